This design comes from an exercise in tuning for small area and a short achievable clock period on the open sky130 flow, not from production work.
RTL that was checked went through simulation tests only; none was proved equivalent to the original.
Runs are listed by start time; runs that overlapped did not see each other's results, and the first one shown may already differ from the original design.
Some runs may be left out. An edit can pass the tests and still lose a function that they never use.
Function not checked in runs 2, 3, 10 and 11: the RTL went through the layout flow alone.
Power figures rest on the tool's default switching activity, not on a simulated workload.

===== flow/design.v =====
module lane_symbol_path (
    input  wire        clk,
    input  wire        rst,            
    input  wire        rx_valid,       
    input  wire [19:0] rx_bits,
    input  wire        cdr_lock,       
    input  wire        comma_align,    
    input  wire        bitslip,        
    input  wire        decode_check,   
    output reg         tx_valid,       
    output reg  [19:0] tx_bits,        
    output reg  [1:0]  code_err,       
    output reg  [1:0]  disp_err,       
    output reg         sym_lock,       
    output reg  [3:0]  word_phase      
);
    localparam [9:0] K30_7_NEG = 10'b0001011110;    
    localparam [9:0] K30_7_POS = 10'b1110100001;    
    function [1:0] code_class(input [9:0] c);
        begin
            case (c)
      10'b0001001011: code_class = 2'b10;
      10'b0001001101: code_class = 2'b10;
      10'b0001001110: code_class = 2'b10;
      10'b0001010111: code_class = 2'b01;
      10'b0001011011: code_class = 2'b01;
      10'b0001011101: code_class = 2'b01;
      10'b0001011110: code_class = 2'b01;
      10'b0001111100: code_class = 2'b01;
      10'b0010001011: code_class = 2'b10;
      10'b0010001101: code_class = 2'b10;
      10'b0010001110: code_class = 2'b10;
      10'b0010010011: code_class = 2'b10;
      10'b0010010101: code_class = 2'b10;
      10'b0010010110: code_class = 2'b10;
      10'b0010010111: code_class = 2'b01;
      10'b0010011001: code_class = 2'b10;
      10'b0010011010: code_class = 2'b10;
      10'b0010011011: code_class = 2'b01;
      10'b0010011100: code_class = 2'b10;
      10'b0010011101: code_class = 2'b01;
      10'b0010011110: code_class = 2'b01;
      10'b0010100011: code_class = 2'b10;
      10'b0010100101: code_class = 2'b10;
      10'b0010100110: code_class = 2'b10;
      10'b0010100111: code_class = 2'b01;
      10'b0010101001: code_class = 2'b10;
      10'b0010101010: code_class = 2'b10;
      10'b0010101011: code_class = 2'b01;
      10'b0010101100: code_class = 2'b10;
      10'b0010101101: code_class = 2'b01;
      10'b0010101110: code_class = 2'b01;
      10'b0010110001: code_class = 2'b10;
      10'b0010110010: code_class = 2'b10;
      10'b0010110011: code_class = 2'b01;
      10'b0010110100: code_class = 2'b10;
      10'b0010110101: code_class = 2'b01;
      10'b0010110110: code_class = 2'b01;
      10'b0010111000: code_class = 2'b10;
      10'b0010111001: code_class = 2'b01;
      10'b0010111010: code_class = 2'b01;
      10'b0010111100: code_class = 2'b01;
      10'b0011000011: code_class = 2'b10;
      10'b0011000101: code_class = 2'b10;
      10'b0011000110: code_class = 2'b10;
      10'b0011000111: code_class = 2'b01;
      10'b0011001001: code_class = 2'b10;
      10'b0011001010: code_class = 2'b10;
      10'b0011001011: code_class = 2'b01;
      10'b0011001100: code_class = 2'b10;
      10'b0011001101: code_class = 2'b01;
      10'b0011001110: code_class = 2'b01;
      10'b0011010001: code_class = 2'b10;
      10'b0011010010: code_class = 2'b10;
      10'b0011010011: code_class = 2'b01;
      10'b0011010100: code_class = 2'b10;
      10'b0011010101: code_class = 2'b01;
      10'b0011010110: code_class = 2'b01;
      10'b0011011000: code_class = 2'b10;
      10'b0011011001: code_class = 2'b01;
      10'b0011011010: code_class = 2'b01;
      10'b0011011100: code_class = 2'b01;
      10'b0011100001: code_class = 2'b10;
      10'b0011100010: code_class = 2'b10;
      10'b0011100011: code_class = 2'b01;
      10'b0011100100: code_class = 2'b10;
      10'b0011100101: code_class = 2'b01;
      10'b0011100110: code_class = 2'b01;
      10'b0011101000: code_class = 2'b10;
      10'b0011101001: code_class = 2'b01;
      10'b0011101010: code_class = 2'b01;
      10'b0011101100: code_class = 2'b01;
      10'b0011110001: code_class = 2'b01;
      10'b0011110010: code_class = 2'b01;
      10'b0011110100: code_class = 2'b01;
      10'b0100001011: code_class = 2'b10;
      10'b0100001101: code_class = 2'b10;
      10'b0100001110: code_class = 2'b10;
      10'b0100010011: code_class = 2'b10;
      10'b0100010101: code_class = 2'b10;
      10'b0100010110: code_class = 2'b10;
      10'b0100010111: code_class = 2'b01;
      10'b0100011001: code_class = 2'b10;
      10'b0100011010: code_class = 2'b10;
      10'b0100011011: code_class = 2'b01;
      10'b0100011100: code_class = 2'b10;
      10'b0100011101: code_class = 2'b01;
      10'b0100011110: code_class = 2'b01;
      10'b0100100011: code_class = 2'b10;
      10'b0100100101: code_class = 2'b10;
      10'b0100100110: code_class = 2'b10;
      10'b0100100111: code_class = 2'b01;
      10'b0100101001: code_class = 2'b10;
      10'b0100101010: code_class = 2'b10;
      10'b0100101011: code_class = 2'b01;
      10'b0100101100: code_class = 2'b10;
      10'b0100101101: code_class = 2'b01;
      10'b0100101110: code_class = 2'b01;
      10'b0100110001: code_class = 2'b10;
      10'b0100110010: code_class = 2'b10;
      10'b0100110011: code_class = 2'b01;
      10'b0100110100: code_class = 2'b10;
      10'b0100110101: code_class = 2'b01;
      10'b0100110110: code_class = 2'b01;
      10'b0100111000: code_class = 2'b10;
      10'b0100111001: code_class = 2'b01;
      10'b0100111010: code_class = 2'b01;
      10'b0100111100: code_class = 2'b01;
      10'b0101000011: code_class = 2'b10;
      10'b0101000101: code_class = 2'b10;
      10'b0101000110: code_class = 2'b10;
      10'b0101000111: code_class = 2'b01;
      10'b0101001001: code_class = 2'b10;
      10'b0101001010: code_class = 2'b10;
      10'b0101001011: code_class = 2'b11;
      10'b0101001100: code_class = 2'b10;
      10'b0101001101: code_class = 2'b11;
      10'b0101001110: code_class = 2'b11;
      10'b0101010001: code_class = 2'b10;
      10'b0101010010: code_class = 2'b10;
      10'b0101010011: code_class = 2'b11;
      10'b0101010100: code_class = 2'b10;
      10'b0101010101: code_class = 2'b11;
      10'b0101010110: code_class = 2'b11;
      10'b0101010111: code_class = 2'b01;
      10'b0101011000: code_class = 2'b10;
      10'b0101011001: code_class = 2'b11;
      10'b0101011010: code_class = 2'b11;
      10'b0101011011: code_class = 2'b01;
      10'b0101011100: code_class = 2'b11;
      10'b0101011101: code_class = 2'b01;
      10'b0101011110: code_class = 2'b01;
      10'b0101100001: code_class = 2'b10;
      10'b0101100010: code_class = 2'b10;
      10'b0101100011: code_class = 2'b11;
      10'b0101100100: code_class = 2'b10;
      10'b0101100101: code_class = 2'b11;
      10'b0101100110: code_class = 2'b11;
      10'b0101100111: code_class = 2'b01;
      10'b0101101000: code_class = 2'b10;
      10'b0101101001: code_class = 2'b11;
      10'b0101101010: code_class = 2'b11;
      10'b0101101011: code_class = 2'b01;
      10'b0101101100: code_class = 2'b11;
      10'b0101101101: code_class = 2'b01;
      10'b0101101110: code_class = 2'b01;
      10'b0101110001: code_class = 2'b11;
      10'b0101110010: code_class = 2'b11;
      10'b0101110011: code_class = 2'b01;
      10'b0101110100: code_class = 2'b11;
      10'b0101110101: code_class = 2'b01;
      10'b0101110110: code_class = 2'b01;
      10'b0101111000: code_class = 2'b10;
      10'b0101111001: code_class = 2'b01;
      10'b0101111010: code_class = 2'b01;
      10'b0101111100: code_class = 2'b01;
      10'b0110000011: code_class = 2'b10;
      10'b0110000101: code_class = 2'b10;
      10'b0110000110: code_class = 2'b10;
      10'b0110000111: code_class = 2'b01;
      10'b0110001001: code_class = 2'b10;
      10'b0110001010: code_class = 2'b10;
      10'b0110001011: code_class = 2'b11;
      10'b0110001100: code_class = 2'b10;
      10'b0110001101: code_class = 2'b11;
      10'b0110001110: code_class = 2'b11;
      10'b0110010001: code_class = 2'b10;
      10'b0110010010: code_class = 2'b10;
      10'b0110010011: code_class = 2'b11;
      10'b0110010100: code_class = 2'b10;
      10'b0110010101: code_class = 2'b11;
      10'b0110010110: code_class = 2'b11;
      10'b0110010111: code_class = 2'b01;
      10'b0110011000: code_class = 2'b10;
      10'b0110011001: code_class = 2'b11;
      10'b0110011010: code_class = 2'b11;
      10'b0110011011: code_class = 2'b01;
      10'b0110011100: code_class = 2'b11;
      10'b0110011101: code_class = 2'b01;
      10'b0110011110: code_class = 2'b01;
      10'b0110100001: code_class = 2'b10;
      10'b0110100010: code_class = 2'b10;
      10'b0110100011: code_class = 2'b11;
      10'b0110100100: code_class = 2'b10;
      10'b0110100101: code_class = 2'b11;
      10'b0110100110: code_class = 2'b11;
      10'b0110100111: code_class = 2'b01;
      10'b0110101000: code_class = 2'b10;
      10'b0110101001: code_class = 2'b11;
      10'b0110101010: code_class = 2'b11;
      10'b0110101011: code_class = 2'b01;
      10'b0110101100: code_class = 2'b11;
      10'b0110101101: code_class = 2'b01;
      10'b0110101110: code_class = 2'b01;
      10'b0110110001: code_class = 2'b11;
      10'b0110110010: code_class = 2'b11;
      10'b0110110011: code_class = 2'b01;
      10'b0110110100: code_class = 2'b11;
      10'b0110110101: code_class = 2'b01;
      10'b0110110110: code_class = 2'b01;
      10'b0110111000: code_class = 2'b10;
      10'b0110111001: code_class = 2'b01;
      10'b0110111010: code_class = 2'b01;
      10'b0110111100: code_class = 2'b01;
      10'b0111000101: code_class = 2'b10;
      10'b0111000110: code_class = 2'b10;
      10'b0111000111: code_class = 2'b01;
      10'b0111001001: code_class = 2'b10;
      10'b0111001010: code_class = 2'b10;
      10'b0111001011: code_class = 2'b01;
      10'b0111001100: code_class = 2'b10;
      10'b0111001101: code_class = 2'b01;
      10'b0111001110: code_class = 2'b01;
      10'b0111010001: code_class = 2'b10;
      10'b0111010010: code_class = 2'b10;
      10'b0111010011: code_class = 2'b01;
      10'b0111010100: code_class = 2'b10;
      10'b0111010101: code_class = 2'b01;
      10'b0111010110: code_class = 2'b01;
      10'b0111011000: code_class = 2'b10;
      10'b0111011001: code_class = 2'b01;
      10'b0111011010: code_class = 2'b01;
      10'b0111011100: code_class = 2'b01;
      10'b0111100001: code_class = 2'b10;
      10'b0111100010: code_class = 2'b10;
      10'b0111100011: code_class = 2'b01;
      10'b0111100100: code_class = 2'b10;
      10'b0111100101: code_class = 2'b01;
      10'b0111100110: code_class = 2'b01;
      10'b0111101000: code_class = 2'b10;
      10'b0111101001: code_class = 2'b01;
      10'b0111101010: code_class = 2'b01;
      10'b0111101100: code_class = 2'b01;
      10'b1000010011: code_class = 2'b10;
      10'b1000010101: code_class = 2'b10;
      10'b1000010110: code_class = 2'b10;
      10'b1000010111: code_class = 2'b01;
      10'b1000011001: code_class = 2'b10;
      10'b1000011010: code_class = 2'b10;
      10'b1000011011: code_class = 2'b01;
      10'b1000011100: code_class = 2'b10;
      10'b1000011101: code_class = 2'b01;
      10'b1000011110: code_class = 2'b01;
      10'b1000100011: code_class = 2'b10;
      10'b1000100101: code_class = 2'b10;
      10'b1000100110: code_class = 2'b10;
      10'b1000100111: code_class = 2'b01;
      10'b1000101001: code_class = 2'b10;
      10'b1000101010: code_class = 2'b10;
      10'b1000101011: code_class = 2'b01;
      10'b1000101100: code_class = 2'b10;
      10'b1000101101: code_class = 2'b01;
      10'b1000101110: code_class = 2'b01;
      10'b1000110001: code_class = 2'b10;
      10'b1000110010: code_class = 2'b10;
      10'b1000110011: code_class = 2'b01;
      10'b1000110100: code_class = 2'b10;
      10'b1000110101: code_class = 2'b01;
      10'b1000110110: code_class = 2'b01;
      10'b1000111000: code_class = 2'b10;
      10'b1000111001: code_class = 2'b01;
      10'b1000111010: code_class = 2'b01;
      10'b1001000011: code_class = 2'b10;
      10'b1001000101: code_class = 2'b10;
      10'b1001000110: code_class = 2'b10;
      10'b1001000111: code_class = 2'b01;
      10'b1001001001: code_class = 2'b10;
      10'b1001001010: code_class = 2'b10;
      10'b1001001011: code_class = 2'b11;
      10'b1001001100: code_class = 2'b10;
      10'b1001001101: code_class = 2'b11;
      10'b1001001110: code_class = 2'b11;
      10'b1001010001: code_class = 2'b10;
      10'b1001010010: code_class = 2'b10;
      10'b1001010011: code_class = 2'b11;
      10'b1001010100: code_class = 2'b10;
      10'b1001010101: code_class = 2'b11;
      10'b1001010110: code_class = 2'b11;
      10'b1001010111: code_class = 2'b01;
      10'b1001011000: code_class = 2'b10;
      10'b1001011001: code_class = 2'b11;
      10'b1001011010: code_class = 2'b11;
      10'b1001011011: code_class = 2'b01;
      10'b1001011100: code_class = 2'b11;
      10'b1001011101: code_class = 2'b01;
      10'b1001011110: code_class = 2'b01;
      10'b1001100001: code_class = 2'b10;
      10'b1001100010: code_class = 2'b10;
      10'b1001100011: code_class = 2'b11;
      10'b1001100100: code_class = 2'b10;
      10'b1001100101: code_class = 2'b11;
      10'b1001100110: code_class = 2'b11;
      10'b1001100111: code_class = 2'b01;
      10'b1001101000: code_class = 2'b10;
      10'b1001101001: code_class = 2'b11;
      10'b1001101010: code_class = 2'b11;
      10'b1001101011: code_class = 2'b01;
      10'b1001101100: code_class = 2'b11;
      10'b1001101101: code_class = 2'b01;
      10'b1001101110: code_class = 2'b01;
      10'b1001110001: code_class = 2'b11;
      10'b1001110010: code_class = 2'b11;
      10'b1001110011: code_class = 2'b01;
      10'b1001110100: code_class = 2'b11;
      10'b1001110101: code_class = 2'b01;
      10'b1001110110: code_class = 2'b01;
      10'b1001111000: code_class = 2'b10;
      10'b1001111001: code_class = 2'b01;
      10'b1001111010: code_class = 2'b01;
      10'b1001111100: code_class = 2'b01;
      10'b1010000011: code_class = 2'b10;
      10'b1010000101: code_class = 2'b10;
      10'b1010000110: code_class = 2'b10;
      10'b1010000111: code_class = 2'b01;
      10'b1010001001: code_class = 2'b10;
      10'b1010001010: code_class = 2'b10;
      10'b1010001011: code_class = 2'b11;
      10'b1010001100: code_class = 2'b10;
      10'b1010001101: code_class = 2'b11;
      10'b1010001110: code_class = 2'b11;
      10'b1010010001: code_class = 2'b10;
      10'b1010010010: code_class = 2'b10;
      10'b1010010011: code_class = 2'b11;
      10'b1010010100: code_class = 2'b10;
      10'b1010010101: code_class = 2'b11;
      10'b1010010110: code_class = 2'b11;
      10'b1010010111: code_class = 2'b01;
      10'b1010011000: code_class = 2'b10;
      10'b1010011001: code_class = 2'b11;
      10'b1010011010: code_class = 2'b11;
      10'b1010011011: code_class = 2'b01;
      10'b1010011100: code_class = 2'b11;
      10'b1010011101: code_class = 2'b01;
      10'b1010011110: code_class = 2'b01;
      10'b1010100001: code_class = 2'b10;
      10'b1010100010: code_class = 2'b10;
      10'b1010100011: code_class = 2'b11;
      10'b1010100100: code_class = 2'b10;
      10'b1010100101: code_class = 2'b11;
      10'b1010100110: code_class = 2'b11;
      10'b1010100111: code_class = 2'b01;
      10'b1010101000: code_class = 2'b10;
      10'b1010101001: code_class = 2'b11;
      10'b1010101010: code_class = 2'b11;
      10'b1010101011: code_class = 2'b01;
      10'b1010101100: code_class = 2'b11;
      10'b1010101101: code_class = 2'b01;
      10'b1010101110: code_class = 2'b01;
      10'b1010110001: code_class = 2'b11;
      10'b1010110010: code_class = 2'b11;
      10'b1010110011: code_class = 2'b01;
      10'b1010110100: code_class = 2'b11;
      10'b1010110101: code_class = 2'b01;
      10'b1010110110: code_class = 2'b01;
      10'b1010111000: code_class = 2'b10;
      10'b1010111001: code_class = 2'b01;
      10'b1010111010: code_class = 2'b01;
      10'b1010111100: code_class = 2'b01;
      10'b1011000011: code_class = 2'b10;
      10'b1011000101: code_class = 2'b10;
      10'b1011000110: code_class = 2'b10;
      10'b1011000111: code_class = 2'b01;
      10'b1011001001: code_class = 2'b10;
      10'b1011001010: code_class = 2'b10;
      10'b1011001011: code_class = 2'b01;
      10'b1011001100: code_class = 2'b10;
      10'b1011001101: code_class = 2'b01;
      10'b1011001110: code_class = 2'b01;
      10'b1011010001: code_class = 2'b10;
      10'b1011010010: code_class = 2'b10;
      10'b1011010011: code_class = 2'b01;
      10'b1011010100: code_class = 2'b10;
      10'b1011010101: code_class = 2'b01;
      10'b1011010110: code_class = 2'b01;
      10'b1011011000: code_class = 2'b10;
      10'b1011011001: code_class = 2'b01;
      10'b1011011010: code_class = 2'b01;
      10'b1011011100: code_class = 2'b01;
      10'b1011100001: code_class = 2'b10;
      10'b1011100010: code_class = 2'b10;
      10'b1011100011: code_class = 2'b01;
      10'b1011100100: code_class = 2'b10;
      10'b1011100101: code_class = 2'b01;
      10'b1011100110: code_class = 2'b01;
      10'b1011101000: code_class = 2'b10;
      10'b1011101001: code_class = 2'b01;
      10'b1011101010: code_class = 2'b01;
      10'b1011101100: code_class = 2'b01;
      10'b1011110001: code_class = 2'b01;
      10'b1011110010: code_class = 2'b01;
      10'b1011110100: code_class = 2'b01;
      10'b1100001011: code_class = 2'b10;
      10'b1100001101: code_class = 2'b10;
      10'b1100001110: code_class = 2'b10;
      10'b1100010011: code_class = 2'b10;
      10'b1100010101: code_class = 2'b10;
      10'b1100010110: code_class = 2'b10;
      10'b1100010111: code_class = 2'b01;
      10'b1100011001: code_class = 2'b10;
      10'b1100011010: code_class = 2'b10;
      10'b1100011011: code_class = 2'b01;
      10'b1100011100: code_class = 2'b10;
      10'b1100011101: code_class = 2'b01;
      10'b1100011110: code_class = 2'b01;
      10'b1100100011: code_class = 2'b10;
      10'b1100100101: code_class = 2'b10;
      10'b1100100110: code_class = 2'b10;
      10'b1100100111: code_class = 2'b01;
      10'b1100101001: code_class = 2'b10;
      10'b1100101010: code_class = 2'b10;
      10'b1100101011: code_class = 2'b01;
      10'b1100101100: code_class = 2'b10;
      10'b1100101101: code_class = 2'b01;
      10'b1100101110: code_class = 2'b01;
      10'b1100110001: code_class = 2'b10;
      10'b1100110010: code_class = 2'b10;
      10'b1100110011: code_class = 2'b01;
      10'b1100110100: code_class = 2'b10;
      10'b1100110101: code_class = 2'b01;
      10'b1100110110: code_class = 2'b01;
      10'b1100111000: code_class = 2'b10;
      10'b1100111001: code_class = 2'b01;
      10'b1100111010: code_class = 2'b01;
      10'b1100111100: code_class = 2'b01;
      10'b1101000011: code_class = 2'b10;
      10'b1101000101: code_class = 2'b10;
      10'b1101000110: code_class = 2'b10;
      10'b1101000111: code_class = 2'b01;
      10'b1101001001: code_class = 2'b10;
      10'b1101001010: code_class = 2'b10;
      10'b1101001011: code_class = 2'b01;
      10'b1101001100: code_class = 2'b10;
      10'b1101001101: code_class = 2'b01;
      10'b1101001110: code_class = 2'b01;
      10'b1101010001: code_class = 2'b10;
      10'b1101010010: code_class = 2'b10;
      10'b1101010011: code_class = 2'b01;
      10'b1101010100: code_class = 2'b10;
      10'b1101010101: code_class = 2'b01;
      10'b1101010110: code_class = 2'b01;
      10'b1101011000: code_class = 2'b10;
      10'b1101011001: code_class = 2'b01;
      10'b1101011010: code_class = 2'b01;
      10'b1101011100: code_class = 2'b01;
      10'b1101100001: code_class = 2'b10;
      10'b1101100010: code_class = 2'b10;
      10'b1101100011: code_class = 2'b01;
      10'b1101100100: code_class = 2'b10;
      10'b1101100101: code_class = 2'b01;
      10'b1101100110: code_class = 2'b01;
      10'b1101101000: code_class = 2'b10;
      10'b1101101001: code_class = 2'b01;
      10'b1101101010: code_class = 2'b01;
      10'b1101101100: code_class = 2'b01;
      10'b1101110001: code_class = 2'b01;
      10'b1101110010: code_class = 2'b01;
      10'b1101110100: code_class = 2'b01;
      10'b1110000011: code_class = 2'b10;
      10'b1110100001: code_class = 2'b10;
      10'b1110100010: code_class = 2'b10;
      10'b1110100100: code_class = 2'b10;
      10'b1110101000: code_class = 2'b10;
      10'b1110110001: code_class = 2'b01;
      10'b1110110010: code_class = 2'b01;
      10'b1110110100: code_class = 2'b01;
            default: code_class = 2'b00;
            endcase
        end
    endfunction
    function [3:0] ones10(input [9:0] c);
        integer k;
        begin
            ones10 = 4'd0;
            for (k = 0; k < 10; k = k + 1)
                ones10 = ones10 + {3'd0, c[k]};
        end
    endfunction
    function rd_after(input rd, input [3:0] n);
        begin
            if (n > 4'd5)
                rd_after = 1'b1;
            else if (n < 4'd5)
                rd_after = 1'b0;
            else
                rd_after = rd;
        end
    endfunction
    reg [19:0] prev_word;
    reg        have_prev;
    reg        have_bnd;       
    reg [1:0]  good_cnt;       
    reg [3:0]  oth_phase;      
    reg [2:0]  oth_cnt;        
    reg        rx_rd;          
    reg        rx_rd_known;
    reg        out_rd;         
    wire        take   = rx_valid && have_prev;
    wire [39:0] window = {rx_bits, prev_word};
    reg        n_lock, n_have_bnd;
    reg [3:0]  n_phase, n_oth_phase;
    reg [1:0]  n_good;
    reg [2:0]  n_oth_cnt;
    reg [3:0]  q;
    reg [6:0]  pat;
    integer    s;
    always @(*) begin
        n_lock      = sym_lock;
        n_have_bnd  = have_bnd;
        n_phase     = word_phase;
        n_good      = good_cnt;
        n_oth_phase = oth_phase;
        n_oth_cnt   = oth_cnt;
        q           = 4'd0;
        pat         = 7'd0;
        if (!comma_align) begin
            n_lock     = 1'b0;
            n_have_bnd = 1'b0;
            n_good     = 2'd0;
            n_oth_cnt  = 3'd0;
            if (bitslip)
                n_phase = (word_phase == 4'd9) ? 4'd0 : word_phase + 4'd1;
        end else if (!cdr_lock) begin
            n_lock     = 1'b0;
            n_have_bnd = 1'b0;
            n_good     = 2'd0;
            n_oth_cnt  = 3'd0;
        end else if (take) begin
            for (s = 0; s < 20; s = s + 1) begin
                pat = window[s +: 7];
                q   = (s < 10) ? s[3:0] : s[3:0] - 4'd10;    
                if (pat == 7'b1111100 || pat == 7'b0000011) begin
                    if (!n_have_bnd) begin
                        n_have_bnd = 1'b1;
                        n_phase    = q;
                        n_good     = 2'd0;
                        n_oth_cnt  = 3'd0;
                    end else if (q == n_phase) begin
                        n_oth_cnt = 3'd0;
                        if (!n_lock) begin
                            n_good = n_good + 2'd1;
                            if (n_good == 2'd2)
                                n_lock = 1'b1;
                        end
                    end else if (!n_lock) begin
                        n_phase   = q;
                        n_good    = 2'd0;
                        n_oth_cnt = 3'd0;
                    end else begin
                        if (n_oth_cnt != 3'd0 && n_oth_phase == q)
                            n_oth_cnt = n_oth_cnt + 3'd1;
                        else begin
                            n_oth_phase = q;
                            n_oth_cnt   = 3'd1;
                        end
                        if (n_oth_cnt == 3'd4) begin
                            n_lock    = 1'b0;
                            n_phase   = q;
                            n_good    = 2'd0;
                            n_oth_cnt = 3'd0;
                        end
                    end
                end
            end
        end
    end
    reg [9:0]  grp;
    reg [1:0]  cls;
    reg [3:0]  n1;
    reg        col, col_known, fwd;
    reg        n_rx_rd, n_rx_rd_known, n_out_rd;
    reg [19:0] n_tx_bits;
    reg [1:0]  n_code_err, n_disp_err;
    integer    i;
    always @(*) begin
        n_rx_rd       = rx_rd;
        n_rx_rd_known = rx_rd_known && decode_check;
        n_out_rd      = out_rd;
        n_tx_bits     = 20'd0;
        n_code_err    = 2'b00;
        n_disp_err    = 2'b00;
        grp           = 10'd0;
        cls           = 2'b00;
        n1            = 4'd0;
        col           = 1'b0;
        col_known     = 1'b0;
        fwd           = 1'b0;
        for (i = 0; i < 2; i = i + 1) begin
            grp = window[({28'd0, n_phase} + i * 10) +: 10];
            cls = code_class(grp);
            n1  = ones10(grp);
            if (!decode_check) begin
                n_tx_bits[i*10 +: 10] = grp;
                n_out_rd = rd_after(n_out_rd, n1);
            end else begin
                fwd       = 1'b0;
                col       = 1'b0;
                col_known = 1'b0;
                if (cls == 2'b00) begin
                    n_code_err[i]  = 1'b1;
                    n_rx_rd_known  = 1'b0;
                end else begin
                    if (n_rx_rd_known) begin
                        if (cls[n_rx_rd]) begin
                            col = n_rx_rd;
                            fwd = (n_rx_rd == n_out_rd);
                        end else begin
                            n_disp_err[i] = 1'b1;
                            col = cls[1];
                        end
                        col_known = 1'b1;
                    end else if (cls != 2'b11) begin
                        col       = cls[1];
                        col_known = 1'b1;
                    end
                    if (col_known) begin
                        n_rx_rd       = rd_after(col, n1);
                        n_rx_rd_known = 1'b1;
                    end
                end
                if (fwd) begin
                    n_tx_bits[i*10 +: 10] = grp;
                    n_out_rd = rd_after(n_out_rd, n1);
                end else begin
                    n_tx_bits[i*10 +: 10] = n_out_rd ? K30_7_POS : K30_7_NEG;
                end
            end
        end
    end
    always @(posedge clk) begin
        if (rst) begin
            prev_word   <= 20'd0;
            have_prev   <= 1'b0;
            sym_lock    <= 1'b0;
            have_bnd    <= 1'b0;
            word_phase  <= 4'd0;
            good_cnt    <= 2'd0;
            oth_phase   <= 4'd0;
            oth_cnt     <= 3'd0;
            rx_rd       <= 1'b0;
            rx_rd_known <= 1'b0;
            out_rd      <= 1'b0;
            tx_valid    <= 1'b0;
            tx_bits     <= 20'd0;
            code_err    <= 2'b00;
            disp_err    <= 2'b00;
        end else begin
            sym_lock   <= n_lock;
            have_bnd   <= n_have_bnd;
            word_phase <= n_phase;
            good_cnt   <= n_good;
            oth_phase  <= n_oth_phase;
            oth_cnt    <= n_oth_cnt;
            tx_valid   <= take;
            if (rx_valid) begin
                prev_word <= rx_bits;
                have_prev <= 1'b1;
            end
            if (take) begin
                rx_rd       <= n_rx_rd;
                rx_rd_known <= n_rx_rd_known;
                out_rd      <= n_out_rd;
                tx_bits     <= n_tx_bits;
                code_err    <= n_code_err;
                disp_err    <= n_disp_err;
            end else if (!decode_check) begin
                rx_rd_known <= 1'b0;
            end
        end
    end
endmodule

===== flow/run.sh =====
#!/bin/bash
# synth_recipe.tcl (not shown) runs the flow's synth.tcl, then flattens the netlist and writes it again
# the make line also repeats each setting of config.mk as NAME=value (left out here)
make -C /OpenROAD-flow-scripts/flow DESIGN_CONFIG=/design/flow/config.mk WORK_HOME=/design/flow/orfs CLKGATE_MAP_FILE= SYNTH_SCRIPT=/design/flow/synth_recipe.tcl finish

===== flow/config.mk =====
export PLATFORM = sky130hd
export DESIGN_NAME = lane_symbol_path
export DESIGN_NICKNAME = lane_symbol_path
export VERILOG_FILES = /design/flow/design.v
export SDC_FILE = /design/flow/constraint.sdc
export NUM_CORES = 4
export LEC_CHECK = 0
export CAP_MARGIN = 20
export CORE_MARGIN = 2
export CORE_UTILIZATION = 40
export SLEW_MARGIN = 20

===== flow/constraint.sdc =====
create_clock -name core_clock -period 34.0 [get_ports {clk}]
set_input_delay 6.8000 -clock core_clock [delete_from_list [all_inputs] [get_ports {clk}]]
set_output_delay 6.8000 -clock core_clock [all_outputs]
set_load 0.01 [all_outputs]

==> flow_summary.json, run 1 <==
{
  "end_kind": "register",
  "antenna_found_initial": 0,
  "portBuffers": 56,
  "yosysWarnings": 1,
  "yosys.area.top_type": "dfxtp_1",
  "relSlewSlack": 0.236,
  "ys_types": 166,
  "avgSynthCellArea_um2": 7.16,
  "dpl_worst_slack_ps": 5380,
  "synth_ff_type": "dfxtp_1",
  "synth_top_area_share": 0.0778,
  "grt-ovfl-total": 0,
  "clk_path_buf_depth": 2,
  "die_area_um2": 42800,
  "drcViolationCount": 0,
  "tightest_slew_ps": 1140,
  "ys_seq_elements": 64,
  "fmax_mhz": 34.1,
  "routed_wl_um": 60200,
  "cts.repair.resized": 0,
  "utilization": 0.427,
  "final_common_cell": "nor2_1",
  "finalSetupViolCount": 0,
  "dr.pass1.iters": 6,
  "placed_cell_area_um2": 17100,
  "grt_max_degree": 56,
  "cts_buffers": 9,
  "syn_area_um2": 16500,
  "cpMaxStageDelayCell": "o311ai_0",
  "multi_input_area_um2": 13900,
  "cts_tree": "done",
  "rsz0062_at_grt": "false",
  "clock-root-buffer": "clkbuf_16",
  "die_w_um": 207,
  "drt_iter0_drc": 1857,
  "ant_nets": 0,
  "dp_hpwl_um": 47300,
  "ios": 57,
  "nets": 2391,
  "drive_above_1_share": 0.131,
  "cpPeakStageDelay_ps": 800,
  "async_reset_ff_frac": 0,
  "finalCriticalPeriod_ps": 29350,
  "synth.top_cells.by_area": "dfxtp_1 7.8%, nor2_1 5.3%, ha_1 5.2%",
  "synth_nets": 2407,
  "grt_pass1_wl_um": 95200,
  "timing.rr.end": "tx_bits[12]$_SDFFE_PP0P_",
  "grt_util_all_layers": 0.273,
  "num_vias": 18900,
  "seq_area_frac_synth": 0.0778,
  "hold_class": "reg -> reg",
  "grt_pass1_vias": 17700,
  "path_common_cell": "inv_1",
  "die_y_um": 207,
  "crit_fanout": 29,
  "coreArea_um2": 40700,
  "whs_endpoint": "disp_err[0]$_SDFFE_PP0P_",
  "htreeDepth": 3,
  "final_cell_mix": "233 x nor2_1, 218 x nand2_1, 141 x a21oi_1",
  "cts.clk_slew.worst_paths_ps": 60,
  "cap_viol_max_count": 0,
  "synthCells": 2300,
  "diodes": 0,
  "outcome": "timing/DRC/antenna clean",
  "fin_ws_ps": 4650,
  "finClkSkew_ps": 13.2,
  "r2r_start": "prev_word[4]$_SDFFE_PP0P_",
  "postCtsHoldBufs": 0,
  "min_delay_path_depth": 2,
  "leakage_nw": 6.48,
  "fin_area_um2": 17400,
  "final-max-slew-violation-count": 0,
  "seq_area_um2": 1280,
  "cts.sinks": 64,
  "period_share": 0.863,
  "r2r_cells": 124,
  "num_rows": 74,
  "area_growth_pct": 5.54,
  "path_class": "reg -> reg",
  "hold_viol": 0,
  "nFillCells": 4251,
  "place_congestion": 0.950,
  "clock_latency_ps": 350,
  "cp-start-kind": "register",
  "initial_utilization": 0.404,
  "synth_edf_count": 0,
  "wl_per_cell_um": 21.3,
  "r2r_setup_slack_ps": 4650,
  "peakVddDrop_v": 0.0000280,
  "tns_ps": 0,
  "post-cts-setup-buffers": 0,
  "arrival_ps": 29620,
  "crit_required_ps": 34270,
  "hp-start": "disp_err[0]$_SDFFE_PP0P_",
  "post_drt_via_cell_ratio": 6.70,
  "p_per_area_nw_per_um2": 25.1
}
[kinds of logic after synthesis]
kind of cell,count (synthesis),synth area share
buf+inv,243,0.0795
xor+xnor,15,0.00798
simple gates,966,0.312
compound gates,833,0.393
flops,64,0.0778
mux,99,0.0631
fa+ha+maj,80,0.0658
[state kept, by name, summed over array words and instances, names as in the netlist]
| signal | cells |
|---|---|
| rx_rd_known | 1 |
| word_phase | 4 |
| code_err | 2 |
| tx_valid | 1 |
| oth_cnt | 3 |
| have_prev | 1 |
| rx_rd | 1 |
| out_rd | 1 |
| prev_word | 20 |
| disp_err | 2 |
| oth_phase | 4 |
| sym_lock | 1 |
| have_bnd | 1 |
| tx_bits | 20 |
| good_cnt | 2 |
[worst max-delay path by stage]
stage	from	end	slack (ps)
2_1_floorplan	prev_word[5]$_SDFFE_PP0P_	tx_bits[12]$_SDFFE_PP0P_	9820
3_3_place_gp	prev_word[4]$_SDFFE_PP0P_	tx_bits[12]$_SDFFE_PP0P_	5860
3_5_place_dp	prev_word[4]$_SDFFE_PP0P_	tx_bits[12]$_SDFFE_PP0P_	5380
4_1_cts	prev_word[4]$_SDFFE_PP0P_	tx_bits[12]$_SDFFE_PP0P_	5270
5_1_grt	prev_word[4]$_SDFFE_PP0P_	tx_bits[13]$_SDFFE_PP0P_	2480
6_report	prev_word[4]$_SDFFE_PP0P_	tx_bits[12]$_SDFFE_PP0P_	4650
[worst max-delay path, delay by kind of cell (launching register included)]
family,cells,cell delay (ps)
compound gates,51,12630
simple gates,34,8360
fa+ha+maj,18,5110
buf+inv,17,1620
mux,4,930
flops,1,600
[stage by stage]
step / total power [mW] / hold WS, ps / instances
floorplan: 0.280 / 449 / 2300
global placement: 0.333 / 447 / 2805
detailed placement: 0.336 / 450 / 2805
CTS: 0.433 / 464 / 2821
global route: 0.467 / 487 / 2821
finish: 0.436 / 459 / 2821
[synthesized netlist by cell type, drive strengths merged, types with 26 or more instances]
library cell and instances:
a211oi 56, a21o 29, a21oi 148, a22oi 27, a31oi 46, and2 29, and3 28, buf 51
clkbuf 53, dfxtp 64, ha 69, inv 132, mux2i 77, nand2 220, nand3 103, nand4 37
nor2 245, nor3 98, nor4 41, o211ai 36, o21a 26, o21ai 127, o22ai 28, o31ai 30
or3 32
[cell type report]
type                            count  area share
Clock buffer                       10      0.0137
Clock inverter                      6     0.00396
Inverter                          137      0.0299
Multi-Input combinational cell   1993       0.799
Sequential cell                    64      0.0737
Tap cell                          532      0.0383
Timing Repair Buffer               79      0.0419
[power breakdown]
part | switching [mW] | total [mW] | internal (mW)
Combinational | 0.162 | 0.252 | 0.0901
Sequential | 0.00791 | 0.0867 | 0.0788
Clock | 0.0384 | 0.0974 | 0.0590
[layer usage]
metal	wire length, um	part of all wire	GRT usage	vias up
met5	0	0	0	-
met3	3920	0.065	0.0312	128
li1	-	-	-	8896
met4	1670	0.028	0.0811	0
met2	28800	0.48	0.475	858
met1	25800	0.43	0.351	9012
==> run 2, diff against run 1 <==
==> flow/design.v (replaced) <==
module lane_symbol_path (
    input  wire        clk,
    input  wire        rst,            
    input  wire        rx_valid,       
    input  wire [19:0] rx_bits,
    input  wire        cdr_lock,       
    input  wire        comma_align,    
    input  wire        bitslip,        
    input  wire        decode_check,   
    output reg         tx_valid,       
    output reg  [19:0] tx_bits,        
    output reg  [1:0]  code_err,       
    output reg  [1:0]  disp_err,       
    output reg         sym_lock,       
    output reg  [3:0]  word_phase      
);
    localparam [63:0] V6N = 64'h167e7ee87ee86880;
    localparam [63:0] V6P = 64'h0116177e177e7e68;
    localparam [63:0] BAL6 = 64'h0116166816686880;
    localparam [63:0] KX7N = 64'h1000000068800000;
    localparam [63:0] KX7P = 64'h0000011600000008;
    localparam [63:0] K28N = 64'h1000000000000000;
    localparam [63:0] K28P = 64'h0000000000000008;
    localparam [63:0] T6_1 = 64'hfffffffffffffffe;
    localparam [63:0] T6_2 = 64'hfffffffefffefee8;
    localparam [63:0] T6_3 = 64'hfffefee8fee8e880;
    localparam [63:0] T6_4 = 64'hfee8e880e8808000;
    localparam [63:0] T6_5 = 64'he880800080000000;
    localparam [63:0] T6_6 = 64'h8000000000000000;
    function [3:0] group_info(input [9:0] c);
        reg [5:0] s6;
        reg [3:0] s;            
        reg       e, i, v6n, v6p, bal6, kx7n, kx7p, k28n, k28p;
        reg [6:1] t6;
        reg [4:1] t4;
        reg       b2, vn, vp, hi, ge5;
        begin
            s6   = c[5:0];
            e    = c[4];
            i    = c[5];
            s    = {c[6], c[7], c[8], c[9]};
            v6n  = V6N[s6];
            v6p  = V6P[s6];
            bal6 = BAL6[s6];
            kx7n = KX7N[s6];
            kx7p = KX7P[s6];
            k28n = K28N[s6];
            k28p = K28P[s6];
            t6   = {T6_6[s6], T6_5[s6], T6_4[s6], T6_3[s6], T6_2[s6], T6_1[s6]};
            t4[1] = |s;
            t4[2] = (s[0] & s[1]) | (s[0] & s[2]) | (s[0] & s[3]) |
                    (s[1] & s[2]) | (s[1] & s[3]) | (s[2] & s[3]);
            t4[3] = (s[0] & s[1] & s[2]) | (s[0] & s[1] & s[3]) |
                    (s[0] & s[2] & s[3]) | (s[1] & s[2] & s[3]);
            t4[4] = &s;
            b2 = t4[2] & !t4[3];
            vn = v6n & (bal6 ?
                 ((b2 && s != 4'b0011) || s == 4'b1011 || s == 4'b1101 ||
                  (s == 4'b1110 && !(e & i)) || (s == 4'b0111 && (e & i))) :
                 ((b2 && s != 4'b1100) || s == 4'b0100 || s == 4'b0010 ||
                  (s == 4'b0001 && !k28n) || (s == 4'b1000 && kx7n)));
            vp = v6p & (bal6 ?
                 ((b2 && s != 4'b1100) || s == 4'b0100 || s == 4'b0010 ||
                  (s == 4'b0001 && (e | i)) || (s == 4'b1000 && !(e | i))) :
                 ((b2 && s != 4'b0011) || s == 4'b1011 || s == 4'b1101 ||
                  (s == 4'b1110 && !k28p) || (s == 4'b0111 && kx7p)));
            hi  = t6[6] | (t6[5] & t4[1]) | (t6[4] & t4[2]) | (t6[3] & t4[3]) | (t6[2] & t4[4]);
            ge5 = t6[5] | (t6[4] & t4[1]) | (t6[3] & t4[2]) | (t6[2] & t4[3]) | (t6[1] & t4[4]);
            group_info = {hi, hi | !ge5, vp, vn};
        end
    endfunction
    reg [19:0] prev_word;
    reg        have_prev;
    reg        have_bnd;       
    reg        good_cnt;       
    reg [3:0]  oth_phase;      
    reg [1:0]  oth_cnt;        
    reg [19:0] grp_q;          
    reg        dc_q;           
    reg        b_rx_rd;        
    reg        b_rx_known;
    reg        b_out_rd;
    reg        kill;           
    wire        take   = rx_valid && have_prev;
    wire [39:0] window = {rx_bits, prev_word};
    reg  [24:0] dif;
    reg  [19:0] cf;
    integer     s;
    always @(*) begin
        for (s = 0; s < 25; s = s + 1)
            dif[s] = window[s] ^ window[s+1];
        for (s = 0; s < 20; s = s + 1)
            cf[s] = !dif[s] && dif[s+1] && !(|dif[s+2 +: 4]);
    end
    reg  [9:0]  ph0_oh, oph0_oh;
    integer     v;
    always @(*)
        for (v = 0; v < 10; v = v + 1) begin
            ph0_oh[v]  = (word_phase == v[3:0]);
            oph0_oh[v] = (oth_phase == v[3:0]);
        end
    reg  [3:0]  pres, eq_ph0, eq_oph0;
    reg  [3:0]  qv [0:3];      
    reg         e02, e13;      
    integer     b, j;
    always @(*) begin
        for (b = 0; b < 4; b = b + 1) begin
            pres[b]    = |cf[b*5 +: 5];
            eq_ph0[b]  = 1'b0;
            eq_oph0[b] = 1'b0;
            qv[b]      = 4'd0;
            for (j = 0; j < 5; j = j + 1) begin
                eq_ph0[b]  = eq_ph0[b]  | (cf[b*5 + j] & ph0_oh[(b % 2) * 5 + j]);
                eq_oph0[b] = eq_oph0[b] | (cf[b*5 + j] & oph0_oh[(b % 2) * 5 + j]);
                qv[b]      = qv[b] | ({4{cf[b*5 + j]}} & ((b % 2) * 5 + j));
            end
        end
        e02 = |(cf[4:0] & cf[14:10]);
        e13 = |(cf[9:5] & cf[19:15]);
    end
    reg        c_bnd, c_lk, c_gd;
    reg [1:0]  c_oc;
    reg [4:0]  c_phs, c_ophs;    
    reg        eqp, eqo, s_set, s_on, s_mov, s_oth, s_cnt, s_unl, s_new, s_jmp;
    always @(*) begin
        c_bnd  = have_bnd;
        c_lk   = sym_lock;
        c_gd   = good_cnt;
        c_oc   = oth_cnt;
        c_phs  = 5'b00001;
        c_ophs = 5'b00001;
        for (b = 0; b < 4; b = b + 1) begin
            eqp = (c_phs[0] & eq_ph0[b]) |
                  (b == 2 ? c_phs[1] & e02 : 1'b0) | (b == 3 ? c_phs[2] & e13 : 1'b0);
            eqo = (c_ophs[0] & eq_oph0[b]) |
                  (b == 2 ? c_ophs[1] & e02 : 1'b0) | (b == 3 ? c_ophs[2] & e13 : 1'b0);
            s_set = pres[b] & !c_bnd;                       
            s_on  = pres[b] & c_bnd & eqp;                  
            s_mov = pres[b] & c_bnd & !eqp & !c_lk;         
            s_oth = pres[b] & c_bnd & !eqp & c_lk;          
            s_cnt = s_oth & (c_oc != 2'd0) & eqo;           
            s_unl = s_cnt & (c_oc == 2'd3);                 
            s_new = s_oth & !((c_oc != 2'd0) & eqo);        
            s_jmp = s_set | s_mov | s_unl;
            c_lk  = (c_lk & !s_unl) | (s_on & c_gd);
            c_gd  = !s_jmp & (c_gd | s_on);
            c_oc  = s_on ? 2'd0 : s_new ? 2'd1 : s_cnt ? {c_oc[1] ^ c_oc[0], !c_oc[0]} : c_oc;
            c_bnd = c_bnd | pres[b];
            c_phs  = s_jmp ? (5'b00010 << b) : c_phs;
            c_ophs = s_new ? (5'b00010 << b) : c_ophs;
        end
    end
    reg [3:0] c_ph, c_oph;
    always @(*) begin
        c_ph  = {4{c_phs[0]}} & word_phase;
        c_oph = {4{c_ophs[0]}} & oth_phase;
        for (b = 0; b < 4; b = b + 1) begin
            c_ph  = c_ph  | ({4{c_phs[b+1]}} & qv[b]);
            c_oph = c_oph | ({4{c_ophs[b+1]}} & qv[b]);
        end
    end
    wire       run_chain = comma_align && cdr_lock && take;
    reg        n_lock, n_have_bnd, n_good;
    reg [3:0]  n_phase, n_oth_phase;
    reg [1:0]  n_oth_cnt;
    always @(*) begin
        if (run_chain) begin
            n_have_bnd  = c_bnd;
            n_lock      = c_lk;
            n_good      = c_gd;
            n_phase     = c_ph;
            n_oth_phase = c_oph;
            n_oth_cnt   = c_oc;
        end else begin
            n_have_bnd  = have_bnd && comma_align && cdr_lock;
            n_lock      = sym_lock && comma_align && cdr_lock;
            n_good      = good_cnt;
            n_oth_phase = oth_phase;
            n_oth_cnt   = oth_cnt;
            n_phase     = word_phase;
            if (!comma_align && bitslip)
                n_phase = (word_phase == 4'd9) ? 4'd0 : word_phase + 4'd1;
        end
    end
    wire [39:0] shifted = window >> n_phase;
    reg [9:0]  grp;
    reg [3:0]  inf;
    reg        vn, vp, unb, hi, inr, fwd;
    reg        a_rx_rd, a_rx_known, a_out_rd;
    integer    k;
    always @(*) begin
        a_rx_rd    = b_rx_rd;
        a_rx_known = b_rx_known && dc_q;
        a_out_rd   = b_out_rd;
        tx_bits    = 20'd0;
        code_err   = 2'b00;
        disp_err   = 2'b00;
        for (k = 0; k < 2; k = k + 1) begin
            grp = grp_q[k*10 +: 10];
            inf = group_info(grp);
            {hi, unb, vp, vn} = inf;
            inr = a_rx_rd ? vp : vn;
            fwd = !dc_q || (a_rx_known && inr && (a_rx_rd == a_out_rd));
            if (dc_q) begin
                if (!(vn || vp)) begin
                    code_err[k] = 1'b1;
                    a_rx_known  = 1'b0;
                end else if (a_rx_known) begin
                    disp_err[k] = !inr;
                    a_rx_rd     = a_rx_rd ^ !inr ^ unb;
                end else if (!(vn && vp)) begin
                    a_rx_rd     = vp ^ unb;
                    a_rx_known  = 1'b1;
                end
            end
            tx_bits[k*10 +: 10] = fwd ? grp : (a_out_rd ? 10'b1110100001 : 10'b0001011110);
            if (fwd && unb)
                a_out_rd = hi;
        end
    end
    always @(posedge clk)
        if (rx_valid)
            prev_word <= rx_bits;
    always @(posedge clk) begin
        if (rst) begin
            have_prev   <= 1'b0;
            sym_lock    <= 1'b0;
            have_bnd    <= 1'b0;
            word_phase  <= 4'd0;
            good_cnt    <= 1'b0;
            oth_phase   <= 4'd0;
            oth_cnt     <= 2'd0;
            tx_valid    <= 1'b0;
            grp_q       <= 20'd0;
            dc_q        <= 1'b0;
            b_rx_rd     <= 1'b0;
            b_rx_known  <= 1'b0;
            b_out_rd    <= 1'b0;
            kill        <= 1'b0;
        end else begin
            sym_lock   <= n_lock;
            have_bnd   <= n_have_bnd;
            word_phase <= n_phase;
            good_cnt   <= n_good;
            oth_phase  <= n_oth_phase;
            oth_cnt    <= n_oth_cnt;
            tx_valid   <= take;
            if (rx_valid)
                have_prev <= 1'b1;
            if (take) begin
                grp_q      <= shifted[19:0];
                dc_q       <= decode_check;
                b_rx_rd    <= a_rx_rd;
                b_rx_known <= a_rx_known && !kill;
                b_out_rd   <= a_out_rd;
                kill       <= 1'b0;
            end else if (!decode_check) begin
                kill       <= 1'b1;
            end
        end
    end
endmodule
--- a/flow/config.mk
+++ b/flow/config.mk
@@ -5,6 +5,7 @@
 export SDC_FILE = /design/flow/constraint.sdc
 export NUM_CORES = 4
 export LEC_CHECK = 0
+export ABC_AREA = 1
 export CAP_MARGIN = 20
 export CORE_MARGIN = 2
 export CORE_UTILIZATION = 40
==> run 2 against run 1 <==
Compared with the run above: still clean on timing, DRC and antenna; worst hold slack improved by 1.0 ps; global-route usage decreased by 2.6 points; synthesized cell count decreased by 46%; design area decreased by 53%; clock-buffer cell count decreased by 1; sequential cell count decreased by 4; non-clock buffer count decreased by 15; setup slack improved by 17000 ps; wire length decreased by 60%; critical path type is now reg -> out; critical endpoint is now tx_bits[15]; largest cell class unchanged; largest power group unchanged.
==> flow_summary.json, run 2 <==
{
  "outcome": "timing/DRC/antenna clean",
  "diodes": 0,
  "seq_area_frac_synth": 0.195,
  "dr.pass1.iters": 6,
  "period_share": 0.356,
  "final_common_cell": "nand2_1",
  "path_class": "reg -> out",
  "synthTopCellsByCount": "274 x nand2_1, 264 x nand3_1, 160 x inv_1",
  "cap_viol_max_count": 0,
  "routed_wl_um": 24000,
  "hold_class": "reg -> reg",
  "num_vias": 8515,
  "cts.sinks": 60,
  "area_growth_pct": 14.0,
  "clock_latency_ps": 340,
  "die_area_um2": 19100,
  "r2r_start": "prev_word[5]$_DFFE_PP_",
  "place_congestion": 0.962,
  "nets": 1332,
  "cts.clk_slew.worst_paths_ps": 60,
  "postCtsHoldBufs": 0,
  "num_rows": 49,
  "ios": 57,
  "utilization": 0.461,
  "clock-root-buffer": "clkbuf_16",
  "drt_iter0_drc": 842,
  "cts_tree": "done",
  "grt_pass1_wl_um": 38900,
  "async_reset_ff_frac": 0,
  "min_delay_path_depth": 2,
  "end_kind": "primary output",
  "clk_path_buf_depth": 2,
  "synth.top_cells.by_area": "nand3_1 18%, nand2_1 14%, dfxtp_1 11%",
  "syn_area_um2": 7190,
  "fmax_mhz": 82.6,
  "timing.rr.end": "grp_q[16]$_SDFFE_PP0P_",
  "synth_nets": 1293,
  "synth_ff_type": "dfxtp_1",
  "ant_nets": 0,
  "hold-worst-slack_ps": 460,
  "yosysMostFrequentCell": "nand2_1",
  "finalCriticalPeriod_ps": 12100,
  "grt_util_all_layers": 0.247,
  "cts.repair.resized": 0,
  "coreArea_um2": 17800,
  "post_drt_via_cell_ratio": 5.58,
  "startpoint": "grp_q[1]$_SDFFE_PP0P_",
  "tns_ps": 0,
  "relSlewSlack": 0.416,
  "drcViolationCount": 0,
  "yosys.area.top_type": "nand3_1",
  "r2r_setup_slack_ps": 27440,
  "leakage_nw": 3.67,
  "htreeDepth": 3,
  "reg.largest.list": "grp_q (20), prev_word (20)",
  "hold_viol": 0,
  "grt_pass1_vias": 7821,
  "drive_above_1_share": 0.0617,
  "cts_buffers": 9,
  "portBuffers": 56,
  "avgSynthCellArea_um2": 5.74,
  "final-max-slew-violation-count": 0,
  "die_w_um": 138,
  "tightest_slew_ps": 864,
  "wl_per_cell_um": 15.8,
  "synth_edf_count": 20,
  "initial_utilization": 0.404,
  "peakVddDrop_v": 0.0000268,
  "finalSetupViolCount": 0,
  "r2r_cells": 41,
  "post-cts-setup-buffers": 0,
  "yosysWarnings": 2,
  "p_per_area_nw_per_um2": 32.9,
  "crit_required_ps": 27200,
  "cp-start-kind": "register",
  "ys_types": 53,
  "arrival_ps": 5300,
  "critPathCapture": "tx_bits[15]",
  "dp_hpwl_um": 18700,
  "ys_seq_elements": 60,
  "rsz0062_at_grt": "false",
  "antenna_found_initial": 0,
  "final_cell_mix": "274 x nand2_1, 264 x nand3_1, 160 x inv_1",
  "finClkSkew_ps": 9.63,
  "die_y_um": 138,
  "crit_fanout": 13,
  "grt-ovfl-total": 0,
  "synth_top_area_share": 0.184,
  "synthCells": 1252,
  "grt_max_degree": 36,
  "p_total_uw": 270
}
-- run 2: cell count changes after synthesis, sizes merged, moves of 64 or more --
cell and change:
nand2 +64, mux2i -77, a21oi -92, nand3 +166, nor3 -69, nor2 -83, o21ai -68
-- run 2: worst min-delay path by stage --
stage                            from                      end  slack, ps
global placement    kill$_SDFFE_PP0N_        kill$_SDFFE_PP0N_        450
finish              kill$_SDFFE_PP0N_        kill$_SDFFE_PP0N_        460
detailed placement  kill$_SDFFE_PP0N_        kill$_SDFFE_PP0N_        450
CTS                 kill$_SDFFE_PP0N_        kill$_SDFFE_PP0N_        460
global route        kill$_SDFFE_PP0N_  b_rx_known$_SDFFE_PP0P_        480
floorplan           kill$_SDFFE_PP0N_  b_rx_known$_SDFFE_PP0P_        420
-- run 2: critical path, cell delays in order (launching register included) --
cell,delay (ps)
dfxtp_1,370
inv_1,110
ha_1,310
nor2_1,120
nor2_1,60
o21ai_0,250
nand2_1,110
nand3_1,160
a2111oi_0,100
nor4b_1,270
nand2_1,190
o21ai_0,270
nand3_1,100
nand2_1,290
nand2_1,110
o21ai_0,490
a21oi_1,140
o211ai_1,110
nand2_1,290
nor2_1,520
a21oi_1,80
clkdlybuf4s50_1,500
-- run 2: metrics by stage --
| stage | area, um2 | instances | worst slack [ps] |
|---|---|---|---|
| finish | 8190 | 1525 | 21900 |
| detailed placement | 7910 | 1509 | 22130 |
| global placement | 7910 | 1509 | 22270 |
| CTS | 8190 | 1525 | 21870 |
| global route | 8190 | 1525 | 21250 |
| floorplan | 7190 | 1252 | 23690 |
-- run 2: final cells by class --
type	instances	area, um2
clock buffer	9	225
clock inverter	7	57.6
fill	1938	9590
inverter	175	659
multi-input combinational	981	4940
sequential	60	1400
tap	229	287
timing repair buffer	64	621
-- run 2: kinds of logic after synthesis --
| family | after synthesis | synth area share |
|---|---|---|
| and+or+nand+nor | 771 | 0.487 |
| buffers and inverters | 211 | 0.118 |
| AOI/OAI and AO/OA | 181 | 0.157 |
| DFF | 60 | 0.195 |
| xor gates and xnor gates | 15 | 0.0183 |
| adders and majority gates | 14 | 0.0244 |
-- run 2: report_power, final --
| part | total (mW) | internal, mW | switching [mW] |
|---|---|---|---|
| Clock | 0.0880 | 0.0504 | 0.0376 |
| Sequential | 0.0868 | 0.0787 | 0.00810 |
| Combinational | 0.0948 | 0.0332 | 0.0615 |
-- run 2: metal layers --
metal / global-route usage / share of wire
met5: 0 / 0
met4: 0.0892 / 0.031
met3: 0.0378 / 0.068
met2: 0.394 / 0.45
met1: 0.339 / 0.46
==> run 3, diff against run 2 <==
==> flow/design.v (replaced) <==
module lane_symbol_path (
    input  wire        clk,
    input  wire        rst,            
    input  wire        rx_valid,       
    input  wire [19:0] rx_bits,
    input  wire        cdr_lock,       
    input  wire        comma_align,    
    input  wire        bitslip,        
    input  wire        decode_check,   
    output reg         tx_valid,       
    output reg  [19:0] tx_bits,        
    output reg  [1:0]  code_err,       
    output reg  [1:0]  disp_err,       
    output reg         sym_lock,       
    output reg  [3:0]  word_phase      
);
    function [3:0] group_info(input [9:0] c);
        reg a, b, cc, d, e, i, f, g, h, j;
        reg s1, c1, s2, c2, s3, c3, s4, c4, s5, c5;
        reg w2, w3, w4, bal4;
        reg k28n, k28p, kx7n, kx7p;
        reg xm, xp, ym, yp, bm, bp, pm, am, pp, ap;
        reg vn, vp, hi, n5;
        reg [2:0] tw;
        begin
            {j, h, g, f, i, e, d, cc, b, a} = c;
            {c1, s1} = {1'b0, a} + {1'b0, b} + {1'b0, cc};
            {c2, s2} = {1'b0, d} + {1'b0, e} + {1'b0, i};
            {c3, s3} = {1'b0, f} + {1'b0, g} + {1'b0, h};
            w3 = (s1 ^ s2) & (c1 ^ c2);
            w4 = (s1 & s2 & (c1 ^ c2)) | (!s1 & !s2 & c1 & c2);
            w2 = (s1 & s2 & !c1 & !c2) | (!s1 & !s2 & (c1 ^ c2));
            k28n = !a & !b & cc & d & e & i;
            k28p = a & b & !cc & !d & !e & !i;
            kx7n = (e & !i & ((a & b & cc & !d) | (a & b & !cc & d) | (a & !b & cc & d) | (!a & b & cc & d))) | k28n;
            kx7p = (!e & i & ((!a & !b & !cc & d) | (!a & !b & cc & !d) | (!a & b & !cc & !d) | (a & !b & !cc & !d))) | k28p;
            xm = w3 & !(!a & !b & !cc);           
            yp = w3 & !(a & b & cc);              
            xp = w4 & !(a & b & cc & d);          
            ym = w2 & !(!a & !b & !cc & !d);      
            bal4 = ((f ^ g) & (h ^ j)) | ((f ~^ g) & (h ~^ j) & (f ^ h));
            bm = (bal4 & !(!f & !g)) | (f & !g & h & j) | (f & g & !h & j);
            bp = (bal4 & !(f & g)) | (!f & g & !h & !j) | (!f & !g & h & !j);
            pm = f & g & h & !j;
            am = !f & g & h & j;
            pp = !f & !g & !h & j;
            ap = f & !g & !h & !j;
            vn = (xm & (bm | (pm & !(e & i)) | (am & e & i))) |
                 (xp & (bp | (pp & !k28n) | (ap & kx7n)));
            vp = (yp & (bp | (pp & (e | i)) | (ap & !e & !i))) |
                 (ym & (bm | (pm & !k28p) | (am & kx7p)));
            {c4, s4} = {1'b0, s1} + {1'b0, s2} + {1'b0, s3};
            {c5, s5} = {1'b0, s4} + {1'b0, j};
            tw = {2'b0, c1} + {2'b0, c2} + {2'b0, c3} + {2'b0, c4} + {2'b0, c5};
            hi = (tw >= 3'd3);
            n5 = (tw == 3'd2) & s5;
            group_info = {hi, !n5, vp, vn};
        end
    endfunction
    reg [19:0] prev_word;
    reg        have_prev;
    reg        ph_half;        
    reg [2:0]  ph_idx;
    reg        have_bnd;       
    reg        good_cnt;       
    reg        oph_half;       
    reg [2:0]  oph_idx;
    reg [1:0]  oth_cnt;        
    reg [19:0] grp_q;          
    reg        dc_q;           
    reg        b_rx_rd;        
    reg        b_rx_known;
    reg        b_out_rd;
    reg        kill;           
    wire        take   = rx_valid && have_prev;
    wire [25:0] window = {rx_bits[5:0], prev_word};
    reg  [24:0] dif;
    reg  [19:0] cf;
    integer     s;
    always @(*) begin
        for (s = 0; s < 25; s = s + 1)
            dif[s] = window[s] ^ window[s+1];
        for (s = 0; s < 20; s = s + 1)
            cf[s] = !dif[s] && dif[s+1] && !(|dif[s+2 +: 4]);
    end
    reg  [3:0]  pres, eq_ph0, eq_oph0;
    reg  [2:0]  qi [0:3];      
    reg         e02, e13;      
    reg  [4:0]  blk;
    integer     b;
    always @(*) begin
        for (b = 0; b < 4; b = b + 1) begin
            blk        = cf[b*5 +: 5];
            pres[b]    = |blk;
            qi[b]      = {blk[4], blk[3] | blk[2], blk[3] | blk[1]};
            eq_ph0[b]  = (ph_half == b[0]) && (ph_idx == qi[b]);
            eq_oph0[b] = (oph_half == b[0]) && (oph_idx == qi[b]);
        end
        e02 = |(cf[4:0] & cf[14:10]);
        e13 = |(cf[9:5] & cf[19:15]);
    end
    reg        c_bnd, c_lk, c_gd;
    reg [1:0]  c_oc;
    reg [4:0]  c_phs, c_ophs;    
    reg        eqp, eqo, s_set, s_on, s_mov, s_oth, s_cnt, s_unl, s_new, s_jmp;
    always @(*) begin
        c_bnd  = have_bnd;
        c_lk   = sym_lock;
        c_gd   = good_cnt;
        c_oc   = oth_cnt;
        c_phs  = 5'b00001;
        c_ophs = 5'b00001;
        for (b = 0; b < 4; b = b + 1) begin
            eqp = (c_phs[0] & eq_ph0[b]) |
                  (b == 2 ? c_phs[1] & e02 : 1'b0) | (b == 3 ? c_phs[2] & e13 : 1'b0);
            eqo = (c_ophs[0] & eq_oph0[b]) |
                  (b == 2 ? c_ophs[1] & e02 : 1'b0) | (b == 3 ? c_ophs[2] & e13 : 1'b0);
            s_set = pres[b] & !c_bnd;                       
            s_on  = pres[b] & c_bnd & eqp;                  
            s_mov = pres[b] & c_bnd & !eqp & !c_lk;         
            s_oth = pres[b] & c_bnd & !eqp & c_lk;          
            s_cnt = s_oth & (c_oc != 2'd0) & eqo;           
            s_unl = s_cnt & (c_oc == 2'd3);                 
            s_new = s_oth & !((c_oc != 2'd0) & eqo);        
            s_jmp = s_set | s_mov | s_unl;
            c_lk  = (c_lk & !s_unl) | (s_on & c_gd);
            c_gd  = !s_jmp & (c_gd | s_on);
            c_oc  = s_on ? 2'd0 : s_new ? 2'd1 : s_cnt ? {c_oc[1] ^ c_oc[0], !c_oc[0]} : c_oc;
            c_bnd = c_bnd | pres[b];
            c_phs  = s_jmp ? (5'b00010 << b) : c_phs;
            c_ophs = s_new ? (5'b00010 << b) : c_ophs;
        end
    end
    reg        c_half, c_ohalf;
    reg [2:0]  c_idx, c_oidx;
    always @(*) begin
        c_half  = (c_phs[0] & ph_half) | c_phs[2] | c_phs[4];
        c_ohalf = (c_ophs[0] & oph_half) | c_ophs[2] | c_ophs[4];
        c_idx   = {3{c_phs[0]}} & ph_idx;
        c_oidx  = {3{c_ophs[0]}} & oph_idx;
        for (b = 0; b < 4; b = b + 1) begin
            c_idx  = c_idx  | ({3{c_phs[b+1]}} & qi[b]);
            c_oidx = c_oidx | ({3{c_ophs[b+1]}} & qi[b]);
        end
    end
    wire       run_chain = comma_align && cdr_lock && take;
    reg        n_lock, n_have_bnd, n_good, n_half, n_ohalf;
    reg [2:0]  n_idx, n_oidx;
    reg [1:0]  n_oth_cnt;
    always @(*) begin
        if (run_chain) begin
            n_have_bnd = c_bnd;
            n_lock     = c_lk;
            n_good     = c_gd;
            n_half     = c_half;
            n_idx      = c_idx;
            n_ohalf    = c_ohalf;
            n_oidx     = c_oidx;
            n_oth_cnt  = c_oc;
        end else begin
            n_have_bnd = have_bnd && comma_align && cdr_lock;
            n_lock     = sym_lock && comma_align && cdr_lock;
            n_good     = good_cnt;
            n_ohalf    = oph_half;
            n_oidx     = oph_idx;
            n_oth_cnt  = oth_cnt;
            n_half     = ph_half;
            n_idx      = ph_idx;
            if (!comma_align && bitslip) begin
                if (ph_idx == 3'd4) begin
                    n_half = !ph_half;
                    n_idx  = 3'd0;
                end else
                    n_idx  = ph_idx + 3'd1;
            end
        end
    end
    wire [38:0] win_full = {rx_bits[18:0], prev_word};
    wire [23:0] sh5      = n_half ? win_full[28:5] : win_full[23:0];
    reg  [19:0] groups;
    integer     m;
    always @(*)
        for (m = 0; m < 20; m = m + 1)
            case (n_idx)
                3'd0:    groups[m] = sh5[m];
                3'd1:    groups[m] = sh5[m+1];
                3'd2:    groups[m] = sh5[m+2];
                3'd3:    groups[m] = sh5[m+3];
                default: groups[m] = sh5[m+4];
            endcase
    reg [9:0]  grp;
    reg        vn, vp, unb, hi, inr, fwd;
    reg        a_rx_rd, a_rx_known, a_out_rd;
    integer    k;
    always @(*) begin
        a_rx_rd    = b_rx_rd;
        a_rx_known = b_rx_known && dc_q;
        a_out_rd   = b_out_rd;
        tx_bits    = 20'd0;
        code_err   = 2'b00;
        disp_err   = 2'b00;
        for (k = 0; k < 2; k = k + 1) begin
            grp = grp_q[k*10 +: 10];
            {hi, unb, vp, vn} = group_info(grp);
            inr = a_rx_rd ? vp : vn;
            fwd = !dc_q || (a_rx_known && inr && (a_rx_rd == a_out_rd));
            if (dc_q) begin
                if (!(vn || vp)) begin
                    code_err[k] = 1'b1;
                    a_rx_known  = 1'b0;
                end else if (a_rx_known) begin
                    disp_err[k] = !inr;
                    a_rx_rd     = a_rx_rd ^ !inr ^ unb;
                end else if (!(vn && vp)) begin
                    a_rx_rd     = vp ^ unb;
                    a_rx_known  = 1'b1;
                end
            end
            tx_bits[k*10 +: 10] = fwd ? grp : (a_out_rd ? 10'b1110100001 : 10'b0001011110);
            if (fwd && unb)
                a_out_rd = hi;
        end
    end
    always @(*)
        word_phase = ph_half ? {1'b0, ph_idx} + 4'd5 : {1'b0, ph_idx};
    always @(posedge clk)
        if (rx_valid)
            prev_word <= rx_bits;
    always @(posedge clk) begin
        if (rst) begin
            have_prev   <= 1'b0;
            sym_lock    <= 1'b0;
            have_bnd    <= 1'b0;
            ph_half     <= 1'b0;
            ph_idx      <= 3'd0;
            good_cnt    <= 1'b0;
            oph_half    <= 1'b0;
            oph_idx     <= 3'd0;
            oth_cnt     <= 2'd0;
            tx_valid    <= 1'b0;
            grp_q       <= 20'd0;
            dc_q        <= 1'b0;
            b_rx_rd     <= 1'b0;
            b_rx_known  <= 1'b0;
            b_out_rd    <= 1'b0;
            kill        <= 1'b0;
        end else begin
            sym_lock   <= n_lock;
            have_bnd   <= n_have_bnd;
            ph_half    <= n_half;
            ph_idx     <= n_idx;
            good_cnt   <= n_good;
            oph_half   <= n_ohalf;
            oph_idx    <= n_oidx;
            oth_cnt    <= n_oth_cnt;
            tx_valid   <= take;
            if (rx_valid)
                have_prev <= 1'b1;
            if (take) begin
                grp_q      <= groups;
                dc_q       <= decode_check;
                b_rx_rd    <= a_rx_rd;
                b_rx_known <= a_rx_known && !kill;
                b_out_rd   <= a_out_rd;
                kill       <= 1'b0;
            end else if (!decode_check) begin
                kill       <= 1'b1;
            end
        end
    end
endmodule
==> run 3 against run 2 <==
Compared with the run above: still clean on timing, DRC and antenna; global-route usage down 3.3 points; sequential cell count unchanged; clock power up 6.4%; design area about the same; via count down 12%; non-clock buffer count down 1; register-to-register slack worse by 350 ps; clock-buffer cell count up 3; cell count down 7.7%; first-iteration DRC count down 28%; synthesized cell count down 9.0%; wire length down 16%; critical path type unchanged; largest power group unchanged; highest routed layer unchanged.
==> flow_summary.json, run 3 <==
{
  "portBuffers": 56,
  "finalSetupViolCount": 0,
  "routed_wl_um": 20200,
  "finalCriticalPeriod_ps": 12370,
  "cpPeakStageDelay_ps": 530,
  "reg.largest.list": "grp_q (20), prev_word (20)",
  "async_reset_ff_frac": 0,
  "seq_area_frac_synth": 0.194,
  "drive_above_1_share": 0.0789,
  "num_vias": 7503,
  "synth_edf_count": 20,
  "grt_max_degree": 49,
  "num_rows": 49,
  "postCtsHoldBufs": 0,
  "final-max-slew-violation-count": 0,
  "avgSynthCellArea_um2": 6.33,
  "tightest_slew_ps": 878,
  "syn_area_um2": 7210,
  "seq_area_um2": 1400,
  "synth_top_area_share": 0.137,
  "grt_pass1_vias": 6836,
  "nets": 1243,
  "finClkSkew_ps": 8.34,
  "clock_latency_ps": 350,
  "cp-start-kind": "register",
  "synth_nets": 1209,
  "die_y_um": 138,
  "tns_ps": 0,
  "end_kind": "primary output",
  "die_area_um2": 19100,
  "yosys.area.top_type": "nand2_1",
  "post_drt_via_cell_ratio": 5.33,
  "nFillCells": 1869,
  "crit_fanout": 10,
  "synth_ff_type": "dfxtp_1",
  "cap_viol_max_count": 0,
  "final_common_cell": "nand2_1",
  "drt_iter0_drc": 603,
  "cpMaxStageDelayCell": "dfxtp_1",
  "path_cells": "fa_1 -> fa_1 -> fa_1 -> fa_1 -> ha_1 -> nand4_1 -> inv_1 -> o21ai_0 -> nor2_1 -> o221ai_1 -> o21ai_0 -> o21ai_0 -> nor2_1 -> o21ai_0 -> nand2_1 -> nor2_1 -> nor2_1 -> clkdlybuf4s50_1",
  "arrival_ps": 5570,
  "crit_required_ps": 27200,
  "dr.pass1.iters": 5,
  "synth.top_cells.by_area": "nand2_1 14%, dfxtp_1 11%, nand3_1 10%",
  "cts.sinks": 60,
  "utilization": 0.459,
  "initial_utilization": 0.404,
  "period_share": 0.364,
  "path_class": "reg -> out",
  "clk_path_buf_depth": 2,
  "drcViolationCount": 0,
  "place_congestion": 0.966,
  "cts_buffers": 9,
  "outcome": "timing/DRC/antenna clean",
  "relSlewSlack": 0.413,
  "diodes": 0,
  "final_cell_mix": "263 x nand2_1, 145 x nand3_1, 124 x inv_1",
  "grt_util_all_layers": 0.214,
  "cts.repair.resized": 0,
  "wl_per_cell_um": 14.3,
  "dp_hpwl_um": 15600,
  "synthCells": 1139,
  "leakage_nw": 3.94,
  "fmax_mhz": 80.9,
  "antenna_found_initial": 0,
  "yosysWarnings": 2,
  "cts_tree": "done",
  "ys_seq_elements": 60,
  "ant_nets": 0,
  "hold_class": "reg -> reg",
  "synthTopCellsByCount": "263 x nand2_1, 145 x nand3_1, 124 x inv_1",
  "p_per_area_nw_per_um2": 33.6,
  "yosysMostFrequentCell": "nand2_1",
  "hold_viol": 0,
  "grt-ovfl-total": 0,
  "area_growth_pct": 13.5,
  "multi_input_area_um2": 5050,
  "clock-root-buffer": "clkbuf_16",
  "ios": 57,
  "die_w_um": 138,
  "coreArea_um2": 17800,
  "peakVddDrop_v": 0.0000249,
  "rsz0062_at_grt": "false",
  "r2r_setup_slack_ps": 27090,
  "htreeDepth": 3,
  "cts.clk_slew.worst_paths_ps": 50,
  "grt_pass1_wl_um": 33900,
  "ys_types": 56,
  "post-cts-setup-buffers": 0
}
-- run 3: cell families after synthesis --
group,count (synthesis),share of synthesized area
XOR/XNOR,30,0.0365
adder cells (fa/ha/maj),43,0.0871
buffers and inverters,182,0.105
AND/OR/NAND/NOR,624,0.405
flip-flops,60,0.194
AO/OA/AOI/OAI,200,0.172
-- run 3: final cells by class --
type,instances,share of cell area
Multi-Input combinational cell,897,0.618
Sequential cell,60,0.171
Timing Repair Buffer,63,0.0749
Inverter,142,0.0651
Tap cell,229,0.0350
Clock buffer,12,0.0301
Clock inverter,4,0.00596
-- run 3: critical path: cells and delay by family (launching register included) --
kind,cells,cell delay (ps)
fa+ha+maj,5,2160
buf+inv,2,580
compound gates,5,910
flops,1,530
simple gates,6,1040
-- run 3: layer usage --
layer	vias to the layer above	part of all wire	wire length (um)	track usage
met5	-	0	0	0
met4	0	0.020	406	0.0714
met2	224	0.47	9430	0.353
met1	3368	0.46	9350	0.288
li1	3878	-	-	-
met3	33	0.048	974	0.0305
-- run 3: final timing paths --
path	from	end	depth (start not counted)
max	grp_q[8]$_SDFFE_PP0P_	tx_bits[11]	18
max reg2reg	prev_word[6]$_DFFE_PP_	grp_q[1]$_SDFFE_PP0P_	42
min	kill$_SDFFE_PP0N_	kill$_SDFFE_PP0N_	2
min reg2reg	kill$_SDFFE_PP0N_	kill$_SDFFE_PP0N_	2
-- run 3: metrics by stage --
stage,hold WS [ps],instances,total power [mW],worst slack [ps],instance area [um2]
after floorplan,435,1139,0.156,23090,7210
after global placement,445,1391,0.182,22050,7890
final,458,1407,0.275,21630,8180
after global routing,489,1407,0.294,21090,8180
after detailed placement,453,1391,0.182,21990,7890
after CTS,462,1407,0.276,21610,8180
-- run 3: power by group --
group	switching [mW]	internal [mW]
combinational	0.0606	0.0336
sequential	0.00782	0.0788
clock	0.0352	0.0585
total	0.104	0.171
==> run 4, diff against run 3 <==
--- a/flow/design.v
+++ b/flow/design.v
@@ -83,96 +83,81 @@
         for (s = 0; s < 20; s = s + 1)
             cf[s] = !dif[s] && dif[s+1] && !(|dif[s+2 +: 4]);
     end
-    reg  [3:0]  pres, eq_ph0, eq_oph0;
+    reg  [3:0]  pres, eqp, eqo;
     reg  [2:0]  qi [0:3];      
-    reg         e02, e13;      
     reg  [4:0]  blk;
     integer     b;
     always @(*) begin
         for (b = 0; b < 4; b = b + 1) begin
-            blk        = cf[b*5 +: 5];
-            pres[b]    = |blk;
-            qi[b]      = {blk[4], blk[3] | blk[2], blk[3] | blk[1]};
-            eq_ph0[b]  = (ph_half == b[0]) && (ph_idx == qi[b]);
-            eq_oph0[b] = (oph_half == b[0]) && (oph_idx == qi[b]);
-        end
-        e02 = |(cf[4:0] & cf[14:10]);
-        e13 = |(cf[9:5] & cf[19:15]);
-    end
-    reg        c_bnd, c_lk, c_gd;
-    reg [1:0]  c_oc;
-    reg [4:0]  c_phs, c_ophs;    
-    reg        eqp, eqo, s_set, s_on, s_mov, s_oth, s_cnt, s_unl, s_new, s_jmp;
-    always @(*) begin
-        c_bnd  = have_bnd;
-        c_lk   = sym_lock;
-        c_gd   = good_cnt;
-        c_oc   = oth_cnt;
-        c_phs  = 5'b00001;
-        c_ophs = 5'b00001;
-        for (b = 0; b < 4; b = b + 1) begin
-            eqp = (c_phs[0] & eq_ph0[b]) |
-                  (b == 2 ? c_phs[1] & e02 : 1'b0) | (b == 3 ? c_phs[2] & e13 : 1'b0);
-            eqo = (c_ophs[0] & eq_oph0[b]) |
-                  (b == 2 ? c_ophs[1] & e02 : 1'b0) | (b == 3 ? c_ophs[2] & e13 : 1'b0);
-            s_set = pres[b] & !c_bnd;                       
-            s_on  = pres[b] & c_bnd & eqp;                  
-            s_mov = pres[b] & c_bnd & !eqp & !c_lk;         
-            s_oth = pres[b] & c_bnd & !eqp & c_lk;          
-            s_cnt = s_oth & (c_oc != 2'd0) & eqo;           
-            s_unl = s_cnt & (c_oc == 2'd3);                 
-            s_new = s_oth & !((c_oc != 2'd0) & eqo);        
-            s_jmp = s_set | s_mov | s_unl;
-            c_lk  = (c_lk & !s_unl) | (s_on & c_gd);
-            c_gd  = !s_jmp & (c_gd | s_on);
-            c_oc  = s_on ? 2'd0 : s_new ? 2'd1 : s_cnt ? {c_oc[1] ^ c_oc[0], !c_oc[0]} : c_oc;
-            c_bnd = c_bnd | pres[b];
-            c_phs  = s_jmp ? (5'b00010 << b) : c_phs;
-            c_ophs = s_new ? (5'b00010 << b) : c_ophs;
-        end
-    end
-    reg        c_half, c_ohalf;
-    reg [2:0]  c_idx, c_oidx;
-    always @(*) begin
-        c_half  = (c_phs[0] & ph_half) | c_phs[2] | c_phs[4];
-        c_ohalf = (c_ophs[0] & oph_half) | c_ophs[2] | c_ophs[4];
-        c_idx   = {3{c_phs[0]}} & ph_idx;
-        c_oidx  = {3{c_ophs[0]}} & oph_idx;
-        for (b = 0; b < 4; b = b + 1) begin
-            c_idx  = c_idx  | ({3{c_phs[b+1]}} & qi[b]);
-            c_oidx = c_oidx | ({3{c_ophs[b+1]}} & qi[b]);
-        end
-    end
-    wire       run_chain = comma_align && cdr_lock && take;
+            blk     = cf[b*5 +: 5];
+            pres[b] = |blk;
+            qi[b]   = {blk[4], blk[3] | blk[2], blk[3] | blk[1]};
+            eqp[b]  = (ph_half == b[0]) && (ph_idx == qi[b]);     
+            eqo[b]  = (oph_half == b[0]) && (oph_idx == qi[b]);   
+        end
+    end
+    wire [3:0] fst = {pres[3] & ~|pres[2:0], pres[2] & ~|pres[1:0], pres[1] & !pres[0], pres[0]};
+    wire [3:0] lst = {pres[3], pres[2] & !pres[3], pres[1] & ~|pres[3:2], pres[0] & ~|pres[3:1]};
+    wire       any_c = |pres;
+    wire       one_c = |(fst & lst);
+    wire       e02   = |(cf[4:0] & cf[14:10]);
+    wire       e13   = |(cf[9:5] & cf[19:15]);
+    wire       sm2   = pres[0] & !pres[1] & pres[2] & e02;    
+    wire       sm3   = pres[1] & !pres[2] & pres[3] & e13;    
+    wire       same_fs   = sm2 | (!pres[0] & sm3);            
+    wire       same_last = (sm2 & !pres[3]) | sm3;            
+    wire       two_same  = (sm2 & !pres[3]) | (!pres[0] & sm3);
+    wire       eqp_f = |(fst & eqp);
+    wire       eqo_f = |(fst & eqo);
+    wire       eqp_l = |(lst & eqp);
+    wire       unlocked_ok = have_bnd & !sym_lock;
+    wire       oth_run = sym_lock & eqo_f & (oth_cnt != 2'd0);   
+    wire       unl   = oth_run & ((oth_cnt == 2'd3) | ((oth_cnt == 2'd2) & same_fs));
+    wire       unl2  = oth_run & (oth_cnt == 2'd2) & same_fs;
+    wire       c_lk  = (unlocked_ok & eqp_f & (good_cnt | same_fs)) | (sym_lock & !unl);
+    wire       c_gd  = one_c ? (unlocked_ok & eqp_f) : (same_last & !unl2);
+    wire       l_half = lst[1] | lst[3];
+    wire [2:0] l_idx  = ({3{lst[0]}} & qi[0]) | ({3{lst[1]}} & qi[1]) |
+                        ({3{lst[2]}} & qi[2]) | ({3{lst[3]}} & qi[3]);
+    reg  [1:0] c_oc;
+    always @(*) begin
+        if (eqp_l)
+            c_oc = 2'd0;
+        else if (same_last)
+            c_oc = (two_same & oth_run) ? 2'd3 : 2'd2;
+        else
+            c_oc = (one_c & oth_run) ? oth_cnt + 2'd1 : 2'd1;
+    end
+    wire       run_chain = comma_align && cdr_lock && take && any_c;
     reg        n_lock, n_have_bnd, n_good, n_half, n_ohalf;
     reg [2:0]  n_idx, n_oidx;
     reg [1:0]  n_oth_cnt;
     always @(*) begin
+        n_have_bnd = have_bnd && comma_align && cdr_lock;
+        n_lock     = sym_lock && comma_align && cdr_lock;
+        n_good     = good_cnt;
+        n_ohalf    = oph_half;
+        n_oidx     = oph_idx;
+        n_oth_cnt  = oth_cnt;
+        n_half     = ph_half;
+        n_idx      = ph_idx;
         if (run_chain) begin
-            n_have_bnd = c_bnd;
+            n_have_bnd = 1'b1;
             n_lock     = c_lk;
             n_good     = c_gd;
-            n_half     = c_half;
-            n_idx      = c_idx;
-            n_ohalf    = c_ohalf;
-            n_oidx     = c_oidx;
+            n_ohalf    = l_half;
+            n_oidx     = l_idx;
             n_oth_cnt  = c_oc;
-        end else begin
-            n_have_bnd = have_bnd && comma_align && cdr_lock;
-            n_lock     = sym_lock && comma_align && cdr_lock;
-            n_good     = good_cnt;
-            n_ohalf    = oph_half;
-            n_oidx     = oph_idx;
-            n_oth_cnt  = oth_cnt;
-            n_half     = ph_half;
-            n_idx      = ph_idx;
-            if (!comma_align && bitslip) begin
-                if (ph_idx == 3'd4) begin
-                    n_half = !ph_half;
-                    n_idx  = 3'd0;
-                end else
-                    n_idx  = ph_idx + 3'd1;
+            if (!c_lk) begin
+                n_half = l_half;
+                n_idx  = l_idx;
             end
+        end else if (!comma_align && bitslip) begin
+            if (ph_idx == 3'd4) begin
+                n_half = !ph_half;
+                n_idx  = 3'd0;
+            end else
+                n_idx  = ph_idx + 3'd1;
         end
     end
     wire [38:0] win_full = {rx_bits[18:0], prev_word};
==> run 4 against run 3 <==
Compared with the run above: still clean on timing, DRC and antenna; cell count increased by 9.8%; fmax increased by 2.5%; utilization increased by 0.39 points; clock power decreased by 12%; synthesized cell count increased by 12%; first-iteration DRC count increased by 2.0%; register-to-register slack improved by 2400 ps; critical path type unchanged.
==> flow_summary.json, run 4 <==
{
  "cp_num_buf_inv": 4,
  "synth_compound_area_frac": 0.112,
  "nFillCells": 1972,
  "synth_ff_type": "dfxtp_1",
  "cts.sinks": 60,
  "syn_area_um2": 7340,
  "synthAdderAreaFrac": 0.0788,
  "peakVddDrop_v": 0.0000249,
  "synth.top_cells.by_area": "nand2_1 25%, dfxtp_1 11%, edfxtp_1 8.2%",
  "die_w_um": 139,
  "hold_viol": 0,
  "final-max-slew-violation-count": 0,
  "leakage_nw": 4.27,
  "dpl.cell_count": 1529,
  "portBuffers": 56,
  "multi_input_area_um2": 5190,
  "area_growth_pct": 13.3,
  "htreeDepth": 3,
  "r2r_setup_slack_ps": 29480,
  "placed_cell_area_um2": 8050,
  "crit_family": "adder cells",
  "cts_tree": "done",
  "grt-ovfl-total": 0,
  "post_drt_via_cell_ratio": 5.08,
  "yosysMostFrequentCell": "nand2_1",
  "clock-root-buffer": "clkbuf_16",
  "postCtsHoldBufs": 0,
  "crit_fanout": 13,
  "avgSynthCellArea_um2": 5.76,
  "cts.repair.resized": 0,
  "cp-start-kind": "register",
  "initial_utilization": 0.408,
  "async_reset_ff_frac": 0,
  "drcViolationCount": 0,
  "place_congestion": 0.943,
  "min_delay_path_depth": 2,
  "ant_nets": 0,
  "timing.rr.end": "b_out_rd$_SDFFE_PP0P_",
  "synth_comb_area_leader": "simple AND/OR/NAND/NOR gates",
  "hold_class": "reg -> reg",
  "seq_area_um2": 1400,
  "cpMaxStageDelayCell": "clkdlybuf4s50_1",
  "coreArea_um2": 18000,
  "die_area_um2": 19400,
  "outcome": "timing/DRC/antenna clean",
  "finalCriticalPeriod_ps": 12060,
  "final_common_cell": "nand2_1",
  "synth-simple-area-share": 0.489,
  "fmax_mhz": 82.9,
  "cap_viol_max_count": 0,
  "num_vias": 7841,
  "grt_util_all_layers": 0.221,
  "nets": 1377,
  "synth_edf_count": 20,
  "reg.largest.list": "grp_q (20), prev_word (20)",
  "cpPeakStageDelay_ps": 550,
  "seq_area_frac_synth": 0.191,
  "drt_iter0_drc": 615,
  "ys_types": 48,
  "path_class": "reg -> out",
  "path_cells": "inv_1 -> fa_1 -> fa_1 -> fa_1 -> inv_1 -> fa_1 -> ha_1 -> and3_1 -> o21ai_0 -> inv_1 -> a21oi_1 -> nand2_1 -> nand2_1 -> nand2_1 -> nand2_1 -> nand2_1 -> nand2_1 -> nor2_1 -> a21oi_1 -> clkdlybuf4s50_1",
  "finalSetupViolCount": 0,
  "yosys.area.top_type": "nand2_1",
  "grt_max_degree": 44,
  "dpl_worst_slack_ps": 22320,
  "arrival_ps": 5260,
  "end_kind": "primary output",
  "relSlewSlack": 0.510,
  "tightest_slew_ps": 732,
  "clk_path_buf_depth": 2,
  "dp_hpwl_um": 17100,
  "synth_top_area_share": 0.248,
  "crit_required_ps": 27200,
  "clock_latency_ps": 350,
  "synthCells": 1273,
  "grt_pass1_wl_um": 35400,
  "finClkSkew_ps": 9.60,
  "drive_above_1_share": 0.0813,
  "tns_ps": 0,
  "path_common_cell": "nand2_1",
  "final-instance-count-excl-fill": 1545,
  "antenna_found_initial": 0,
  "wl_per_cell_um": 13.9,
  "hold-worst-slack_ps": 463,
  "yosysWarnings": 2,
  "final_cell_mix": "484 x nand2_1, 140 x nor2_1, 133 x inv_1",
  "grt_pass1_vias": 7135,
  "fin_ws_ps": 21940,
  "hp-start": "kill$_SDFFE_PP0N_",
  "ys_seq_elements": 60,
  "diodes": 0,
  "fin_area_um2": 8310,
  "cts.clk_slew.worst_paths_ps": 50,
  "whs_endpoint": "kill$_SDFFE_PP0N_",
  "die_y_um": 139,
  "synthTopCellsByCount": "484 x nand2_1, 140 x nor2_1, 133 x inv_1",
  "post-cts-setup-buffers": 0,
  "synth_nets": 1339,
  "rsz0062_at_grt": "false",
  "synthMuxAreaShare": 0,
  "p_per_area_nw_per_um2": 33.0,
  "ios": 57,
  "cts_buffers": 9,
  "synth_xor_area_frac": 0.0273,
  "r2r_cells": 20,
  "num_rows": 49,
  "dr.pass1.iters": 5,
  "r2r_start": "grp_q[2]$_SDFFE_PP0P_",
  "routed_wl_um": 21500,
  "period_share": 0.355
}
run 4: cell count changes in the layout (fill, tap and decap cells not counted), moves of 7 or more:
cell	previous run	this run
nand2_1	263	484
xor2_1	22	15
o21ai_1	18	10
a21oi_1	35	42
nor3_1	14	6
a211oi_1	8	1
inv_1	124	133
nand4_1	24	8
nor2_1	120	140
nand3_1	145	106
o21bai_1	20	8
run 4: logic make-up after synthesis:
family	after synthesis
AND/OR/NAND/NOR	819
buffers and inverters	188
AO/OA/AOI/OAI	145
flip-flops	60
adder cells (fa/ha/maj)	39
XOR/XNOR	22
run 4: per-layer routing:
layer | up-vias | global-route usage | part of all wire
li1 | 4101 | - | -
met1 | 3515 | 0.304 | 0.49
met2 | 190 | 0.364 | 0.45
met3 | 35 | 0.0234 | 0.037
met4 | 0 | 0.0718 | 0.022
met5 | - | 0 | 0
run 4: worst max path at each step:
| stage | slack (ps) | from | to | cells past startpoint |
|---|---|---|---|---|
| final | 21940 | grp_q[2]$_SDFFE_PP0P_ | tx_bits[13] | 20 |
| after global routing | 21500 | grp_q[2]$_SDFFE_PP0P_ | tx_bits[13] | 20 |
| after CTS | 21950 | grp_q[2]$_SDFFE_PP0P_ | tx_bits[17] | 21 |
| after detailed placement | 22320 | grp_q[2]$_SDFFE_PP0P_ | tx_bits[17] | 21 |
| after global placement | 22410 | grp_q[0]$_SDFFE_PP0P_ | tx_bits[15] | 21 |
| after floorplan | 23160 | grp_q[0]$_SDFFE_PP0P_ | tx_bits[10] | 20 |
run 4: stage by stage:
stage | util | power [mW]
after floorplan | - | 0.162
after CTS | 0.463 | 0.275
after detailed placement | 0.448 | 0.192
after global placement | 0.448 | 0.192
final | 0.463 | 0.274
after global routing | 0.463 | 0.294
run 4: cell type report:
| class | instances | share of cell area |
|---|---|---|
| clock buffer | 10 | 0.0276 |
| tap | 229 | 0.0345 |
| sequential | 60 | 0.169 |
| inverter | 156 | 0.0705 |
| clock inverter | 6 | 0.00376 |
| timing repair buffer | 59 | 0.0702 |
| multi-input combinational | 1025 | 0.625 |
run 4: worst reg2reg max path: stages, from the launching register on:
cell and delay, ps:
dfxtp_1 390, inv_1 100, fa_1 510, fa_1 470
fa_1 490, inv_1 50, fa_1 440, ha_1 300
and3_1 210, o21ai_0 210, inv_1 60, a21oi_1 130
nand2_1 80, nand2_1 120, nand2_1 80, nand2_1 60
nand2_1 70, nand2_1 300, nand3_1 110, nand3_1 130
o21ai_0 100
run 4: report_power, final:
| part | leakage (nW) | total, mW | internal, mW | switching (mW) |
|---|---|---|---|---|
| registers | 0.521 | 0.0872 | 0.0789 | 0.00825 |
| logic | 3.63 | 0.105 | 0.0372 | 0.0673 |
| clock network | 0.128 | 0.0823 | 0.0485 | 0.0338 |
| total | 4.27 | 0.274 | 0.165 | 0.109 |
==> run 5, diff against run 4 <==
--- a/flow/config.mk
+++ b/flow/config.mk
@@ -5,7 +5,6 @@
 export SDC_FILE = /design/flow/constraint.sdc
 export NUM_CORES = 4
 export LEC_CHECK = 0
-export ABC_AREA = 1
 export CAP_MARGIN = 20
 export CORE_MARGIN = 2
 export CORE_UTILIZATION = 40
==> run 5 against run 4 <==
Compared with the run above: largest power group is now clock; still clean; synthesized cell count is 35% lower; design area fell by 8.7%; critical path type unchanged; worst hold slack about the same; synthesized area decreased by 8.7%.
==> flow_summary.json, run 5 <==
{
  "outcome": "timing/DRC/antenna clean",
  "htreeDepth": 3,
  "clock-root-buffer": "clkbuf_16",
  "grt-ovfl-total": 0,
  "drcViolationCount": 0,
  "peakVddDrop_v": 0.0000265,
  "relSlewSlack": 0.300,
  "post-cts-setup-buffers": 0,
  "finalCriticalPeriod_ps": 12630,
  "hold_viol": 0,
  "fmax_mhz": 79.2,
  "crit_required_ps": 27200,
  "cap_viol_max_count": 0,
  "leakage_nw": 2.83,
  "synth_nets": 888,
  "cts_buffers": 9,
  "place_congestion": 0.887,
  "portBuffers": 56,
  "yosys.area.top_type": "dfxtp_1",
  "final_common_cell": "a21oi_1",
  "grt_pass1_vias": 5768,
  "dr.pass1.iters": 6,
  "syn_area_um2": 6700,
  "ios": 57,
  "p_per_area_nw_per_um2": 34.3,
  "nets": 893,
  "post_drt_via_cell_ratio": 6.08,
  "r2r_cells": 13,
  "postCtsHoldBufs": 0,
  "cp-start-kind": "register",
  "synth.top_cells.by_area": "dfxtp_1 12%, edfxtp_1 9.0%, ha_1 5.0%",
  "yosysWarnings": 2,
  "die_y_um": 133,
  "ys_seq_elements": 60,
  "reg.largest.list": "grp_q (20), prev_word (20)",
  "initial_utilization": 0.407,
  "cts.repair.resized": 0,
  "grt_util_all_layers": 0.209,
  "coreArea_um2": 16500,
  "timing.rr.end": "grp_q[15]$_SDFFE_PP0P_",
  "antenna_found_initial": 0,
  "synth_top_area_share": 0.120,
  "final_cell_mix": "63 x a21oi_1, 58 x nor2_1, 56 x clkdlybuf4s50_1",
  "area_growth_pct": 13.3,
  "cts.sinks": 60,
  "avgSynthCellArea_um2": 8.15,
  "synthTopCellsByCount": "63 x a21oi_1, 59 x nor2_1, 50 x nand2_1",
  "finalSetupViolCount": 0,
  "r2r_setup_slack_ps": 28550,
  "cts.clk_slew.worst_paths_ps": 50,
  "drt_iter0_drc": 481,
  "ant_nets": 0,
  "die_area_um2": 17800,
  "crit_fanout": 10,
  "dp_hpwl_um": 13600,
  "die_w_um": 133,
  "grt_pass1_wl_um": 30400,
  "grt_max_degree": 31,
  "min_delay_path_depth": 1,
  "arrival_ps": 5830,
  "period_share": 0.371,
  "tns_ps": 0,
  "yosysMostFrequentCell": "a21oi_1",
  "synth_edf_count": 20,
  "async_reset_ff_frac": 0,
  "synth_ff_type": "dfxtp_1",
  "diodes": 0,
  "clock_latency_ps": 340,
  "num_vias": 6395,
  "hold_class": "reg -> reg",
  "hp-start": "kill$_SDFFE_PP0N_",
  "num_rows": 47,
  "whs_endpoint": "b_rx_known$_SDFFE_PP0P_",
  "utilization": 0.461,
  "final-max-slew-violation-count": 0,
  "rsz0062_at_grt": "false",
  "ys_types": 95,
  "tightest_slew_ps": 1050,
  "clk_path_buf_depth": 2,
  "finClkSkew_ps": 7.47,
  "synthCells": 822,
  "path_class": "reg -> out",
  "wl_per_cell_um": 17.7,
  "r2r_start": "prev_word[16]$_DFFE_PP_",
  "cts_tree": "done",
  "routed_wl_um": 18700,
  "end_kind": "primary output",
  "drive_above_1_share": 0.0901,
  "seq_area_frac_synth": 0.209
}
==> run 5: cell count changes in the layout (fill, tap and decap cells not counted), sizes merged, moves of 25 or more <==
| cell | previous run | this run |
|---|---|---|
| nand3 | 120 | 15 |
| nand2 | 511 | 52 |
| nor2 | 164 | 59 |
| mux2 | 0 | 25 |
| o21ai | 69 | 37 |
| inv | 155 | 45 |
| nor3 | 6 | 31 |
==> run 5: cell type report <==
| type | count | area (um2) |
|---|---|---|
| Clock inverter | 7 | 115 |
| Fill cell | 1654 | 8880 |
| Tap cell | 220 | 275 |
| Multi-Input combinational cell | 649 | 4800 |
| Clock buffer | 9 | 225 |
| Inverter | 45 | 169 |
| Timing Repair Buffer | 62 | 606 |
| Sequential cell | 60 | 1400 |
==> run 5: worst max path at each step <==
stage / startpoint / to / cells after the start
after CTS: grp_q[1]$_SDFFE_PP0P_ / tx_bits[12] / 14
after detailed placement: grp_q[1]$_SDFFE_PP0P_ / tx_bits[12] / 14
after global routing: grp_q[1]$_SDFFE_PP0P_ / tx_bits[12] / 14
after global placement: grp_q[1]$_SDFFE_PP0P_ / tx_bits[13] / 14
after floorplan: grp_q[1]$_SDFFE_PP0P_ / tx_bits[10] / 15
final: grp_q[1]$_SDFFE_PP0P_ / tx_bits[13] / 14
==> run 5: routing by layer <==
layer	track usage	up-vias	share of wire
li1	-	3135	-
met1	0.311	3058	0.50
met2	0.318	182	0.44
met3	0.0251	20	0.047
met4	0.0603	0	0.014
met5	0	-	0
==> run 5: cell families (layout without fill, tap and decap cells) <==
| family | Yosys count | after routing | share of synthesized area |
|---|---|---|---|
| AOI/OAI and AO/OA | 277 | 277 | 0.302 |
| xor gates and xnor gates | 29 | 29 | 0.0379 |
| adders and majority gates | 39 | 39 | 0.0863 |
| buffers and inverters | 113 | 123 | 0.0762 |
| DFF | 60 | 60 | 0.209 |
| muxes | 38 | 38 | 0.0639 |
| and+or+nand+nor | 266 | 266 | 0.225 |
==> run 5: critical path, cell delays in order (launching register included) <==
cell and delay [ps]:
dfxtp_1 520, inv_1 130, fa_1 550, fa_1 460, fa_1 500, inv_1 60
fa_1 460, ha_1 310, nor4bb_1 510, a31oi_1 70, a221oi_1 580, o2111ai_1 250
and3_1 380, a21oi_1 160, clkdlybuf4s50_1 550
==> run 5: power breakdown <==
group          leakage, nW  switching [mW]  internal (mW)
Combinational         2.15          0.0351         0.0294
Clock                0.163          0.0349         0.0713
Sequential           0.520          0.0113         0.0783
==> run 5: metrics by stage <==
step                cell area [um2]  hold slack (ps)  setup slack (ps)  std cells  total power [mW]
floorplan                      6700              422             22490        822             0.135
global placement               7250              453             21840       1036             0.155
detailed placement             7250              452             21770       1036             0.154
CTS                            7590              470             21380       1052             0.261
global route                   7590              514             20910       1052             0.273
finish                         7590              463             21370       1052             0.260
==> run 6, diff against run 5 <==
==> flow/flow/run.sh (new file) <==
#!/bin/bash
# Layout flow: the standard ORFS flow (standard.sh, all steps), with
#  - an area-oriented ABC mapping script for the synthesis's logic mapping
#    (the registers are mapped as in the standard synthesis, before ABC),
#  - plain buffers (buf_2) instead of delay buffers on the ports,
#  - an extra setup margin for the flow's repair_timing calls, so that the
#    repair works on the paths that set the achieved period.
# The clock period and constraints are the standard flow's (constraint.sdc, config.mk).
set -euo pipefail
W=$(pwd)
rm -rf "$W/scripts_local"
cp -r "$FLOW_HOME/scripts" "$W/scripts_local"
cp "$W/flow/abc_area_map.script" "$W/scripts_local/abc_speed.script"
export SCRIPTS_DIR="$W/scripts_local"
export BUFFER_PORTS_ARGS="-buffer_cell sky130_fd_sc_hd__buf_2"
if [[ -f "$W/flow/setup_margin" ]]; then
  export SETUP_SLACK_MARGIN=$(cat "$W/flow/setup_margin")
fi
bash standard.sh > "$W/orfs_flow.log" 2>&1
==> flow/flow/abc_area_map.script (new file) <==
strash
dc2
dch -f
amap
topo
buffer -c
upsize -c
dnsize -c
==> flow/standard.sh (new file) <==
#!/bin/bash
# synth_recipe.tcl (not shown) runs the flow's synth.tcl, then flattens the netlist and writes it again
# the make line also repeats each setting of config.mk as NAME=value (left out here)
make -C /OpenROAD-flow-scripts/flow DESIGN_CONFIG=/design/flow/config.mk WORK_HOME=/design/flow/orfs CLKGATE_MAP_FILE= SYNTH_SCRIPT=/design/flow/synth_recipe.tcl "${@:-finish}"
removed: flow/run.sh
==> run 6 against run 5 <==
Compared with the run above: cell count shrank 3.5%; sequential share of layout area grew 3.0 points; first-iteration DRC count grew 3.1%; total power shrank 7.2%; clock skew grew 3.4 ps; still clean; combinational power grew 12%; die area shrank 12%; largest cell class unchanged; via count shrank 7.2%.
==> flow_summary.json, run 6 <==
{
  "outcome": "timing/DRC/antenna clean",
  "synth_ff_type": "dfxtp_1",
  "fmax_mhz": 80.4,
  "die_w_um": 125,
  "switching_share": 0.360,
  "grt_max_degree": 39,
  "placed_cell_area_um2": 6260,
  "synth_nets": 850,
  "ant_nets": 0,
  "avgSynthCellArea_um2": 7.47,
  "rsz0062_at_grt": "false",
  "ios": 57,
  "async_reset_ff_frac": 0,
  "nFillCells": 1478,
  "tightest_slew_ps": 878,
  "synth_edf_count": 20,
  "die_area_um2": 15600,
  "num_vias": 5933,
  "finalSetupViolCount": 0,
  "cts.repair.resized": 0,
  "cts.clk_slew.worst_paths_ps": 60,
  "p_int_uw": 154,
  "finalCriticalPeriod_ps": 12440,
  "num_rows": 44,
  "routed_wl_um": 16500,
  "clock-root-buffer": "clkbuf_16",
  "peakVddDrop_v": 0.0000384,
  "path_cells": "inv_1 -> fa_1 -> fa_1 -> fa_1 -> inv_1 -> fa_1 -> ha_1 -> nand2b_1 -> nor2_1 -> o21ai_0 -> o221ai_1 -> nand2_1 -> o22ai_1 -> nor2_1 -> o41ai_1 -> inv_1 -> nand2_1 -> o21ai_0 -> buf_2",
  "ys_seq_elements": 60,
  "switching_power_uw": 86.9,
  "portBuffers": 56,
  "yosys.area.top_type": "dfxtp_1",
  "post_drt_via_cell_ratio": 5.85,
  "grt_util_all_layers": 0.205,
  "path_common_cell": "fa_1",
  "crit_fanout": 13,
  "final_common_cell": "inv_1",
  "synthCells": 784,
  "drt_iter0_drc": 496,
  "synth.top_cells.by_area": "dfxtp_1 14%, o22ai_1 11%, edfxtp_1 10%",
  "dr.pass1.iters": 7,
  "wl_per_cell_um": 16.2,
  "postCtsHoldBufs": 0,
  "utilization": 0.452,
  "end_kind": "primary output",
  "diodes": 0,
  "die_y_um": 125,
  "p_per_area_nw_per_um2": 37.0,
  "cts.sinks": 60,
  "clock_power_share": 0.347,
  "p_seq_frac": 0.352,
  "relSlewSlack": 0.413,
  "fin_ws_ps": 21560,
  "r2r_setup_slack_ps": 28250,
  "area_growth_pct": 11.4,
  "crit_family": "adder cells",
  "path_class": "reg -> out",
  "htreeDepth": 3,
  "yosysMostFrequentCell": "inv_1",
  "grt_pass1_vias": 5340,
  "reg.largest.list": "grp_q (20), prev_word (20)",
  "place_congestion": 0.966,
  "arrival_ps": 5640,
  "yosysWarnings": 2,
  "period_share": 0.366,
  "combPwrFrac": 0.300,
  "p_total_uw": 241,
  "cpPeakStageDelay_ps": 540,
  "coreArea_um2": 14400,
  "grt-ovfl-total": 0,
  "cap_viol_max_count": 0,
  "dpl_worst_slack_ps": 21880,
  "hold_viol": 0,
  "antenna_found_initial": 0,
  "fin_area_um2": 6530,
  "dp_hpwl_um": 12800,
  "grt_pass1_wl_um": 26600,
  "syn_area_um2": 5860,
  "nets": 892,
  "final-max-slew-violation-count": 0,
  "seq_area_frac_synth": 0.239,
  "drcViolationCount": 0,
  "cp_num_buf_inv": 4,
  "post-cts-setup-buffers": 0,
  "cp-start-kind": "register",
  "clock_latency_ps": 350,
  "finClkSkew_ps": 10.9,
  "initial_utilization": 0.406,
  "cts_buffers": 9,
  "hold_class": "reg -> reg",
  "synth_top_area_share": 0.137,
  "cts_tree": "done",
  "synthTopCellsByCount": "111 x inv_1, 100 x o22ai_1, 84 x nor2_1",
  "leakage_nw": 2.67,
  "final_cell_mix": "111 x inv_1, 99 x o22ai_1, 84 x nor2_1",
  "ys_types": 66,
  "tns_ps": 0,
  "cpMaxStageDelayCell": "fa_1",
  "drive_above_1_share": 0.166,
  "crit_required_ps": 27200,
  "clk_path_buf_depth": 2
}
run 6: cell count changes in the layout (fill, tap and decap cells not counted), moves of 16 or more:
cell,before,now
mux2_2,22,0
inv_1,45,111
clkdlybuf4s50_1,56,0
nand2_1,50,77
o22ai_1,24,99
buf_2,0,56
nor2_1,58,84
o22ai_2,1,20
nor4bb_1,16,0
a21oi_1,63,19
run 6: path summary, 6_finish.rpt:
kind,start,to,depth (start not counted)
setup / recovery,grp_q[2]$_SDFFE_PP0P_,tx_bits[10],19
hold / removal,kill$_SDFFE_PP0N_,kill$_SDFFE_PP0N_,2
setup reg to reg,grp_q[2]$_SDFFE_PP0P_,b_out_rd$_SDFFE_PP0P_,18
hold reg to reg,kill$_SDFFE_PP0N_,kill$_SDFFE_PP0N_,2
run 6: power by group through the flow:
| stage | Sequential, mW | Clock [mW] | Combinational (mW) |
|---|---|---|---|
| 6_report | 0.0850 | 0.0838 | 0.0725 |
| 5_1_grt | 0.0856 | 0.0886 | 0.0807 |
| 4_1_cts | 0.0848 | 0.0849 | 0.0717 |
| 3_5_place_dp | 0.0863 | 0 | 0.0712 |
| 3_3_place_gp | 0.0865 | 0 | 0.0719 |
| 2_1_floorplan | 0.0842 | 0 | 0.0548 |
run 6: through the flow:
step           cells  hold slack, ps
5_1_grt         1015             498
2_1_floorplan    784             433
3_3_place_gp     999             447
4_1_cts         1015             473
3_5_place_dp     999             454
6_report        1015             468
run 6: area by class of cell:
class | count | area (um2) | area share
Clock buffer | 10 | 229 | 0.0351
Clock inverter | 6 | 41.3 | 0.00633
Inverter | 124 | 468 | 0.0717
Multi-Input combinational cell | 572 | 3850 | 0.590
Sequential cell | 60 | 1400 | 0.215
Tap cell | 184 | 230 | 0.0353
Timing Repair Buffer | 59 | 303 | 0.0464
run 6: kinds of logic (layout without fill, tap and decap cells):
logic type	Yosys count	count (layout)	synth area share
flip-flops	60	60	0.239
adder cells (fa/ha/maj)	39	39	0.0987
AO/OA/AOI/OAI	268	268	0.329
AND/OR/NAND/NOR	265	265	0.229
buffers and inverters	152	199	0.104
run 6: worst register-to-register path: cells and delay by family, from the launching register on:
family | cells | cell delay (ps)
adder cells (fa/ha/maj) | 5 | 2240
flip-flops | 1 | 380
buffers and inverters | 3 | 480
AND/OR/NAND/NOR | 4 | 510
AO/OA/AOI/OAI | 6 | 1970
run 6: layer usage:
metal / vias up / track usage / share of wire
met5: - / 0 / 0
met3: 30 / 0.0364 / 0.057
met4: 0 / 0.0693 / 0.021
met2: 202 / 0.325 / 0.46
met1: 2736 / 0.283 / 0.47
li1: 2965 / - / -
==> run 7, diff against run 6 <==
==> flow/flow/setup_margin (new file) <==
23
--- a/flow/config.mk
+++ b/flow/config.mk
@@ -7,5 +7,5 @@
 export LEC_CHECK = 0
 export CAP_MARGIN = 20
 export CORE_MARGIN = 2
-export CORE_UTILIZATION = 40
+export CORE_UTILIZATION = 60
 export SLEW_MARGIN = 20
==> run 7 against run 6 <==
Compared with the run above: register-to-register slack improved by 160 ps; wire length rose by 25%; synthesized area did not move; first-iteration DRC count rose by 34%; sequential cell count did not move; sequential share of layout area fell by 3.0 points; utilization rose by 34 points; fmax rose by 4.6%; sequential power rose by 1%; worst hold slack improved by 8.3 ps; setup slack improved by 540 ps; via count rose by 18%; critical endpoint is now tx_bits[16]; highest routed layer unchanged.
==> flow_summary.json, run 7 <==
{
  "clock-root-buffer": "clkbuf_8",
  "r2r_start": "prev_word[19]$_DFFE_PP_",
  "die_area_um2": 10600,
  "arrival_ps": 5100,
  "yosysMostFrequentCell": "inv_1",
  "busiest_layer": "met2",
  "globalRouteMet1Util": 0.423,
  "final-max-slew-violation-count": 0,
  "avgSynthCellArea_um2": 7.47,
  "grt_pass1_vias": 6065,
  "leakage_nw": 3.04,
  "final-instance-count-excl-fill": 1015,
  "synth.top_cells.by_area": "dfxtp_1 14%, o22ai_1 11%, edfxtp_1 10%",
  "cap_viol_max_count": 0,
  "finalSetupViolCount": 0,
  "cts_tree": "done",
  "synthTopCellsByCount": "111 x inv_1, 100 x o22ai_1, 84 x nor2_1",
  "grt_max_degree": 39,
  "rsz0062_at_grt": "true",
  "final_cell_mix": "102 x inv_1, 92 x o22ai_1, 77 x nor2_1",
  "grt.met2_usage": 0.595,
  "finClkSkew_ps": 9.16,
  "grt_util_all_layers": 0.350,
  "reg.largest.list": "grp_q (20), prev_word (20)",
  "drcViolationCount": 0,
  "final_common_cell": "inv_1",
  "coreArea_um2": 9640,
  "postCtsHoldBufs": 0,
  "worstSetupPathDepth": 20,
  "die_w_um": 103,
  "initial_utilization": 0.608,
  "tns_ps": 0,
  "seq_area_frac_synth": 0.239,
  "end_kind": "primary output",
  "min_delay_path_depth": 1,
  "ys_types": 66,
  "hold-worst-slack_ps": 476,
  "whs_endpoint": "have_bnd$_SDFF_PP0_",
  "crit_fanout": 5,
  "cts.clk_slew.worst_paths_ps": 70,
  "cp_num_buf_inv": 6,
  "timing.rr.end": "grp_q[9]$_SDFFE_PP0P_",
  "die_y_um": 103,
  "hold_class": "reg -> reg",
  "clock_latency_ps": 360,
  "ant_nets": 0,
  "peakVddDrop_v": 0.0000239,
  "cts.sinks": 60,
  "cpMaxStageDelayCell": "fa_1",
  "finalCriticalPeriod_ps": 11900,
  "tightest_slew_ps": 831,
  "num_vias": 7025,
  "synthCells": 784,
  "portBuffers": 56,
  "dp_hpwl_um": 13300,
  "nFillCells": 615,
  "ys_seq_elements": 60,
  "async_reset_ff_frac": 0,
  "crit_required_ps": 27200,
  "grt_pass1_wl_um": 29200,
  "r2r_cells": 24,
  "drt_iter0_drc": 663,
  "area_growth_pct": 30.4,
  "p_per_area_nw_per_um2": 32.8,
  "dpl.cell_count": 948,
  "period_share": 0.350,
  "yosysWarnings": 2,
  "synth_top_area_share": 0.137,
  "hp-start": "have_bnd$_SDFF_PP0_",
  "fin_ws_ps": 22100,
  "synth_edf_count": 20,
  "outcome": "timing/DRC/antenna clean",
  "place_congestion": 0.976,
  "drive_above_1_share": 0.303,
  "synth_nets": 850,
  "cpPeakStageDelay_ps": 610,
  "relSlewSlack": 0.445,
  "num_rows": 36,
  "fmax_mhz": 84.0,
  "crit_family": "adder cells",
  "nets": 943,
  "cts_buffers": 9,
  "diodes": 0,
  "path_class": "reg -> out",
  "p_total_uw": 250,
  "ios": 57,
  "r2r_setup_slack_ps": 28410,
  "syn_area_um2": 5860,
  "synth_ff_type": "dfxtp_1",
  "cp-start-kind": "register",
  "path_cells": "fa_1 -> inv_2 -> fa_2 -> fa_1 -> inv_2 -> fa_2 -> ha_4 -> nand2b_4 -> nor2_4 -> o21ai_1 -> o221ai_1 -> nand2_1 -> o22ai_4 -> nor2_2 -> o41ai_4 -> clkinvlp_4 -> buf_6 -> buf_16 -> o21ai_4 -> buf_6",
  "wl_per_cell_um": 20.4,
  "htreeDepth": 3,
  "yosys.area.top_type": "dfxtp_1",
  "clk_path_buf_depth": 2,
  "dpl_worst_slack_ps": 21900,
  "post_drt_via_cell_ratio": 6.92,
  "antenna_found_initial": 0,
  "routed_wl_um": 20700,
  "dr.pass1.iters": 7,
  "grt-ovfl-total": 0,
  "hold_viol": 0,
  "grt_util_met3": 0.0712
}
-- run 7: cell types whose count changed in the layout (fill, tap and decap cells not counted), moves of 9 or more --
| cell | before | now |
|---|---|---|
| o22ai_4 | 0 | 14 |
| buf_4 | 3 | 40 |
| o21ai_0 | 43 | 31 |
| buf_6 | 0 | 10 |
| o21ai_4 | 0 | 10 |
| clkbuf_8 | 0 | 9 |
| inv_1 | 111 | 102 |
-- run 7: area by class of cell --
class | count | area [um2] | share of cell area
multi-input cells | 576 | 4550 | 0.595
flip-flops and latches | 60 | 1420 | 0.185
repair buffers | 106 | 803 | 0.105
clock inverters | 5 | 60.1 | 0.00786
inverters | 124 | 495 | 0.0648
well taps | 133 | 166 | 0.0218
clock buffers | 11 | 153 | 0.0200
-- run 7: where the power goes --
| part | internal, mW | switching, mW | total, mW |
|---|---|---|---|
| Sequential | 0.0786 | 0.00751 | 0.0861 |
| Clock | 0.0384 | 0.0321 | 0.0706 |
| Combinational | 0.0360 | 0.0577 | 0.0937 |
-- run 7: worst max path at each step --
stage / from / end
after floorplan: grp_q[5]$_SDFFE_PP0P_ / tx_bits[10]
after global placement: rx_bits[0] / grp_q[0]$_SDFFE_PP0P_
after detailed placement: rx_bits[1] / grp_q[0]$_SDFFE_PP0P_
after CTS: grp_q[4]$_SDFFE_PP0P_ / tx_bits[10]
after global routing: grp_q[6]$_SDFFE_PP0P_ / tx_bits[12]
final: grp_q[4]$_SDFFE_PP0P_ / tx_bits[16]
-- run 7: timing repair --
| action | in CTS | in global routing |
|---|---|---|
| resized for setup | 62 | 59 |
| setup endpoints to repair | 31 | 31 |
| setup buffers | 22 | 22 |
| pin swaps | 16 | 20 |
| gates cloned | 5 | 2 |
-- run 7: per-layer routing --
metal / vias up / part of all wire
met5: - / 0
met2: 523 / 0.48
li1: 3098 / -
met3: 147 / 0.090
met4: 0 / 0.060
met1: 3257 / 0.37
-- run 7: logic make-up (layout without fill, tap and decap cells) --
| kind of cell | after synthesis | in the layout | share of synthesized area |
|---|---|---|---|
| compound gates | 268 | 268 | 0.329 |
| fa+ha+maj | 39 | 39 | 0.0987 |
| buf+inv | 152 | 246 | 0.104 |
| flops | 60 | 60 | 0.239 |
| simple gates | 265 | 269 | 0.229 |
-- run 7: metrics by stage --
stage / cell area, um2 / utilization
after global placement: 6380 / 0.662
after CTS: 7140 / 0.741
after floorplan: 6060 / -
after global routing: 7640 / 0.793
final: 7640 / 0.793
after detailed placement: 6380 / 0.662
==> run 8, diff against run 7 <==
==> flow/flow/abc_area_map.script (replaced) <==
strash
dc2
dch -f
amap
topo
buffer -c
dnsize -c
--- a/flow/config.mk
+++ b/flow/config.mk
@@ -7,5 +7,5 @@
 export LEC_CHECK = 0
 export CAP_MARGIN = 20
 export CORE_MARGIN = 2
-export CORE_UTILIZATION = 60
+export CORE_UTILIZATION = 40
 export SLEW_MARGIN = 20
removed: flow/flow/setup_margin
==> run 8 against run 7 <==
Compared with the run above: still clean; sequential cell count unchanged; synthesized cell count unchanged; non-clock buffer count down 44; sequential share of layout area up 4.0 points; fmax down 5.9%; utilization down 33 points; critical endpoint is now grp_q[0]$_SDFFE_PP0P_.
==> flow_summary.json, run 8 <==
{
  "cts.sinks": 60,
  "die_y_um": 121,
  "drive_above_1_share": 0.110,
  "yosysWarnings": 2,
  "synthCells": 784,
  "fmax_mhz": 79.0,
  "dp_hpwl_um": 13700,
  "hold_viol": 0,
  "htreeDepth": 3,
  "ant_nets": 0,
  "avgSynthCellArea_um2": 7.02,
  "yosysMostFrequentCell": "inv_1",
  "num_rows": 42,
  "arrival_ps": 12900,
  "finClkSkew_ps": 6.44,
  "leakage_nw": 2.64,
  "combPwrFrac": 0.290,
  "utilization": 0.467,
  "finalCriticalPeriod_ps": 12650,
  "end_kind": "register",
  "reg.largest.list": "grp_q (20), prev_word (20)",
  "clock-root-buffer": "clkbuf_16",
  "r2r_start": "prev_word[7]$_DFFE_PP_",
  "ios": 57,
  "synth_top_area_share": 0.146,
  "cap_viol_max_count": 0,
  "dr.pass1.iters": 8,
  "yosys.area.top_type": "dfxtp_1",
  "synthTopCellsByCount": "123 x inv_1, 119 x o22ai_1, 89 x nor2_1",
  "routed_wl_um": 17500,
  "outcome": "timing/DRC/antenna clean",
  "clock_power_share": 0.358,
  "seq_area_frac_synth": 0.255,
  "synth_ff_type": "dfxtp_1",
  "grt-ovfl-total": 0,
  "cts.clk_slew.worst_paths_ps": 60,
  "grt_pass1_vias": 5700,
  "final-max-slew-violation-count": 0,
  "wl_per_cell_um": 17.3,
  "post-cts-setup-buffers": 0,
  "crit_required_ps": 34250,
  "hold_class": "reg -> reg",
  "cts_tree": "done",
  "async_reset_ff_frac": 0,
  "cp-start-kind": "primary input",
  "num_vias": 6238,
  "antenna_found_initial": 0,
  "critPathCapture": "grp_q[0]$_SDFFE_PP0P_",
  "tns_ps": 0,
  "diodes": 0,
  "area_growth_pct": 13.4,
  "postCtsHoldBufs": 0,
  "coreArea_um2": 13300,
  "final_cell_mix": "123 x inv_1, 118 x o22ai_1, 89 x nor2_1",
  "die_w_um": 121,
  "period_share": 0.372,
  "grt_max_degree": 39,
  "switching_share": 0.347,
  "synth.top_cells.by_area": "dfxtp_1 15%, o22ai_1 14%, edfxtp_1 11%",
  "path_class": "in -> reg",
  "clk_path_buf_depth": 2,
  "grt_util_all_layers": 0.236,
  "post_drt_via_cell_ratio": 6.18,
  "synth_nets": 850,
  "rsz0062_at_grt": "false",
  "cts.repair.resized": 0,
  "grt_pass1_wl_um": 27700,
  "synth_edf_count": 20,
  "startpoint": "rx_bits[1]",
  "drt_iter0_drc": 739,
  "die_area_um2": 14700,
  "finalSetupViolCount": 0,
  "final_common_cell": "inv_1",
  "clock_latency_ps": 340,
  "ys_seq_elements": 60,
  "drcViolationCount": 0,
  "cts_buffers": 9,
  "nets": 895,
  "relSlewSlack": 0.302,
  "p_int_uw": 157,
  "place_congestion": 0.952,
  "syn_area_um2": 5500,
  "timing.rr.end": "grp_q[0]$_SDFFE_PP0P_",
  "r2r_cells": 25,
  "p_seq_frac": 0.353,
  "initial_utilization": 0.412,
  "crit_fanout": 38,
  "p_per_area_nw_per_um2": 38.5,
  "peakVddDrop_v": 0.0000294,
  "tightest_slew_ps": 1020,
  "switching_power_uw": 83.3,
  "ys_types": 47,
  "portBuffers": 56,
  "r2r_setup_slack_ps": 27180
}
run 8: changes by cell type after synthesis, moves of 7 or more:
cell | previous run | this run
buf_2 | 8 | 1
clkbuf_1 | 14 | 23
inv_1 | 111 | 123
inv_2 | 10 | 0
nor4_1 | 13 | 23
o22ai_1 | 100 | 119
o22ai_2 | 19 | 0
run 8: kinds of logic (layout without fill, tap and decap cells):
logic type | count (synthesis) | count (layout) | synth area share
and+or+nand+nor | 265 | 265 | 0.216
buffers and inverters | 152 | 202 | 0.104
DFF | 60 | 60 | 0.255
AOI/OAI and AO/OA | 268 | 268 | 0.320
adders and majority gates | 39 | 39 | 0.105
run 8: area by class of cell:
| type | count | area [um2] |
|---|---|---|
| clock buffers | 12 | 256 |
| clock inverters | 4 | 25.0 |
| fillers | 1350 | 7110 |
| inverters | 124 | 465 |
| multi-input cells | 572 | 3540 |
| flip-flops and latches | 60 | 1400 |
| well taps | 176 | 220 |
| repair buffers | 62 | 325 |
run 8: how the worst min path moves through the flow:
stage	start	to	slack [ps]	cells past startpoint
finish	have_prev$_SDFFE_PP0P_	have_prev$_SDFFE_PP0P_	480	2
global route	have_bnd$_SDFF_PP0_	have_bnd$_SDFF_PP0_	490	1
CTS	kill$_SDFFE_PP0N_	kill$_SDFFE_PP0N_	480	2
detailed placement	kill$_SDFFE_PP0N_	kill$_SDFFE_PP0N_	470	2
global placement	have_prev$_SDFFE_PP0P_	have_prev$_SDFFE_PP0P_	450	2
floorplan	have_bnd$_SDFF_PP0_	have_bnd$_SDFF_PP0_	430	1
run 8: through the flow:
step                      power [mW]  worst slack, ps  hold WS, ps  cell area (um2)  cells
after floorplan                0.134            22580          433             5500    784
after global placement         0.153            21280          451             5950    994
after detailed placement       0.154            21100          466             5950    994
after CTS                      0.241            21410          476             6240   1010
after global routing           0.253            20890          493             6240   1010
final                          0.240            21350          476             6240   1010
run 8: critical path, cell delays in order:
cell       delay [ps]
buf_2             140
nor2_1            110
a21oi_1            60
or2_2             320
a2111oi_0         810
nor2_1            160
inv_1             170
nor4_1             60
buf_4             210
nor2_1            130
a31oi_1           100
nor4b_1           590
o211ai_1          210
a31oi_1           540
inv_1             200
a22oi_1           260
o22ai_2           100
buf_4             260
inv_1             260
nand3_1           570
o22ai_1           350
nor2_1             80
a221o_1           320
o21ai_0            70
run 8: power by group through the flow:
stage | Sequential, mW | Clock (mW) | Combinational, mW
after floorplan | 0.0837 | 0 | 0.0501
after global placement | 0.0860 | 0 | 0.0667
after detailed placement | 0.0859 | 0 | 0.0680
after CTS | 0.0844 | 0.0879 | 0.0686
after global routing | 0.0851 | 0.0907 | 0.0776
final | 0.0847 | 0.0860 | 0.0696
run 8: metal layers:
layer | global-route usage | share of wire | vias to the layer above
met5 | 0 | 0 | -
li1 | - | - | 2976
met2 | 0.401 | 0.49 | 312
met3 | 0.0315 | 0.070 | 48
met1 | 0.303 | 0.42 | 2902
met4 | 0.0941 | 0.023 | 0
==> run 9, diff against run 8 <==
--- a/flow/config.mk
+++ b/flow/config.mk
@@ -8,4 +8,6 @@
 export CAP_MARGIN = 20
 export CORE_MARGIN = 2
 export CORE_UTILIZATION = 40
+export CTS_CLUSTER_DIAMETER = 150
+export CTS_CLUSTER_SIZE = 60
 export SLEW_MARGIN = 20
==> run 9 against run 8 <==
Compared with the run above: still clean on timing, DRC and antenna; combinational power barely moved; register-to-register slack is essentially flat; sequential cell count stayed put; worst hold slack is the same; cell count is the same; clock skew unchanged; critical path depth unchanged; clock-buffer cell count did not move; critical endpoint unchanged; largest cell class unchanged; largest power group unchanged.
==> flow_summary.json, run 9 <==
{
  "leakage_nw": 2.64,
  "dpl.cell_count": 994,
  "drive_above_1_share": 0.110,
  "relSlewSlack": 0.302,
  "area_growth_pct": 13.4,
  "p_int_uw": 157,
  "htreeDepth": 3,
  "hold_class": "reg -> reg",
  "clock-root-buffer": "clkbuf_16",
  "cap_viol_max_count": 0,
  "nets": 895,
  "finalSetupViolCount": 0,
  "p_per_area_nw_per_um2": 38.5,
  "fin_area_um2": 6240,
  "end_kind": "register",
  "peakVddDrop_v": 0.0000294,
  "antenna_found_initial": 0,
  "switching_power_uw": 83.3,
  "cts.repair.resized": 0,
  "syn_area_um2": 5500,
  "cts.clk_slew.worst_paths_ps": 60,
  "cp-start-kind": "primary input",
  "num_rows": 42,
  "yosysWarnings": 2,
  "crit_required_ps": 34250,
  "switching_share": 0.347,
  "wl_per_cell_um": 17.3,
  "arrival_ps": 12900,
  "finClkSkew_ps": 6.44,
  "p_seq_frac": 0.353,
  "placed_cell_area_um2": 5950,
  "die_y_um": 121,
  "die_w_um": 121,
  "ant_nets": 0,
  "min_delay_path_depth": 2,
  "drcViolationCount": 0,
  "ios": 57,
  "r2r_start": "prev_word[7]$_DFFE_PP_",
  "dp_hpwl_um": 13700,
  "cts.sinks": 60,
  "tightest_slew_ps": 1020,
  "timing.rr.end": "grp_q[0]$_SDFFE_PP0P_",
  "grt_pass1_vias": 5700,
  "cts_tree": "done",
  "grt_pass1_wl_um": 27700,
  "grt_util_all_layers": 0.236,
  "synth_ff_type": "dfxtp_1",
  "post_drt_via_cell_ratio": 6.18,
  "outcome": "timing/DRC/antenna clean",
  "fmax_mhz": 79.0,
  "synth_nets": 850,
  "synthCells": 784,
  "period_share": 0.372,
  "clock_latency_ps": 340,
  "final-max-slew-violation-count": 0,
  "tns_ps": 0,
  "hold_viol": 0,
  "hp-start": "have_prev$_SDFFE_PP0P_",
  "cts_buffers": 9,
  "routed_wl_um": 17500,
  "combPwrFrac": 0.290,
  "dr.pass1.iters": 8,
  "place_congestion": 0.952,
  "async_reset_ff_frac": 0,
  "synth.top_cells.by_area": "dfxtp_1 15%, o22ai_1 14%, edfxtp_1 11%",
  "synthTopCellsByCount": "123 x inv_1, 119 x o22ai_1, 89 x nor2_1",
  "crit_fanout": 38,
  "r2r_cells": 25,
  "num_vias": 6238,
  "drt_iter0_drc": 739,
  "finalCriticalPeriod_ps": 12650,
  "grt-ovfl-total": 0,
  "p_total_uw": 240,
  "synth_edf_count": 20,
  "die_area_um2": 14700,
  "coreArea_um2": 13300,
  "ys_types": 47,
  "yosysMostFrequentCell": "inv_1",
  "portBuffers": 56,
  "avgSynthCellArea_um2": 7.02,
  "post-cts-setup-buffers": 0,
  "final_cell_mix": "123 x inv_1, 118 x o22ai_1, 89 x nor2_1",
  "seq_area_frac_synth": 0.255,
  "grt_max_degree": 39,
  "rsz0062_at_grt": "false",
  "ys_seq_elements": 60,
  "yosys.area.top_type": "dfxtp_1",
  "whs_endpoint": "have_prev$_SDFFE_PP0P_",
  "reg.largest.list": "grp_q (20), prev_word (20)",
  "final_common_cell": "inv_1",
  "initial_utilization": 0.412,
  "postCtsHoldBufs": 0,
  "diodes": 0,
  "synth_top_area_share": 0.146,
  "final-instance-count-excl-fill": 1010,
  "clock_power_share": 0.358,
  "r2r_setup_slack_ps": 27180,
  "clk_path_buf_depth": 2,
  "path_class": "in -> reg"
}
==> run 9: cell counts in the layout (fill, tap and decap cells not counted) <==
Identical to the previous run, type by type.
==> run 9: metal layers <==
metal / wire length [um] / track usage
met1: 7320 / 0.303
met2: 8550 / 0.401
met3: 1220 / 0.0315
met4: 410 / 0.0941
met5: 0 / 0
==> run 9: stage by stage <==
step                utilization  setup WS (ps)  hold WS (ps)
detailed placement        0.446          21100           466
finish                    0.467          21350           476
CTS                       0.467          21410           476
floorplan                     -          22580           433
global placement          0.446          21280           451
global route              0.467          20890           493
==> run 9: cell type report <==
| cell class | instances | area, um2 |
|---|---|---|
| inverter | 124 | 465 |
| multi-input combinational | 572 | 3540 |
| tap | 176 | 220 |
| clock buffer | 12 | 256 |
| sequential | 60 | 1400 |
| clock inverter | 4 | 25.0 |
| timing repair buffer | 62 | 325 |
| fill | 1350 | 7110 |
==> run 9: critical path: stages <==
cell       delay (ps)
buf_2             140
nor2_1            110
a21oi_1            60
or2_2             320
a2111oi_0         810
nor2_1            160
inv_1             170
nor4_1             60
buf_4             210
nor2_1            130
a31oi_1           100
nor4b_1           590
o211ai_1          210
a31oi_1           540
inv_1             200
a22oi_1           260
o22ai_2           100
buf_4             260
inv_1             260
nand3_1           570
o22ai_1           350
nor2_1             80
a221o_1           320
o21ai_0            70
==> run 9: cells by family after synthesis <==
logic type / share of synthesized area
DFF: 0.255
buffers and inverters: 0.104
AOI/OAI and AO/OA: 0.320
adders and majority gates: 0.105
and+or+nand+nor: 0.216
==> run 9: worst max-delay path by stage <==
stage / start / to / slack (ps)
after floorplan: grp_q[2]$_SDFFE_PP0P_ / tx_bits[10] / 22580
after global placement: rx_bits[1] / grp_q[0]$_SDFFE_PP0P_ / 21280
after detailed placement: rx_bits[1] / grp_q[0]$_SDFFE_PP0P_ / 21100
after CTS: rx_bits[1] / grp_q[0]$_SDFFE_PP0P_ / 21410
after global routing: rx_bits[1] / grp_q[0]$_SDFFE_PP0P_ / 20890
final: rx_bits[1] / grp_q[0]$_SDFFE_PP0P_ / 21350
==> run 9: power groups by stage <==
stage               logic, mW  registers [mW]  clock network, mW
finish                 0.0696          0.0847             0.0860
global route           0.0776          0.0851             0.0907
floorplan              0.0501          0.0837                  0
detailed placement     0.0680          0.0859                  0
CTS                    0.0686          0.0844             0.0879
global placement       0.0667          0.0860                  0
==> run 10, diff against run 9 <==
--- a/flow/design.v
+++ b/flow/design.v
@@ -16,12 +16,14 @@
 );
     function [3:0] group_info(input [9:0] c);
         reg a, b, cc, d, e, i, f, g, h, j;
-        reg s1, c1, s2, c2, s3, c3, s4, c4, s5, c5;
+        reg s1, c1, s2, c2, s3, c3;
+        reg x0, x1, x2, y0, y1, y2, z0, z1, z2;
+        reg [6:0] q6;
+        reg [4:0] q4;
         reg w2, w3, w4, bal4;
         reg k28n, k28p, kx7n, kx7p;
         reg xm, xp, ym, yp, bm, bp, pm, am, pp, ap;
         reg vn, vp, hi, n5;
-        reg [2:0] tw;
         begin
             {j, h, g, f, i, e, d, cc, b, a} = c;
             {c1, s1} = {1'b0, a} + {1'b0, b} + {1'b0, cc};
@@ -49,11 +51,25 @@
                  (xp & (bp | (pp & !k28n) | (ap & kx7n)));
             vp = (yp & (bp | (pp & (e | i)) | (ap & !e & !i))) |
                  (ym & (bm | (pm & !k28p) | (am & kx7p)));
-            {c4, s4} = {1'b0, s1} + {1'b0, s2} + {1'b0, s3};
-            {c5, s5} = {1'b0, s4} + {1'b0, j};
-            tw = {2'b0, c1} + {2'b0, c2} + {2'b0, c3} + {2'b0, c4} + {2'b0, c5};
-            hi = (tw >= 3'd3);
-            n5 = (tw == 3'd2) & s5;
+            x2 = s1 & s2;  x1 = s1 ^ s2;  x0 = !s1 & !s2;
+            y2 = c1 & c2;  y1 = c1 ^ c2;  y0 = !c1 & !c2;
+            q6[0] = x0 & y0;
+            q6[1] = x1 & y0;
+            q6[2] = (x2 & y0) | (x0 & y1);
+            q6[3] = x1 & y1;
+            q6[4] = (x2 & y1) | (x0 & y2);
+            q6[5] = x1 & y2;
+            q6[6] = x2 & y2;
+            z2 = s3 & j;  z1 = s3 ^ j;  z0 = !s3 & !j;
+            q4[0] = z0 & !c3;
+            q4[1] = z1 & !c3;
+            q4[2] = (z2 & !c3) | (z0 & c3);
+            q4[3] = z1 & c3;
+            q4[4] = z2 & c3;
+            hi = q6[6] | (q6[5] & !q4[0]) | (q6[4] & (q4[2] | q4[3] | q4[4])) |
+                 (q6[3] & (q4[3] | q4[4])) | (q6[2] & q4[4]);
+            n5 = (q6[5] & q4[0]) | (q6[4] & q4[1]) | (q6[3] & q4[2]) |
+                 (q6[2] & q4[3]) | (q6[1] & q4[4]);
             group_info = {hi, !n5, vp, vn};
         end
     endfunction
==> flow/flow/run.sh (replaced) <==
#!/bin/bash
# Layout flow: the standard ORFS flow (standard.sh, all steps), with
#  - an area-oriented ABC mapping script for the synthesis's logic mapping
#    (the registers are mapped as in the standard synthesis, before ABC),
#  - plain buffers (buf_2) instead of delay buffers on the ports,
#  - an extra setup margin for the flow's repair_timing calls, repairing
#    only the worst path each time (no TNS repair), so that the repair
#    works on the path that sets the achieved period.
# The clock period and constraints are the standard flow's (constraint.sdc, config.mk).
set -euo pipefail
W=$(pwd)
rm -rf "$W/scripts_local"
cp -r "$FLOW_HOME/scripts" "$W/scripts_local"
cp "$W/flow/abc_area_map.script" "$W/scripts_local/abc_speed.script"
export SCRIPTS_DIR="$W/scripts_local"
export BUFFER_PORTS_ARGS="-buffer_cell sky130_fd_sc_hd__buf_2"
export SETUP_SLACK_MARGIN=$(cat "$W/flow/setup_margin")
export TNS_END_PERCENT=0
bash standard.sh > "$W/orfs_flow.log" 2>&1
==> flow/flow/setup_margin (new file) <==
23
--- a/flow/config.mk
+++ b/flow/config.mk
@@ -8,6 +8,4 @@
 export CAP_MARGIN = 20
 export CORE_MARGIN = 2
 export CORE_UTILIZATION = 40
-export CTS_CLUSTER_DIAMETER = 150
-export CTS_CLUSTER_SIZE = 60
 export SLEW_MARGIN = 20
==> run 10 against run 9 <==
Compared with the run above: via count is 9.1% higher; largest power group unchanged; critical path type unchanged; combinational power is 27% higher; non-clock buffer count is 51 higher.
==> flow_summary.json, run 10 <==
{
  "grt_util_all_layers": 0.248,
  "timing.rr.end": "grp_q[3]$_SDFFE_PP0P_",
  "synth_edf_count": 20,
  "synth_nets": 874,
  "cts_buffers": 9,
  "synth-simple-area-share": 0.227,
  "hp-start": "kill$_SDFFE_PP0N_",
  "diodes": 0,
  "ant_nets": 0,
  "dpl.cell_count": 1028,
  "synthTopCellsByCount": "130 x inv_1, 123 x o22ai_1, 105 x nor2_1",
  "cts.clk_slew.worst_paths_ps": 60,
  "crit_fanout": 7,
  "synthAdderAreaFrac": 0.0821,
  "grt_max_degree": 26,
  "postCtsHoldBufs": 0,
  "hold_class": "reg -> reg",
  "synth_top_area_share": 0.144,
  "placed_cell_area_um2": 6060,
  "ys_types": 50,
  "coreArea_um2": 13800,
  "initial_utilization": 0.405,
  "yosysWarnings": 2,
  "cpPeakStageDelay_ps": 470,
  "cpMaxStageDelayCell": "or4_1",
  "synth_comb_area_leader": "compound AO/OA/AOI/OAI gates",
  "fin_area_um2": 7860,
  "peakVddDrop_v": 0.0000259,
  "place_congestion": 1.03,
  "drive_above_1_share": 0.309,
  "post_drt_via_cell_ratio": 6.16,
  "async_reset_ff_frac": 0,
  "syn_area_um2": 5580,
  "dp_hpwl_um": 12900,
  "clk_path_buf_depth": 2,
  "cp-start-kind": "primary input",
  "cap_viol_max_count": 0,
  "hold_viol": 0,
  "cp_num_buf_inv": 7,
  "dr.pass1.iters": 7,
  "tns_ps": 0,
  "rsz0062_at_grt": "true",
  "outcome": "timing/DRC/antenna clean",
  "synth_compound_area_frac": 0.331,
  "avgSynthCellArea_um2": 6.85,
  "num_rows": 43,
  "antenna_found_initial": 0,
  "cts_tree": "done",
  "grt-ovfl-total": 0,
  "synth_xor_area_frac": 0,
  "yosysMostFrequentCell": "inv_1",
  "whs_endpoint": "b_rx_known$_SDFFE_PP0P_",
  "synth.top_cells.by_area": "dfxtp_1 14%, o22ai_1 14%, edfxtp_1 11%",
  "synth_ff_type": "dfxtp_1",
  "final_cell_mix": "108 x inv_1, 96 x o22ai_1, 92 x nor2_1",
  "clock_latency_ps": 350,
  "die_y_um": 122,
  "tightest_slew_ps": 1050,
  "period_share": 0.321,
  "drcViolationCount": 0,
  "finalSetupViolCount": 0,
  "multi_input_area_um2": 4480,
  "relSlewSlack": 0.296,
  "die_w_um": 122,
  "cts.sinks": 60,
  "yosys.area.top_type": "dfxtp_1",
  "final-instance-count-excl-fill": 1105,
  "min_delay_path_depth": 1,
  "arrival_ps": 11100,
  "grt_pass1_vias": 5949,
  "final_common_cell": "inv_1",
  "ys_seq_elements": 60,
  "clock-root-buffer": "clkbuf_16",
  "nFillCells": 1274,
  "die_area_um2": 14900,
  "end_kind": "register",
  "num_vias": 6808,
  "r2r_start": "prev_word[13]$_DFFE_PP_",
  "reg.largest.list": "grp_q (20), prev_word (20)",
  "drt_iter0_drc": 714,
  "synthMuxAreaShare": 0,
  "seq_area_frac_synth": 0.251,
  "crit_family": "simple AND/OR/NAND/NOR gates",
  "seq_area_um2": 1420,
  "synthCells": 814,
  "final-max-slew-violation-count": 0,
  "fmax_mhz": 91.7,
  "wl_per_cell_um": 17.8,
  "grt_pass1_wl_um": 29400,
  "routed_wl_um": 19600,
  "path_class": "in -> reg",
  "leakage_nw": 3.09,
  "finalCriticalPeriod_ps": 10910,
  "r2r_setup_slack_ps": 28380,
  "crit_required_ps": 34190,
  "r2r_cells": 23,
  "finClkSkew_ps": 8.66,
  "portBuffers": 56,
  "nets": 980,
  "p_per_area_nw_per_um2": 35.6,
  "htreeDepth": 3,
  "area_growth_pct": 41.0,
  "ios": 57
}
-- run 10: changes by cell type after synthesis, moves of 4 or more --
cell / before / now
a31oi_1: 13 / 18
fa_1: 12 / 6
inv_1: 123 / 130
nor2_1: 89 / 105
o22ai_1: 119 / 123
o32ai_1: 5 / 9
-- run 10: what timing repair did --
item                                    4_1_cts  5_1_grt
gates resized for setup                      96      125
pin swaps                                    20       42
setup buffers                                23       24
hold endpoints to repair                      0        0
endpoints found under the setup margin       30       30
cloned                                       12        2
-- run 10: power by group --
part	internal [mW]	total [mW]	switching, mW
Clock	0.0716	0.106	0.0341
Combinational	0.0348	0.0884	0.0536
Sequential	0.0787	0.0859	0.00713
-- run 10: cell type report --
cell class,count,share of cell area
Timing Repair Buffer,113,0.104
Inverter,133,0.0708
Timing Repair inverter,3,0.00382
Tap cell,180,0.0286
Sequential cell,60,0.180
Clock buffer,10,0.0291
Multi-Input combinational cell,600,0.570
Clock inverter,6,0.0142
-- run 10: worst max-delay path by stage --
| stage | cells past startpoint | startpoint | end |
|---|---|---|---|
| 5_1_grt | 22 | grp_q[9]$_SDFFE_PP0P_ | tx_bits[10] |
| 3_5_place_dp | 26 | rx_bits[0] | grp_q[0]$_SDFFE_PP0P_ |
| 6_report | 25 | rx_bits[1] | grp_q[3]$_SDFFE_PP0P_ |
| 3_3_place_gp | 26 | rx_bits[0] | grp_q[0]$_SDFFE_PP0P_ |
| 4_1_cts | 22 | grp_q[0]$_SDFFE_PP0P_ | tx_bits[10] |
| 2_1_floorplan | 23 | rx_bits[0] | grp_q[10]$_SDFFE_PP0P_ |
-- run 10: stage by stage --
stage | hold WS (ps) | power [mW] | setup WS [ps] | utilization
floorplan | 426 | 0.133 | 23040 | -
global placement | 443 | 0.153 | 21570 | 0.440
detailed placement | 446 | 0.152 | 21460 | 0.440
CTS | 454 | 0.270 | 22990 | 0.527
global route | 474 | 0.292 | 22910 | 0.571
finish | 451 | 0.280 | 23090 | 0.571
-- run 10: metal layers --
metal	wire length, um	vias up	share of wire	track usage
met3	1550	84	0.079	0.0482
met1	7990	3100	0.41	0.321
met4	764	0	0.039	0.116
met2	9310	371	0.47	0.398
met5	0	-	0	0
li1	-	3253	-	-
-- run 10: cell families (layout without fill, tap and decap cells) --
group | Yosys count | count (layout)
DFF | 60 | 60
and+or+nand+nor | 280 | 287
adders and majority gates | 33 | 33
buffers and inverters | 162 | 265
AOI/OAI and AO/OA | 279 | 280
==> run 11, diff against run 10 <==
==> flow/flow/run.sh (replaced) <==
#!/bin/bash
# Layout flow: the standard ORFS flow (standard.sh, all steps), with
#  - an area-oriented ABC mapping script for the synthesis's logic mapping
#    (the registers are mapped as in the standard synthesis, before ABC),
#  - plain buffers (buf_2) instead of delay buffers on the ports,
#  - an extra setup margin for the flow's repair_timing calls, so that the
#    repair works on the paths that set the achieved period.
# The clock period and constraints are the standard flow's (constraint.sdc, config.mk).
set -euo pipefail
W=$(pwd)
rm -rf "$W/scripts_local"
cp -r "$FLOW_HOME/scripts" "$W/scripts_local"
cp "$W/flow/abc_area_map.script" "$W/scripts_local/abc_speed.script"
export SCRIPTS_DIR="$W/scripts_local"
export BUFFER_PORTS_ARGS="-buffer_cell sky130_fd_sc_hd__buf_2"
if [[ -f "$W/flow/setup_margin" ]]; then
  export SETUP_SLACK_MARGIN=$(cat "$W/flow/setup_margin")
fi
bash standard.sh > "$W/orfs_flow.log" 2>&1
removed: flow/flow/setup_margin
==> run 11 against run 10 <==
Compared with the run above: clock power is 17% lower; synthesized area stayed put; critical endpoint is now grp_q[0]$_SDFFE_PP0P_; fmax is 12% lower; still clean; utilization is 11 points lower; combinational power is 22% lower; sequential power is 2% lower; critical path type unchanged.
==> flow_summary.json, run 11 <==
{
  "nFillCells": 1466,
  "peakVddDrop_v": 0.0000211,
  "synth_xor_area_frac": 0,
  "syn_area_um2": 5580,
  "clk_path_buf_depth": 2,
  "antenna_found_initial": 0,
  "dr.pass1.iters": 5,
  "yosysWarnings": 2,
  "grt_max_degree": 39,
  "cts.clk_slew.worst_paths_ps": 50,
  "cp-start-kind": "primary input",
  "fin_ws_ps": 21610,
  "dpl_worst_slack_ps": 21400,
  "utilization": 0.460,
  "synth.top_cells.by_area": "dfxtp_1 14%, o22ai_1 14%, edfxtp_1 11%",
  "synth_compound_area_frac": 0.331,
  "portBuffers": 56,
  "synthMuxAreaShare": 0,
  "tns_ps": 0,
  "tightest_slew_ps": 1000,
  "ys_types": 50,
  "synthTopCellsByCount": "130 x inv_1, 123 x o22ai_1, 105 x nor2_1",
  "die_w_um": 122,
  "reg.largest.list": "grp_q (20), prev_word (20)",
  "initial_utilization": 0.405,
  "arrival_ps": 12640,
  "timing.rr.end": "grp_q[0]$_SDFFE_PP0P_",
  "startpoint": "rx_bits[0]",
  "async_reset_ff_frac": 0,
  "num_vias": 6331,
  "synth_top_area_share": 0.144,
  "wl_met3_um": 1090,
  "drt_iter0_drc": 478,
  "dr_wl_met2_um": 8000,
  "yosysMostFrequentCell": "inv_1",
  "synthAdderAreaFrac": 0.0821,
  "synth-simple-area-share": 0.227,
  "top_layer_used": "met4",
  "path_class": "in -> reg",
  "crit_fanout": 38,
  "clock_latency_ps": 340,
  "r2r_start": "prev_word[11]$_DFFE_PP_",
  "cts.repair.resized": 0,
  "synth_nets": 874,
  "place_congestion": 0.994,
  "htreeDepth": 3,
  "ant_nets": 0,
  "p_total_uw": 240,
  "critPathCapture": "grp_q[0]$_SDFFE_PP0P_",
  "die_y_um": 122,
  "r2r_setup_slack_ps": 27560,
  "outcome": "timing/DRC/antenna clean",
  "ios": 57,
  "post_drt_via_cell_ratio": 6.06,
  "routed_wl_um": 17100,
  "m1WireLength_um": 7630,
  "hold_class": "reg -> reg",
  "grt_util_all_layers": 0.228,
  "placed_cell_area_um2": 6060,
  "cap_viol_max_count": 0,
  "synthCells": 814,
  "clock-root-buffer": "clkbuf_16",
  "synth_ff_type": "dfxtp_1",
  "final_cell_mix": "130 x inv_1, 123 x o22ai_1, 105 x nor2_1",
  "cts_tree": "done",
  "grt_pass1_wl_um": 27500,
  "synth_edf_count": 20,
  "cts_buffers": 9,
  "post-cts-setup-buffers": 0,
  "grt-ovfl-total": 0,
  "drcViolationCount": 0,
  "ys_seq_elements": 60,
  "wl_per_cell_um": 16.4,
  "avgSynthCellArea_um2": 6.85,
  "finClkSkew_ps": 6.76,
  "hold_viol": 0,
  "p_per_area_nw_per_um2": 37.9,
  "drive_above_1_share": 0.113,
  "fin_area_um2": 6340,
  "postCtsHoldBufs": 0,
  "final_common_cell": "inv_1",
  "relSlewSlack": 0.326,
  "end_kind": "register",
  "finalCriticalPeriod_ps": 12390,
  "diodes": 0,
  "die_area_um2": 14900,
  "synth_comb_area_leader": "compound AO/OA/AOI/OAI gates",
  "cts.sinks": 60,
  "period_share": 0.364,
  "area_growth_pct": 13.7,
  "yosys.area.top_type": "dfxtp_1",
  "nets": 920,
  "num_rows": 43,
  "dp_hpwl_um": 13100,
  "rsz0062_at_grt": "false",
  "r2r_cells": 24,
  "crit_required_ps": 34250,
  "grt_pass1_vias": 5696,
  "coreArea_um2": 13800,
  "seq_area_frac_synth": 0.251,
  "finalSetupViolCount": 0,
  "final-max-slew-violation-count": 0,
  "leakage_nw": 2.57,
  "fmax_mhz": 80.7
}
run 11: where the power goes:
group | leakage (nW) | switching [mW] | internal, mW
combinational | 1.91 | 0.0439 | 0.0247
clock | 0.139 | 0.0319 | 0.0557
sequential | 0.521 | 0.00554 | 0.0787
total | 2.57 | 0.0813 | 0.159
run 11: worst min-delay path by stage:
stage | cells after the start | slack (ps) | from | to
finish | 1 | 450 | kill$_SDFFE_PP0N_ | b_rx_known$_SDFFE_PP0P_
global route | 1 | 480 | kill$_SDFFE_PP0N_ | b_rx_known$_SDFFE_PP0P_
CTS | 1 | 450 | kill$_SDFFE_PP0N_ | b_rx_known$_SDFFE_PP0P_
detailed placement | 1 | 450 | kill$_SDFFE_PP0N_ | b_rx_known$_SDFFE_PP0P_
global placement | 1 | 440 | kill$_SDFFE_PP0N_ | b_rx_known$_SDFFE_PP0P_
floorplan | 1 | 430 | kill$_SDFFE_PP0N_ | b_rx_known$_SDFFE_PP0P_
run 11: worst max-delay path, stage by stage:
cell and delay (ps):
buf_2 130, inv_1 80, o22ai_1 90, or2_2 320
nor4b_1 540, nor2_1 150, inv_1 140, nor4_1 60
buf_4 200, inv_1 100, nand4_1 150, or4_1 490
nand3_1 100, and4bb_2 270, o211ai_1 110, a31oi_1 490
inv_1 160, nor2_1 210, o32ai_4 110, buf_4 270
inv_1 240, nand3_1 590, o22ai_1 360, nor2_1 80
a221o_1 310, o21ai_0 60
run 11: logic make-up after synthesis:
kind of cell / Yosys count
AO/OA/AOI/OAI: 279
adder cells (fa/ha/maj): 33
buffers and inverters: 162
flip-flops: 60
AND/OR/NAND/NOR: 280
run 11: area by class of cell:
class                      count  area (um2)  area share
sequential                    60        1400       0.221
clock buffer                  15         279      0.0440
multi-input combinational    592        3590       0.566
clock inverter                 1        5.00    0.000789
tap                          180         225      0.0355
inverter                     133         499      0.0787
timing repair buffer          64         340      0.0537
run 11: per-stage QoR:
step                      hold slack (ps)  std cells
final                                 452       1045
after global routing                  481       1045
after CTS                             454       1045
after detailed placement              447       1029
after global placement                435       1029
after floorplan                       426        814
run 11: routing by layer:
| layer | track usage | up-vias |
|---|---|---|
| li1 | - | 3097 |
| met1 | 0.298 | 2938 |
| met2 | 0.380 | 256 |
| met3 | 0.0412 | 40 |
| met4 | 0.0783 | 0 |
| met5 | 0 | - |
==> run 12, diff against run 11 <==
--- a/flow/design.v
+++ b/flow/design.v
@@ -18,9 +18,8 @@
         reg a, b, cc, d, e, i, f, g, h, j;
         reg s1, c1, s2, c2, s3, c3;
         reg x0, x1, x2, y0, y1, y2, z0, z1, z2;
-        reg [6:0] q6;
-        reg [4:0] q4;
-        reg w2, w3, w4, bal4;
+        reg [6:0] q6;               
+        reg [4:0] q4;               
         reg k28n, k28p, kx7n, kx7p;
         reg xm, xp, ym, yp, bm, bp, pm, am, pp, ap;
         reg vn, vp, hi, n5;
@@ -29,28 +28,6 @@
             {c1, s1} = {1'b0, a} + {1'b0, b} + {1'b0, cc};
             {c2, s2} = {1'b0, d} + {1'b0, e} + {1'b0, i};
             {c3, s3} = {1'b0, f} + {1'b0, g} + {1'b0, h};
-            w3 = (s1 ^ s2) & (c1 ^ c2);
-            w4 = (s1 & s2 & (c1 ^ c2)) | (!s1 & !s2 & c1 & c2);
-            w2 = (s1 & s2 & !c1 & !c2) | (!s1 & !s2 & (c1 ^ c2));
-            k28n = !a & !b & cc & d & e & i;
-            k28p = a & b & !cc & !d & !e & !i;
-            kx7n = (e & !i & ((a & b & cc & !d) | (a & b & !cc & d) | (a & !b & cc & d) | (!a & b & cc & d))) | k28n;
-            kx7p = (!e & i & ((!a & !b & !cc & d) | (!a & !b & cc & !d) | (!a & b & !cc & !d) | (a & !b & !cc & !d))) | k28p;
-            xm = w3 & !(!a & !b & !cc);           
-            yp = w3 & !(a & b & cc);              
-            xp = w4 & !(a & b & cc & d);          
-            ym = w2 & !(!a & !b & !cc & !d);      
-            bal4 = ((f ^ g) & (h ^ j)) | ((f ~^ g) & (h ~^ j) & (f ^ h));
-            bm = (bal4 & !(!f & !g)) | (f & !g & h & j) | (f & g & !h & j);
-            bp = (bal4 & !(f & g)) | (!f & g & !h & !j) | (!f & !g & h & !j);
-            pm = f & g & h & !j;
-            am = !f & g & h & j;
-            pp = !f & !g & !h & j;
-            ap = f & !g & !h & !j;
-            vn = (xm & (bm | (pm & !(e & i)) | (am & e & i))) |
-                 (xp & (bp | (pp & !k28n) | (ap & kx7n)));
-            vp = (yp & (bp | (pp & (e | i)) | (ap & !e & !i))) |
-                 (ym & (bm | (pm & !k28p) | (am & kx7p)));
             x2 = s1 & s2;  x1 = s1 ^ s2;  x0 = !s1 & !s2;
             y2 = c1 & c2;  y1 = c1 ^ c2;  y0 = !c1 & !c2;
             q6[0] = x0 & y0;
@@ -70,6 +47,24 @@
                  (q6[3] & (q4[3] | q4[4])) | (q6[2] & q4[4]);
             n5 = (q6[5] & q4[0]) | (q6[4] & q4[1]) | (q6[3] & q4[2]) |
                  (q6[2] & q4[3]) | (q6[1] & q4[4]);
+            xm = q6[3] & !(!a & !b & !cc);        
+            xp = q6[4] & !(a & b & cc & d);       
+            yp = q6[3] & !(a & b & cc);           
+            ym = q6[2] & !(!a & !b & !cc & !d);   
+            k28n = xp & e & i & !a & !b;          
+            k28p = ym & !e & !i & a & b;          
+            kx7n = (e & !i) | k28n;               
+            kx7p = (!e & i) | k28p;               
+            bm = (q4[2] & (f | g)) | (q4[3] & f & j);       
+            bp = (q4[2] & !(f & g)) | (q4[1] & !f & !j);    
+            pm = q4[3] & !j;
+            am = q4[3] & !f;
+            pp = q4[1] & j;
+            ap = q4[1] & f;
+            vn = (xm & (bm | (pm & !(e & i)) | (am & e & i))) |
+                 (xp & (bp | (pp & !k28n) | (ap & kx7n)));
+            vp = (yp & (bp | (pp & (e | i)) | (ap & !e & !i))) |
+                 (ym & (bm | (pm & !k28p) | (am & kx7p)));
             group_info = {hi, !n5, vp, vn};
         end
     endfunction
==> run 12 against run 11 <==
Compared with the run above: combinational power down 15%; sequential share of layout area increased by 1.2 points; critical path type is now reg -> out; synthesized area down 5.7%; largest power group unchanged; non-clock buffer count down 4; register-to-register slack better by 140 ps; synthesized cell count down 4.3%; worst hold slack is essentially flat; still clean on timing, DRC and antenna.
==> flow_summary.json, run 12 <==
{
  "end_kind": "primary output",
  "cts.sinks": 60,
  "synth_ff_type": "dfxtp_1",
  "switching_power_uw": 78.0,
  "avgSynthCellArea_um2": 6.75,
  "finalSetupViolCount": 0,
  "crit_fanout": 13,
  "multi_input_area_um2": 3260,
  "seq_area_um2": 1400,
  "final_common_cell": "inv_1",
  "ys_types": 48,
  "synth_nets": 829,
  "nets": 872,
  "ant_nets": 0,
  "arrival_ps": 5550,
  "num_vias": 6057,
  "die_area_um2": 14100,
  "p_per_area_nw_per_um2": 40.0,
  "peakVddDrop_v": 0.0000210,
  "final-max-slew-violation-count": 0,
  "utilization": 0.473,
  "fin_ws_ps": 21650,
  "portBuffers": 56,
  "finClkSkew_ps": 8.95,
  "area_growth_pct": 14.4,
  "combPwrFrac": 0.241,
  "final-instance-count-excl-fill": 999,
  "tightest_slew_ps": 1080,
  "p_total_uw": 241,
  "initial_utilization": 0.413,
  "cts_tree": "done",
  "cp-start-kind": "register",
  "drcViolationCount": 0,
  "outcome": "timing/DRC/antenna clean",
  "hold_class": "reg -> reg",
  "synth_edf_count": 20,
  "die_y_um": 119,
  "synth.top_cells.by_area": "dfxtp_1 15%, o22ai_1 15%, edfxtp_1 11%",
  "grt_max_degree": 39,
  "post-cts-setup-buffers": 0,
  "final_cell_mix": "132 x inv_1, 123 x o22ai_1, 91 x nor2_1",
  "clock-root-buffer": "clkbuf_16",
  "clk_path_buf_depth": 2,
  "clock_latency_ps": 330,
  "coreArea_um2": 12700,
  "relSlewSlack": 0.275,
  "clock_power_share": 0.413,
  "cts.clk_slew.worst_paths_ps": 60,
  "grt_util_all_layers": 0.241,
  "dpl_worst_slack_ps": 21730,
  "num_rows": 41,
  "die_w_um": 119,
  "crit_required_ps": 27200,
  "fin_area_um2": 6020,
  "reg.largest.list": "grp_q (20), prev_word (20)",
  "p_seq_frac": 0.347,
  "grt_pass1_wl_um": 27600,
  "rsz0062_at_grt": "false",
  "diodes": 0,
  "fmax_mhz": 81.0,
  "nFillCells": 1323,
  "routed_wl_um": 17100,
  "synthTopCellsByCount": "132 x inv_1, 123 x o22ai_1, 91 x nor2_1",
  "syn_area_um2": 5260,
  "drt_iter0_drc": 529,
  "cts.repair.resized": 0,
  "htreeDepth": 3,
  "period_share": 0.363,
  "tns_ps": 0,
  "synth_top_area_share": 0.152,
  "cap_viol_max_count": 0,
  "ios": 57,
  "yosys.area.top_type": "dfxtp_1",
  "dr.pass1.iters": 5,
  "hold_viol": 0,
  "hold-worst-slack_ps": 453,
  "yosysMostFrequentCell": "inv_1",
  "finalCriticalPeriod_ps": 12350,
  "dp_hpwl_um": 13300,
  "drive_above_1_share": 0.104,
  "synthCells": 779,
  "place_congestion": 0.920,
  "grt_pass1_vias": 5500,
  "wl_per_cell_um": 17.2,
  "placed_cell_area_um2": 5690,
  "seq_area_frac_synth": 0.266,
  "dpl.cell_count": 983,
  "path_class": "reg -> out",
  "switching_share": 0.324,
  "yosysWarnings": 2,
  "antenna_found_initial": 0,
  "p_int_uw": 163,
  "ys_seq_elements": 60,
  "postCtsHoldBufs": 0,
  "cts_buffers": 9,
  "leakage_nw": 2.50,
  "post_drt_via_cell_ratio": 6.06,
  "grt-ovfl-total": 0,
  "async_reset_ff_frac": 0
}
## run 12: changes by cell type in the layout (fill, tap and decap cells not counted), moves of 6 or more
cell / change
a221oi_1: -6
nor4_1: -8
nand2_1: +9
or2_2: -8
nor2_1: -14
ha_1: -10
## run 12: cell families after synthesis
| logic type | synth area share |
|---|---|
| compound gates | 0.335 |
| simple gates | 0.218 |
| buf+inv | 0.117 |
| fa+ha+maj | 0.0633 |
| flops | 0.266 |
## run 12: per-layer routing
metal,wire (um),vias to the layer above,GRT usage
met4,355,0,0.0699
met5,0,-,0
li1,-,2939,-
met1,7850,2828,0.333
met2,7810,262,0.390
met3,1120,28,0.0357
## run 12: worst max-delay path, stage by stage (launching register included)
cell and delay (ps):
dfxtp_1 360, fa_1 570, inv_1 50, ha_1 200, o22ai_1 300, o32ai_1 190, a311o_1 290, a31oi_1 260
inv_1 140, nand2_1 120, o21ai_0 120, a21oi_1 720, nor2_1 130, o211ai_1 130, o21ai_0 210, inv_1 150
o22ai_1 100, a31oi_1 640, nand2_1 220, o21ai_0 120, buf_2 160
## run 12: final timing paths
check                    startpoint                      to  slack (ps)  cells past startpoint
max           grp_q[6]$_SDFFE_PP0P_             tx_bits[10]       21650                     20
min               kill$_SDFFE_PP0N_       kill$_SDFFE_PP0N_         450                      2
max reg2reg  prev_word[8]$_DFFE_PP_  grp_q[10]$_SDFFE_PP0P_       27700                     26
min reg2reg       kill$_SDFFE_PP0N_       kill$_SDFFE_PP0N_         450                      2
## run 12: power groups by stage
stage	registers, mW	clock network (mW)	logic, mW
finish	0.0835	0.0994	0.0580
global route	0.0842	0.105	0.0645
CTS	0.0834	0.101	0.0570
detailed placement	0.0849	0	0.0567
global placement	0.0849	0	0.0564
floorplan	0.0830	0	0.0412
## run 12: area by class of cell
type | count | share of cell area
Sequential cell | 60 | 0.233
Multi-Input combinational cell | 557 | 0.542
Tap cell | 172 | 0.0358
Timing Repair Buffer | 60 | 0.0516
Inverter | 134 | 0.0836
Clock inverter | 7 | 0.0166
Clock buffer | 9 | 0.0374
==> run 13, diff against run 12 <==
==> flow/flow/run.sh (replaced) <==
#!/bin/bash
# Layout flow: the standard ORFS flow (standard.sh, all steps), with
#  - an area-oriented ABC mapping script for the synthesis's logic mapping
#    (abc_area_map.script; the registers are mapped as in the standard
#    synthesis, before ABC),
#  - plain buffers (buf_2) instead of delay buffers on the ports,
#  - a smaller clock tree: clkbuf_8 buffers, no dummy loads.
# The clock period and constraints are the standard flow's (constraint.sdc, config.mk).
# Each tool's output is in orfs/logs/; make's own output in orfs_flow.log.
set -euo pipefail
W=$(pwd)
rm -rf "$W/scripts_local"
cp -r "$FLOW_HOME/scripts" "$W/scripts_local"
cp "$W/flow/abc_area_map.script" "$W/scripts_local/abc_speed.script"
export SCRIPTS_DIR="$W/scripts_local"
export BUFFER_PORTS_ARGS="-buffer_cell sky130_fd_sc_hd__buf_2"
export CTS_ARGS="-sink_clustering_enable -repair_clock_nets -buf_list sky130_fd_sc_hd__clkbuf_8 -root_buf sky130_fd_sc_hd__clkbuf_8 -dont_use_dummy_load -sink_clustering_size 20 -sink_clustering_max_diameter 100"
bash standard.sh > "$W/orfs_flow.log" 2>&1
==> run 13 against run 12 <==
Compared with the run above: wire length shrank 0.50%; sequential cell count is the same; largest cell class unchanged; setup slack lost 11 ps; clock power shrank 51%; synthesized cell count is the same; combinational power is essentially flat; clock skew grew 5.1 ps; global-route usage shrank 0.18 points; first-iteration DRC count grew 16%; sequential power is essentially flat; register-to-register slack is essentially flat; synthesized area is the same; critical path type unchanged.
==> flow_summary.json, run 13 <==
{
  "outcome": "timing/DRC/antenna clean",
  "final_common_cell": "inv_1",
  "seq_area_frac_synth": 0.266,
  "peakVddDrop_v": 0.0000191,
  "final_cell_mix": "132 x inv_1, 123 x o22ai_1, 91 x nor2_1",
  "cts.sinks": 60,
  "nFillCells": 1351,
  "place_congestion": 0.920,
  "p_per_area_nw_per_um2": 32.6,
  "yosys.area.top_type": "dfxtp_1",
  "dp_hpwl_um": 13300,
  "dr.pass1.iters": 6,
  "postCtsHoldBufs": 0,
  "grt_util_all_layers": 0.240,
  "ios": 57,
  "worstSetupPathDepth": 20,
  "htreeDepth": 3,
  "tns_ps": 0,
  "end_kind": "primary output",
  "area_growth_pct": 10.6,
  "fin_ws_ps": 21640,
  "r2r_cells": 26,
  "grt_pass1_wl_um": 27500,
  "grt-ovfl-total": 0,
  "r2r_start": "prev_word[8]$_DFFE_PP_",
  "path_class": "reg -> out",
  "critPathCapture": "tx_bits[14]",
  "reg.largest.list": "grp_q (20), prev_word (20)",
  "drcViolationCount": 0,
  "cap_viol_max_count": 0,
  "r2r_setup_slack_ps": 27710,
  "relSlewSlack": 0.279,
  "synth_top_area_share": 0.152,
  "ys_types": 48,
  "diodes": 0,
  "routed_wl_um": 17000,
  "synth_ff_type": "dfxtp_1",
  "crit_family": "compound AO/OA/AOI/OAI gates",
  "grt_util_met3": 0.0323,
  "hold_class": "reg -> reg",
  "nets": 872,
  "synthCells": 779,
  "crit_required_ps": 27200,
  "post-cts-setup-buffers": 0,
  "cpPeakStageDelay_ps": 730,
  "synth_edf_count": 20,
  "busiest_layer": "met2",
  "cpMaxStageDelayCell": "a21oi_1",
  "die_w_um": 119,
  "leakage_nw": 2.42,
  "cp_num_buf_inv": 4,
  "avgSynthCellArea_um2": 6.75,
  "finClkSkew_ps": 14.1,
  "coreArea_um2": 12700,
  "initial_utilization": 0.413,
  "hold_viol": 0,
  "die_area_um2": 14100,
  "die_y_um": 119,
  "num_rows": 41,
  "drt_iter0_drc": 615,
  "post_drt_via_cell_ratio": 6.06,
  "cp-start-kind": "register",
  "cts.repair.resized": 0,
  "startpoint": "grp_q[6]$_SDFFE_PP0P_",
  "rsz0062_at_grt": "false",
  "period_share": 0.364,
  "drive_above_1_share": 0.0963,
  "tightest_slew_ps": 1070,
  "synth.top_cells.by_area": "dfxtp_1 15%, o22ai_1 15%, edfxtp_1 11%",
  "synth_nets": 829,
  "yosysMostFrequentCell": "inv_1",
  "syn_area_um2": 5260,
  "portBuffers": 56,
  "ant_nets": 0,
  "timing.rr.end": "grp_q[17]$_SDFFE_PP0P_",
  "final-max-slew-violation-count": 0,
  "globalRouteMet1Util": 0.330,
  "yosysWarnings": 2,
  "crit_fanout": 13,
  "async_reset_ff_frac": 0,
  "fmax_mhz": 80.9,
  "cts_tree": "done",
  "ys_seq_elements": 60,
  "grt.met2_usage": 0.393,
  "dpl_worst_slack_ps": 21730,
  "grt_max_degree": 39,
  "clock_latency_ps": 340,
  "clock-root-buffer": "clkbuf_8",
  "cts.clk_slew.worst_paths_ps": 60,
  "finalCriticalPeriod_ps": 12360,
  "antenna_found_initial": 0,
  "grt_pass1_vias": 5464,
  "cts_buffers": 9,
  "arrival_ps": 5560,
  "wl_per_cell_um": 17.2,
  "clk_path_buf_depth": 2,
  "finalSetupViolCount": 0,
  "synthTopCellsByCount": "132 x inv_1, 123 x o22ai_1, 91 x nor2_1",
  "num_vias": 6008,
  "path_cells": "fa_1 -> inv_1 -> ha_1 -> o22ai_1 -> o32ai_1 -> a311o_1 -> a31oi_1 -> inv_1 -> nand2_1 -> o21ai_0 -> a21oi_1 -> nor2_1 -> o211ai_1 -> o21ai_0 -> inv_1 -> o22ai_1 -> a31oi_1 -> nand2_1 -> o21ai_0 -> buf_2"
}
[run 13: logic make-up after synthesis]
kind of cell	share of synthesized area
compound gates	0.335
simple gates	0.218
buf+inv	0.117
flops	0.266
fa+ha+maj	0.0633
[run 13: through the flow]
stage	hold slack [ps]	cell area (um2)	power [mW]	utilization	cells
after floorplan	426	5260	0.124	-	779
final	456	5820	0.190	0.457	992
after global routing	503	5820	0.202	0.457	992
after global placement	443	5680	0.141	0.446	983
after detailed placement	452	5690	0.142	0.447	983
after CTS	462	5810	0.190	0.457	992
[run 13: worst min-delay path by stage]
| stage | from | end | slack (ps) | depth (start not counted) |
|---|---|---|---|---|
| after detailed placement | kill$_SDFFE_PP0N_ | kill$_SDFFE_PP0N_ | 450 | 2 |
| after global routing | have_bnd$_SDFF_PP0_ | have_bnd$_SDFF_PP0_ | 500 | 2 |
| after CTS | kill$_SDFFE_PP0N_ | kill$_SDFFE_PP0N_ | 460 | 2 |
| after floorplan | kill$_SDFFE_PP0N_ | kill$_SDFFE_PP0N_ | 430 | 2 |
| after global placement | kill$_SDFFE_PP0N_ | kill$_SDFFE_PP0N_ | 440 | 2 |
| final | kill$_SDFFE_PP0N_ | kill$_SDFFE_PP0N_ | 460 | 2 |
[run 13: power by group]
part | switching, mW | total [mW] | internal [mW]
combinational | 0.0377 | 0.0578 | 0.0200
sequential | 0.00508 | 0.0835 | 0.0784
clock | 0.0251 | 0.0486 | 0.0235
total | 0.0679 | 0.190 | 0.122
[run 13: metal layers]
layer / part of all wire / up-vias / routed length (um)
met5: 0 / - / 0
met4: 0.015 / 0 / 257
met3: 0.077 / 23 / 1320
met2: 0.46 / 275 / 7810
met1: 0.45 / 2779 / 7670
li1: - / 2931 / -
[run 13: tightest hold or removal path, stage by stage (launching register included)]
cell and delay [ps]:
dfxtp_1 320, nor2_1 40, nor2_1 60
[run 13: final cells by class]
cell class,count,area [um2],share of cell area
Timing Repair Buffer,60,310,0.0534
Inverter,134,503,0.0865
Multi-Input combinational cell,557,3260,0.561
Clock buffer,9,124,0.0213
Sequential cell,60,1400,0.241
Tap cell,172,215,0.0370
==> run 14, diff against run 13 <==
--- a/flow/config.mk
+++ b/flow/config.mk
@@ -7,5 +7,6 @@
 export LEC_CHECK = 0
 export CAP_MARGIN = 20
 export CORE_MARGIN = 2
-export CORE_UTILIZATION = 40
+export CORE_UTILIZATION = 70
+export PLACE_DENSITY = 0.75
 export SLEW_MARGIN = 20
==> run 14 against run 13 <==
Compared with the run above: clock power hardly changed; non-clock buffer count unchanged; setup slack worse by 15 ps; global-route usage is 15 points higher; first-iteration DRC count is 17% higher; total power is 0.29% higher; die area is 42% lower; critical path type unchanged; highest routed layer unchanged.
==> flow_summary.json, run 14 <==
{
  "outcome": "timing/DRC/antenna clean",
  "tns_ps": 0,
  "yosysWarnings": 2,
  "dp_hpwl_um": 12300,
  "p_seq_frac": 0.440,
  "hold_class": "reg -> reg",
  "die_w_um": 90.7,
  "cp-start-kind": "register",
  "dpl_worst_slack_ps": 21990,
  "grt_pass1_wl_um": 26200,
  "dpl.cell_count": 910,
  "leakage_nw": 2.42,
  "nets": 872,
  "crit_family": "compound AO/OA/AOI/OAI gates",
  "dr.pass1.iters": 10,
  "worstSetupPathDepth": 20,
  "timing.rr.end": "grp_q[0]$_SDFFE_PP0P_",
  "p_per_area_nw_per_um2": 33.3,
  "async_reset_ff_frac": 0,
  "relSlewSlack": 0.246,
  "startpoint": "grp_q[6]$_SDFFE_PP0P_",
  "synthTopCellsByCount": "132 x inv_1, 123 x o22ai_1, 91 x nor2_1",
  "final-instance-count-excl-fill": 919,
  "path_class": "reg -> out",
  "crit_fanout": 13,
  "ios": 57,
  "arrival_ps": 5570,
  "cpPeakStageDelay_ps": 720,
  "drcViolationCount": 0,
  "synth_nets": 829,
  "grt_pass1_vias": 5846,
  "diodes": 0,
  "initial_utilization": 0.725,
  "seq_area_frac_synth": 0.266,
  "utilization": 0.788,
  "syn_area_um2": 5260,
  "place_congestion": 1.13,
  "area_growth_pct": 8.71,
  "finalSetupViolCount": 0,
  "cts_tree": "done",
  "cts.sinks": 60,
  "combPwrFrac": 0.304,
  "seq_area_um2": 1400,
  "wl_per_cell_um": 17.7,
  "die_y_um": 90.7,
  "cts.clk_slew.worst_paths_ps": 60,
  "grt_util_all_layers": 0.385,
  "yosys.area.top_type": "dfxtp_1",
  "grt_max_degree": 39,
  "cpMaxStageDelayCell": "a31oi_1",
  "synthCells": 779,
  "htreeDepth": 3,
  "clk_path_buf_depth": 2,
  "final_cell_mix": "132 x inv_1, 123 x o22ai_1, 91 x nor2_1",
  "cap_viol_max_count": 0,
  "switching_share": 0.359,
  "fin_ws_ps": 21630,
  "drive_above_1_share": 0.0951,
  "post_drt_via_cell_ratio": 6.99,
  "fmax_mhz": 80.8,
  "end_kind": "primary output",
  "clock_latency_ps": 360,
  "avgSynthCellArea_um2": 6.75,
  "r2r_setup_slack_ps": 27650,
  "ant_nets": 0,
  "synth_edf_count": 20,
  "antenna_found_initial": 0,
  "period_share": 0.364,
  "cp_num_buf_inv": 4,
  "crit_required_ps": 27200,
  "yosysMostFrequentCell": "inv_1",
  "drt_iter0_drc": 718,
  "synth_ff_type": "dfxtp_1",
  "die_area_um2": 8220,
  "num_rows": 31,
  "cts.repair.resized": 0,
  "final_common_cell": "inv_1",
  "switching_power_uw": 68.4,
  "grt-ovfl-total": 0,
  "coreArea_um2": 7250,
  "portBuffers": 56,
  "rsz0062_at_grt": "false",
  "finalCriticalPeriod_ps": 12370,
  "synth_top_area_share": 0.152,
  "r2r_start": "prev_word[8]$_DFFE_PP_",
  "routed_wl_um": 16300,
  "postCtsHoldBufs": 0,
  "r2r_cells": 26,
  "critPathCapture": "tx_bits[17]",
  "ys_types": 48,
  "finClkSkew_ps": 31.1,
  "num_vias": 6420,
  "multi_input_area_um2": 3260,
  "ys_seq_elements": 60,
  "p_total_uw": 190,
  "cts_buffers": 9,
  "post-cts-setup-buffers": 0,
  "clock_power_share": 0.256,
  "nFillCells": 558,
  "clock-root-buffer": "clkbuf_8",
  "reg.largest.list": "grp_q (20), prev_word (20)",
  "peakVddDrop_v": 0.0000358,
  "p_int_uw": 122,
  "hold_viol": 0,
  "final-max-slew-violation-count": 0,
  "path_cells": "fa_1 -> inv_1 -> ha_1 -> o22ai_1 -> o32ai_1 -> a311o_1 -> a31oi_1 -> inv_1 -> nand2_1 -> o21ai_0 -> a21oi_1 -> nor2_1 -> o211ai_1 -> o21ai_0 -> inv_1 -> o22ai_1 -> a31oi_1 -> nand2_1 -> o21ai_0 -> buf_2",
  "synth.top_cells.by_area": "dfxtp_1 15%, o22ai_1 15%, edfxtp_1 11%",
  "tightest_slew_ps": 1120
}
==> run 14: changes by cell type in the layout (fill, tap and decap cells not counted) <==
cell    previous run  this run
nor4_2             2         1
nor4_1            14        15
==> run 14: final cells by class <==
type,instances,area share
clock buffers,9,0.0217
flip-flops and latches,60,0.245
inverters,134,0.0880
repair buffers,60,0.0543
well taps,99,0.0217
multi-input cells,557,0.569
==> run 14: cells by family (layout without fill, tap and decap cells) <==
| logic type | count (synthesis) | after routing | synth area share |
|---|---|---|---|
| simple gates | 262 | 262 | 0.218 |
| fa+ha+maj | 23 | 23 | 0.0633 |
| buf+inv | 162 | 203 | 0.117 |
| flops | 60 | 60 | 0.266 |
| compound gates | 272 | 272 | 0.335 |
==> run 14: tightest hold or removal path: cells and delay by family (launching register included) <==
| family | cells | cell delay (ps) |
|---|---|---|
| flip-flops | 1 | 330 |
| AND/OR/NAND/NOR | 2 | 120 |
==> run 14: worst min path at each step <==
stage | slack, ps | cells past startpoint | end | from
after floorplan | 430 | 2 | kill$_SDFFE_PP0N_ | kill$_SDFFE_PP0N_
after global placement | 440 | 2 | kill$_SDFFE_PP0N_ | kill$_SDFFE_PP0N_
after detailed placement | 460 | 2 | kill$_SDFFE_PP0N_ | kill$_SDFFE_PP0N_
after CTS | 470 | 2 | kill$_SDFFE_PP0N_ | kill$_SDFFE_PP0N_
after global routing | 510 | 2 | kill$_SDFFE_PP0N_ | kill$_SDFFE_PP0N_
final | 480 | 2 | kill$_SDFFE_PP0N_ | kill$_SDFFE_PP0N_
==> run 14: per-layer routing <==
metal  global-route usage  up-vias  wire (um)
li1                     -     2922          -
met1                0.445     2848       6050
met2                0.672      543       7720
met3               0.0843      107       1820
met4                0.190        0        705
met5                    0        -          0
==> run 14: through the flow <==
stage | hold WS (ps) | instance area, um2
after global placement | 437 | 5590
after CTS | 471 | 5710
after global routing | 512 | 5720
after detailed placement | 457 | 5590
after floorplan | 426 | 5260
final | 478 | 5720
==> run 14: power groups by stage <==
stage          logic [mW]  registers [mW]  clock network (mW)
2_1_floorplan      0.0412          0.0830                   0
3_3_place_gp       0.0533          0.0847                   0
3_5_place_dp       0.0554          0.0849                   0
4_1_cts            0.0557          0.0833              0.0490
5_1_grt            0.0633          0.0840              0.0521
6_report           0.0579          0.0837              0.0488
==> run 15, diff against run 14 <==
==> flow/flow/run.sh (replaced) <==
#!/bin/bash
# Layout flow: the standard ORFS flow (standard.sh, all steps), with
#  - an area-oriented ABC mapping script for the synthesis's logic mapping
#    (abc_area_map.script; the registers are mapped as in the standard
#    synthesis, before ABC),
#  - plain buffers (buf_2) instead of delay buffers on the ports,
#  - a smaller clock tree: clkbuf_4 buffers, no dummy loads.
# The clock period and constraints are the standard flow's (constraint.sdc, config.mk).
# Each tool's output is in orfs/logs/; make's own output in orfs_flow.log.
set -euo pipefail
W=$(pwd)
rm -rf "$W/scripts_local"
cp -r "$FLOW_HOME/scripts" "$W/scripts_local"
cp "$W/flow/abc_area_map.script" "$W/scripts_local/abc_speed.script"
export SCRIPTS_DIR="$W/scripts_local"
export BUFFER_PORTS_ARGS="-buffer_cell sky130_fd_sc_hd__buf_2"
export CTS_ARGS="-sink_clustering_enable -repair_clock_nets -buf_list sky130_fd_sc_hd__clkbuf_4 -root_buf sky130_fd_sc_hd__clkbuf_4 -dont_use_dummy_load -sink_clustering_size 12 -sink_clustering_max_diameter 100"
bash standard.sh > "$W/orfs_flow.log" 2>&1
--- a/flow/config.mk
+++ b/flow/config.mk
@@ -7,6 +7,5 @@
 export LEC_CHECK = 0
 export CAP_MARGIN = 20
 export CORE_MARGIN = 2
-export CORE_UTILIZATION = 70
-export PLACE_DENSITY = 0.75
+export CORE_UTILIZATION = 40
 export SLEW_MARGIN = 20
==> run 15 against run 14 <==
Compared with the run above: first-iteration DRC count decreased by 27%; fmax shrank 0.41%; utilization down 34 points; critical path type unchanged; largest power group unchanged; highest routed layer unchanged.
==> flow_summary.json, run 15 <==
{
  "outcome": "timing/DRC/antenna clean",
  "num_vias": 6023,
  "cts.clk_slew.worst_paths_ps": 80,
  "r2r_setup_slack_ps": 27750,
  "ys_seq_elements": 60,
  "place_congestion": 0.920,
  "synth.top_cells.by_area": "dfxtp_1 15%, o22ai_1 15%, edfxtp_1 11%",
  "finalSetupViolCount": 0,
  "tightest_slew_ps": 1050,
  "hp-start": "kill$_SDFFE_PP0N_",
  "antenna_found_initial": 0,
  "nets": 872,
  "critPathCapture": "tx_bits[14]",
  "leakage_nw": 2.39,
  "synthTopCellsByCount": "132 x inv_1, 123 x o22ai_1, 91 x nor2_1",
  "r2r_cells": 26,
  "seq_area_frac_synth": 0.266,
  "drive_above_1_share": 0.0963,
  "yosys.area.top_type": "dfxtp_1",
  "cts_buffers": 9,
  "p_per_area_nw_per_um2": 30.8,
  "clock_latency_ps": 420,
  "reg.largest.list": "grp_q (20), prev_word (20)",
  "peakVddDrop_v": 0.0000208,
  "clock-root-buffer": "clkbuf_4",
  "syn_area_um2": 5260,
  "num_rows": 41,
  "crit_fanout": 13,
  "drcViolationCount": 0,
  "yosysMostFrequentCell": "inv_1",
  "grt_max_degree": 39,
  "dr.pass1.iters": 7,
  "die_y_um": 119,
  "path_class": "reg -> out",
  "post_drt_via_cell_ratio": 6.07,
  "portBuffers": 56,
  "finClkSkew_ps": 24.2,
  "grt_pass1_vias": 5485,
  "wl_per_cell_um": 17.2,
  "die_area_um2": 14100,
  "die_w_um": 119,
  "synth_nets": 829,
  "arrival_ps": 5630,
  "cap_viol_max_count": 0,
  "nFillCells": 1357,
  "cp-start-kind": "register",
  "cts.sinks": 60,
  "grt_pass1_wl_um": 27500,
  "cts.repair.resized": 0,
  "fmax_mhz": 80.5,
  "ios": 57,
  "multi_input_area_um2": 3260,
  "yosysWarnings": 2,
  "drt_iter0_drc": 525,
  "final-max-slew-violation-count": 0,
  "end_kind": "primary output",
  "startpoint": "grp_q[6]$_SDFFE_PP0P_",
  "ys_types": 48,
  "dp_hpwl_um": 13300,
  "final-instance-count-excl-fill": 992,
  "synth_top_area_share": 0.152,
  "grt-ovfl-total": 0,
  "postCtsHoldBufs": 0,
  "seq_area_um2": 1400,
  "rsz0062_at_grt": "false",
  "cts_tree": "done",
  "crit_required_ps": 27200,
  "coreArea_um2": 12700,
  "dpl.cell_count": 983,
  "ant_nets": 0,
  "tns_ps": 0,
  "area_growth_pct": 9.49,
  "clk_path_buf_depth": 2,
  "diodes": 0,
  "avgSynthCellArea_um2": 6.75,
  "grt_util_all_layers": 0.241,
  "r2r_start": "prev_word[8]$_DFFE_PP_",
  "period_share": 0.365,
  "async_reset_ff_frac": 0,
  "finalCriticalPeriod_ps": 12430,
  "initial_utilization": 0.413,
  "synth_ff_type": "dfxtp_1",
  "routed_wl_um": 17000,
  "hold_class": "reg -> reg",
  "synthCells": 779,
  "htreeDepth": 3,
  "timing.rr.end": "grp_q[17]$_SDFFE_PP0P_",
  "final_common_cell": "inv_1",
  "hold_viol": 0,
  "post-cts-setup-buffers": 0,
  "relSlewSlack": 0.292,
  "final_cell_mix": "132 x inv_1, 123 x o22ai_1, 91 x nor2_1",
  "synth_edf_count": 20
}
-- run 15: per-stage QoR --
| step | util | setup slack, ps | hold slack [ps] | power [mW] | area [um2] |
|---|---|---|---|---|---|
| after floorplan | - | 23280 | 426 | 0.124 | 5260 |
| after global placement | 0.446 | 21830 | 443 | 0.141 | 5680 |
| after detailed placement | 0.447 | 21730 | 452 | 0.142 | 5690 |
| after CTS | 0.452 | 21670 | 467 | 0.177 | 5750 |
| after global routing | 0.453 | 21090 | 508 | 0.189 | 5760 |
| final | 0.453 | 21570 | 460 | 0.177 | 5760 |
-- run 15: cell families (layout without fill, tap and decap cells) --
kind of cell	after synthesis	in the layout	share of synthesized area
AO/OA/AOI/OAI	272	272	0.335
AND/OR/NAND/NOR	262	262	0.218
buffers and inverters	162	203	0.117
flip-flops	60	60	0.266
adder cells (fa/ha/maj)	23	23	0.0633
-- run 15: layer usage --
| metal | vias up | GRT usage | wire length [um] |
|---|---|---|---|
| li1 | 2926 | - | - |
| met1 | 2786 | 0.328 | 7750 |
| met2 | 285 | 0.390 | 7750 |
| met3 | 26 | 0.0372 | 1250 |
| met4 | 0 | 0.0744 | 299 |
| met5 | - | 0 | 0 |
-- run 15: worst min-delay path by stage --
stage          slack (ps)  depth (start not counted)                   to
2_1_floorplan         430                          2    kill$_SDFFE_PP0N_
3_3_place_gp          440                          2    kill$_SDFFE_PP0N_
3_5_place_dp          450                          2    kill$_SDFFE_PP0N_
4_1_cts               470                          2    kill$_SDFFE_PP0N_
5_1_grt               510                          2  have_bnd$_SDFF_PP0_
6_report              460                          2    kill$_SDFFE_PP0N_
-- run 15: report_power, final --
group	switching [mW]	leakage, nW	internal, mW
Sequential	0.00506	0.521	0.0783
Combinational	0.0379	1.83	0.0200
Clock	0.0237	0.0414	0.0123
Total	0.0666	2.39	0.111
-- run 15: cell type report --
cell class,count,share of cell area
clock buffers,9,0.0117
inverters,134,0.0873
well taps,172,0.0374
multi-input cells,557,0.566
repair buffers,60,0.0539
flip-flops and latches,60,0.243
-- run 15: worst max-delay path: stages (launching register included) --
cell and delay (ps):
dfxtp_1 370, fa_1 570, inv_1 50, ha_1 200, o22ai_1 310, o32ai_1 190, a311o_1 290, a31oi_1 260
inv_1 140, nand2_1 120, o21ai_0 120, a21oi_1 720, nor2_1 130, o211ai_1 130, o21ai_0 210, inv_1 140
o22ai_1 100, a31oi_1 630, nand2_1 230, o21ai_0 120, buf_2 160
==> run 16, diff against run 15 <==
--- a/flow/design.v
+++ b/flow/design.v
@@ -16,8 +16,7 @@
 );
     function [3:0] group_info(input [9:0] c);
         reg a, b, cc, d, e, i, f, g, h, j;
-        reg s1, c1, s2, c2, s3, c3;
-        reg x0, x1, x2, y0, y1, y2, z0, z1, z2;
+        reg [3:0] na, nd, nf;       
         reg [6:0] q6;               
         reg [4:0] q4;               
         reg k28n, k28p, kx7n, kx7p;
@@ -25,24 +24,30 @@
         reg vn, vp, hi, n5;
         begin
             {j, h, g, f, i, e, d, cc, b, a} = c;
-            {c1, s1} = {1'b0, a} + {1'b0, b} + {1'b0, cc};
-            {c2, s2} = {1'b0, d} + {1'b0, e} + {1'b0, i};
-            {c3, s3} = {1'b0, f} + {1'b0, g} + {1'b0, h};
-            x2 = s1 & s2;  x1 = s1 ^ s2;  x0 = !s1 & !s2;
-            y2 = c1 & c2;  y1 = c1 ^ c2;  y0 = !c1 & !c2;
-            q6[0] = x0 & y0;
-            q6[1] = x1 & y0;
-            q6[2] = (x2 & y0) | (x0 & y1);
-            q6[3] = x1 & y1;
-            q6[4] = (x2 & y1) | (x0 & y2);
-            q6[5] = x1 & y2;
-            q6[6] = x2 & y2;
-            z2 = s3 & j;  z1 = s3 ^ j;  z0 = !s3 & !j;
-            q4[0] = z0 & !c3;
-            q4[1] = z1 & !c3;
-            q4[2] = (z2 & !c3) | (z0 & c3);
-            q4[3] = z1 & c3;
-            q4[4] = z2 & c3;
+            na[0] = !a & !b & !cc;
+            na[1] = (a & !b & !cc) | (!a & b & !cc) | (!a & !b & cc);
+            na[2] = (a & b & !cc) | (a & !b & cc) | (!a & b & cc);
+            na[3] = a & b & cc;
+            nd[0] = !d & !e & !i;
+            nd[1] = (d & !e & !i) | (!d & e & !i) | (!d & !e & i);
+            nd[2] = (d & e & !i) | (d & !e & i) | (!d & e & i);
+            nd[3] = d & e & i;
+            nf[0] = !f & !g & !h;
+            nf[1] = (f & !g & !h) | (!f & g & !h) | (!f & !g & h);
+            nf[2] = (f & g & !h) | (f & !g & h) | (!f & g & h);
+            nf[3] = f & g & h;
+            q6[0] = na[0] & nd[0];
+            q6[1] = (na[1] & nd[0]) | (na[0] & nd[1]);
+            q6[2] = (na[2] & nd[0]) | (na[1] & nd[1]) | (na[0] & nd[2]);
+            q6[3] = (na[3] & nd[0]) | (na[2] & nd[1]) | (na[1] & nd[2]) | (na[0] & nd[3]);
+            q6[4] = (na[3] & nd[1]) | (na[2] & nd[2]) | (na[1] & nd[3]);
+            q6[5] = (na[3] & nd[2]) | (na[2] & nd[3]);
+            q6[6] = na[3] & nd[3];
+            q4[0] = nf[0] & !j;
+            q4[1] = (nf[1] & !j) | (nf[0] & j);
+            q4[2] = (nf[2] & !j) | (nf[1] & j);
+            q4[3] = (nf[3] & !j) | (nf[2] & j);
+            q4[4] = nf[3] & j;
             hi = q6[6] | (q6[5] & !q4[0]) | (q6[4] & (q4[2] | q4[3] | q4[4])) |
                  (q6[3] & (q4[3] | q4[4])) | (q6[2] & q4[4]);
             n5 = (q6[5] & q4[0]) | (q6[4] & q4[1]) | (q6[3] & q4[2]) |
@@ -85,15 +90,11 @@
     reg        kill;           
     wire        take   = rx_valid && have_prev;
     wire [25:0] window = {rx_bits[5:0], prev_word};
-    reg  [24:0] dif;
     reg  [19:0] cf;
     integer     s;
-    always @(*) begin
-        for (s = 0; s < 25; s = s + 1)
-            dif[s] = window[s] ^ window[s+1];
+    always @(*)
         for (s = 0; s < 20; s = s + 1)
-            cf[s] = !dif[s] && dif[s+1] && !(|dif[s+2 +: 4]);
-    end
+            cf[s] = (window[s +: 7] == 7'b1111100) || (window[s +: 7] == 7'b0000011);
     reg  [3:0]  pres, eqp, eqo;
     reg  [2:0]  qi [0:3];      
     reg  [4:0]  blk;
==> flow/flow/run.sh (replaced) <==
#!/bin/bash
# Layout flow: the standard ORFS flow (standard.sh, all steps), with
#  - an area-oriented ABC mapping script for the synthesis's logic mapping
#    (abc_area_map.script; the registers are mapped as in the standard
#    synthesis, before ABC),
#  - plain buffers (buf_2) instead of delay buffers on the ports,
#  - a smaller clock tree: clkbuf_8 buffers, no dummy loads.
# The clock period and constraints are the standard flow's (constraint.sdc, config.mk).
# Each tool's output is in orfs/logs/; make's own output in orfs_flow.log.
set -euo pipefail
W=$(pwd)
rm -rf "$W/scripts_local"
cp -r "$FLOW_HOME/scripts" "$W/scripts_local"
cp "$W/flow/abc_area_map.script" "$W/scripts_local/abc_speed.script"
export SCRIPTS_DIR="$W/scripts_local"
export BUFFER_PORTS_ARGS="-buffer_cell sky130_fd_sc_hd__buf_2"
export CTS_ARGS="-sink_clustering_enable -repair_clock_nets -buf_list sky130_fd_sc_hd__clkbuf_8 -root_buf sky130_fd_sc_hd__clkbuf_8 -dont_use_dummy_load -sink_clustering_size 20 -sink_clustering_max_diameter 100"
bash standard.sh > "$W/orfs_flow.log" 2>&1
==> run 16 against run 15 <==
Compared with the run above: non-clock buffer count stayed put; setup slack better by 99 ps; worst hold slack better by 7.3 ps; clock power is 38% higher; design area is 0.54% lower; combinational power is 4.1% lower; global-route usage is 0.87 points higher; wire length is 4.1% higher; sequential cell count stayed put; register-to-register slack better by 190 ps; via count is 4.4% higher; synthesized area is 1.5% lower; largest cell class unchanged.
==> flow_summary.json, run 16 <==
{
  "outcome": "timing/DRC/antenna clean",
  "utilization": 0.454,
  "ys_seq_elements": 60,
  "yosys.area.top_type": "dfxtp_1",
  "fmax_mhz": 81.1,
  "cts.repair.resized": 0,
  "coreArea_um2": 12600,
  "die_w_um": 118,
  "synth_ff_type": "dfxtp_1",
  "relSlewSlack": 0.380,
  "dp_hpwl_um": 13800,
  "wl_per_cell_um": 17.6,
  "reg.largest.list": "grp_q (20), prev_word (20)",
  "die_y_um": 118,
  "arrival_ps": 5530,
  "hold_class": "reg -> reg",
  "nets": 868,
  "ant_nets": 0,
  "timing.rr.end": "grp_q[18]$_SDFFE_PP0P_",
  "yosysMostFrequentCell": "nor2_1",
  "rsz0062_at_grt": "false",
  "r2r_cells": 25,
  "num_rows": 41,
  "syn_area_um2": 5180,
  "tightest_slew_ps": 930,
  "dpl_worst_slack_ps": 21790,
  "postCtsHoldBufs": 0,
  "seq_area_frac_synth": 0.270,
  "startpoint": "grp_q[6]$_SDFFE_PP0P_",
  "ys_types": 47,
  "clock-root-buffer": "clkbuf_8",
  "clock_latency_ps": 350,
  "cts.clk_slew.worst_paths_ps": 60,
  "dr.pass1.iters": 8,
  "synth.top_cells.by_area": "dfxtp_1 15%, o22ai_1 13%, edfxtp_1 12%",
  "r2r_start": "prev_word[7]$_DFFE_PP_",
  "tns_ps": 0,
  "synth_edf_count": 20,
  "p_per_area_nw_per_um2": 33.1,
  "synth_nets": 827,
  "post_drt_via_cell_ratio": 6.25,
  "avgSynthCellArea_um2": 6.52,
  "synth_top_area_share": 0.155,
  "die_area_um2": 13900,
  "crit_required_ps": 27200,
  "final_common_cell": "nor2_1",
  "routed_wl_um": 17700,
  "ios": 57,
  "yosysWarnings": 2,
  "critPathCapture": "tx_bits[16]",
  "htreeDepth": 3,
  "finalSetupViolCount": 0,
  "period_share": 0.363,
  "place_congestion": 0.975,
  "cap_viol_max_count": 0,
  "grt_max_degree": 40,
  "post-cts-setup-buffers": 0,
  "dpl.cell_count": 997,
  "cts_buffers": 9,
  "async_reset_ff_frac": 0,
  "diodes": 0,
  "cts.sinks": 60,
  "area_growth_pct": 10.6,
  "final-instance-count-excl-fill": 1006,
  "peakVddDrop_v": 0.0000236,
  "clk_path_buf_depth": 2,
  "synthCells": 795,
  "nFillCells": 1355,
  "leakage_nw": 2.19,
  "cp-start-kind": "register",
  "drt_iter0_drc": 672,
  "finalCriticalPeriod_ps": 12330,
  "end_kind": "primary output",
  "fin_area_um2": 5730,
  "grt_pass1_wl_um": 28200,
  "finClkSkew_ps": 17.2,
  "cts_tree": "done",
  "hold_viol": 0,
  "portBuffers": 56,
  "antenna_found_initial": 0,
  "drcViolationCount": 0,
  "synthTopCellsByCount": "116 x nor2_1, 114 x inv_1, 110 x o22ai_1",
  "min_delay_path_depth": 2,
  "num_vias": 6287,
  "path_class": "reg -> out",
  "fin_ws_ps": 21670,
  "initial_utilization": 0.411,
  "r2r_setup_slack_ps": 27940,
  "grt_util_all_layers": 0.249,
  "placed_cell_area_um2": 5600,
  "grt_pass1_vias": 5749,
  "grt-ovfl-total": 0,
  "crit_fanout": 14,
  "drive_above_1_share": 0.0983,
  "final-max-slew-violation-count": 0,
  "final_cell_mix": "116 x nor2_1, 114 x inv_1, 110 x o22ai_1"
}
==> run 16: cell types whose count changed in the layout (fill, tap and decap cells not counted), sizes merged, moves of 7 or more <==
cell,change
inv,-18
o21ai,+16
o22ai,-13
a22oi,-7
nor2,+25
ha,-12
or2,+7
nand4,+7
==> run 16: logic make-up (layout without fill, tap and decap cells) <==
group,count (synthesis),in the layout,synth area share
AND/OR/NAND/NOR,295,295,0.247
AO/OA/AOI/OAI,289,289,0.365
buffers and inverters,146,185,0.106
flip-flops,60,60,0.270
adder cells (fa/ha/maj),5,5,0.0121
==> run 16: worst max-delay path, stage by stage, from the launching register on <==
cell     delay [ps]
dfxtp_1         360
inv_1           100
nor2_1          190
o21ai_0         120
or2_2           330
nor2_1          190
o21ai_0         160
o221a_2         270
o31ai_1         540
nand2_1         180
o21ai_0         170
nor2_1           90
a21oi_1         130
nor2_1           50
o32ai_1         470
inv_1           160
a22o_1          260
a21oi_1         720
nand2_1         310
o21ai_0         190
buf_2           180
==> run 16: metrics by stage <==
stage / power (mW) / hold slack (ps)
2_1_floorplan: 0.123 / 436
3_3_place_gp: 0.140 / 455
3_5_place_dp: 0.140 / 460
4_1_cts: 0.190 / 470
5_1_grt: 0.200 / 497
6_report: 0.189 / 467
==> run 16: routing by layer <==
metal,vias to the layer above,share of wire,track usage
met5,-,0,0
met4,0,0.037,0.136
met3,56,0.062,0.0422
met2,309,0.48,0.413
met1,2905,0.42,0.308
li1,3017,-,-
==> run 16: power breakdown <==
group          internal [mW]  switching [mW]
registers             0.0786         0.00568
logic                 0.0185          0.0370
clock network         0.0235          0.0262
==> run 16: worst min path at each step <==
stage | from | end | slack (ps)
detailed placement | kill$_SDFFE_PP0N_ | kill$_SDFFE_PP0N_ | 460
finish | kill$_SDFFE_PP0N_ | kill$_SDFFE_PP0N_ | 470
CTS | kill$_SDFFE_PP0N_ | kill$_SDFFE_PP0N_ | 470
global placement | kill$_SDFFE_PP0N_ | kill$_SDFFE_PP0N_ | 450
global route | kill$_SDFFE_PP0N_ | kill$_SDFFE_PP0N_ | 500
floorplan | kill$_SDFFE_PP0N_ | kill$_SDFFE_PP0N_ | 440
==> run 16: cell type report <==
type                    instances  area, um2  share of cell area
clock buffers                   9        124              0.0216
inverters                     116        435              0.0760
multi-input cells             589       3240               0.566
flip-flops and latches         60       1400               0.245
well taps                     172        215              0.0376
repair buffers                 60        310              0.0542
==> run 17, diff against run 16 <==
--- a/flow/design.v
+++ b/flow/design.v
@@ -176,15 +176,12 @@
     wire [23:0] sh5      = n_half ? win_full[28:5] : win_full[23:0];
     reg  [19:0] groups;
     integer     m;
+    wire [4:0]  sel_oh = rst ? 5'b00000 : (5'b00001 << n_idx);
     always @(*)
         for (m = 0; m < 20; m = m + 1)
-            case (n_idx)
-                3'd0:    groups[m] = sh5[m];
-                3'd1:    groups[m] = sh5[m+1];
-                3'd2:    groups[m] = sh5[m+2];
-                3'd3:    groups[m] = sh5[m+3];
-                default: groups[m] = sh5[m+4];
-            endcase
+            groups[m] = (sel_oh[0] & sh5[m])   | (sel_oh[1] & sh5[m+1]) |
+                        (sel_oh[2] & sh5[m+2]) | (sel_oh[3] & sh5[m+3]) |
+                        (sel_oh[4] & sh5[m+4]);
     reg [9:0]  grp;
     reg        vn, vp, unb, hi, inr, fwd;
     reg        a_rx_rd, a_rx_known, a_out_rd;
@@ -223,6 +220,9 @@
     always @(posedge clk)
         if (rx_valid)
             prev_word <= rx_bits;
+    always @(posedge clk)
+        if (rst || take)
+            grp_q <= groups;
     always @(posedge clk) begin
         if (rst) begin
             have_prev   <= 1'b0;
@@ -235,7 +235,6 @@
             oph_idx     <= 3'd0;
             oth_cnt     <= 2'd0;
             tx_valid    <= 1'b0;
-            grp_q       <= 20'd0;
             dc_q        <= 1'b0;
             b_rx_rd     <= 1'b0;
             b_rx_known  <= 1'b0;
@@ -254,7 +253,6 @@
             if (rx_valid)
                 have_prev <= 1'b1;
             if (take) begin
-                grp_q      <= groups;
                 dc_q       <= decode_check;
                 b_rx_rd    <= a_rx_rd;
                 b_rx_known <= a_rx_known && !kill;
==> run 17 against run 16 <==
Compared with the run above: worst hold slack gained 0.80 ps; wire length about the same; register-to-register slack better by 360 ps; first-iteration DRC count decreased by 13%; global-route usage decreased by 0.14 points; critical path depth unchanged; synthesized cell count fell by 3.3%; cell count fell by 2.4%.
==> flow_summary.json, run 17 <==
{
  "outcome": "timing/DRC/antenna clean",
  "crit_family": "compound AO/OA/AOI/OAI gates",
  "finalCriticalPeriod_ps": 12330,
  "final-instance-count-excl-fill": 982,
  "synth.top_cells.by_area": "edfxtp_1 23%, nor2_1 12%, o22ai_1 8.0%",
  "antenna_found_initial": 0,
  "clock_latency_ps": 340,
  "die_area_um2": 14000,
  "portBuffers": 56,
  "arrival_ps": 5530,
  "path_common_cell": "o21ai_0",
  "drive_above_1_share": 0.0901,
  "num_vias": 6077,
  "cts.sinks": 60,
  "crit_fanout": 14,
  "placed_cell_area_um2": 5640,
  "p_per_area_nw_per_um2": 39.9,
  "dp_hpwl_um": 13700,
  "place_congestion": 1.01,
  "r2r_setup_slack_ps": 28300,
  "timing.rr.end": "grp_q[4]$_DFFE_PP_",
  "r2r_start": "prev_word[11]$_DFFE_PP_",
  "drcViolationCount": 0,
  "ys_types": 41,
  "initial_utilization": 0.413,
  "yosysMostFrequentCell": "nor2_1",
  "clk_path_buf_depth": 2,
  "grt_pass1_vias": 5558,
  "synth_edf_count": 40,
  "path_class": "reg -> out",
  "grt.met2_usage": 0.413,
  "wl_per_cell_um": 18.1,
  "min_delay_path_depth": 2,
  "cp-start-kind": "register",
  "area_growth_pct": 10.1,
  "diodes": 0,
  "clock-root-buffer": "clkbuf_8",
  "busiest_layer": "met2",
  "utilization": 0.455,
  "hold-worst-slack_ps": 468,
  "synthTopCellsByCount": "161 x nor2_1, 108 x inv_1, 68 x nand2_1",
  "tns_ps": 0,
  "grt_pass1_wl_um": 28200,
  "dpl.cell_count": 973,
  "cpPeakStageDelay_ps": 830,
  "tightest_slew_ps": 1030,
  "p_total_uw": 230,
  "peakVddDrop_v": 0.0000195,
  "crit_required_ps": 27200,
  "ys_seq_elements": 60,
  "hold_class": "reg -> reg",
  "finalSetupViolCount": 0,
  "dr.pass1.iters": 5,
  "avgSynthCellArea_um2": 6.80,
  "cap_viol_max_count": 0,
  "finClkSkew_ps": 10.5,
  "post-cts-setup-buffers": 0,
  "reg.largest.list": "grp_q (20), prev_word (20)",
  "path_cells": "nor2_1 -> nor2_1 -> o21ai_0 -> o22a_1 -> o21ai_0 -> a31oi_1 -> nor2_1 -> a21o_1 -> nand2_1 -> o21ai_0 -> a21oi_1 -> nor2_1 -> nand2_1 -> o21ai_0 -> inv_1 -> a21oi_1 -> a31oi_1 -> nand2_1 -> o21ai_0 -> buf_2",
  "drt_iter0_drc": 586,
  "relSlewSlack": 0.310,
  "coreArea_um2": 12700,
  "syn_area_um2": 5230,
  "worstSetupPathDepth": 20,
  "nets": 844,
  "die_w_um": 118,
  "end_kind": "primary output",
  "yosys.area.top_type": "edfxtp_1",
  "post_drt_via_cell_ratio": 6.19,
  "cpMaxStageDelayCell": "a31oi_1",
  "final-max-slew-violation-count": 0,
  "globalRouteMet1Util": 0.317,
  "routed_wl_um": 17700,
  "fin_area_um2": 5760,
  "whs_endpoint": "kill$_SDFFE_PP0N_",
  "hold_viol": 0,
  "seq_area_frac_synth": 0.306,
  "postCtsHoldBufs": 0,
  "ios": 57,
  "r2r_cells": 25,
  "num_rows": 41,
  "hp-start": "kill$_SDFFE_PP0N_",
  "die_y_um": 118,
  "ant_nets": 0,
  "cts_tree": "done",
  "seq_area_um2": 1600,
  "synth_top_area_share": 0.230,
  "synth_nets": 801,
  "cts.clk_slew.worst_paths_ps": 60,
  "synthCells": 769,
  "rsz0062_at_grt": "false",
  "grt_max_degree": 27,
  "yosysWarnings": 2,
  "grt_util_all_layers": 0.248,
  "cp_num_buf_inv": 2,
  "nFillCells": 1351,
  "startpoint": "grp_q[4]$_DFFE_PP_",
  "dpl_worst_slack_ps": 21950,
  "final_cell_mix": "161 x nor2_1, 108 x inv_1, 68 x nand2_1",
  "fin_ws_ps": 21670,
  "grt-ovfl-total": 0,
  "leakage_nw": 2.21,
  "final_common_cell": "nor2_1",
  "period_share": 0.363,
  "htreeDepth": 3,
  "async_reset_ff_frac": 0,
  "cts_buffers": 9,
  "grt_util_met3": 0.0415,
  "cts.repair.resized": 0,
  "synth_ff_type": "edfxtp_1",
  "fmax_mhz": 81.1,
  "multi_input_area_um2": 3120
}
==> run 17: area by class of cell <==
class / instances / area share
Multi-Input combinational cell: 573 / 0.541
Sequential cell: 60 / 0.278
Inverter: 111 / 0.0723
Timing Repair Buffer: 57 / 0.0500
Tap cell: 172 / 0.0374
Clock buffer: 9 / 0.0215
==> run 17: worst max path at each step <==
stage / endpoint / slack (ps)
floorplan: grp_q[17]$_DFFE_PP_ / 23480
global placement: grp_q[10]$_DFFE_PP_ / 22070
detailed placement: grp_q[17]$_DFFE_PP_ / 21950
CTS: tx_bits[16] / 21780
global route: tx_bits[16] / 21110
finish: tx_bits[16] / 21670
==> run 17: logic make-up (layout without fill, tap and decap cells) <==
group                    Yosys count  count (layout)  synth area share
AO/OA/AOI/OAI                    262             262             0.337
flip-flops                        60              60             0.306
AND/OR/NAND/NOR                  306             306             0.246
buffers and inverters            136             177            0.0985
adder cells (fa/ha/maj)            5               5            0.0120
==> run 17: power by group <==
part | internal [mW] | switching [mW]
sequential | 0.0855 | 0.00806
combinational | 0.0293 | 0.0580
clock | 0.0235 | 0.0255
total | 0.138 | 0.0916
==> run 17: tightest hold or removal path: stages, from the launching register on <==
cell     delay [ps]
dfxtp_1         310
inv_1            50
a21oi_1          60
==> run 17: per-layer routing <==
layer,part of all wire,wire length [um]
met5,0,0
met2,0.48,8430
met3,0.061,1080
met1,0.43,7590
met4,0.036,631
==> run 18, diff against run 17 <==
--- a/flow/config.mk
+++ b/flow/config.mk
@@ -8,4 +8,4 @@
 export CAP_MARGIN = 20
 export CORE_MARGIN = 2
 export CORE_UTILIZATION = 40
-export SLEW_MARGIN = 20
+export SLEW_MARGIN = 80
==> run 18 against run 17 <==
Compared with the run above: first-iteration DRC count fell by 8.2%; sequential power barely moved; utilization up 10 points; sequential share of layout area fell by 5.0 points; worst hold slack improved by 3.8 ps; clock skew grew 3.5 ps; cell count increased by 5.9%; global-route usage is 0.85 points higher; combinational power grew 34%; critical path depth rose by 10; sequential cell count unchanged; die area stayed put; largest power group is now combinational logic.
==> flow_summary.json, run 18 <==
{
  "num_vias": 6332,
  "grt-ovfl-total": 0,
  "cts_tree": "done",
  "switching_share": 0.413,
  "fmax_mhz": 81.0,
  "finalCriticalPeriod_ps": 12350,
  "combPwrFrac": 0.451,
  "yosysWarnings": 2,
  "drcViolationCount": 0,
  "p_per_area_nw_per_um2": 36.7,
  "relSlewSlack": 0.788,
  "period_share": 0.363,
  "cap_viol_max_count": 0,
  "drive_above_1_share": 0.272,
  "cts.repair.resized": 0,
  "diodes": 0,
  "cts_buffers": 9,
  "nets": 902,
  "tightest_slew_ps": 317,
  "synthCells": 769,
  "ys_seq_elements": 60,
  "end_kind": "register",
  "final_cell_mix": "146 x nor2_1, 98 x inv_1, 65 x nand2_1",
  "synth.top_cells.by_area": "edfxtp_1 23%, nor2_1 12%, o22ai_1 8.0%",
  "m1WireLength_um": 7860,
  "clock-root-buffer": "clkbuf_8",
  "leakage_nw": 2.58,
  "htreeDepth": 3,
  "outcome": "timing/DRC/antenna clean",
  "synth_top_area_share": 0.230,
  "area_growth_pct": 34.8,
  "ys_types": 41,
  "dp_hpwl_um": 14400,
  "final_common_cell": "nor2_1",
  "num_rows": 41,
  "clock_latency_ps": 340,
  "drt_iter0_drc": 538,
  "wl_per_cell_um": 17.8,
  "grt_util_all_layers": 0.256,
  "ant_nets": 0,
  "portBuffers": 56,
  "path_class": "in -> reg",
  "grt_pass1_wl_um": 29000,
  "grt_max_degree": 27,
  "seq_area_frac_synth": 0.306,
  "top_layer_used": "met4",
  "peakVddDrop_v": 0.0000153,
  "syn_area_um2": 5230,
  "dr.pass1.iters": 5,
  "crit_family": "buffers and inverters",
  "wl_met3_um": 1130,
  "path_common_cell": "buf_1",
  "crit_fanout": 10,
  "dr_wl_met2_um": 8890,
  "synthTopCellsByCount": "161 x nor2_1, 108 x inv_1, 68 x nand2_1",
  "ios": 57,
  "clock_power_share": 0.189,
  "synth_ff_type": "edfxtp_1",
  "cpPeakStageDelay_ps": 470,
  "rsz0062_at_grt": "false",
  "cp_num_buf_inv": 13,
  "postCtsHoldBufs": 0,
  "arrival_ps": 12420,
  "crit_required_ps": 34070,
  "finalSetupViolCount": 0,
  "post-cts-setup-buffers": 0,
  "switching_power_uw": 107,
  "post_drt_via_cell_ratio": 6.09,
  "reg.largest.list": "grp_q (20), prev_word (20)",
  "initial_utilization": 0.413,
  "tns_ps": 0,
  "finClkSkew_ps": 14.0,
  "coreArea_um2": 12700,
  "cp-start-kind": "primary input",
  "routed_wl_um": 18500,
  "hold_viol": 0,
  "place_congestion": 1.01,
  "cts.clk_slew.worst_paths_ps": 60,
  "die_w_um": 118,
  "avgSynthCellArea_um2": 6.80,
  "yosys.area.top_type": "edfxtp_1",
  "hold_class": "reg -> reg",
  "p_int_uw": 152,
  "yosysMostFrequentCell": "nor2_1",
  "final-max-slew-violation-count": 0,
  "utilization": 0.557,
  "cpMaxStageDelayCell": "clkdlybuf4s50_1",
  "async_reset_ff_frac": 0,
  "antenna_found_initial": 0,
  "clk_path_buf_depth": 2,
  "hold-worst-slack_ps": 471,
  "die_area_um2": 14000,
  "synth_nets": 801,
  "die_y_um": 118,
  "synth_edf_count": 40,
  "cts.sinks": 60,
  "p_seq_frac": 0.360,
  "grt_pass1_vias": 5796
}
==> run 18: worst paths after layout <==
path                           from            endpoint  slack, ps  cells after the start
min               kill$_SDFFE_PP0N_   kill$_SDFFE_PP0N_        470                      2
max                      rx_bits[1]  grp_q[4]$_DFFE_PP_      21650                     30
min reg2reg       kill$_SDFFE_PP0N_   kill$_SDFFE_PP0N_        470                      2
max reg2reg  prev_word[8]$_DFFE_PP_  grp_q[2]$_DFFE_PP_      27460                     29
==> run 18: power by group through the flow <==
stage	Sequential, mW	Combinational (mW)	Clock, mW
2_1_floorplan	0.0909	0.0634	0
3_3_place_gp	0.0951	0.0840	0
3_5_place_dp	0.0950	0.105	0
4_1_cts	0.0934	0.106	0.0501
5_1_grt	0.0940	0.127	0.0533
6_report	0.0933	0.117	0.0489
==> run 18: cells by family after synthesis <==
group | count (synthesis) | share of synthesized area
simple gates | 306 | 0.246
compound gates | 262 | 0.337
buf+inv | 136 | 0.0985
flops | 60 | 0.306
fa+ha+maj | 5 | 0.0120
==> run 18: worst reg2reg max path, delay by kind of cell, from the launching register on <==
family                 cells  cell delay, ps
and+or+nand+nor           10            1660
DFF                        1             490
AOI/OAI and AO/OA          5             610
buffers and inverters     14            3490
==> run 18: per-stage QoR <==
step	instances	worst slack, ps	power [mW]	area [um2]
CTS	1030	21930	0.249	6750
finish	1040	21650	0.259	7050
detailed placement	1021	21580	0.200	6630
global placement	973	22070	0.179	5640
global route	1040	21310	0.274	7050
floorplan	769	23480	0.154	5230
==> run 18: cell type report <==
cell class	instances	area (um2)
Tap cell	172	215
Clock buffer	9	124
Fill cell	1255	5620
Sequential cell	60	1610
Timing Repair Buffer	115	658
Multi-Input combinational cell	573	4020
Inverter	111	428
==> run 18: metal layers <==
metal | vias to the layer above | global-route usage
met3 | 43 | 0.0420
met4 | 0 | 0.110
li1 | 3039 | -
met2 | 274 | 0.427
met1 | 2976 | 0.328
met5 | - | 0
==> run 19, diff against run 18 <==
--- a/flow/flow/run.sh
+++ b/flow/flow/run.sh
@@ -4,7 +4,10 @@
 #    (abc_area_map.script; the registers are mapped as in the standard
 #    synthesis, before ABC),
 #  - plain buffers (buf_2) instead of delay buffers on the ports,
-#  - a smaller clock tree: clkbuf_8 buffers, no dummy loads.
+#  - a smaller clock tree: clkbuf_8 buffers, no dummy loads,
+#  - a setup margin for the flow's repair_timing calls a little beyond the
+#    slack the layout reaches without it, so that the repair upsizes the
+#    weak drivers on the few paths that set the achieved period.
 # The clock period and constraints are the standard flow's (constraint.sdc, config.mk).
 # Each tool's output is in orfs/logs/; make's own output in orfs_flow.log.
 set -euo pipefail
@@ -15,4 +18,6 @@
 export SCRIPTS_DIR="$W/scripts_local"
 export BUFFER_PORTS_ARGS="-buffer_cell sky130_fd_sc_hd__buf_2"
 export CTS_ARGS="-sink_clustering_enable -repair_clock_nets -buf_list sky130_fd_sc_hd__clkbuf_8 -root_buf sky130_fd_sc_hd__clkbuf_8 -dont_use_dummy_load -sink_clustering_size 20 -sink_clustering_max_diameter 100"
+export SETUP_SLACK_MARGIN=22.4
+export TNS_END_PERCENT=0
 bash standard.sh > "$W/orfs_flow.log" 2>&1
--- a/flow/config.mk
+++ b/flow/config.mk
@@ -8,4 +8,4 @@
 export CAP_MARGIN = 20
 export CORE_MARGIN = 2
 export CORE_UTILIZATION = 40
-export SLEW_MARGIN = 80
+export SLEW_MARGIN = 20
==> run 19 against run 18 <==
Compared with the run above: sequential share of layout area rose by 3.5 points; worst hold slack worse by 3.9 ps; utilization decreased by 7.7 points; critical path depth shrank 8; largest cell class unchanged; still clean.
==> flow_summary.json, run 19 <==
{
  "cts_tree": "done",
  "finalSetupViolCount": 0,
  "dpl.cell_count": 973,
  "p_seq_frac": 0.397,
  "clock-root-buffer": "clkbuf_8",
  "crit_family": "simple AND/OR/NAND/NOR gates",
  "die_area_um2": 14000,
  "drive_above_1_share": 0.139,
  "yosys.area.top_type": "edfxtp_1",
  "path_common_cell": "nor2_1",
  "finClkSkew_ps": 10.3,
  "post_drt_via_cell_ratio": 6.30,
  "period_share": 0.337,
  "dp_hpwl_um": 13700,
  "num_vias": 6244,
  "path_cells": "buf_2 -> nor2_1 -> nand3_1 -> o32ai_1 -> inv_1 -> nand4_1 -> nor2_1 -> inv_1 -> nor2_1 -> o41ai_1 -> o21ai_0 -> nand2_1 -> a21oi_1 -> o21a_1 -> nor2_1 -> o22ai_1 -> o21ai_0 -> inv_1 -> nand4_1 -> nor2_1 -> nor3_1 -> o221ai_1",
  "switching_power_uw": 95.8,
  "switching_share": 0.404,
  "crit_required_ps": 34060,
  "leakage_nw": 2.28,
  "num_rows": 41,
  "tns_ps": 0,
  "busiest_layer": "met2",
  "cts.sinks": 60,
  "grt.met2_usage": 0.415,
  "portBuffers": 56,
  "grt_pass1_wl_um": 28300,
  "synth_top_area_share": 0.230,
  "globalRouteMet1Util": 0.319,
  "cap_viol_max_count": 0,
  "dr.pass1.iters": 5,
  "combPwrFrac": 0.395,
  "placed_cell_area_um2": 5640,
  "synth_edf_count": 40,
  "final-instance-count-excl-fill": 991,
  "cpPeakStageDelay_ps": 620,
  "finalCriticalPeriod_ps": 11470,
  "cp-start-kind": "primary input",
  "initial_utilization": 0.413,
  "cpMaxStageDelayCell": "o32ai_1",
  "avgSynthCellArea_um2": 6.80,
  "htreeDepth": 3,
  "cp_num_buf_inv": 4,
  "outcome": "timing/DRC/antenna clean",
  "reg.largest.list": "grp_q (20), prev_word (20)",
  "hold_viol": 0,
  "clock_latency_ps": 350,
  "fin_area_um2": 6080,
  "synth.top_cells.by_area": "edfxtp_1 23%, nor2_1 12%, o22ai_1 8.0%",
  "grt_pass1_vias": 5561,
  "arrival_ps": 11530,
  "yosysWarnings": 2,
  "routed_wl_um": 18400,
  "async_reset_ff_frac": 0,
  "drt_iter0_drc": 526,
  "cts.clk_slew.worst_paths_ps": 60,
  "hold_class": "reg -> reg",
  "synth_nets": 801,
  "ios": 57,
  "relSlewSlack": 0.399,
  "synthCells": 769,
  "nets": 853,
  "ant_nets": 0,
  "end_kind": "register",
  "grt-ovfl-total": 0,
  "cts_buffers": 9,
  "ys_types": 41,
  "drcViolationCount": 0,
  "fmax_mhz": 87.2,
  "nFillCells": 1318,
  "grt_util_all_layers": 0.249,
  "die_w_um": 118,
  "final-max-slew-violation-count": 0,
  "synthTopCellsByCount": "161 x nor2_1, 108 x inv_1, 68 x nand2_1",
  "final_common_cell": "nor2_1",
  "rsz0062_at_grt": "true",
  "antenna_found_initial": 0,
  "p_per_area_nw_per_um2": 39.0,
  "clock_power_share": 0.208,
  "seq_area_frac_synth": 0.306,
  "synth_ff_type": "edfxtp_1",
  "postCtsHoldBufs": 0,
  "yosysMostFrequentCell": "nor2_1",
  "p_int_uw": 141,
  "clk_path_buf_depth": 2,
  "coreArea_um2": 12700,
  "grt_util_met3": 0.0420,
  "syn_area_um2": 5230,
  "diodes": 0,
  "grt_max_degree": 27,
  "path_class": "in -> reg",
  "wl_per_cell_um": 18.6,
  "die_y_um": 118,
  "tightest_slew_ps": 899,
  "peakVddDrop_v": 0.0000196,
  "final_cell_mix": "160 x nor2_1, 107 x inv_1, 67 x nand2_1",
  "ys_seq_elements": 60,
  "place_congestion": 1.01,
  "area_growth_pct": 16.2,
  "crit_fanout": 10
}
-- run 19: per-stage QoR --
stage / total power, mW / hold WS [ps] / worst slack (ps) / utilization
final: 0.237 / 467 / 22530 / 0.480
after global routing: 0.251 / 503 / 22250 / 0.480
after CTS: 0.230 / 473 / 22350 / 0.456
after detailed placement: 0.180 / 464 / 21950 / 0.445
after global placement: 0.179 / 441 / 22070 / 0.445
after floorplan: 0.154 / 430 / 23480 / -
-- run 19: cell families after synthesis --
logic type,synth area share
AND/OR/NAND/NOR,0.246
AO/OA/AOI/OAI,0.337
buffers and inverters,0.0985
flip-flops,0.306
adder cells (fa/ha/maj),0.0120
-- run 19: worst paths after layout --
path	from	end	slack (ps)	cells past startpoint
worst max-delay path	rx_bits[0]	grp_q[9]$_DFFE_PP_	22530	22
worst min register to register	kill$_SDFFE_PP0N_	kill$_SDFFE_PP0N_	470	2
worst min-delay path	kill$_SDFFE_PP0N_	kill$_SDFFE_PP0N_	470	2
worst max register to register	prev_word[11]$_DFFE_PP_	grp_q[9]$_DFFE_PP_	28320	24
-- run 19: what timing repair did --
action	in CTS	in global routing
gates cloned	0	3
resized for setup	3	39
endpoints found under the setup margin	28	30
pin swaps	0	4
setup buffers	0	6
hold endpoints to repair	0	0
-- run 19: power by group through the flow --
stage                     sequential, mW  combinational (mW)  clock, mW
after floorplan                   0.0909              0.0634          0
after global placement            0.0951              0.0840          0
after detailed placement          0.0950              0.0853          0
after CTS                         0.0934              0.0859     0.0507
after global routing              0.0951               0.103     0.0532
final                             0.0941              0.0937     0.0493
-- run 19: final cells by class --
class | instances | area (um2) | area share
Timing Repair inverter | 1 | 7.51 | 0.00124
Clock buffer | 9 | 124 | 0.0204
Timing Repair Buffer | 63 | 349 | 0.0574
Inverter | 111 | 424 | 0.0698
Sequential cell | 60 | 1600 | 0.263
Tap cell | 172 | 215 | 0.0354
Multi-Input combinational cell | 575 | 3360 | 0.552
-- run 19: worst reg2reg max path, cell delays in order (launching register included) --
cell and delay [ps]:
edfxtp_1 560, inv_1 130, nor2_1 210, inv_1 110, nor4_1 250, a41oi_1 150, nand2_1 240, inv_1 100
nand4_1 240, inv_1 180, nor2_1 270, inv_1 100, nor2_1 150, o41ai_1 160, o21ai_0 290, o21ai_0 120
o21a_1 170, nor2_1 280, o22ai_1 130, o21ai_0 300, inv_1 330, nand4_1 470, nor2_1 120, nor3_1 180
o221ai_1 160
-- run 19: metal layers --
layer	vias to the layer above	routed length, um
li1	2948	-
met3	65	1230
met5	-	0
met1	2894	7720
met2	337	8710
met4	0	761
==> run 20, diff against run 19 <==
--- a/flow/flow/run.sh
+++ b/flow/flow/run.sh
@@ -18,6 +18,6 @@
 export SCRIPTS_DIR="$W/scripts_local"
 export BUFFER_PORTS_ARGS="-buffer_cell sky130_fd_sc_hd__buf_2"
 export CTS_ARGS="-sink_clustering_enable -repair_clock_nets -buf_list sky130_fd_sc_hd__clkbuf_8 -root_buf sky130_fd_sc_hd__clkbuf_8 -dont_use_dummy_load -sink_clustering_size 20 -sink_clustering_max_diameter 100"
-export SETUP_SLACK_MARGIN=22.4
+export SETUP_SLACK_MARGIN=22.0
 export TNS_END_PERCENT=0
 bash standard.sh > "$W/orfs_flow.log" 2>&1
==> run 20 against run 19 <==
Compared with the run above: sequential cell count is the same; clock power hardly changed; design area fell by 2.9%; critical endpoint unchanged; wire length fell by 2.9%; critical path depth rose by 1; setup slack worse by 160 ps; highest routed layer unchanged; still clean; clock-buffer cell count did not move; register-to-register slack worse by 120 ps.
==> flow_summary.json, run 20 <==
{
  "cts_tree": "done",
  "cpPeakStageDelay_ps": 430,
  "portBuffers": 56,
  "num_vias": 6146,
  "peakVddDrop_v": 0.0000198,
  "diodes": 0,
  "drive_above_1_share": 0.116,
  "tightest_slew_ps": 889,
  "grt_max_degree": 27,
  "grt_pass1_vias": 5577,
  "drt_iter0_drc": 583,
  "cap_viol_max_count": 0,
  "ys_types": 41,
  "final_common_cell": "nor2_1",
  "drcViolationCount": 0,
  "finalSetupViolCount": 0,
  "arrival_ps": 11670,
  "final-max-slew-violation-count": 0,
  "clock-root-buffer": "clkbuf_8",
  "path_class": "in -> reg",
  "num_rows": 41,
  "coreArea_um2": 12700,
  "tns_ps": 0,
  "seq_area_frac_synth": 0.306,
  "dr.pass1.iters": 5,
  "finClkSkew_ps": 9.28,
  "period_share": 0.342,
  "cp-start-kind": "primary input",
  "synthTopCellsByCount": "161 x nor2_1, 108 x inv_1, 68 x nand2_1",
  "htreeDepth": 3,
  "clk_path_buf_depth": 2,
  "grt_util_met3": 0.0420,
  "relSlewSlack": 0.406,
  "ios": 57,
  "finalCriticalPeriod_ps": 11630,
  "avgSynthCellArea_um2": 6.80,
  "ys_seq_elements": 60,
  "synthCells": 769,
  "dp_hpwl_um": 13700,
  "busiest_layer": "met2",
  "place_congestion": 1.01,
  "clock_latency_ps": 350,
  "grt_util_all_layers": 0.248,
  "p_per_area_nw_per_um2": 39.4,
  "globalRouteMet1Util": 0.317,
  "hold_viol": 0,
  "end_kind": "register",
  "crit_required_ps": 34040,
  "nFillCells": 1339,
  "syn_area_um2": 5230,
  "yosysWarnings": 2,
  "antenna_found_initial": 0,
  "fmax_mhz": 86.0,
  "nets": 845,
  "yosysMostFrequentCell": "nor2_1",
  "reg.largest.list": "grp_q (20), prev_word (20)",
  "area_growth_pct": 12.8,
  "outcome": "timing/DRC/antenna clean",
  "die_y_um": 118,
  "path_cells": "buf_2 -> inv_1 -> nand2_1 -> nor3_1 -> nand3_1 -> o22ai_1 -> inv_1 -> nand4_1 -> clkinv_1 -> nor2_1 -> o41ai_1 -> o21ai_0 -> o21ai_0 -> o21a_1 -> nor2_1 -> o22ai_1 -> o21ai_2 -> buf_4 -> clkinvlp_4 -> o22ai_1 -> nor2_1 -> nor3_1 -> o221ai_1",
  "synth_ff_type": "edfxtp_1",
  "wl_per_cell_um": 18.2,
  "synth_nets": 801,
  "cts.sinks": 60,
  "async_reset_ff_frac": 0,
  "cpMaxStageDelayCell": "o22ai_1",
  "hold_class": "reg -> reg",
  "synth_top_area_share": 0.230,
  "final_cell_mix": "161 x nor2_1, 107 x inv_1, 68 x nand2_1",
  "grt_pass1_wl_um": 28200,
  "die_area_um2": 14000,
  "grt.met2_usage": 0.414,
  "synth.top_cells.by_area": "edfxtp_1 23%, nor2_1 12%, o22ai_1 8.0%",
  "cts_buffers": 9,
  "yosys.area.top_type": "edfxtp_1",
  "die_w_um": 118,
  "post_drt_via_cell_ratio": 6.25,
  "leakage_nw": 2.23,
  "crit_family": "compound AO/OA/AOI/OAI gates",
  "cp_num_buf_inv": 6,
  "grt-ovfl-total": 0,
  "crit_fanout": 27,
  "initial_utilization": 0.413,
  "synth_edf_count": 40,
  "routed_wl_um": 17900,
  "utilization": 0.466,
  "ant_nets": 0,
  "rsz0062_at_grt": "true",
  "cts.clk_slew.worst_paths_ps": 60
}
[run 20: cell types whose count changed in the layout (fill, tap and decap cells not counted), sizes merged]
cell      change
clkinvlp      -1
clkinv        +1
nand4         -2
buf           -6
[run 20: layout make-up]
class,instances,area [um2],area share
Multi-Input combinational cell,573,3250,0.550
Sequential cell,60,1600,0.271
Inverter,111,420,0.0712
Timing Repair Buffer,57,288,0.0487
Tap cell,172,215,0.0365
Clock buffer,9,124,0.0210
Timing Repair inverter,1,7.51,0.00127
[run 20: logic make-up (layout without fill, tap and decap cells)]
family | count (synthesis) | after routing | share of synthesized area
buf+inv | 136 | 178 | 0.0985
fa+ha+maj | 5 | 5 | 0.0120
flops | 60 | 60 | 0.306
compound gates | 262 | 262 | 0.337
simple gates | 306 | 306 | 0.246
[run 20: tightest hold or removal path: stages, from the launching register on]
cell     delay (ps)
dfxtp_1         310
inv_1            50
a21oi_1          60
[run 20: metrics by stage]
step | instances | instance area [um2] | hold WS [ps] | total power [mW] | setup slack, ps
finish | 983 | 5900 | 467 | 0.233 | 22370
global placement | 973 | 5640 | 441 | 0.179 | 22070
floorplan | 769 | 5230 | 430 | 0.154 | 23480
CTS | 982 | 5770 | 473 | 0.230 | 22130
detailed placement | 973 | 5640 | 464 | 0.180 | 21950
global route | 983 | 5900 | 503 | 0.247 | 21910
[run 20: path summary, 6_finish.rpt]
check                           from            endpoint  slack, ps  depth (start not counted)
min                kill$_SDFFE_PP0N_   kill$_SDFFE_PP0N_        470                          2
max                       rx_bits[1]  grp_q[9]$_DFFE_PP_      22370                         23
min reg2reg        kill$_SDFFE_PP0N_   kill$_SDFFE_PP0N_        470                          2
max reg2reg  prev_word[11]$_DFFE_PP_  grp_q[9]$_DFFE_PP_      28200                         25
[run 20: what timing repair did]
action                     in CTS  in global routing
gates cloned                    0                  1
setup buffers                   0                  0
hold buffers                    0                  0
resized for setup               1                 22
setup endpoints to repair      10                 30
[run 20: per-layer routing]
layer	share of wire	routed length [um]	vias to the layer above
li1	-	-	2924
met1	0.43	7630	2875
met2	0.47	8450	297
met3	0.064	1150	50
met4	0.037	657	0
met5	0	0	-
[run 20: report_power, final]
| group | internal (mW) | switching, mW |
|---|---|---|
| sequential | 0.0855 | 0.00846 |
| clock | 0.0235 | 0.0255 |
| combinational | 0.0305 | 0.0592 |
| total | 0.140 | 0.0932 |
==> run 21, diff against run 20 <==
==> flow/flow/run.sh (replaced) <==
#!/bin/bash
# Layout flow: the standard ORFS flow (standard.sh, all steps), with
#  - an area-oriented ABC mapping script for the synthesis's logic mapping
#    (abc_area_map.script; the registers are mapped as in the standard
#    synthesis, before ABC),
#  - plain buffers (buf_2) instead of delay buffers on the ports,
#  - a smaller clock tree: clkbuf_8 buffers, no dummy loads.
# The clock period and constraints are the standard flow's (constraint.sdc, config.mk).
# Each tool's output is in orfs/logs/; make's own output in orfs_flow.log.
set -euo pipefail
W=$(pwd)
rm -rf "$W/scripts_local"
cp -r "$FLOW_HOME/scripts" "$W/scripts_local"
cp "$W/flow/abc_area_map.script" "$W/scripts_local/abc_speed.script"
export SCRIPTS_DIR="$W/scripts_local"
export BUFFER_PORTS_ARGS="-buffer_cell sky130_fd_sc_hd__buf_2"
export CTS_ARGS="-sink_clustering_enable -repair_clock_nets -buf_list sky130_fd_sc_hd__clkbuf_8 -root_buf sky130_fd_sc_hd__clkbuf_8 -dont_use_dummy_load -sink_clustering_size 20 -sink_clustering_max_diameter 100"
bash standard.sh > "$W/orfs_flow.log" 2>&1
--- a/flow/config.mk
+++ b/flow/config.mk
@@ -8,4 +8,4 @@
 export CAP_MARGIN = 20
 export CORE_MARGIN = 2
 export CORE_UTILIZATION = 40
-export SLEW_MARGIN = 20
+export SLEW_MARGIN = 70
==> run 21 against run 20 <==
Compared with the run above: first-iteration DRC count decreased by 0.86%; wire length decreased by 1.0%; fmax increased by 1.7%; die area unchanged; via count about the same; global-route usage decreased by 0.20 points; largest cell class unchanged; non-clock buffer count increased by 10; combinational power increased by 3.7%; critical endpoint is now tx_bits[16]; clock-buffer cell count unchanged; synthesized cell count unchanged; utilization increased by 1.6 points.
==> flow_summary.json, run 21 <==
{
  "drt_iter0_drc": 578,
  "ant_nets": 0,
  "die_y_um": 118,
  "synth_comb_area_leader": "compound AO/OA/AOI/OAI gates",
  "period_share": 0.336,
  "yosysMostFrequentCell": "nor2_1",
  "num_vias": 6145,
  "arrival_ps": 4640,
  "relSlewSlack": 0.706,
  "wl_per_cell_um": 17.8,
  "drive_above_1_share": 0.148,
  "portBuffers": 56,
  "hold_class": "reg -> reg",
  "hold_viol": 0,
  "synth_ff_type": "edfxtp_1",
  "path_common_cell": "nor2_1",
  "yosys.area.top_type": "edfxtp_1",
  "synth_xor_area_frac": 0,
  "avgSynthCellArea_um2": 6.80,
  "coreArea_um2": 12700,
  "cpPeakStageDelay_ps": 380,
  "synthTopCellsByCount": "161 x nor2_1, 108 x inv_1, 68 x nand2_1",
  "clk_path_buf_depth": 2,
  "ys_seq_elements": 60,
  "peakVddDrop_v": 0.0000218,
  "tns_ps": 0,
  "nets": 854,
  "post_drt_via_cell_ratio": 6.19,
  "cts.sinks": 60,
  "initial_utilization": 0.413,
  "htreeDepth": 3,
  "p_per_area_nw_per_um2": 38.7,
  "synth.top_cells.by_area": "edfxtp_1 23%, nor2_1 12%, o22ai_1 8.0%",
  "yosysWarnings": 2,
  "num_rows": 41,
  "fin_area_um2": 6100,
  "synthCells": 769,
  "die_w_um": 118,
  "grt_pass1_wl_um": 28000,
  "ys_types": 41,
  "cts.clk_slew.worst_paths_ps": 60,
  "path_cells": "inv_1 -> nand2_1 -> nor2_1 -> inv_1 -> nand2_1 -> nor2_1 -> nor2_1 -> nor2_1 -> o32a_1 -> o21a_1 -> a31oi_1 -> inv_1 -> o21ai_0 -> nor2_1 -> a21oi_1 -> nor2_1 -> o32ai_2 -> inv_1 -> o22ai_1 -> a31oi_4 -> nand2_1 -> o21ai_0 -> buf_2",
  "synth_edf_count": 40,
  "finClkSkew_ps": 17.2,
  "rsz0062_at_grt": "false",
  "synth_nets": 801,
  "final_common_cell": "nor2_1",
  "reg.largest.list": "grp_q (20), prev_word (20)",
  "drcViolationCount": 0,
  "final_cell_mix": "161 x nor2_1, 106 x inv_1, 67 x nand2_1",
  "placed_cell_area_um2": 5830,
  "finalSetupViolCount": 0,
  "dr.pass1.iters": 6,
  "area_growth_pct": 16.7,
  "r2r_setup_slack_ps": 28440,
  "synth_compound_area_frac": 0.337,
  "place_congestion": 1.01,
  "clock_latency_ps": 360,
  "cts_buffers": 9,
  "ios": 57,
  "cts_tree": "done",
  "dpl_worst_slack_ps": 22260,
  "die_area_um2": 14000,
  "syn_area_um2": 5230,
  "leakage_nw": 2.30,
  "nFillCells": 1302,
  "synth-simple-area-share": 0.246,
  "grt_max_degree": 27,
  "crit_required_ps": 27200,
  "synthAdderAreaFrac": 0.0120,
  "antenna_found_initial": 0,
  "seq_area_frac_synth": 0.306,
  "cpMaxStageDelayCell": "edfxtp_1",
  "final-max-slew-violation-count": 0,
  "end_kind": "primary output",
  "outcome": "timing/DRC/antenna clean",
  "grt-ovfl-total": 0,
  "synthMuxAreaShare": 0,
  "grt_util_all_layers": 0.246,
  "hold-worst-slack_ps": 470,
  "routed_wl_um": 17700,
  "cap_viol_max_count": 0,
  "cts.repair.resized": 0,
  "dp_hpwl_um": 13700,
  "cp-start-kind": "register",
  "fin_ws_ps": 22560,
  "diodes": 0,
  "postCtsHoldBufs": 0,
  "clock-root-buffer": "clkbuf_8",
  "grt_pass1_vias": 5612,
  "fmax_mhz": 87.4,
  "crit_fanout": 14,
  "tightest_slew_ps": 441,
  "path_class": "reg -> out",
  "synth_top_area_share": 0.230,
  "post-cts-setup-buffers": 0,
  "finalCriticalPeriod_ps": 11440,
  "async_reset_ff_frac": 0
}
run 21: cell types whose count changed in the layout (fill, tap and decap cells not counted), sizes merged:
| cell | delta |
|---|---|
| buf | +7 |
| clkinvlp | -2 |
| clkbuf | +2 |
| dlymetal6s2s | +1 |
| inv | +1 |
run 21: worst paths after layout:
path / startpoint / to / cells after the start
setup / recovery: grp_q[6]$_DFFE_PP_ / tx_bits[16] / 23
hold / removal: kill$_SDFFE_PP0N_ / kill$_SDFFE_PP0N_ / 2
setup reg to reg: prev_word[11]$_DFFE_PP_ / grp_q[4]$_DFFE_PP_ / 26
hold reg to reg: kill$_SDFFE_PP0N_ / kill$_SDFFE_PP0N_ / 2
run 21: cell type report:
type                            count  area (um2)  share of cell area
Multi-Input combinational cell    573        3400               0.557
Sequential cell                    60        1600               0.262
Inverter                          111         419              0.0687
Timing Repair Buffer               67         345              0.0566
Tap cell                          172         215              0.0353
Clock buffer                        9         124              0.0203
run 21: through the flow:
step	utilization	total power [mW]	cells
after global routing	0.482	0.250	992
after CTS	0.470	0.233	989
after floorplan	-	0.154	769
final	0.482	0.236	992
after global placement	0.445	0.179	973
after detailed placement	0.460	0.183	980
run 21: cell families after synthesis:
| group | after synthesis |
|---|---|
| AND/OR/NAND/NOR | 306 |
| adder cells (fa/ha/maj) | 5 |
| flip-flops | 60 |
| AO/OA/AOI/OAI | 262 |
| buffers and inverters | 136 |
run 21: critical path: cells and delay by family (launching register included):
family,cells,cell delay (ps)
compound gates,9,2080
buf+inv,5,710
flops,1,380
simple gates,9,1130
run 21: report_power, final:
| part | internal, mW | switching (mW) |
|---|---|---|
| logic | 0.0322 | 0.0609 |
| clock network | 0.0235 | 0.0254 |
| registers | 0.0855 | 0.00874 |
run 21: per-layer routing:
layer | track usage | part of all wire
met2 | 0.410 | 0.47
met3 | 0.0444 | 0.063
met1 | 0.314 | 0.42
met5 | 0 | 0
met4 | 0.103 | 0.040
==> run 22, diff against run 21 <==
--- a/flow/config.mk
+++ b/flow/config.mk
@@ -8,4 +8,4 @@
 export CAP_MARGIN = 20
 export CORE_MARGIN = 2
 export CORE_UTILIZATION = 40
-export SLEW_MARGIN = 70
+export SLEW_MARGIN = 50
==> run 22 against run 21 <==
Compared with the run above: still clean; non-clock buffer count is 8 lower; design area is 4.6% lower; setup slack worse by 340 ps; largest cell class unchanged; highest routed layer unchanged.
==> flow_summary.json, run 22 <==
{
  "die_area_um2": 14000,
  "p_per_area_nw_per_um2": 39.6,
  "wl_per_cell_um": 17.9,
  "avgSynthCellArea_um2": 6.80,
  "finClkSkew_ps": 25.1,
  "leakage_nw": 2.22,
  "final-max-slew-violation-count": 0,
  "grt-ovfl-total": 0,
  "seq_area_frac_synth": 0.306,
  "cts.repair.resized": 0,
  "antenna_found_initial": 0,
  "cts.clk_slew.worst_paths_ps": 70,
  "utilization": 0.459,
  "async_reset_ff_frac": 0,
  "synthTopCellsByCount": "161 x nor2_1, 108 x inv_1, 68 x nand2_1",
  "dp_hpwl_um": 13600,
  "peakVddDrop_v": 0.0000237,
  "tightest_slew_ps": 726,
  "drive_above_1_share": 0.103,
  "r2r_start": "prev_word[13]$_DFFE_PP_",
  "drcViolationCount": 0,
  "dr.pass1.iters": 6,
  "yosysWarnings": 2,
  "combPwrFrac": 0.382,
  "area_growth_pct": 11.3,
  "grt_pass1_wl_um": 27700,
  "synth_edf_count": 40,
  "die_y_um": 118,
  "clock_latency_ps": 350,
  "cts_tree": "done",
  "num_vias": 6125,
  "synth_top_area_share": 0.230,
  "cap_viol_max_count": 0,
  "crit_fanout": 14,
  "synth_nets": 801,
  "switching_power_uw": 92.1,
  "fin_area_um2": 5820,
  "post-cts-setup-buffers": 0,
  "hold_class": "reg -> reg",
  "syn_area_um2": 5230,
  "synth.top_cells.by_area": "edfxtp_1 23%, nor2_1 12%, o22ai_1 8.0%",
  "cp-start-kind": "register",
  "final_cell_mix": "161 x nor2_1, 108 x inv_1, 67 x nand2_1, 67 x o22ai_1, 56 x buf_2",
  "diodes": 0,
  "synthCells": 769,
  "startpoint": "grp_q[4]$_DFFE_PP_",
  "drt_iter0_drc": 613,
  "path_class": "reg -> out",
  "die_w_um": 118,
  "finalSetupViolCount": 0,
  "initial_utilization": 0.413,
  "coreArea_um2": 12700,
  "postCtsHoldBufs": 0,
  "ant_nets": 0,
  "switching_share": 0.399,
  "nFillCells": 1334,
  "period_share": 0.347,
  "htreeDepth": 3,
  "clock-root-buffer": "clkbuf_8",
  "crit_required_ps": 27200,
  "clock_power_share": 0.212,
  "placed_cell_area_um2": 5680,
  "final_common_cell": "nor2_1",
  "yosys.area.top_type": "edfxtp_1",
  "grt_pass1_vias": 5458,
  "cts.sinks": 60,
  "clk_path_buf_depth": 2,
  "post_drt_via_cell_ratio": 6.22,
  "num_rows": 41,
  "p_seq_frac": 0.406,
  "tns_ps": 0,
  "synth_ff_type": "edfxtp_1",
  "ios": 57,
  "ys_seq_elements": 60,
  "p_int_uw": 139,
  "place_congestion": 1.01,
  "hp-start": "have_prev$_SDFFE_PP0P_",
  "cts_buffers": 9,
  "fmax_mhz": 84.9,
  "finalCriticalPeriod_ps": 11780,
  "arrival_ps": 4980,
  "grt_util_all_layers": 0.245,
  "nets": 846,
  "routed_wl_um": 17600,
  "rsz0062_at_grt": "false",
  "ys_types": 41,
  "hold_viol": 0,
  "reg.largest.list": "grp_q (20), prev_word (20)",
  "yosysMostFrequentCell": "nor2_1",
  "portBuffers": 56,
  "outcome": "timing/DRC/antenna clean",
  "end_kind": "primary output",
  "relSlewSlack": 0.510,
  "grt_max_degree": 27
}
## run 22: final timing paths
path	depth (start not counted)	to	slack, ps
max reg2reg	23	grp_q[4]$_DFFE_PP_	28350
max	20	tx_bits[16]	22220
min reg2reg	2	have_prev$_SDFFE_PP0P_	470
min	2	have_prev$_SDFFE_PP0P_	470
## run 22: area by class of cell
class	count	area, um2	area share
Multi-Input combinational cell	573	3160	0.543
Sequential cell	60	1600	0.275
Inverter	111	417	0.0716
Timing Repair Buffer	59	303	0.0520
Tap cell	172	215	0.0370
Clock buffer	9	124	0.0213
## run 22: metal layers
layer / part of all wire / global-route usage / routed length [um]
met1: 0.43 / 0.316 / 7490
met2: 0.48 / 0.414 / 8420
met3: 0.063 / 0.0367 / 1110
met4: 0.031 / 0.0900 / 547
met5: 0 / 0 / 0
## run 22: power groups by stage
stage | logic, mW | clock network, mW | registers (mW)
floorplan | 0.0634 | 0 | 0.0909
global placement | 0.0840 | 0 | 0.0951
detailed placement | 0.0858 | 0 | 0.0950
CTS | 0.0861 | 0.0496 | 0.0935
global route | 0.0974 | 0.0518 | 0.0945
finish | 0.0881 | 0.0490 | 0.0937
## run 22: worst max-delay path, cell delays in order (launching register included)
cell      delay (ps)
edfxtp_1         440
nor2_1           380
nor2_1            70
o21ai_0          380
o22a_1           180
o21ai_0          130
a31oi_1          290
nor2_1            80
a21o_1           240
nand2_1          110
o21ai_0          140
a21oi_2          450
nor2_1           100
nand2_1           70
o21ai_0          160
inv_1            140
a21oi_1           80
a31oi_2          550
nand2_1          310
o21ai_0          170
buf_2            170
## run 22: stage by stage
stage	setup WS, ps	hold WS [ps]	std cells	power [mW]
6_report	22220	473	984	0.231
5_1_grt	21860	506	984	0.244
4_1_cts	22330	474	984	0.229
2_1_floorplan	23480	430	769	0.154
3_3_place_gp	22070	441	973	0.179
3_5_place_dp	22250	460	975	0.181
## run 22: kinds of logic (layout without fill, tap and decap cells)
| kind of cell | after synthesis | count (layout) | share of synthesized area |
|---|---|---|---|
| compound gates | 262 | 262 | 0.337 |
| fa+ha+maj | 5 | 5 | 0.0120 |
| buf+inv | 136 | 179 | 0.0985 |
| flops | 60 | 60 | 0.306 |
| simple gates | 306 | 306 | 0.246 |
==> run 23, diff against run 22 <==
--- a/flow/config.mk
+++ b/flow/config.mk
@@ -8,4 +8,4 @@
 export CAP_MARGIN = 20
 export CORE_MARGIN = 2
 export CORE_UTILIZATION = 40
-export SLEW_MARGIN = 50
+export SLEW_MARGIN = 60
==> run 23 against run 22 <==
Compared with the run above: worst hold slack got worse by 5.2 ps; clock power up 2%; sequential cell count stayed put; fmax grew 1.7%; register-to-register slack gained 170 ps; cell count increased by 0.20%; global-route usage about the same; combinational power is 0.6% higher; total power grew 0.66%; still clean; wire length grew 1.1%.
==> flow_summary.json, run 23 <==
{
  "outcome": "timing/DRC/antenna clean",
  "synthCells": 769,
  "seq_area_um2": 1600,
  "die_area_um2": 14000,
  "grt_max_degree": 27,
  "cts.repair.resized": 0,
  "clock_latency_ps": 350,
  "relSlewSlack": 0.633,
  "postCtsHoldBufs": 0,
  "antenna_found_initial": 0,
  "final_common_cell": "nor2_1",
  "synth.top_cells.by_area": "edfxtp_1 23%, nor2_1 12%, o22ai_1 8.0%",
  "ys_types": 41,
  "p_per_area_nw_per_um2": 39.6,
  "clk_path_buf_depth": 2,
  "cp-start-kind": "register",
  "cpMaxStageDelayCell": "a21oi_2",
  "yosysWarnings": 2,
  "path_class": "reg -> out",
  "tns_ps": 0,
  "wl_per_cell_um": 18.0,
  "clock-root-buffer": "clkbuf_8",
  "multi_input_area_um2": 3200,
  "reg.largest.list": "grp_q (20), prev_word (20)",
  "num_rows": 41,
  "hold_viol": 0,
  "path_cells": "nor2_1 -> nor2_1 -> o21ai_0 -> o22a_1 -> o21ai_0 -> a31oi_1 -> nor2_1 -> a21o_1 -> nand2_1 -> o21ai_0 -> a21oi_2 -> nor2_1 -> o21ai_0 -> inv_1 -> a21oi_1 -> a31oi_4 -> nand2_1 -> o21ai_0 -> buf_2",
  "drt_iter0_drc": 596,
  "hold_class": "reg -> reg",
  "critPathCapture": "tx_bits[16]",
  "nFillCells": 1299,
  "peakVddDrop_v": 0.0000204,
  "cpPeakStageDelay_ps": 450,
  "syn_area_um2": 5230,
  "nets": 848,
  "drcViolationCount": 0,
  "post-cts-setup-buffers": 0,
  "cts_buffers": 9,
  "crit_fanout": 14,
  "period_share": 0.341,
  "async_reset_ff_frac": 0,
  "avgSynthCellArea_um2": 6.80,
  "diodes": 0,
  "fmax_mhz": 86.3,
  "area_growth_pct": 12.1,
  "ios": 57,
  "synth_edf_count": 40,
  "routed_wl_um": 17800,
  "cts_tree": "done",
  "cts.clk_slew.worst_paths_ps": 60,
  "final-max-slew-violation-count": 0,
  "ant_nets": 0,
  "rsz0062_at_grt": "false",
  "grt_pass1_wl_um": 27900,
  "synthTopCellsByCount": "161 x nor2_1, 108 x inv_1, 68 x nand2_1",
  "yosys.area.top_type": "edfxtp_1",
  "coreArea_um2": 12700,
  "r2r_setup_slack_ps": 28520,
  "die_y_um": 118,
  "crit_required_ps": 27200,
  "path_common_cell": "o21ai_0",
  "htreeDepth": 3,
  "place_congestion": 1.01,
  "synth_top_area_share": 0.230,
  "startpoint": "grp_q[4]$_DFFE_PP_",
  "portBuffers": 56,
  "finalCriticalPeriod_ps": 11580,
  "dp_hpwl_um": 13700,
  "seq_area_frac_synth": 0.306,
  "initial_utilization": 0.413,
  "grt-ovfl-total": 0,
  "dr.pass1.iters": 7,
  "cts.sinks": 60,
  "cap_viol_max_count": 0,
  "grt_pass1_vias": 5590,
  "finClkSkew_ps": 5.69,
  "post_drt_via_cell_ratio": 6.26,
  "drive_above_1_share": 0.109,
  "die_w_um": 118,
  "final_cell_mix": "161 x nor2_1, 107 x inv_1, 67 x nand2_1, 67 x o22ai_1, 60 x buf_2",
  "timing.rr.end": "grp_q[4]$_DFFE_PP_",
  "ys_seq_elements": 60,
  "grt_util_all_layers": 0.245,
  "leakage_nw": 2.24,
  "synth_ff_type": "edfxtp_1",
  "arrival_ps": 4780,
  "r2r_start": "prev_word[11]$_DFFE_PP_",
  "end_kind": "primary output",
  "synth_nets": 801,
  "yosysMostFrequentCell": "nor2_1",
  "r2r_cells": 25,
  "finalSetupViolCount": 0,
  "utilization": 0.463,
  "tightest_slew_ps": 545,
  "num_vias": 6175
}
## run 23: per-stage QoR
step / std cells / hold slack (ps) / power (mW) / setup WS [ps] / instance area, um2
6_report: 986 / 468 / 0.232 / 22420 / 5860
5_1_grt: 986 / 503 / 0.246 / 21950 / 5860
4_1_cts: 986 / 476 / 0.231 / 22490 / 5850
3_5_place_dp: 977 / 465 / 0.181 / 22220 / 5730
3_3_place_gp: 973 / 441 / 0.179 / 22070 / 5640
2_1_floorplan: 769 / 430 / 0.154 / 23480 / 5230
## run 23: logic make-up after synthesis
logic type               Yosys count  synth area share
adder cells (fa/ha/maj)            5            0.0120
AND/OR/NAND/NOR                  306             0.246
buffers and inverters            136            0.0985
flip-flops                        60             0.306
AO/OA/AOI/OAI                    262             0.337
## run 23: worst min-delay path by stage
| stage | start | to | depth (start not counted) |
|---|---|---|---|
| 2_1_floorplan | kill$_SDFFE_PP0N_ | kill$_SDFFE_PP0N_ | 2 |
| 3_3_place_gp | kill$_SDFFE_PP0N_ | kill$_SDFFE_PP0N_ | 2 |
| 3_5_place_dp | kill$_SDFFE_PP0N_ | kill$_SDFFE_PP0N_ | 2 |
| 4_1_cts | kill$_SDFFE_PP0N_ | kill$_SDFFE_PP0N_ | 2 |
| 5_1_grt | kill$_SDFFE_PP0N_ | kill$_SDFFE_PP0N_ | 2 |
| 6_report | kill$_SDFFE_PP0N_ | kill$_SDFFE_PP0N_ | 2 |
## run 23: cell type report
class | instances | share of cell area
clock buffers | 9 | 0.0211
inverters | 111 | 0.0711
multi-input cells | 573 | 0.545
flip-flops and latches | 60 | 0.273
well taps | 172 | 0.0367
repair buffers | 61 | 0.0525
## run 23: per-layer routing
metal / vias to the layer above / GRT usage / wire (um)
met1: 2885 / 0.314 / 7620
met5: - / 0 / 0
li1: 2926 / - / -
met2: 311 / 0.414 / 8370
met3: 53 / 0.0396 / 1170
met4: 0 / 0.0915 / 598
## run 23: power breakdown
part | internal (mW) | switching (mW) | total, mW
clock network | 0.0235 | 0.0264 | 0.0499
logic | 0.0299 | 0.0587 | 0.0886
registers | 0.0855 | 0.00828 | 0.0938
## run 23: worst max-delay path, delay by kind of cell (launching register included)
| family | cells | cell delay, ps |
|---|---|---|
| compound gates | 11 | 2710 |
| simple gates | 6 | 950 |
| flops | 1 | 440 |
| buf+inv | 2 | 290 |
==> run 24, diff against run 23 <==
--- a/flow/flow/run.sh
+++ b/flow/flow/run.sh
@@ -4,7 +4,10 @@
 #    (abc_area_map.script; the registers are mapped as in the standard
 #    synthesis, before ABC),
 #  - plain buffers (buf_2) instead of delay buffers on the ports,
-#  - a smaller clock tree: clkbuf_8 buffers, no dummy loads.
+#  - a smaller clock tree: clkbuf_8 buffers, no dummy loads,
+#  - a setup margin for the flow's repair_timing calls a little beyond the
+#    slack the layout reaches without it, so that the repair upsizes the
+#    weak drivers on the few paths that set the achieved period.
 # The clock period and constraints are the standard flow's (constraint.sdc, config.mk).
 # Each tool's output is in orfs/logs/; make's own output in orfs_flow.log.
 set -euo pipefail
@@ -15,4 +18,6 @@
 export SCRIPTS_DIR="$W/scripts_local"
 export BUFFER_PORTS_ARGS="-buffer_cell sky130_fd_sc_hd__buf_2"
 export CTS_ARGS="-sink_clustering_enable -repair_clock_nets -buf_list sky130_fd_sc_hd__clkbuf_8 -root_buf sky130_fd_sc_hd__clkbuf_8 -dont_use_dummy_load -sink_clustering_size 20 -sink_clustering_max_diameter 100"
+export SETUP_SLACK_MARGIN=23.0
+export TNS_END_PERCENT=0
 bash standard.sh > "$W/orfs_flow.log" 2>&1
==> run 24 against run 23 <==
Compared with the run above: sequential cell count unchanged; worst hold slack about the same; utilization up 5.2 points; critical path type unchanged; critical endpoint is now tx_bits[10].
==> flow_summary.json, run 24 <==
{
  "outcome": "timing/DRC/antenna clean",
  "ys_types": 41,
  "num_vias": 6437,
  "ios": 57,
  "cap_viol_max_count": 0,
  "post_drt_via_cell_ratio": 6.30,
  "critPathCapture": "tx_bits[10]",
  "peakVddDrop_v": 0.0000206,
  "grt_max_degree": 28,
  "synth_top_area_share": 0.230,
  "place_congestion": 1.01,
  "dr.pass1.iters": 5,
  "diodes": 0,
  "synth_ff_type": "edfxtp_1",
  "grt_pass1_wl_um": 28400,
  "nets": 883,
  "grt-ovfl-total": 0,
  "clock_latency_ps": 350,
  "p_per_area_nw_per_um2": 39.3,
  "synthCells": 769,
  "tns_ps": 0,
  "hold_class": "reg -> reg",
  "postCtsHoldBufs": 0,
  "p_total_uw": 256,
  "finalSetupViolCount": 0,
  "timing.rr.end": "grp_q[19]$_DFFE_PP_",
  "area_growth_pct": 24.7,
  "die_area_um2": 14000,
  "grt_util_all_layers": 0.250,
  "fmax_mhz": 91.5,
  "dp_hpwl_um": 13700,
  "yosysMostFrequentCell": "nor2_1",
  "synthTopCellsByCount": "161 x nor2_1, 108 x inv_1, 68 x nand2_1",
  "die_w_um": 118,
  "wl_per_cell_um": 18.5,
  "cp-start-kind": "register",
  "async_reset_ff_frac": 0,
  "final_common_cell": "nor2_1",
  "synth_edf_count": 40,
  "coreArea_um2": 12700,
  "syn_area_um2": 5230,
  "cts.sinks": 60,
  "hold_viol": 0,
  "r2r_cells": 24,
  "period_share": 0.321,
  "drive_above_1_share": 0.227,
  "cts_tree": "done",
  "nFillCells": 1227,
  "drt_iter0_drc": 661,
  "r2r_start": "prev_word[13]$_DFFE_PP_",
  "yosys.area.top_type": "edfxtp_1",
  "multi_input_area_um2": 3600,
  "initial_utilization": 0.413,
  "relSlewSlack": 0.626,
  "ys_seq_elements": 60,
  "reg.largest.list": "grp_q (20), prev_word (20)",
  "clock-root-buffer": "clkbuf_8",
  "portBuffers": 56,
  "drcViolationCount": 0,
  "end_kind": "primary output",
  "rsz0062_at_grt": "true",
  "clk_path_buf_depth": 2,
  "routed_wl_um": 18900,
  "num_rows": 41,
  "avgSynthCellArea_um2": 6.80,
  "ant_nets": 0,
  "final_cell_mix": "147 x nor2_1, 99 x inv_1, 62 x nand2_1",
  "crit_fanout": 6,
  "r2r_setup_slack_ps": 28690,
  "synth_nets": 801,
  "crit_required_ps": 27200,
  "antenna_found_initial": 0,
  "leakage_nw": 2.47,
  "synth.top_cells.by_area": "edfxtp_1 23%, nor2_1 12%, o22ai_1 8.0%",
  "arrival_ps": 4130,
  "path_class": "reg -> out",
  "grt_pass1_vias": 5700,
  "seq_area_um2": 1600,
  "hp-start": "kill$_SDFFE_PP0N_",
  "htreeDepth": 3,
  "tightest_slew_ps": 555,
  "die_y_um": 118,
  "yosysWarnings": 2,
  "startpoint": "grp_q[6]$_DFFE_PP_",
  "finClkSkew_ps": 5.77,
  "final-max-slew-violation-count": 0,
  "finalCriticalPeriod_ps": 10930,
  "cts_buffers": 9,
  "seq_area_frac_synth": 0.306,
  "cts.clk_slew.worst_paths_ps": 60
}
run 24: cell counts after synthesis:
No cell type changed its count.
run 24: cell families (layout without fill, tap and decap cells):
logic type                 count (synthesis)  in the layout  synth area share
DFF                                       60             60             0.306
buffers and inverters                    136            213            0.0985
AOI/OAI and AO/OA                        262            263             0.337
and+or+nand+nor                          306            308             0.246
adders and majority gates                  5              5            0.0120
run 24: critical path: stages (launching register included):
cell,delay [ps]
edfxtp_1,400
inv_2,120
nand2_4,70
nor2_4,120
inv_2,60
nand2_2,80
nor2_1,70
nor2_2,150
nor2_1,80
o32a_1,300
o21a_1,220
a31oi_4,180
inv_2,90
o21ai_2,160
nor2_1,60
a21oi_1,160
nor2_1,90
o32ai_2,200
buf_4,190
clkinvlp_4,140
a21oi_4,200
a31oi_4,160
buf_4,160
o21a_1,170
buf_2,140
run 24: how the worst min path moves through the flow:
stage	to	slack (ps)	cells after the start
4_1_cts	kill$_SDFFE_PP0N_	480	2
3_5_place_dp	kill$_SDFFE_PP0N_	460	2
3_3_place_gp	kill$_SDFFE_PP0N_	440	2
2_1_floorplan	kill$_SDFFE_PP0N_	430	2
6_report	kill$_SDFFE_PP0N_	470	2
5_1_grt	kill$_SDFFE_PP0N_	500	2
run 24: report_power, final:
part           switching (mW)  internal [mW]
combinational          0.0694         0.0418
clock                  0.0264         0.0235
sequential            0.00949         0.0855
total                   0.105          0.151
run 24: layout make-up:
class / count / share of cell area
tap: 172 / 0.0330
inverter: 111 / 0.0660
timing repair inverter: 1 / 0.00115
timing repair buffer: 92 / 0.0840
sequential: 60 / 0.245
multi-input combinational: 576 / 0.552
clock buffer: 9 / 0.0190
run 24: metal layers:
metal	vias to the layer above	track usage	wire length, um
met2	351	0.415	8900
met5	-	0	0
met4	0	0.106	794
met3	65	0.0425	1380
met1	3008	0.321	7850
li1	3013	-	-
run 24: stage by stage:
stage                     cells  area [um2]  utilization  setup slack [ps]  hold slack, ps
after global routing       1021        6530        0.515             22890             503
after floorplan             769        5230            -             23480             430
final                      1021        6530        0.515             23070             468
after CTS                   994        6100        0.481             22970             476
after global placement      973        5640        0.445             22070             441
after detailed placement    977        5730        0.452             22220             465
run 24: repair_timing:
action,4_1_cts,5_1_grt
pin swaps,4,15
endpoints found under the setup margin,30,31
setup buffers,6,25
resized for setup,39,66
cloned,2,2
==> run 25, diff against run 24 <==
==> flow/flow/run.sh (replaced) <==
#!/bin/bash
# Layout flow: the standard ORFS flow (standard.sh, all steps), with
#  - an area-oriented ABC mapping script for the synthesis's logic mapping
#    (abc_area_map.script; the registers are mapped as in the standard
#    synthesis, before ABC),
#  - plain buffers (buf_2) instead of delay buffers on the ports,
#  - a smaller clock tree: clkbuf_8 buffers, no dummy loads.
# The clock period and constraints are the standard flow's (constraint.sdc, config.mk).
# Each tool's output is in orfs/logs/; make's own output in orfs_flow.log.
set -euo pipefail
W=$(pwd)
rm -rf "$W/scripts_local"
cp -r "$FLOW_HOME/scripts" "$W/scripts_local"
cp "$W/flow/abc_area_map.script" "$W/scripts_local/abc_speed.script"
export SCRIPTS_DIR="$W/scripts_local"
export BUFFER_PORTS_ARGS="-buffer_cell sky130_fd_sc_hd__buf_2"
export CTS_ARGS="-sink_clustering_enable -repair_clock_nets -buf_list sky130_fd_sc_hd__clkbuf_8 -root_buf sky130_fd_sc_hd__clkbuf_8 -dont_use_dummy_load -sink_clustering_size 20 -sink_clustering_max_diameter 100"
bash standard.sh > "$W/orfs_flow.log" 2>&1
==> flow/flow/abc_area_map.script (replaced) <==
strash
dc2
dch -f
amap
topo
==> run 25 against run 24 <==
Compared with the run above: global-route usage shrank 0.51 points; largest cell class unchanged; critical path depth shrank 4; non-clock buffer count shrank 31; largest power group is now registers; highest routed layer unchanged.
==> flow_summary.json, run 25 <==
{
  "hold_class": "reg -> reg",
  "fmax_mhz": 84.8,
  "cts_buffers": 9,
  "rsz0062_at_grt": "false",
  "path_class": "in -> reg",
  "outcome": "timing/DRC/antenna clean",
  "synth_nets": 776,
  "place_congestion": 0.999,
  "r2r_start": "prev_word[6]$_DFFE_PP_",
  "drt_iter0_drc": 596,
  "postCtsHoldBufs": 0,
  "finClkSkew_ps": 18.8,
  "portBuffers": 56,
  "antenna_found_initial": 0,
  "ios": 57,
  "clk_path_buf_depth": 2,
  "crit_fanout": 26,
  "peakVddDrop_v": 0.0000238,
  "hold_viol": 0,
  "synth_edf_count": 40,
  "utilization": 0.466,
  "yosys.area.top_type": "edfxtp_1",
  "die_y_um": 117,
  "post_drt_via_cell_ratio": 6.21,
  "tns_ps": 0,
  "routed_wl_um": 16700,
  "dr.pass1.iters": 7,
  "path_common_cell": "clkinv_1",
  "synth_top_area_share": 0.234,
  "final_cell_mix": "161 x nor2_1, 110 x clkinv_1, 67 x nand2_1, 67 x o22ai_1, 58 x buf_2",
  "tightest_slew_ps": 503,
  "cts.sinks": 60,
  "synth_ff_type": "edfxtp_1",
  "dpl_worst_slack_ps": 21600,
  "cts.clk_slew.worst_paths_ps": 60,
  "yosysWarnings": 2,
  "grt_util_all_layers": 0.245,
  "relSlewSlack": 0.661,
  "num_rows": 41,
  "htreeDepth": 3,
  "cts.repair.resized": 0,
  "die_w_um": 117,
  "num_vias": 6124,
  "reg.largest.list": "grp_q (20), prev_word (20)",
  "post-cts-setup-buffers": 0,
  "grt_max_degree": 27,
  "coreArea_um2": 12600,
  "p_total_uw": 231,
  "finalCriticalPeriod_ps": 11790,
  "avgSynthCellArea_um2": 6.90,
  "final_common_cell": "nor2_1",
  "clock-root-buffer": "clkbuf_8",
  "p_per_area_nw_per_um2": 39.5,
  "nFillCells": 1278,
  "cpMaxStageDelayCell": "a211oi_2",
  "grt_pass1_vias": 5484,
  "synth.top_cells.by_area": "edfxtp_1 23%, nor2_1 12%, o22ai_1 8.2%",
  "nets": 848,
  "fin_ws_ps": 22210,
  "finalSetupViolCount": 0,
  "syn_area_um2": 5130,
  "synthTopCellsByCount": "161 x nor2_1, 111 x clkinv_1, 68 x nand2_1",
  "startpoint": "rx_bits[1]",
  "ant_nets": 0,
  "arrival_ps": 11860,
  "hp-start": "kill$_SDFFE_PP0N_",
  "die_area_um2": 13700,
  "cap_viol_max_count": 0,
  "crit_required_ps": 34070,
  "grt_pass1_wl_um": 26600,
  "ys_types": 37,
  "hold-worst-slack_ps": 450,
  "cpPeakStageDelay_ps": 550,
  "synthCells": 744,
  "seq_area_frac_synth": 0.312,
  "yosysMostFrequentCell": "nor2_1",
  "path_cells": "buf_2 -> clkinv_1 -> nand2_1 -> nor3_1 -> nand3_1 -> o22ai_1 -> clkinv_1 -> nand4_1 -> clkinv_1 -> a211oi_2 -> clkinv_1 -> nor2_1 -> o22ai_1 -> o21ai_1 -> buf_4 -> inv_2 -> o22ai_1 -> nor2_1 -> nor3_1 -> o221ai_1",
  "clock_latency_ps": 350,
  "initial_utilization": 0.408,
  "drcViolationCount": 0,
  "wl_per_cell_um": 16.9,
  "end_kind": "register",
  "area_growth_pct": 14.2,
  "grt-ovfl-total": 0,
  "final-max-slew-violation-count": 0,
  "async_reset_ff_frac": 0,
  "period_share": 0.347,
  "diodes": 0,
  "drive_above_1_share": 0.102,
  "ys_seq_elements": 60,
  "leakage_nw": 1.98,
  "dp_hpwl_um": 13000,
  "cp-start-kind": "primary input",
  "cts_tree": "done"
}
-- run 25: cell types whose count changed in the layout (fill, tap and decap cells not counted), moves of 7 or more --
cell,delta
inv_1,-99
o22ai_1,+22
buf_4,-28
o21ai_0,+16
o22ai_2,-21
nor2_1,+14
nor2_2,-9
clkinv_1,+108
o21ai_2,-7
o21ai_1,-9
-- run 25: final cells by class --
type	count	area, um2	area share
Multi-Input combinational cell	573	3190	0.544
Sequential cell	60	1600	0.273
Inverter	111	417	0.0711
Timing Repair Buffer	61	313	0.0534
Tap cell	172	215	0.0367
Clock buffer	9	124	0.0211
-- run 25: final timing paths --
path,end,slack [ps],cells past startpoint
setup / recovery,grp_q[17]$_DFFE_PP_,22210,20
hold / removal,kill$_SDFFE_PP0N_,450,2
setup reg to reg,grp_q[17]$_DFFE_PP_,28280,23
hold reg to reg,kill$_SDFFE_PP0N_,450,2
-- run 25: per-stage QoR --
| step | instances | area, um2 |
|---|---|---|
| 2_1_floorplan | 744 | 5130 |
| 3_3_place_gp | 973 | 5630 |
| 3_5_place_dp | 977 | 5710 |
| 4_1_cts | 986 | 5830 |
| 5_1_grt | 986 | 5860 |
| 6_report | 986 | 5860 |
-- run 25: logic make-up (layout without fill, tap and decap cells) --
group	count (synthesis)	count (layout)	share of synthesized area
DFF	60	60	0.312
AOI/OAI and AO/OA	262	262	0.343
and+or+nand+nor	306	306	0.251
buffers and inverters	111	181	0.0812
adders and majority gates	5	5	0.0122
-- run 25: worst max-delay path, delay by kind of cell --
| family | cells | cell delay (ps) |
|---|---|---|
| compound gates | 6 | 1760 |
| buf+inv | 7 | 1850 |
| simple gates | 7 | 1430 |
-- run 25: per-layer routing --
metal  wire length (um)  share of wire  vias up  track usage
met1               7270           0.44     2817        0.316
met5                  0              0        -            0
met3               1010          0.061       44       0.0391
met4                637          0.038        0        0.119
met2               7780           0.47      301        0.401
li1                   -              -     2962            -
-- run 25: power breakdown --
part / total [mW] / switching, mW / internal [mW] / leakage (nW)
Sequential: 0.0937 / 0.00822 / 0.0855 / 0.566
Combinational: 0.0886 / 0.0588 / 0.0298 / 1.35
Clock: 0.0489 / 0.0254 / 0.0235 / 0.0647
==> run 26, diff against run 25 <==
--- a/flow/flow/run.sh
+++ b/flow/flow/run.sh
@@ -4,7 +4,10 @@
 #    (abc_area_map.script; the registers are mapped as in the standard
 #    synthesis, before ABC),
 #  - plain buffers (buf_2) instead of delay buffers on the ports,
-#  - a smaller clock tree: clkbuf_8 buffers, no dummy loads.
+#  - a smaller clock tree: clkbuf_8 buffers, no dummy loads,
+#  - a setup margin for the flow's repair_timing calls a little beyond the
+#    slack the layout reaches without it, so that the repair upsizes the
+#    weak drivers on the few paths that set the achieved period.
 # The clock period and constraints are the standard flow's (constraint.sdc, config.mk).
 # Each tool's output is in orfs/logs/; make's own output in orfs_flow.log.
 set -euo pipefail
@@ -15,4 +18,6 @@
 export SCRIPTS_DIR="$W/scripts_local"
 export BUFFER_PORTS_ARGS="-buffer_cell sky130_fd_sc_hd__buf_2"
 export CTS_ARGS="-sink_clustering_enable -repair_clock_nets -buf_list sky130_fd_sc_hd__clkbuf_8 -root_buf sky130_fd_sc_hd__clkbuf_8 -dont_use_dummy_load -sink_clustering_size 20 -sink_clustering_max_diameter 100"
+export SETUP_SLACK_MARGIN=22.6
+export TNS_END_PERCENT=0
 bash standard.sh > "$W/orfs_flow.log" 2>&1
==> flow/flow/abc_area_map.script (replaced) <==
strash
dc2
dch -f
amap
topo
buffer -c
dnsize -c
==> run 26 against run 25 <==
Compared with the run above: still clean; synthesized cell count is 3.4% higher; synthesized area is 2.0% higher; global-route usage hardly changed; cell count is 0.81% higher; via count is 1.3% higher; worst hold slack better by 18 ps; sequential cell count stayed put; clock-buffer cell count stayed put; clock power is 2% higher; critical path type is now reg -> out; largest cell class unchanged; largest power group unchanged.
==> flow_summary.json, run 26 <==
{
  "p_per_area_nw_per_um2": 39.3,
  "synthMuxAreaShare": 0,
  "clk_path_buf_depth": 2,
  "htreeDepth": 3,
  "nFillCells": 1283,
  "grt_util_all_layers": 0.246,
  "die_w_um": 118,
  "synth_nets": 801,
  "synth-simple-area-share": 0.246,
  "cap_viol_max_count": 0,
  "min_delay_path_depth": 2,
  "end_kind": "primary output",
  "rsz0062_at_grt": "true",
  "seq_area_frac_synth": 0.306,
  "ios": 57,
  "hold_viol": 0,
  "leakage_nw": 2.29,
  "grt_pass1_vias": 5598,
  "diodes": 0,
  "ant_nets": 0,
  "fmax_mhz": 89.7,
  "finalSetupViolCount": 0,
  "synthCells": 769,
  "nets": 856,
  "dp_hpwl_um": 13700,
  "coreArea_um2": 12700,
  "syn_area_um2": 5230,
  "antenna_found_initial": 0,
  "yosysWarnings": 2,
  "p_seq_frac": 0.399,
  "cts_tree": "done",
  "ys_types": 41,
  "timing.rr.end": "grp_q[9]$_DFFE_PP_",
  "tightest_slew_ps": 549,
  "combPwrFrac": 0.391,
  "r2r_start": "prev_word[11]$_DFFE_PP_",
  "cts.sinks": 60,
  "hold_class": "reg -> reg",
  "path_class": "reg -> out",
  "whs_endpoint": "kill$_SDFFE_PP0N_",
  "num_vias": 6201,
  "area_growth_pct": 14.7,
  "final-max-slew-violation-count": 0,
  "crit_fanout": 10,
  "synth_compound_area_frac": 0.337,
  "p_int_uw": 141,
  "drive_above_1_share": 0.136,
  "async_reset_ff_frac": 0,
  "finalCriticalPeriod_ps": 11150,
  "arrival_ps": 4350,
  "reg.largest.list": "grp_q (20), prev_word (20)",
  "synth_ff_type": "edfxtp_1",
  "synthTopCellsByCount": "161 x nor2_1, 108 x inv_1, 68 x nand2_1",
  "synth_comb_area_leader": "compound AO/OA/AOI/OAI gates",
  "synth_edf_count": 40,
  "relSlewSlack": 0.630,
  "grt-ovfl-total": 0,
  "wl_per_cell_um": 18.1,
  "cts_buffers": 9,
  "period_share": 0.328,
  "yosysMostFrequentCell": "nor2_1",
  "avgSynthCellArea_um2": 6.80,
  "r2r_setup_slack_ps": 28490,
  "finClkSkew_ps": 6.19,
  "dpl.cell_count": 977,
  "post_drt_via_cell_ratio": 6.24,
  "drcViolationCount": 0,
  "initial_utilization": 0.413,
  "outcome": "timing/DRC/antenna clean",
  "fin_ws_ps": 22850,
  "routed_wl_um": 17900,
  "synth.top_cells.by_area": "edfxtp_1 23%, nor2_1 12%, o22ai_1 8.0%",
  "die_y_um": 118,
  "die_area_um2": 14000,
  "clock-root-buffer": "clkbuf_8",
  "clock_latency_ps": 350,
  "final_cell_mix": "157 x nor2_1, 106 x inv_1, 66 x nand2_1",
  "cts.clk_slew.worst_paths_ps": 60,
  "ys_seq_elements": 60,
  "clock_power_share": 0.211,
  "peakVddDrop_v": 0.0000205,
  "switching_share": 0.404,
  "r2r_cells": 26,
  "hp-start": "kill$_SDFFE_PP0N_",
  "crit_required_ps": 27200,
  "cp-start-kind": "register",
  "drt_iter0_drc": 608,
  "postCtsHoldBufs": 0,
  "synth_top_area_share": 0.230,
  "portBuffers": 56,
  "grt_pass1_wl_um": 27900,
  "dr.pass1.iters": 6,
  "synth_xor_area_frac": 0,
  "place_congestion": 1.01,
  "grt_max_degree": 27,
  "yosys.area.top_type": "edfxtp_1",
  "num_rows": 41,
  "final-instance-count-excl-fill": 994,
  "synthAdderAreaFrac": 0.0120,
  "final_common_cell": "nor2_1",
  "tns_ps": 0,
  "switching_power_uw": 95.2,
  "dpl_worst_slack_ps": 22220
}
==> run 26: cell count changes in the layout (fill, tap and decap cells not counted), sizes merged <==
cell      change
clkinv      -108
buf           +8
clkinvlp      +1
inv         +107
==> run 26: layout make-up <==
cell class              count  area (um2)  share of cell area
multi-input cells         573        3270               0.545
flip-flops and latches     60        1600               0.267
inverters                 111         420              0.0700
well taps                 172         215              0.0358
clock buffers               9         124              0.0206
repair buffers             69         368              0.0613
==> run 26: logic make-up (layout without fill, tap and decap cells) <==
logic type | after synthesis | in the layout
fa+ha+maj | 5 | 5
compound gates | 262 | 262
simple gates | 306 | 306
flops | 60 | 60
buf+inv | 136 | 189
==> run 26: metrics by stage <==
stage / cell area (um2) / utilization / hold slack, ps / total power [mW]
after floorplan: 5230 / - / 430 / 0.154
after global placement: 5640 / 0.445 / 441 / 0.179
after detailed placement: 5730 / 0.452 / 465 / 0.181
after CTS: 5870 / 0.463 / 476 / 0.231
after global routing: 6000 / 0.474 / 503 / 0.250
final: 6000 / 0.474 / 468 / 0.236
==> run 26: what timing repair did <==
action                     CTS  global route
setup buffers                1             7
setup endpoints to repair    8            30
gates resized for setup      1            20
pin swaps                    1             3
==> run 26: worst max-delay path, cell delays in order, from the launching register on <==
cell and delay [ps]:
edfxtp_1 400, inv_2 110, nand2_1 90, nor2_1 160
inv_1 100, nand2_1 100, nor2_1 60, nor2_1 150
nor2_1 80, o32a_1 300, o21a_1 180, a31oi_2 190
inv_1 130, o21ai_1 180, nor2_1 70, a21oi_1 170
nor2_1 80, o32ai_2 400, inv_1 160, a21oi_2 220
a31oi_4 170, buf_4 180, o21ai_0 160, buf_2 160
==> run 26: how the worst max path moves through the flow <==
stage                                  start                  end  slack (ps)  cells after the start
after floorplan                   rx_bits[1]  grp_q[17]$_DFFE_PP_       23480                     19
after global placement            rx_bits[1]  grp_q[10]$_DFFE_PP_       22070                     20
after detailed placement          rx_bits[1]   grp_q[4]$_DFFE_PP_       22220                     23
after CTS                         rx_bits[1]   grp_q[4]$_DFFE_PP_       22570                     23
after global routing      grp_q[6]$_DFFE_PP_          tx_bits[19]       22570                     23
final                     grp_q[6]$_DFFE_PP_          tx_bits[14]       22850                     23
==> run 26: power by group through the flow <==
stage / Combinational (mW) / Sequential, mW / Clock, mW
5_1_grt: 0.102 / 0.0946 / 0.0530
2_1_floorplan: 0.0634 / 0.0909 / 0
4_1_cts: 0.0872 / 0.0936 / 0.0506
3_3_place_gp: 0.0840 / 0.0951 / 0
6_report: 0.0921 / 0.0940 / 0.0497
3_5_place_dp: 0.0864 / 0.0951 / 0
==> run 26: layer usage <==
layer / vias up / track usage / share of wire
met2: 316 / 0.415 / 0.48
li1: 2953 / - / -
met5: - / 0 / 0
met3: 49 / 0.0396 / 0.068
met1: 2883 / 0.315 / 0.42
met4: 0 / 0.0915 / 0.033
==> run 27, diff against run 26 <==
--- a/flow/design.v
+++ b/flow/design.v
@@ -176,12 +176,15 @@
     wire [23:0] sh5      = n_half ? win_full[28:5] : win_full[23:0];
     reg  [19:0] groups;
     integer     m;
-    wire [4:0]  sel_oh = rst ? 5'b00000 : (5'b00001 << n_idx);
     always @(*)
         for (m = 0; m < 20; m = m + 1)
-            groups[m] = (sel_oh[0] & sh5[m])   | (sel_oh[1] & sh5[m+1]) |
-                        (sel_oh[2] & sh5[m+2]) | (sel_oh[3] & sh5[m+3]) |
-                        (sel_oh[4] & sh5[m+4]);
+            case (n_idx)
+                3'd0:    groups[m] = sh5[m];
+                3'd1:    groups[m] = sh5[m+1];
+                3'd2:    groups[m] = sh5[m+2];
+                3'd3:    groups[m] = sh5[m+3];
+                default: groups[m] = sh5[m+4];
+            endcase
     reg [9:0]  grp;
     reg        vn, vp, unb, hi, inr, fwd;
     reg        a_rx_rd, a_rx_known, a_out_rd;
@@ -220,9 +223,6 @@
     always @(posedge clk)
         if (rx_valid)
             prev_word <= rx_bits;
-    always @(posedge clk)
-        if (rst || take)
-            grp_q <= groups;
     always @(posedge clk) begin
         if (rst) begin
             have_prev   <= 1'b0;
@@ -235,6 +235,7 @@
             oph_idx     <= 3'd0;
             oth_cnt     <= 2'd0;
             tx_valid    <= 1'b0;
+            grp_q       <= 20'd0;
             dc_q        <= 1'b0;
             b_rx_rd     <= 1'b0;
             b_rx_known  <= 1'b0;
@@ -253,6 +254,7 @@
             if (rx_valid)
                 have_prev <= 1'b1;
             if (take) begin
+                grp_q      <= groups;
                 dc_q       <= decode_check;
                 b_rx_rd    <= a_rx_rd;
                 b_rx_known <= a_rx_known && !kill;
==> run 27 against run 26 <==
Compared with the run above: still clean; non-clock buffer count up 3; synthesized cell count up 3.4%; clock-buffer cell count unchanged; wire length up 4.0%; setup slack better by 20 ps; utilization up 1.9 points; die area down 0.95%; clock skew up 11 ps; sequential power down 9.3%; highest routed layer unchanged.
==> flow_summary.json, run 27 <==
{
  "outcome": "timing/DRC/antenna clean",
  "hp-start": "kill$_SDFFE_PP0N_",
  "drt_iter0_drc": 693,
  "synthTopCellsByCount": "116 x nor2_1, 114 x inv_1, 110 x o22ai_1",
  "leakage_nw": 2.33,
  "tightest_slew_ps": 821,
  "seq_area_frac_synth": 0.270,
  "dp_hpwl_um": 13900,
  "rsz0062_at_grt": "true",
  "switching_share": 0.367,
  "avgSynthCellArea_um2": 6.52,
  "yosysWarnings": 2,
  "nFillCells": 1269,
  "combPwrFrac": 0.309,
  "syn_area_um2": 5180,
  "num_vias": 6402,
  "r2r_setup_slack_ps": 28500,
  "reg.largest.list": "grp_q (20), prev_word (20)",
  "clk_path_buf_depth": 2,
  "p_per_area_nw_per_um2": 31.3,
  "final_cell_mix": "112 x inv_1, 110 x nor2_1, 90 x o22ai_1",
  "synth_nets": 827,
  "path_cells": "inv_1 -> nor2_1 -> o21ai_0 -> or2_2 -> nand4_1 -> nor2_1 -> a21oi_1 -> a31oi_1 -> a31oi_2 -> inv_1 -> o21ai_0 -> nor2_1 -> a21oi_1 -> nor2_1 -> o32ai_4 -> inv_1 -> a221oi_2 -> a21oi_4 -> buf_4 -> o21ai_0 -> buf_2",
  "min_delay_path_depth": 2,
  "grt_pass1_wl_um": 29300,
  "post_drt_via_cell_ratio": 6.28,
  "p_total_uw": 195,
  "final_common_cell": "inv_1",
  "top_layer_used": "met4",
  "arrival_ps": 4330,
  "die_y_um": 118,
  "fin_ws_ps": 22870,
  "cts_buffers": 9,
  "antenna_found_initial": 0,
  "ant_nets": 0,
  "dr.pass1.iters": 5,
  "multi_input_area_um2": 3600,
  "cpPeakStageDelay_ps": 360,
  "switching_power_uw": 71.6,
  "dpl_worst_slack_ps": 21790,
  "p_seq_frac": 0.438,
  "num_rows": 41,
  "postCtsHoldBufs": 0,
  "clock_latency_ps": 350,
  "crit_required_ps": 27200,
  "clock-root-buffer": "clkbuf_8",
  "end_kind": "primary output",
  "period_share": 0.327,
  "grt_util_all_layers": 0.258,
  "htreeDepth": 3,
  "dr_wl_met2_um": 9250,
  "synthCells": 795,
  "coreArea_um2": 12600,
  "grt_max_degree": 40,
  "portBuffers": 56,
  "die_area_um2": 13900,
  "ys_seq_elements": 60,
  "r2r_cells": 22,
  "final-max-slew-violation-count": 0,
  "cpMaxStageDelayCell": "dfxtp_1",
  "cts.clk_slew.worst_paths_ps": 60,
  "async_reset_ff_frac": 0,
  "crit_fanout": 8,
  "seq_area_um2": 1400,
  "p_int_uw": 123,
  "die_w_um": 118,
  "grt_pass1_vias": 5837,
  "ys_types": 47,
  "hold_viol": 0,
  "clock_power_share": 0.253,
  "drive_above_1_share": 0.168,
  "cts_tree": "done",
  "fmax_mhz": 89.8,
  "cts.sinks": 60,
  "grt-ovfl-total": 0,
  "whs_endpoint": "kill$_SDFFE_PP0N_",
  "r2r_start": "prev_word[15]$_DFFE_PP_",
  "routed_wl_um": 18700,
  "wl_per_cell_um": 18.3,
  "peakVddDrop_v": 0.0000177,
  "finalCriticalPeriod_ps": 11130,
  "yosysMostFrequentCell": "nor2_1",
  "synth_ff_type": "dfxtp_1",
  "finClkSkew_ps": 16.9,
  "m1WireLength_um": 7620,
  "synth.top_cells.by_area": "dfxtp_1 15%, o22ai_1 13%, edfxtp_1 12%",
  "nets": 881,
  "ios": 57,
  "initial_utilization": 0.411,
  "synth_edf_count": 20,
  "cp-start-kind": "register",
  "cap_viol_max_count": 0,
  "hold_class": "reg -> reg",
  "place_congestion": 0.975,
  "tns_ps": 0,
  "finalSetupViolCount": 0,
  "path_common_cell": "nor2_1",
  "relSlewSlack": 0.451,
  "area_growth_pct": 20.1,
  "wl_met3_um": 1070,
  "drcViolationCount": 0,
  "path_class": "reg -> out",
  "timing.rr.end": "grp_q[15]$_SDFFE_PP0P_",
  "diodes": 0,
  "synth_top_area_share": 0.155,
  "yosys.area.top_type": "dfxtp_1"
}
run 27: worst max-delay path by stage:
stage / endpoint / depth (start not counted) / start / slack [ps]
6_report: tx_bits[16] / 21 / grp_q[6]$_SDFFE_PP0P_ / 22870
5_1_grt: tx_bits[15] / 21 / grp_q[6]$_SDFFE_PP0P_ / 22540
4_1_cts: grp_q[1]$_SDFFE_PP0P_ / 26 / rx_bits[1] / 22530
3_5_place_dp: grp_q[3]$_SDFFE_PP0P_ / 25 / rx_bits[1] / 21790
3_3_place_gp: grp_q[18]$_SDFFE_PP0P_ / 25 / rx_bits[1] / 21850
2_1_floorplan: grp_q[1]$_SDFFE_PP0P_ / 22 / rx_bits[1] / 23100
run 27: power by group through the flow:
stage	Combinational (mW)	Sequential, mW	Clock (mW)
floorplan	0.0398	0.0829	0
global placement	0.0544	0.0857	0
detailed placement	0.0548	0.0856	0
CTS	0.0566	0.0845	0.0512
global route	0.0661	0.0857	0.0534
finish	0.0602	0.0853	0.0494
run 27: area by class of cell:
class | count | area share
Timing Repair Buffer | 72 | 0.0686
Timing Repair inverter | 1 | 0.00121
Clock buffer | 9 | 0.0199
Sequential cell | 60 | 0.225
Tap cell | 172 | 0.0346
Multi-Input combinational cell | 589 | 0.579
Inverter | 116 | 0.0712
run 27: layer usage:
| metal | vias to the layer above | global-route usage |
|---|---|---|
| met2 | 281 | 0.444 |
| li1 | 3050 | - |
| met5 | - | 0 |
| met1 | 3007 | 0.316 |
| met3 | 64 | 0.0465 |
| met4 | 0 | 0.108 |
run 27: critical path: cells and delay by family (launching register included):
kind / cells / cell delay [ps]
AND/OR/NAND/NOR: 6 / 910
flip-flops: 1 / 360
AO/OA/AOI/OAI: 10 / 2000
buffers and inverters: 5 / 730
run 27: kinds of logic after synthesis:
group	synth area share
compound gates	0.365
fa+ha+maj	0.0121
buf+inv	0.106
flops	0.270
simple gates	0.247
run 27: through the flow:
step           instances  utilization  hold slack (ps)  area, um2
3_5_place_dp         997        0.447              461       5640
3_3_place_gp         997        0.444              455       5600
2_1_floorplan        795            -              436       5180
6_report            1019        0.493              468       6220
4_1_cts             1012        0.473              470       5970
5_1_grt             1019        0.493              508       6220
run 27: what timing repair did:
action / in CTS / in global routing
pin swaps: 1 / 3
setup endpoints to repair: 30 / 30
cloned: 1 / 1
resized for setup: 26 / 39
setup buffers: 5 / 4
==> run 28, diff against run 27 <==
--- a/flow/design.v
+++ b/flow/design.v
@@ -176,15 +176,12 @@
     wire [23:0] sh5      = n_half ? win_full[28:5] : win_full[23:0];
     reg  [19:0] groups;
     integer     m;
+    wire [4:0]  sel_oh = rst ? 5'b00000 : (5'b00001 << n_idx);
     always @(*)
         for (m = 0; m < 20; m = m + 1)
-            case (n_idx)
-                3'd0:    groups[m] = sh5[m];
-                3'd1:    groups[m] = sh5[m+1];
-                3'd2:    groups[m] = sh5[m+2];
-                3'd3:    groups[m] = sh5[m+3];
-                default: groups[m] = sh5[m+4];
-            endcase
+            groups[m] = (sel_oh[0] & sh5[m])   | (sel_oh[1] & sh5[m+1]) |
+                        (sel_oh[2] & sh5[m+2]) | (sel_oh[3] & sh5[m+3]) |
+                        (sel_oh[4] & sh5[m+4]);
     reg [9:0]  grp;
     reg        vn, vp, unb, hi, inr, fwd;
     reg        a_rx_rd, a_rx_known, a_out_rd;
@@ -223,6 +220,9 @@
     always @(posedge clk)
         if (rx_valid)
             prev_word <= rx_bits;
+    always @(posedge clk)
+        if (rst || take)
+            grp_q <= groups;
     always @(posedge clk) begin
         if (rst) begin
             have_prev   <= 1'b0;
@@ -235,7 +235,6 @@
             oph_idx     <= 3'd0;
             oth_cnt     <= 2'd0;
             tx_valid    <= 1'b0;
-            grp_q       <= 20'd0;
             dc_q        <= 1'b0;
             b_rx_rd     <= 1'b0;
             b_rx_known  <= 1'b0;
@@ -254,7 +253,6 @@
             if (rx_valid)
                 have_prev <= 1'b1;
             if (take) begin
-                grp_q      <= groups;
                 dc_q       <= decode_check;
                 b_rx_rd    <= a_rx_rd;
                 b_rx_known <= a_rx_known && !kill;
==> flow/flow/run.sh (replaced) <==
#!/bin/bash
# Layout flow: the standard ORFS flow (standard.sh, all steps), with
#  - an area-oriented ABC mapping script for the synthesis's logic mapping
#    (abc_area_map.script; the registers are mapped as in the standard
#    synthesis, before ABC),
#  - plain buffers (buf_2) instead of delay buffers on the ports,
#  - a smaller clock tree: clkbuf_4 buffers, no dummy loads,
#  - a setup margin for the flow's repair_timing calls a little beyond the
#    slack the layout reaches without it, so that the repair upsizes the
#    weak drivers on the few paths that set the achieved period.
# The clock period and constraints are the standard flow's (constraint.sdc, config.mk).
# Each tool's output is in orfs/logs/; make's own output in orfs_flow.log.
set -euo pipefail
W=$(pwd)
rm -rf "$W/scripts_local"
cp -r "$FLOW_HOME/scripts" "$W/scripts_local"
cp "$W/flow/abc_area_map.script" "$W/scripts_local/abc_speed.script"
export SCRIPTS_DIR="$W/scripts_local"
export BUFFER_PORTS_ARGS="-buffer_cell sky130_fd_sc_hd__buf_1"
export CTS_ARGS="-sink_clustering_enable -repair_clock_nets -buf_list sky130_fd_sc_hd__clkbuf_4 -root_buf sky130_fd_sc_hd__clkbuf_4 -dont_use_dummy_load -sink_clustering_size 12 -sink_clustering_max_diameter 100"
export SETUP_SLACK_MARGIN=22.6
export TNS_END_PERCENT=0
bash standard.sh > "$W/orfs_flow.log" 2>&1
==> run 28 against run 27 <==
Compared with the run above: die area grew 0.96%; register-to-register slack better by 70 ps; critical endpoint is now tx_bits[15]; highest routed layer unchanged; non-clock buffer count shrank 1; largest power group is now combinational logic.
==> flow_summary.json, run 28 <==
{
  "outcome": "timing/DRC/antenna clean",
  "initial_utilization": 0.413,
  "place_congestion": 0.976,
  "hold-worst-slack_ps": 465,
  "ios": 57,
  "clock_latency_ps": 420,
  "p_int_uw": 130,
  "p_seq_frac": 0.413,
  "crit_fanout": 7,
  "hp-start": "kill$_SDFFE_PP0N_",
  "fmax_mhz": 89.5,
  "synth.top_cells.by_area": "edfxtp_1 23%, nor2_1 12%, o22ai_1 8.0%",
  "syn_area_um2": 5230,
  "wl_per_cell_um": 17.5,
  "reg.largest.list": "grp_q (20), prev_word (20)",
  "switching_share": 0.427,
  "postCtsHoldBufs": 0,
  "grt-ovfl-total": 0,
  "end_kind": "primary output",
  "final-instance-count-excl-fill": 997,
  "nets": 859,
  "leakage_nw": 2.13,
  "die_area_um2": 14000,
  "num_vias": 6170,
  "synth_top_area_share": 0.230,
  "crit_required_ps": 27200,
  "hold_viol": 0,
  "cpMaxStageDelayCell": "edfxtp_1",
  "ant_nets": 0,
  "drt_iter0_drc": 616,
  "path_class": "reg -> out",
  "period_share": 0.329,
  "grt_util_all_layers": 0.238,
  "cts_buffers": 9,
  "peakVddDrop_v": 0.0000188,
  "tightest_slew_ps": 530,
  "relSlewSlack": 0.642,
  "htreeDepth": 3,
  "crit_family": "compound AO/OA/AOI/OAI gates",
  "drive_above_1_share": 0.103,
  "final_common_cell": "nor2_1",
  "yosys.area.top_type": "edfxtp_1",
  "hold_class": "reg -> reg",
  "post_drt_via_cell_ratio": 6.19,
  "synthCells": 769,
  "rsz0062_at_grt": "true",
  "dpl.cell_count": 978,
  "grt_max_degree": 27,
  "final_cell_mix": "155 x nor2_1, 105 x inv_1, 65 x nand2_1",
  "tns_ps": 0,
  "synth_nets": 801,
  "synthTopCellsByCount": "161 x nor2_1, 108 x inv_1, 68 x nand2_1",
  "ys_seq_elements": 60,
  "antenna_found_initial": 0,
  "clk_path_buf_depth": 2,
  "diodes": 0,
  "grt_pass1_wl_um": 27300,
  "startpoint": "grp_q[4]$_DFFE_PP_",
  "cap_viol_max_count": 0,
  "cts_tree": "done",
  "path_cells": "inv_1 -> nor2_2 -> nand2_1 -> o21ai_1 -> o22a_1 -> o21ai_0 -> inv_1 -> nor2_1 -> a311oi_1 -> o221ai_2 -> or2_2 -> a31oi_1 -> o32ai_4 -> inv_2 -> o22ai_4 -> a31oi_4 -> nand2_1 -> o21ai_0 -> buf_1",
  "switching_power_uw": 97.0,
  "cts.sinks": 60,
  "cts.clk_slew.worst_paths_ps": 90,
  "arrival_ps": 4370,
  "cpPeakStageDelay_ps": 470,
  "portBuffers": 56,
  "area_growth_pct": 15.6,
  "async_reset_ff_frac": 0,
  "clock_power_share": 0.162,
  "dp_hpwl_um": 13100,
  "avgSynthCellArea_um2": 6.80,
  "clock-root-buffer": "clkbuf_4",
  "yosysMostFrequentCell": "nor2_1",
  "grt_pass1_vias": 5536,
  "dr.pass1.iters": 5,
  "placed_cell_area_um2": 5670,
  "finalSetupViolCount": 0,
  "synth_edf_count": 40,
  "finalCriticalPeriod_ps": 11170,
  "cp-start-kind": "register",
  "routed_wl_um": 17400,
  "coreArea_um2": 12700,
  "die_y_um": 118,
  "p_per_area_nw_per_um2": 37.6,
  "final-max-slew-violation-count": 0,
  "ys_types": 41,
  "cp_num_buf_inv": 4,
  "seq_area_frac_synth": 0.306,
  "r2r_start": "prev_word[8]$_DFFE_PP_",
  "finClkSkew_ps": 24.3,
  "combPwrFrac": 0.425,
  "synth_ff_type": "edfxtp_1",
  "fin_area_um2": 6050,
  "num_rows": 41,
  "yosysWarnings": 2,
  "die_w_um": 118,
  "drcViolationCount": 0
}
## run 28: cell count changes after synthesis, moves of 17 or more
cell | previous run | this run
edfxtp_1 | 20 | 40
o221ai_1 | 11 | 32
nor3_1 | 45 | 28
nor2_1 | 116 | 161
dfxtp_1 | 40 | 20
nand2_1 | 86 | 68
o22ai_1 | 110 | 67
## run 28: kinds of logic (layout without fill, tap and decap cells)
kind of cell	Yosys count	in the layout	synth area share
AOI/OAI and AO/OA	262	263	0.337
adders and majority gates	5	5	0.0120
DFF	60	60	0.306
buffers and inverters	136	191	0.0985
and+or+nand+nor	306	306	0.246
## run 28: layout make-up
cell class | count | area [um2]
clock buffer | 9 | 67.6
fill | 1327 | 6620
inverter | 111 | 423
multi-input combinational | 574 | 3420
sequential | 60 | 1600
tap | 172 | 215
timing repair buffer | 71 | 318
## run 28: per-layer routing
layer	routed length, um	up-vias	GRT usage
met1	7490	2904	0.304
li1	-	2957	-
met3	1040	33	0.0347
met2	8460	276	0.408
met4	456	0	0.0848
met5	0	-	0
## run 28: through the flow
| stage | utilization | power [mW] | setup slack [ps] |
|---|---|---|---|
| final | 0.477 | 0.227 | 22830 |
| after global routing | 0.477 | 0.242 | 22520 |
| after CTS | 0.454 | 0.217 | 22610 |
| after detailed placement | 0.447 | 0.180 | 22210 |
| after global placement | 0.440 | 0.177 | 21730 |
| after floorplan | - | 0.154 | 23480 |
## run 28: final timing paths
path,cells after the start,endpoint,slack [ps]
max,19,tx_bits[15],22830
min,2,kill$_SDFFE_PP0N_,470
max reg2reg,24,grp_q[4]$_DFFE_PP_,28570
min reg2reg,2,kill$_SDFFE_PP0N_,470
## run 28: tightest hold or removal path, stage by stage (launching register included)
cell and delay (ps):
dfxtp_1 320, inv_1 50, a21oi_1 50
## run 28: repair_timing
action	CTS	global route
setup buffers	1	8
pin swaps	2	2
cloned	0	1
setup endpoints to repair	10	30
gates resized for setup	3	50
## run 28: power by group through the flow
stage	clock (mW)	sequential (mW)	combinational [mW]
6_report	0.0368	0.0940	0.0967
2_1_floorplan	0	0.0909	0.0634
3_3_place_gp	0	0.0948	0.0827
3_5_place_dp	0	0.0947	0.0850
5_1_grt	0.0407	0.0948	0.106
4_1_cts	0.0380	0.0930	0.0862
==> run 29, diff against run 28 <==
--- a/flow/flow/run.sh
+++ b/flow/flow/run.sh
@@ -16,7 +16,7 @@
 cp -r "$FLOW_HOME/scripts" "$W/scripts_local"
 cp "$W/flow/abc_area_map.script" "$W/scripts_local/abc_speed.script"
 export SCRIPTS_DIR="$W/scripts_local"
-export BUFFER_PORTS_ARGS="-buffer_cell sky130_fd_sc_hd__buf_1"
+export BUFFER_PORTS_ARGS="-buffer_cell sky130_fd_sc_hd__buf_2"
 export CTS_ARGS="-sink_clustering_enable -repair_clock_nets -buf_list sky130_fd_sc_hd__clkbuf_4 -root_buf sky130_fd_sc_hd__clkbuf_4 -dont_use_dummy_load -sink_clustering_size 12 -sink_clustering_max_diameter 100"
 export SETUP_SLACK_MARGIN=22.6
 export TNS_END_PERCENT=0
==> run 29 against run 28 <==
Compared with the run above: fmax rose by 0.49%; largest cell class unchanged; die area is the same; non-clock buffer count fell by 2; critical path type unchanged; sequential share of layout area grew 0.36 points; clock power hardly changed; utilization fell by 0.64 points; setup slack better by 55 ps; cell count fell by 0.20%; synthesized area did not move; combinational power fell by 3.5%; sequential power about the same.
==> flow_summary.json, run 29 <==
{
  "dr.pass1.iters": 8,
  "r2r_start": "prev_word[11]$_DFFE_PP_",
  "drive_above_1_share": 0.139,
  "cts.sinks": 60,
  "final-max-slew-violation-count": 0,
  "p_total_uw": 224,
  "drt_iter0_drc": 607,
  "antenna_found_initial": 0,
  "yosysMostFrequentCell": "nor2_1",
  "grt_pass1_wl_um": 27800,
  "post_drt_via_cell_ratio": 6.25,
  "leakage_nw": 2.27,
  "path_cells": "inv_2 -> nand2_1 -> nor2_1 -> inv_1 -> nand2_1 -> nor2_1 -> nor2_1 -> nor2_1 -> o32a_1 -> o21a_1 -> a31oi_2 -> inv_1 -> o21ai_1 -> nor2_1 -> a21oi_1 -> nor2_1 -> o32ai_4 -> inv_2 -> o22ai_2 -> a31oi_4 -> buf_4 -> o21ai_0 -> buf_2",
  "final-instance-count-excl-fill": 995,
  "ys_seq_elements": 60,
  "tightest_slew_ps": 530,
  "fmax_mhz": 89.9,
  "dpl_worst_slack_ps": 22220,
  "initial_utilization": 0.413,
  "clock_latency_ps": 420,
  "diodes": 0,
  "switching_power_uw": 94.5,
  "dp_hpwl_um": 13700,
  "grt-ovfl-total": 0,
  "reg.largest.list": "grp_q (20), prev_word (20)",
  "startpoint": "grp_q[6]$_DFFE_PP_",
  "ios": 57,
  "synth_top_area_share": 0.230,
  "nFillCells": 1298,
  "die_w_um": 118,
  "synth_nets": 801,
  "ys_types": 41,
  "finClkSkew_ps": 11.6,
  "hp-start": "kill$_SDFFE_PP0N_",
  "utilization": 0.471,
  "nets": 857,
  "num_rows": 41,
  "cpPeakStageDelay_ps": 410,
  "r2r_setup_slack_ps": 28510,
  "finalSetupViolCount": 0,
  "cts_buffers": 9,
  "tns_ps": 0,
  "yosysWarnings": 2,
  "synthCells": 769,
  "wl_per_cell_um": 18.1,
  "die_y_um": 118,
  "synth.top_cells.by_area": "edfxtp_1 23%, nor2_1 12%, o22ai_1 8.0%",
  "p_seq_frac": 0.419,
  "drcViolationCount": 0,
  "cts.clk_slew.worst_paths_ps": 100,
  "crit_required_ps": 27200,
  "hold_viol": 0,
  "switching_share": 0.422,
  "relSlewSlack": 0.643,
  "portBuffers": 56,
  "num_vias": 6218,
  "finalCriticalPeriod_ps": 11120,
  "peakVddDrop_v": 0.0000179,
  "crit_fanout": 6,
  "combPwrFrac": 0.417,
  "async_reset_ff_frac": 0,
  "die_area_um2": 14000,
  "synthTopCellsByCount": "161 x nor2_1, 108 x inv_1, 68 x nand2_1",
  "area_growth_pct": 14.1,
  "period_share": 0.327,
  "clock_power_share": 0.164,
  "cts_tree": "done",
  "dpl.cell_count": 977,
  "grt_max_degree": 27,
  "place_congestion": 1.01,
  "yosys.area.top_type": "edfxtp_1",
  "outcome": "timing/DRC/antenna clean",
  "ant_nets": 0,
  "fin_ws_ps": 22880,
  "arrival_ps": 4320,
  "crit_family": "compound AO/OA/AOI/OAI gates",
  "cp-start-kind": "register",
  "final_cell_mix": "157 x nor2_1, 105 x inv_1, 66 x nand2_1",
  "p_int_uw": 129,
  "path_class": "reg -> out",
  "clk_path_buf_depth": 2,
  "end_kind": "primary output",
  "clock-root-buffer": "clkbuf_4",
  "final_common_cell": "nor2_1",
  "syn_area_um2": 5230,
  "rsz0062_at_grt": "true",
  "cap_viol_max_count": 0,
  "grt_util_all_layers": 0.245,
  "hold_class": "reg -> reg",
  "routed_wl_um": 18000,
  "p_per_area_nw_per_um2": 37.5,
  "seq_area_frac_synth": 0.306,
  "grt_pass1_vias": 5588,
  "synth_edf_count": 40,
  "cpMaxStageDelayCell": "edfxtp_1",
  "path_common_cell": "nor2_1",
  "cp_num_buf_inv": 6,
  "synth_ff_type": "edfxtp_1",
  "avgSynthCellArea_um2": 6.80,
  "htreeDepth": 3,
  "coreArea_um2": 12700
}
==> run 29: cell count changes in the layout (fill, tap and decap cells not counted), moves of 2 or more <==
cell and change:
buf_1 -52, buf_4 -2, o22ai_2 -13, o22ai_1 +14, buf_2 +55, nor2_1 +2
clkbuf_2 -3
==> run 29: repair_timing <==
action | in CTS | in global routing
pin swaps | 1 | 3
resized for setup | 1 | 22
endpoints found under the hold margin | 0 | 0
setup buffers | 1 | 7
hold buffers | 0 | 0
cloned | 0 | 1
setup endpoints to repair | 10 | 30
==> run 29: worst paths after layout <==
path / endpoint / depth (start not counted)
setup / recovery: tx_bits[14] / 23
setup reg to reg: grp_q[9]$_DFFE_PP_ / 26
hold reg to reg: kill$_SDFFE_PP0N_ / 2
hold / removal: kill$_SDFFE_PP0N_ / 2
==> run 29: worst min-delay path, cell delays in order (launching register included) <==
cell     delay (ps)
dfxtp_1         320
inv_1            50
a21oi_1          60
==> run 29: cells by family after synthesis <==
logic type      Yosys count  share of synthesized area
fa+ha+maj                 5                     0.0120
simple gates            306                      0.246
compound gates          262                      0.337
buf+inv                 136                     0.0985
flops                    60                      0.306
==> run 29: power by group through the flow <==
stage               Clock [mW]  Combinational [mW]  Sequential, mW
finish                  0.0368              0.0933          0.0938
global route            0.0403               0.103          0.0945
CTS                     0.0378              0.0872          0.0935
detailed placement           0              0.0864          0.0951
global placement             0              0.0840          0.0951
floorplan                    0              0.0634          0.0909
==> run 29: routing by layer <==
| layer | track usage | routed length (um) | share of wire |
|---|---|---|---|
| met1 | 0.314 | 7700 | 0.43 |
| met2 | 0.411 | 8650 | 0.48 |
| met3 | 0.0401 | 1100 | 0.061 |
| met4 | 0.0975 | 554 | 0.031 |
| met5 | 0 | 0 | 0 |
==> run 29: per-stage QoR <==
stage	cell area (um2)	hold WS, ps
detailed placement	5730	465
finish	5970	472
floorplan	5230	430
CTS	5810	481
global placement	5640	441
global route	5970	509
==> run 29: cell type report <==
| type | count | area, um2 | share of cell area |
|---|---|---|---|
| tap | 172 | 215 | 0.0361 |
| timing repair buffer | 69 | 368 | 0.0616 |
| sequential | 60 | 1600 | 0.268 |
| clock buffer | 9 | 67.6 | 0.0113 |
| inverter | 111 | 420 | 0.0704 |
| multi-input combinational | 574 | 3300 | 0.552 |

==> what the ideal ports hide <==
The flow's constraints put no driver on any port. The routed layouts listed below were extracted and timed again, unchanged, in two steps.
Step 1 assumes that a clkbuf_16 drives the clock port and a buf_2 every other input.
Step 2, shift: input delay + t, output delay - t, t = (earliest + latest rising clock arrival at the registers) / 2. This alone moves slack from input paths to output paths.
a / b / c = no drivers / after step 1 / after step 2; a / b = the first two.
run	t (ns)	slack for setup (ns)	pins driven straight from the clock port
run 1	0.390	4.653 / 4.653 / 4.653	1
run 2	0.380	21.899 / 21.856 / 21.928	1
run 3	0.388	21.632 / 21.589 / 21.975	1
run 4	0.385	21.938 / 21.895 / 22.280	1
run 5	0.378	21.372 / 21.332 / 21.710	1
run 6	0.381	21.558 / 21.519 / 21.899	1
run 7	0.386	22.100 / 22.065 / 22.451	1
run 8	0.375	21.347 / 21.360 / 20.985	1
run 9	0.375	21.347 / 21.360 / 20.985	1
run 10	0.384	23.092 / 23.090 / 22.716	1
run 11	0.376	21.614 / 21.625 / 21.249	1
run 12	0.370	21.651 / 21.611 / 21.708	1
run 13	0.369	21.640 / 21.607 / 21.771	1
run 14	0.369	21.626 / 21.597 / 21.916	1
run 15	0.434	21.575 / 21.544 / 21.742	1
run 16	0.381	21.674 / 21.638 / 21.620	1
run 17	0.376	21.668 / 21.632 / 21.708	1
run 18	0.373	21.651 / 21.665 / 21.291	1
run 19	0.382	22.528 / 22.542 / 22.160	1
run 20	0.377	22.369 / 22.386 / 22.010	1
run 21	0.381	22.564 / 22.530 / 22.384	1
run 22	0.378	22.219 / 22.181 / 22.068	1
run 23	0.381	22.418 / 22.383 / 22.099	1
run 24	0.381	23.072 / 23.037 / 22.900	1
run 25	0.373	22.207 / 22.222 / 21.849	1
run 26	0.380	22.847 / 22.813 / 22.647	1
run 27	0.378	22.867 / 22.831 / 22.521	1
run 28	0.445	22.825 / 22.790 / 22.445	1
run 29	0.444	22.880 / 22.853 / 22.606	1
After both steps every run listed still meets setup and hold. The setup slack of run 28, which loses most, moves by -0.035 ns with the drivers and by -0.380 ns with both steps.
